What follows belongs to an exercise in optimizing a design on an open flow for small area, a short achievable clock period and few clock cycles per item; a production flow would make more cautious choices.
Where RTL was checked, it was by simulation tests only, not by an equivalence proof against the original.
Runs are listed by start time; runs that overlapped did not see each other's results, and the first one shown may already differ from the original design.
The series may have gaps, and a smaller design here may also do less where the tests do not look.
Only the layout flow was run in runs 2 to 7, 22, 23, 26 and 29 to 31; the RTL was not checked for function there.

**config.mk**
```make
export PLATFORM = sky130hd
export DESIGN_NAME = keyhash
export DESIGN_NICKNAME = keyhash
export VERILOG_FILES = /design/flow/design.v
export SDC_FILE = /design/flow/constraint.sdc
export NUM_CORES = 4
export LEC_CHECK = 0
export CAP_MARGIN = 20
export CORE_MARGIN = 2
export CORE_UTILIZATION = 40
export PLACE_DENSITY = 0.6
export SLEW_MARGIN = 20
```
**constraint.sdc**
```tcl
create_clock -name core_clock -period 15.0 [get_ports {clk}]
set_input_delay 3.0000 -clock core_clock [delete_from_list [all_inputs] [get_ports {clk}]]
set_output_delay 3.0000 -clock core_clock [all_outputs]
set_load 0.01 [all_outputs]
```
**design.v**
```verilog
module keyhash (
    input  wire        clk,
    input  wire        rst_n,
    input  wire        req_valid,
    output wire        req_ready,
    input  wire [7:0]  req_ns,
    input  wire [7:0]  req_len,      
    input  wire        key_valid,
    output wire        key_ready,
    input  wire [31:0] key_data,
    output reg         res_valid,
    output reg  [63:0] res_hash,
    output reg  [15:0] res_fp
);
    localparam S_IDLE = 2'd0;
    localparam S_LOAD = 2'd1;
    localparam S_COMP = 2'd2;
    localparam S_ADD  = 2'd3;
    reg [1:0]   state;
    reg [7:0]   ns;
    reg [8:0]   msg_len;      
    reg [2:0]   nblocks;      
    reg [2:0]   blk;          
    reg [3:0]   widx;         
    reg [5:0]   round;
    reg [7:0]   carry;        
    reg [31:0]  W [0:15];
    reg [31:0]  H [0:7];
    reg [31:0]  a, b, c, d, e, f, g, h;
    reg [31:0] k_const;
    always @(*) begin
        case (round)
            6'd0:  k_const = 32'h428a2f98; 6'd1:  k_const = 32'h71374491;
            6'd2:  k_const = 32'hb5c0fbcf; 6'd3:  k_const = 32'he9b5dba5;
            6'd4:  k_const = 32'h3956c25b; 6'd5:  k_const = 32'h59f111f1;
            6'd6:  k_const = 32'h923f82a4; 6'd7:  k_const = 32'hab1c5ed5;
            6'd8:  k_const = 32'hd807aa98; 6'd9:  k_const = 32'h12835b01;
            6'd10: k_const = 32'h243185be; 6'd11: k_const = 32'h550c7dc3;
            6'd12: k_const = 32'h72be5d74; 6'd13: k_const = 32'h80deb1fe;
            6'd14: k_const = 32'h9bdc06a7; 6'd15: k_const = 32'hc19bf174;
            6'd16: k_const = 32'he49b69c1; 6'd17: k_const = 32'hefbe4786;
            6'd18: k_const = 32'h0fc19dc6; 6'd19: k_const = 32'h240ca1cc;
            6'd20: k_const = 32'h2de92c6f; 6'd21: k_const = 32'h4a7484aa;
            6'd22: k_const = 32'h5cb0a9dc; 6'd23: k_const = 32'h76f988da;
            6'd24: k_const = 32'h983e5152; 6'd25: k_const = 32'ha831c66d;
            6'd26: k_const = 32'hb00327c8; 6'd27: k_const = 32'hbf597fc7;
            6'd28: k_const = 32'hc6e00bf3; 6'd29: k_const = 32'hd5a79147;
            6'd30: k_const = 32'h06ca6351; 6'd31: k_const = 32'h14292967;
            6'd32: k_const = 32'h27b70a85; 6'd33: k_const = 32'h2e1b2138;
            6'd34: k_const = 32'h4d2c6dfc; 6'd35: k_const = 32'h53380d13;
            6'd36: k_const = 32'h650a7354; 6'd37: k_const = 32'h766a0abb;
            6'd38: k_const = 32'h81c2c92e; 6'd39: k_const = 32'h92722c85;
            6'd40: k_const = 32'ha2bfe8a1; 6'd41: k_const = 32'ha81a664b;
            6'd42: k_const = 32'hc24b8b70; 6'd43: k_const = 32'hc76c51a3;
            6'd44: k_const = 32'hd192e819; 6'd45: k_const = 32'hd6990624;
            6'd46: k_const = 32'hf40e3585; 6'd47: k_const = 32'h106aa070;
            6'd48: k_const = 32'h19a4c116; 6'd49: k_const = 32'h1e376c08;
            6'd50: k_const = 32'h2748774c; 6'd51: k_const = 32'h34b0bcb5;
            6'd52: k_const = 32'h391c0cb3; 6'd53: k_const = 32'h4ed8aa4a;
            6'd54: k_const = 32'h5b9cca4f; 6'd55: k_const = 32'h682e6ff3;
            6'd56: k_const = 32'h748f82ee; 6'd57: k_const = 32'h78a5636f;
            6'd58: k_const = 32'h84c87814; 6'd59: k_const = 32'h8cc70208;
            6'd60: k_const = 32'h90befffa; 6'd61: k_const = 32'ha4506ceb;
            6'd62: k_const = 32'hbef9a3f7; default: k_const = 32'hc67178f2;
        endcase
    end
    wire [6:0]  gword    = {blk[1:0], widx};            
    wire [8:0]  gbyte    = {gword, 2'b00};              
    wire [8:0]  pad_end  = {nblocks, 6'd0};             
    wire [15:0] bitlen   = {4'd0, msg_len, 3'd0};
    wire        need_key = ({gword, 2'b00} < {1'b0, msg_len} - 9'd1) && (msg_len > 9'd1);
    wire [31:0] kd = need_key ? key_data : 32'd0;
    wire [7:0] src_byte [0:3];
    assign src_byte[0] = carry;
    assign src_byte[1] = kd[31:24];
    assign src_byte[2] = kd[23:16];
    assign src_byte[3] = kd[15:8];
    reg [31:0] msg_word;
    reg [8:0]  bi;
    integer q;
    always @(*) begin
        for (q = 0; q < 4; q = q + 1) begin
            bi = gbyte + q[8:0];
            if (bi == 9'd0)
                msg_word[31-8*q -: 8] = ns;
            else if (bi < msg_len)
                msg_word[31-8*q -: 8] = src_byte[q];
            else if (bi == msg_len)
                msg_word[31-8*q -: 8] = 8'h80;
            else if (bi == pad_end - 9'd2)
                msg_word[31-8*q -: 8] = bitlen[15:8];
            else if (bi == pad_end - 9'd1)
                msg_word[31-8*q -: 8] = bitlen[7:0];
            else
                msg_word[31-8*q -: 8] = 8'h00;
        end
    end
    wire load_step = (state == S_LOAD) && (!need_key || key_valid);
    assign req_ready = (state == S_IDLE);
    assign key_ready = (state == S_LOAD) && need_key;
    wire [31:0] s1  = {e[5:0], e[31:6]} ^ {e[10:0], e[31:11]} ^ {e[24:0], e[31:25]};
    wire [31:0] ch  = (e & f) ^ (~e & g);
    wire [31:0] t1  = h + s1 + ch + k_const + W[0];
    wire [31:0] s0  = {a[1:0], a[31:2]} ^ {a[12:0], a[31:13]} ^ {a[21:0], a[31:22]};
    wire [31:0] maj = (a & b) ^ (a & c) ^ (b & c);
    wire [31:0] t2  = s0 + maj;
    wire [31:0] ss0   = {W[1][6:0], W[1][31:7]} ^ {W[1][17:0], W[1][31:18]} ^ (W[1] >> 3);
    wire [31:0] ss1   = {W[14][16:0], W[14][31:17]} ^ {W[14][18:0], W[14][31:19]} ^ (W[14] >> 10);
    wire [31:0] w_new = ss1 + W[9] + ss0 + W[0];
    wire [31:0] h0n = H[0] + a;
    wire [31:0] h1n = H[1] + b;
    wire [31:0] h2n = H[2] + c;
    integer i;
    always @(posedge clk) begin
        if (!rst_n) begin
            state     <= S_IDLE;
            res_valid <= 1'b0;
        end else begin
            res_valid <= 1'b0;
            case (state)
                S_IDLE: begin
                    if (req_valid) begin
                        ns      <= req_ns;
                        msg_len <= {1'b0, req_len} + 9'd1;
                        nblocks <= ({1'b0, req_len} + 9'd1 + 9'd72) >> 6;
                        blk     <= 3'd0;
                        widx    <= 4'd0;
                        carry   <= 8'd0;
                        H[0] <= 32'h6a09e667; H[1] <= 32'hbb67ae85;
                        H[2] <= 32'h3c6ef372; H[3] <= 32'ha54ff53a;
                        H[4] <= 32'h510e527f; H[5] <= 32'h9b05688c;
                        H[6] <= 32'h1f83d9ab; H[7] <= 32'h5be0cd19;
                        state   <= S_LOAD;
                    end
                end
                S_LOAD: begin
                    if (load_step) begin
                        W[widx] <= msg_word;
                        if (need_key)
                            carry <= key_data[7:0];
                        widx <= widx + 4'd1;
                        if (widx == 4'd15) begin
                            a <= H[0]; b <= H[1]; c <= H[2]; d <= H[3];
                            e <= H[4]; f <= H[5]; g <= H[6]; h <= H[7];
                            round <= 6'd0;
                            state <= S_COMP;
                        end
                    end
                end
                S_COMP: begin
                    h <= g;
                    g <= f;
                    f <= e;
                    e <= d + t1;
                    d <= c;
                    c <= b;
                    b <= a;
                    a <= t1 + t2;
                    for (i = 0; i < 15; i = i + 1)
                        W[i] <= W[i+1];
                    W[15] <= w_new;
                    round <= round + 6'd1;
                    if (round == 6'd63)
                        state <= S_ADD;      
                end
                S_ADD: begin
                    H[0] <= H[0] + a; H[1] <= H[1] + b;
                    H[2] <= H[2] + c; H[3] <= H[3] + d;
                    H[4] <= H[4] + e; H[5] <= H[5] + f;
                    H[6] <= H[6] + g; H[7] <= H[7] + h;
                    if (blk + 3'd1 == nblocks) begin
                        res_valid <= 1'b1;
                        res_hash  <= {h0n, h1n};
                        res_fp    <= h2n[31:16];
                        state     <= S_IDLE;
                    end else begin
                        blk   <= blk + 3'd1;
                        widx  <= 4'd0;
                        state <= S_LOAD;
                    end
                end
            endcase
        end
    end
endmodule
```
**run.sh**
```bash
#!/bin/bash
# synth_recipe.tcl (not shown) runs the flow's synth.tcl, then flattens the netlist and writes it again
# the make line also repeats each setting of config.mk as NAME=value (left out here)
make -C /OpenROAD-flow-scripts/flow DESIGN_CONFIG=/design/flow/config.mk WORK_HOME=/design/flow/orfs CLKGATE_MAP_FILE= SYNTH_SCRIPT=/design/flow/synth_recipe.tcl finish
```
==> flow_metrics.tcl, run 1 <==
set metrics [dict create \
    outcome "finished clean" \
    synth_top_cell_by_area "sky130_fd_sc_hd__edfxtp_1" \
    grt.overflow.total 0 \
    synth-compound-area-share_pct 16.48 \
    slowest_delay_ns 0.57 \
    route.detailed.vias_per_inst 5.582 \
    io_buffers 134 \
    post-dp-hpwl_mm 155.8 \
    synth-warning-count 2 \
    max-cap-violations 0 \
    detail_route.wirelength.met1_mm 92.50 \
    syn_nets 7128 \
    synth.distinct_cells 92 \
    ctsHtreeMaxLevel 4 \
    slew_violations 0 \
    dieArea_um2 187500 \
    critical_path_required_ns 15.53 \
    yosys_most_used_dff "sky130_fd_sc_hd__edfxtp_1" \
    setup_viol 0 \
    synth_xor_area_share_pct 7.215 \
    r2r_start "e[26]" \
    fin_crit_ns 8.555 \
    path_common_cell "sky130_fd_sc_hd__fa_1" \
    post_synth.cell_area_avg_um2 11.39 \
    synthSimpleGateAreaFrac_pct 7.968 \
    global_route_wire_length_before_repair_mm 321.2 \
    synth-edff-count 1145 \
    postCtsSetupRepairBufs 0 \
    share_of_synthesized_cell_area_in_full_adder_half_adder_and_majority_cells_pct 12.40 \
    clk-insertion-delay-late_ns 0.79 \
    die_w_um 433.0 \
    tightest_slew_ns 1.188 \
    path_max_fanout 6 \
    synth_comb_area_leader "compound AO/OA/AOI/OAI gates" \
    finalHoldViolCount 0 \
    holdCritStartpoint "W[12][26]" \
    num-nets-final 7177 \
    io_pins 135 \
    timing.critical_path.to_type "flip-flop" \
    clkSlewWorstSetupHoldPaths_ns 0.06 \
    grt_use_total_pct 22.67 \
    synth-seq-cells 1180 \
    floorplan.core_area_um2 183100 \
    drc 0 \
    post_synth_inst_count 6466 \
    sequential_share_of_the_synthesized_area_pct 47.65 \
    slowest_stage "sky130_fd_sc_hd__edfxtp_1" \
    area_growth_syn_to_layout_pct 11.87 \
    hold_end "W[11][26]" \
    met2_length_mm 105.5 \
    final_clock_period_utilization_by_the_worst_path_pct 57.03 \
    numCtsBuffers 137 \
    hold_path.class "flip-flop to flip-flop" \
    worst_setup_path_start_kind "flip-flop" \
    worst_clock_skew_ns 0.04040 \
    detailroute.wirelength.met3_mm 11.21 \
    fmax_ghz 0.1169 \
    post_synth_mux_area_share_pct 4.299 \
    avgRoutedWirePerCell_um 23.67 \
    largest_net_degree_at_the_start_of_global_routing 190 \
    initial_utilization_pct 40.22 \
    setup.worst_path.class "flip-flop to flip-flop" \
    synthDominantCellAreaShare_pct 46.70 \
    first_drt_pass_iteration_count 7 \
    std_cell_rows 157 \
    cts.sink_count 1180 \
    finalWeightedCongestion 0.9547 \
    grt_setup_unrepaired "false" \
    slew-limit-headroom_pct 18.72 \
    synth_area_leaders "sky130_fd_sc_hd__edfxtp_1 47%, sky130_fd_sc_hd__a21o_1 7.1%, sky130_fd_sc_hd__ha_1 7.1%" \
    finalSetupTns_ns 0 \
    worst-r2r-setup-slack_ns 6.45 \
    drive_gt1_share_pct 9.264 \
    clock_tree.root_cell "sky130_fd_sc_hd__clkbuf_16" \
    critical_path_arrival_ns 9.08 \
    final_antenna_net_count 0 \
    r2r-end "a[29]" \
    number_of_buffers_added_to_fix_hold_violations_after_cts 0 \
    finalWirelength_mm 215.3 \
    synthArstFlopShare_pct 0 \
    cts_tree "done" \
    initial_antenna_violation_count 5 \
    number_of_global_route_vias_before_repair 49801 \
    dr_total_vias 50783 \
    detail_route.iter0.violations 4660 \
    netlist_area_um2 73630 \
    hold_path_depth 1 \
    worst_r2r_path_depth 34 \
    die_h_um 433.0 \
    post_cts_resized 0 \
    top_signal_layer_used "met5" \
    cts-root-to-sink-buffers 3 \
]
logic make-up after synthesis:
logic type,Yosys count
AO/OA/AOI/OAI,1814
adder cells (fa/ha/maj),613
buffers and inverters,761
XOR/XNOR,605
AND/OR/NAND/NOR,1213
multiplexers,280
flip-flops,1180
layer usage:
metal	global-route usage, %	vias up
li1	-	23523
met2	38.58	1515
met4	6.512	4
met1	30.05	25431
met5	0	-
met3	3.155	310
synthesized netlist by cell type, drive strengths merged (42+ instances only):
| master | instances |
|---|---|
| inv | 469 |
| edfxtp | 1145 |
| fa | 195 |
| o21ai | 299 |
| nor2 | 326 |
| nor2b | 45 |
| and2 | 88 |
| o211ai | 43 |
| nor3 | 74 |
| nand3 | 86 |
| a211oi | 44 |
| clkbuf | 242 |
| a21o | 698 |
| ha | 415 |
| mux2 | 267 |
| o21a | 43 |
| a31oi | 42 |
| o21bai | 48 |
| nand2b | 107 |
| xnor2 | 418 |
| a21oi | 382 |
| xor2 | 186 |
| nand2 | 324 |
| buf | 48 |
sequential cells by signal, indices dropped and copies added (netlist names), 4 cells and up:
signal / cells
W: 512
H: 256
res_hash: 64
a: 32
b: 32
c: 32
d: 32
e: 32
f: 32
g: 32
h: 32
k_const: 32
res_fp: 16
msg_len: 9
carry: 8
ns: 8
round: 6
widx: 4
through the flow:
stage                     util [%]  hold slack, ns  std cells  instance area (µm²)  worst slack (ns)
after global placement       42.43          0.4966       8840                77680             6.599
final                        44.99          0.5058       9097                82370             6.445
after detailed placement     42.43          0.5021       8840                77680             6.545
after CTS                    44.98          0.5004       9092                82350             6.512
after global routing         44.98          0.5144       9092                82360             5.883
after floorplan                  -          0.4951       6466                73630            0.3869
worst max-delay path, delay by kind of cell, from the launching register on:
kind	cells	cell delay, ns
muxes	1	0.26
AOI/OAI and AO/OA	15	3.50
buffers and inverters	3	0.17
DFF	1	0.57
adders and majority gates	7	2.56
xor gates and xnor gates	4	0.71
and+or+nand+nor	4	0.51
worst max path at each step:
stage	cells past startpoint	slack, ns	startpoint	end
after floorplan	2	0.39	rst_n	H[0][0]
after detailed placement	34	6.54	e[28]	a[29]
final	34	6.45	e[26]	a[29]
after global routing	34	5.88	e[27]	a[29]
after CTS	34	6.51	e[28]	a[29]
after global placement	34	6.60	e[27]	a[29]
final cells by class:
cell class	instances	area, µm²
fillers	17119	100700
multi-input cells	4525	35880
well taps	2464	3083
clock buffers	170	3636
inverters	471	1769
flip-flops and latches	1180	35080
clock inverters	82	1028
diodes	5	12.51
repair buffers	200	1878
placed cells by master (no fill, tap or decap), types with 72 or more instances in the layout:
master,synthesis,final
sky130_fd_sc_hd__a21o_1,698,698
sky130_fd_sc_hd__a21oi_1,382,379
sky130_fd_sc_hd__and2_1,88,87
sky130_fd_sc_hd__clkbuf_16,0,140
sky130_fd_sc_hd__clkdlybuf4s50_1,0,134
sky130_fd_sc_hd__edfxtp_1,1145,1145
sky130_fd_sc_hd__fa_1,195,195
sky130_fd_sc_hd__ha_1,415,413
sky130_fd_sc_hd__inv_1,468,467
sky130_fd_sc_hd__mux2_2,266,266
sky130_fd_sc_hd__nand2_1,323,322
sky130_fd_sc_hd__nand2b_1,107,107
sky130_fd_sc_hd__nand3_1,86,86
sky130_fd_sc_hd__nor2_1,325,320
sky130_fd_sc_hd__nor3_1,72,72
sky130_fd_sc_hd__o21ai_0,291,274
sky130_fd_sc_hd__xnor2_1,418,418
sky130_fd_sc_hd__xor2_1,186,186
Testbench counts, summed over its fixed seeds: cycles 284,045, keys 2,400.
Power of run 1 is left out: the tool's default activity adds up to more than one toggle a clock period on the data nets, which glitch-free logic cannot reach.
==> inputs of run 2 (changes only) <==
==> design.v (replaced) <==
module keyhash (
    input  wire        clk,
    input  wire        rst_n,
    input  wire        req_valid,
    output wire        req_ready,
    input  wire [7:0]  req_ns,
    input  wire [7:0]  req_len,      
    input  wire        key_valid,
    output wire        key_ready,
    input  wire [31:0] key_data,
    output reg         res_valid,
    output reg  [63:0] res_hash,
    output reg  [15:0] res_fp
);
    localparam [31:0] IV0 = 32'h6a09e667, IV1 = 32'hbb67ae85,
                      IV2 = 32'h3c6ef372, IV3 = 32'ha54ff53a,
                      IV4 = 32'h510e527f, IV5 = 32'h9b05688c,
                      IV6 = 32'h1f83d9ab, IV7 = 32'h5be0cd19;
    localparam [1:0] P_RUN = 2'd0, P_B1 = 2'd1, P_B2 = 2'd2;
    reg [1:0]   ph;
    reg [5:0]   kc;           
    reg         act;          
    reg         last;         
    reg [31:0]  a, b, c, d, e, f, g, h;
    reg [31:0]  p, q;         
    reg [31:0]  W [0:15];     
    reg [31:0]  R  [0:3];     
    reg [31:0]  RE [0:3];     
    reg         fvalid;
    reg [7:0]   fns;
    reg [7:0]   fml;          
    reg [1:0]   fnb;          
    reg [5:0]   fg;           
    reg [5:0]   fkw;          
    reg [31:0]  ir;           
    reg         irv;
    reg [7:0]   carry;        
    reg [31:0] kk;
    always @(*) begin
        case (kc)
            6'd0:  kk = 32'h428a2f98; 6'd1:  kk = 32'h71374491;
            6'd2:  kk = 32'hb5c0fbcf; 6'd3:  kk = 32'he9b5dba5;
            6'd4:  kk = 32'h3956c25b; 6'd5:  kk = 32'h59f111f1;
            6'd6:  kk = 32'h923f82a4; 6'd7:  kk = 32'hab1c5ed5;
            6'd8:  kk = 32'hd807aa98; 6'd9:  kk = 32'h12835b01;
            6'd10: kk = 32'h243185be; 6'd11: kk = 32'h550c7dc3;
            6'd12: kk = 32'h72be5d74; 6'd13: kk = 32'h80deb1fe;
            6'd14: kk = 32'h9bdc06a7; 6'd15: kk = 32'hc19bf174;
            6'd16: kk = 32'he49b69c1; 6'd17: kk = 32'hefbe4786;
            6'd18: kk = 32'h0fc19dc6; 6'd19: kk = 32'h240ca1cc;
            6'd20: kk = 32'h2de92c6f; 6'd21: kk = 32'h4a7484aa;
            6'd22: kk = 32'h5cb0a9dc; 6'd23: kk = 32'h76f988da;
            6'd24: kk = 32'h983e5152; 6'd25: kk = 32'ha831c66d;
            6'd26: kk = 32'hb00327c8; 6'd27: kk = 32'hbf597fc7;
            6'd28: kk = 32'hc6e00bf3; 6'd29: kk = 32'hd5a79147;
            6'd30: kk = 32'h06ca6351; 6'd31: kk = 32'h14292967;
            6'd32: kk = 32'h27b70a85; 6'd33: kk = 32'h2e1b2138;
            6'd34: kk = 32'h4d2c6dfc; 6'd35: kk = 32'h53380d13;
            6'd36: kk = 32'h650a7354; 6'd37: kk = 32'h766a0abb;
            6'd38: kk = 32'h81c2c92e; 6'd39: kk = 32'h92722c85;
            6'd40: kk = 32'ha2bfe8a1; 6'd41: kk = 32'ha81a664b;
            6'd42: kk = 32'hc24b8b70; 6'd43: kk = 32'hc76c51a3;
            6'd44: kk = 32'hd192e819; 6'd45: kk = 32'hd6990624;
            6'd46: kk = 32'hf40e3585; 6'd47: kk = 32'h106aa070;
            6'd48: kk = 32'h19a4c116; 6'd49: kk = 32'h1e376c08;
            6'd50: kk = 32'h2748774c; 6'd51: kk = 32'h34b0bcb5;
            6'd52: kk = 32'h391c0cb3; 6'd53: kk = 32'h4ed8aa4a;
            6'd54: kk = 32'h5b9cca4f; 6'd55: kk = 32'h682e6ff3;
            6'd56: kk = 32'h748f82ee; 6'd57: kk = 32'h78a5636f;
            6'd58: kk = 32'h84c87814; 6'd59: kk = 32'h8cc70208;
            6'd60: kk = 32'h90befffa; 6'd61: kk = 32'ha4506ceb;
            6'd62: kk = 32'hbef9a3f7; default: kk = 32'hc67178f2;
        endcase
    end
    wire [5:0] mw    = fml[7:2];
    wire [1:0] mb    = fml[1:0];
    wire       w_lt  = (fg < mw);
    wire       w_eq  = (fg == mw);
    wire       w_len = (fg == {fnb, 4'hf});
    wire       kneed = ({fg, 2'b01} < {2'b00, fml});    
    wire [7:0] b0src = (fg == 6'd0) ? fns : carry;
    reg [31:0] msg;
    integer qq;
    always @(*) begin
        for (qq = 0; qq < 4; qq = qq + 1) begin
            if (w_lt || (w_eq && qq[1:0] < mb))
                msg[31-8*qq -: 8] = (qq == 0) ? b0src : ir[39-8*qq -: 8];
            else if (w_eq && qq[1:0] == mb)
                msg[31-8*qq -: 8] = 8'h80;
            else
                msg[31-8*qq -: 8] = 8'h00;
        end
        if (w_len)
            msg = {16'd0, 5'd0, fml, 3'd0};
    end
    wire in_load = (ph == P_RUN) && (kc <= 6'd14) && (kc != 6'd0);
    wire sf      = ((ph == P_B1) && fvalid) || (ph == P_B2) || in_load;
    wire adv     = !(sf && kneed && !irv);
    wire consume = sf && kneed;           
    wire ring_en = act && (((ph == P_RUN) && (kc == 6'd62 || kc == 6'd63 || kc == 6'd0))
                           || (ph == P_B1));
    wire cont    = act && !last;          
    wire nk      = !cont;                 
    assign req_ready = !fvalid;
    assign key_ready = fvalid && (fkw != 6'd0) && (!irv || consume);
    wire req_hs = req_valid && !fvalid;
    wire key_hs = key_valid && key_ready;
    function [31:0] rotr(input [31:0] x, input integer n);
        rotr = (x >> n) | (x << (32 - n));
    endfunction
    wire [31:0] S1 = rotr(e, 6) ^ rotr(e, 11) ^ rotr(e, 25);
    wire [31:0] S0 = rotr(a, 2) ^ rotr(a, 13) ^ rotr(a, 22);
    wire [31:0] CH = (e & f) ^ (~e & g);
    wire [31:0] MJ = (a & b) ^ (a & c) ^ (b & c);
    wire [31:0] e_s  = q ^ S1 ^ CH;
    wire [31:0] e_c  = ((q & S1) | (q & CH) | (S1 & CH)) << 1;
    wire [31:0] e_n  = e_s + e_c;
    wire [31:0] t_s  = p ^ S1 ^ CH;
    wire [31:0] t_c  = ((p & S1) | (p & CH) | (S1 & CH)) << 1;
    wire [31:0] u_s  = t_s ^ t_c ^ S0;
    wire [31:0] u_c  = ((t_s & t_c) | (t_s & S0) | (t_c & S0)) << 1;
    wire [31:0] v_s  = u_s ^ u_c ^ MJ;
    wire [31:0] v_c  = ((u_s & u_c) | (u_s & MJ) | (u_c & MJ)) << 1;
    wire [31:0] a_n  = v_s + v_c;
    wire [31:0] w14 = W[14], w1 = W[1];
    wire [31:0] ss1 = rotr(w14, 17) ^ rotr(w14, 19) ^ (w14 >> 10);
    wire [31:0] ss0 = rotr(w1, 7) ^ rotr(w1, 18) ^ (w1 >> 3);
    wire [31:0] wn  = ss1 + W[9] + ss0 + W[0];
    wire [31:0] w_in = sf ? msg : wn;
    wire [31:0] p_n = g + kk + W[15];
    wire [31:0] q_n = c + g + kk + W[15];
    wire [31:0] ra = R[0] + a;        
    wire [31:0] re = RE[0] + e;
    integer i;
    always @(posedge clk) begin
        res_hash <= {ra, R[3]};
        res_fp   <= R[2][31:16];
        if (adv) begin
            for (i = 0; i < 15; i = i + 1)
                W[i] <= W[i+1];
            W[15] <= w_in;
            p <= p_n;
            q <= q_n;
            case (ph)
                P_RUN: begin
                    a <= a_n; b <= a; c <= b; d <= c;
                    e <= e_n; f <= e; g <= f; h <= g;
                end
                P_B1: begin
                    a <= nk ? IV1 : R[3];  b <= nk ? IV2 : R[2];
                    c <= nk ? IV3 : R[1];  d <= c;
                    e <= nk ? IV5 : RE[3]; f <= nk ? IV6 : RE[2];
                    g <= nk ? IV7 : RE[1]; h <= g;
                end
                default: begin
                    a <= R[3];  b <= a; c <= b; d <= c;
                    e <= RE[3]; f <= e; g <= f; h <= g;
                end
            endcase
            if ((ph == P_B1) && nk) begin
                R[0] <= IV3;  R[1] <= IV2;  R[2] <= IV1;  R[3] <= IV0;
                RE[0] <= IV7; RE[1] <= IV6; RE[2] <= IV5; RE[3] <= IV4;
            end else if (ring_en) begin
                R[0] <= R[1];   R[1] <= R[2];   R[2] <= R[3];   R[3] <= ra;
                RE[0] <= RE[1]; RE[1] <= RE[2]; RE[2] <= RE[3]; RE[3] <= re;
            end
        end
        if (key_hs)
            ir <= key_data;
        if (adv && consume)
            carry <= ir[7:0];
        if (req_hs) begin
            fns <= req_ns;
            fml <= req_len + 8'd1;
            fnb <= (req_len + 8'd9) >> 6;
        end
    end
    always @(posedge clk) begin
        if (!rst_n) begin
            ph        <= P_B1;
            kc        <= 6'd0;
            act       <= 1'b0;
            fvalid    <= 1'b0;
            irv       <= 1'b0;
            res_valid <= 1'b0;
        end else begin
            res_valid <= 1'b0;
            if (adv) begin
                case (ph)
                    P_RUN: begin
                        kc <= kc + 6'd1;
                        if (kc == 6'd0)
                            ph <= P_B1;
                    end
                    P_B1: begin
                        kc <= 6'd0;
                        res_valid <= act && last;
                        if (fvalid) begin
                            ph   <= P_B2;
                            act  <= 1'b1;
                            last <= (fg[5:4] == fnb);
                        end else begin
                            act  <= 1'b0;
                        end
                    end
                    default: begin
                        kc <= 6'd1;
                        ph <= P_RUN;
                    end
                endcase
            end
            if (req_hs) begin
                fvalid <= 1'b1;
                fg     <= 6'd0;
                fkw    <= (req_len + 8'd3) >> 2;
            end else if (sf && adv) begin
                fg <= fg + 6'd1;
                if (w_len)
                    fvalid <= 1'b0;
            end
            if (key_hs)
                fkw <= fkw - 6'd1;
            if (key_hs)
                irv <= 1'b1;
            else if (adv && consume)
                irv <= 1'b0;
        end
    end
endmodule
==> run 2 against run 1 <==
First-iteration DRC count is 11% lower. Register-to-register slack better by 2.1 ns. Global-route usage grew 0.83 points. Wire length decreased by 11%. Critical endpoint is now kk[0]. Core utilization up 0.49 points. Final cell count shrank 20%. Design area fell by 12%. Synthesized cell count decreased by 22%. Critical path depth fell by 22. Largest cell class is now registers. Area after synthesis shrank 13%. Still clean. Sequential share of layout area increased by 6.4 points.
==> flow_metrics.tcl, run 2 <==
set metrics [dict create \
    outcome "finished clean" \
    r2r_start "e[12]" \
    io_buffers 134 \
    post_cts_resized 0 \
    grt_setup_unrepaired "false" \
    final_clock_period_utilization_by_the_worst_path_pct 46.29 \
    final_antenna_net_count 0 \
    fmax_ghz 0.1440 \
    finalWeightedCongestion 0.9509 \
    initial_antenna_violation_count 6 \
    grt.overflow.total 0 \
    r2r-end "a[29]" \
    synth_top_cell_by_area "sky130_fd_sc_hd__edfxtp_1" \
    regArea_um2 35360 \
    final_common_cell "sky130_fd_sc_hd__edfxtp_1" \
    detail_route.iter0.violations 4160 \
    sequential_share_of_the_synthesized_area_pct 55.22 \
    synth.most_common_cell "sky130_fd_sc_hd__edfxtp_1" \
    synth-edff-count 1095 \
    initial_utilization_pct 40.34 \
    largest_register "W" \
    syn_nets 5595 \
    hold_path.class "flip-flop to flip-flop" \
    ctsHtreeMaxLevel 4 \
    synthDominantCellAreaShare_pct 51.34 \
    number_of_buffers_added_to_fix_hold_violations_after_cts 0 \
    tightest_slew_ns 1.249 \
    worst_r2r_path_depth 20 \
    hold_end "res_hash[11]" \
    synth-warning-count 4 \
    slowest_delay_ns 1.01 \
    worst_setup_path_start_kind "input port" \
    critical_path_required_ns 15.66 \
    clkSlewWorstSetupHoldPaths_ns 0.06 \
    clock_tree.root_cell "sky130_fd_sc_hd__clkbuf_16" \
    grt_use_total_pct 23.50 \
    floorplan.core_area_um2 158700 \
    worst-r2r-setup-slack_ns 8.55 \
    fillers 14166 \
    path_max_fanout 63 \
    synth_area_leaders "sky130_fd_sc_hd__edfxtp_1 51%, sky130_fd_sc_hd__fa_1 8.8%, sky130_fd_sc_hd__ha_1 4.8%" \
    worst_clock_skew_ns 0.03947 \
    setup.worst_path.class "input port to flip-flop" \
    hold-worst-slack_ns 0.3615 \
    area_growth_syn_to_layout_pct 12.75 \
    synth.distinct_cells 93 \
    netlist_top_cells_count "1095 x sky130_fd_sc_hd__edfxtp_1, 322 x sky130_fd_sc_hd__xnor2_1, 298 x sky130_fd_sc_hd__inv_1" \
    cp.buffers_inverters 5 \
    avgRoutedWirePerCell_um 26.20 \
    critical_path_arrival_ns 7.60 \
    post_synth.cell_area_avg_um2 12.78 \
    dieArea_um2 163300 \
    slew-limit-headroom_pct 16.15 \
    synth-seq-cells 1219 \
    yosys_most_used_dff "sky130_fd_sc_hd__edfxtp_1" \
    commonest_cells_after_routing_fill_and_taps_aside "1095 x sky130_fd_sc_hd__edfxtp_1, 322 x sky130_fd_sc_hd__xnor2_1, 297 x sky130_fd_sc_hd__inv_1, 282 x sky130_fd_sc_hd__fa_1, 256 x sky130_fd_sc_hd__a21oi_1" \
    largest_net_degree_at_the_start_of_global_routing 167 \
    die_w_um 404.1 \
    clk-insertion-delay-late_ns 0.79 \
    num-nets-final 5702 \
    cts_tree "done" \
    global_route_wire_length_before_repair_mm 280.7 \
    std_cell_rows 146 \
    dr_total_vias 40994 \
    cts-root-to-sink-buffers 3 \
    cts.sink_count 1219 \
    family_of_cells_with_the_greatest_summed_delay_on_the_critical_path "buffers and inverters" \
    finalSetupTns_ns 0 \
    slowest_stage "sky130_fd_sc_hd__clkdlybuf4s50_1" \
    numCtsBuffers 139 \
    max-cap-violations 0 \
    combined_area_of_the_multi_input_logic_cells_um2 26670 \
    hold_path_depth 0 \
    slew_violations 0 \
    netlist_area_um2 64040 \
    largest_register_ffs 512 \
    timing.critical_path.to_type "flip-flop" \
    drc 0 \
    number_of_global_route_vias_before_repair 40872 \
    postCtsSetupRepairBufs 0 \
    post-dp-hpwl_mm 140.4 \
    finalWirelength_mm 191.5 \
    synthArstFlopShare_pct 0 \
    critical_path.cell_chain "clkdlybuf4s50_1, clkinv_1, nor3_1, o41ai_1, and2_2, buf_4, inv_2, buf_4, o21ai_1, o21ai_1, o22ai_1, a222oi_1" \
    finalHoldViolCount 0 \
    route.detailed.vias_per_inst 5.609 \
    fin_crit_ns 6.943 \
    drive_gt1_share_pct 6.515 \
    reg.largest.list "W (512), RE (128), R (128)" \
    holdCritStartpoint "R[3][11]" \
    setup_viol 0 \
    post_synth_inst_count 5013 \
    io_pins 135 \
    first_drt_pass_iteration_count 5 \
    die_h_um 404.1 \
]
==> run 2: cell type report <==
type / count / share of cell area, %
Timing Repair Buffer: 197 / 2.530
Sequential cell: 1219 / 48.98
Multi-Input combinational cell: 3260 / 36.93
Clock buffer: 177 / 5.318
Inverter: 303 / 1.580
Clock inverter: 78 / 1.062
Tap cell: 2072 / 3.590
Antenna cell: 3 / 0.01040
==> run 2: per-stage QoR <==
stage | std cells | instance area, µm² | utilization (%) | setup WS (ns)
after detailed placement | 7051 | 67590 | 42.58 | 7.370
after CTS | 7306 | 72200 | 45.48 | 8.170
after global routing | 7306 | 72200 | 45.48 | 7.762
final | 7309 | 72210 | 45.49 | 8.057
after floorplan | 5013 | 64050 | - | 0.2040
after global placement | 7051 | 67590 | 42.58 | 7.336
==> run 2: cells by family after synthesis <==
kind of cell / count (synthesis) / share of synthesized area, %
and+or+nand+nor: 1081 / 8.581
muxes: 53 / 0.8284
AOI/OAI and AO/OA: 1146 / 12.23
adders and majority gates: 560 / 14.13
xor gates and xnor gates: 420 / 5.744
buffers and inverters: 534 / 3.267
DFF: 1219 / 55.22
==> run 2: metal layers <==
metal,vias to the layer above,GRT usage [%],part of all wire (%),wire length (µm)
met5,-,0,0.0068,13
met4,2,8.595,3.7,7107
met3,284,3.501,6.0,11450
met2,1450,36.98,46,88560
met1,20693,33.03,44,84350
li1,18565,-,-,-
==> run 2: worst max-delay path by stage <==
stage | start | to | cells after the start
after floorplan | fg[4] | kk[16] | 16
after global placement | rst_n | kk[0] | 12
after global routing | rst_n | kk[0] | 12
after CTS | rst_n | kk[0] | 12
after detailed placement | rst_n | kk[0] | 12
final | rst_n | kk[0] | 12
==> run 2: worst register-to-register path, cell delays in order (launching register included) <==
cell and delay (ns):
sky130_fd_sc_hd__edfxtp_1 0.55, sky130_fd_sc_hd__xor2_1 0.24, sky130_fd_sc_hd__xnor2_1 0.61, sky130_fd_sc_hd__fa_1 0.55, sky130_fd_sc_hd__inv_1 0.08, sky130_fd_sc_hd__fa_1 0.41, sky130_fd_sc_hd__inv_1 0.08, sky130_fd_sc_hd__fa_1 0.41
sky130_fd_sc_hd__inv_1 0.07, sky130_fd_sc_hd__ha_1 0.19, sky130_fd_sc_hd__inv_1 0.08, sky130_fd_sc_hd__fa_1 0.43, sky130_fd_sc_hd__nand2b_1 0.22, sky130_fd_sc_hd__a31oi_1 0.41, sky130_fd_sc_hd__o211ai_1 0.28, sky130_fd_sc_hd__nand2_1 0.24
sky130_fd_sc_hd__a221oi_1 0.16, sky130_fd_sc_hd__o21ai_0 0.65, sky130_fd_sc_hd__a21oi_1 0.24, sky130_fd_sc_hd__and3b_1 0.23, sky130_fd_sc_hd__nor3_1 0.16
Power of run 2 is left out for the same reason.
==> inputs of run 3 (changes only) <==
--- a/design.v
+++ b/design.v
@@ -11,4 +11,4 @@
     output reg         res_valid,
-    output reg  [63:0] res_hash,
-    output reg  [15:0] res_fp
+    output wire [63:0] res_hash,
+    output wire [15:0] res_fp
 );
@@ -24,3 +24,6 @@
     reg [31:0]  a, b, c, d, e, f, g, h;
-    reg [31:0]  p, q;         
+    reg [31:0]  p;            
+    reg         ld;           
+    reg         rg;           
+    reg         nkq;          
     reg [31:0]  W [0:15];     
@@ -34,2 +37,4 @@
     reg [5:0]   fkw;          
+    reg         kwl;          
+    reg         kn;           
     reg [31:0]  ir;           
@@ -79,3 +84,3 @@
     wire       w_len = (fg == {fnb, 4'hf});
-    wire       kneed = ({fg, 2'b01} < {2'b00, fml});    
+    wire [5:0] fg1   = fg + 6'd1;
     wire [7:0] b0src = (fg == 6'd0) ? fns : carry;
@@ -95,8 +100,9 @@
     end
-    wire in_load = (ph == P_RUN) && (kc <= 6'd14) && (kc != 6'd0);
-    wire sf      = ((ph == P_B1) && fvalid) || (ph == P_B2) || in_load;
-    wire adv     = !(sf && kneed && !irv);
-    wire consume = sf && kneed;           
-    wire ring_en = act && (((ph == P_RUN) && (kc == 6'd62 || kc == 6'd63 || kc == 6'd0))
-                           || (ph == P_B1));
+    wire phB1    = (ph == P_B1);
+    wire phB2    = (ph == P_B2);
+    wire phRUN   = (ph == P_RUN);
+    wire sf      = (phB1 && fvalid) || phB2 || ld;
+    wire consume = sf && kn;              
+    wire adv     = !(consume && !irv);
+    wire ring_en = act && (rg || phB1);
     wire cont    = act && !last;          
@@ -104,5 +110,7 @@
     assign req_ready = !fvalid;
-    assign key_ready = fvalid && (fkw != 6'd0) && (!irv || consume);
+    assign key_ready = fvalid && kwl && (!irv || consume);
     wire req_hs = req_valid && !fvalid;
     wire key_hs = key_valid && key_ready;
+    assign res_hash = {R[3], R[2]};
+    assign res_fp   = R[1][31:16];
     function [31:0] rotr(input [31:0] x, input integer n);
@@ -114,7 +122,7 @@
     wire [31:0] MJ = (a & b) ^ (a & c) ^ (b & c);
-    wire [31:0] e_s  = q ^ S1 ^ CH;
-    wire [31:0] e_c  = ((q & S1) | (q & CH) | (S1 & CH)) << 1;
-    wire [31:0] e_n  = e_s + e_c;
     wire [31:0] t_s  = p ^ S1 ^ CH;
     wire [31:0] t_c  = ((p & S1) | (p & CH) | (S1 & CH)) << 1;
+    wire [31:0] x_s  = t_s ^ t_c ^ d;
+    wire [31:0] x_c  = ((t_s & t_c) | (t_s & d) | (t_c & d)) << 1;
+    wire [31:0] e_n  = x_s + x_c;
     wire [31:0] u_s  = t_s ^ t_c ^ S0;
@@ -130,3 +138,2 @@
     wire [31:0] p_n = g + kk + W[15];
-    wire [31:0] q_n = c + g + kk + W[15];
     wire [31:0] ra = R[0] + a;        
@@ -135,4 +142,2 @@
     always @(posedge clk) begin
-        res_hash <= {ra, R[3]};
-        res_fp   <= R[2][31:16];
         if (adv) begin
@@ -142,20 +147,16 @@
             p <= p_n;
-            q <= q_n;
-            case (ph)
-                P_RUN: begin
-                    a <= a_n; b <= a; c <= b; d <= c;
-                    e <= e_n; f <= e; g <= f; h <= g;
-                end
-                P_B1: begin
-                    a <= nk ? IV1 : R[3];  b <= nk ? IV2 : R[2];
-                    c <= nk ? IV3 : R[1];  d <= c;
-                    e <= nk ? IV5 : RE[3]; f <= nk ? IV6 : RE[2];
-                    g <= nk ? IV7 : RE[1]; h <= g;
-                end
-                default: begin
-                    a <= R[3];  b <= a; c <= b; d <= c;
-                    e <= RE[3]; f <= e; g <= f; h <= g;
-                end
-            endcase
-            if ((ph == P_B1) && nk) begin
+            nkq <= nk;
+            if (phRUN) begin
+                a <= a_n; b <= a; c <= b; d <= c;
+                e <= e_n; f <= e; g <= f; h <= g;
+            end else if (phB1) begin
+                a <= nk ? IV1 : R[3];  b <= nk ? IV2 : R[2];
+                c <= nk ? IV3 : R[1];  d <= c;
+                e <= nk ? IV5 : RE[3]; f <= nk ? IV6 : RE[2];
+                g <= nk ? IV7 : RE[1]; h <= g;
+            end else begin
+                a <= nkq ? IV0 : R[3];  b <= a; c <= b; d <= c;
+                e <= nkq ? IV4 : RE[3]; f <= e; g <= f; h <= g;
+            end
+            if (phB2 && nkq) begin
                 R[0] <= IV3;  R[1] <= IV2;  R[2] <= IV1;  R[3] <= IV0;
@@ -178,6 +179,16 @@
     always @(posedge clk) begin
+        if (adv) begin
+            case (ph)
+                P_RUN: kc <= kc + 6'd1;
+                P_B1:  kc <= 6'd0;
+                default: kc <= 6'd1;
+            endcase
+            if (phB1 && fvalid)
+                last <= (fg[5:4] == fnb);
+        end
         if (!rst_n) begin
             ph        <= P_B1;
-            kc        <= 6'd0;
             act       <= 1'b0;
+            ld        <= 1'b0;
+            rg        <= 1'b0;
             fvalid    <= 1'b0;
@@ -190,3 +201,4 @@
                     P_RUN: begin
-                        kc <= kc + 6'd1;
+                        ld <= (kc < 6'd14) && (kc != 6'd0);
+                        rg <= (kc == 6'd61) || (kc == 6'd62) || (kc == 6'd63);
                         if (kc == 6'd0)
@@ -195,3 +207,2 @@
                     P_B1: begin
-                        kc <= 6'd0;
                         res_valid <= act && last;
@@ -200,3 +211,2 @@
                             act  <= 1'b1;
-                            last <= (fg[5:4] == fnb);
                         end else begin
@@ -206,3 +216,3 @@
                     default: begin
-                        kc <= 6'd1;
+                        ld <= 1'b1;
                         ph <= P_RUN;
@@ -214,5 +224,6 @@
                 fg     <= 6'd0;
-                fkw    <= (req_len + 8'd3) >> 2;
+                kn     <= (req_len != 8'd0);
             end else if (sf && adv) begin
-                fg <= fg + 6'd1;
+                fg <= fg1;
+                kn <= ({fg1, 2'b01} < {2'b00, fml});
                 if (w_len)
@@ -220,4 +231,9 @@
             end
-            if (key_hs)
+            if (req_hs) begin
+                fkw <= (req_len + 8'd3) >> 2;
+                kwl <= (req_len != 8'd0);
+            end else if (key_hs) begin
                 fkw <= fkw - 6'd1;
+                kwl <= (fkw != 6'd1);
+            end
             if (key_hs)
--- a/config.mk
+++ b/config.mk
@@ -7,2 +7,3 @@
 export LEC_CHECK = 0
+export ABC_CLOCK_PERIOD_IN_PS = 4500
 export CAP_MARGIN = 20
@@ -11,2 +12,3 @@
 export PLACE_DENSITY = 0.6
+export SETUP_SLACK_MARGIN = 5
 export SLEW_MARGIN = 20
==> run 3 against run 2 <==
Worst setup slack improved by 0.61 ns. Core utilization is 0.65 points lower. Global-route usage decreased by 2.2 points.
==> flow_metrics.tcl, run 3 <==
set metrics [dict create \
    avgRoutedWirePerCell_um 24.10 \
    reg.largest.list "W (512), RE (128), R (128)" \
    numCtsBuffers 120 \
    clock_tree.root_cell "sky130_fd_sc_hd__clkbuf_16" \
    postCtsSetupRepairBufs 0 \
    finalHoldViolCount 0 \
    grt_use_total_pct 21.29 \
    fmax_ghz 0.1580 \
    clk-insertion-delay-late_ns 0.78 \
    cts-root-to-sink-buffers 3 \
    post_synth_inst_count 4690 \
    critical_path_arrival_ns 3.33 \
    post_cts_resized 0 \
    grt.overflow.total 0 \
    hold_end "W[5][3]" \
    die_w_um 391.0 \
    timing.critical_path.to_type "output pin" \
    cts_tree "done" \
    initial_antenna_violation_count 3 \
    die_h_um 391.0 \
    largest_net_degree_at_the_start_of_global_routing 199 \
    slew_violations 0 \
    slew-limit-headroom_pct 16.74 \
    worst_clock_skew_ns 0.07595 \
    synthArstFlopShare_pct 0 \
    synth.distinct_cells 100 \
    drive_gt1_share_pct 6.330 \
    number_of_global_route_vias_before_repair 36516 \
    r2r-end "a[31]" \
    slowest_delay_ns 0.57 \
    io_buffers 134 \
    synthDominantCellAreaShare_pct 55.34 \
    worst_r2r_path_depth 20 \
    first_drt_pass_iteration_count 5 \
    number_of_buffers_added_to_fix_hold_violations_after_cts 0 \
    finalWirelength_mm 163.7 \
    post-dp-hpwl_mm 116.0 \
    detail_route.iter0.violations 3695 \
    yosys_most_used_dff "sky130_fd_sc_hd__edfxtp_1" \
    r2r_start "e[26]" \
    dr_total_vias 37263 \
    area_growth_syn_to_layout_pct 11.72 \
    diodes 0 \
    family_of_cells_with_the_greatest_summed_delay_on_the_critical_path "simple AND/OR/NAND/NOR gates" \
    final_common_cell "sky130_fd_sc_hd__edfxtp_1" \
    netlist_area_um2 59900 \
    critical_path.cell_chain "nor2b_1, or3_1, buf_4, nand2_1, nand2_1, and3_1, clkdlybuf4s50_1" \
    initial_utilization_pct 40.14 \
    largest_register "W" \
    cts.sink_count 1144 \
    synth-edff-count 1104 \
    grt_setup_unrepaired "false" \
    synth.most_common_cell "sky130_fd_sc_hd__edfxtp_1" \
    critical_path_required_ns 12.00 \
    final_clock_period_utilization_by_the_worst_path_pct 42.19 \
    fin_crit_ns 6.329 \
    clkSlewWorstSetupHoldPaths_ns 0.06 \
    hold_path_depth 0 \
    synth-warning-count 4 \
    setup_viol 0 \
    cp.buffers_inverters 2 \
    dieArea_um2 152900 \
    num-nets-final 5245 \
    outcome "finished clean" \
    worst_setup_path_start_kind "flip-flop" \
    synth-seq-cells 1144 \
    tightest_slew_ns 1.249 \
    synth_area_leaders "sky130_fd_sc_hd__edfxtp_1 55%, sky130_fd_sc_hd__fa_1 7.3%, sky130_fd_sc_hd__ha_1 4.7%" \
    drc 0 \
    hold_path.class "flip-flop to flip-flop" \
    global_route_wire_length_before_repair_mm 241.2 \
    path_depth 7 \
    path_common_cell "sky130_fd_sc_hd__nand2_1" \
    std_cell_rows 142 \
    route.detailed.vias_per_inst 5.485 \
    worst-r2r-setup-slack_ns 8.79 \
    synth_top_cell_by_area "sky130_fd_sc_hd__edfxtp_1" \
    setup.worst_path.class "flip-flop to output pin" \
    finalWeightedCongestion 0.9489 \
    finalSetupTns_ns 0 \
    io_pins 135 \
    sequential_share_of_the_synthesized_area_pct 56.68 \
    syn_nets 5186 \
    post_synth.cell_area_avg_um2 12.77 \
    commonest_cells_after_routing_fill_and_taps_aside "1104 x sky130_fd_sc_hd__edfxtp_1, 384 x sky130_fd_sc_hd__inv_1, 309 x sky130_fd_sc_hd__xnor2_1, 257 x sky130_fd_sc_hd__a21oi_1, 225 x sky130_fd_sc_hd__ha_1" \
    placed_cell_area_um2 63080 \
    final_cell_area_um2 66920 \
    path_max_fanout 36 \
    floorplan.core_area_um2 149200 \
    final_antenna_net_count 0 \
    ctsHtreeMaxLevel 3 \
    largest_register_ffs 512 \
    netlist_top_cells_count "1104 x sky130_fd_sc_hd__edfxtp_1, 384 x sky130_fd_sc_hd__inv_1, 309 x sky130_fd_sc_hd__xnor2_1" \
    holdCritStartpoint "W[6][3]" \
    max-cap-violations 0 \
    slowest_stage "sky130_fd_sc_hd__dfxtp_1" \
]
==> run 3: cell count changes in the layout (fill, tap and decap cells not counted), sizes merged, moves of 29 or more <==
cell	previous run	this run
inv	310	395
dfxtp	124	40
fa	282	219
nor3	94	51
nor2	252	211
mux2i	53	16
xor2	98	127
==> run 3: cell families (layout without fill, tap and decap cells) <==
logic type	Yosys count	count (layout)	share of synthesized area (%)
mux	44	44	0.7937
buf+inv	632	792	4.217
flops	1144	1144	56.68
xor+xnor	436	436	6.375
fa+ha+maj	475	475	12.54
compound gates	1051	1051	11.80
simple gates	908	908	7.599
==> run 3: worst reg2reg max path, delay by kind of cell, from the launching register on <==
| kind | cells | cell delay, ns |
|---|---|---|
| and+or+nand+nor | 2 | 0.24 |
| xor gates and xnor gates | 3 | 0.78 |
| buffers and inverters | 3 | 0.26 |
| adders and majority gates | 5 | 2.01 |
| AOI/OAI and AO/OA | 7 | 2.12 |
| DFF | 1 | 0.55 |
==> run 3: metrics by stage <==
| step | worst slack, ns | hold slack, ns | cells | utilization, % |
|---|---|---|---|---|
| floorplan | 6.041 | 0.4003 | 4690 | - |
| global placement | 8.969 | 0.4004 | 6570 | 42.27 |
| detailed placement | 8.966 | 0.4045 | 6570 | 42.27 |
| CTS | 8.606 | 0.3456 | 6793 | 44.84 |
| global route | 8.427 | 0.3543 | 6794 | 44.84 |
| finish | 8.671 | 0.3641 | 6794 | 44.84 |
==> run 3: layout make-up <==
class / instances / area [µm²]
Fill cell: 13521 / 82320
Timing Repair Buffer: 182 / 1724
Inverter: 387 / 1469
Clock buffer: 152 / 3143
Sequential cell: 1144 / 33950
Clock inverter: 71 / 690.7
Multi-Input combinational cell: 2914 / 23510
Tap cell: 1944 / 2432
==> run 3: how the worst max path moves through the flow <==
stage / from / end / slack (ns)
detailed placement: e[26] / a[31] / 8.97
floorplan: ph[1] / RE[0][0] / 6.04
global placement: e[26] / a[31] / 8.97
finish: ph[1] / key_ready / 8.67
global route: ph[1] / key_ready / 8.43
CTS: ph[1] / key_ready / 8.61
==> run 3: per-layer routing <==
metal | up-vias | GRT usage, % | share of wire [%] | wire [µm]
met5 | - | 0 | 0 | 0
met4 | 0 | 5.939 | 2.5 | 4025
met3 | 206 | 3.053 | 6.2 | 10110
met2 | 1202 | 34.57 | 48 | 78020
met1 | 18881 | 29.80 | 44 | 71550
li1 | 16974 | - | - | -
Power of run 3 is left out for the same reason.
==> inputs of run 4 (changes only) <==
==> flow/run.sh (new file) <==
#!/bin/bash
# Standard layout, with timing repair aimed at a 5 ns period (the SDC is unchanged).
set -euo pipefail
bash standard.sh SETUP_SLACK_MARGIN=10 finish > standard_finish.log 2>&1
==> standard.sh (new file) <==
#!/bin/bash
# synth_recipe.tcl (not shown) runs the flow's synth.tcl, then flattens the netlist and writes it again
# the make line also repeats each setting of config.mk as NAME=value (left out here)
make -C /OpenROAD-flow-scripts/flow DESIGN_CONFIG=/design/flow/config.mk WORK_HOME=/design/flow/orfs CLKGATE_MAP_FILE= SYNTH_SCRIPT=/design/flow/synth_recipe.tcl "${@:-finish}"
--- a/config.mk
+++ b/config.mk
@@ -12,3 +12,2 @@
 export PLACE_DENSITY = 0.6
-export SETUP_SLACK_MARGIN = 5
 export SLEW_MARGIN = 20
removed: run.sh
==> run 4 against run 3 <==
Largest cell class unchanged. Critical path depth unchanged. Core utilization increased by 1.3 points. Via count increased by 2.0%. Worst setup slack improved by 1.1 ns. Clock skew decreased by 0.028 ns. Synthesized cell count unchanged. Highest routed layer is now met5.
==> flow_metrics.tcl, run 4 <==
set metrics [dict create \
    outcome "finished clean" \
    critical_path_required_ns 12.00 \
    io_buffers 134 \
    post-dp-hpwl_mm 114.8 \
    ctsHtreeMaxLevel 4 \
    netlist_top_cells_count "1104 x sky130_fd_sc_hd__edfxtp_1, 384 x sky130_fd_sc_hd__inv_1, 309 x sky130_fd_sc_hd__xnor2_1" \
    hold_path.class "flip-flop to flip-flop" \
    die_h_um 391.0 \
    drive_gt1_share_pct 10.33 \
    fin_crit_ns 5.226 \
    slowest_delay_ns 0.36 \
    synth-edff-count 1104 \
    sequential_share_of_the_synthesized_area_pct 56.68 \
    std_cell_rows 142 \
    largest_net_degree_at_the_start_of_global_routing 199 \
    first_drt_pass_iteration_count 6 \
    slew-limit-headroom_pct 19.91 \
    synth-seq-cells 1144 \
    area_growth_syn_to_layout_pct 14.87 \
    floorplan.core_area_um2 149200 \
    largest_register "W" \
    synth.distinct_cells 100 \
    hold_path_depth 0 \
    worst_clock_skew_ns 0.04748 \
    path_max_fanout 4 \
    max-cap-violations 0 \
    route.detailed.vias_per_inst 5.507 \
    synthDominantCellAreaShare_pct 55.34 \
    netlist_area_um2 59900 \
    number_of_global_route_vias_before_repair 37234 \
    final_clock_period_utilization_by_the_worst_path_pct 34.84 \
    r2r-end "a[29]" \
    r2r_start "e[12]" \
    timing.critical_path.to_type "output pin" \
    clkSlewWorstSetupHoldPaths_ns 0.06 \
    grt_setup_unrepaired "true" \
    critical_path_arrival_ns 2.23 \
    post_synth.cell_area_avg_um2 12.77 \
    critical_path.cell_chain "and3b_2, or3_4, buf_12, nand2_4, nand2_2, and3_4, buf_6" \
    synth-warning-count 4 \
    reg.largest.list "W (512), RE (128), R (128)" \
    post_layout_util_pct 46.11 \
    cts_tree "done" \
    slew_violations 0 \
    setup_viol 0 \
    commonest_cells_after_routing_fill_and_taps_aside "1104 x sky130_fd_sc_hd__edfxtp_1, 377 x sky130_fd_sc_hd__inv_1, 286 x sky130_fd_sc_hd__xnor2_1, 246 x sky130_fd_sc_hd__a21oi_1, 217 x sky130_fd_sc_hd__fa_1" \
    clock_tree.root_cell "sky130_fd_sc_hd__clkbuf_16" \
    worst_r2r_path_depth 19 \
    final_common_cell "sky130_fd_sc_hd__edfxtp_1" \
    synth.most_common_cell "sky130_fd_sc_hd__edfxtp_1" \
    avgRoutedWirePerCell_um 23.91 \
    largest_register_ffs 512 \
    cts-root-to-sink-buffers 3 \
    worst_setup_path_start_kind "flip-flop" \
    die_w_um 391.0 \
    finalSetupTns_ns 0 \
    yosys_most_used_dff "sky130_fd_sc_hd__edfxtp_1" \
    finalWirelength_mm 165.0 \
    detail_route.iter0.violations 3717 \
    numCtsBuffers 130 \
    drc 0 \
    grt.overflow.total 0 \
    cts.sink_count 1144 \
    synthArstFlopShare_pct 0 \
    final_antenna_net_count 0 \
    post_synth_inst_count 4690 \
    synth_area_leaders "sky130_fd_sc_hd__edfxtp_1 55%, sky130_fd_sc_hd__fa_1 7.3%, sky130_fd_sc_hd__ha_1 4.7%" \
    syn_nets 5186 \
    io_pins 135 \
    hold_end "W[7][4]" \
    dieArea_um2 152900 \
    synth_top_cell_by_area "sky130_fd_sc_hd__edfxtp_1" \
    fmax_ghz 0.1914 \
    dr_total_vias 38006 \
    global_route_wire_length_before_repair_mm 242.2 \
    diodes 0 \
    tightest_slew_ns 1.198 \
    grt_use_total_pct 21.31 \
    setup.worst_path.class "flip-flop to output pin" \
    slowest_stage "sky130_fd_sc_hd__dfxtp_4" \
    clk-insertion-delay-late_ns 0.78 \
    finalWeightedCongestion 0.9818 \
    worst-r2r-setup-slack_ns 9.83 \
    initial_utilization_pct 40.14 \
    initial_antenna_violation_count 4 \
    num-nets-final 5352 \
    holdCritStartpoint "W[8][4]" \
    finalHoldViolCount 0 \
]
## run 4: cell counts after synthesis
No cell type changed its count.
## run 4: final cells by class
type	count	area, µm²
clock buffer	165	3448
fill	13281	80430
inverter	387	1469
multi-input combinational	2914	24180
clock inverter	69	780.7
timing repair buffer	279	2535
tap	1944	2432
sequential	1144	33960
## run 4: kinds of logic after synthesis
family | count (synthesis) | synth area share, %
buffers and inverters | 632 | 4.217
adder cells (fa/ha/maj) | 475 | 12.54
multiplexers | 44 | 0.7937
AO/OA/AOI/OAI | 1051 | 11.80
flip-flops | 1144 | 56.68
XOR/XNOR | 436 | 6.375
AND/OR/NAND/NOR | 908 | 7.599
## run 4: worst max path at each step
| stage | start | endpoint | slack [ns] | cells past startpoint |
|---|---|---|---|---|
| after floorplan | ph[1] | RE[0][0] | 9.20 | 6 |
| after global placement | e[26] | a[31] | 9.23 | 20 |
| after detailed placement | e[26] | a[31] | 9.20 | 20 |
| after CTS | ph[1] | key_ready | 9.73 | 7 |
| after global routing | e[12] | a[29] | 9.62 | 19 |
| final | ph[1] | key_ready | 9.77 | 7 |
## run 4: metrics by stage
stage	area (µm²)	setup slack, ns	hold WS [ns]	std cells
floorplan	59980	9.200	0.4003	4690
global placement	63100	9.231	0.4002	6570
detailed placement	63100	9.196	0.4045	6570
CTS	68270	9.730	0.3948	6873
global route	68810	9.624	0.4044	6902
finish	68810	9.774	0.3972	6902
## run 4: metal layers
layer | GRT usage, % | wire length [µm] | vias up | part of all wire, %
li1 | - | - | 17211 | -
met1 | 29.54 | 70880 | 19236 | 43
met2 | 34.70 | 79430 | 1334 | 48
met3 | 3.489 | 10780 | 221 | 6.5
met4 | 5.700 | 3883 | 4 | 2.4
met5 | 0 | 22 | - | 0.013
## run 4: critical path, delay by kind of cell, from the launching register on
| kind | cells | cell delay [ns] |
|---|---|---|
| flip-flops | 1 | 0.36 |
| AND/OR/NAND/NOR | 5 | 0.85 |
| buffers and inverters | 2 | 0.26 |
## run 4: what timing repair did
item,4_1_cts,5_1_grt
gates cloned,1,0
gates resized for setup,88,59
pin swaps,28,32
endpoints found under the setup margin,29,30
hold buffers,0,0
setup buffers,68,29
Power of run 4 is left out for the same reason.
==> inputs of run 5 (changes only) <==
--- a/design.v
+++ b/design.v
@@ -18,12 +18,12 @@
                       IV6 = 32'h1f83d9ab, IV7 = 32'h5be0cd19;
-    localparam [1:0] P_RUN = 2'd0, P_B1 = 2'd1, P_B2 = 2'd2;
-    reg [1:0]   ph;
+    reg         run;          
+    reg [1:0]   st;           
     reg [5:0]   kc;           
+    reg         ld;           
     reg         act;          
+    reg         first;        
     reg         last;         
+    reg         go;           
     reg [31:0]  a, b, c, d, e, f, g, h;
     reg [31:0]  p;            
-    reg         ld;           
-    reg         rg;           
-    reg         nkq;          
     reg [31:0]  W [0:15];     
@@ -100,11 +100,9 @@
     end
-    wire phB1    = (ph == P_B1);
-    wire phB2    = (ph == P_B2);
-    wire phRUN   = (ph == P_RUN);
-    wire sf      = (phB1 && fvalid) || phB2 || ld;
+    wire s2      = !run && (st == 2'd2);
+    wire s3      = !run && (st == 2'd3);
+    wire sf      = ld || (s2 && fvalid) || (s3 && go);
     wire consume = sf && kn;              
-    wire adv     = !(consume && !irv);
-    wire ring_en = act && (rg || phB1);
-    wire cont    = act && !last;          
-    wire nk      = !cont;                 
+    wire idle    = !run && (st == 2'd0) && !act && !fvalid;
+    wire adv     = !(consume && !irv) && !idle;
+    wire nk      = !(act && !last);       
     assign req_ready = !fvalid;
@@ -138,4 +136,13 @@
     wire [31:0] p_n = g + kk + W[15];
-    wire [31:0] ra = R[0] + a;        
-    wire [31:0] re = RE[0] + e;
+    reg [31:0] iva, ive;
+    always @(*) begin
+        case (st)
+            2'd0: begin iva = IV3; ive = IV7; end
+            2'd1: begin iva = IV2; ive = IV6; end
+            2'd2: begin iva = IV1; ive = IV5; end
+            default: begin iva = IV0; ive = IV4; end
+        endcase
+    end
+    wire [31:0] ra = (first ? iva : R[0]) + d;
+    wire [31:0] re = (first ? ive : RE[0]) + h;
     integer i;
@@ -147,19 +154,8 @@
             p <= p_n;
-            nkq <= nk;
-            if (phRUN) begin
-                a <= a_n; b <= a; c <= b; d <= c;
-                e <= e_n; f <= e; g <= f; h <= g;
-            end else if (phB1) begin
-                a <= nk ? IV1 : R[3];  b <= nk ? IV2 : R[2];
-                c <= nk ? IV3 : R[1];  d <= c;
-                e <= nk ? IV5 : RE[3]; f <= nk ? IV6 : RE[2];
-                g <= nk ? IV7 : RE[1]; h <= g;
+            if (run) begin
+                a <= a_n;
+                e <= e_n;
             end else begin
-                a <= nkq ? IV0 : R[3];  b <= a; c <= b; d <= c;
-                e <= nkq ? IV4 : RE[3]; f <= e; g <= f; h <= g;
-            end
-            if (phB2 && nkq) begin
-                R[0] <= IV3;  R[1] <= IV2;  R[2] <= IV1;  R[3] <= IV0;
-                RE[0] <= IV7; RE[1] <= IV6; RE[2] <= IV5; RE[3] <= IV4;
-            end else if (ring_en) begin
+                a <= nk ? iva : ra;
+                e <= nk ? ive : re;
                 R[0] <= R[1];   R[1] <= R[2];   R[2] <= R[3];   R[3] <= ra;
@@ -167,2 +163,4 @@
             end
+            b <= a; c <= b; d <= c;
+            f <= e; g <= f; h <= g;
         end
@@ -180,15 +178,15 @@
         if (adv) begin
-            case (ph)
-                P_RUN: kc <= kc + 6'd1;
-                P_B1:  kc <= 6'd0;
-                default: kc <= 6'd1;
-            endcase
-            if (phB1 && fvalid)
-                last <= (fg[5:4] == fnb);
+            kc <= run ? kc + 6'd1 : {5'd0, s3};
+            if (s2)
+                go <= fvalid;
+            if (s3) begin
+                first <= (fg[5:4] == 2'd0);
+                last  <= (fg[5:4] == fnb);
+            end
         end
         if (!rst_n) begin
-            ph        <= P_B1;
+            run       <= 1'b0;
+            st        <= 2'd0;
             act       <= 1'b0;
             ld        <= 1'b0;
-            rg        <= 1'b0;
             fvalid    <= 1'b0;
@@ -199,23 +197,17 @@
             if (adv) begin
-                case (ph)
-                    P_RUN: begin
-                        ld <= (kc < 6'd14) && (kc != 6'd0);
-                        rg <= (kc == 6'd61) || (kc == 6'd62) || (kc == 6'd63);
-                        if (kc == 6'd0)
-                            ph <= P_B1;
+                if (run) begin
+                    ld <= (kc < 6'd14) && (kc != 6'd0);
+                    if (kc == 6'd0) begin
+                        run <= 1'b0;
+                        st  <= 2'd0;
                     end
-                    P_B1: begin
+                end else begin
+                    st <= st + 2'd1;
+                    if (s3) begin
                         res_valid <= act && last;
-                        if (fvalid) begin
-                            ph   <= P_B2;
-                            act  <= 1'b1;
-                        end else begin
-                            act  <= 1'b0;
-                        end
+                        act <= go;
+                        run <= go;
+                        ld  <= go;
                     end
-                    default: begin
-                        ld <= 1'b1;
-                        ph <= P_RUN;
-                    end
-                endcase
+                end
             end
==> run 5 against run 4 <==
Critical endpoint is now a[28]. Largest cell class unchanged. Clock skew increased by 0.028 ns. Synthesized cell count shrank 4.3%. Final cell count shrank 1.6%.
==> flow_metrics.tcl, run 5 <==
set metrics [dict create \
    outcome "finished clean" \
    dr_total_vias 36861 \
    netlist_area_um2 58460 \
    worst-r2r-setup-slack_ns 9.92 \
    timing.critical_path.to_type "flip-flop" \
    critical_path_arrival_ns 5.54 \
    grt_use_total_pct 22.55 \
    fillers 12862 \
    io_pins 135 \
    reg.largest.list "W (512), RE (128), R (128)" \
    hold-worst-slack_ns 0.3651 \
    synth_xor_area_share_pct 6.680 \
    post_layout_util_pct 47.12 \
    finalWeightedCongestion 0.9462 \
    final_antenna_net_count 0 \
    floorplan.core_area_um2 145400 \
    finalHoldViolCount 0 \
    clk-insertion-delay-late_ns 0.78 \
    yosys_most_used_dff "sky130_fd_sc_hd__edfxtp_1" \
    clock_tree.root_cell "sky130_fd_sc_hd__clkbuf_16" \
    initial_antenna_violation_count 7 \
    synth_area_leaders "sky130_fd_sc_hd__edfxtp_1 58%, sky130_fd_sc_hd__fa_1 7.5%, sky130_fd_sc_hd__ha_1 4.9%" \
    synth-compound-area-share_pct 10.74 \
    slowest_stage "sky130_fd_sc_hd__fa_1" \
    ctsHtreeMaxLevel 3 \
    avgRoutedWirePerCell_um 25.13 \
    cts-root-to-sink-buffers 3 \
    setup.worst_path.class "flip-flop to flip-flop" \
    cts_tree "done" \
    largest_register "W" \
    cp.buffers_inverters 3 \
    critical_path_required_ns 15.46 \
    diodes 0 \
    die_h_um 386.3 \
    post_synth.cell_area_avg_um2 13.02 \
    grt_setup_unrepaired "true" \
    worst_setup_path_start_kind "flip-flop" \
    family_of_cells_with_the_greatest_summed_delay_on_the_critical_path "adder cells" \
    syn_nets 4988 \
    grt.overflow.total 0 \
    detail_route.iter0.violations 3731 \
    synth-warning-count 4 \
    synth-seq-cells 1145 \
    post_synth_inst_count 4489 \
    synth-edff-count 1137 \
    number_of_buffers_added_to_fix_hold_violations_after_cts 0 \
    post_synth_mux_area_share_pct 0.6292 \
    global_route_wire_length_before_repair_mm 244.2 \
    final_common_cell "sky130_fd_sc_hd__edfxtp_1" \
    finalSetupTns_ns 0 \
    synth_comb_area_leader "adder cells" \
    die_w_um 386.3 \
    setup_viol 0 \
    numCtsBuffers 121 \
    finalWirelength_mm 170.6 \
    finish.cell_count_without_fillers 6789 \
    path_max_fanout 4 \
    largest_register_ffs 512 \
    synthSimpleGateAreaFrac_pct 6.089 \
    num-nets-final 5269 \
    clkSlewWorstSetupHoldPaths_ns 0.06 \
    first_drt_pass_iteration_count 6 \
    commonest_cells_after_routing_fill_and_taps_aside "1137 x sky130_fd_sc_hd__edfxtp_1, 485 x sky130_fd_sc_hd__inv_1, 281 x sky130_fd_sc_hd__xnor2_1, 255 x sky130_fd_sc_hd__a21oi_1, 236 x sky130_fd_sc_hd__nand2_1" \
    io_buffers 134 \
    tightest_slew_ns 1.161 \
    synthDominantCellAreaShare_pct 58.40 \
    largest_net_degree_at_the_start_of_global_routing 185 \
    slew-limit-headroom_pct 22.11 \
    critical_path.cell_chain "xnor2_2, xnor2_2, fa_1, inv_2, fa_1, inv_1, fa_2, ha_4, a211oi_2, o21a_1, o31ai_2, buf_4, a22oi_2, a211oi_2, a211o_1, a21oi_2, xor2_1, o22ai_1" \
    fin_crit_ns 5.083 \
    synthArstFlopShare_pct 0 \
    std_cell_rows 140 \
    synth.distinct_cells 97 \
    worst_clock_skew_ns 0.07557 \
    hold_path.class "flip-flop to flip-flop" \
    cts.sink_count 1145 \
    number_of_global_route_vias_before_repair 35608 \
    fmax_ghz 0.1967 \
    route.detailed.vias_per_inst 5.430 \
    inst_count_dp 6440 \
    sequential_share_of_the_synthesized_area_pct 58.68 \
    drive_gt1_share_pct 12.64 \
    slew_violations 0 \
    slowest_delay_ns 0.56 \
    netlist_top_cells_count "1137 x sky130_fd_sc_hd__edfxtp_1, 500 x sky130_fd_sc_hd__inv_1, 297 x sky130_fd_sc_hd__xnor2_1" \
    post-dp-hpwl_mm 122.9 \
    max-cap-violations 0 \
    share_of_synthesized_cell_area_in_full_adder_half_adder_and_majority_cells_pct 12.91 \
    synth.most_common_cell "sky130_fd_sc_hd__edfxtp_1" \
    final_clock_period_utilization_by_the_worst_path_pct 33.89 \
    dieArea_um2 149200 \
    area_growth_syn_to_layout_pct 17.19 \
    initial_utilization_pct 40.21 \
    synth_top_cell_by_area "sky130_fd_sc_hd__edfxtp_1" \
    drc 0 \
]
[run 5: cell count changes in the layout (fill, tap and decap cells not counted), sizes merged, moves of 24 or more]
| cell | change |
|---|---|
| clkbuf | -32 |
| a21oi | +24 |
| and2 | -84 |
| dfxtp | -32 |
| o22a | -75 |
| nand2b | -99 |
| inv | +114 |
| nand2 | +37 |
| edfxtp | +33 |
| mux2 | -24 |
| a22o | -52 |
[run 5: area by class of cell]
class,count,area [µm²],share of cell area (%)
Sequential cell,1145,34310,50.08
Multi-Input combinational cell,2695,22830,33.32
Clock buffer,132,3069,4.480
Timing Repair Buffer,302,2958,4.317
Tap cell,1917,2399,3.501
Inverter,505,1944,2.838
Clock inverter,93,1002,1.463
[run 5: cells by family after synthesis]
| logic type | Yosys count |
|---|---|
| flops | 1145 |
| buf+inv | 650 |
| compound gates | 979 |
| fa+ha+maj | 478 |
| xor+xnor | 445 |
| mux | 30 |
| simple gates | 762 |
[run 5: worst paths after layout]
kind,to,cells past startpoint,start
min,W[12][0],0,W[13][0]
min reg2reg,W[12][0],0,W[13][0]
max reg2reg,a[28],18,e[27]
max,a[28],18,e[27]
[run 5: timing repair]
item | 4_1_cts | 5_1_grt
pin swaps | 54 | 65
gates resized for setup | 181 | 112
setup endpoints to repair | 289 | 48
cloned | 5 | 0
setup buffers | 72 | 45
[run 5: per-layer routing]
layer / GRT usage [%] / vias to the layer above / share of wire [%] / wire length, µm
li1: - / 16680 / - / -
met1: 33.53 / 18578 / 45 / 77430
met2: 33.74 / 1390 / 44 / 75710
met3: 4.288 / 211 / 7.8 / 13250
met4: 5.993 / 2 / 2.5 / 4228
met5: 0 / - / 0.0059 / 10
[run 5: per-stage QoR]
stage	area, µm²	worst slack, ns
finish	68510	9.917
global route	68510	9.808
CTS	67570	9.892
floorplan	58510	1.243
global placement	62040	8.439
detailed placement	62040	8.414
Power of run 5 is left out for the same reason.
==> inputs of run 6 (changes only) <==
--- a/design.v
+++ b/design.v
@@ -107,5 +107,6 @@
     wire nk      = !(act && !last);       
-    assign req_ready = !fvalid;
-    assign key_ready = fvalid && kwl && (!irv || consume);
-    wire req_hs = req_valid && !fvalid;
+    reg kr, rr;                           
+    assign req_ready = rr;
+    assign key_ready = kr;
+    wire req_hs = req_valid && rr;
     wire key_hs = key_valid && key_ready;
@@ -120,11 +121,13 @@
     wire [31:0] MJ = (a & b) ^ (a & c) ^ (b & c);
-    wire [31:0] t_s  = p ^ S1 ^ CH;
-    wire [31:0] t_c  = ((p & S1) | (p & CH) | (S1 & CH)) << 1;
-    wire [31:0] x_s  = t_s ^ t_c ^ d;
-    wire [31:0] x_c  = ((t_s & t_c) | (t_s & d) | (t_c & d)) << 1;
+    wire [31:0] t_s  = p ^ CH ^ d;
+    wire [31:0] t_c  = ((p & CH) | (p & d) | (CH & d)) << 1;
+    wire [31:0] x_s  = t_s ^ t_c ^ S1;
+    wire [31:0] x_c  = ((t_s & t_c) | (t_s & S1) | (t_c & S1)) << 1;
     wire [31:0] e_n  = x_s + x_c;
-    wire [31:0] u_s  = t_s ^ t_c ^ S0;
-    wire [31:0] u_c  = ((t_s & t_c) | (t_s & S0) | (t_c & S0)) << 1;
-    wire [31:0] v_s  = u_s ^ u_c ^ MJ;
-    wire [31:0] v_c  = ((u_s & u_c) | (u_s & MJ) | (u_c & MJ)) << 1;
+    wire [31:0] m_s  = p ^ CH ^ MJ;
+    wire [31:0] m_c  = ((p & CH) | (p & MJ) | (CH & MJ)) << 1;
+    wire [31:0] u_s  = m_s ^ m_c ^ S1;
+    wire [31:0] u_c  = ((m_s & m_c) | (m_s & S1) | (m_c & S1)) << 1;
+    wire [31:0] v_s  = u_s ^ u_c ^ S0;
+    wire [31:0] v_c  = ((u_s & u_c) | (u_s & S0) | (u_c & S0)) << 1;
     wire [31:0] a_n  = v_s + v_c;
@@ -176,7 +179,65 @@
     end
+    reg       run_n, act_n, ld_n, go_n, fvalid_n, kn_n, kwl_n, irv_n;
+    reg [1:0] st_n;
+    reg [5:0] fg_n, fkw_n;
+    always @(*) begin
+        run_n = run; st_n = st; act_n = act; ld_n = ld; go_n = go;
+        fvalid_n = fvalid; fg_n = fg; kn_n = kn; fkw_n = fkw; kwl_n = kwl;
+        irv_n = irv;
+        if (adv) begin
+            if (run) begin
+                ld_n = (kc < 6'd14) && (kc != 6'd0);
+                if (kc == 6'd0) begin
+                    run_n = 1'b0;
+                    st_n  = 2'd0;
+                end
+            end else begin
+                st_n = st + 2'd1;
+                if (s2)
+                    go_n = fvalid;
+                if (s3) begin
+                    act_n = go;
+                    run_n = go;
+                    ld_n  = go;
+                end
+            end
+        end
+        if (req_hs) begin
+            fvalid_n = 1'b1;
+            fg_n     = 6'd0;
+            kn_n     = (req_len != 8'd0);
+        end else if (sf && adv) begin
+            fg_n = fg1;
+            kn_n = ({fg1, 2'b01} < {2'b00, fml});
+            if (w_len)
+                fvalid_n = 1'b0;
+        end
+        if (req_hs) begin
+            fkw_n = (req_len + 8'd3) >> 2;
+            kwl_n = (req_len != 8'd0);
+        end else if (key_hs) begin
+            fkw_n = fkw - 6'd1;
+            kwl_n = (fkw != 6'd1);
+        end
+        if (key_hs)
+            irv_n = 1'b1;
+        else if (adv && consume)
+            irv_n = 1'b0;
+        if (!rst_n) begin
+            run_n = 1'b0; st_n = 2'd0; act_n = 1'b0; ld_n = 1'b0;
+            fvalid_n = 1'b0; irv_n = 1'b0;
+        end
+    end
+    wire sf_n = ld_n || (!run_n && st_n == 2'd2 && fvalid_n) ||
+                (!run_n && st_n == 2'd3 && go_n);
+    wire kr_n = fvalid_n && kwl_n && (!irv_n || (sf_n && kn_n));
     always @(posedge clk) begin
+        run <= run_n; st <= st_n; act <= act_n; ld <= ld_n; go <= go_n;
+        fvalid <= fvalid_n; fg <= fg_n; kn <= kn_n; fkw <= fkw_n;
+        kwl <= kwl_n; irv <= irv_n;
+        kr <= kr_n;
+        rr <= !fvalid_n;
+        res_valid <= rst_n && adv && s3 && act && last;
         if (adv) begin
             kc <= run ? kc + 6'd1 : {5'd0, s3};
-            if (s2)
-                go <= fvalid;
             if (s3) begin
@@ -186,51 +247,2 @@
         end
-        if (!rst_n) begin
-            run       <= 1'b0;
-            st        <= 2'd0;
-            act       <= 1'b0;
-            ld        <= 1'b0;
-            fvalid    <= 1'b0;
-            irv       <= 1'b0;
-            res_valid <= 1'b0;
-        end else begin
-            res_valid <= 1'b0;
-            if (adv) begin
-                if (run) begin
-                    ld <= (kc < 6'd14) && (kc != 6'd0);
-                    if (kc == 6'd0) begin
-                        run <= 1'b0;
-                        st  <= 2'd0;
-                    end
-                end else begin
-                    st <= st + 2'd1;
-                    if (s3) begin
-                        res_valid <= act && last;
-                        act <= go;
-                        run <= go;
-                        ld  <= go;
-                    end
-                end
-            end
-            if (req_hs) begin
-                fvalid <= 1'b1;
-                fg     <= 6'd0;
-                kn     <= (req_len != 8'd0);
-            end else if (sf && adv) begin
-                fg <= fg1;
-                kn <= ({fg1, 2'b01} < {2'b00, fml});
-                if (w_len)
-                    fvalid <= 1'b0;
-            end
-            if (req_hs) begin
-                fkw <= (req_len + 8'd3) >> 2;
-                kwl <= (req_len != 8'd0);
-            end else if (key_hs) begin
-                fkw <= fkw - 6'd1;
-                kwl <= (fkw != 6'd1);
-            end
-            if (key_hs)
-                irv <= 1'b1;
-            else if (adv && consume)
-                irv <= 1'b0;
-        end
     end
==> run 6 against run 5 <==
Critical path depth rose by 3. Sequential share of layout area decreased by 0.73 points. Register-to-register slack improved by 0.03 ns. Critical path type unchanged. Clock skew is 0.0043 ns higher. Wire length up 1.2%. Worst hold slack worse by 0.018 ns. Sequential cell count up 2. Via count is essentially flat. First-iteration DRC count is 5.4% lower. Non-clock buffer count increased by 20.
==> flow_metrics.tcl, run 6 <==
set metrics [dict create \
    netlist_top_cells_count "1128 x sky130_fd_sc_hd__edfxtp_1, 502 x sky130_fd_sc_hd__inv_1, 291 x sky130_fd_sc_hd__xnor2_1" \
    synth-seq-cells 1147 \
    netlist_area_um2 58700 \
    io_pins 135 \
    critical_path_arrival_ns 5.52 \
    die_h_um 387.1 \
    critical_path.cell_chain "clkinvlp_4, buf_6, ha_4, nand2b_4, buf_6, a21oi_1, nor3_1, nor2_4, fa_1, inv_1, ha_4, and3_4, nand4_1, or3_4, a211oi_4, o21ai_2, a21oi_2, buf_4, or3_4, a31oi_4, xnor2_2" \
    post_synth.cell_area_avg_um2 13.09 \
    grt.overflow.total 0 \
    avgRoutedWirePerCell_um 25.31 \
    slowest_delay_ns 0.49 \
    post_layout_util_pct 47.63 \
    detail_route.wirelength.met1_mm 77.72 \
    setup.worst_path.class "flip-flop to flip-flop" \
    synth.most_common_cell "sky130_fd_sc_hd__edfxtp_1" \
    final_common_cell "sky130_fd_sc_hd__edfxtp_1" \
    setup_viol 0 \
    path_max_fanout 7 \
    clkSlewWorstSetupHoldPaths_ns 0.06 \
    finalWeightedCongestion 0.9258 \
    max-cap-violations 0 \
    floorplan.core_area_um2 145700 \
    cts.sink_count 1147 \
    timing.critical_path.to_type "flip-flop" \
    slowest_stage "sky130_fd_sc_hd__fa_1" \
    synth.distinct_cells 92 \
    initial_utilization_pct 40.28 \
    hold_path.class "flip-flop to flip-flop" \
    detail_route.iter0.violations 3531 \
    met2_length_mm 77.41 \
    finalWirelength_mm 172.6 \
    worst_clock_skew_ns 0.07991 \
    commonest_cells_after_routing_fill_and_taps_aside "1128 x sky130_fd_sc_hd__edfxtp_1, 490 x sky130_fd_sc_hd__inv_1, 278 x sky130_fd_sc_hd__xnor2_1, 245 x sky130_fd_sc_hd__fa_1, 239 x sky130_fd_sc_hd__a21oi_1" \
    tightest_slew_ns 1.074 \
    top_signal_layer_used "met5" \
    post-dp-hpwl_mm 125.2 \
    route.detailed.vias_per_inst 5.401 \
    detailroute.wirelength.met3_mm 12.73 \
    fmax_ghz 0.1980 \
    slew_violations 0 \
    largest_net_degree_at_the_start_of_global_routing 199 \
    synthDominantCellAreaShare_pct 57.70 \
    post_synth_inst_count 4484 \
    reg.largest.list "W (512), RE (128), R (128)" \
    area_growth_syn_to_layout_pct 18.24 \
    std_cell_rows 140 \
    global_route_wire_length_before_repair_mm 245.8 \
    synth-edff-count 1128 \
    drc 0 \
    drive_gt1_share_pct 13.95 \
    clk-insertion-delay-late_ns 0.78 \
    synth-warning-count 4 \
    outcome "finished clean" \
    slew-limit-headroom_pct 27.84 \
    sequential_share_of_the_synthesized_area_pct 58.35 \
    die_w_um 387.1 \
    dr_total_vias 36839 \
    dieArea_um2 149800 \
    first_drt_pass_iteration_count 6 \
    final_antenna_net_count 0 \
    synthArstFlopShare_pct 0 \
    largest_register_ffs 512 \
    clock_tree.root_cell "sky130_fd_sc_hd__clkbuf_16" \
    finalSetupTns_ns 0 \
    ctsHtreeMaxLevel 3 \
    io_buffers 134 \
    synth_top_cell_by_area "sky130_fd_sc_hd__edfxtp_1" \
    initial_antenna_violation_count 7 \
    critical_path_required_ns 15.47 \
    numCtsBuffers 121 \
    finalHoldViolCount 0 \
    largest_register "W" \
    num-nets-final 5325 \
    grt_use_total_pct 22.50 \
    worst_setup_path_start_kind "flip-flop" \
    cts-root-to-sink-buffers 3 \
    synth_area_leaders "sky130_fd_sc_hd__edfxtp_1 58%, sky130_fd_sc_hd__fa_1 8.5%, sky130_fd_sc_hd__ha_1 4.9%" \
    fin_crit_ns 5.049 \
    grt_setup_unrepaired "true" \
    yosys_most_used_dff "sky130_fd_sc_hd__edfxtp_1" \
    number_of_buffers_added_to_fix_hold_violations_after_cts 0 \
    syn_nets 5014 \
    final_clock_period_utilization_by_the_worst_path_pct 33.66 \
    cts_tree "done" \
    number_of_global_route_vias_before_repair 35255 \
]
==> run 6: changes by cell type after synthesis, sizes merged, moves of 10 or more <==
cell	previous run	this run
dfxtp	8	19
o21ai	241	231
nand2	251	220
nor2	196	223
fa	219	250
nand3	82	69
nand2b	34	48
nor2b	31	48
==> run 6: metrics by stage <==
step           setup WS [ns]  hold WS, ns  instance area, µm²  cells
5_1_grt                9.849       0.3446               69410   6819
4_1_cts                9.998       0.3440               67730   6741
3_3_place_gp           8.161       0.4002               62310   6445
3_5_place_dp           8.157       0.4045               62320   6445
2_1_floorplan          9.958       0.4003               58730   4484
6_report               9.951       0.3470               69410   6821
==> run 6: path summary, 6_finish.rpt <==
check,startpoint,end,slack (ns),cells after the start
max reg2reg,kc[0],p[27],9.95,21
min,ir[1],carry[1],0.35,0
max,kc[0],p[27],9.95,21
min reg2reg,ir[1],carry[1],0.35,0
==> run 6: final cells by class <==
class,instances,area (µm²)
fill,12939,76330
sequential,1147,34260
multi-input combinational,2698,23550
timing repair buffer,322,3110
clock buffer,134,3077
tap,1917,2399
inverter,505,1912
clock inverter,96,1105
antenna,2,5.005
==> run 6: what timing repair did <==
item	CTS	global route
gates resized for setup	156	231
setup buffers	62	75
endpoints found under the setup margin	87	41
cloned	4	2
pin swaps	17	96
==> run 6: layer usage <==
layer	GRT usage, %	vias to the layer above
li1	-	16658
met1	33.15	18686
met2	34.30	1274
met3	4.189	217
met4	5.611	4
met5	0	-
==> run 6: worst max-delay path, delay by kind of cell, from the launching register on <==
kind / cells / cell delay [ns]
AND/OR/NAND/NOR: 7 / 1.54
adder cells (fa/ha/maj): 3 / 1.15
AO/OA/AOI/OAI: 5 / 0.91
buffers and inverters: 5 / 0.64
flip-flops: 1 / 0.41
XOR/XNOR: 1 / 0.15
==> run 6: cell families after synthesis <==
kind of cell | share of synthesized area [%]
AO/OA/AOI/OAI | 10.26
AND/OR/NAND/NOR | 6.249
flip-flops | 58.35
adder cells (fa/ha/maj) | 13.90
multiplexers | 0.4433
XOR/XNOR | 6.609
buffers and inverters | 4.192
Power of run 6 is left out for the same reason.
==> inputs of run 7 (changes only) <==
==> flow/run.sh (replaced) <==
#!/bin/bash
# Standard layout, with timing repair aimed at a 5 ns period (the SDC is unchanged).
set -euo pipefail
bash standard.sh SETUP_SLACK_MARGIN=11 finish > standard_finish.log 2>&1
==> run 7 against run 6 <==
Area after synthesis did not move. Worst setup slack improved by 0.20 ns. Worst hold slack improved by 0.046 ns. Critical endpoint is now p[30]. Critical path type unchanged. Die area did not move.
==> flow_metrics.tcl, run 7 <==
set metrics [dict create \
    outcome "finished clean" \
    grt.overflow.total 0 \
    synthArstFlopShare_pct 0 \
    grt_use_total_pct 23.33 \
    family_of_cells_with_the_greatest_summed_delay_on_the_critical_path "compound AO/OA/AOI/OAI gates" \
    finalSetupTns_ns 0 \
    worst-r2r-setup-slack_ns 10.15 \
    io_pins 135 \
    yosys_most_used_dff "sky130_fd_sc_hd__edfxtp_1" \
    synth-compound-area-share_pct 10.26 \
    post_synth.cell_area_avg_um2 13.09 \
    slowest_delay_ns 0.55 \
    ctsHtreeMaxLevel 4 \
    synth-edff-count 1128 \
    hold_path_depth 0 \
    clock_tree.root_cell "sky130_fd_sc_hd__clkbuf_16" \
    post-dp-hpwl_mm 125.0 \
    std_cell_rows 140 \
    synth_top_cell_by_area "sky130_fd_sc_hd__edfxtp_1" \
    number_of_global_route_vias_before_repair 36521 \
    initial_antenna_violation_count 4 \
    floorplan.core_area_um2 145700 \
    synth_xor_area_share_pct 6.609 \
    dieArea_um2 149800 \
    met2_length_mm 80.91 \
    clk-insertion-delay-late_ns 0.79 \
    num-nets-final 5561 \
    final_antenna_net_count 0 \
    hold_end "carry[7]" \
    grt_setup_unrepaired "true" \
    slew_violations 0 \
    detail_route.iter0.violations 3964 \
    detailroute.wirelength.met3_mm 13.66 \
    critical_path.cell_chain "clkinv_4, ha_4, buf_8, and2_4, or3_1, o21ai_1, and3_1, o22ai_4, fa_2, inv_2, ha_4, a21o_1, a211oi_2, o21ai_2, and4_1, a211o_1, a31oi_4, nor2b_1, o21a_1, o41ai_2, xnor2_1" \
    post_synth_inst_count 4484 \
    post-place-ws_ns 8.858 \
    die_w_um 387.1 \
    max-cap-violations 0 \
    netlist_area_um2 58700 \
    setup_viol 0 \
    number_of_buffers_added_to_fix_hold_violations_after_cts 0 \
    share_of_synthesized_cell_area_in_full_adder_half_adder_and_majority_cells_pct 13.90 \
    initial_utilization_pct 40.28 \
    io_buffers 134 \
    largest_register "W" \
    die_h_um 387.1 \
    synth-warning-count 4 \
    slowest_stage "sky130_fd_sc_hd__fa_2" \
    synthSimpleGateAreaFrac_pct 6.249 \
    finalWeightedCongestion 0.9392 \
    path_common_cell "sky130_fd_sc_hd__ha_4" \
    timing.critical_path.to_type "flip-flop" \
    synth_comb_area_leader "adder cells" \
    area_growth_syn_to_layout_pct 24.91 \
    finalHoldViolCount 0 \
    holdCritStartpoint "ir[7]" \
    sequential_share_of_the_synthesized_area_pct 58.35 \
    postLayoutSetupSlackWorst_ns 10.15 \
    worst_setup_path_start_kind "flip-flop" \
    commonest_cells_after_routing_fill_and_taps_aside "1128 x sky130_fd_sc_hd__edfxtp_1, 469 x sky130_fd_sc_hd__inv_1, 310 x sky130_fd_sc_hd__buf_4, 249 x sky130_fd_sc_hd__xnor2_1, 241 x sky130_fd_sc_hd__fa_1" \
    synthDominantCellAreaShare_pct 57.70 \
    global_route_wire_length_before_repair_mm 253.6 \
    first_drt_pass_iteration_count 6 \
    finalWirelength_mm 178.4 \
    critical_path_arrival_ns 5.34 \
    path_max_fanout 6 \
    synth.most_common_cell "sky130_fd_sc_hd__edfxtp_1" \
    drc 0 \
    cts_tree "done" \
    setup.worst_path.class "flip-flop to flip-flop" \
    detail_route.wirelength.met1_mm 78.29 \
    synth-seq-cells 1147 \
    cts.sink_count 1147 \
    cp.buffers_inverters 3 \
    regArea_um2 34270 \
    r2r_start "kc[0]" \
    final_common_cell "sky130_fd_sc_hd__edfxtp_1" \
    worst_clock_skew_ns 0.04607 \
    critical_path_required_ns 15.49 \
    reg.largest.list "W (512), RE (128), R (128)" \
    synth.distinct_cells 92 \
    avgRoutedWirePerCell_um 25.30 \
    numCtsBuffers 130 \
    route.detailed.vias_per_inst 5.402 \
    tightest_slew_ns 1.039 \
    clkSlewWorstSetupHoldPaths_ns 0.06 \
    fmax_ghz 0.2064 \
    cts-root-to-sink-buffers 3 \
    r2r-end "p[30]" \
    synth_area_leaders "sky130_fd_sc_hd__edfxtp_1 58%, sky130_fd_sc_hd__fa_1 8.5%, sky130_fd_sc_hd__ha_1 4.9%" \
    slew-limit-headroom_pct 30.72 \
    netlist_top_cells_count "1128 x sky130_fd_sc_hd__edfxtp_1, 502 x sky130_fd_sc_hd__inv_1, 291 x sky130_fd_sc_hd__xnor2_1" \
    worst_r2r_path_depth 21 \
    top_signal_layer_used "met5" \
    combined_area_of_the_multi_input_logic_cells_um2 25290 \
    hold_path.class "flip-flop to flip-flop" \
    post_synth_mux_area_share_pct 0.4433 \
    fillers 12540 \
    fin_crit_ns 4.846 \
    dr_total_vias 38096 \
    largest_net_degree_at_the_start_of_global_routing 128 \
    largest_register_ffs 512 \
    syn_nets 5014 \
    drive_gt1_share_pct 24.48 \
    final_clock_period_utilization_by_the_worst_path_pct 32.31 \
]
## run 7: repair_timing
item,4_1_cts,5_1_grt
setup buffers,265,98
cloned,12,0
setup endpoints to repair,1008,515
gates resized for setup,911,238
pin swaps,238,192
## run 7: final cells by class
class	count	share of cell area, %
Clock buffer	149	4.547
Inverter	505	2.643
Multi-Input combinational cell	2699	34.50
Clock inverter	83	1.614
Timing Repair Buffer	546	6.658
Antenna cell	4	0.01365
Timing Repair inverter	2	0.02048
Tap cell	1917	3.271
Sequential cell	1147	46.74
## run 7: worst max-delay path by stage
stage / from / endpoint / slack [ns] / cells after the start
floorplan: kc[1] / p[30] / 10.39 / 22
global placement: kc[1] / p[31] / 8.85 / 17
detailed placement: kc[1] / p[31] / 8.86 / 21
CTS: a[1] / a[19] / 10.14 / 19
global route: a[1] / a[19] / 9.96 / 19
finish: kc[0] / p[30] / 10.15 / 21
## run 7: per-layer routing
layer | vias to the layer above | track usage (%)
met5 | - | 0
met3 | 255 | 4.300
met4 | 2 | 7.088
met2 | 1434 | 35.36
met1 | 19278 | 34.08
li1 | 17127 | -
## run 7: metrics by stage
step,std cells,hold WS (ns),cell area (µm²),utilization [%]
global route,7048,0.4043,73320,50.31
global placement,6441,0.4001,62470,42.87
finish,7052,0.3934,73330,50.31
detailed placement,6441,0.4045,62480,42.87
floorplan,4484,0.4003,59020,-
CTS,6950,0.3867,71460,49.03
## run 7: cell families after synthesis
| family | Yosys count |
|---|---|
| AOI/OAI and AO/OA | 943 |
| xor gates and xnor gates | 443 |
| DFF | 1147 |
| buffers and inverters | 639 |
| adders and majority gates | 508 |
| and+or+nand+nor | 780 |
| muxes | 24 |
Power of run 7 is left out for the same reason.
==> inputs of run 8 (changes only) <==
--- a/design.v
+++ b/design.v
@@ -30,2 +30,3 @@
     reg [31:0]  R  [0:3];     
+    reg [1:0]   rph;          
     reg [31:0]  RE [0:3];     
@@ -105,3 +106,3 @@
     wire idle    = !run && (st == 2'd0) && !act && !fvalid;
-    wire adv     = !(consume && !irv) && !idle;
+    wire adv     = !(consume && !irv) && (run || (!idle && rph == st));
     wire nk      = !(act && !last);       
@@ -163,4 +164,2 @@
                 e <= nk ? ive : re;
-                R[0] <= R[1];   R[1] <= R[2];   R[2] <= R[3];   R[3] <= ra;
-                RE[0] <= RE[1]; RE[1] <= RE[2]; RE[2] <= RE[3]; RE[3] <= re;
             end
@@ -169,2 +168,6 @@
         end
+        R[0] <= R[1];   R[1] <= R[2];   R[2] <= R[3];
+        RE[0] <= RE[1]; RE[1] <= RE[2]; RE[2] <= RE[3];
+        R[3]  <= (adv && !run) ? ra : R[0];
+        RE[3] <= (adv && !run) ? re : RE[0];
         if (key_hs)
@@ -238,2 +241,3 @@
         kr <= kr_n;
+        rph <= rst_n ? rph + 2'd1 : 2'd0;
         rr <= !fvalid_n;
==> flow/run.sh (replaced) <==
#!/bin/bash
# Standard layout, with timing repair aimed at a 5 ns period (the SDC is unchanged).
set -euo pipefail
bash standard.sh SETUP_SLACK_MARGIN=10 finish > standard_finish.log 2>&1
==> run 8 against run 7 <==
Largest cell class unchanged. Via count shrank 3.7%. Critical path depth is the same. Sequential share of layout area grew 1.3 points. Highest routed layer is now met4. Fmax shrank 0.99%. Final cell count shrank 2.7%. First-iteration DRC count grew 3.9%. Clock skew grew 0.023 ns. Area after synthesis shrank 3.6%. Register-to-register slack lost 0.05 ns.
==> flow_metrics.tcl, run 8 <==
set metrics [dict create \
    yosys_most_used_dff "sky130_fd_sc_hd__edfxtp_1" \
    drive_gt1_share_pct 11.34 \
    postLayoutSetupSlackWorst_ns 10.11 \
    synthArstFlopShare_pct 0 \
    synth.most_common_cell "sky130_fd_sc_hd__edfxtp_1" \
    final_common_cell "sky130_fd_sc_hd__edfxtp_1" \
    cts.sink_count 1149 \
    die_h_um 380.1 \
    clkSlewWorstSetupHoldPaths_ns 0.06 \
    grt_setup_unrepaired "true" \
    post_synth.cell_area_avg_um2 12.25 \
    dr_total_vias 36684 \
    global_route_wire_length_before_repair_mm 241.6 \
    setup_viol 0 \
    placed_cell_area_um2 60080 \
    final_clock_period_utilization_by_the_worst_path_pct 32.63 \
    synth_top_cell_by_area "sky130_fd_sc_hd__edfxtp_1" \
    post-place-ws_ns 8.191 \
    tightest_slew_ns 1.130 \
    io_pins 135 \
    avgRoutedWirePerCell_um 24.61 \
    num-nets-final 5413 \
    critical_path_arrival_ns 5.32 \
    grt.overflow.total 0 \
    combined_area_of_the_multi_input_logic_cells_um2 23310 \
    syn_nets 5149 \
    hold_path.class "flip-flop to flip-flop" \
    finalWeightedCongestion 0.9340 \
    synth.distinct_cells 85 \
    route.detailed.vias_per_inst 5.344 \
    number_of_buffers_added_to_fix_hold_violations_after_cts 0 \
    post-dp-hpwl_mm 124.6 \
    largest_net_degree_at_the_start_of_global_routing 194 \
    synth-edff-count 872 \
    area_growth_syn_to_layout_pct 16.70 \
    final_cell_area_um2 66020 \
    path_common_cell "sky130_fd_sc_hd__nand2_1" \
    slowest_stage "sky130_fd_sc_hd__fa_1" \
    holdCritStartpoint "RE[1][25]" \
    cp.buffers_inverters 4 \
    diodes 0 \
    fillers 12703 \
    std_cell_rows 137 \
    timing.critical_path.to_type "flip-flop" \
    clk-insertion-delay-late_ns 0.77 \
    io_buffers 134 \
    slowest_delay_ns 0.54 \
    finalWirelength_mm 169.0 \
    sequential_share_of_the_synthesized_area_pct 56.09 \
    fin_crit_ns 4.895 \
    post_synth_inst_count 4619 \
    netlist_area_um2 56570 \
    number_of_global_route_vias_before_repair 35250 \
    die_w_um 380.1 \
    clock_tree.root_cell "sky130_fd_sc_hd__clkbuf_16" \
    drc 0 \
    detail_route.iter0.violations 4119 \
    critical_path.cell_chain "clkinv_4, ha_4, buf_8, nand2_4, mux4_2, nand2_1, o21ai_2, fa_1, inv_1, ha_1, a211oi_2, nor2_2, o31a_1, a31o_4, a31o_2, nand2_1, and3_4, o41ai_4, buf_4, nand4_1, o311ai_2" \
    inst_count_dp 6532 \
    finish.cell_count_without_fillers 6865 \
    regArea_um2 31740 \
    outcome "finished clean" \
    worst_setup_path_start_kind "flip-flop" \
    grt_use_total_pct 22.80 \
    first_drt_pass_iteration_count 8 \
    floorplan.core_area_um2 139900 \
    netlist_top_cells_count "872 x sky130_fd_sc_hd__edfxtp_1, 516 x sky130_fd_sc_hd__inv_1, 312 x sky130_fd_sc_hd__nand2_1, 312 x sky130_fd_sc_hd__o21ai_0, 300 x sky130_fd_sc_hd__xnor2_1" \
    finalSetupTns_ns 0 \
    synthDominantCellAreaShare_pct 46.29 \
    synth_area_leaders "sky130_fd_sc_hd__edfxtp_1 46%, sky130_fd_sc_hd__dfxtp_1 9.8%, sky130_fd_sc_hd__fa_1 8.8%" \
    worst-r2r-setup-slack_ns 10.11 \
    slew_violations 0 \
    synth-warning-count 4 \
    ctsHtreeMaxLevel 3 \
    path_max_fanout 8 \
    family_of_cells_with_the_greatest_summed_delay_on_the_critical_path "compound AO/OA/AOI/OAI gates" \
    setup.worst_path.class "flip-flop to flip-flop" \
    critical_path_required_ns 15.43 \
    final_antenna_net_count 0 \
    r2r_start "kc[1]" \
    largest_register_ffs 512 \
    initial_antenna_violation_count 6 \
    cts_tree "done" \
    worst_clock_skew_ns 0.06862 \
    largest_register "W" \
    finalHoldViolCount 0 \
    max-cap-violations 0 \
    critical_path.startpoint "kc[1]" \
    slew-limit-headroom_pct 24.05 \
    cts-root-to-sink-buffers 3 \
    dieArea_um2 144500 \
    fmax_ghz 0.2043 \
    initial_utilization_pct 40.45 \
    numCtsBuffers 118 \
    reg.largest.list "W (512), RE (128), R (128)" \
    commonest_cells_after_routing_fill_and_taps_aside "872 x sky130_fd_sc_hd__edfxtp_1, 507 x sky130_fd_sc_hd__inv_1, 299 x sky130_fd_sc_hd__nand2_1, 290 x sky130_fd_sc_hd__xnor2_1, 274 x sky130_fd_sc_hd__dfxtp_1" \
    synth-seq-cells 1149 \
]
-- run 8: changes by cell type after synthesis, moves of 7 or more --
cell / change
sky130_fd_sc_hd__nor2b_1: -21
sky130_fd_sc_hd__edfxtp_1: -256
sky130_fd_sc_hd__or3_1: -7
sky130_fd_sc_hd__a21o_1: -14
sky130_fd_sc_hd__inv_1: +14
sky130_fd_sc_hd__dfxtp_1: +258
sky130_fd_sc_hd__nand2_1: +92
sky130_fd_sc_hd__a211oi_1: -15
sky130_fd_sc_hd__xnor2_1: +9
sky130_fd_sc_hd__and3_1: -10
sky130_fd_sc_hd__nor2_1: +24
sky130_fd_sc_hd__mux2_2: +7
sky130_fd_sc_hd__o21ai_0: +91
-- run 8: final timing paths --
kind / to / depth (start not counted)
min reg2reg: RE[0][25] / 0
max: p[28] / 21
max reg2reg: p[28] / 21
min: RE[0][25] / 0
-- run 8: per-layer routing --
| metal | global-route usage (%) | vias to the layer above | routed length, µm |
|---|---|---|---|
| met5 | 0 | - | 0 |
| met4 | 6.930 | 0 | 5480 |
| li1 | - | 16667 | - |
| met3 | 3.428 | 242 | 11580 |
| met1 | 33.09 | 18444 | 75060 |
| met2 | 35.27 | 1331 | 76840 |
-- run 8: cell type report --
type / instances / area share (%)
flip-flops and latches: 1149 / 48.07
multi-input cells: 2819 / 35.31
clock buffers: 162 / 5.071
repair buffers: 277 / 4.002
well taps: 1876 / 3.555
inverters: 518 / 3.025
clock inverters: 64 / 0.9589
-- run 8: through the flow --
step	hold slack, ns	util, %
3_3_place_gp	0.3097	42.95
6_report	0.2836	47.20
5_1_grt	0.2784	47.20
4_1_cts	0.2651	46.40
3_5_place_dp	0.3121	42.95
2_1_floorplan	0.3096	-
-- run 8: cell families after synthesis --
logic type | after synthesis | synth area share [%]
flops | 1149 | 56.09
xor+xnor | 453 | 7.013
compound gates | 971 | 10.50
simple gates | 852 | 6.752
mux | 35 | 0.7895
fa+ha+maj | 508 | 14.42
buf+inv | 651 | 4.439
-- run 8: what timing repair did --
action                     in CTS  in global routing
setup buffers                  47                 54
pin swaps                      13                 54
gates resized for setup       123                164
gates cloned                    2                  3
setup endpoints to repair     151                118
-- run 8: worst reg2reg max path: stages (launching register included) --
cell and delay (ns):
sky130_fd_sc_hd__edfxtp_1 0.46, sky130_fd_sc_hd__clkinv_4 0.12, sky130_fd_sc_hd__ha_4 0.34, sky130_fd_sc_hd__buf_8 0.16, sky130_fd_sc_hd__nand2_4 0.09, sky130_fd_sc_hd__mux4_2 0.46, sky130_fd_sc_hd__nand2_1 0.09, sky130_fd_sc_hd__o21ai_2 0.09
sky130_fd_sc_hd__fa_1 0.54, sky130_fd_sc_hd__inv_1 0.05, sky130_fd_sc_hd__ha_1 0.30, sky130_fd_sc_hd__a211oi_2 0.21, sky130_fd_sc_hd__nor2_2 0.08, sky130_fd_sc_hd__o31a_1 0.33, sky130_fd_sc_hd__a31o_4 0.27, sky130_fd_sc_hd__a31o_2 0.28
sky130_fd_sc_hd__nand2_1 0.08, sky130_fd_sc_hd__and3_4 0.20, sky130_fd_sc_hd__o41ai_4 0.09, sky130_fd_sc_hd__buf_4 0.18, sky130_fd_sc_hd__nand4_1 0.09, sky130_fd_sc_hd__o311ai_2 0.10
Testbench counts for the RTL of run 8, summed over its fixed seeds: cycles 236,508, keys 2,400.
Power of run 8 is left out for the same reason.
==> inputs of run 9 (changes only) <==
--- a/config.mk
+++ b/config.mk
@@ -10,4 +10,4 @@
 export CORE_MARGIN = 2
-export CORE_UTILIZATION = 40
-export PLACE_DENSITY = 0.6
+export CORE_UTILIZATION = 55
+export PLACE_DENSITY = 0.75
 export SLEW_MARGIN = 20
==> run 9 against run 8 <==
Worst hold slack gained 0.035 ns. Global-route usage rose by 8.5 points. Clock skew down 0.026 ns. Via count is 3.6% higher. Worst setup slack got worse by 0.095 ns. Synthesized cell count did not move. Design area fell by 0.64%. Final cell count decreased by 7.3%. Highest routed layer unchanged. Still clean on timing, DRC and antenna. Sequential share of layout area is 0.31 points higher.
==> flow_metrics.tcl, run 9 <==
set metrics [dict create \
    finalHoldViolCount 0 \
    grt.overflow.total 0 \
    placed_cell_area_um2 59440 \
    synth-warning-count 4 \
    grt_setup_unrepaired "true" \
    synth_area_leaders "sky130_fd_sc_hd__edfxtp_1 46%, sky130_fd_sc_hd__dfxtp_1 9.8%, sky130_fd_sc_hd__fa_1 8.8%" \
    detail_route.wirelength.met1_mm 70.88 \
    sequential_share_of_the_synthesized_area_pct 56.09 \
    slew_violations 0 \
    clock_tree.root_cell "sky130_fd_sc_hd__clkbuf_16" \
    final_clock_period_utilization_by_the_worst_path_pct 33.26 \
    drc 0 \
    worst_clock_skew_ns 0.04290 \
    cts.sink_count 1149 \
    inst_count_dp 6027 \
    commonest_cells_after_routing_fill_and_taps_aside "872 x sky130_fd_sc_hd__edfxtp_1, 502 x sky130_fd_sc_hd__inv_1, 295 x sky130_fd_sc_hd__nand2_1, 288 x sky130_fd_sc_hd__xnor2_1, 274 x sky130_fd_sc_hd__dfxtp_1" \
    worst_setup_path_start_kind "flip-flop" \
    first_drt_pass_iteration_count 8 \
    max-cap-violations 0 \
    yosys_most_used_dff "sky130_fd_sc_hd__edfxtp_1" \
    finalWeightedCongestion 1.001 \
    fmax_ghz 0.2004 \
    post_synth_inst_count 4619 \
    synthDominantCellAreaShare_pct 46.29 \
    hold_path.class "flip-flop to flip-flop" \
    timing.critical_path.to_type "flip-flop" \
    reg.largest.list "W (512), RE (128), R (128)" \
    netlist_area_um2 56570 \
    largest_register "W" \
    initial_utilization_pct 55.52 \
    largest_net_degree_at_the_start_of_global_routing 185 \
    setup.worst_path.class "flip-flop to flip-flop" \
    floorplan.core_area_um2 101900 \
    finalSetupTns_ns 0 \
    final_antenna_net_count 0 \
    cts-root-to-sink-buffers 3 \
    synth-seq-cells 1149 \
    die_w_um 324.7 \
    setup_viol 0 \
    io_buffers 134 \
    cts_tree "done" \
    number_of_global_route_vias_before_repair 35468 \
    synth.most_common_cell "sky130_fd_sc_hd__edfxtp_1" \
    met2_length_mm 71.68 \
    num-nets-final 5428 \
    post_synth.cell_area_avg_um2 12.25 \
    route.detailed.vias_per_inst 5.974 \
    grt_use_total_pct 31.27 \
    synth.distinct_cells 85 \
    path_max_fanout 16 \
    detailroute.wirelength.met3_mm 20.94 \
    fin_crit_ns 4.990 \
    clkSlewWorstSetupHoldPaths_ns 0.06 \
    hold-worst-slack_ns 0.3184 \
    diodes 0 \
    global_route_wire_length_before_repair_mm 240.4 \
    largest_register_ffs 512 \
    critical_path_required_ns 15.46 \
    synthArstFlopShare_pct 0 \
    netlist_top_cells_count "872 x sky130_fd_sc_hd__edfxtp_1, 516 x sky130_fd_sc_hd__inv_1, 312 x sky130_fd_sc_hd__nand2_1, 312 x sky130_fd_sc_hd__o21ai_0, 300 x sky130_fd_sc_hd__xnor2_1" \
    critical_path_arrival_ns 5.45 \
    tightest_slew_ns 1.167 \
    ctsHtreeMaxLevel 3 \
    top_signal_layer_used "met4" \
    outcome "finished clean" \
    avgRoutedWirePerCell_um 26.55 \
    finish.cell_count_without_fillers 6364 \
    area_growth_syn_to_layout_pct 15.95 \
    numCtsBuffers 115 \
    dieArea_um2 105400 \
    io_pins 135 \
    die_h_um 324.7 \
    number_of_buffers_added_to_fix_hold_violations_after_cts 0 \
    clk-insertion-delay-late_ns 0.74 \
    final_common_cell "sky130_fd_sc_hd__edfxtp_1" \
    std_cell_rows 117 \
    initial_antenna_violation_count 2 \
    dr_total_vias 38019 \
    drive_gt1_share_pct 11.89 \
    post-dp-hpwl_mm 123.1 \
    slew-limit-headroom_pct 22.20 \
    synth_top_cell_by_area "sky130_fd_sc_hd__edfxtp_1" \
    finalWirelength_mm 168.9 \
    final_cell_area_um2 65600 \
    syn_nets 5149 \
    detail_route.iter0.violations 5241 \
    synth-edff-count 872 \
]
==> run 9: critical path, stage by stage, from the launching register on <==
cell,delay [ns]
sky130_fd_sc_hd__edfxtp_1,0.41
sky130_fd_sc_hd__buf_4,0.19
sky130_fd_sc_hd__buf_6,0.18
sky130_fd_sc_hd__ha_4,0.21
sky130_fd_sc_hd__nand2b_2,0.29
sky130_fd_sc_hd__a21oi_1,0.37
sky130_fd_sc_hd__a21oi_1,0.07
sky130_fd_sc_hd__nor2_1,0.09
sky130_fd_sc_hd__a21oi_1,0.05
sky130_fd_sc_hd__o21ai_0,0.28
sky130_fd_sc_hd__fa_1,0.24
sky130_fd_sc_hd__ha_2,0.21
sky130_fd_sc_hd__inv_1,0.07
sky130_fd_sc_hd__fa_2,0.40
sky130_fd_sc_hd__nor2b_1,0.13
sky130_fd_sc_hd__o21a_1,0.14
sky130_fd_sc_hd__o211ai_1,0.13
sky130_fd_sc_hd__a21oi_2,0.25
sky130_fd_sc_hd__a31oi_4,0.15
sky130_fd_sc_hd__o21ai_4,0.27
sky130_fd_sc_hd__a31oi_4,0.15
sky130_fd_sc_hd__o31ai_2,0.21
sky130_fd_sc_hd__a21oi_1,0.11
sky130_fd_sc_hd__xnor2_1,0.13
==> run 9: cell type report <==
type	instances	area, µm²
Clock buffer	155	3237
Clock inverter	60	664.4
Inverter	518	1999
Tap cell	1368	1712
Multi-Input combinational cell	2819	23440
Timing Repair Buffer	295	2803
Fill cell	7670	36290
Sequential cell	1149	31740
==> run 9: path summary, 6_finish.rpt <==
path                    end  cells past startpoint  startpoint  slack (ns)
hold reg to reg   RE[1][25]                      0   RE[2][25]        0.32
hold / removal    RE[1][25]                      0   RE[2][25]        0.32
setup reg to reg      p[31]                     23       kc[1]       10.01
setup / recovery      p[31]                     23       kc[1]       10.01
==> run 9: routing by layer <==
layer / track usage [%] / vias to the layer above
met5: 0 / -
met4: 9.903 / 0
met3: 7.291 / 273
met2: 43.79 / 2199
met1: 48.05 / 18861
li1: - / 16686
==> run 9: kinds of logic after synthesis <==
kind of cell	share of synthesized area, %
mux	0.7895
xor+xnor	7.013
buf+inv	4.439
fa+ha+maj	14.42
compound gates	10.50
simple gates	6.752
flops	56.09
==> run 9: metrics by stage <==
step	setup slack [ns]	util (%)
2_1_floorplan	0.4826	-
3_3_place_gp	8.271	58.34
3_5_place_dp	8.272	58.34
4_1_cts	9.917	62.99
5_1_grt	9.865	64.38
6_report	10.01	64.38
==> run 9: what timing repair did <==
action,CTS,global route
endpoints found under the setup margin,313,209
gates resized for setup,136,193
setup buffers,44,72
gates cloned,0,5
pin swaps,14,52
endpoints found under the hold margin,0,0
Power of run 9 is left out for the same reason.
==> inputs of run 10 (changes only) <==
--- a/design.v
+++ b/design.v
@@ -20,2 +20,4 @@
     reg [1:0]   st;           
+    reg         rl;           
+    reg         ok;           
     reg [5:0]   kc;           
@@ -26,2 +28,4 @@
     reg         go;           
+    reg [3:0]   wph;          
+    reg [3:0]   bph;          
     reg [31:0]  a, b, c, d, e, f, g, h;
@@ -30,3 +34,2 @@
     reg [31:0]  R  [0:3];     
-    reg [1:0]   rph;          
     reg [31:0]  RE [0:3];     
@@ -101,8 +104,16 @@
     end
-    wire s2      = !run && (st == 2'd2);
-    wire s3      = !run && (st == 2'd3);
-    wire sf      = ld || (s2 && fvalid) || (s3 && go);
-    wire consume = sf && kn;              
-    wire idle    = !run && (st == 2'd0) && !act && !fvalid;
-    wire adv     = !(consume && !irv) && (run || (!idle && rph == st));
+    wire s0 = !run && (st == 2'd0);
+    wire s2 = !run && (st == 2'd2);
+    wire s3 = !run && (st == 2'd3);
+    wire s0fire = (wph[1:0] == 2'd0) &&
+                  (rl ? (wph == bph && (irv || !kn)) : (act || fvalid));
+    wire stepping = !run && (!s0 || s0fire);
+    wire lp = (run && ld) || (s2 && (rl || fvalid)) || (s3 && go);
+    wire [3:0] lidx = run ? kc[3:0] + 4'd1 : {3'd0, s3};
+    wire replay  = lp && (lidx < fg[3:0]);        
+    wire fd      = lp && ok && !replay;           
+    wire miss    = fd && kn && !irv;              
+    wire feed    = fd && !miss;
+    wire consume = feed && kn;                    
+    wire rot     = !ok || replay || miss || (rl && !run && !st[1]);
     wire nk      = !(act && !last);       
@@ -138,3 +149,3 @@
     wire [31:0] wn  = ss1 + W[9] + ss0 + W[0];
-    wire [31:0] w_in = sf ? msg : wn;
+    wire [31:0] w_in = rot ? W[0] : (feed ? msg : wn);
     wire [31:0] p_n = g + kk + W[15];
@@ -149,28 +160,28 @@
     end
-    wire [31:0] ra = (first ? iva : R[0]) + d;
-    wire [31:0] re = (first ? ive : RE[0]) + h;
+    wire        ivsel = first && !rl;
+    wire        ivld  = rl ? first : nk;
+    wire [31:0] ra = (ivsel ? iva : R[0]) + (rl ? 32'd0 : d);
+    wire [31:0] re = (ivsel ? ive : RE[0]) + (rl ? 32'd0 : h);
     integer i;
     always @(posedge clk) begin
-        if (adv) begin
-            for (i = 0; i < 15; i = i + 1)
-                W[i] <= W[i+1];
-            W[15] <= w_in;
-            p <= p_n;
-            if (run) begin
-                a <= a_n;
-                e <= e_n;
-            end else begin
-                a <= nk ? iva : ra;
-                e <= nk ? ive : re;
-            end
-            b <= a; c <= b; d <= c;
-            f <= e; g <= f; h <= g;
-        end
+        for (i = 0; i < 15; i = i + 1)
+            W[i] <= W[i+1];
+        W[15] <= w_in;
+        p <= p_n;
+        if (run) begin
+            a <= a_n;
+            e <= e_n;
+        end else begin
+            a <= ivld ? iva : ra;
+            e <= ivld ? ive : re;
+        end
+        b <= a; c <= b; d <= c;
+        f <= e; g <= f; h <= g;
         R[0] <= R[1];   R[1] <= R[2];   R[2] <= R[3];
         RE[0] <= RE[1]; RE[1] <= RE[2]; RE[2] <= RE[3];
-        R[3]  <= (adv && !run) ? ra : R[0];
-        RE[3] <= (adv && !run) ? re : RE[0];
+        R[3]  <= stepping ? ra : R[0];
+        RE[3] <= stepping ? re : RE[0];
         if (key_hs)
             ir <= key_data;
-        if (adv && consume)
+        if (consume)
             carry <= ir[7:0];
@@ -182,24 +193,36 @@
     end
-    reg       run_n, act_n, ld_n, go_n, fvalid_n, kn_n, kwl_n, irv_n;
+    reg       run_n, rl_n, ok_n, act_n, ld_n, go_n, fvalid_n, kn_n, kwl_n, irv_n;
     reg [1:0] st_n;
-    reg [5:0] fg_n, fkw_n;
-    always @(*) begin
-        run_n = run; st_n = st; act_n = act; ld_n = ld; go_n = go;
+    reg [5:0] kc_n, fg_n, fkw_n;
+    always @(*) begin
+        run_n = run; st_n = st; rl_n = rl; ok_n = ok; act_n = act;
+        ld_n = ld; go_n = go; kc_n = kc;
         fvalid_n = fvalid; fg_n = fg; kn_n = kn; fkw_n = fkw; kwl_n = kwl;
         irv_n = irv;
-        if (adv) begin
-            if (run) begin
-                ld_n = (kc < 6'd14) && (kc != 6'd0);
-                if (kc == 6'd0) begin
-                    run_n = 1'b0;
-                    st_n  = 2'd0;
-                end
-            end else begin
-                st_n = st + 2'd1;
-                if (s2)
-                    go_n = fvalid;
-                if (s3) begin
+        if (run) begin
+            kc_n = kc + 6'd1;
+            ld_n = (kc < 6'd14) && (kc != 6'd0);
+            if (miss) begin                        
+                run_n = 1'b0; st_n = 2'd0; rl_n = 1'b1; ok_n = 1'b0;
+            end else if (kc == 6'd0) begin         
+                run_n = 1'b0; st_n = 2'd0; rl_n = 1'b0;
+            end
+        end else if (stepping) begin
+            st_n = st + 2'd1;
+            kc_n = {5'd0, s3};
+            if (s0)
+                ok_n = 1'b1;
+            if (miss)
+                ok_n = 1'b0;
+            if (s2 && !rl)
+                go_n = fvalid;
+            if (s3) begin
+                if (!rl)
                     act_n = go;
-                    run_n = go;
-                    ld_n  = go;
+                if (go) begin
+                    run_n = ok_n;                  
+                    rl_n  = !ok_n;
+                    ld_n  = 1'b1;
+                end else begin
+                    rl_n  = 1'b0;                  
                 end
@@ -211,3 +234,3 @@
             kn_n     = (req_len != 8'd0);
-        end else if (sf && adv) begin
+        end else if (feed) begin
             fg_n = fg1;
@@ -226,14 +249,17 @@
             irv_n = 1'b1;
-        else if (adv && consume)
+        else if (consume)
             irv_n = 1'b0;
         if (!rst_n) begin
-            run_n = 1'b0; st_n = 2'd0; act_n = 1'b0; ld_n = 1'b0;
-            fvalid_n = 1'b0; irv_n = 1'b0;
-        end
-    end
-    wire sf_n = ld_n || (!run_n && st_n == 2'd2 && fvalid_n) ||
-                (!run_n && st_n == 2'd3 && go_n);
-    wire kr_n = fvalid_n && kwl_n && (!irv_n || (sf_n && kn_n));
+            run_n = 1'b0; st_n = 2'd0; rl_n = 1'b0; ok_n = 1'b0;
+            act_n = 1'b0; ld_n = 1'b0; fvalid_n = 1'b0; irv_n = 1'b0;
+        end
+    end
+    wire       lp_n  = (run_n && ld_n) || (!run_n && st_n == 2'd2 && (rl_n || fvalid_n)) ||
+                       (!run_n && st_n == 2'd3 && go_n);
+    wire [3:0] lidx_n = run_n ? kc_n[3:0] + 4'd1 : {3'd0, st_n == 2'd3};
+    wire       use_n = lp_n && ok_n && !(lidx_n < fg_n[3:0]) && kn_n;
+    wire       kr_n  = fvalid_n && kwl_n && (!irv_n || use_n);
     always @(posedge clk) begin
-        run <= run_n; st <= st_n; act <= act_n; ld <= ld_n; go <= go_n;
+        run <= run_n; st <= st_n; rl <= rl_n; ok <= ok_n; act <= act_n;
+        ld <= ld_n; go <= go_n; kc <= kc_n;
         fvalid <= fvalid_n; fg <= fg_n; kn <= kn_n; fkw <= fkw_n;
@@ -241,11 +267,10 @@
         kr <= kr_n;
-        rph <= rst_n ? rph + 2'd1 : 2'd0;
         rr <= !fvalid_n;
-        res_valid <= rst_n && adv && s3 && act && last;
-        if (adv) begin
-            kc <= run ? kc + 6'd1 : {5'd0, s3};
-            if (s3) begin
-                first <= (fg[5:4] == 2'd0);
-                last  <= (fg[5:4] == fnb);
-            end
+        wph <= rst_n ? wph + 4'd1 : 4'd0;
+        if (s0 && s0fire && !rl)
+            bph <= wph;
+        res_valid <= rst_n && s3 && !rl && act && last;
+        if (s3 && !rl && go) begin
+            first <= (fg[5:4] == 2'd0);
+            last  <= (fg[5:4] == fnb);
         end
--- a/config.mk
+++ b/config.mk
@@ -10,4 +10,4 @@
 export CORE_MARGIN = 2
-export CORE_UTILIZATION = 55
-export PLACE_DENSITY = 0.75
+export CORE_UTILIZATION = 40
+export PLACE_DENSITY = 0.6
 export SLEW_MARGIN = 20
==> run 10 against run 9 <==
Sequential share of layout area is 7.8 points lower. Clock skew grew 0.033 ns. Via count shrank 7.7%. First-iteration DRC count decreased by 38%. Worst setup slack improved by 0.12 ns. Critical endpoint is now a[31]. Worst hold slack worse by 0.045 ns. Critical path depth decreased by 5. Sequential cell count rose by 8. Critical path type unchanged. Area after synthesis fell by 11%. Fmax is 2.4% higher. Wire length down 8.4%. Register-to-register slack improved by 0.12 ns.
==> flow_metrics.tcl, run 10 <==
set metrics [dict create \
    drc 0 \
    cts.sink_count 1157 \
    timing.critical_path.to_type "flip-flop" \
    synth-edff-count 72 \
    detail_route.wirelength.met1_mm 70.69 \
    cts_tree "done" \
    post-dp-hpwl_mm 117.2 \
    slew_violations 0 \
    cts-root-to-sink-buffers 3 \
    largest_net_degree_at_the_start_of_global_routing 67 \
    slew-limit-headroom_pct 16.63 \
    global_route_wire_length_before_repair_mm 226.3 \
    post_synth.cell_area_avg_um2 10.36 \
    synth-seq-cells 1157 \
    initial_utilization_pct 40.45 \
    reg.largest.list "W (512), RE (128), R (128)" \
    critical_path_required_ns 15.65 \
    first_drt_pass_iteration_count 5 \
    diodes 0 \
    synth-warning-count 4 \
    initial_antenna_violation_count 8 \
    dieArea_um2 128400 \
    detail_route.iter0.violations 3226 \
    synth_area_leaders "sky130_fd_sc_hd__dfxtp_1 43%, sky130_fd_sc_hd__fa_1 10%, sky130_fd_sc_hd__ha_1 5.9%" \
    worst_r2r_path_depth 18 \
    numCtsBuffers 116 \
    yosys_most_used_dff "sky130_fd_sc_hd__dfxtp_1" \
    detailroute.wirelength.met3_mm 12.36 \
    netlist_area_um2 50210 \
    syn_nets 5386 \
    hold_path_depth 0 \
    hold_end "W[5][31]" \
    clock_tree.root_cell "sky130_fd_sc_hd__clkbuf_16" \
    grt.overflow.total 0 \
    outcome "finished clean" \
    final_antenna_net_count 0 \
    fin_crit_ns 4.873 \
    post_synth_inst_count 4847 \
    family_of_cells_with_the_greatest_summed_delay_on_the_critical_path "compound AO/OA/AOI/OAI gates" \
    hold_path.class "flip-flop to flip-flop" \
    cp.buffers_inverters 2 \
    slowest_stage "sky130_fd_sc_hd__dfxtp_1" \
    final_clock_period_utilization_by_the_worst_path_pct 32.48 \
    avgRoutedWirePerCell_um 22.89 \
    sequential_share_of_the_synthesized_area_pct 47.56 \
    setup_viol 0 \
    finalWirelength_mm 154.8 \
    synth.most_common_cell "sky130_fd_sc_hd__dfxtp_1" \
    ctsHtreeMaxLevel 3 \
    worst_setup_path_start_kind "flip-flop" \
    grt_setup_unrepaired "true" \
    met2_length_mm 66.73 \
    route.detailed.vias_per_inst 5.190 \
    grt_use_total_pct 24.00 \
    clkSlewWorstSetupHoldPaths_ns 0.06 \
    r2r_start "e[26]" \
    largest_register "W" \
    path_max_fanout 6 \
    die_w_um 358.3 \
    drive_gt1_share_pct 10.09 \
    finalHoldViolCount 0 \
    slowest_delay_ns 0.59 \
    std_cell_rows 129 \
    finalWeightedCongestion 0.9929 \
    io_pins 135 \
    die_h_um 358.3 \
    finalSetupTns_ns 0 \
    number_of_global_route_vias_before_repair 34638 \
    final_common_cell "sky130_fd_sc_hd__dfxtp_1" \
    max-cap-violations 0 \
    setup.worst_path.class "flip-flop to flip-flop" \
    path_depth 18 \
    synth.distinct_cells 94 \
    critical_path_arrival_ns 5.52 \
    worst_clock_skew_ns 0.07565 \
    worst-r2r-setup-slack_ns 10.13 \
    fmax_ghz 0.2052 \
    critical_path.cell_chain "xnor2_1, xnor2_2, fa_1, fa_1, ha_1, inv_1, fa_2, nor2b_2, o31ai_4, a221oi_2, buf_4, o211ai_1, o21ai_2, a211o_1, o21ai_2, o21ai_1, xnor2_1, a32o_1" \
    r2r-end "a[31]" \
    io_buffers 134 \
    floorplan.core_area_um2 124100 \
    area_growth_syn_to_layout_pct 17.64 \
    tightest_slew_ns 1.246 \
    clk-insertion-delay-late_ns 0.78 \
    dr_total_vias 35099 \
    synthDominantCellAreaShare_pct 43.26 \
    netlist_top_cells_count "1085 x sky130_fd_sc_hd__dfxtp_1, 444 x sky130_fd_sc_hd__inv_1, 415 x sky130_fd_sc_hd__nand2_1" \
    num-nets-final 5568 \
    synthArstFlopShare_pct 0 \
    top_signal_layer_used "met5" \
    commonest_cells_after_routing_fill_and_taps_aside "1050 x sky130_fd_sc_hd__dfxtp_1, 441 x sky130_fd_sc_hd__inv_1, 397 x sky130_fd_sc_hd__nand2_1, 332 x sky130_fd_sc_hd__xnor2_1, 279 x sky130_fd_sc_hd__a21oi_1" \
    synth_top_cell_by_area "sky130_fd_sc_hd__dfxtp_1" \
    largest_register_ffs 512 \
    holdCritStartpoint "W[6][31]" \
]
run 10: cell types whose count changed after synthesis, sizes merged, moves of 46 or more:
cell	before	now
nor2b	27	92
nand2	312	416
edfxtp	872	72
dfxtp	277	1085
inv	517	444
o21ai	318	272
run 10: timing repair:
action	4_1_cts	5_1_grt
pin swaps	5	36
setup endpoints to repair	123	43
hold buffers	0	0
gates resized for setup	120	152
gates cloned	5	2
setup buffers	19	29
run 10: worst max-delay path by stage:
stage / startpoint / end / slack (ns)
floorplan: kc[0] / p[29] / 10.01
global placement: kc[0] / p[31] / 8.33
detailed placement: kc[0] / p[31] / 8.32
CTS: kc[2] / p[31] / 9.99
global route: kc[0] / p[31] / 9.94
finish: e[26] / a[31] / 10.13
run 10: cell type report:
type,instances,area (µm²)
Clock inverter,55,855.8
Sequential cell,1157,23950
Timing Repair Buffer,223,2297
Clock buffer,160,3371
Tap cell,1637,2048
Fill cell,11426,65050
Multi-Input combinational cell,3083,24840
Inverter,447,1699
Timing Repair inverter,1,5.005
run 10: worst register-to-register path: stages, from the launching register on:
cell and delay (ns):
sky130_fd_sc_hd__dfxtp_1 0.59, sky130_fd_sc_hd__xnor2_1 0.25, sky130_fd_sc_hd__xnor2_2 0.38, sky130_fd_sc_hd__fa_1 0.49, sky130_fd_sc_hd__fa_1 0.45, sky130_fd_sc_hd__ha_1 0.23
sky130_fd_sc_hd__inv_1 0.09, sky130_fd_sc_hd__fa_2 0.24, sky130_fd_sc_hd__nor2b_2 0.07, sky130_fd_sc_hd__o31ai_4 0.33, sky130_fd_sc_hd__a221oi_2 0.10, sky130_fd_sc_hd__buf_4 0.17
sky130_fd_sc_hd__o211ai_1 0.30, sky130_fd_sc_hd__o21ai_2 0.13, sky130_fd_sc_hd__a211o_1 0.36, sky130_fd_sc_hd__o21ai_2 0.17, sky130_fd_sc_hd__o21ai_1 0.11, sky130_fd_sc_hd__xnor2_1 0.14
sky130_fd_sc_hd__a32o_1 0.20
run 10: kinds of logic (layout without fill, tap and decap cells):
family,count (synthesis),count (layout),share of synthesized area (%)
adder cells (fa/ha/maj),517,517,16.47
buffers and inverters,608,886,4.749
AND/OR/NAND/NOR,1076,1077,9.835
multiplexers,42,42,1.017
AO/OA/AOI/OAI,989,989,12.37
XOR/XNOR,458,458,7.989
flip-flops,1157,1157,47.56
run 10: per-stage QoR:
| step | util (%) | area [µm²] | setup slack (ns) | hold slack, ns | cells |
|---|---|---|---|---|---|
| floorplan | - | 50210 | 10.01 | 0.3096 | 4847 |
| global route | 47.59 | 59070 | 9.936 | 0.2659 | 6763 |
| detailed placement | 42.91 | 53260 | 8.316 | 0.3121 | 6493 |
| finish | 47.59 | 59070 | 10.13 | 0.2734 | 6763 |
| CTS | 46.86 | 58170 | 9.988 | 0.2630 | 6732 |
| global placement | 42.91 | 53260 | 8.325 | 0.3096 | 6493 |
run 10: metal layers:
layer / vias to the layer above / track usage, %
met1: 17165 / 34.02
met4: 4 / 7.933
met3: 246 / 5.457
met2: 1160 / 36.03
met5: - / 0
li1: 16524 / -
Testbench counts for the RTL of run 10, summed over its fixed seeds: cycles 236,508, keys 2,400.
Power of run 10 is left out for the same reason.
==> inputs of run 11 (changes only) <==
==> flow/run.sh (replaced) <==
#!/bin/bash
# Standard layout, with timing repair aimed at a 5 ns period (the SDC is unchanged).
set -euo pipefail
bash standard.sh SETUP_SLACK_MARGIN=10.5 finish > standard_finish.log 2>&1
==> run 11 against run 10 <==
Still clean. Synthesized cell count did not move. Sequential cell count unchanged. Sequential share of layout area fell by 0.94 points. Worst setup slack gained 0.088 ns. Non-clock buffer count grew 77.
==> flow_metrics.tcl, run 11 <==
set metrics [dict create \
    synth-seq-cells 1157 \
    worst_r2r_path_depth 19 \
    syn_nets 5386 \
    synthDominantCellAreaShare_pct 43.26 \
    clock_tree.root_cell "sky130_fd_sc_hd__clkbuf_16" \
    worst_setup_path_start_kind "flip-flop" \
    synth.distinct_cells 94 \
    synth-edff-count 72 \
    synth_area_leaders "sky130_fd_sc_hd__dfxtp_1 43%, sky130_fd_sc_hd__fa_1 10%, sky130_fd_sc_hd__ha_1 5.9%" \
    netlist_area_um2 50210 \
    dieArea_um2 128400 \
    number_of_buffers_added_to_fix_hold_violations_after_cts 0 \
    path_max_fanout 6 \
    tightest_slew_ns 1.265 \
    r2r_start "e[3]" \
    finalWirelength_mm 157.1 \
    r2r-end "a[30]" \
    reg.largest.list "W (512), RE (128), R (128)" \
    cts.sink_count 1157 \
    detail_route.iter0.violations 3458 \
    floorplan.core_area_um2 124100 \
    std_cell_rows 129 \
    netlist_top_cells_count "1085 x sky130_fd_sc_hd__dfxtp_1, 444 x sky130_fd_sc_hd__inv_1, 415 x sky130_fd_sc_hd__nand2_1" \
    worst_clock_skew_ns 0.07876 \
    grt.overflow.total 0 \
    initial_utilization_pct 40.45 \
    critical_path.endpoint "a[30]" \
    clk-insertion-delay-late_ns 0.77 \
    dr_total_vias 35696 \
    largest_register "W" \
    synthArstFlopShare_pct 0 \
    outcome "finished clean" \
    finalWeightedCongestion 0.9627 \
    area_growth_syn_to_layout_pct 20.85 \
    largest_net_degree_at_the_start_of_global_routing 67 \
    commonest_cells_after_routing_fill_and_taps_aside "1012 x sky130_fd_sc_hd__dfxtp_1, 432 x sky130_fd_sc_hd__inv_1, 387 x sky130_fd_sc_hd__nand2_1, 318 x sky130_fd_sc_hd__xnor2_1, 253 x sky130_fd_sc_hd__a21oi_1" \
    post-dp-hpwl_mm 118.7 \
    critical_path.startpoint "e[3]" \
    cts-root-to-sink-buffers 3 \
    synth.most_common_cell "sky130_fd_sc_hd__dfxtp_1" \
    die_h_um 358.3 \
    final_common_cell "sky130_fd_sc_hd__dfxtp_1" \
    route.detailed.vias_per_inst 5.220 \
    synth-warning-count 4 \
    io_buffers 134 \
    fmax_ghz 0.2090 \
    number_of_global_route_vias_before_repair 34969 \
    hold_path_depth 0 \
    post_synth.cell_area_avg_um2 10.36 \
    sequential_share_of_the_synthesized_area_pct 47.56 \
    fin_crit_ns 4.784 \
    setup_viol 0 \
    grt_setup_unrepaired "true" \
    largest_register_ffs 512 \
    regArea_um2 24030 \
    hold_path.class "flip-flop to flip-flop" \
    ctsHtreeMaxLevel 3 \
    critical_path_arrival_ns 5.44 \
    drc 0 \
    worst-r2r-setup-slack_ns 10.22 \
    initial_antenna_violation_count 4 \
    fillers 11265 \
    yosys_most_used_dff "sky130_fd_sc_hd__dfxtp_1" \
    setup.worst_path.class "flip-flop to flip-flop" \
    num-nets-final 5640 \
    timing.critical_path.to_type "flip-flop" \
    critical_path_required_ns 15.66 \
    avgRoutedWirePerCell_um 22.97 \
    die_w_um 358.3 \
    numCtsBuffers 113 \
    synth_top_cell_by_area "sky130_fd_sc_hd__dfxtp_1" \
    combined_area_of_the_multi_input_logic_cells_um2 25890 \
    max-cap-violations 0 \
    grt_use_total_pct 24.38 \
    final_clock_period_utilization_by_the_worst_path_pct 31.90 \
    clkSlewWorstSetupHoldPaths_ns 0.07 \
    finalHoldViolCount 0 \
    global_route_wire_length_before_repair_mm 229.2 \
    first_drt_pass_iteration_count 5 \
    final_antenna_net_count 0 \
    cts_tree "done" \
    slew_violations 0 \
    slew-limit-headroom_pct 15.59 \
    post_synth_inst_count 4847 \
    post_layout_util_pct 48.89 \
    io_pins 135 \
    finalSetupTns_ns 0 \
    drive_gt1_share_pct 15.50 \
]
run 11: logic make-up (layout without fill, tap and decap cells):
group,count (synthesis),in the layout,share of synthesized area (%)
DFF,1157,1157,47.56
xor gates and xnor gates,458,458,7.989
buffers and inverters,608,961,4.749
AOI/OAI and AO/OA,989,989,12.37
muxes,42,42,1.017
and+or+nand+nor,1076,1076,9.835
adders and majority gates,517,517,16.47
other,0,1,0
run 11: metal layers:
layer  routed length, µm  GRT usage [%]
met1               71140          34.60
met2               69010          37.14
met3               11720          4.782
met4                5198          8.067
met5                   0              0
run 11: repair_timing:
item / 4_1_cts / 5_1_grt
resized for setup: 461 / 205
endpoints found under the hold margin: 0 / 0
setup buffers: 83 / 40
pin swaps: 77 / 107
endpoints found under the setup margin: 208 / 81
gates cloned: 3 / 0
run 11: layout make-up:
| cell class | count | share of cell area (%) |
|---|---|---|
| tap | 1637 | 3.375 |
| multi-input combinational | 3082 | 42.66 |
| inverter | 447 | 2.829 |
| antenna | 1 | 0.004124 |
| sequential | 1157 | 39.61 |
| timing repair buffer | 300 | 4.724 |
| clock inverter | 73 | 1.561 |
| clock buffer | 141 | 5.237 |
run 11: worst min path at each step:
stage,start,to,slack [ns]
after floorplan,RE[1][0],RE[0][0],0.31
after global placement,RE[3][16],RE[2][16],0.31
after detailed placement,RE[3][28],RE[2][28],0.31
after CTS,f[2],g[2],0.28
after global routing,f[2],g[2],0.28
final,g[4],h[4],0.29
run 11: critical path, stage by stage (launching register included):
cell and delay [ns]:
sky130_fd_sc_hd__dfxtp_2 0.50, sky130_fd_sc_hd__nand2_1 0.12, sky130_fd_sc_hd__o21ai_2 0.14, sky130_fd_sc_hd__fa_1 0.46
sky130_fd_sc_hd__inv_1 0.08, sky130_fd_sc_hd__fa_1 0.42, sky130_fd_sc_hd__inv_1 0.08, sky130_fd_sc_hd__fa_1 0.44
sky130_fd_sc_hd__ha_4 0.31, sky130_fd_sc_hd__nand2_1 0.07, sky130_fd_sc_hd__o211a_1 0.21, sky130_fd_sc_hd__or3_4 0.41
sky130_fd_sc_hd__o31ai_4 0.25, sky130_fd_sc_hd__buf_6 0.15, sky130_fd_sc_hd__nor2_4 0.04, sky130_fd_sc_hd__o211a_1 0.25
sky130_fd_sc_hd__o31ai_2 0.29, sky130_fd_sc_hd__xnor2_1 0.11, sky130_fd_sc_hd__a22o_1 0.23, sky130_fd_sc_hd__nor3_1 0.12
run 11: per-stage QoR:
| step | instance area (µm²) | hold slack, ns | instances | worst slack [ns] |
|---|---|---|---|---|
| after floorplan | 50360 | 0.3096 | 4847 | 10.48 |
| after global placement | 53370 | 0.3096 | 6497 | 8.995 |
| after detailed placement | 53370 | 0.3121 | 6497 | 8.924 |
| after CTS | 59570 | 0.2813 | 6797 | 10.15 |
| after global routing | 60680 | 0.2779 | 6837 | 10.06 |
| final | 60680 | 0.2888 | 6838 | 10.22 |
Power of run 11 is left out for the same reason.
==> inputs of run 12 (changes only) <==
==> flow/run.sh (replaced) <==
#!/bin/bash
# Standard layout, with timing repair aimed at a 5 ns period (the SDC is unchanged).
set -euo pipefail
bash standard.sh SETUP_SLACK_MARGIN=10 finish > standard_finish.log 2>&1
--- a/config.mk
+++ b/config.mk
@@ -11,2 +11,3 @@
 export CORE_UTILIZATION = 40
+export CTS_BUF_LIST = sky130_fd_sc_hd__clkbuf_8
 export PLACE_DENSITY = 0.6
==> run 12 against run 11 <==
Die area is the same. Highest routed layer is now met5. Final cell count grew 0.60%. Core utilization shrank 1.3 points. Area after synthesis is the same. Sequential cell count is the same. Worst hold slack lost 0.0053 ns. Non-clock buffer count shrank 87. Clock skew shrank 0.013 ns. Wire length shrank 1.2%. Count of clock-buffer cells in the layout grew 84. Design area shrank 2.7%.
==> flow_metrics.tcl, run 12 <==
set metrics [dict create \
    initial_antenna_violation_count 9 \
    post_synth.cell_area_avg_um2 10.36 \
    max-cap-violations 0 \
    synth_top_cell_by_area "sky130_fd_sc_hd__dfxtp_1" \
    syn_nets 5386 \
    synth-compound-area-share_pct 12.37 \
    yosys_most_used_dff "sky130_fd_sc_hd__dfxtp_1" \
    slowest_delay_ns 0.62 \
    family_of_cells_with_the_greatest_summed_delay_on_the_critical_path "compound AO/OA/AOI/OAI gates" \
    dieArea_um2 128400 \
    global_route_wire_length_before_repair_mm 227.1 \
    worst_setup_path_start_kind "flip-flop" \
    postLayoutSetupSlackWorst_ns 10.08 \
    fillers 11454 \
    floorplan.core_area_um2 124100 \
    std_cell_rows 129 \
    synth_comb_area_leader "adder cells" \
    number_of_buffers_added_to_fix_hold_violations_after_cts 0 \
    synth.most_common_cell "sky130_fd_sc_hd__dfxtp_1" \
    largest_register "W" \
    clk-insertion-delay-late_ns 0.95 \
    path_max_fanout 7 \
    post_synth_inst_count 4847 \
    largest_register_ffs 512 \
    cts_tree "done" \
    route.detailed.vias_per_inst 5.171 \
    fmax_ghz 0.2034 \
    slowest_stage "sky130_fd_sc_hd__mux4_2" \
    synth-edff-count 72 \
    netlist_area_um2 50210 \
    area_growth_syn_to_layout_pct 17.63 \
    synth_area_leaders "sky130_fd_sc_hd__dfxtp_1 43%, sky130_fd_sc_hd__fa_1 10%, sky130_fd_sc_hd__ha_1 5.9%" \
    grt_use_total_pct 24.14 \
    worst_r2r_path_depth 19 \
    grt_setup_unrepaired "true" \
    grt.overflow.total 0 \
    finalWeightedCongestion 0.9929 \
    initial_utilization_pct 40.45 \
    sequential_share_of_the_synthesized_area_pct 47.56 \
    die_h_um 358.3 \
    slew_violations 0 \
    io_pins 135 \
    synthSimpleGateAreaFrac_pct 9.835 \
    clkSlewWorstSetupHoldPaths_ns 0.06 \
    post_synth_mux_area_share_pct 1.017 \
    holdCritStartpoint "W[6][31]" \
    synthArstFlopShare_pct 0 \
    cts.sink_count 1157 \
    drc 0 \
    setup_viol 0 \
    die_w_um 358.3 \
    final_common_cell "sky130_fd_sc_hd__dfxtp_1" \
    first_drt_pass_iteration_count 6 \
    post-dp-hpwl_mm 117.2 \
    worst-r2r-setup-slack_ns 10.08 \
    slew-limit-headroom_pct 22.78 \
    finalWirelength_mm 155.2 \
    netlist_top_cells_count "1085 x sky130_fd_sc_hd__dfxtp_1, 444 x sky130_fd_sc_hd__inv_1, 415 x sky130_fd_sc_hd__nand2_1" \
    final_clock_period_utilization_by_the_worst_path_pct 32.78 \
    clock_tree.root_cell "sky130_fd_sc_hd__clkbuf_8" \
    post_layout_util_pct 47.59 \
    num-nets-final 5626 \
    post-place-ws_ns 8.316 \
    finalSetupTns_ns 0 \
    hold_end "W[5][31]" \
    critical_path_required_ns 15.84 \
    reg.largest.list "W (512), RE (128), R (128)" \
    synth-warning-count 4 \
    synth.distinct_cells 94 \
    fin_crit_ns 4.917 \
    timing.critical_path.to_type "flip-flop" \
    finalHoldViolCount 0 \
    hold_path_depth 0 \
    detail_route.iter0.violations 3217 \
    largest_net_degree_at_the_start_of_global_routing 67 \
    io_buffers 134 \
    outcome "finished clean" \
    numCtsBuffers 184 \
    commonest_cells_after_routing_fill_and_taps_aside "1047 x sky130_fd_sc_hd__dfxtp_1, 477 x sky130_fd_sc_hd__inv_1, 400 x sky130_fd_sc_hd__nand2_1, 333 x sky130_fd_sc_hd__xnor2_1, 278 x sky130_fd_sc_hd__a21oi_1" \
    setup.worst_path.class "flip-flop to flip-flop" \
    r2r-end "p[29]" \
    worst_clock_skew_ns 0.06582 \
    r2r_start "kc[0]" \
    cp.buffers_inverters 3 \
    drive_gt1_share_pct 11.57 \
    hold_path.class "flip-flop to flip-flop" \
    finish.cell_count_without_fillers 6879 \
    synth-seq-cells 1157 \
    share_of_synthesized_cell_area_in_full_adder_half_adder_and_majority_cells_pct 16.47 \
    synth_xor_area_share_pct 7.989 \
    number_of_global_route_vias_before_repair 35108 \
    tightest_slew_ns 1.154 \
    critical_path.cell_chain "clkinvlp_4, ha_4, buf_6, or2_4, a31oi_4, mux4_2, fa_2, inv_1, ha_4, a21oi_4, nor2_2, or2_4, a221o_1, a31o_4, a2111o_1, a41oi_2, o21bai_1, a21oi_1, xnor2_1" \
    avgRoutedWirePerCell_um 22.56 \
    ctsHtreeMaxLevel 4 \
    cts-root-to-sink-buffers 3 \
    synthDominantCellAreaShare_pct 43.26 \
    critical_path_arrival_ns 5.76 \
    final_antenna_net_count 0 \
    dr_total_vias 35571 \
    inst_count_dp 6493 \
]
[run 12: cell counts after synthesis]
Identical to the previous run, type by type.
[run 12: routing by layer]
| layer | GRT usage [%] | wire (µm) |
|---|---|---|
| met4 | 8.485 | 5290 |
| met5 | 0 | 27 |
| met1 | 34.16 | 70740 |
| met3 | 5.919 | 12600 |
| met2 | 35.75 | 66550 |
[run 12: worst register-to-register path, stage by stage (launching register included)]
cell,delay [ns]
sky130_fd_sc_hd__dfxtp_4,0.38
sky130_fd_sc_hd__clkinvlp_4,0.17
sky130_fd_sc_hd__ha_4,0.40
sky130_fd_sc_hd__buf_6,0.12
sky130_fd_sc_hd__or2_4,0.17
sky130_fd_sc_hd__a31oi_4,0.11
sky130_fd_sc_hd__mux4_2,0.62
sky130_fd_sc_hd__fa_2,0.61
sky130_fd_sc_hd__inv_1,0.06
sky130_fd_sc_hd__ha_4,0.17
sky130_fd_sc_hd__a21oi_4,0.12
sky130_fd_sc_hd__nor2_2,0.07
sky130_fd_sc_hd__or2_4,0.26
sky130_fd_sc_hd__a221o_1,0.33
sky130_fd_sc_hd__a31o_4,0.23
sky130_fd_sc_hd__a2111o_1,0.48
sky130_fd_sc_hd__a41oi_2,0.19
sky130_fd_sc_hd__o21bai_1,0.08
sky130_fd_sc_hd__a21oi_1,0.16
sky130_fd_sc_hd__xnor2_1,0.14
[run 12: area by class of cell]
type	count	area [µm²]	share of cell area, %
clock buffer	225	3097	5.243
multi-input combinational	3083	24870	42.11
antenna	5	12.51	0.02118
tap	1637	2048	3.468
inverter	447	1699	2.877
timing repair buffer	213	2201	3.726
sequential	1157	23950	40.55
clock inverter	111	1181	2.000
timing repair inverter	1	5.005	0.008473
[run 12: stage by stage]
| step | cell area (µm²) | hold slack, ns |
|---|---|---|
| after floorplan | 50210 | 0.3096 |
| after global placement | 53260 | 0.3096 |
| after detailed placement | 53260 | 0.3121 |
| after CTS | 58200 | 0.2789 |
| after global routing | 59060 | 0.2715 |
| final | 59070 | 0.2836 |
[run 12: what timing repair did]
action	in CTS	in global routing
pin swaps	5	33
endpoints found under the setup margin	125	51
hold endpoints to repair	0	0
gates resized for setup	121	153
setup buffers	16	22
gates cloned	4	3
[run 12: logic make-up after synthesis]
kind of cell | count (synthesis)
buffers and inverters | 608
AO/OA/AOI/OAI | 989
XOR/XNOR | 458
adder cells (fa/ha/maj) | 517
multiplexers | 42
flip-flops | 1157
AND/OR/NAND/NOR | 1076
[run 12: worst max-delay path by stage]
| stage | cells after the start | endpoint | startpoint |
|---|---|---|---|
| 6_report | 19 | p[29] | kc[0] |
| 5_1_grt | 23 | p[31] | kc[0] |
| 4_1_cts | 23 | p[31] | kc[0] |
| 2_1_floorplan | 19 | p[29] | kc[0] |
| 3_5_place_dp | 23 | p[31] | kc[0] |
| 3_3_place_gp | 23 | p[31] | kc[0] |
Power of run 12 is left out for the same reason.
==> inputs of run 13 (changes only) <==
--- a/config.mk
+++ b/config.mk
@@ -11,3 +11,3 @@
 export CORE_UTILIZATION = 40
-export CTS_BUF_LIST = sky130_fd_sc_hd__clkbuf_8
+export CTS_CLUSTER_SIZE = 25
 export PLACE_DENSITY = 0.6
==> run 13 against run 12 <==
Non-clock buffer count increased by 10. Critical endpoint is now a[31]. Register-to-register slack better by 0.04 ns. First-iteration DRC count up 0.28%. Global-route usage is 0.14 points lower. Via count is 1.3% lower. Still clean on timing, DRC and antenna. Sequential share of layout area barely moved. Worst hold slack got worse by 0.010 ns. Largest cell class unchanged. Critical path depth shrank 1. Wire length is 0.29% lower.
==> flow_metrics.tcl, run 13 <==
set metrics [dict create \
    outcome "finished clean" \
    r2r-end "a[31]" \
    timing.critical_path.to_type "flip-flop" \
    reg.largest.list "W (512), RE (128), R (128)" \
    cp.buffers_inverters 2 \
    synth.distinct_cells 94 \
    hold_path_depth 0 \
    cts.sink_count 1157 \
    clk-insertion-delay-late_ns 0.78 \
    clock_tree.root_cell "sky130_fd_sc_hd__clkbuf_16" \
    grt_setup_unrepaired "true" \
    synth_area_leaders "sky130_fd_sc_hd__dfxtp_1 43%, sky130_fd_sc_hd__fa_1 10%, sky130_fd_sc_hd__ha_1 5.9%" \
    floorplan.core_area_um2 124100 \
    synth-edff-count 72 \
    finalWirelength_mm 154.8 \
    io_buffers 134 \
    largest_register "W" \
    tightest_slew_ns 1.246 \
    grt_use_met3_pct 5.457 \
    netlist_area_um2 50210 \
    critical_path.startpoint "e[26]" \
    post-dp-hpwl_mm 117.2 \
    cts-root-to-sink-buffers 3 \
    ctsHtreeMaxLevel 3 \
    finalSetupTns_ns 0 \
    syn_nets 5386 \
    global_route_wire_length_before_repair_mm 226.3 \
    critical_path_required_ns 15.65 \
    cts_tree "done" \
    slowest_stage "sky130_fd_sc_hd__dfxtp_1" \
    synth.most_common_cell "sky130_fd_sc_hd__dfxtp_1" \
    grt_util_met1_pct 34.02 \
    critical_path.cell_chain "xnor2_1, xnor2_2, fa_1, fa_1, ha_1, inv_1, fa_2, nor2b_2, o31ai_4, a221oi_2, buf_4, o211ai_1, o21ai_2, a211o_1, o21ai_2, o21ai_1, xnor2_1, a32o_1" \
    finalHoldViolCount 0 \
    synth_top_cell_by_area "sky130_fd_sc_hd__dfxtp_1" \
    worst-r2r-setup-slack_ns 10.13 \
    largest_net_degree_at_the_start_of_global_routing 67 \
    slew_violations 0 \
    initial_antenna_violation_count 8 \
    worst_clock_skew_ns 0.07565 \
    numCtsBuffers 116 \
    critical_path_arrival_ns 5.52 \
    grt.overflow.total 0 \
    global_route.peak_usage_layer "met2" \
    synth-warning-count 4 \
    clkSlewWorstSetupHoldPaths_ns 0.06 \
    initial_utilization_pct 40.45 \
    final_common_cell "sky130_fd_sc_hd__dfxtp_1" \
    drive_gt1_share_pct 10.09 \
    area_growth_syn_to_layout_pct 17.64 \
    post_synth.cell_area_avg_um2 10.36 \
    final_antenna_net_count 0 \
    worst_r2r_path_depth 18 \
    netlist_top_cells_count "1085 x sky130_fd_sc_hd__dfxtp_1, 444 x sky130_fd_sc_hd__inv_1, 415 x sky130_fd_sc_hd__nand2_1" \
    fmax_ghz 0.2052 \
    dr_total_vias 35099 \
    finalWeightedCongestion 0.9929 \
    num-nets-final 5568 \
    die_w_um 358.3 \
    number_of_buffers_added_to_fix_hold_violations_after_cts 0 \
    max-cap-violations 0 \
    hold_end "W[5][31]" \
    io_pins 135 \
    grt_use_total_pct 24.00 \
    final_clock_period_utilization_by_the_worst_path_pct 32.48 \
    first_drt_pass_iteration_count 5 \
    detail_route.iter0.violations 3226 \
    route.detailed.vias_per_inst 5.190 \
    synthArstFlopShare_pct 0 \
    number_of_global_route_vias_before_repair 34638 \
    path_max_fanout 6 \
    die_h_um 358.3 \
    commonest_cells_after_routing_fill_and_taps_aside "1050 x sky130_fd_sc_hd__dfxtp_1, 441 x sky130_fd_sc_hd__inv_1, 397 x sky130_fd_sc_hd__nand2_1, 332 x sky130_fd_sc_hd__xnor2_1, 279 x sky130_fd_sc_hd__a21oi_1" \
    setup_viol 0 \
    drc 0 \
    slowest_delay_ns 0.59 \
    grt.met2_usage_pct 36.03 \
    sequential_share_of_the_synthesized_area_pct 47.56 \
    synth-seq-cells 1157 \
    r2r_start "e[26]" \
    dieArea_um2 128400 \
    post_synth_inst_count 4847 \
    yosys_most_used_dff "sky130_fd_sc_hd__dfxtp_1" \
    largest_register_ffs 512 \
    avgRoutedWirePerCell_um 22.89 \
    worst_setup_path_start_kind "flip-flop" \
    fin_crit_ns 4.873 \
    holdCritStartpoint "W[6][31]" \
    std_cell_rows 129 \
    setup.worst_path.class "flip-flop to flip-flop" \
    hold_path.class "flip-flop to flip-flop" \
    slew-limit-headroom_pct 16.63 \
    family_of_cells_with_the_greatest_summed_delay_on_the_critical_path "compound AO/OA/AOI/OAI gates" \
    diodes 0 \
    synthDominantCellAreaShare_pct 43.26 \
]
run 13: cell counts after synthesis:
Identical to the previous run, type by type.
run 13: logic make-up after synthesis:
| family | share of synthesized area, % |
|---|---|
| flip-flops | 47.56 |
| adder cells (fa/ha/maj) | 16.47 |
| AO/OA/AOI/OAI | 12.37 |
| multiplexers | 1.017 |
| buffers and inverters | 4.749 |
| XOR/XNOR | 7.989 |
| AND/OR/NAND/NOR | 9.835 |
run 13: routing by layer:
metal	part of all wire, %	vias to the layer above
met1	46	17165
met2	43	1160
li1	-	16524
met4	3.2	4
met5	0.017	-
met3	8.0	246
run 13: layout make-up:
class / count / area [µm²]
clock buffers: 160 / 3371
clock inverters: 55 / 855.8
fillers: 11426 / 65050
inverters: 447 / 1699
multi-input cells: 3083 / 24840
flip-flops and latches: 1157 / 23950
well taps: 1637 / 2048
repair buffers: 223 / 2297
repair inverters: 1 / 5.005
run 13: worst max-delay path by stage:
stage / endpoint / slack, ns / cells after the start
floorplan: p[29] / 10.01 / 19
global placement: p[31] / 8.33 / 23
detailed placement: p[31] / 8.32 / 23
CTS: p[31] / 9.99 / 25
global route: p[31] / 9.94 / 25
finish: a[31] / 10.13 / 18
run 13: metrics by stage:
stage	instances	instance area (µm²)	setup slack, ns	utilization, %	hold slack, ns
floorplan	4847	50210	10.01	-	0.3096
global placement	6493	53260	8.325	42.91	0.3096
detailed placement	6493	53260	8.316	42.91	0.3121
CTS	6732	58170	9.988	46.86	0.2630
global route	6763	59070	9.936	47.59	0.2659
finish	6763	59070	10.13	47.59	0.2734
run 13: repair_timing:
action                                  CTS  global route
cloned                                    5             2
endpoints found under the setup margin  123            43
hold endpoints to repair                  0             0
setup buffers                            19            29
resized for setup                       120           152
pin swaps                                 5            36
Power of run 13 is left out for the same reason.
==> inputs of run 14 (changes only) <==
--- a/config.mk
+++ b/config.mk
@@ -11,3 +11,4 @@
 export CORE_UTILIZATION = 40
-export CTS_CLUSTER_SIZE = 25
+export CTS_BUF_LIST = sky130_fd_sc_hd__clkbuf_4 sky130_fd_sc_hd__clkbuf_8
+export CTS_CLUSTER_SIZE = 16
 export PLACE_DENSITY = 0.6
==> run 14 against run 13 <==
Critical path depth increased by 1. Wire length up 0.42%. Final cell count increased by 1.7%. Core utilization about the same. Fmax is 1.2% lower. Still clean on timing, DRC and antenna.
==> flow_metrics.tcl, run 14 <==
set metrics [dict create \
    outcome "finished clean" \
    path_max_fanout 7 \
    initial_utilization_pct 40.45 \
    cts-root-to-sink-buffers 3 \
    cts_tree "done" \
    critical_path.endpoint "p[29]" \
    max-cap-violations 0 \
    io_buffers 134 \
    post_synth_inst_count 4847 \
    area_growth_syn_to_layout_pct 17.73 \
    synth.distinct_cells 94 \
    slowest_delay_ns 0.62 \
    ctsHtreeMaxLevel 4 \
    netlist_top_cells_count "1085 x sky130_fd_sc_hd__dfxtp_1, 444 x sky130_fd_sc_hd__inv_1, 415 x sky130_fd_sc_hd__nand2_1" \
    yosys_most_used_dff "sky130_fd_sc_hd__dfxtp_1" \
    num-nets-final 5626 \
    finish.cell_count_without_fillers 6877 \
    avgRoutedWirePerCell_um 22.60 \
    drc 0 \
    synthArstFlopShare_pct 0 \
    number_of_buffers_added_to_fix_hold_violations_after_cts 0 \
    synth-edff-count 72 \
    setup.worst_path.class "flip-flop to flip-flop" \
    netlist_area_um2 50210 \
    worst_setup_path_start_kind "flip-flop" \
    largest_register_ffs 512 \
    cts.sink_count 1157 \
    synth.most_common_cell "sky130_fd_sc_hd__dfxtp_1" \
    number_of_global_route_vias_before_repair 35141 \
    final_common_cell "sky130_fd_sc_hd__dfxtp_1" \
    syn_nets 5386 \
    numCtsBuffers 184 \
    slowest_stage "sky130_fd_sc_hd__mux4_2" \
    largest_register "W" \
    holdCritStartpoint "W[6][31]" \
    route.detailed.vias_per_inst 5.190 \
    detail_route.wirelength.met1_mm 70.81 \
    grt.overflow.total 0 \
    hold_path.class "flip-flop to flip-flop" \
    setup_viol 0 \
    clock_tree.root_cell "sky130_fd_sc_hd__clkbuf_8" \
    die_w_um 358.3 \
    r2r_start "kc[0]" \
    final_clock_period_utilization_by_the_worst_path_pct 32.89 \
    finalSetupTns_ns 0 \
    drive_gt1_share_pct 12.18 \
    die_h_um 358.3 \
    post_layout_util_pct 47.63 \
    commonest_cells_after_routing_fill_and_taps_aside "1049 x sky130_fd_sc_hd__dfxtp_1, 441 x sky130_fd_sc_hd__inv_1, 399 x sky130_fd_sc_hd__nand2_1, 333 x sky130_fd_sc_hd__xnor2_1, 278 x sky130_fd_sc_hd__a21oi_1" \
    critical_path_required_ns 15.85 \
    post-dp-hpwl_mm 117.2 \
    clkSlewWorstSetupHoldPaths_ns 0.06 \
    dieArea_um2 128400 \
    grt_setup_unrepaired "true" \
    timing.critical_path.to_type "flip-flop" \
    critical_path_arrival_ns 5.78 \
    final_antenna_net_count 0 \
    global_route_wire_length_before_repair_mm 227.3 \
    combined_area_of_the_multi_input_logic_cells_um2 24830 \
    finalHoldViolCount 0 \
    worst_r2r_path_depth 19 \
    worst-r2r-setup-slack_ns 10.07 \
    met2_length_mm 66.68 \
    synth-warning-count 4 \
    fillers 11452 \
    largest_net_degree_at_the_start_of_global_routing 67 \
    post_synth.cell_area_avg_um2 10.36 \
    critical_path.cell_chain "clkinvlp_4, ha_4, buf_4, or2_4, a31oi_2, mux4_2, fa_2, inv_1, ha_4, a21oi_4, nor2_2, or2_4, a221o_1, a31o_4, a2111o_1, a41oi_2, o21bai_1, a21oi_1, xnor2_1" \
    slew_violations 0 \
    finalWirelength_mm 155.4 \
    detailroute.wirelength.met3_mm 12.45 \
    clk-insertion-delay-late_ns 0.95 \
    synthDominantCellAreaShare_pct 43.26 \
    synth_top_cell_by_area "sky130_fd_sc_hd__dfxtp_1" \
    first_drt_pass_iteration_count 5 \
    critical_path.startpoint "kc[0]" \
    detail_route.iter0.violations 3156 \
    tightest_slew_ns 1.180 \
    floorplan.core_area_um2 124100 \
    initial_antenna_violation_count 8 \
    dr_total_vias 35692 \
    finalWeightedCongestion 0.9929 \
    slew-limit-headroom_pct 21.07 \
    grt_use_total_pct 24.16 \
    top_signal_layer_used "met5" \
    synth-seq-cells 1157 \
    io_pins 135 \
    reg.largest.list "W (512), RE (128), R (128)" \
    regArea_um2 23950 \
    fmax_ghz 0.2027 \
    std_cell_rows 129 \
    synth_area_leaders "sky130_fd_sc_hd__dfxtp_1 43%, sky130_fd_sc_hd__fa_1 10%, sky130_fd_sc_hd__ha_1 5.9%" \
    r2r-end "p[29]" \
    inst_count_dp 6493 \
    sequential_share_of_the_synthesized_area_pct 47.56 \
    worst_clock_skew_ns 0.06105 \
    fin_crit_ns 4.934 \
]
run 14: cell counts after synthesis:
Identical to the previous run, type by type.
run 14: kinds of logic after synthesis:
logic type | after synthesis | share of synthesized area, %
buf+inv | 608 | 4.749
flops | 1157 | 47.56
simple gates | 1076 | 9.835
fa+ha+maj | 517 | 16.47
mux | 42 | 1.017
xor+xnor | 458 | 7.989
compound gates | 989 | 12.37
run 14: per-layer routing:
layer,global-route usage [%],up-vias
met1,34.16,17479
met2,35.81,1261
met4,8.661,4
met5,0,-
li1,-,16690
met3,5.838,258
run 14: worst min-delay path by stage:
stage          slack (ns)       end  cells after the start
6_report             0.28  W[5][31]                      0
5_1_grt              0.26  W[5][31]                      0
4_1_cts              0.27  W[5][31]                      0
3_5_place_dp         0.31  RE[1][0]                      0
3_3_place_gp         0.31  W[5][19]                      0
2_1_floorplan        0.31  RE[0][0]                      0
run 14: what timing repair did:
item,CTS,global route
gates cloned,4,3
pin swaps,5,34
endpoints found under the hold margin,0,0
setup buffers,16,22
endpoints found under the setup margin,125,50
resized for setup,120,148
run 14: worst max-delay path, delay by kind of cell (launching register included):
family / cells / cell delay [ns]
AOI/OAI and AO/OA: 8 / 1.70
xor gates and xnor gates: 1 / 0.14
adders and majority gates: 3 / 1.16
buffers and inverters: 3 / 0.37
DFF: 1 / 0.38
muxes: 1 / 0.62
and+or+nand+nor: 3 / 0.49
run 14: final cells by class:
type	instances	area share, %
Multi-Input combinational cell	3083	42.00
Sequential cell	1157	40.51
Clock buffer	265	5.778
Timing Repair Buffer	213	3.702
Tap cell	1637	3.465
Inverter	447	2.874
Clock inverter	71	1.645
Antenna cell	3	0.01270
Timing Repair inverter	1	0.008466
run 14: through the flow:
stage / hold slack (ns) / setup WS, ns / area (µm²)
floorplan: 0.3096 / 10.01 / 50210
global placement: 0.3096 / 8.325 / 53260
finish: 0.2789 / 10.07 / 59110
global route: 0.2611 / 9.874 / 59110
CTS: 0.2710 / 9.959 / 58310
detailed placement: 0.3121 / 8.316 / 53260
Power of run 14 is left out for the same reason.
==> inputs of run 15 (changes only) <==
==> flow/run.sh (replaced) <==
#!/bin/bash
# Standard layout, with timing repair aimed at a 5 ns period (the SDC is unchanged)
# and small port buffers.
set -euo pipefail
bash standard.sh SETUP_SLACK_MARGIN=10 "BUFFER_PORTS_ARGS=-buffer_cell sky130_fd_sc_hd__buf_1" finish > standard_finish.log 2>&1
--- a/config.mk
+++ b/config.mk
@@ -11,4 +11,3 @@
 export CORE_UTILIZATION = 40
-export CTS_BUF_LIST = sky130_fd_sc_hd__clkbuf_4 sky130_fd_sc_hd__clkbuf_8
-export CTS_CLUSTER_SIZE = 16
+export CTS_BUF_LIST = sky130_fd_sc_hd__clkbuf_8
 export PLACE_DENSITY = 0.6
==> run 15 against run 14 <==
Sequential share of layout area up 0.75 points. First-iteration DRC count down 2.1%. Critical path depth down 1. Die area unchanged. Register-to-register slack about the same. Global-route usage down 0.053 points. Critical path type unchanged. Highest routed layer unchanged.
==> flow_metrics.tcl, run 15 <==
set metrics [dict create \
    grt_setup_unrepaired "true" \
    final_common_cell "sky130_fd_sc_hd__dfxtp_1" \
    path_max_fanout 8 \
    yosys_most_used_dff "sky130_fd_sc_hd__dfxtp_1" \
    avgRoutedWirePerCell_um 22.60 \
    post-dp-hpwl_mm 119.1 \
    synth_top_cell_by_area "sky130_fd_sc_hd__dfxtp_1" \
    drc 0 \
    grt_use_total_pct 24.10 \
    critical_path_required_ns 15.79 \
    largest_register "W" \
    post_synth.cell_area_avg_um2 10.36 \
    ctsHtreeMaxLevel 4 \
    largest_net_degree_at_the_start_of_global_routing 94 \
    netlist_area_um2 50210 \
    cts_tree "done" \
    num-nets-final 5649 \
    synthDominantCellAreaShare_pct 43.26 \
    initial_antenna_violation_count 12 \
    cts.sink_count 1157 \
    clock_tree.root_cell "sky130_fd_sc_hd__clkbuf_8" \
    finalWirelength_mm 155.9 \
    critical_path_arrival_ns 5.72 \
    clk-insertion-delay-late_ns 0.95 \
    clkSlewWorstSetupHoldPaths_ns 0.06 \
    slew_violations 0 \
    synth-seq-cells 1157 \
    numCtsBuffers 185 \
    syn_nets 5386 \
    final_antenna_net_count 0 \
    hold_path_depth 0 \
    fin_crit_ns 4.921 \
    commonest_cells_after_routing_fill_and_taps_aside "1054 x sky130_fd_sc_hd__dfxtp_1, 496 x sky130_fd_sc_hd__inv_1, 397 x sky130_fd_sc_hd__nand2_1, 332 x sky130_fd_sc_hd__xnor2_1, 274 x sky130_fd_sc_hd__a21oi_1" \
    synthArstFlopShare_pct 0 \
    max-cap-violations 0 \
    global_route_wire_length_before_repair_mm 225.9 \
    cts-root-to-sink-buffers 3 \
    dieArea_um2 128400 \
    die_w_um 358.3 \
    number_of_buffers_added_to_fix_hold_violations_after_cts 0 \
    finalHoldViolCount 0 \
    floorplan.core_area_um2 124100 \
    dr_total_vias 35825 \
    fillers 11628 \
    reg.largest.list "W (512), RE (128), R (128)" \
    setup_viol 0 \
    std_cell_rows 129 \
    tightest_slew_ns 1.082 \
    first_drt_pass_iteration_count 6 \
    netlist_top_cells_count "1085 x sky130_fd_sc_hd__dfxtp_1, 444 x sky130_fd_sc_hd__inv_1, 415 x sky130_fd_sc_hd__nand2_1" \
    io_buffers 134 \
    finalWeightedCongestion 0.9598 \
    worst_r2r_path_depth 18 \
    synth-edff-count 72 \
    final_clock_period_utilization_by_the_worst_path_pct 32.81 \
    area_growth_syn_to_layout_pct 15.52 \
    io_pins 135 \
    synth.most_common_cell "sky130_fd_sc_hd__dfxtp_1" \
    inst_count_dp 6500 \
    largest_register_ffs 512 \
    timing.critical_path.to_type "flip-flop" \
    finish.cell_count_without_fillers 6898 \
    post_synth_inst_count 4847 \
    synth.distinct_cells 94 \
    initial_utilization_pct 40.45 \
    route.detailed.vias_per_inst 5.194 \
    slew-limit-headroom_pct 27.29 \
    die_h_um 358.3 \
    drive_gt1_share_pct 11.33 \
    synth-warning-count 4 \
    worst-r2r-setup-slack_ns 10.08 \
    fmax_ghz 0.2032 \
    worst_setup_path_start_kind "flip-flop" \
    grt.overflow.total 0 \
    hold_path.class "flip-flop to flip-flop" \
    finalSetupTns_ns 0 \
    worst_clock_skew_ns 0.07456 \
    detail_route.iter0.violations 3089 \
    synth_area_leaders "sky130_fd_sc_hd__dfxtp_1 43%, sky130_fd_sc_hd__fa_1 10%, sky130_fd_sc_hd__ha_1 5.9%" \
    number_of_global_route_vias_before_repair 34707 \
    outcome "finished clean" \
    setup.worst_path.class "flip-flop to flip-flop" \
    sequential_share_of_the_synthesized_area_pct 47.56 \
]
run 15: timing repair:
item,in CTS,in global routing
setup endpoints to repair,85,48
gates resized for setup,110,148
setup buffers,17,41
endpoints found under the hold margin,0,0
pin swaps,4,43
gates cloned,0,1
run 15: cell families (layout without fill, tap and decap cells):
logic type	count (synthesis)	after routing	share of synthesized area, %
adder cells (fa/ha/maj)	517	517	16.47
flip-flops	1157	1157	47.56
buffers and inverters	608	1019	4.749
other	0	2	0
multiplexers	42	42	1.017
AND/OR/NAND/NOR	1076	1077	9.835
XOR/XNOR	458	458	7.989
AO/OA/AOI/OAI	989	989	12.37
run 15: per-stage QoR:
step / hold WS (ns) / instance area [µm²] / setup slack [ns] / util (%)
floorplan: 0.3096 / 50210 / 10.01 / -
global placement: 0.3095 / 52470 / 9.010 / 42.28
detailed placement: 0.3121 / 52480 / 8.993 / 42.28
CTS: 0.2813 / 57070 / 9.888 / 45.98
global route: 0.2826 / 58000 / 9.940 / 46.73
finish: 0.2780 / 58000 / 10.08 / 46.73
run 15: worst paths after layout:
path,from,endpoint
max,kc[0],p[31]
max reg2reg,kc[0],p[31]
min reg2reg,W[4][13],W[3][13]
min,W[4][13],W[3][13]
run 15: area by class of cell:
| type | instances | area, µm² | area share, % |
|---|---|---|---|
| Clock buffer | 213 | 2932 | 5.054 |
| Multi-Input combinational cell | 3083 | 24810 | 42.77 |
| Tap cell | 1637 | 2048 | 3.531 |
| Antenna cell | 2 | 5.005 | 0.008629 |
| Sequential cell | 1157 | 23930 | 41.26 |
| Inverter | 447 | 1702 | 2.934 |
| Timing Repair Buffer | 236 | 1433 | 2.470 |
| Clock inverter | 123 | 1141 | 1.967 |
run 15: critical path: stages (launching register included):
cell and delay, ns:
sky130_fd_sc_hd__dfxtp_4 0.36, sky130_fd_sc_hd__clkinvlp_4 0.21, sky130_fd_sc_hd__ha_4 0.30, sky130_fd_sc_hd__nor2_4 0.30
sky130_fd_sc_hd__nand2_1 0.18, sky130_fd_sc_hd__a221o_1 0.41, sky130_fd_sc_hd__a31oi_1 0.29, sky130_fd_sc_hd__fa_1 0.50
sky130_fd_sc_hd__fa_1 0.42, sky130_fd_sc_hd__nor2b_1 0.13, sky130_fd_sc_hd__o21ai_1 0.10, sky130_fd_sc_hd__a21boi_2 0.26
sky130_fd_sc_hd__a2bb2oi_4 0.24, sky130_fd_sc_hd__a31o_1 0.25, sky130_fd_sc_hd__a2111o_1 0.23, sky130_fd_sc_hd__nand2_1 0.10
sky130_fd_sc_hd__o31ai_1 0.26, sky130_fd_sc_hd__a21oi_1 0.12, sky130_fd_sc_hd__xnor2_1 0.13
run 15: metal layers:
| metal | share of wire, % | routed length, µm | track usage [%] | vias to the layer above |
|---|---|---|---|---|
| met3 | 7.7 | 12040 | 4.970 | 236 |
| met4 | 3.1 | 4803 | 7.665 | 4 |
| met1 | 46 | 71900 | 34.85 | 17587 |
| met5 | 0.013 | 20 | 0 | - |
| li1 | - | - | - | 16713 |
| met2 | 43 | 67130 | 35.93 | 1285 |
Power of run 15 is left out for the same reason.
==> inputs of run 16 (changes only) <==
==> flow/run.sh (replaced) <==
#!/bin/bash
# Standard layout, with timing repair aimed at a 5 ns period (the SDC is unchanged).
set -euo pipefail
bash standard.sh SETUP_SLACK_MARGIN=10 finish > standard_finish.log 2>&1
--- a/config.mk
+++ b/config.mk
@@ -11,3 +11,4 @@
 export CORE_UTILIZATION = 40
-export CTS_BUF_LIST = sky130_fd_sc_hd__clkbuf_8
+export CTS_CLUSTER_DIAMETER = 150
+export CTS_CLUSTER_SIZE = 30
 export PLACE_DENSITY = 0.6
==> run 16 against run 15 <==
Area after synthesis did not move. First-iteration DRC count grew 12%. Fmax decreased by 2.2%. Synthesized cell count did not move. Core utilization fell by 1.5 points. Critical path depth is 1 higher. Wire length fell by 2.6%. Die area stayed put. Global-route usage decreased by 0.79 points. Final cell count down 4.3%. Sequential cell count unchanged.
==> flow_metrics.tcl, run 16 <==
set metrics [dict create \
    syn_nets 5386 \
    largest_register "W" \
    synth-seq-cells 1157 \
    grt_use_total_pct 23.31 \
    cts.sink_count 1157 \
    worst_r2r_path_depth 19 \
    slowest_delay_ns 0.62 \
    slew-limit-headroom_pct 19.82 \
    worst_setup_path_start_kind "flip-flop" \
    critical_path.cell_chain "clkinvlp_4, ha_4, buf_6, or2_4, a31oi_4, mux4_2, fa_2, inv_2, ha_4, a21oi_4, nor2_4, or2_4, a221o_1, a31o_4, a2111o_1, a41oi_2, o21bai_1, a21oi_1, xnor2_1" \
    critical_path_arrival_ns 5.65 \
    area_growth_syn_to_layout_pct 11.69 \
    route.detailed.vias_per_inst 5.223 \
    reg.largest.list "W (512), RE (128), R (128)" \
    finalWeightedCongestion 0.9929 \
    largest_register_ffs 512 \
    netlist_top_cells_count "1085 x sky130_fd_sc_hd__dfxtp_1, 444 x sky130_fd_sc_hd__inv_1, 415 x sky130_fd_sc_hd__nand2_1" \
    hold_path.class "flip-flop to flip-flop" \
    finish.cell_count_without_fillers 6600 \
    post-place-ws_ns 8.316 \
    cts_tree "done" \
    critical_path.endpoint "p[29]" \
    fin_crit_ns 5.034 \
    max-cap-violations 0 \
    clkSlewWorstSetupHoldPaths_ns 0.12 \
    detail_route.iter0.violations 3445 \
    grt_setup_unrepaired "true" \
    synth_top_cell_by_area "sky130_fd_sc_hd__dfxtp_1" \
    critical_path.startpoint "kc[0]" \
    floorplan.core_area_um2 124100 \
    tightest_slew_ns 1.198 \
    io_pins 135 \
    cts-root-to-sink-buffers 3 \
    die_h_um 358.3 \
    finalWirelength_mm 151.9 \
    timing.critical_path.to_type "flip-flop" \
    std_cell_rows 129 \
    synth-warning-count 4 \
    synth.most_common_cell "sky130_fd_sc_hd__dfxtp_1" \
    final_clock_period_utilization_by_the_worst_path_pct 33.56 \
    inst_count_dp 6493 \
    number_of_global_route_vias_before_repair 33589 \
    worst_clock_skew_ns 0.04961 \
    synth.distinct_cells 94 \
    num-nets-final 5490 \
    die_w_um 358.3 \
    post_synth_inst_count 4847 \
    postLayoutSetupSlackWorst_ns 9.966 \
    number_of_buffers_added_to_fix_hold_violations_after_cts 0 \
    initial_utilization_pct 40.45 \
    post_synth.cell_area_avg_um2 10.36 \
    r2r-end "p[29]" \
    avgRoutedWirePerCell_um 23.01 \
    hold-worst-slack_ns 0.2907 \
    r2r_start "kc[0]" \
    yosys_most_used_dff "sky130_fd_sc_hd__dfxtp_1" \
    ctsHtreeMaxLevel 2 \
    synth-edff-count 72 \
    slew_violations 0 \
    numCtsBuffers 46 \
    first_drt_pass_iteration_count 5 \
    clk-insertion-delay-late_ns 0.69 \
    drc 0 \
    final_antenna_net_count 0 \
    finalHoldViolCount 0 \
    critical_path_required_ns 15.61 \
    grt.overflow.total 0 \
    largest_net_degree_at_the_start_of_global_routing 68 \
    dieArea_um2 128400 \
    commonest_cells_after_routing_fill_and_taps_aside "1048 x sky130_fd_sc_hd__dfxtp_1, 440 x sky130_fd_sc_hd__inv_1, 400 x sky130_fd_sc_hd__nand2_1, 333 x sky130_fd_sc_hd__xnor2_1, 277 x sky130_fd_sc_hd__a21oi_1" \
    synthDominantCellAreaShare_pct 43.26 \
    setup_viol 0 \
    final_common_cell "sky130_fd_sc_hd__dfxtp_1" \
    sequential_share_of_the_synthesized_area_pct 47.56 \
    slowest_stage "sky130_fd_sc_hd__fa_2" \
    global_route_wire_length_before_repair_mm 220.5 \
    outcome "finished clean" \
    worst-r2r-setup-slack_ns 9.97 \
    fmax_ghz 0.1987 \
    clock_tree.root_cell "sky130_fd_sc_hd__clkbuf_16" \
    io_buffers 134 \
    setup.worst_path.class "flip-flop to flip-flop" \
    synth_area_leaders "sky130_fd_sc_hd__dfxtp_1 43%, sky130_fd_sc_hd__fa_1 10%, sky130_fd_sc_hd__ha_1 5.9%" \
    path_max_fanout 7 \
    netlist_area_um2 50210 \
    dr_total_vias 34475 \
    drive_gt1_share_pct 7.295 \
    post-dp-hpwl_mm 117.2 \
    initial_antenna_violation_count 7 \
    finalSetupTns_ns 0 \
    synthArstFlopShare_pct 0 \
]
-- run 16: changes by cell type in the layout (fill, tap and decap cells not counted), moves of 30 or more --
cell / delta
sky130_fd_sc_hd__clkbuf_8: -213
sky130_fd_sc_hd__buf_1: -134
sky130_fd_sc_hd__clkbuf_16: +50
sky130_fd_sc_hd__clkdlybuf4s50_1: +134
sky130_fd_sc_hd__clkinv_2: -30
sky130_fd_sc_hd__inv_1: -56
-- run 16: worst min path at each step --
stage | from | endpoint | slack [ns] | depth (start not counted)
floorplan | RE[1][0] | RE[0][0] | 0.31 | 0
detailed placement | RE[2][0] | RE[1][0] | 0.31 | 0
finish | RE[3][30] | RE[2][30] | 0.29 | 0
global placement | W[6][19] | W[5][19] | 0.31 | 0
CTS | RE[3][30] | RE[2][30] | 0.29 | 0
global route | RE[3][30] | RE[2][30] | 0.29 | 0
-- run 16: worst max-delay path, delay by kind of cell, from the launching register on --
family	cells	cell delay (ns)
XOR/XNOR	1	0.14
AO/OA/AOI/OAI	8	1.76
adder cells (fa/ha/maj)	3	1.20
AND/OR/NAND/NOR	3	0.47
flip-flops	1	0.40
multiplexers	1	0.61
buffers and inverters	3	0.38
-- run 16: cell type report --
type | instances | area (µm²)
Antenna cell | 1 | 2.502
Clock buffer | 53 | 1177
Multi-Input combinational cell | 3083 | 24850
Fill cell | 11686 | 68040
Timing Repair inverter | 1 | 5.005
Sequential cell | 1157 | 23960
Tap cell | 1637 | 2048
Clock inverter | 6 | 160.2
Timing Repair Buffer | 215 | 2176
Inverter | 447 | 1699
-- run 16: through the flow --
stage / util, % / area, µm²
2_1_floorplan: - / 50210
3_3_place_gp: 42.91 / 53260
3_5_place_dp: 42.91 / 53260
4_1_cts: 44.44 / 55150
5_1_grt: 45.18 / 56080
6_report: 45.18 / 56080
-- run 16: repair_timing --
| item | in CTS | in global routing |
|---|---|---|
| setup buffers | 16 | 25 |
| pin swaps | 6 | 33 |
| setup endpoints to repair | 130 | 49 |
| gates cloned | 2 | 4 |
| gates resized for setup | 122 | 152 |
-- run 16: logic make-up (layout without fill, tap and decap cells) --
family	after synthesis	after routing	synth area share [%]
mux	42	42	1.017
simple gates	1076	1077	9.835
fa+ha+maj	517	517	16.47
compound gates	989	989	12.37
flops	1157	1157	47.56
xor+xnor	458	458	7.989
buf+inv	608	722	4.749
other cells	0	1	0
-- run 16: routing by layer --
metal  vias to the layer above  track usage [%]  part of all wire (%)
met2                      1052            35.30                    43
met5                         -                0                0.0086
met3                       184            4.447                   7.4
li1                      16278                -                     -
met1                     16959            33.76                    47
met4                         2            6.636                   2.9
Power of run 16 is left out for the same reason.
==> inputs of run 17 (changes only) <==
==> flow/run.sh (replaced) <==
#!/bin/bash
# Standard layout, with timing repair aimed at a 5 ns period (the SDC is unchanged)
# and small port buffers.
set -euo pipefail
bash standard.sh SETUP_SLACK_MARGIN=10 "BUFFER_PORTS_ARGS=-buffer_cell sky130_fd_sc_hd__buf_1" finish > standard_finish.log 2>&1
--- a/config.mk
+++ b/config.mk
@@ -11,4 +11,4 @@
 export CORE_UTILIZATION = 40
-export CTS_CLUSTER_DIAMETER = 150
-export CTS_CLUSTER_SIZE = 30
+export CTS_CLUSTER_DIAMETER = 120
+export CTS_CLUSTER_SIZE = 25
 export PLACE_DENSITY = 0.6
==> run 17 against run 16 <==
Clock skew rose by 0.010 ns. Sequential share of layout area rose by 0.54 points. Sequential cell count did not move. Critical path depth did not move. Worst hold slack improved by 0.0011 ns. Worst setup slack improved by 0.065 ns. Synthesized cell count did not move. Fmax rose by 1.3%. Count of clock-buffer cells in the layout rose by 10. Final cell count rose by 0.30%.
==> flow_metrics.tcl, run 17 <==
set metrics [dict create \
    sequential_share_of_the_synthesized_area_pct 47.56 \
    detail_route.iter0.violations 3034 \
    clock_tree.root_cell "sky130_fd_sc_hd__clkbuf_16" \
    netlist_area_um2 50210 \
    grt.overflow.total 0 \
    timing.critical_path.to_type "flip-flop" \
    global_route_wire_length_before_repair_mm 221.3 \
    yosys_most_used_dff "sky130_fd_sc_hd__dfxtp_1" \
    tightest_slew_ns 1.031 \
    largest_register_ffs 512 \
    netlist_top_cells_count "1085 x sky130_fd_sc_hd__dfxtp_1, 444 x sky130_fd_sc_hd__inv_1, 415 x sky130_fd_sc_hd__nand2_1" \
    slew_violations 0 \
    synth.most_common_cell "sky130_fd_sc_hd__dfxtp_1" \
    fin_crit_ns 4.969 \
    final_clock_period_utilization_by_the_worst_path_pct 33.13 \
    diodes 0 \
    grt.met2_usage_pct 35.26 \
    largest_net_degree_at_the_start_of_global_routing 94 \
    grt_use_met3_pct 3.812 \
    outcome "finished clean" \
    drive_gt1_share_pct 7.265 \
    finalHoldViolCount 0 \
    max-cap-violations 0 \
    die_h_um 358.3 \
    finalWirelength_mm 153.2 \
    initial_antenna_violation_count 8 \
    family_of_cells_with_the_greatest_summed_delay_on_the_critical_path "compound AO/OA/AOI/OAI gates" \
    reg.largest.list "W (512), RE (128), R (128)" \
    synthDominantCellAreaShare_pct 43.26 \
    post_synth_inst_count 4847 \
    clk-insertion-delay-late_ns 0.72 \
    dieArea_um2 128400 \
    avgRoutedWirePerCell_um 23.14 \
    setup.worst_path.class "flip-flop to flip-flop" \
    cts_tree "done" \
    syn_nets 5386 \
    worst_clock_skew_ns 0.05959 \
    floorplan.core_area_um2 124100 \
    post-dp-hpwl_mm 119.1 \
    critical_path_arrival_ns 5.59 \
    commonest_cells_after_routing_fill_and_taps_aside "1054 x sky130_fd_sc_hd__dfxtp_1, 442 x sky130_fd_sc_hd__inv_1, 399 x sky130_fd_sc_hd__nand2_1, 332 x sky130_fd_sc_hd__xnor2_1, 273 x sky130_fd_sc_hd__a21oi_1" \
    area_growth_syn_to_layout_pct 10.21 \
    drc 0 \
    io_buffers 134 \
    critical_path.cell_chain "inv_1, buf_6, nor2_1, nor3_1, a31oi_1, mux4_2, fa_1, inv_1, ha_1, a21oi_2, nor2_1, or2_2, a221o_1, a31o_1, a2111o_1, a41oi_2, o21bai_1, a21oi_2, xnor2_1" \
    numCtsBuffers 54 \
    placed_cell_area_um2 52480 \
    worst_setup_path_start_kind "flip-flop" \
    clkSlewWorstSetupHoldPaths_ns 0.09 \
    post_synth.cell_area_avg_um2 10.36 \
    initial_utilization_pct 40.45 \
    cp.buffers_inverters 3 \
    fmax_ghz 0.2012 \
    first_drt_pass_iteration_count 6 \
    io_pins 135 \
    setup_viol 0 \
    synth-seq-cells 1157 \
    global_route.peak_usage_layer "met2" \
    largest_register "W" \
    finish.cell_count_without_fillers 6620 \
    inst_count_dp 6500 \
    critical_path_required_ns 15.62 \
    number_of_buffers_added_to_fix_hold_violations_after_cts 0 \
    synth.distinct_cells 94 \
    synthArstFlopShare_pct 0 \
    final_cell_area_um2 55340 \
    final_common_cell "sky130_fd_sc_hd__dfxtp_1" \
    num-nets-final 5508 \
    die_w_um 358.3 \
    synth-edff-count 72 \
    grt_use_total_pct 23.51 \
    slowest_delay_ns 0.56 \
    grt_setup_unrepaired "true" \
    synth-warning-count 4 \
    post_layout_util_pct 44.58 \
    slowest_stage "sky130_fd_sc_hd__mux4_2" \
    cts.sink_count 1157 \
    final_antenna_net_count 0 \
    finalWeightedCongestion 0.9598 \
    dr_total_vias 34792 \
    number_of_global_route_vias_before_repair 33307 \
    std_cell_rows 129 \
    path_max_fanout 33 \
    grt_util_met1_pct 34.73 \
    route.detailed.vias_per_inst 5.256 \
    cts-root-to-sink-buffers 3 \
    synth_area_leaders "sky130_fd_sc_hd__dfxtp_1 43%, sky130_fd_sc_hd__fa_1 10%, sky130_fd_sc_hd__ha_1 5.9%" \
    slew-limit-headroom_pct 31.14 \
    hold_path.class "flip-flop to flip-flop" \
    finalSetupTns_ns 0 \
    ctsHtreeMaxLevel 2 \
    synth_top_cell_by_area "sky130_fd_sc_hd__dfxtp_1" \
]
==> run 17: repair_timing <==
| action | in CTS | in global routing |
|---|---|---|
| gates resized for setup | 115 | 123 |
| setup endpoints to repair | 93 | 45 |
| pin swaps | 9 | 30 |
| setup buffers | 16 | 33 |
| cloned | 0 | 1 |
==> run 17: metal layers <==
metal	vias up	part of all wire (%)	routed length, µm
met4	4	3.2	4948
met1	17117	47	71270
li1	16273	-	-
met5	-	0.015	23
met2	1166	43	65670
met3	232	7.4	11290
==> run 17: logic make-up (layout without fill, tap and decap cells) <==
family	after synthesis	in the layout	synth area share, %
muxes	42	42	1.017
adders and majority gates	517	517	16.47
xor gates and xnor gates	458	458	7.989
buffers and inverters	608	743	4.749
and+or+nand+nor	1076	1077	9.835
DFF	1157	1157	47.56
AOI/OAI and AO/OA	989	989	12.37
==> run 17: layout make-up <==
| class | instances | area [µm²] |
|---|---|---|
| Clock buffer | 63 | 1385 |
| Inverter | 447 | 1695 |
| Tap cell | 1637 | 2048 |
| Fill cell | 11778 | 68780 |
| Sequential cell | 1157 | 23940 |
| Clock inverter | 7 | 200.2 |
| Timing Repair Buffer | 226 | 1323 |
| Multi-Input combinational cell | 3083 | 24750 |
==> run 17: worst paths after layout <==
path | from | to | slack (ns) | depth (start not counted)
max reg2reg | kc[2] | p[29] | 10.03 | 19
min | RE[1][16] | RE[0][16] | 0.29 | 0
min reg2reg | RE[1][16] | RE[0][16] | 0.29 | 0
max | kc[2] | p[29] | 10.03 | 19
==> run 17: through the flow <==
step                setup WS (ns)  hold slack [ns]
finish                      10.03           0.2917
global route                9.869           0.3002
CTS                         9.925           0.2745
detailed placement          8.993           0.3121
global placement            9.010           0.3095
floorplan                   10.01           0.3096
==> run 17: worst reg2reg max path, stage by stage (launching register included) <==
cell and delay (ns):
sky130_fd_sc_hd__dfxtp_2 0.33, sky130_fd_sc_hd__inv_1 0.08, sky130_fd_sc_hd__buf_6 0.33, sky130_fd_sc_hd__nor2_1 0.25
sky130_fd_sc_hd__nor3_1 0.35, sky130_fd_sc_hd__a31oi_1 0.12, sky130_fd_sc_hd__mux4_2 0.56, sky130_fd_sc_hd__fa_1 0.50
sky130_fd_sc_hd__inv_1 0.04, sky130_fd_sc_hd__ha_1 0.21, sky130_fd_sc_hd__a21oi_2 0.15, sky130_fd_sc_hd__nor2_1 0.07
sky130_fd_sc_hd__or2_2 0.33, sky130_fd_sc_hd__a221o_1 0.30, sky130_fd_sc_hd__a31o_1 0.24, sky130_fd_sc_hd__a2111o_1 0.50
sky130_fd_sc_hd__a41oi_2 0.20, sky130_fd_sc_hd__o21bai_1 0.10, sky130_fd_sc_hd__a21oi_2 0.14, sky130_fd_sc_hd__xnor2_1 0.12
Power of run 17 is left out for the same reason.
==> inputs of run 18 (changes only) <==
--- a/config.mk
+++ b/config.mk
@@ -11,4 +11,4 @@
 export CORE_UTILIZATION = 40
-export CTS_CLUSTER_DIAMETER = 120
-export CTS_CLUSTER_SIZE = 25
+export CTS_CLUSTER_DIAMETER = 100
+export CTS_CLUSTER_SIZE = 20
 export PLACE_DENSITY = 0.6
==> run 18 against run 17 <==
Count of clock-buffer cells in the layout is 18 higher. Clock skew is 0.010 ns lower. Worst hold slack better by 0.0089 ns. Sequential share of layout area is 0.25 points lower. Via count is 0.68% higher. Core utilization is 0.25 points higher. Worst setup slack better by 0.0036 ns. Sequential cell count stayed put. Critical path depth is 1 higher. Die area stayed put. Global-route usage is 0.23 points higher. Critical endpoint unchanged.
==> flow_metrics.tcl, run 18 <==
set metrics [dict create \
    outcome "finished clean" \
    route.detailed.vias_per_inst 5.279 \
    post_synth.cell_area_avg_um2 10.36 \
    final_cell_area_um2 55650 \
    clk-insertion-delay-late_ns 0.72 \
    cts-root-to-sink-buffers 3 \
    dieArea_um2 128400 \
    finalSetupTns_ns 0 \
    grt.overflow.total 0 \
    synth-edff-count 72 \
    io_buffers 134 \
    yosys_most_used_dff "sky130_fd_sc_hd__dfxtp_1" \
    commonest_cells_after_routing_fill_and_taps_aside "1052 x sky130_fd_sc_hd__dfxtp_1, 442 x sky130_fd_sc_hd__inv_1, 401 x sky130_fd_sc_hd__nand2_1, 332 x sky130_fd_sc_hd__xnor2_1, 278 x sky130_fd_sc_hd__a21oi_1" \
    drive_gt1_share_pct 7.243 \
    max-cap-violations 0 \
    global_route_wire_length_before_repair_mm 222.6 \
    final_common_cell "sky130_fd_sc_hd__dfxtp_1" \
    floorplan.core_area_um2 124100 \
    largest_register "W" \
    clock_tree.root_cell "sky130_fd_sc_hd__clkbuf_16" \
    numCtsBuffers 71 \
    finalHoldViolCount 0 \
    netlist_top_cells_count "1085 x sky130_fd_sc_hd__dfxtp_1, 444 x sky130_fd_sc_hd__inv_1, 415 x sky130_fd_sc_hd__nand2_1" \
    worst_clock_skew_ns 0.04929 \
    largest_register_ffs 512 \
    fin_crit_ns 4.966 \
    grt_setup_unrepaired "true" \
    io_pins 135 \
    num-nets-final 5515 \
    area_growth_syn_to_layout_pct 10.84 \
    initial_utilization_pct 40.45 \
    netlist_area_um2 50210 \
    synth.most_common_cell "sky130_fd_sc_hd__dfxtp_1" \
    die_h_um 358.3 \
    first_drt_pass_iteration_count 7 \
    number_of_global_route_vias_before_repair 33532 \
    critical_path_required_ns 15.62 \
    cts.sink_count 1157 \
    synth-warning-count 4 \
    clkSlewWorstSetupHoldPaths_ns 0.09 \
    detail_route.iter0.violations 3283 \
    grt_use_total_pct 23.74 \
    avgRoutedWirePerCell_um 23.20 \
    placed_cell_area_um2 52480 \
    synth_top_cell_by_area "sky130_fd_sc_hd__dfxtp_1" \
    dr_total_vias 35027 \
    critical_path_arrival_ns 5.59 \
    die_w_um 358.3 \
    final_clock_period_utilization_by_the_worst_path_pct 33.10 \
    diodes 0 \
    std_cell_rows 129 \
    post_synth_inst_count 4847 \
    post-dp-hpwl_mm 119.1 \
    drc 0 \
    slew_violations 0 \
    largest_net_degree_at_the_start_of_global_routing 94 \
    setup_viol 0 \
    final_antenna_net_count 0 \
    tightest_slew_ns 1.246 \
    worst_setup_path_start_kind "flip-flop" \
    synth_area_leaders "sky130_fd_sc_hd__dfxtp_1 43%, sky130_fd_sc_hd__fa_1 10%, sky130_fd_sc_hd__ha_1 5.9%" \
    slew-limit-headroom_pct 16.62 \
    setup.worst_path.class "flip-flop to flip-flop" \
    initial_antenna_violation_count 11 \
    reg.largest.list "W (512), RE (128), R (128)" \
    syn_nets 5386 \
    sequential_share_of_the_synthesized_area_pct 47.56 \
    cts_tree "done" \
    ctsHtreeMaxLevel 3 \
    synth.distinct_cells 94 \
    fmax_ghz 0.2014 \
    synthArstFlopShare_pct 0 \
    finalWeightedCongestion 0.9598 \
    path_max_fanout 7 \
    synthDominantCellAreaShare_pct 43.26 \
    synth-seq-cells 1157 \
    hold_path.class "flip-flop to flip-flop" \
    timing.critical_path.to_type "flip-flop" \
    finalWirelength_mm 153.9 \
]
[run 18: cell type report]
type,instances,area (µm²)
multi-input cells,3083,24630
well taps,1637,2048
repair buffers,216,1276
inverters,447,1698
clock inverters,14,236.5
clock buffers,81,1824
flip-flops and latches,1157,23940
fillers,11728,68470
[run 18: logic make-up (layout without fill, tap and decap cells)]
logic type | count (synthesis) | in the layout | share of synthesized area, %
buffers and inverters | 608 | 758 | 4.749
xor gates and xnor gates | 458 | 458 | 7.989
DFF | 1157 | 1157 | 47.56
AOI/OAI and AO/OA | 989 | 989 | 12.37
adders and majority gates | 517 | 517 | 16.47
muxes | 42 | 42 | 1.017
and+or+nand+nor | 1076 | 1077 | 9.835
[run 18: worst max-delay path, cell delays in order, from the launching register on]
cell                         delay [ns]
sky130_fd_sc_hd__dfxtp_4           0.38
sky130_fd_sc_hd__clkinvlp_4        0.13
sky130_fd_sc_hd__buf_4             0.17
sky130_fd_sc_hd__ha_4              0.21
sky130_fd_sc_hd__or2_4             0.34
sky130_fd_sc_hd__o21ai_4           0.12
sky130_fd_sc_hd__a21oi_1           0.12
sky130_fd_sc_hd__mux4_2            0.53
sky130_fd_sc_hd__fa_1              0.50
sky130_fd_sc_hd__inv_1             0.04
sky130_fd_sc_hd__ha_1              0.21
sky130_fd_sc_hd__a21oi_2           0.14
sky130_fd_sc_hd__nor2_1            0.07
sky130_fd_sc_hd__or2_2             0.33
sky130_fd_sc_hd__a221o_1           0.30
sky130_fd_sc_hd__a31o_1            0.24
sky130_fd_sc_hd__a2111o_1          0.49
sky130_fd_sc_hd__a41oi_2           0.20
sky130_fd_sc_hd__o21bai_1          0.10
sky130_fd_sc_hd__a21oi_2           0.14
sky130_fd_sc_hd__xnor2_1           0.12
[run 18: timing repair]
action / in CTS / in global routing
setup buffers: 17 / 22
gates cloned: 0 / 1
gates resized for setup: 100 / 120
pin swaps: 4 / 36
endpoints found under the setup margin: 88 / 43
hold buffers: 0 / 0
[run 18: per-stage QoR]
stage          setup WS [ns]  instances  utilization, %  hold WS [ns]
2_1_floorplan          10.01       4847               -        0.3096
3_3_place_gp           9.010       6500           42.28        0.3095
3_5_place_dp           8.993       6500           42.28        0.3121
4_1_cts                9.915       6612           44.33        0.2957
5_1_grt                9.875       6635           44.84        0.3154
6_report               10.03       6635           44.84        0.3006
[run 18: worst paths after layout]
path,start,endpoint,slack (ns),cells past startpoint
worst max-delay path,kc[0],p[29],10.03,20
worst min register to register,W[4][21],W[3][21],0.30,0
worst max register to register,kc[0],p[29],10.03,20
worst min-delay path,W[4][21],W[3][21],0.30,0
[run 18: per-layer routing]
layer	track usage (%)	share of wire [%]	vias up
met5	0	0.0078	-
met1	34.80	46	17256
met4	7.741	3.3	2
met2	35.28	43	1209
met3	4.178	7.4	222
li1	-	-	16338
Power of run 18 is left out for the same reason.
==> inputs of run 19 (changes only) <==
==> flow/run.sh (replaced) <==
#!/bin/bash
# The standard layout with three changes in how it is made (the SDC is unchanged):
#  - timing repair aims at a 5 ns period (SETUP_SLACK_MARGIN=10),
#  - the port buffers are buf_1 cells,
#  - after the standard synthesis, fix_inv.py removes inverter pairs that Yosys's
#    full-adder extraction leaves around full adders (registers are not touched).
# Each step's full output goes to a log file of its own in this folder.
set -euo pipefail
ARGS=(SETUP_SLACK_MARGIN=10 "BUFFER_PORTS_ARGS=-buffer_cell sky130_fd_sc_hd__buf_1")
RES=orfs/results/sky130hd/keyhash/base
bash standard.sh "${ARGS[@]}" synth > standard_synth.log 2>&1
cp "$RES/1_2_yosys.v" 1_2_yosys.standard.v
python3 flow/fix_inv.py 1_2_yosys.standard.v 1_2_yosys.fixed.v > fix_inv.log 2>&1
cp 1_2_yosys.fixed.v "$RES/1_2_yosys.v"
rm -f "$RES/1_synth.odb" "$RES/1_synth.sdc"
bash standard.sh "${ARGS[@]}" finish > standard_finish.log 2>&1
==> flow/fix_inv.py (new file) <==
#!/usr/bin/env python3
"""Remove inverters around full adders in a Yosys netlist of sky130hd cells.

Yosys's extract_fa often builds a full adder on inverted inputs and inverts
its outputs again. A full adder is self-dual: fa(~a, ~b, ~c) = ~fa(a, b, c)
for both outputs. So when all three inputs of a full adder come from
inverters, the adder may take the inverters' inputs instead; its outputs
then carry the complement, which feeds inverter loads directly (those
inverters go) and other loads through one new inverter. A rewrite is made
only when it removes more inverters than it adds. Registers are untouched.

usage: fix_inv.py IN.v OUT.v
"""
import re
import sys

OUT_PINS = {"X", "Y", "Q", "Q_N", "SUM", "COUT", "HI", "LO"}
CELL_RE = re.compile(r"^  (sky130_fd_sc_hd__\w+) (\S+)\s+\(\n(.*?)\n  \);\n", re.S | re.M)
PIN_RE = re.compile(r"\.(\w+)\((.*?)\)")


def is_inv(typ):
    return re.fullmatch(r"sky130_fd_sc_hd__(clk)?inv_\d+", typ) is not None


def main():
    src = open(sys.argv[1]).read()
    ports = set()
    for m in re.finditer(r"^\s*(input|output|inout)\s+(\[[^\]]*\]\s*)?(\S+);", src, re.M):
        ports.add(m.group(3).lstrip("\\"))

    def is_port(net):
        base = net.strip().lstrip("\\").split("[")[0].strip()
        return base in ports

    first = CELL_RE.search(src)
    head = src[: first.start()]
    cells = []  # [typ, name, [(pin, net)]]
    pos = first.start()
    tail_start = None
    for m in CELL_RE.finditer(src):
        if m.start() != pos:
            raise SystemExit("unexpected text between cells at %d" % pos)
        pins = [(p, n) for p, n in PIN_RE.findall(m.group(3))]
        cells.append([m.group(1), m.group(2), pins])
        pos = m.end()
    tail = src[pos:]
    if "assign" in tail or "assign" in head:
        raise SystemExit("assign statements not handled")

    alive = [True] * len(cells)
    drv = {}
    loads = {}

    def index():
        drv.clear()
        loads.clear()
        for i, (typ, name, pins) in enumerate(cells):
            if not alive[i]:
                continue
            for p, n in pins:
                if p in OUT_PINS:
                    drv[n] = i
                else:
                    loads.setdefault(n, []).append((i, p))

    def pin(i, p):
        for q, n in cells[i][2]:
            if q == p:
                return n
        return None

    def setpin(i, p, net):
        cells[i][2] = [(q, net if q == p else n) for q, n in cells[i][2]]

    new_wires = []
    counter = [0]

    def new_net():
        counter[0] += 1
        n = "_fxinv%d_" % counter[0]
        new_wires.append(n)
        return n

    removed = added = 0
    changed = True
    while changed:
        changed = False
        index()
        for i, (typ, name, pins) in enumerate(cells):
            if not alive[i] or not re.fullmatch(r"sky130_fd_sc_hd__fa_\d+", typ):
                continue
            ins = [pin(i, p) for p in ("A", "B", "CIN")]
            if any(n is None for n in ins):
                continue
            outs = [pin(i, p) for p in ("SUM", "COUT")]
            if any(is_port(n) for n in outs):
                continue
            inv_of = [n in drv and is_inv(cells[drv[n]][0]) for n in ins]
            if sum(inv_of) < 2:
                continue
            gain = 0
            inv_ins = {}
            for k, n in enumerate(ins):
                if inv_of[k]:
                    inv_ins[drv[n]] = inv_ins.get(drv[n], 0) + 1
            for j, cnt in inv_ins.items():
                yn = pin(j, "Y")
                if not is_port(yn) and len(loads.get(yn, [])) == cnt:
                    gain += 1
            # inputs not inverted need an inverted copy: reuse an existing inverter if any
            need = []
            for k, n in enumerate(ins):
                if inv_of[k]:
                    continue
                ex = [j for j, p in loads.get(n, []) if is_inv(cells[j][0]) and p == "A"]
                need.append((k, n, ex[0] if ex else None))
                if not ex:
                    gain -= 1
            plan = []
            for o in outs:
                ls = loads.get(o, [])
                invl = [j for j, p in ls if is_inv(cells[j][0]) and not is_port(pin(j, "Y"))]
                other = [(j, p) for j, p in ls if j not in invl]
                gain += len(invl) - (1 if other else 0)
                plan.append((o, invl, other))
            if gain <= 0:
                continue
            # rewrite inputs
            newin = list(ins)
            for k, n in enumerate(ins):
                if inv_of[k]:
                    newin[k] = pin(drv[n], "A")
            for k, n, ex in need:
                if ex is not None:
                    newin[k] = pin(ex, "Y")
                else:
                    nn = new_net()
                    cells.append(["sky130_fd_sc_hd__inv_1", "_fxinvi%d_" % counter[0],
                                  [("A", n), ("Y", nn)]])
                    alive.append(True)
                    added += 1
                    newin[k] = nn
            for p, n in zip(("A", "B", "CIN"), newin):
                setpin(i, p, n)
            for j, cnt in inv_ins.items():
                yn = pin(j, "Y")
                if not is_port(yn) and len(loads.get(yn, [])) == cnt:
                    alive[j] = False
                    removed += 1
            # rewrite outputs
            for (o, invl, other), p in zip(plan, ("SUM", "COUT")):
                on = new_net()
                setpin(i, p, on)
                for j in invl:
                    yn = pin(j, "Y")
                    for k, q in loads.get(yn, []):
                        setpin(k, q, on)
                    alive[j] = False
                    removed += 1
                if other:
                    cells.append(["sky130_fd_sc_hd__inv_1", "_fxinvc%d_" % counter[0],
                                  [("A", on), ("Y", o)]])
                    alive.append(True)
                    added += 1
            changed = True
            break  # re-index after every rewrite
    out = [head.rstrip("\n") + "\n"]
    for n in new_wires:
        out.append("  wire %s;\n" % n)
    for i, (typ, name, pins) in enumerate(cells):
        if not alive[i]:
            continue
        out.append("  %s %s (\n%s\n  );\n" % (typ, name, ",\n".join("    .%s(%s)" % pn for pn in pins)))
    out.append(tail)
    open(sys.argv[2], "w").write("".join(out))
    sys.stderr.write("fix_inv: removed %d inverters, added %d\n" % (removed, added))


if __name__ == "__main__":
    main()
==> run 19 against run 18 <==
Still clean on timing, DRC and antenna. Critical path type unchanged. First-iteration DRC count fell by 12%. Register-to-register slack worse by 0.02 ns. Sequential cell count unchanged. Fmax fell by 0.33%. Sequential share of layout area grew 0.49 points. Highest routed layer unchanged. Core utilization grew 0.36 points. Global-route usage down 0.16 points.
==> flow_metrics.tcl, run 19 <==
set metrics [dict create \
    critical_path_arrival_ns 5.62 \
    netlist_area_um2 49230 \
    drive_gt1_share_pct 8.800 \
    dieArea_um2 125900 \
    cts.sink_count 1157 \
    critical_path.endpoint "p[29]" \
    drc 0 \
    finalWirelength_mm 151.1 \
    reg.largest.list "W (512), RE (128), R (128)" \
    cts-root-to-sink-buffers 3 \
    setup_viol 0 \
    number_of_global_route_vias_before_repair 32635 \
    grt_setup_unrepaired "true" \
    worst_clock_skew_ns 0.04637 \
    cts_tree "done" \
    hold_path.class "flip-flop to flip-flop" \
    floorplan.core_area_um2 121900 \
    slew-limit-headroom_pct 27.39 \
    first_drt_pass_iteration_count 7 \
    path_max_fanout 8 \
    detail_route.iter0.violations 2890 \
    tightest_slew_ns 1.085 \
    post_synth.cell_area_avg_um2 10.74 \
    outcome "finished clean" \
    fmax_ghz 0.2007 \
    largest_register_ffs 512 \
    finalWeightedCongestion 0.9551 \
    r2r-end "p[29]" \
    avgRoutedWirePerCell_um 23.70 \
    timing.critical_path.to_type "flip-flop" \
    route.detailed.vias_per_inst 5.314 \
    critical_path.startpoint "kc[0]" \
    die_w_um 354.8 \
    fillers 11480 \
    dr_total_vias 33885 \
    worst-r2r-setup-slack_ns 10.02 \
    grt.overflow.total 0 \
    hold_path_depth 0 \
    max-cap-violations 0 \
    clock_tree.root_cell "sky130_fd_sc_hd__clkbuf_16" \
    initial_utilization_pct 40.39 \
    clkSlewWorstSetupHoldPaths_ns 0.08 \
    syn_nets 5124 \
    global_route_wire_length_before_repair_mm 218.0 \
    post-dp-hpwl_mm 114.9 \
    fin_crit_ns 4.982 \
    setup.worst_path.class "flip-flop to flip-flop" \
    clk-insertion-delay-late_ns 0.72 \
    finalSetupTns_ns 0 \
    largest_register "W" \
    initial_antenna_violation_count 7 \
    io_pins 135 \
    final_clock_period_utilization_by_the_worst_path_pct 33.22 \
    area_growth_syn_to_layout_pct 11.89 \
    numCtsBuffers 70 \
    final_antenna_net_count 0 \
    die_h_um 354.8 \
    finalHoldViolCount 0 \
    final_common_cell "sky130_fd_sc_hd__dfxtp_1" \
    synth-warning-count 4 \
    post_synth_inst_count 4585 \
    ctsHtreeMaxLevel 3 \
    slew_violations 0 \
    commonest_cells_after_routing_fill_and_taps_aside "1037 x sky130_fd_sc_hd__dfxtp_1, 400 x sky130_fd_sc_hd__nand2_1, 331 x sky130_fd_sc_hd__xnor2_1, 276 x sky130_fd_sc_hd__a21oi_1, 248 x sky130_fd_sc_hd__fa_1" \
    grt_use_total_pct 23.58 \
    largest_net_degree_at_the_start_of_global_routing 92 \
    io_buffers 134 \
    worst_r2r_path_depth 21 \
    r2r_start "kc[0]" \
    worst_setup_path_start_kind "flip-flop" \
    std_cell_rows 128 \
    num-nets-final 5267 \
    critical_path_required_ns 15.64 \
]
run 19: cell types whose count changed in the layout (fill, tap and decap cells not counted), moves of 5 or more:
cell                      delta
sky130_fd_sc_hd__buf_6       +5
sky130_fd_sc_hd__dfxtp_1    -15
sky130_fd_sc_hd__dfxtp_2    +12
sky130_fd_sc_hd__ha_1       -11
sky130_fd_sc_hd__ha_2        +5
sky130_fd_sc_hd__ha_4        +6
sky130_fd_sc_hd__inv_1     -266
sky130_fd_sc_hd__inv_2       +5
sky130_fd_sc_hd__o21ai_0    -11
sky130_fd_sc_hd__o21ai_1    +10
run 19: timing repair:
action / CTS / global route
gates cloned: 2 / 3
hold buffers: 0 / 0
pin swaps: 16 / 50
setup buffers: 19 / 33
setup endpoints to repair: 74 / 47
endpoints found under the hold margin: 0 / 0
resized for setup: 137 / 154
run 19: worst min-delay path by stage:
stage / start / endpoint / slack, ns
after floorplan: RE[1][0] / RE[0][0] / 0.31
after global placement: RE[3][10] / RE[2][10] / 0.31
after detailed placement: RE[1][25] / RE[0][25] / 0.31
after CTS: W[8][0] / W[7][0] / 0.30
after global routing: W[8][0] / W[7][0] / 0.31
final: W[8][0] / W[7][0] / 0.31
run 19: critical path, cell delays in order (launching register included):
cell and delay [ns]:
sky130_fd_sc_hd__dfxtp_4 0.36, sky130_fd_sc_hd__buf_12 0.10, sky130_fd_sc_hd__clkinvlp_4 0.24, sky130_fd_sc_hd__ha_4 0.30, sky130_fd_sc_hd__nor2_4 0.25, sky130_fd_sc_hd__nand2_2 0.13
sky130_fd_sc_hd__a221o_1 0.35, sky130_fd_sc_hd__a31oi_2 0.29, sky130_fd_sc_hd__inv_1 0.12, sky130_fd_sc_hd__fa_1 0.50, sky130_fd_sc_hd__fa_2 0.40, sky130_fd_sc_hd__inv_2 0.07
sky130_fd_sc_hd__nor2b_2 0.05, sky130_fd_sc_hd__o21ai_2 0.18, sky130_fd_sc_hd__a21boi_2 0.11, sky130_fd_sc_hd__a2bb2oi_4 0.17, sky130_fd_sc_hd__a31o_1 0.23, sky130_fd_sc_hd__a2111o_1 0.44
sky130_fd_sc_hd__a41oi_2 0.22, sky130_fd_sc_hd__o21bai_1 0.12, sky130_fd_sc_hd__a21oi_2 0.16, sky130_fd_sc_hd__xnor2_1 0.13
run 19: cell type report:
cell class / instances / area [µm²] / share of cell area, %
timing repair buffer: 232 / 1556 / 2.826
antenna: 2 / 5.005 / 0.009086
sequential: 1157 / 23970 / 43.51
inverter: 185 / 703.2 / 1.277
clock inverter: 13 / 205.2 / 0.3725
clock buffer: 81 / 1844 / 3.348
tap: 1625 / 2033 / 3.691
multi-input combinational: 3082 / 24770 / 44.97
run 19: through the flow:
stage / hold slack (ns) / worst slack [ns] / cells / area (µm²) / utilization [%]
floorplan: 0.3096 / 10.02 / 4585 / 49230 / -
detailed placement: 0.3121 / 8.864 / 6224 / 51440 / 42.20
finish: 0.3056 / 10.02 / 6377 / 55080 / 45.20
CTS: 0.2993 / 9.958 / 6339 / 54160 / 44.44
global route: 0.3077 / 9.890 / 6375 / 55080 / 45.19
global placement: 0.3096 / 8.881 / 6224 / 51440 / 42.20
run 19: routing by layer:
metal  up-vias  share of wire (%)  global-route usage, %
met5         -              0.022                      0
met4         6                3.6                  7.873
met3       229                7.7                  4.554
met2      1194                 43                  35.28
met1     16605                 46                  34.08
li1      15851                  -                      -
Power of run 19 is left out for the same reason.
==> inputs of run 20 (changes only) <==
--- a/flow/run.sh
+++ b/flow/run.sh
@@ -8,3 +8,3 @@
 set -euo pipefail
-ARGS=(SETUP_SLACK_MARGIN=10 "BUFFER_PORTS_ARGS=-buffer_cell sky130_fd_sc_hd__buf_1")
+ARGS=(SETUP_SLACK_MARGIN=10.5 "BUFFER_PORTS_ARGS=-buffer_cell sky130_fd_sc_hd__buf_1")
 RES=orfs/results/sky130hd/keyhash/base
==> run 20 against run 19 <==
Still clean. Critical endpoint unchanged. Final cell count up 1.2%. Sequential share of layout area down 1.1 points. Core utilization up 1.4 points.
==> flow_metrics.tcl, run 20 <==
set metrics [dict create \
    post-dp-hpwl_mm 116.7 \
    critical_path.cell_chain "clkinvlp_4, ha_4, buf_8, or2_4, a31oi_4, mux4_2, inv_2, fa_1, ha_2, a21oi_2, nor2_2, or2_4, a221o_1, a31o_4, a2111o_1, a41oi_2, o21bai_1, a21oi_1, xnor2_1" \
    detail_route.iter0.violations 2993 \
    path_max_fanout 6 \
    first_drt_pass_iteration_count 5 \
    slowest_stage "sky130_fd_sc_hd__mux4_2" \
    avgRoutedWirePerCell_um 24.07 \
    cp.buffers_inverters 3 \
    finalSetupTns_ns 0 \
    finalWirelength_mm 155.3 \
    finalHoldViolCount 0 \
    final_clock_period_utilization_by_the_worst_path_pct 32.25 \
    dieArea_um2 125900 \
    number_of_buffers_added_to_fix_hold_violations_after_cts 0 \
    initial_antenna_violation_count 5 \
    cts-root-to-sink-buffers 3 \
    synth-warning-count 4 \
    slew_violations 0 \
    fmax_ghz 0.2067 \
    dr_total_vias 34456 \
    route.detailed.vias_per_inst 5.341 \
    clkSlewWorstSetupHoldPaths_ns 0.09 \
    drive_gt1_share_pct 13.79 \
    worst_setup_path_start_kind "flip-flop" \
    area_growth_syn_to_layout_pct 15.27 \
    final_antenna_net_count 0 \
    timing.critical_path.to_type "flip-flop" \
    setup.worst_path.class "flip-flop to flip-flop" \
    setup_viol 0 \
    num-nets-final 5337 \
    post_synth_inst_count 4585 \
    initial_utilization_pct 40.39 \
    worst_clock_skew_ns 0.06078 \
    max-cap-violations 0 \
    grt.overflow.total 0 \
    drc 0 \
    ctsHtreeMaxLevel 3 \
    slowest_delay_ns 0.58 \
    slew-limit-headroom_pct 23.89 \
    critical_path_arrival_ns 5.46 \
    post_synth.cell_area_avg_um2 10.74 \
    std_cell_rows 128 \
    netlist_area_um2 49230 \
    floorplan.core_area_um2 121900 \
    hold_path.class "flip-flop to flip-flop" \
    path_common_cell "sky130_fd_sc_hd__or2_4" \
    finalWeightedCongestion 0.9463 \
    commonest_cells_after_routing_fill_and_taps_aside "1006 x sky130_fd_sc_hd__dfxtp_1, 389 x sky130_fd_sc_hd__nand2_1, 319 x sky130_fd_sc_hd__xnor2_1, 259 x sky130_fd_sc_hd__a21oi_1, 246 x sky130_fd_sc_hd__fa_1" \
    tightest_slew_ns 1.132 \
    cts.sink_count 1157 \
    grt_use_total_pct 24.22 \
    die_w_um 354.8 \
    final_common_cell "sky130_fd_sc_hd__dfxtp_1" \
    die_h_um 354.8 \
    cts_tree "done" \
    fin_crit_ns 4.837 \
    largest_net_degree_at_the_start_of_global_routing 98 \
    io_buffers 134 \
    final_cell_area_um2 56740 \
    reg.largest.list "W (512), RE (128), R (128)" \
    critical_path_required_ns 15.62 \
    largest_register_ffs 512 \
    clk-insertion-delay-late_ns 0.73 \
    family_of_cells_with_the_greatest_summed_delay_on_the_critical_path "compound AO/OA/AOI/OAI gates" \
    clock_tree.root_cell "sky130_fd_sc_hd__clkbuf_16" \
    numCtsBuffers 71 \
    global_route_wire_length_before_repair_mm 223.5 \
    largest_register "W" \
    outcome "finished clean" \
    syn_nets 5124 \
    post-place-ws_ns 8.908 \
    number_of_global_route_vias_before_repair 33107 \
    postLayoutSetupSlackWorst_ns 10.16 \
    io_pins 135 \
    grt_setup_unrepaired "true" \
    placed_cell_area_um2 51550 \
]
==> run 20: stage by stage <==
stage / std cells / utilization [%] / hold slack, ns
floorplan: 4585 / - / 0.3096
global placement: 6220 / 42.29 / 0.3096
detailed placement: 6220 / 42.29 / 0.3121
CTS: 6387 / 45.52 / 0.2735
global route: 6448 / 46.55 / 0.2718
finish: 6451 / 46.56 / 0.2887
==> run 20: final timing paths <==
kind / slack [ns] / end / from / cells past startpoint
worst max-delay path: 10.16 / p[29] / kc[0] / 19
worst min-delay path: 0.29 / W[12][31] / W[13][31] / 0
worst max register to register: 10.16 / p[29] / kc[0] / 19
worst min register to register: 0.29 / W[12][31] / W[13][31] / 0
==> run 20: area by class of cell <==
type                    instances  area, µm²
fillers                     11304      65130
multi-input cells            3082      25740
flip-flops and latches       1157      24070
repair buffers                301       2053
well taps                    1625       2033
clock buffers                  83       1853
inverters                     185      714.4
clock inverters                15      271.5
diodes                          3      7.507
==> run 20: layer usage <==
layer	up-vias	wire length, µm	share of wire (%)	GRT usage [%]
li1	16005	-	-	-
met1	16998	71730	46	35.34
met2	1223	67270	43	36.18
met3	228	11010	7.1	4.272
met4	2	5223	3.4	8.068
met5	-	54	0.035	0
==> run 20: what timing repair did <==
| item | in CTS | in global routing |
|---|---|---|
| pin swaps | 82 | 105 |
| setup buffers | 66 | 61 |
| gates resized for setup | 324 | 183 |
| cloned | 3 | 0 |
| setup endpoints to repair | 146 | 65 |
Power of run 20 is left out for the same reason.
==> inputs of run 21 (changes only) <==
--- a/flow/run.sh
+++ b/flow/run.sh
@@ -8,3 +8,3 @@
 set -euo pipefail
-ARGS=(SETUP_SLACK_MARGIN=10.5 "BUFFER_PORTS_ARGS=-buffer_cell sky130_fd_sc_hd__buf_1")
+ARGS=(SETUP_SLACK_MARGIN=9.5 "BUFFER_PORTS_ARGS=-buffer_cell sky130_fd_sc_hd__buf_1")
 RES=orfs/results/sky130hd/keyhash/base
==> run 21 against run 20 <==
Global-route usage down 0.75 points. Non-clock buffer count down 118. Fmax down 11%. Sequential cell count unchanged. Clock skew down 0.027 ns. First-iteration DRC count up 7.0%. Critical path type unchanged. Highest routed layer unchanged.
==> flow_metrics.tcl, run 21 <==
set metrics [dict create \
    post_synth_inst_count 4585 \
    grt.overflow.total 0 \
    commonest_cells_after_routing_fill_and_taps_aside "1074 x sky130_fd_sc_hd__dfxtp_1, 410 x sky130_fd_sc_hd__nand2_1, 335 x sky130_fd_sc_hd__xnor2_1, 285 x sky130_fd_sc_hd__a21oi_1, 252 x sky130_fd_sc_hd__nor2_1" \
    path_common_cell "sky130_fd_sc_hd__a21o_1" \
    die_h_um 354.8 \
    worst_setup_path_start_kind "flip-flop" \
    family_of_cells_with_the_greatest_summed_delay_on_the_critical_path "compound AO/OA/AOI/OAI gates" \
    fmax_ghz 0.1846 \
    drc 0 \
    setup_viol 0 \
    ctsHtreeMaxLevel 3 \
    outcome "finished clean" \
    post-dp-hpwl_mm 115.2 \
    route.detailed.vias_per_inst 5.330 \
    final_antenna_net_count 0 \
    global_route_wire_length_before_repair_mm 216.6 \
    initial_utilization_pct 40.39 \
    dr_total_vias 33700 \
    netlist_area_um2 49230 \
    slowest_stage "sky130_fd_sc_hd__ha_1" \
    final_common_cell "sky130_fd_sc_hd__dfxtp_1" \
    path_max_fanout 18 \
    finalHoldViolCount 0 \
    number_of_global_route_vias_before_repair 32261 \
    largest_register_ffs 512 \
    cts.sink_count 1157 \
    post_synth.cell_area_avg_um2 10.74 \
    detail_route.iter0.violations 3202 \
    floorplan.core_area_um2 121900 \
    worst_r2r_path_depth 19 \
    fin_crit_ns 5.416 \
    syn_nets 5124 \
    finalWirelength_mm 149.7 \
    num-nets-final 5219 \
    grt_setup_unrepaired "true" \
    critical_path.cell_chain "buf_6, ha_1, nor2_1, o311ai_0, o21ai_0, o21ai_0, inv_1, fa_1, ha_1, a21o_1, a21o_1, a21o_1, a221o_1, a31o_1, a2111o_1, a41oi_2, o21bai_1, a21oi_1, xnor2_1" \
    timing.critical_path.to_type "flip-flop" \
    cts_tree "done" \
    tightest_slew_ns 1.038 \
    slew_violations 0 \
    fillers 11534 \
    drive_gt1_share_pct 4.961 \
    clock_tree.root_cell "sky130_fd_sc_hd__clkbuf_16" \
    critical_path_required_ns 15.62 \
    hold_path.class "flip-flop to flip-flop" \
    io_pins 135 \
    slowest_delay_ns 0.52 \
    critical_path_arrival_ns 6.03 \
    finalSetupTns_ns 0 \
    cp.buffers_inverters 2 \
    slew-limit-headroom_pct 30.22 \
    numCtsBuffers 70 \
    dieArea_um2 125900 \
    largest_register "W" \
    avgRoutedWirePerCell_um 23.68 \
    area_growth_syn_to_layout_pct 9.198 \
    initial_antenna_violation_count 7 \
    clk-insertion-delay-late_ns 0.71 \
    number_of_buffers_added_to_fix_hold_violations_after_cts 0 \
    synth-warning-count 4 \
    clkSlewWorstSetupHoldPaths_ns 0.09 \
    reg.largest.list "W (512), RE (128), R (128)" \
    io_buffers 134 \
    largest_net_degree_at_the_start_of_global_routing 96 \
    hold_path_depth 0 \
    final_clock_period_utilization_by_the_worst_path_pct 36.11 \
    cts-root-to-sink-buffers 3 \
    grt_use_total_pct 23.47 \
    first_drt_pass_iteration_count 6 \
    setup.worst_path.class "flip-flop to flip-flop" \
    worst_clock_skew_ns 0.03410 \
    die_w_um 354.8 \
    finalWeightedCongestion 0.9691 \
    std_cell_rows 128 \
    path_depth 19 \
    max-cap-violations 0 \
]
==> run 21: repair_timing <==
item | in CTS | in global routing
setup buffers | 5 | 5
cloned | 1 | 0
gates resized for setup | 27 | 36
pin swaps | 0 | 2
setup endpoints to repair | 32 | 19
==> run 21: worst register-to-register path: stages (launching register included) <==
cell                       delay, ns
sky130_fd_sc_hd__dfxtp_1        0.40
sky130_fd_sc_hd__buf_6          0.25
sky130_fd_sc_hd__ha_1           0.52
sky130_fd_sc_hd__nor2_1         0.15
sky130_fd_sc_hd__o311ai_0       0.35
sky130_fd_sc_hd__o21ai_0        0.14
sky130_fd_sc_hd__o21ai_0        0.43
sky130_fd_sc_hd__inv_1          0.14
sky130_fd_sc_hd__fa_1           0.46
sky130_fd_sc_hd__ha_1           0.36
sky130_fd_sc_hd__a21o_1         0.18
sky130_fd_sc_hd__a21o_1         0.16
sky130_fd_sc_hd__a21o_1         0.16
sky130_fd_sc_hd__a221o_1        0.33
sky130_fd_sc_hd__a31o_1         0.23
sky130_fd_sc_hd__a2111o_1       0.43
sky130_fd_sc_hd__a41oi_2        0.24
sky130_fd_sc_hd__o21bai_1       0.08
sky130_fd_sc_hd__a21oi_1        0.17
sky130_fd_sc_hd__xnor2_1        0.13
==> run 21: layout make-up <==
type	instances	area (µm²)	area share, %
antenna	1	2.502	0.004655
clock buffer	77	1799	3.347
clock inverter	12	224.0	0.4166
inverter	185	704.4	1.310
multi-input combinational	3082	24150	44.93
sequential	1157	23900	44.47
tap	1625	2033	3.782
timing repair buffer	183	929.6	1.729
timing repair inverter	1	5.005	0.009310
==> run 21: per-layer routing <==
| metal | up-vias | track usage [%] | routed length, µm |
|---|---|---|---|
| li1 | 15732 | - | - |
| met1 | 16625 | 33.96 | 68800 |
| met2 | 1129 | 35.44 | 65350 |
| met3 | 210 | 4.559 | 11050 |
| met4 | 4 | 7.017 | 4481 |
| met5 | - | 0 | 24 |
==> run 21: worst paths after layout <==
kind | start | to | slack (ns)
hold / removal | W[8][20] | W[7][20] | 0.32
setup reg to reg | kc[1] | p[29] | 9.58
hold reg to reg | W[8][20] | W[7][20] | 0.32
setup / recovery | kc[1] | p[29] | 9.58
==> run 21: through the flow <==
| stage | cells | util [%] | setup WS, ns | hold slack (ns) | instance area [µm²] |
|---|---|---|---|---|---|
| after global placement | 6221 | 42.18 | 8.263 | 0.3095 | 51410 |
| after floorplan | 4585 | - | 9.798 | 0.3096 | 49230 |
| after detailed placement | 6221 | 42.19 | 8.219 | 0.3121 | 51410 |
| after global routing | 6322 | 44.11 | 9.333 | 0.3193 | 53750 |
| after CTS | 6316 | 43.97 | 9.479 | 0.3172 | 53590 |
| final | 6323 | 44.11 | 9.584 | 0.3156 | 53760 |
Power of run 21 is left out for the same reason.
==> inputs of run 22 (changes only) <==
==> design.v (replaced) <==
module keyhash (
    input  wire        clk,
    input  wire        rst_n,
    input  wire        req_valid,
    output wire        req_ready,
    input  wire [7:0]  req_ns,
    input  wire [7:0]  req_len,      
    input  wire        key_valid,
    output wire        key_ready,
    input  wire [31:0] key_data,
    output reg         res_valid,
    output wire [63:0] res_hash,
    output wire [15:0] res_fp
);
    localparam [31:0] IV0 = 32'h6a09e667, IV1 = 32'hbb67ae85,
                      IV2 = 32'h3c6ef372, IV3 = 32'ha54ff53a,
                      IV4 = 32'h510e527f, IV5 = 32'h9b05688c,
                      IV6 = 32'h1f83d9ab, IV7 = 32'h5be0cd19;
    reg         run;          
    reg [1:0]   st;           
    reg         rl;           
    reg         ok;           
    reg [5:0]   kc;           
    reg         ld;           
    reg         act;          
    reg         first;        
    reg         last;         
    reg         go;           
    reg [3:0]   wph;          
    reg [3:0]   bph;          
    reg [31:0]  a, b, c, d, e, f, g, h;
    reg [31:0]  p;            
    reg [31:0]  kreg;         
    reg [31:0]  W [0:15];     
    reg [31:0]  R  [0:3];     
    reg [31:0]  RE [0:3];     
    reg         fvalid;
    reg [7:0]   fns;
    reg [7:0]   fml;          
    reg [1:0]   fnb;          
    reg [5:0]   fg;           
    reg [5:0]   fkw;          
    reg         kwl;          
    reg         kn;           
    reg [31:0]  ir;           
    reg         irv;
    reg [7:0]   carry;        
    wire [5:0] mw    = fml[7:2];
    wire [1:0] mb    = fml[1:0];
    wire       w_lt  = (fg < mw);
    wire       w_eq  = (fg == mw);
    wire       w_len = (fg == {fnb, 4'hf});
    wire [5:0] fg1   = fg + 6'd1;
    wire [7:0] b0src = (fg == 6'd0) ? fns : carry;
    reg [31:0] msg;
    integer qq;
    always @(*) begin
        for (qq = 0; qq < 4; qq = qq + 1) begin
            if (w_lt || (w_eq && qq[1:0] < mb))
                msg[31-8*qq -: 8] = (qq == 0) ? b0src : ir[39-8*qq -: 8];
            else if (w_eq && qq[1:0] == mb)
                msg[31-8*qq -: 8] = 8'h80;
            else
                msg[31-8*qq -: 8] = 8'h00;
        end
        if (w_len)
            msg = {16'd0, 5'd0, fml, 3'd0};
    end
    wire s0 = !run && (st == 2'd0);
    wire s2 = !run && (st == 2'd2);
    wire s3 = !run && (st == 2'd3);
    wire s0fire = (wph[1:0] == 2'd0) &&
                  (rl ? (wph == bph && (irv || !kn)) : (act || fvalid));
    wire stepping = !run && (!s0 || s0fire);
    wire lp = (run && ld) || (s2 && (rl || fvalid)) || (s3 && go);
    wire [3:0] lidx = run ? kc[3:0] + 4'd1 : {3'd0, s3};
    wire replay  = lp && (lidx < fg[3:0]);        
    wire fd      = lp && ok && !replay;           
    wire miss    = fd && kn && !irv;              
    wire feed    = fd && !miss;
    wire consume = feed && kn;                    
    wire rot     = !ok || replay || miss || (rl && !run && !st[1]);
    wire nk      = !(act && !last);       
    reg kr, rr;                           
    assign req_ready = rr;
    assign key_ready = kr;
    wire req_hs = req_valid && rr;
    wire key_hs = key_valid && key_ready;
    assign res_hash = {R[3], R[2]};
    assign res_fp   = R[1][31:16];
    function [31:0] rotr(input [31:0] x, input integer n);
        rotr = (x >> n) | (x << (32 - n));
    endfunction
    reg  [31:0] S1;
    wire [31:0] S0 = rotr(a, 2) ^ rotr(a, 13) ^ rotr(a, 22);
    wire [31:0] CH = (e & f) ^ (~e & g);
    wire [31:0] MJ = (a & b) ^ (a & c) ^ (b & c);
    wire [31:0] t_s  = p ^ S1 ^ CH;
    wire [31:0] t_c  = ((p & S1) | (p & CH) | (S1 & CH)) << 1;
    wire [31:0] x_s  = t_s ^ t_c ^ d;
    wire [31:0] x_c  = ((t_s & t_c) | (t_s & d) | (t_c & d)) << 1;
    wire [31:0] e_n  = x_s + x_c;
    wire [31:0] u_s  = t_s ^ t_c ^ MJ;
    wire [31:0] u_c  = ((t_s & t_c) | (t_s & MJ) | (t_c & MJ)) << 1;
    wire [31:0] v_s  = u_s ^ u_c ^ S0;
    wire [31:0] v_c  = ((u_s & u_c) | (u_s & S0) | (u_c & S0)) << 1;
    wire [31:0] a_n  = v_s + v_c;
    wire [31:0] w14 = W[14], w1 = W[1];
    wire [31:0] ss1 = rotr(w14, 17) ^ rotr(w14, 19) ^ (w14 >> 10);
    wire [31:0] ss0 = rotr(w1, 7) ^ rotr(w1, 18) ^ (w1 >> 3);
    wire [31:0] wn  = ss1 + W[9] + ss0 + W[0];
    wire [31:0] w_in = rot ? W[0] : (feed ? msg : wn);
    wire [31:0] p_n = g + kreg + W[15];
    reg [31:0] iva, ive;
    always @(*) begin
        case (st)
            2'd0: begin iva = IV3; ive = IV7; end
            2'd1: begin iva = IV2; ive = IV6; end
            2'd2: begin iva = IV1; ive = IV5; end
            default: begin iva = IV0; ive = IV4; end
        endcase
    end
    wire        ivsel = first && !rl;
    wire        ivld  = rl ? first : nk;
    wire [31:0] ra = (ivsel ? iva : R[0]) + (rl ? 32'd0 : d);
    wire [31:0] re = (ivsel ? ive : RE[0]) + (rl ? 32'd0 : h);
    wire [31:0] e_nx = run ? e_n : (ivld ? ive : re);
    integer i;
    always @(posedge clk) begin
        for (i = 0; i < 15; i = i + 1)
            W[i] <= W[i+1];
        W[15] <= w_in;
        p <= p_n;
        if (run)
            a <= a_n;
        else
            a <= ivld ? iva : ra;
        e  <= e_nx;
        S1 <= rotr(e_nx, 6) ^ rotr(e_nx, 11) ^ rotr(e_nx, 25);
        b <= a; c <= b; d <= c;
        f <= e; g <= f; h <= g;
        R[0] <= R[1];   R[1] <= R[2];   R[2] <= R[3];
        RE[0] <= RE[1]; RE[1] <= RE[2]; RE[2] <= RE[3];
        R[3]  <= stepping ? ra : R[0];
        RE[3] <= stepping ? re : RE[0];
        if (key_hs)
            ir <= key_data;
        if (consume)
            carry <= ir[7:0];
        if (req_hs) begin
            fns <= req_ns;
            fml <= req_len + 8'd1;
            fnb <= (req_len + 8'd9) >> 6;
        end
    end
    reg       run_n, rl_n, ok_n, act_n, ld_n, go_n, fvalid_n, kn_n, kwl_n, irv_n;
    reg [1:0] st_n;
    reg [5:0] kc_n, fg_n, fkw_n;
    always @(*) begin
        run_n = run; st_n = st; rl_n = rl; ok_n = ok; act_n = act;
        ld_n = ld; go_n = go; kc_n = kc;
        fvalid_n = fvalid; fg_n = fg; kn_n = kn; fkw_n = fkw; kwl_n = kwl;
        irv_n = irv;
        if (run) begin
            kc_n = kc + 6'd1;
            ld_n = (kc < 6'd14) && (kc != 6'd0);
            if (miss) begin                        
                run_n = 1'b0; st_n = 2'd0; rl_n = 1'b1; ok_n = 1'b0;
            end else if (kc == 6'd0) begin         
                run_n = 1'b0; st_n = 2'd0; rl_n = 1'b0;
            end
        end else if (stepping) begin
            st_n = st + 2'd1;
            kc_n = {5'd0, s3};
            if (s0)
                ok_n = 1'b1;
            if (miss)
                ok_n = 1'b0;
            if (s2 && !rl)
                go_n = fvalid;
            if (s3) begin
                if (!rl)
                    act_n = go;
                if (go) begin
                    run_n = ok_n;                  
                    rl_n  = !ok_n;
                    ld_n  = 1'b1;
                end else begin
                    rl_n  = 1'b0;                  
                end
            end
        end
        if (req_hs) begin
            fvalid_n = 1'b1;
            fg_n     = 6'd0;
            kn_n     = (req_len != 8'd0);
        end else if (feed) begin
            fg_n = fg1;
            kn_n = ({fg1, 2'b01} < {2'b00, fml});
            if (w_len)
                fvalid_n = 1'b0;
        end
        if (req_hs) begin
            fkw_n = (req_len + 8'd3) >> 2;
            kwl_n = (req_len != 8'd0);
        end else if (key_hs) begin
            fkw_n = fkw - 6'd1;
            kwl_n = (fkw != 6'd1);
        end
        if (key_hs)
            irv_n = 1'b1;
        else if (consume)
            irv_n = 1'b0;
        if (!rst_n) begin
            run_n = 1'b0; st_n = 2'd0; rl_n = 1'b0; ok_n = 1'b0;
            act_n = 1'b0; ld_n = 1'b0; fvalid_n = 1'b0; irv_n = 1'b0;
        end
    end
    reg [31:0] kk;
    always @(*) begin
        case (kc_n)
            6'd0:  kk = 32'h428a2f98; 6'd1:  kk = 32'h71374491;
            6'd2:  kk = 32'hb5c0fbcf; 6'd3:  kk = 32'he9b5dba5;
            6'd4:  kk = 32'h3956c25b; 6'd5:  kk = 32'h59f111f1;
            6'd6:  kk = 32'h923f82a4; 6'd7:  kk = 32'hab1c5ed5;
            6'd8:  kk = 32'hd807aa98; 6'd9:  kk = 32'h12835b01;
            6'd10: kk = 32'h243185be; 6'd11: kk = 32'h550c7dc3;
            6'd12: kk = 32'h72be5d74; 6'd13: kk = 32'h80deb1fe;
            6'd14: kk = 32'h9bdc06a7; 6'd15: kk = 32'hc19bf174;
            6'd16: kk = 32'he49b69c1; 6'd17: kk = 32'hefbe4786;
            6'd18: kk = 32'h0fc19dc6; 6'd19: kk = 32'h240ca1cc;
            6'd20: kk = 32'h2de92c6f; 6'd21: kk = 32'h4a7484aa;
            6'd22: kk = 32'h5cb0a9dc; 6'd23: kk = 32'h76f988da;
            6'd24: kk = 32'h983e5152; 6'd25: kk = 32'ha831c66d;
            6'd26: kk = 32'hb00327c8; 6'd27: kk = 32'hbf597fc7;
            6'd28: kk = 32'hc6e00bf3; 6'd29: kk = 32'hd5a79147;
            6'd30: kk = 32'h06ca6351; 6'd31: kk = 32'h14292967;
            6'd32: kk = 32'h27b70a85; 6'd33: kk = 32'h2e1b2138;
            6'd34: kk = 32'h4d2c6dfc; 6'd35: kk = 32'h53380d13;
            6'd36: kk = 32'h650a7354; 6'd37: kk = 32'h766a0abb;
            6'd38: kk = 32'h81c2c92e; 6'd39: kk = 32'h92722c85;
            6'd40: kk = 32'ha2bfe8a1; 6'd41: kk = 32'ha81a664b;
            6'd42: kk = 32'hc24b8b70; 6'd43: kk = 32'hc76c51a3;
            6'd44: kk = 32'hd192e819; 6'd45: kk = 32'hd6990624;
            6'd46: kk = 32'hf40e3585; 6'd47: kk = 32'h106aa070;
            6'd48: kk = 32'h19a4c116; 6'd49: kk = 32'h1e376c08;
            6'd50: kk = 32'h2748774c; 6'd51: kk = 32'h34b0bcb5;
            6'd52: kk = 32'h391c0cb3; 6'd53: kk = 32'h4ed8aa4a;
            6'd54: kk = 32'h5b9cca4f; 6'd55: kk = 32'h682e6ff3;
            6'd56: kk = 32'h748f82ee; 6'd57: kk = 32'h78a5636f;
            6'd58: kk = 32'h84c87814; 6'd59: kk = 32'h8cc70208;
            6'd60: kk = 32'h90befffa; 6'd61: kk = 32'ha4506ceb;
            6'd62: kk = 32'hbef9a3f7; default: kk = 32'hc67178f2;
        endcase
    end
    always @(posedge clk)
        kreg <= kk;
    wire       lp_n  = (run_n && ld_n) || (!run_n && st_n == 2'd2 && (rl_n || fvalid_n)) ||
                       (!run_n && st_n == 2'd3 && go_n);
    wire [3:0] lidx_n = run_n ? kc_n[3:0] + 4'd1 : {3'd0, st_n == 2'd3};
    wire       use_n = lp_n && ok_n && !(lidx_n < fg_n[3:0]) && kn_n;
    wire       kr_n  = fvalid_n && kwl_n && (!irv_n || use_n);
    always @(posedge clk) begin
        run <= run_n; st <= st_n; rl <= rl_n; ok <= ok_n; act <= act_n;
        ld <= ld_n; go <= go_n; kc <= kc_n;
        fvalid <= fvalid_n; fg <= fg_n; kn <= kn_n; fkw <= fkw_n;
        kwl <= kwl_n; irv <= irv_n;
        kr <= kr_n;
        rr <= !fvalid_n;
        wph <= rst_n ? wph + 4'd1 : 4'd0;
        if (s0 && s0fire && !rl)
            bph <= wph;
        res_valid <= rst_n && s3 && !rl && act && last;
        if (s3 && !rl && go) begin
            first <= (fg[5:4] == 2'd0);
            last  <= (fg[5:4] == fnb);
        end
    end
endmodule
--- a/flow/run.sh
+++ b/flow/run.sh
@@ -8,3 +8,3 @@
 set -euo pipefail
-ARGS=(SETUP_SLACK_MARGIN=9.5 "BUFFER_PORTS_ARGS=-buffer_cell sky130_fd_sc_hd__buf_1")
+ARGS=(SETUP_SLACK_MARGIN=11 "BUFFER_PORTS_ARGS=-buffer_cell sky130_fd_sc_hd__buf_1")
 RES=orfs/results/sky130hd/keyhash/base
==> run 22 against run 21 <==
Die area is 0.90% higher. Clock skew is 0.023 ns higher. Non-clock buffer count is 228 higher. Synthesized cell count is 1.5% lower. Design area is 12% higher. Wire length is 3.6% higher. Count of clock-buffer cells in the layout is 12 higher. Sequential cell count is 64 higher. Core utilization is 4.5 points higher. Register-to-register slack better by 0.63 ns. Highest routed layer unchanged.
==> flow_metrics.tcl, run 22 <==
set metrics [dict create \
    finalWeightedCongestion 0.9557 \
    final_common_cell "sky130_fd_sc_hd__dfxtp_1" \
    area_growth_syn_to_layout_pct 20.73 \
    r2r-end "a[27]" \
    die_h_um 356.4 \
    inst_count_dp 6150 \
    clock_tree.root_cell "sky130_fd_sc_hd__clkbuf_16" \
    finalHoldViolCount 0 \
    numCtsBuffers 73 \
    finalWirelength_mm 155.1 \
    finish.cell_count_without_fillers 6497 \
    clk-insertion-delay-late_ns 0.73 \
    io_buffers 134 \
    final_cell_area_um2 59980 \
    setup_viol 0 \
    cts.sink_count 1221 \
    combined_area_of_the_multi_input_logic_cells_um2 26280 \
    r2r_start "e[3]" \
    worst-r2r-setup-slack_ns 10.21 \
    worst_r2r_path_depth 17 \
    reg.largest.list "W (512), RE (128), R (128)" \
    drive_gt1_share_pct 21.75 \
    grt_use_total_pct 23.75 \
    detailroute.wirelength.met3_mm 10.71 \
    die_w_um 356.4 \
    number_of_global_route_vias_before_repair 33727 \
    timing.critical_path.to_type "flip-flop" \
    detail_route.iter0.violations 3563 \
    detail_route.wirelength.met1_mm 68.84 \
    final_antenna_net_count 0 \
    cts-root-to-sink-buffers 3 \
    std_cell_rows 129 \
    route.detailed.vias_per_inst 5.396 \
    number_of_buffers_added_to_fix_hold_violations_after_cts 0 \
    post_synth_inst_count 4515 \
    hold-worst-slack_ns 0.3088 \
    fillers 10999 \
    grt_setup_unrepaired "true" \
    tightest_slew_ns 1.061 \
    synth-warning-count 4 \
    critical_path_required_ns 15.61 \
    hold_path_depth 0 \
    global_route_wire_length_before_repair_mm 223.3 \
    fin_crit_ns 4.787 \
    outcome "finished clean" \
    syn_nets 5029 \
    avgRoutedWirePerCell_um 23.88 \
    cts_tree "done" \
    regArea_um2 25380 \
    netlist_area_um2 49680 \
    worst_setup_path_start_kind "flip-flop" \
    slew-limit-headroom_pct 29.03 \
    drc 0 \
    dr_total_vias 35060 \
    initial_utilization_pct 40.23 \
    worst_clock_skew_ns 0.05746 \
    max-cap-violations 0 \
    holdCritStartpoint "W[13][13]" \
    slew_violations 0 \
    placed_cell_area_um2 51900 \
    ctsHtreeMaxLevel 3 \
    floorplan.core_area_um2 123500 \
    largest_register "W" \
    final_clock_period_utilization_by_the_worst_path_pct 31.91 \
    largest_net_degree_at_the_start_of_global_routing 78 \
    top_signal_layer_used "met5" \
    grt.overflow.total 0 \
    post_synth.cell_area_avg_um2 11.00 \
    hold_path.class "flip-flop to flip-flop" \
    io_pins 135 \
    met2_length_mm 69.77 \
    fmax_ghz 0.2089 \
    dieArea_um2 127000 \
    hold_end "W[12][13]" \
    critical_path_arrival_ns 5.39 \
    initial_antenna_violation_count 11 \
    path_max_fanout 3 \
    num-nets-final 5345 \
    first_drt_pass_iteration_count 6 \
    commonest_cells_after_routing_fill_and_taps_aside "1006 x sky130_fd_sc_hd__dfxtp_1, 389 x sky130_fd_sc_hd__nand2_1, 300 x sky130_fd_sc_hd__xnor2_1, 230 x sky130_fd_sc_hd__nor2_1, 213 x sky130_fd_sc_hd__a21oi_1" \
    setup.worst_path.class "flip-flop to flip-flop" \
    clkSlewWorstSetupHoldPaths_ns 0.10 \
    largest_register_ffs 512 \
    post-dp-hpwl_mm 111.4 \
    finalSetupTns_ns 0 \
]
run 22: routing by layer:
metal  global-route usage [%]  vias to the layer above
met3                    3.555                      288
met2                    36.90                     1401
met5                        0                        -
met1                    33.60                    17236
met4                    8.439                        8
li1                         -                    16127
run 22: critical path: stages, from the launching register on:
cell                        delay, ns
sky130_fd_sc_hd__dfxtp_2         0.34
sky130_fd_sc_hd__mux2_2          0.34
sky130_fd_sc_hd__fa_2            0.60
sky130_fd_sc_hd__fa_1            0.45
sky130_fd_sc_hd__fa_1            0.49
sky130_fd_sc_hd__ha_4            0.29
sky130_fd_sc_hd__nor2b_1         0.12
sky130_fd_sc_hd__o21a_1          0.16
sky130_fd_sc_hd__o21ai_2         0.08
sky130_fd_sc_hd__a2111oi_4       0.30
sky130_fd_sc_hd__o31ai_2         0.08
sky130_fd_sc_hd__buf_4           0.16
sky130_fd_sc_hd__a211oi_4        0.37
sky130_fd_sc_hd__o221ai_4        0.19
sky130_fd_sc_hd__buf_4           0.16
sky130_fd_sc_hd__buf_4           0.12
sky130_fd_sc_hd__xnor2_1         0.11
sky130_fd_sc_hd__a221o_1         0.29
run 22: metrics by stage:
step | setup slack, ns | util [%]
after global routing | 10.04 | 48.56
final | 10.21 | 48.57
after CTS | 10.31 | 46.89
after global placement | 9.075 | 42.03
after floorplan | 10.41 | -
after detailed placement | 9.467 | 42.03
run 22: how the worst max path moves through the flow:
stage,end,from,slack [ns]
2_1_floorplan,a[31],e[1],10.41
3_3_place_gp,S1[0],st[0],9.07
3_5_place_dp,a[30],rl,9.47
4_1_cts,a[31],e[18],10.31
5_1_grt,a[28],e[6],10.04
6_report,a[27],e[3],10.21
run 22: repair_timing:
action                                  in CTS  in global routing
setup buffers                              155                 83
endpoints found under the setup margin     277                229
pin swaps                                  167                194
gates cloned                                 5                  0
resized for setup                          648                287
run 22: cell type report:
cell class	instances	share of cell area, %
Antenna cell	5	0.02086
Timing Repair inverter	1	0.01460
Timing Repair Buffer	411	6.175
Tap cell	1637	3.415
Sequential cell	1221	42.32
Clock inverter	10	0.2962
Clock buffer	89	3.217
Inverter	108	0.7197
Multi-Input combinational cell	3015	43.82
Power of run 22 is left out for the same reason.
==> inputs of run 23 (changes only) <==
--- a/flow/run.sh
+++ b/flow/run.sh
@@ -8,3 +8,3 @@
 set -euo pipefail
-ARGS=(SETUP_SLACK_MARGIN=11 "BUFFER_PORTS_ARGS=-buffer_cell sky130_fd_sc_hd__buf_1")
+ARGS=(SETUP_SLACK_MARGIN=10.5 "BUFFER_PORTS_ARGS=-buffer_cell sky130_fd_sc_hd__buf_1")
 RES=orfs/results/sky130hd/keyhash/base
==> run 23 against run 22 <==
Still clean. Wire length decreased by 3.5%. Core utilization fell by 3.1 points. Critical path depth grew 3. Worst hold slack worse by 0.0099 ns.
==> flow_metrics.tcl, run 23 <==
set metrics [dict create \
    outcome "finished clean" \
    reg.largest.list "W (512), RE (128), R (128)" \
    global_route_wire_length_before_repair_mm 217.5 \
    post-dp-hpwl_mm 112.1 \
    placed_cell_area_um2 51920 \
    numCtsBuffers 74 \
    clock_tree.root_cell "sky130_fd_sc_hd__clkbuf_16" \
    path_max_fanout 3 \
    dieArea_um2 127000 \
    ctsHtreeMaxLevel 3 \
    first_drt_pass_iteration_count 5 \
    area_growth_syn_to_layout_pct 13.07 \
    commonest_cells_after_routing_fill_and_taps_aside "1103 x sky130_fd_sc_hd__dfxtp_1, 401 x sky130_fd_sc_hd__nand2_1, 330 x sky130_fd_sc_hd__xnor2_1, 245 x sky130_fd_sc_hd__nor2_1, 240 x sky130_fd_sc_hd__a21oi_1" \
    grt_setup_unrepaired "true" \
    largest_register "W" \
    holdCritStartpoint "RE[2][31]" \
    largest_register_ffs 512 \
    critical_path_arrival_ns 5.48 \
    initial_antenna_violation_count 6 \
    drive_gt1_share_pct 11.51 \
    r2r_start "e[1]" \
    final_antenna_net_count 0 \
    final_clock_period_utilization_by_the_worst_path_pct 32.72 \
    post_synth_inst_count 4515 \
    number_of_buffers_added_to_fix_hold_violations_after_cts 0 \
    grt.overflow.total 0 \
    finalHoldViolCount 0 \
    clkSlewWorstSetupHoldPaths_ns 0.09 \
    largest_net_degree_at_the_start_of_global_routing 73 \
    setup.worst_path.class "flip-flop to flip-flop" \
    critical_path.startpoint "e[1]" \
    critical_path_required_ns 15.57 \
    io_pins 135 \
    hold_path.class "flip-flop to flip-flop" \
    final_cell_area_um2 56170 \
    slew-limit-headroom_pct 18.73 \
    detail_route.iter0.violations 3243 \
    floorplan.core_area_um2 123500 \
    detail_route.wirelength.met1_mm 68.82 \
    avgRoutedWirePerCell_um 23.61 \
    tightest_slew_ns 1.215 \
    finalSetupTns_ns 0 \
    cts.sink_count 1221 \
    worst_clock_skew_ns 0.05862 \
    initial_utilization_pct 40.23 \
    fillers 11424 \
    std_cell_rows 129 \
    detailroute.wirelength.met3_mm 9.560 \
    die_w_um 356.4 \
    setup_viol 0 \
    slew_violations 0 \
    num-nets-final 5190 \
    post_synth.cell_area_avg_um2 11.00 \
    die_h_um 356.4 \
    top_signal_layer_used "met5" \
    number_of_global_route_vias_before_repair 32528 \
    netlist_area_um2 49680 \
    syn_nets 5029 \
    max-cap-violations 0 \
    synth-warning-count 4 \
    worst_setup_path_start_kind "flip-flop" \
    cts_tree "done" \
    post_layout_util_pct 45.49 \
    route.detailed.vias_per_inst 5.360 \
    finalWeightedCongestion 0.9572 \
    final_common_cell "sky130_fd_sc_hd__dfxtp_1" \
    io_buffers 134 \
    dr_total_vias 33985 \
    fin_crit_ns 4.909 \
    cts-root-to-sink-buffers 3 \
    met2_length_mm 66.39 \
    timing.critical_path.to_type "flip-flop" \
    finalWirelength_mm 149.7 \
    grt_use_total_pct 23.16 \
    clk-insertion-delay-late_ns 0.73 \
    fmax_ghz 0.2037 \
    drc 0 \
]
run 23: cell type report:
cell class	instances	area [µm²]	share of cell area (%)
Antenna cell	2	5.005	0.008910
Clock buffer	86	1907	3.395
Clock inverter	16	301.5	0.5368
Inverter	108	410.4	0.7306
Multi-Input combinational cell	3015	24690	43.96
Sequential cell	1221	25230	44.92
Tap cell	1637	2048	3.646
Timing Repair Buffer	255	1564	2.784
Timing Repair inverter	1	5.005	0.008910
run 23: metal layers:
metal,global-route usage (%),vias up
met1,33.90,16697
met4,7.131,2
met2,35.56,1247
li1,-,15817
met5,0,-
met3,2.875,222
run 23: path summary, 6_finish.rpt:
kind         cells past startpoint         to  slack (ns)
max                             20      a[23]       10.09
min                              0  RE[1][31]        0.30
max reg2reg                     20      a[23]       10.09
min reg2reg                      0  RE[1][31]        0.30
run 23: critical path: stages, from the launching register on:
cell	delay, ns
sky130_fd_sc_hd__dfxtp_2	0.34
sky130_fd_sc_hd__mux2_4	0.30
sky130_fd_sc_hd__fa_2	0.56
sky130_fd_sc_hd__fa_1	0.43
sky130_fd_sc_hd__fa_1	0.45
sky130_fd_sc_hd__ha_2	0.22
sky130_fd_sc_hd__fa_2	0.39
sky130_fd_sc_hd__inv_2	0.06
sky130_fd_sc_hd__nor2b_1	0.04
sky130_fd_sc_hd__o21a_1	0.22
sky130_fd_sc_hd__o21ai_2	0.18
sky130_fd_sc_hd__a2111oi_4	0.11
sky130_fd_sc_hd__o31ai_2	0.23
sky130_fd_sc_hd__buf_4	0.18
sky130_fd_sc_hd__buf_6	0.11
sky130_fd_sc_hd__a21oi_4	0.06
sky130_fd_sc_hd__a311oi_2	0.30
sky130_fd_sc_hd__o2111ai_1	0.14
sky130_fd_sc_hd__a21oi_1	0.20
sky130_fd_sc_hd__xor2_1	0.18
sky130_fd_sc_hd__o21ai_1	0.07
run 23: metrics by stage:
stage | hold slack (ns) | cells | setup WS [ns]
final | 0.2989 | 6341 | 10.09
after global routing | 0.3050 | 6339 | 9.980
after CTS | 0.2996 | 6298 | 10.15
after detailed placement | 0.3121 | 6160 | 9.207
after global placement | 0.3096 | 6160 | 9.390
after floorplan | 0.3096 | 4515 | 10.31
run 23: repair_timing:
item,in CTS,in global routing
pin swaps,35,80
setup buffers,34,40
cloned,2,1
resized for setup,134,191
setup endpoints to repair,134,92
Power of run 23 is left out for the same reason.
==> inputs of run 24 (changes only) <==
--- a/design.v
+++ b/design.v
@@ -95,3 +95,3 @@
     wire [31:0] S0 = rotr(a, 2) ^ rotr(a, 13) ^ rotr(a, 22);
-    wire [31:0] CH = (e & f) ^ (~e & g);
+    reg  [31:0] CH;
     wire [31:0] MJ = (a & b) ^ (a & c) ^ (b & c);
@@ -139,2 +139,3 @@
         S1 <= rotr(e_nx, 6) ^ rotr(e_nx, 11) ^ rotr(e_nx, 25);
+        CH <= (e_nx & e) ^ (~e_nx & f);
         b <= a; c <= b; d <= c;
==> run 24 against run 23 <==
Via count up 1.7%. Register-to-register slack better by 0.26 ns. Wire length up 2.1%. First-iteration DRC count up 13%. Fmax up 5.7%. Area after synthesis up 2.3%. Worst hold slack better by 0.014 ns. Clock skew down 0.012 ns. Sequential cell count up 32. Design area up 0.18%. Global-route usage down 0.079 points. Final cell count up 0.98%.
==> flow_metrics.tcl, run 24 <==
set metrics [dict create \
    outcome "finished clean" \
    worst_r2r_path_depth 16 \
    critical_path_required_ns 15.55 \
    num-nets-final 5243 \
    io_buffers 134 \
    holdCritStartpoint "W[6][30]" \
    drc 0 \
    post_synth_inst_count 4619 \
    number_of_buffers_added_to_fix_hold_violations_after_cts 0 \
    initial_utilization_pct 40.36 \
    die_h_um 360.4 \
    fmax_ghz 0.2152 \
    number_of_global_route_vias_before_repair 33278 \
    slowest_delay_ns 0.58 \
    worst_clock_skew_ns 0.04665 \
    largest_register "W" \
    synth-warning-count 4 \
    commonest_cells_after_routing_fill_and_taps_aside "1142 x sky130_fd_sc_hd__dfxtp_1, 373 x sky130_fd_sc_hd__nand2_1, 332 x sky130_fd_sc_hd__xnor2_1, 288 x sky130_fd_sc_hd__a21oi_1, 253 x sky130_fd_sc_hd__nor2_1" \
    detail_route.wirelength.met1_mm 69.77 \
    route.detailed.vias_per_inst 5.400 \
    clkSlewWorstSetupHoldPaths_ns 0.09 \
    final_clock_period_utilization_by_the_worst_path_pct 30.97 \
    largest_net_degree_at_the_start_of_global_routing 99 \
    final_antenna_net_count 0 \
    worst_setup_path_start_kind "flip-flop" \
    clock_tree.root_cell "sky130_fd_sc_hd__clkbuf_16" \
    area_growth_syn_to_layout_pct 10.74 \
    hold_path.class "flip-flop to flip-flop" \
    detail_route.iter0.violations 3670 \
    dr_total_vias 34577 \
    numCtsBuffers 74 \
    hold_path_depth 0 \
    first_drt_pass_iteration_count 8 \
    finalWeightedCongestion 0.9523 \
    detailroute.wirelength.met3_mm 10.19 \
    syn_nets 5133 \
    post_synth.cell_area_avg_um2 11.00 \
    met2_length_mm 68.10 \
    cts-root-to-sink-buffers 3 \
    setup_viol 0 \
    ctsHtreeMaxLevel 3 \
    fin_crit_ns 4.646 \
    finalSetupTns_ns 0 \
    tightest_slew_ns 1.179 \
    cts.sink_count 1253 \
    r2r_start "S1[1]" \
    critical_path_arrival_ns 5.19 \
    floorplan.core_area_um2 125900 \
    timing.critical_path.to_type "flip-flop" \
    std_cell_rows 130 \
    die_w_um 360.4 \
    io_pins 135 \
    fillers 11833 \
    setup.worst_path.class "flip-flop to flip-flop" \
    final_common_cell "sky130_fd_sc_hd__dfxtp_1" \
    grt_setup_unrepaired "true" \
    slew-limit-headroom_pct 21.08 \
    family_of_cells_with_the_greatest_summed_delay_on_the_critical_path "adder cells" \
    avgRoutedWirePerCell_um 23.87 \
    finalHoldViolCount 0 \
    critical_path.cell_chain "fa_2, fa_1, fa_1, ha_4, fa_2, inv_2, nor2b_2, o31a_1, o2111ai_4, a31oi_4, a311o_1, a21o_1, a21o_1, a31oi_1, xor2_1, a2bb2oi_1" \
    post-dp-hpwl_mm 114.1 \
    largest_register_ffs 512 \
    cts_tree "done" \
    path_max_fanout 3 \
    cp.buffers_inverters 1 \
    initial_antenna_violation_count 6 \
    worst-r2r-setup-slack_ns 10.35 \
    clk-insertion-delay-late_ns 0.71 \
    finalWirelength_mm 152.9 \
    drive_gt1_share_pct 8.718 \
    max-cap-violations 0 \
    global_route_wire_length_before_repair_mm 221.9 \
    slowest_stage "sky130_fd_sc_hd__fa_2" \
    grt.overflow.total 0 \
    hold_end "W[5][30]" \
    reg.largest.list "W (512), RE (128), R (128)" \
    slew_violations 0 \
    top_signal_layer_used "met5" \
    r2r-end "a[29]" \
    path_depth 16 \
    grt_use_total_pct 23.08 \
    netlist_area_um2 50810 \
    dieArea_um2 129900 \
]
==> run 24: per-stage QoR <==
step	worst slack (ns)	instances	hold slack (ns)	util, %	area [µm²]
global placement	9.347	6260	0.3096	42.10	53000
detailed placement	9.261	6260	0.3121	42.10	53000
global route	10.24	6399	0.3149	44.69	56260
finish	10.35	6403	0.3134	44.70	56270
floorplan	10.50	4619	0.3096	-	50850
CTS	10.32	6372	0.3131	44.17	55610
==> run 24: per-layer routing <==
metal,vias up,track usage [%]
met5,-,0
met4,2,6.760
met3,223,3.110
met2,1233,36.45
met1,16994,32.92
li1,16125,-
==> run 24: what timing repair did <==
action | in CTS | in global routing
endpoints found under the setup margin | 169 | 85
pin swaps | 24 | 63
gates resized for setup | 98 | 108
setup buffers | 15 | 26
cloned | 1 | 1
==> run 24: area by class of cell <==
cell class | instances | area (µm²) | share of cell area [%]
diodes | 4 | 10.01 | 0.01779
clock buffers | 86 | 1939 | 3.447
clock inverters | 10 | 170.2 | 0.3024
inverters | 120 | 456.7 | 0.8116
multi-input cells | 3068 | 24560 | 43.65
flip-flops and latches | 1253 | 25870 | 45.98
well taps | 1650 | 2064 | 3.669
repair buffers | 212 | 1197 | 2.128
==> run 24: how the worst max path moves through the flow <==
stage	startpoint	to	slack (ns)
2_1_floorplan	req_len[2]	kr	10.50
3_3_place_gp	rl	CH[12]	9.35
3_5_place_dp	rl	CH[12]	9.26
4_1_cts	S1[1]	a[29]	10.32
5_1_grt	S1[1]	a[29]	10.24
6_report	S1[1]	a[29]	10.35
==> run 24: worst register-to-register path: cells and delay by family (launching register included) <==
| family | cells | cell delay (ns) |
|---|---|---|
| simple gates | 1 | 0.04 |
| fa+ha+maj | 5 | 2.05 |
| flops | 1 | 0.38 |
| compound gates | 8 | 1.80 |
| xor+xnor | 1 | 0.17 |
| buf+inv | 1 | 0.07 |
Testbench counts for the RTL of run 24, summed over its fixed seeds: cycles 236,508, keys 2,400.
Power of run 24 is left out for the same reason.
==> inputs of run 25 (changes only) <==
--- a/flow/run.sh
+++ b/flow/run.sh
@@ -8,3 +8,3 @@
 set -euo pipefail
-ARGS=(SETUP_SLACK_MARGIN=10.5 "BUFFER_PORTS_ARGS=-buffer_cell sky130_fd_sc_hd__buf_1")
+ARGS=(SETUP_SLACK_MARGIN=11 "BUFFER_PORTS_ARGS=-buffer_cell sky130_fd_sc_hd__buf_1")
 RES=orfs/results/sky130hd/keyhash/base
==> run 25 against run 24 <==
Register-to-register slack improved by 0.12 ns. Core utilization increased by 3.6 points. Largest cell class is now multi-input combinational cells. Via count increased by 3.2%. Final cell count increased by 2.2%. Die area unchanged. Still clean. Critical endpoint unchanged.
==> flow_metrics.tcl, run 25 <==
set metrics [dict create \
    grt_use_met3_pct 4.769 \
    worst_clock_skew_ns 0.05305 \
    commonest_cells_after_routing_fill_and_taps_aside "1047 x sky130_fd_sc_hd__dfxtp_1, 367 x sky130_fd_sc_hd__nand2_1, 275 x sky130_fd_sc_hd__xnor2_1, 251 x sky130_fd_sc_hd__a21oi_1, 237 x sky130_fd_sc_hd__nor2_1" \
    timing.critical_path.to_type "flip-flop" \
    post-dp-hpwl_mm 115.1 \
    grt.overflow.total 0 \
    finalHoldViolCount 0 \
    grt_setup_unrepaired "true" \
    cp.buffers_inverters 2 \
    number_of_buffers_added_to_fix_hold_violations_after_cts 0 \
    hold_path.class "flip-flop to flip-flop" \
    final_antenna_net_count 0 \
    cts.sink_count 1253 \
    route.detailed.vias_per_inst 5.452 \
    setup_viol 0 \
    die_w_um 360.4 \
    critical_path_required_ns 15.58 \
    numCtsBuffers 74 \
    slew-limit-headroom_pct 25.89 \
    synth-warning-count 4 \
    clk-insertion-delay-late_ns 0.74 \
    grt_use_total_pct 23.97 \
    finalSetupTns_ns 0 \
    critical_path_arrival_ns 5.10 \
    largest_register "W" \
    area_growth_syn_to_layout_pct 19.60 \
    largest_register_ffs 512 \
    postLayoutSetupSlackWorst_ns 10.48 \
    detail_route.iter0.violations 3762 \
    slew_violations 0 \
    initial_antenna_violation_count 4 \
    clkSlewWorstSetupHoldPaths_ns 0.08 \
    global_route.peak_usage_layer "met2" \
    slowest_delay_ns 0.61 \
    initial_utilization_pct 40.36 \
    outcome "finished clean" \
    grt.met2_usage_pct 37.19 \
    path_max_fanout 2 \
    die_h_um 360.4 \
    first_drt_pass_iteration_count 8 \
    std_cell_rows 130 \
    dieArea_um2 129900 \
    finalWeightedCongestion 0.9505 \
    post-place-ws_ns 9.743 \
    num-nets-final 5387 \
    post_synth_inst_count 4619 \
    io_buffers 134 \
    number_of_global_route_vias_before_repair 34783 \
    drive_gt1_share_pct 20.83 \
    clock_tree.root_cell "sky130_fd_sc_hd__clkbuf_16" \
    max-cap-violations 0 \
    placed_cell_area_um2 53100 \
    fmax_ghz 0.2210 \
    ctsHtreeMaxLevel 3 \
    slowest_stage "sky130_fd_sc_hd__fa_2" \
    family_of_cells_with_the_greatest_summed_delay_on_the_critical_path "adder cells" \
    post_synth.cell_area_avg_um2 11.00 \
    final_common_cell "sky130_fd_sc_hd__dfxtp_1" \
    worst_setup_path_start_kind "flip-flop" \
    setup.worst_path.class "flip-flop to flip-flop" \
    final_clock_period_utilization_by_the_worst_path_pct 30.16 \
    tightest_slew_ns 1.112 \
    finalWirelength_mm 159.7 \
    reg.largest.list "W (512), RE (128), R (128)" \
    fin_crit_ns 4.524 \
    largest_net_degree_at_the_start_of_global_routing 85 \
    floorplan.core_area_um2 125900 \
    global_route_wire_length_before_repair_mm 231.0 \
    drc 0 \
    cts_tree "done" \
    avgRoutedWirePerCell_um 24.40 \
    post_layout_util_pct 48.27 \
    netlist_area_um2 50810 \
    syn_nets 5133 \
    worst-r2r-setup-slack_ns 10.48 \
    critical_path.cell_chain "fa_2, fa_1, fa_1, ha_4, fa_2, inv_2, nor2b_2, o31a_1, o2111ai_4, buf_6, a31oi_4, a311o_1, a21o_1, a21o_1, a31oi_2, xor2_1, a2bb2oi_1" \
    dr_total_vias 35692 \
    cts-root-to-sink-buffers 3 \
    io_pins 135 \
    final_cell_area_um2 60770 \
    grt_util_met1_pct 33.44 \
]
[run 25: area by class of cell]
type / instances / area, µm²
Antenna cell: 4 / 10.01
Clock buffer: 84 / 1909
Clock inverter: 11 / 251.5
Fill cell: 11437 / 65120
Inverter: 120 / 483.0
Multi-Input combinational cell: 3071 / 26830
Sequential cell: 1253 / 26030
Tap cell: 1650 / 2064
Timing Repair Buffer: 353 / 3192
[run 25: per-layer routing]
| metal | up-vias | wire, µm |
|---|---|---|
| met3 | 287 | 13100 |
| met4 | 2 | 5408 |
| met5 | - | 13 |
| met1 | 17555 | 70030 |
| li1 | 16410 | - |
| met2 | 1438 | 71180 |
[run 25: what timing repair did]
item	in CTS	in global routing
setup buffers	105	68
gates resized for setup	657	270
cloned	3	4
setup endpoints to repair	287	241
pin swaps	137	152
[run 25: path summary, 6_finish.rpt]
kind | cells past startpoint | to | from
max | 17 | a[29] | CH[1]
min | 0 | W[12][16] | W[13][16]
max reg2reg | 17 | a[29] | CH[1]
min reg2reg | 0 | W[12][16] | W[13][16]
[run 25: through the flow]
| stage | std cells | hold slack (ns) |
|---|---|---|
| after detailed placement | 6267 | 0.3121 |
| after global routing | 6542 | 0.3149 |
| after CTS | 6470 | 0.3055 |
| final | 6546 | 0.3073 |
| after floorplan | 4619 | 0.3096 |
| after global placement | 6267 | 0.3096 |
Power of run 25 is left out for the same reason.
==> inputs of run 26 (changes only) <==
--- a/design.v
+++ b/design.v
@@ -106,3 +106,6 @@
     wire [31:0] v_c  = ((u_s & u_c) | (u_s & S0) | (u_c & S0)) << 1;
-    wire [31:0] a_n  = v_s + v_c;
+    wire [16:0] an_lo = {1'b0, v_s[15:0]} + {1'b0, v_c[15:0]};
+    wire [15:0] an_h0 = v_s[31:16] + v_c[31:16];
+    wire [15:0] an_h1 = v_s[31:16] + v_c[31:16] + 16'd1;
+    wire [31:0] a_n  = {an_lo[16] ? an_h1 : an_h0, an_lo[15:0]};
     wire [31:0] w14 = W[14], w1 = W[1];
--- a/flow/run.sh
+++ b/flow/run.sh
@@ -8,3 +8,3 @@
 set -euo pipefail
-ARGS=(SETUP_SLACK_MARGIN=11 "BUFFER_PORTS_ARGS=-buffer_cell sky130_fd_sc_hd__buf_1")
+ARGS=(SETUP_SLACK_MARGIN=10.5 "BUFFER_PORTS_ARGS=-buffer_cell sky130_fd_sc_hd__buf_1")
 RES=orfs/results/sky130hd/keyhash/base
==> run 26 against run 25 <==
First-iteration DRC count down 23%. Die area up 0.69%. Area after synthesis is 0.70% higher.
==> flow_metrics.tcl, run 26 <==
set metrics [dict create \
    outcome "finished clean" \
    grt_setup_unrepaired "true" \
    avgRoutedWirePerCell_um 23.75 \
    grt.overflow.total 0 \
    worst_r2r_path_depth 18 \
    slew-limit-headroom_pct 23.35 \
    global_route_wire_length_before_repair_mm 225.6 \
    number_of_buffers_added_to_fix_hold_violations_after_cts 0 \
    floorplan.core_area_um2 127200 \
    final_common_cell "sky130_fd_sc_hd__dfxtp_1" \
    tightest_slew_ns 1.146 \
    cp.buffers_inverters 3 \
    clkSlewWorstSetupHoldPaths_ns 0.09 \
    finalHoldViolCount 0 \
    inst_count_dp 6319 \
    hold_path_depth 0 \
    critical_path.cell_chain "fa_2, inv_2, fa_1, fa_1, inv_1, ha_2, inv_2, fa_2, nor2b_2, o31a_1, o21a_1, or3_4, nand4_1, nor3_4, nand4bb_1, nor4_2, xor2_1, a221oi_2" \
    die_h_um 361.7 \
    post_synth_inst_count 4653 \
    netlist_area_um2 51170 \
    numCtsBuffers 74 \
    r2r-end "a[30]" \
    drive_gt1_share_pct 9.931 \
    fmax_ghz 0.2186 \
    largest_register_ffs 512 \
    syn_nets 5165 \
    cts_tree "done" \
    diodes 0 \
    final_clock_period_utilization_by_the_worst_path_pct 30.50 \
    r2r_start "CH[16]" \
    slowest_stage "sky130_fd_sc_hd__fa_2" \
    initial_utilization_pct 40.23 \
    critical_path.startpoint "CH[16]" \
    timing.critical_path.to_type "flip-flop" \
    ctsHtreeMaxLevel 3 \
    largest_net_degree_at_the_start_of_global_routing 85 \
    clock_tree.root_cell "sky130_fd_sc_hd__clkbuf_16" \
    detail_route.iter0.violations 2880 \
    placed_cell_area_um2 53390 \
    drc 0 \
    cts-root-to-sink-buffers 3 \
    synth-warning-count 4 \
    grt_use_total_pct 23.09 \
    io_buffers 134 \
    setup_viol 0 \
    io_pins 135 \
    finish.cell_count_without_fillers 6465 \
    std_cell_rows 131 \
    dr_total_vias 34591 \
    path_max_fanout 4 \
    post_synth.cell_area_avg_um2 11.00 \
    clk-insertion-delay-late_ns 0.71 \
    fin_crit_ns 4.575 \
    final_cell_area_um2 57040 \
    dieArea_um2 130800 \
    commonest_cells_after_routing_fill_and_taps_aside "1140 x sky130_fd_sc_hd__dfxtp_1, 402 x sky130_fd_sc_hd__nand2_1, 301 x sky130_fd_sc_hd__xnor2_1, 233 x sky130_fd_sc_hd__a21oi_1, 225 x sky130_fd_sc_hd__ha_1" \
    worst-r2r-setup-slack_ns 10.42 \
    num-nets-final 5292 \
    critical_path_arrival_ns 5.12 \
    holdCritStartpoint "W[11][2]" \
    first_drt_pass_iteration_count 6 \
    initial_antenna_violation_count 6 \
    critical_path_required_ns 15.55 \
    family_of_cells_with_the_greatest_summed_delay_on_the_critical_path "adder cells" \
    slowest_delay_ns 0.62 \
    area_growth_syn_to_layout_pct 11.47 \
    hold_path.class "flip-flop to flip-flop" \
    largest_register "W" \
    hold_end "W[10][2]" \
    worst_clock_skew_ns 0.03945 \
    fillers 11876 \
    slew_violations 0 \
    worst_setup_path_start_kind "flip-flop" \
    post_layout_util_pct 44.84 \
    finalSetupTns_ns 0 \
    reg.largest.list "W (512), RE (128), R (128)" \
    route.detailed.vias_per_inst 5.351 \
    post-dp-hpwl_mm 118.5 \
    number_of_global_route_vias_before_repair 33987 \
    finalWirelength_mm 153.5 \
    setup.worst_path.class "flip-flop to flip-flop" \
    finalWeightedCongestion 0.9681 \
    die_w_um 361.7 \
    final_antenna_net_count 0 \
    max-cap-violations 0 \
    cts.sink_count 1253 \
]
## run 26: through the flow
step	worst slack, ns	hold slack (ns)
after floorplan	10.49	0.3096
after global placement	9.870	0.3095
after detailed placement	9.802	0.3121
after CTS	10.47	0.3141
after global routing	10.30	0.3134
final	10.42	0.3112
## run 26: layout make-up
class                           count  area, µm²  share of cell area, %
Clock inverter                     11      175.2                 0.3071
Clock buffer                       88       1947                  3.413
Inverter                          169      636.9                  1.117
Sequential cell                  1253      25850                  45.32
Timing Repair Buffer              219       1247                  2.187
Multi-Input combinational cell   3063      25100                  44.01
Tap cell                         1662       2079                  3.646
## run 26: timing repair
item                                    in CTS  in global routing
resized for setup                          113                134
setup buffers                               19                 26
pin swaps                                   34                 72
endpoints found under the setup margin     152                105
cloned                                       1                  0
## run 26: worst max-delay path by stage
| stage | end | slack [ns] | depth (start not counted) |
|---|---|---|---|
| after floorplan | kr | 10.49 | 9 |
| after global placement | a[30] | 9.87 | 17 |
| after detailed placement | CH[24] | 9.80 | 16 |
| after CTS | a[30] | 10.47 | 18 |
| after global routing | a[30] | 10.30 | 18 |
| final | a[30] | 10.42 | 18 |
## run 26: per-layer routing
layer | GRT usage, % | part of all wire (%) | wire, µm
met1 | 31.32 | 44 | 67510
met2 | 37.38 | 46 | 70150
met3 | 3.257 | 6.1 | 9328
met4 | 8.709 | 4.2 | 6517
met5 | 0 | 0.013 | 20
Power of run 26 is left out for the same reason.
==> inputs of run 27 (changes only) <==
--- a/design.v
+++ b/design.v
@@ -106,6 +106,3 @@
     wire [31:0] v_c  = ((u_s & u_c) | (u_s & S0) | (u_c & S0)) << 1;
-    wire [16:0] an_lo = {1'b0, v_s[15:0]} + {1'b0, v_c[15:0]};
-    wire [15:0] an_h0 = v_s[31:16] + v_c[31:16];
-    wire [15:0] an_h1 = v_s[31:16] + v_c[31:16] + 16'd1;
-    wire [31:0] a_n  = {an_lo[16] ? an_h1 : an_h0, an_lo[15:0]};
+    wire [31:0] a_n  = v_s + v_c;
     wire [31:0] w14 = W[14], w1 = W[1];
--- a/flow/run.sh
+++ b/flow/run.sh
@@ -8,3 +8,3 @@
 set -euo pipefail
-ARGS=(SETUP_SLACK_MARGIN=10.5 "BUFFER_PORTS_ARGS=-buffer_cell sky130_fd_sc_hd__buf_1")
+ARGS=(SETUP_SLACK_MARGIN=10 "BUFFER_PORTS_ARGS=-buffer_cell sky130_fd_sc_hd__buf_1")
 RES=orfs/results/sky130hd/keyhash/base
==> run 27 against run 26 <==
Still clean. Sequential cell count stayed put. Sequential share of layout area is 1.2 points higher. Non-clock buffer count is 37 lower.
==> flow_metrics.tcl, run 27 <==
set metrics [dict create \
    outcome "finished clean" \
    die_w_um 360.4 \
    holdCritStartpoint "W[4][14]" \
    grt_use_met3_pct 3.769 \
    r2r-end "S1[2]" \
    max-cap-violations 0 \
    grt.overflow.total 0 \
    cts_tree "done" \
    slew-limit-headroom_pct 21.24 \
    initial_utilization_pct 40.36 \
    ctsHtreeMaxLevel 3 \
    drc 0 \
    floorplan.core_area_um2 125900 \
    syn_nets 5133 \
    largest_net_degree_at_the_start_of_global_routing 76 \
    path_common_cell "sky130_fd_sc_hd__nand2_1" \
    initial_antenna_violation_count 4 \
    drive_gt1_share_pct 5.785 \
    dr_total_vias 34363 \
    grt_util_met1_pct 31.99 \
    synth-warning-count 4 \
    critical_path_required_ns 15.60 \
    slew_violations 0 \
    worst_clock_skew_ns 0.06516 \
    tightest_slew_ns 1.174 \
    timing.critical_path.to_type "flip-flop" \
    commonest_cells_after_routing_fill_and_taps_aside "1177 x sky130_fd_sc_hd__dfxtp_1, 378 x sky130_fd_sc_hd__nand2_1, 341 x sky130_fd_sc_hd__xnor2_1, 289 x sky130_fd_sc_hd__a21oi_1, 258 x sky130_fd_sc_hd__nor2_1" \
    fillers 11947 \
    post-dp-hpwl_mm 114.5 \
    fin_crit_ns 4.892 \
    finalWirelength_mm 150.0 \
    global_route.peak_usage_layer "met2" \
    hold_path.class "flip-flop to flip-flop" \
    num-nets-final 5214 \
    cp.buffers_inverters 4 \
    finalHoldViolCount 0 \
    worst_r2r_path_depth 17 \
    number_of_global_route_vias_before_repair 33333 \
    finalWeightedCongestion 0.9628 \
    grt.met2_usage_pct 35.73 \
    critical_path_arrival_ns 5.49 \
    io_pins 135 \
    slowest_delay_ns 0.61 \
    number_of_buffers_added_to_fix_hold_violations_after_cts 0 \
    detail_route.iter0.violations 3793 \
    post_synth_inst_count 4619 \
    global_route_wire_length_before_repair_mm 220.0 \
    family_of_cells_with_the_greatest_summed_delay_on_the_critical_path "compound AO/OA/AOI/OAI gates" \
    critical_path.cell_chain "buf_12, inv_1, nor2_2, buf_4, nand2_1, nand2_1, ha_1, a21oi_1, nand2b_1, o21ai_1, o211ai_2, o311ai_2, nand2_1, xnor2_1, a221oi_1, inv_1, xnor2_1" \
    cts.sink_count 1253 \
    fmax_ghz 0.2044 \
    final_antenna_net_count 0 \
    numCtsBuffers 75 \
    avgRoutedWirePerCell_um 23.54 \
    grt_setup_unrepaired "false" \
    r2r_start "first" \
    hold_path_depth 0 \
    netlist_area_um2 50810 \
    area_growth_syn_to_layout_pct 9.076 \
    worst_setup_path_start_kind "flip-flop" \
    largest_register "W" \
    post_synth.cell_area_avg_um2 11.00 \
    reg.largest.list "W (512), RE (128), R (128)" \
    std_cell_rows 130 \
    final_clock_period_utilization_by_the_worst_path_pct 32.62 \
    setup.worst_path.class "flip-flop to flip-flop" \
    setup_viol 0 \
    clkSlewWorstSetupHoldPaths_ns 0.09 \
    route.detailed.vias_per_inst 5.393 \
    largest_register_ffs 512 \
    first_drt_pass_iteration_count 8 \
    path_max_fanout 18 \
    clock_tree.root_cell "sky130_fd_sc_hd__clkbuf_16" \
    slowest_stage "sky130_fd_sc_hd__a221oi_1" \
    io_buffers 134 \
    grt_use_total_pct 22.81 \
    hold_end "W[3][14]" \
    clk-insertion-delay-late_ns 0.73 \
    final_common_cell "sky130_fd_sc_hd__dfxtp_1" \
    die_h_um 360.4 \
    cts-root-to-sink-buffers 3 \
    dieArea_um2 129900 \
    worst-r2r-setup-slack_ns 10.11 \
    finalSetupTns_ns 0 \
]
run 27: worst max path at each step:
stage / start / endpoint / slack, ns / cells past startpoint
3_5_place_dp: rl / CH[12] / 9.47 / 16
6_report: first / S1[2] / 10.11 / 17
3_3_place_gp: rl / CH[12] / 9.54 / 15
2_1_floorplan: req_valid / kr / 10.10 / 9
5_1_grt: first / S1[16] / 9.99 / 17
4_1_cts: S1[1] / a[31] / 10.00 / 16
run 27: cell type report:
cell class / count / area [µm²] / area share (%)
diodes: 3 / 7.507 / 0.01354
clock buffers: 84 / 1932 / 3.485
clock inverters: 12 / 227.7 / 0.4108
inverters: 120 / 451.7 / 0.8149
multi-input cells: 3068 / 24030 / 43.36
flip-flops and latches: 1253 / 25800 / 46.55
well taps: 1650 / 2064 / 3.725
repair buffers: 182 / 912.1 / 1.646
run 27: timing repair:
action / in CTS / in global routing
endpoints found under the setup margin: 95 / 47
pin swaps: 0 / 9
setup buffers: 2 / 6
resized for setup: 12 / 32
run 27: metrics by stage:
stage	utilization (%)	hold slack (ns)	setup WS (ns)	instances	cell area, µm²
6_report	44.03	0.3006	10.11	6372	55430
5_1_grt	44.02	0.3039	9.986	6369	55420
4_1_cts	43.87	0.2946	10.00	6362	55230
3_5_place_dp	42.10	0.3121	9.474	6264	53000
3_3_place_gp	42.09	0.3095	9.538	6264	52990
2_1_floorplan	-	0.3096	10.10	4619	50820
run 27: routing by layer:
layer / wire length (µm) / vias to the layer above
li1: - / 16035
met1: 66860 / 16754
met2: 66690 / 1302
met3: 11240 / 272
met4: 5190 / 0
met5: 0 / -
Testbench counts for the RTL of run 27, summed over its fixed seeds: cycles 236,508, keys 2,400.
Power of run 27 is left out for the same reason.
==> inputs of run 28 (changes only) <==
--- a/flow/run.sh
+++ b/flow/run.sh
@@ -8,3 +8,3 @@
 set -euo pipefail
-ARGS=(SETUP_SLACK_MARGIN=10 "BUFFER_PORTS_ARGS=-buffer_cell sky130_fd_sc_hd__buf_1")
+ARGS=(SETUP_SLACK_MARGIN=10.3 "BUFFER_PORTS_ARGS=-buffer_cell sky130_fd_sc_hd__buf_1")
 RES=orfs/results/sky130hd/keyhash/base
==> run 28 against run 27 <==
Design area grew 0.73%. Wire length grew 1.4%. Final cell count grew 0.27%. Count of clock-buffer cells in the layout shrank 1. Sequential share of layout area shrank 0.30 points. Largest cell class unchanged.
==> flow_metrics.tcl, run 28 <==
set metrics [dict create \
    outcome "finished clean" \
    largest_register "W" \
    cp.buffers_inverters 0 \
    commonest_cells_after_routing_fill_and_taps_aside "1162 x sky130_fd_sc_hd__dfxtp_1, 375 x sky130_fd_sc_hd__nand2_1, 332 x sky130_fd_sc_hd__xnor2_1, 289 x sky130_fd_sc_hd__a21oi_1, 254 x sky130_fd_sc_hd__nor2_1" \
    final_cell_area_um2 55830 \
    worst-r2r-setup-slack_ns 10.39 \
    worst_r2r_path_depth 15 \
    cts-root-to-sink-buffers 3 \
    hold_end "RE[0][18]" \
    cts_tree "done" \
    family_of_cells_with_the_greatest_summed_delay_on_the_critical_path "compound AO/OA/AOI/OAI gates" \
    grt_use_total_pct 23.09 \
    finalWirelength_mm 152.1 \
    route.detailed.vias_per_inst 5.380 \
    area_growth_syn_to_layout_pct 9.874 \
    clkSlewWorstSetupHoldPaths_ns 0.08 \
    setup_viol 0 \
    critical_path.cell_chain "xnor2_1, xnor2_1, fa_1, fa_1, ha_1, a21o_1, a31o_2, or3_1, o21ai_1, a21oi_1, a21o_1, a31oi_1, xor2_1, o221ai_1, o21a_1" \
    number_of_global_route_vias_before_repair 33680 \
    std_cell_rows 130 \
    detail_route.iter0.violations 3478 \
    initial_antenna_violation_count 7 \
    final_common_cell "sky130_fd_sc_hd__dfxtp_1" \
    largest_net_degree_at_the_start_of_global_routing 76 \
    drive_gt1_share_pct 7.346 \
    path_max_fanout 6 \
    io_buffers 134 \
    hold_path_depth 0 \
    postLayoutSetupSlackWorst_ns 10.39 \
    critical_path_required_ns 15.61 \
    largest_register_ffs 512 \
    first_drt_pass_iteration_count 8 \
    final_clock_period_utilization_by_the_worst_path_pct 30.74 \
    die_h_um 360.4 \
    initial_utilization_pct 40.36 \
    numCtsBuffers 73 \
    timing.critical_path.to_type "flip-flop" \
    fin_crit_ns 4.611 \
    floorplan.core_area_um2 125900 \
    finalSetupTns_ns 0 \
    drc 0 \
    reg.largest.list "W (512), RE (128), R (128)" \
    r2r-end "W[15][24]" \
    netlist_area_um2 50810 \
    worst_clock_skew_ns 0.05813 \
    hold_path.class "flip-flop to flip-flop" \
    cts.sink_count 1253 \
    post_synth.cell_area_avg_um2 11.00 \
    r2r_start "W[14][28]" \
    max-cap-violations 0 \
    finalHoldViolCount 0 \
    grt_setup_unrepaired "true" \
    die_w_um 360.4 \
    finalWeightedCongestion 0.9600 \
    slew_violations 0 \
    ctsHtreeMaxLevel 3 \
    io_pins 135 \
    slew-limit-headroom_pct 21.26 \
    avgRoutedWirePerCell_um 23.81 \
    placed_cell_area_um2 53040 \
    global_route_wire_length_before_repair_mm 223.3 \
    post-dp-hpwl_mm 115.2 \
    synth-warning-count 4 \
    post_synth_inst_count 4619 \
    slowest_stage "sky130_fd_sc_hd__fa_1" \
    number_of_buffers_added_to_fix_hold_violations_after_cts 0 \
    setup.worst_path.class "flip-flop to flip-flop" \
    fmax_ghz 0.2169 \
    dr_total_vias 34375 \
    tightest_slew_ns 1.180 \
    holdCritStartpoint "RE[1][18]" \
    worst_setup_path_start_kind "flip-flop" \
    syn_nets 5133 \
    post-place-ws_ns 9.033 \
    clk-insertion-delay-late_ns 0.73 \
    grt.overflow.total 0 \
    num-nets-final 5232 \
    critical_path_arrival_ns 5.22 \
    dieArea_um2 129900 \
    final_antenna_net_count 0 \
    slowest_delay_ns 0.53 \
    clock_tree.root_cell "sky130_fd_sc_hd__clkbuf_16" \
]
-- run 28: layout make-up --
cell class,instances,area [µm²]
clock buffer,83,1874
timing repair buffer,200,1090
tap,1650,2064
inverter,120,456.7
fill,11884,70060
multi-input combinational,3069,24320
clock inverter,11,188.9
timing repair inverter,1,5.005
sequential,1253,25820
antenna,2,5.005
-- run 28: per-stage QoR --
| step | utilization (%) | cells | hold WS [ns] |
|---|---|---|---|
| 3_5_place_dp | 42.13 | 6269 | 0.3121 |
| 3_3_place_gp | 42.13 | 6269 | 0.3096 |
| 2_1_floorplan | - | 4619 | 0.3096 |
| 5_1_grt | 44.34 | 6387 | 0.3051 |
| 6_report | 44.35 | 6389 | 0.3087 |
| 4_1_cts | 44.05 | 6378 | 0.2925 |
-- run 28: what timing repair did --
action,CTS,global route
gates cloned,3,1
setup buffers,12,8
resized for setup,56,65
pin swaps,18,35
endpoints found under the setup margin,177,88
-- run 28: worst max path at each step --
| stage | endpoint | cells after the start | slack (ns) | from |
|---|---|---|---|---|
| after floorplan | kr | 9 | 10.31 | req_valid |
| after global placement | CH[12] | 16 | 9.15 | rl |
| after detailed placement | CH[30] | 17 | 9.03 | rl |
| after CTS | W[15][30] | 15 | 10.31 | W[1][20] |
| after global routing | W[15][31] | 17 | 10.21 | W[14][18] |
| final | W[15][24] | 15 | 10.39 | W[14][28] |
-- run 28: worst register-to-register path, cell delays in order (launching register included) --
cell and delay (ns):
sky130_fd_sc_hd__dfxtp_1 0.51, sky130_fd_sc_hd__xnor2_1 0.14, sky130_fd_sc_hd__xnor2_1 0.34, sky130_fd_sc_hd__fa_1 0.53, sky130_fd_sc_hd__fa_1 0.45, sky130_fd_sc_hd__ha_1 0.35, sky130_fd_sc_hd__a21o_1 0.19, sky130_fd_sc_hd__a31o_2 0.26
sky130_fd_sc_hd__or3_1 0.30, sky130_fd_sc_hd__o21ai_1 0.25, sky130_fd_sc_hd__a21oi_1 0.19, sky130_fd_sc_hd__a21o_1 0.23, sky130_fd_sc_hd__a31oi_1 0.26, sky130_fd_sc_hd__xor2_1 0.19, sky130_fd_sc_hd__o221ai_1 0.15, sky130_fd_sc_hd__o21a_1 0.16
-- run 28: metal layers --
metal  part of all wire (%)  vias up  GRT usage [%]  wire, µm
met3                    6.7      218          3.670     10220
li1                       -    16079              -         -
met2                     45     1194          36.25     68150
met1                     46    16880          32.89     69590
met4                    2.7        4          6.457      4149
met5                  0.018        -              0        27
Power of run 28 is left out for the same reason.
==> inputs of run 29 (changes only) <==
--- a/design.v
+++ b/design.v
@@ -31,3 +31,3 @@
     reg [31:0]  a, b, c, d, e, f, g, h;
-    reg [31:0]  p;            
+    reg [31:0]  px, pa;       
     reg [31:0]  kreg;         
@@ -95,6 +95,5 @@
     wire [31:0] S0 = rotr(a, 2) ^ rotr(a, 13) ^ rotr(a, 22);
-    reg  [31:0] CH;
     wire [31:0] MJ = (a & b) ^ (a & c) ^ (b & c);
-    wire [31:0] t_s  = p ^ S1 ^ CH;
-    wire [31:0] t_c  = ((p & S1) | (p & CH) | (S1 & CH)) << 1;
+    wire [31:0] t_s  = px ^ S1;
+    wire [31:0] t_c  = (pa | (px & S1)) << 1;
     wire [31:0] x_s  = t_s ^ t_c ^ d;
@@ -127,2 +126,3 @@
     wire [31:0] e_nx = run ? e_n : (ivld ? ive : re);
+    wire [31:0] ch_nx = (e_nx & e) ^ (~e_nx & f);     
     integer i;
@@ -132,3 +132,2 @@
         W[15] <= w_in;
-        p <= p_n;
         if (run)
@@ -139,3 +138,4 @@
         S1 <= rotr(e_nx, 6) ^ rotr(e_nx, 11) ^ rotr(e_nx, 25);
-        CH <= (e_nx & e) ^ (~e_nx & f);
+        px <= p_n ^ ch_nx;
+        pa <= p_n & ch_nx;
         b <= a; c <= b; d <= c;
--- a/flow/run.sh
+++ b/flow/run.sh
@@ -8,3 +8,3 @@
 set -euo pipefail
-ARGS=(SETUP_SLACK_MARGIN=10.3 "BUFFER_PORTS_ARGS=-buffer_cell sky130_fd_sc_hd__buf_1")
+ARGS=(SETUP_SLACK_MARGIN=10.5 "BUFFER_PORTS_ARGS=-buffer_cell sky130_fd_sc_hd__buf_1")
 RES=orfs/results/sky130hd/keyhash/base
==> run 29 against run 28 <==
Global-route usage hardly changed. Die area is 0.16% higher. Design area is 3.8% higher. Still clean on timing, DRC and antenna. Critical endpoint is now px[22]. Core utilization is 1.7 points higher. Worst hold slack worse by 0.0088 ns. Worst setup slack better by 0.075 ns.
==> flow_metrics.tcl, run 29 <==
set metrics [dict create \
    outcome "finished clean" \
    die_w_um 360.7 \
    post_synth.cell_area_avg_um2 10.95 \
    grt_util_met1_pct 33.74 \
    largest_register "W" \
    critical_path.startpoint "st[1]" \
    tightest_slew_ns 1.126 \
    final_common_cell "sky130_fd_sc_hd__dfxtp_1" \
    std_cell_rows 130 \
    finalSetupTns_ns 0 \
    floorplan.core_area_um2 125900 \
    global_route_wire_length_before_repair_mm 222.0 \
    final_clock_period_utilization_by_the_worst_path_pct 30.24 \
    clock_tree.root_cell "sky130_fd_sc_hd__clkbuf_16" \
    initial_antenna_violation_count 8 \
    fillers 11723 \
    worst_setup_path_start_kind "flip-flop" \
    avgRoutedWirePerCell_um 23.75 \
    area_growth_syn_to_layout_pct 13.84 \
    io_buffers 134 \
    numCtsBuffers 74 \
    hold_path.class "flip-flop to flip-flop" \
    cts_tree "done" \
    cts-root-to-sink-buffers 3 \
    timing.critical_path.to_type "flip-flop" \
    post-dp-hpwl_mm 115.6 \
    netlist_area_um2 50900 \
    placed_cell_area_um2 53190 \
    num-nets-final 5388 \
    holdCritStartpoint "RE[2][19]" \
    postLayoutSetupSlackWorst_ns 10.46 \
    route.detailed.vias_per_inst 5.382 \
    commonest_cells_after_routing_fill_and_taps_aside "1133 x sky130_fd_sc_hd__dfxtp_1, 382 x sky130_fd_sc_hd__nand2_1, 309 x sky130_fd_sc_hd__xnor2_1, 272 x sky130_fd_sc_hd__a21oi_1, 264 x sky130_fd_sc_hd__ha_1" \
    post_synth_inst_count 4648 \
    fin_crit_ns 4.535 \
    final_cell_area_um2 57940 \
    clkSlewWorstSetupHoldPaths_ns 0.09 \
    worst_clock_skew_ns 0.03793 \
    path_max_fanout 5 \
    finalWeightedCongestion 0.9410 \
    clk-insertion-delay-late_ns 0.71 \
    fmax_ghz 0.2205 \
    die_h_um 360.7 \
    setup_viol 0 \
    synth-warning-count 4 \
    largest_register_ffs 512 \
    ctsHtreeMaxLevel 3 \
    first_drt_pass_iteration_count 5 \
    worst-r2r-setup-slack_ns 10.46 \
    cts.sink_count 1252 \
    grt_use_total_pct 23.07 \
    reg.largest.list "W (512), RE (128), R (128)" \
    finalWirelength_mm 154.8 \
    drc 0 \
    number_of_global_route_vias_before_repair 33098 \
    grt_use_met3_pct 3.254 \
    slew_violations 0 \
    hold-worst-slack_ns 0.2999 \
    dr_total_vias 35082 \
    drive_gt1_share_pct 12.44 \
    slew-limit-headroom_pct 24.43 \
    dieArea_um2 130100 \
    final_antenna_net_count 0 \
    number_of_buffers_added_to_fix_hold_violations_after_cts 0 \
    critical_path_required_ns 15.66 \
    finalHoldViolCount 0 \
    global_route.peak_usage_layer "met2" \
    largest_net_degree_at_the_start_of_global_routing 74 \
    max-cap-violations 0 \
    initial_utilization_pct 40.43 \
    grt.met2_usage_pct 35.28 \
    r2r_start "st[1]" \
    grt_setup_unrepaired "true" \
    io_pins 135 \
    detail_route.iter0.violations 3159 \
    syn_nets 5193 \
    post-place-ws_ns 9.260 \
    setup.worst_path.class "flip-flop to flip-flop" \
    grt.overflow.total 0 \
    critical_path_arrival_ns 5.19 \
]
-- run 29: path summary, 6_finish.rpt --
path | end | cells after the start
worst max-delay path | px[22] | 18
worst max register to register | px[22] | 18
worst min-delay path | RE[1][19] | 0
worst min register to register | RE[1][19] | 0
-- run 29: critical path: stages, from the launching register on --
cell and delay [ns]:
sky130_fd_sc_hd__dfxtp_4 0.40, sky130_fd_sc_hd__clkinvlp_4 0.13, sky130_fd_sc_hd__ha_4 0.21, sky130_fd_sc_hd__nor3_4 0.22, sky130_fd_sc_hd__buf_12 0.15, sky130_fd_sc_hd__nor2_4 0.04
sky130_fd_sc_hd__fa_2 0.44, sky130_fd_sc_hd__a211oi_4 0.30, sky130_fd_sc_hd__o21ai_2 0.12, sky130_fd_sc_hd__a32o_2 0.33, sky130_fd_sc_hd__o2bb2ai_4 0.15, sky130_fd_sc_hd__o21a_1 0.22
sky130_fd_sc_hd__o41ai_4 0.40, sky130_fd_sc_hd__o21ai_1 0.13, sky130_fd_sc_hd__xor2_1 0.17, sky130_fd_sc_hd__a211o_1 0.33, sky130_fd_sc_hd__o21ai_4 0.10, sky130_fd_sc_hd__mux2_4 0.34
sky130_fd_sc_hd__ha_4 0.27
-- run 29: per-layer routing --
metal  part of all wire, %  up-vias
li1                      -    16429
met2                    44     1174
met5                0.0071        -
met3                   6.7      209
met4                   3.2        2
met1                    46    17268
-- run 29: cell type report --
| class | instances | area (µm²) | share of cell area (%) |
|---|---|---|---|
| Sequential cell | 1252 | 25890 | 44.69 |
| Inverter | 115 | 450.4 | 0.7774 |
| Tap cell | 1650 | 2064 | 3.563 |
| Multi-Input combinational cell | 3107 | 25490 | 43.99 |
| Timing Repair Buffer | 292 | 1866 | 3.220 |
| Antenna cell | 3 | 7.507 | 0.01296 |
| Clock inverter | 11 | 201.4 | 0.3477 |
| Clock buffer | 87 | 1963 | 3.388 |
| Timing Repair inverter | 1 | 5.005 | 0.008637 |
-- run 29: repair_timing --
item                       CTS  global route
pin swaps                   56           121
gates cloned                 2             2
resized for setup          187           169
hold endpoints to repair     0             0
setup buffers               43            69
setup endpoints to repair  162            88
-- run 29: through the flow --
step | instances | utilization (%)
2_1_floorplan | 4648 | -
3_3_place_gp | 6299 | 42.23
3_5_place_dp | 6301 | 42.25
4_1_cts | 6444 | 44.87
5_1_grt | 6515 | 46.02
6_report | 6518 | 46.02
Power of run 29 is left out for the same reason.
==> inputs of run 30 (changes only) <==
--- a/flow/run.sh
+++ b/flow/run.sh
@@ -8,3 +8,3 @@
 set -euo pipefail
-ARGS=(SETUP_SLACK_MARGIN=10.5 "BUFFER_PORTS_ARGS=-buffer_cell sky130_fd_sc_hd__buf_1")
+ARGS=(SETUP_SLACK_MARGIN=10.7 "BUFFER_PORTS_ARGS=-buffer_cell sky130_fd_sc_hd__buf_1")
 RES=orfs/results/sky130hd/keyhash/base
==> run 30 against run 29 <==
Highest routed layer unchanged. Critical endpoint is now W[15][29]. Die area is the same. Fmax increased by 0.61%. Final cell count grew 1.0%. Core utilization up 1.1 points. First-iteration DRC count is 17% higher. Sequential share of layout area fell by 0.97 points. Count of clock-buffer cells in the layout grew 1. Largest cell class is now multi-input combinational cells. Worst hold slack improved by 0.014 ns.
==> flow_metrics.tcl, run 30 <==
set metrics [dict create \
    grt_use_total_pct 23.18 \
    global_route_wire_length_before_repair_mm 223.6 \
    finalSetupTns_ns 0 \
    r2r_start "W[14][28]" \
    slowest_delay_ns 0.50 \
    family_of_cells_with_the_greatest_summed_delay_on_the_critical_path "compound AO/OA/AOI/OAI gates" \
    grt_setup_unrepaired "true" \
    slowest_stage "sky130_fd_sc_hd__fa_1" \
    commonest_cells_after_routing_fill_and_taps_aside "1109 x sky130_fd_sc_hd__dfxtp_1, 380 x sky130_fd_sc_hd__nand2_1, 293 x sky130_fd_sc_hd__xnor2_1, 257 x sky130_fd_sc_hd__a21oi_1" \
    outcome "finished clean" \
    post-dp-hpwl_mm 115.6 \
    clock_tree.root_cell "sky130_fd_sc_hd__clkbuf_16" \
    path_max_fanout 4 \
    holdCritStartpoint "W[7][28]" \
    clk-insertion-delay-late_ns 0.70 \
    max-cap-violations 0 \
    io_pins 135 \
    cts-root-to-sink-buffers 3 \
    worst_clock_skew_ns 0.02754 \
    post_synth_inst_count 4648 \
    numCtsBuffers 75 \
    slew_violations 0 \
    hold_path.class "flip-flop to flip-flop" \
    largest_register "W" \
    tightest_slew_ns 1.181 \
    drive_gt1_share_pct 15.98 \
    inst_count_dp 6297 \
    setup_viol 0 \
    num-nets-final 5451 \
    finish.cell_count_without_fillers 6584 \
    area_growth_syn_to_layout_pct 16.51 \
    synth-warning-count 4 \
    largest_register_ffs 512 \
    finalHoldViolCount 0 \
    syn_nets 5193 \
    drc 0 \
    dieArea_um2 130100 \
    die_w_um 360.7 \
    post_layout_util_pct 47.10 \
    critical_path.cell_chain "buf_4, xnor2_2, fa_1, fa_1, ha_4, buf_4, nand2_1, o21ai_0, a31oi_4, a211oi_4, o2111ai_4, a31oi_4, nor4_2, nor2_1, buf_4, nand2_1, a41oi_2, mux2i_1" \
    number_of_global_route_vias_before_repair 33491 \
    initial_utilization_pct 40.43 \
    final_common_cell "sky130_fd_sc_hd__dfxtp_1" \
    initial_antenna_violation_count 8 \
    path_common_cell "sky130_fd_sc_hd__buf_4" \
    worst_setup_path_start_kind "flip-flop" \
    route.detailed.vias_per_inst 5.404 \
    floorplan.core_area_um2 125900 \
    slew-limit-headroom_pct 21.24 \
    fmax_ghz 0.2218 \
    largest_net_degree_at_the_start_of_global_routing 81 \
    cts_tree "done" \
    setup.worst_path.class "flip-flop to flip-flop" \
    std_cell_rows 130 \
    number_of_buffers_added_to_fix_hold_violations_after_cts 0 \
    detail_route.iter0.violations 3704 \
    reg.largest.list "W (512), RE (128), R (128)" \
    ctsHtreeMaxLevel 3 \
    post_synth.cell_area_avg_um2 10.95 \
    netlist_area_um2 50900 \
    die_h_um 360.7 \
    cp.buffers_inverters 3 \
    grt.overflow.total 0 \
    final_clock_period_utilization_by_the_worst_path_pct 30.05 \
    cts.sink_count 1252 \
    finalWeightedCongestion 0.9497 \
    timing.critical_path.to_type "flip-flop" \
    avgRoutedWirePerCell_um 23.72 \
    critical_path_arrival_ns 5.07 \
    fillers 11564 \
    first_drt_pass_iteration_count 5 \
    clkSlewWorstSetupHoldPaths_ns 0.09 \
    dr_total_vias 35579 \
    finalWirelength_mm 156.1 \
    final_antenna_net_count 0 \
    io_buffers 134 \
    critical_path_required_ns 15.56 \
    fin_crit_ns 4.508 \
    critical_path.startpoint "W[14][28]" \
]
-- run 30: metal layers --
| layer | track usage, % | part of all wire, % |
|---|---|---|
| met4 | 6.924 | 3.2 |
| met1 | 34.04 | 46 |
| met5 | 0 | 0.0083 |
| met3 | 3.199 | 6.9 |
| met2 | 35.26 | 44 |
-- run 30: path summary, 6_finish.rpt --
kind,end,slack [ns],cells past startpoint
setup / recovery,W[15][29],10.49,18
hold / removal,W[6][28],0.31,0
setup reg to reg,W[15][29],10.49,18
hold reg to reg,W[6][28],0.31,0
-- run 30: layout make-up --
| type | count | area [µm²] | share of cell area [%] |
|---|---|---|---|
| antenna | 4 | 10.01 | 0.01688 |
| clock buffer | 88 | 1978 | 3.336 |
| clock inverter | 13 | 219.0 | 0.3692 |
| inverter | 115 | 449.2 | 0.7574 |
| multi-input combinational | 3107 | 26190 | 44.16 |
| sequential | 1252 | 25930 | 43.72 |
| tap | 1650 | 2064 | 3.481 |
| timing repair buffer | 355 | 2465 | 4.156 |
-- run 30: timing repair --
action / in CTS / in global routing
gates cloned: 4 / 2
resized for setup: 278 / 219
setup buffers: 87 / 89
pin swaps: 107 / 170
setup endpoints to repair: 187 / 120
-- run 30: worst reg2reg max path, delay by kind of cell (launching register included) --
kind                     cells  cell delay [ns]
AND/OR/NAND/NOR              4             0.35
multiplexers                 1             0.10
adder cells (fa/ha/maj)      3             1.28
flip-flops                   1             0.39
AO/OA/AOI/OAI                6             1.57
XOR/XNOR                     1             0.25
buffers and inverters        3             0.46
-- run 30: stage by stage --
step | hold slack [ns] | worst slack [ns] | cell area (µm²)
global route | 0.3163 | 10.40 | 59290
finish | 0.3134 | 10.49 | 59300
CTS | 0.3108 | 10.49 | 57410
floorplan | 0.3096 | 10.51 | 51180
global placement | 0.3096 | 9.583 | 53320
detailed placement | 0.3121 | 9.750 | 53330
Power of run 30 is left out for the same reason.
==> inputs of run 31 (changes only) <==
--- a/flow/run.sh
+++ b/flow/run.sh
@@ -8,3 +8,3 @@
 set -euo pipefail
-ARGS=(SETUP_SLACK_MARGIN=10.7 "BUFFER_PORTS_ARGS=-buffer_cell sky130_fd_sc_hd__buf_1")
+ARGS=(SETUP_SLACK_MARGIN=10.3 "BUFFER_PORTS_ARGS=-buffer_cell sky130_fd_sc_hd__buf_1")
 RES=orfs/results/sky130hd/keyhash/base
==> run 31 against run 30 <==
Count of clock-buffer cells in the layout fell by 6. Register-to-register slack got worse by 0.13 ns. Core utilization fell by 2.2 points. Worst hold slack got worse by 0.0072 ns. Sequential share of layout area rose by 1.9 points. Highest routed layer is now met4.
==> flow_metrics.tcl, run 31 <==
set metrics [dict create \
    outcome "finished clean" \
    route.detailed.vias_per_inst 5.360 \
    reg.largest.list "W (512), RE (128), R (128)" \
    slew_violations 0 \
    diodes 0 \
    clkSlewWorstSetupHoldPaths_ns 0.09 \
    finalWeightedCongestion 0.9595 \
    std_cell_rows 130 \
    detail_route.wirelength.met1_mm 71.70 \
    setup_viol 0 \
    top_signal_layer_used "met4" \
    dr_total_vias 34534 \
    drive_gt1_share_pct 9.201 \
    cts_tree "done" \
    finalHoldViolCount 0 \
    max-cap-violations 0 \
    area_growth_syn_to_layout_pct 11.15 \
    cts-root-to-sink-buffers 3 \
    postLayoutSetupSlackWorst_ns 10.36 \
    worst_setup_path_start_kind "flip-flop" \
    finalSetupTns_ns 0 \
    post-place-ws_ns 8.843 \
    tightest_slew_ns 1.168 \
    post-dp-hpwl_mm 115.3 \
    slew-limit-headroom_pct 21.83 \
    fillers 11817 \
    avgRoutedWirePerCell_um 23.84 \
    worst_clock_skew_ns 0.04569 \
    initial_antenna_violation_count 8 \
    grt_use_total_pct 23.15 \
    clk-insertion-delay-late_ns 0.72 \
    syn_nets 5193 \
    die_h_um 360.7 \
    io_pins 135 \
    numCtsBuffers 73 \
    post_synth_inst_count 4648 \
    grt.overflow.total 0 \
    cts.sink_count 1252 \
    initial_utilization_pct 40.43 \
    path_max_fanout 9 \
    met2_length_mm 66.82 \
    drc 0 \
    floorplan.core_area_um2 125900 \
    fmax_ghz 0.2157 \
    global_route_wire_length_before_repair_mm 222.7 \
    io_buffers 134 \
    ctsHtreeMaxLevel 3 \
    largest_register "W" \
    setup.worst_path.class "flip-flop to flip-flop" \
    final_common_cell "sky130_fd_sc_hd__dfxtp_1" \
    number_of_global_route_vias_before_repair 33346 \
    dieArea_um2 130100 \
    detail_route.iter0.violations 3186 \
    final_antenna_net_count 0 \
    post_synth.cell_area_avg_um2 10.95 \
    synth-warning-count 4 \
    largest_register_ffs 512 \
    number_of_buffers_added_to_fix_hold_violations_after_cts 0 \
    critical_path_arrival_ns 5.23 \
    finalWirelength_mm 153.6 \
    critical_path_required_ns 15.59 \
    netlist_area_um2 50900 \
    first_drt_pass_iteration_count 8 \
    commonest_cells_after_routing_fill_and_taps_aside "1144 x sky130_fd_sc_hd__dfxtp_1, 384 x sky130_fd_sc_hd__nand2_1, 328 x sky130_fd_sc_hd__xnor2_1, 284 x sky130_fd_sc_hd__a21oi_1, 283 x sky130_fd_sc_hd__ha_1" \
    grt_setup_unrepaired "true" \
    fin_crit_ns 4.636 \
    final_clock_period_utilization_by_the_worst_path_pct 30.91 \
    detailroute.wirelength.met3_mm 10.52 \
    clock_tree.root_cell "sky130_fd_sc_hd__clkbuf_16" \
    hold_path.class "flip-flop to flip-flop" \
    die_w_um 360.7 \
    num-nets-final 5319 \
    largest_net_degree_at_the_start_of_global_routing 82 \
    timing.critical_path.to_type "flip-flop" \
]
## run 31: timing repair
action	4_1_cts	5_1_grt
setup buffers	24	26
pin swaps	25	47
endpoints found under the setup margin	199	71
cloned	5	0
gates resized for setup	114	85
## run 31: critical path, cell delays in order (launching register included)
cell                       delay, ns
sky130_fd_sc_hd__dfxtp_1        0.33
sky130_fd_sc_hd__ha_1           0.19
sky130_fd_sc_hd__or2_2          0.35
sky130_fd_sc_hd__fa_1           0.55
sky130_fd_sc_hd__fa_1           0.42
sky130_fd_sc_hd__ha_1           0.50
sky130_fd_sc_hd__nand3_1        0.16
sky130_fd_sc_hd__nor2_1         0.23
sky130_fd_sc_hd__nand3_1        0.19
sky130_fd_sc_hd__nor3b_1        0.46
sky130_fd_sc_hd__a211oi_1       0.12
sky130_fd_sc_hd__o311a_1        0.21
sky130_fd_sc_hd__o21ai_2        0.15
sky130_fd_sc_hd__a21oi_2        0.08
sky130_fd_sc_hd__o21ai_1        0.16
sky130_fd_sc_hd__xnor2_1        0.11
sky130_fd_sc_hd__a221o_1        0.32
## run 31: layout make-up
cell class	instances	area, µm²	area share [%]
Timing Repair Buffer	225	1341	2.371
Sequential cell	1252	25840	45.67
Clock inverter	12	282.8	0.4998
Inverter	115	437.9	0.7740
Timing Repair inverter	1	5.005	0.008846
Tap cell	1650	2064	3.649
Clock buffer	82	1861	3.289
Multi-Input combinational cell	3106	24750	43.74
## run 31: routing by layer
| metal | track usage, % | up-vias |
|---|---|---|
| met1 | 33.98 | 16956 |
| met4 | 7.359 | 0 |
| met3 | 3.615 | 190 |
| met2 | 34.72 | 1152 |
| li1 | - | 16236 |
| met5 | 0 | - |
## run 31: worst paths after layout
kind           start       to  slack (ns)  cells after the start
min          R[1][5]  R[0][5]        0.31                      0
max           S1[19]    a[31]       10.36                     16
min reg2reg  R[1][5]  R[0][5]        0.31                      0
max reg2reg   S1[19]    a[31]       10.36                     16
## run 31: stage by stage
step                      hold slack [ns]  utilization (%)  std cells  area, µm²
after floorplan                    0.3096                -       4648      50920
after global placement             0.3095            42.18       6294      53100
after detailed placement           0.3121            42.18       6294      53100
after CTS                          0.3004            44.48       6417      56000
after global routing               0.3180            44.94       6443      56580
final                              0.3063            44.94       6443      56580
Power of run 31 is left out for the same reason.

==> port drivers added, routing unchanged <==
Ports are ideal in the flow. The routed layouts listed here were re-timed in OpenROAD.
Step 1 sets driving cells, clkbuf_16 on the clock port and buf_2 on the other inputs (assumed; they add their load-dependent delay and slew).
Step 2, shift: input delay + t, output delay - t, t = (earliest + latest rising clock arrival at the registers) / 2. This alone moves slack from input paths to output paths.
Slacks: no drivers / after step 1 / after step 2; pairs: no drivers / after step 1.
run | t, ns | setup slack, ns | hold WS [ns]
run 1 | 0.849 | 6.445 / 6.445 / 6.445 | 0.506 / 0.506 / 0.506
run 2 | 0.859 | 8.057 / 8.117 / 7.259 | 0.362 / 0.362 / 0.362
run 3 | 0.823 | 8.671 / 8.595 / 8.790 | 0.364 / 0.364 / 0.364
run 4 | 0.840 | 9.774 / 9.691 / 9.830 | 0.397 / 0.397 / 0.397
run 5 | 0.815 | 9.917 / 9.917 / 9.520 | 0.365 / 0.365 / 0.365
run 6 | 0.825 | 9.951 / 9.951 / 9.547 | 0.347 / 0.347 / 0.347
run 7 | 0.842 | 10.154 / 10.154 / 10.154 | 0.393 / 0.393 / 0.393
run 8 | 0.807 | 10.105 / 10.105 / 9.689 | 0.284 / 0.284 / 0.284
run 9 | 0.792 | 10.010 / 10.010 / 10.010 | 0.318 / 0.318 / 0.318
run 10 | 0.818 | 10.127 / 10.127 / 9.480 | 0.273 / 0.273 / 0.273
run 11 | 0.803 | 10.216 / 10.216 / 9.911 | 0.289 / 0.289 / 0.289
run 12 | 0.987 | 10.083 / 10.083 / 9.314 | 0.284 / 0.284 / 0.284
run 13 | 0.818 | 10.127 / 10.127 / 9.480 | 0.273 / 0.273 / 0.273
run 14 | 0.991 | 10.066 / 10.066 / 9.273 | 0.279 / 0.279 / 0.279
run 15 | 0.985 | 10.079 / 10.079 / 9.883 | 0.278 / 0.278 / 0.278
run 16 | 0.735 | 9.966 / 9.966 / 9.593 | 0.291 / 0.291 / 0.291
run 17 | 0.759 | 10.031 / 10.031 / 9.932 | 0.292 / 0.292 / 0.292
run 18 | 0.764 | 10.034 / 10.034 / 9.938 | 0.301 / 0.301 / 0.301
run 19 | 0.764 | 10.018 / 10.018 / 9.842 | 0.306 / 0.306 / 0.306
run 20 | 0.769 | 10.163 / 10.163 / 9.942 | 0.289 / 0.289 / 0.289
run 21 | 0.762 | 9.584 / 9.584 / 9.584 | 0.316 / 0.316 / 0.316
run 22 | 0.772 | 10.213 / 10.213 / 10.213 | 0.309 / 0.309 / 0.309
run 23 | 0.776 | 10.091 / 10.091 / 9.895 | 0.299 / 0.299 / 0.299
run 24 | 0.761 | 10.354 / 10.354 / 9.986 | 0.313 / 0.313 / 0.313
run 25 | 0.783 | 10.476 / 10.476 / 10.385 | 0.307 / 0.307 / 0.307
run 26 | 0.753 | 10.425 / 10.425 / 10.029 | 0.311 / 0.311 / 0.311
run 27 | 0.768 | 10.108 / 10.108 / 9.915 | 0.301 / 0.301 / 0.301
run 28 | 0.775 | 10.389 / 10.389 / 9.931 | 0.309 / 0.309 / 0.309
run 29 | 0.770 | 10.465 / 10.465 / 9.905 | 0.300 / 0.300 / 0.300
run 30 | 0.772 | 10.492 / 10.492 / 10.070 | 0.313 / 0.313 / 0.313
run 31 | 0.764 | 10.364 / 10.364 / 9.796 | 0.306 / 0.306 / 0.306
After both steps setup and hold are still met in every run listed. The setup slack of run 2, which loses most, moves by +0.060 ns with the drivers and by -0.798 ns with both steps.
